From an optimization exercise on the open Yosys and OpenROAD flow, aimed at small area, a short achievable clock period and few clock cycles per item; shortcuts taken in it are not production practice.
RTL that was checked went through simulation tests only; none was proved equivalent to the original.
Runs are listed by start time; runs that overlapped did not see each other's results, and the first one shown may already differ from the original design.
Some runs may be left out. An edit can pass the tests and still lose a function that they never use.
For runs 1, 2, 4 to 6, 8 to 16, 18, 20, 23, 26 and 30, only the layout was checked, not whether the RTL still works.

### flow/run.sh
#!/bin/bash
# synth_recipe.tcl (not shown) runs the flow's synth.tcl, then flattens the netlist and writes it again
# the make line also repeats each setting of config.mk as NAME=value (left out here)
make -C /OpenROAD-flow-scripts/flow DESIGN_CONFIG=/design/flow/config.mk WORK_HOME=/design/flow/orfs CLKGATE_MAP_FILE= SYNTH_SCRIPT=/design/flow/synth_recipe.tcl finish
### flow/config.mk
export PLATFORM = sky130hd
export DESIGN_NAME = sr_gen
export DESIGN_NICKNAME = sr_gen
export VERILOG_FILES = /design/flow/design.v
export SDC_FILE = /design/flow/constraint.sdc
export NUM_CORES = 4
export LEC_CHECK = 0
export CAP_MARGIN = 20
export CORE_MARGIN = 2
export CORE_UTILIZATION = 30
export PLACE_DENSITY = 0.5
export SETUP_SLACK_MARGIN = 0.4
export SLEW_MARGIN = 20
### flow/constraint.sdc
create_clock -name core_clock -period 12.0 [get_ports {clk}]
set_input_delay 2.4000 -clock core_clock [delete_from_list [all_inputs] [get_ports {clk}]]
set_output_delay 2.4000 -clock core_clock [all_outputs]
set_load 0.01 [all_outputs]
### flow/design.v
module sr_gen (
    input  wire        clk,
    input  wire        rst,
    input  wire        in_valid,
    output wire        in_ready,
    input  wire        in_load,
    input  wire [63:0] in_j,
    input  wire [63:0] in_s,
    input  wire [31:0] in_t,
    input  wire [47:0] in_x,
    output wire        out_valid,
    input  wire        out_ready,
    output wire [23:0] out_u
);
    localparam [63:0] KEY_SALT = 64'h6A3D_2F59_C1B8_7E05;
    localparam [63:0] MIX_M1   = 64'hD6E8_FEB8_6659_FD93;
    localparam [63:0] MIX_M2   = 64'hA5CB_9243_1A6D_B3C5;
    localparam [1:0] TAG_ELEM = 2'd0;    
    localparam [1:0] TAG_K1   = 2'd1;    
    localparam [1:0] TAG_K2   = 2'd2;    
    localparam [1:0] TAG_K3   = 2'd3;    
    reg  [63:0] key;
    reg  [63:0] s_hold;
    reg  [31:0] t_hold;
    reg         busy;            
    reg         v1;
    reg  [1:0]  tag1;
    reg  [63:0] p1;
    reg         v2;
    reg  [1:0]  tag2;
    reg  [63:0] z2;
    wire out_elem = v2 && (tag2 == TAG_ELEM);
    wire advance  = !(out_elem && !out_ready);
    wire reinject = v2 && (tag2 == TAG_K1 || tag2 == TAG_K2);
    assign in_ready  = advance && !busy;
    assign out_valid = out_elem;
    assign out_u     = z2[63:40];
    wire take = in_valid && in_ready;
    reg  [63:0] z_in;
    reg  [1:0]  tag_in;
    reg         v_in;
    always @(*) begin
        z_in   = 64'd0;
        tag_in = TAG_ELEM;
        v_in   = 1'b0;
        if (reinject) begin
            z_in   = z2 ^ ((tag2 == TAG_K1) ? s_hold : {32'd0, t_hold});
            tag_in = tag2 + 2'd1;
            v_in   = 1'b1;
        end else if (take) begin
            if (in_load) begin
                z_in   = in_j ^ KEY_SALT;
                tag_in = TAG_K1;
            end else begin
                z_in   = key ^ {16'd0, in_x};
                tag_in = TAG_ELEM;
            end
            v_in = 1'b1;
        end
    end
    wire [63:0] a1 = z_in ^ (z_in >> 31);
    wire [63:0] m1 = a1 * MIX_M1;
    wire [63:0] a2 = p1 ^ (p1 >> 29);
    wire [63:0] m2 = a2 * MIX_M2;
    wire [63:0] a3 = m2 ^ (m2 >> 32);
    always @(posedge clk) begin
        if (rst) begin
            v1   <= 1'b0;
            v2   <= 1'b0;
            busy <= 1'b0;
            key  <= 64'd0;
        end else if (advance) begin
            v1   <= v_in;
            tag1 <= tag_in;
            p1   <= m1;
            v2   <= v1;
            tag2 <= tag1;
            z2   <= a3;
            if (take && in_load)
                busy <= 1'b1;
            if (v2 && tag2 == TAG_K3) begin
                key  <= z2;
                busy <= 1'b0;
            end
        end
    end
    always @(posedge clk) begin
        if (take && in_load) begin
            s_hold <= in_s;
            t_hold <= in_t;
        end
    end
endmodule
==> impl_metrics.yaml, run 1 <==
sta:
  whs_ns: 0.430
  tightest_slew_ns: 1.20
  period_needed_ns: 11.32
  grt_setup_unrepaired: "false"
  finClkSkew_ns: 0.0446
  fmax_ghz: 0.0883
  slew_viol_final: 0
  slew_headroom_pct: 19.9
  period_share_pct: 94.4
  setup_viol: 0
  hold_viol_final: 0
floorplanning:
  core_area_um2: 262000
  ioPinCount: 239
  die_y_um: 517
  rows: 188
  start_util_pct: 30.1
  die_w_um: 517
  die-area_um2: 268000
place:
  gp_congestion: 1.04
  port_buffers: 238
  dpl.hpwl_um: 300000
  post_dp_cell_area_um2: 92400
grt:
  gr-usage-all-layers_pct: 25.0
  grt_pass1_vias: 61700
  grt_antenna_before_repair: 20
  grt_overflow_total: 0
  grt_pass1_wl_um: 464000
  grt_max_degree: 68
job:
  cap_violations: 0
clock_tree:
  cts_buffers: 36
  clkSlewWorstSetupHoldPaths_ns: 0.06
  cts.sinks: 295
  clk_path_buf_depth: 3
  htree_levels: 2
  insertion_delay_ns: 0.64
  cts_tree: "done"
  root_buffer: "clkbuf_16"
critical_path:
  path_class: "in2reg"
  path_max_fanout: 16
  max_stage_delay_ns: 0.62
  start_kind: "input port"
  crit_arrival_ns: 11.68
  critPathCaptureType: "register"
  worstPathRequired_ns: 12.35
  critPathSlowestCell: "fa_1"
  critPathMostFrequentCell: "fa_1"
layout:
  areaGrowthSynthToFinish_pct: 19.1
  final_cell_area_um2: 94100
  nFillCells: 26600
  nNetsFinal: 11700
  drive_gt1_share_pct: 12.5
status:
  status: "timing/DRC/antenna clean"
detailed_routing:
  vias_per_cell: 4.64
  drtPass1Iterations: 6
  drtIter0Drc: 4754
  avgRoutedWirePerCell_um: 27.1
  drc: 0
  totalWireLength_um: 329000
  drtAntennaViolNets: 0
  vias: 56500
yosys:
  synth_flop_cell: "edfxtp_1"
  yosys_warnings: 1
  ys_seq_area_share_pct: 10.4
  synth_cells: 7544
  async_reset_ff_share_pct: 0
  synth_seq_cells: 295
  synth_edf_count: 228
  synth_area_um2: 79000
  avgSynthCellArea_um2: 10.5
  synth_cell_types: 81
  syn_nets: 10700
min_path:
  hp-class: "reg2reg"
==> what timing repair did <==
action                                  in CTS  in global routing
pin swaps                                    5                 19
endpoints found under the hold margin        0                  0
resized for setup                           14                 69
hold buffers                                 0                  0
endpoints found under the setup margin      21                 23
setup buffers                                4                  8
==> area by class of cell <==
class	count	area, µm²	area share (%)
multi-input combinational	4567	61300	65.1
inverter	2578	9680	10.3
timing repair buffer	1124	9360	9.94
sequential	295	8190	8.70
tap	3515	4400	4.67
clock buffer	44	992	1.05
clock inverter	22	234	0.249
antenna	10	25.0	0.0266
==> flip-flops by register name, indices dropped and copies added, names as in the netlist <==
register,cells
s_hold,64
busy,1
t_hold,32
key,64
p1,64
v2,1
z2,64
tag1,2
tag2,2
v1,1
==> stage by stage <==
step / utilization (%) / setup TNS, ns / worst slack, ns / cells
detailed placement: 35.2 / -10.77 / -0.736 / 12100
CTS: 35.7 / 0 / 0.410 / 12100
global route: 35.9 / 0 / 0.377 / 12200
floorplan: - / 0 / 0.409 / 7544
finish: 35.9 / 0 / 0.676 / 12200
global placement: 35.2 / -9.46 / -0.668 / 12100
==> cell usage after synthesis, types with 21 or more instances <==
library cell  number  share of area [%]
nor2_1           124               0.59
a22oi_1           38               0.36
buf_2             21               0.13
buf_4             27               0.26
clkbuf_1          53               0.25
dfxtp_1           67                1.7
a21o_1            56               0.53
o21ai_0          103               0.65
xor2_1           158                1.8
edfxtp_1         228                8.7
inv_1           2577                 12
fa_1            1792                 45
nand4_1           21               0.17
o21bai_1          21               0.20
a21oi_1          220                1.4
nand3_1           28               0.18
ha_1            1106                 18
nand2_1          274                1.3
xnor2_1          335                3.7
mux2i_1           36               0.46
==> cells by family (layout without fill, tap and decap cells) <==
| logic type | after synthesis | in the layout | share of synthesized area (%) |
|---|---|---|---|
| compound gates | 569 | 569 | 4.50 |
| simple gates | 560 | 560 | 3.14 |
| flops | 295 | 295 | 10.4 |
| mux | 39 | 39 | 0.499 |
| buf+inv | 2682 | 3768 | 12.9 |
| fa+ha+maj | 2898 | 2898 | 62.9 |
| xor+xnor | 501 | 501 | 5.67 |
| other cells | 0 | 10 | 0 |
==> worst paths after layout <==
path	slack, ns	end	start	cells past startpoint
max	0.68	p1[63]	in_valid	35
min	0.43	tag2[0]	tag1[0]	0
max reg2reg	0.96	z2[29]	p1[51]	25
min reg2reg	0.43	tag2[0]	tag1[0]	0
==> cells in the final DEF (no fill, tap or decap), drive strengths merged, types with 28 or more instances in the layout <==
cell type,instances
nand2,274
a21oi,220
xnor2,335
dfxtp,67
inv,2584
ha,1106
xor2,163
clkdlybuf4s50,235
a22oi,42
buf,888
o21ai,107
nand3,28
clkbuf,44
a21o,56
nor2,124
fa,1792
mux2i,36
edfxtp,228
==> per-layer routing <==
layer | routed length [µm] | vias up | track usage [%]
met5 | 24 | - | 0.360
met4 | 10600 | 4 | 6.63
met3 | 23100 | 299 | 4.62
met2 | 144000 | 1932 | 38.2
met1 | 151000 | 29700 | 36.1
li1 | - | 24500 | -
==> worst max-delay path, delay by kind of cell <==
family / cells / cell delay [ns]
buffers and inverters: 12 / 1.83
AOI/OAI and AO/OA: 1 / 0.07
and+or+nand+nor: 2 / 0.34
xor gates and xnor gates: 10 / 2.08
adders and majority gates: 10 / 4.89
Power of run 1 is left out: the tool's default activity adds up to more than one toggle a clock period on the data nets, which glitch-free logic cannot reach.
--- run 2: outline of the changes from run 1 ---
flow/design.v: 93 -> 3785 lines; modules unchanged: 0
  sr_gen: edited, 93 -> 3785 lines, shown in part
==> module sr_gen, changes in run 2, first 49 of 3834 lines <==
@@ -15,51 +15,3735 @@
     localparam [63:0] KEY_SALT = 64'h6A3D_2F59_C1B8_7E05;
-    localparam [63:0] MIX_M1   = 64'hD6E8_FEB8_6659_FD93;
-    localparam [63:0] MIX_M2   = 64'hA5CB_9243_1A6D_B3C5;
-    localparam [1:0] TAG_ELEM = 2'd0;    
-    localparam [1:0] TAG_K1   = 2'd1;    
-    localparam [1:0] TAG_K2   = 2'd2;    
-    localparam [1:0] TAG_K3   = 2'd3;    
+    localparam [2:0] ST_IDLE = 3'd0;    
+    localparam [2:0] ST_W1   = 3'd1;    
+    localparam [2:0] ST_I2   = 3'd2;    
+    localparam [2:0] ST_W2   = 3'd3;    
+    localparam [2:0] ST_I3   = 3'd4;    
+    localparam [2:0] ST_W3   = 3'd5;    
+    reg  [2:0]  st;
     reg  [63:0] key;
-    reg  [63:0] s_hold;
-    reg  [31:0] t_hold;
-    reg         busy;            
-    reg         v1;
-    reg  [1:0]  tag1;
-    reg  [63:0] p1;
-    reg         v2;
-    reg  [1:0]  tag2;
+    reg         v1, k1;
+    reg  [63:0] z1;
+    reg         v2, k2;
     reg  [63:0] z2;
-    wire out_elem = v2 && (tag2 == TAG_ELEM);
-    wire advance  = !(out_elem && !out_ready);
-    wire reinject = v2 && (tag2 == TAG_K1 || tag2 == TAG_K2);
-    assign in_ready  = advance && !busy;
-    assign out_valid = out_elem;
-    assign out_u     = z2[63:40];
-    wire take = in_valid && in_ready;
-    reg  [63:0] z_in;
-    reg  [1:0]  tag_in;
-    reg         v_in;
+    reg         ov;
+    reg  [23:0] ou;
+    wire adv = !(ov && !out_ready);
+    wire idle = (st == ST_IDLE);
+    assign in_ready  = adv && ((idle && !in_load) || st == ST_I3);
+    assign out_valid = ov;
+    assign out_u     = ou;
+    wire take   = in_valid && in_ready;
+    wire start1 = in_valid && idle && in_load && adv;
+    wire kpass  = start1 || (st == ST_I2 && adv) || take && !idle;
+    wire issue  = start1 || (st == ST_I2 && adv) || take;
==> run 2 against run 1 <==
  * Global-route usage down 1.8 points
  * Final cell count down 46%
  * Setup slack better by 3.5 ns
  * Critical path depth down 10
  * Critical path type is now reg2reg
  * Largest cell class unchanged
==> impl_metrics.yaml, run 2 <==
status:
  status: "timing/DRC/antenna clean"
critical_path:
  timing.critical_path.buf_inv: 6
  path_max_fanout: 11
  critPathCaptureType: "register"
  crit_family: "adder cells"
  worstPathRequired_ns: 12.33
  cp-startpoint: "z1[53]"
  max_stage_delay_ns: 0.74
  path_class: "reg2reg"
  start_kind: "register"
  crit_arrival_ns: 8.20
  critPathSlowestCell: "edfxtp_1"
  reg2reg_from: "z1[53]"
place:
  port_buffers: 238
  dpl.hpwl_um: 147000
  gp_congestion: 0.955
  dp_slack_ns: 4.22
sta:
  period_share_pct: 65.5
  tightest_slew_ns: 1.06
  fmax_ghz: 0.127
  finClkSkew_ns: 0.0206
  period_needed_ns: 7.87
  fin_ws_ns: 4.13
  grt_setup_unrepaired: "false"
  slew_headroom_pct: 29.2
  slew_viol_final: 0
  setup_viol: 0
  fin_setup_tns_ns: 0
  hold_viol_final: 0
layout:
  areaGrowthSynthToFinish_pct: 14.7
  final_cell_mix: "inv_1, fa_1, xnor2_1"
  layout_commonest_cell: "inv_1"
  nFillCells: 15400
  drive_gt1_share_pct: 4.73
  nNetsFinal: 6142
  utilization_pct: 34.6
  multiInputGateArea_um2: 34800
  reg.largest.list: "key x64, z1 x64, z2 x64"
  ff_latch_area_um2: 6030
detailed_routing:
  avgRoutedWirePerCell_um: 27.0
  totalWireLength_um: 179000
  drc: 0
  vias: 31400
  drtIter0Drc: 2634
  drtAntennaViolNets: 0
  drtPass1Iterations: 5
  vias_per_cell: 4.75
grt:
  grt_overflow_total: 0
  grt_antenna_before_repair: 2
  grt_pass1_vias: 34400
  grt_pass1_wl_um: 256000
  grt_max_degree: 93
  gr-usage-all-layers_pct: 23.2
floorplanning:
  die-area_um2: 155000
  die_y_um: 394
  core_area_um2: 152000
  rows: 143
  start_util_pct: 30.2
  ioPinCount: 239
  die_w_um: 394
yosys:
  syn_nets: 5816
  synth.most_common_cell: "inv_1"
  synth_largest_area_cell: "fa_1"
  ys_seq_area_share_pct: 13.2
  async_reset_ff_share_pct: 0
  avgSynthCellArea_um2: 10.8
  synthTopCellsByCount: "inv_1, fa_1, xnor2_1"
  synth_cell_types: 74
  yosys_warnings: 1
  synth_edf_count: 154
  synth_cells: 4234
  synth_top_area_share_pct: 51.1
  post_synth_main_area_contributors: "fa_1, inv_1, edfxtp_1, xnor2_1, ha_1"
  synth_flop_cell: "edfxtp_1"
  synth_seq_cells: 224
  synth_area_um2: 45700
clock_tree:
  postCtsSetupRepairBufs: 0
  cts_hold_buf: 0
  root_buffer: "clkbuf_16"
  clkSlewWorstSetupHoldPaths_ns: 0.06
  htree_levels: 1
  post_cts_resized: 0
  cts_buffers: 30
  cts_tree: "done"
  clk_path_buf_depth: 3
  cts.sinks: 224
  insertion_delay_ns: 0.61
job:
  cap_violations: 0
min_path:
  hp-class: "reg2reg"
  hold_start: "k1"
[run 2: worst register-to-register path, cell delays in order, from the launching register on]
cell and delay, ns:
edfxtp_1 0.74, xnor2_2 0.18, buf_4 0.31, inv_1 0.43, ha_1 0.47, xnor2_1 0.18, fa_1 0.57, inv_1 0.06
fa_1 0.54, inv_1 0.06, fa_1 0.44, fa_1 0.55, inv_1 0.06, fa_1 0.53, inv_1 0.05, ha_1 0.32
and3_1 0.20, and3_1 0.22, nand4_1 0.16, o21bai_1 0.17, a22oi_1 0.11, o21a_1 0.24, o31a_4 0.37, o31ai_4 0.31
a21oi_1 0.16, xor2_1 0.18
[run 2: final timing paths]
path	end	slack [ns]	cells after the start
max	z2[34]	4.13	25
min	k2	0.43	0
min reg2reg	k2	0.43	0
max reg2reg	z2[34]	4.13	25
[run 2: metrics by stage]
step / hold WS, ns / instance area [µm²] / cells
floorplan: 0.400 / 45700 / 4234
global placement: 0.405 / 51400 / 6557
detailed placement: 0.420 / 51400 / 6557
CTS: 0.435 / 52400 / 6613
global route: 0.445 / 52400 / 6615
finish: 0.431 / 52400 / 6615
[run 2: per-layer routing]
layer	global-route usage [%]	vias to the layer above	wire, µm	part of all wire (%)
met3	4.30	265	14200	8.0
met2	37.4	1362	82900	46
met1	31.3	16700	74100	41
met5	0	-	13	0.0073
li1	-	13100	-	-
met4	7.95	2	7460	4.2
[run 2: layout make-up]
class | count | area share, %
clock buffers | 44 | 1.69
repair buffers | 352 | 6.17
clock inverters | 12 | 0.219
diodes | 1 | 0.00477
flip-flops and latches | 224 | 11.5
well taps | 2030 | 4.84
multi-input cells | 2650 | 66.3
inverters | 1302 | 9.33
[run 2: cell families (layout without fill, tap and decap cells)]
logic type	count (synthesis)	after routing	synth area share, %
other	0	1	0
AND/OR/NAND/NOR	404	404	4.08
XOR/XNOR	402	402	7.87
buffers and inverters	1360	1710	11.2
multiplexers	52	52	1.14
flip-flops	224	224	13.2
AO/OA/AOI/OAI	423	423	5.92
adder cells (fa/ha/maj)	1369	1369	56.6
Power of run 2 is left out for the same reason.
--- run 3: outline of the changes from run 2 ---
flow/design.v: 3785 -> 3923 lines; modules unchanged: 0
  sr_gen: edited, 3785 -> 3913 lines, shown in part
  sr_fa: new, 10 lines
==> module sr_gen as of run 3, first 54 of 3913 lines <==
module sr_gen (
    input  wire        clk,
    input  wire        rst,
    input  wire        in_valid,
    output wire        in_ready,
    input  wire        in_load,
    input  wire [63:0] in_j,
    input  wire [63:0] in_s,
    input  wire [31:0] in_t,
    input  wire [47:0] in_x,
    output wire        out_valid,
    input  wire        out_ready,
    output wire [23:0] out_u
);
    localparam [63:0] KEY_SALT = 64'h6A3D_2F59_C1B8_7E05;
    localparam [2:0] ST_IDLE = 3'd0;    
    localparam [2:0] ST_W1   = 3'd1;    
    localparam [2:0] ST_I2   = 3'd2;    
    localparam [2:0] ST_W2   = 3'd3;    
    localparam [2:0] ST_I3   = 3'd4;    
    localparam [2:0] ST_W3   = 3'd5;    
    reg  [2:0]  st;
    reg  [63:0] key;
    reg         v1, k1;
    reg  [63:0] z1;
    reg         v2, k2;
    reg  [63:0] z2;
    reg         ov;
    reg  [23:0] ou;
    wire adv = !(ov && !out_ready);
    wire idle = (st == ST_IDLE);
    assign in_ready  = adv && ((idle && !in_load) || st == ST_I3);
    assign out_valid = ov;
    assign out_u     = ou;
    wire take   = in_valid && in_ready;
    wire start1 = in_valid && idle && in_load && adv;
    wire kpass  = start1 || (st == ST_I2 && adv) || take && !idle;
    wire issue  = start1 || (st == ST_I2 && adv) || take;
    wire kdone  = adv && v2 && k2;
    wire [63:0] z_a = (idle && in_load) ? KEY_SALT : key;
    reg  [63:0] z_b;
    always @(*) begin
        case (st)
            ST_I2:   z_b = in_s;
            ST_I3:   z_b = {32'd0, in_t};
            default: z_b = in_load ? in_j : {16'd0, in_x};
        endcase
    end
    wire [63:0] z_in = z_a ^ z_b;
    wire xa_1 = z1[0] ^ z1[31];
    wire xa_2 = z1[1] ^ z1[32];
    wire xa_3 = z1[2] ^ z1[33];
    wire xa_4 = z1[3] ^ z1[34];
    wire xa_5 = z1[4] ^ z1[35];
==> module sr_fa as of run 3 <==
module sr_fa (
    input  wire a,
    input  wire b,
    input  wire c,
    output wire s,
    output wire co
);
    assign s  = a ^ b ^ c;
    assign co = (a & b) | (a & c) | (b & c);
endmodule
--- a/flow/config.mk
+++ b/flow/config.mk
@@ -13 +13,2 @@
 export SLEW_MARGIN = 20
+export SYNTH_HIERARCHICAL = 1
==> run 3 against run 2 <==
  * Clock skew is 0.0024 ns higher
  * Routed wire length down 12%
  * Critical path depth fell by 5
  * Synthesized cell count shrank 29%
  * Count of clock-buffer cells in the layout decreased by 5
  * Non-clock buffer count is 9 lower
  * Sequential cell count stayed put
  * Final cell count shrank 22%
  * Die area fell by 9.8%
==> impl_metrics.yaml, run 3 <==
yosys:
  yosys_warnings: 7
  avgSynthCellArea_um2: 13.7
  synth.most_common_cell: "fa_1"
  synth_seq_cells: 224
  synth_top_area_share_pct: 59.7
  post_synth_main_area_contributors: "fa_1, edfxtp_1, xnor2_1, ha_1, dfxtp_1"
  synth_largest_area_cell: "fa_1"
  synth_flop_cell: "edfxtp_1"
  syn_nets: 4575
  synthTopCellsByCount: "fa_1, xnor2_1, inv_1"
  synth_area_um2: 41200
  synth_edf_count: 154
  async_reset_ff_share_pct: 0
  synth_cells: 3015
  ys_seq_area_share_pct: 14.6
  synth_cell_types: 79
detailed_routing:
  drtIter0Drc: 2587
  vias_per_cell: 5.14
  vias: 26400
  drtAntennaViolNets: 0
  drtPass1Iterations: 5
  totalWireLength_um: 157000
  avgRoutedWirePerCell_um: 30.6
  drc: 0
sta:
  tightest_slew_ns: 1.11
  setup_viol: 0
  period_share_pct: 64.9
  fmax_ghz: 0.128
  grt_setup_unrepaired: "false"
  hold_viol_final: 0
  finClkSkew_ns: 0.0231
  fin_setup_tns_ns: 0
  period_needed_ns: 7.79
  slew_viol_final: 0
  slew_headroom_pct: 25.7
floorplanning:
  core_area_um2: 136000
  rows: 135
  die-area_um2: 140000
  start_util_pct: 30.3
  ioPinCount: 239
  die_w_um: 374
  die_y_um: 374
place:
  dpl.hpwl_um: 129000
  gp_congestion: 0.950
  port_buffers: 238
  place_inst: 5082
clock_tree:
  insertion_delay_ns: 0.63
  post_cts_resized: 0
  cts_buffers: 29
  cts_hold_buf: 0
  clkSlewWorstSetupHoldPaths_ns: 0.06
  root_buffer: "clkbuf_16"
  cts.sinks: 224
  htree_levels: 1
  clk_path_buf_depth: 3
  postCtsSetupRepairBufs: 0
  cts_tree: "done"
critical_path:
  path_class: "reg2reg"
  crit_arrival_ns: 8.14
  critPathCaptureType: "register"
  start_kind: "register"
  worstPathRequired_ns: 12.36
  path_max_fanout: 10
layout:
  layout_commonest_cell: "fa_1"
  drive_gt1_share_pct: 6.32
  nNetsFinal: 4892
  reg.largest.list: "key x64, z1 x64, z2 x64"
  areaGrowthSynthToFinish_pct: 15.3
  layoutNonFillerInstCount: 5137
  final_cell_mix: "fa_1, clkdlybuf4s50_1, xnor2_1"
grt:
  grt_antenna_before_repair: 2
  grt_overflow_total: 0
  grt_pass1_wl_um: 226000
  grt_pass1_vias: 29600
  gr-usage-all-layers_pct: 22.8
  grt_max_degree: 92
min_path:
  hp-class: "reg2reg"
job:
  cap_violations: 0
status:
  status: "timing/DRC/antenna clean"
run 3: changes by cell type after synthesis, moves of 8 or more:
| cell | before | now |
|---|---|---|
| inv_1 | 1296 | 211 |
| ha_1 | 202 | 120 |
| fa_1 | 1167 | 1227 |
| xnor2_1 | 290 | 243 |
| a21oi_1 | 120 | 78 |
| o21ai_0 | 107 | 73 |
| nand2_1 | 140 | 160 |
| nand3_1 | 14 | 26 |
| nand2b_1 | 16 | 8 |
run 3: per-layer routing:
layer  vias up  global-route usage (%)  part of all wire, %
met4         6                    8.38                  4.5
met3       312                    4.20                  7.5
li1      10400                       -                    -
met5         -                       0                0.028
met2      1305                    36.2                   46
met1     14300                    31.1                   42
run 3: cell families (layout without fill, tap and decap cells):
group                      Yosys count  in the layout  share of synthesized area, %
and+or+nand+nor                    410            410                          4.44
adders and majority gates         1347           1347                          63.3
xor gates and xnor gates           357            357                          7.92
other                                0              1                             0
muxes                               48             48                          1.17
buffers and inverters              270            610                          2.47
DFF                                224            224                          14.6
AOI/OAI and AO/OA                  359            359                          6.04
run 3: worst max-delay path, stage by stage, from the launching register on:
cell and delay [ns]:
edfxtp_1 0.53, xor2_1 0.20, buf_4 0.23, inv_1 0.83
fa_1 0.60, fa_1 0.46, fa_1 0.45, fa_1 0.39
fa_1 0.53, fa_1 0.42, ha_1 0.34, and3_1 0.23
and3_1 0.21, nand4_1 0.20, inv_1 0.12, a211oi_1 0.55
o21ai_0 0.24, a21oi_4 0.28, o21bai_2 0.16, a21oi_4 0.19
xnor3_1 0.33
run 3: through the flow:
| stage | hold slack, ns | area, µm² | setup WS (ns) | util (%) |
|---|---|---|---|---|
| finish | 0.416 | 47400 | 4.21 | 34.9 |
| global placement | 0.401 | 46500 | 4.22 | 34.2 |
| detailed placement | 0.406 | 46500 | 4.24 | 34.2 |
| global route | 0.444 | 47400 | 3.86 | 34.9 |
| floorplan | 0.400 | 41200 | 4.34 | - |
| CTS | 0.418 | 47400 | 4.21 | 34.9 |
run 3: path summary, 6_finish.rpt:
path          start  endpoint  slack [ns]  depth (start not counted)
max reg2reg  z1[50]    z2[31]        4.21                         20
min reg2reg      k1        k2        0.42                          0
min              k1        k2        0.42                          0
max          z1[50]    z2[31]        4.21                         20
run 3: cell type report:
class                   count  area, µm²
repair buffers            343       3160
diodes                      1       2.50
clock inverters            15        169
multi-input cells        2521      34300
flip-flops and latches    224       6030
fillers                 13300      88400
inverters                 213        807
well taps                1781       2230
clock buffers              39        805
run 3: Yosys stat by module (local to each module, per instance):
module	times used	area, µm²
sr_fa	1219	20.0
sr_gen	1	16800
Testbench counts for the RTL of run 3, summed over its fixed seeds: cycles 25,272, items 23,844.
Power of run 3 is left out for the same reason.
==> run 4: too many edits to list; what changed since run 3 <==
flow/design.v: 3923 -> 3668 lines; modules unchanged: 1
  sr_gen: edited, 3913 -> 3658 lines, shown in part
==> module sr_gen, changes in run 4, first 51 of 7469 lines <==
@@ -15,36 +15,15 @@
     localparam [63:0] KEY_SALT = 64'h6A3D_2F59_C1B8_7E05;
-    localparam [2:0] ST_IDLE = 3'd0;    
-    localparam [2:0] ST_W1   = 3'd1;    
-    localparam [2:0] ST_I2   = 3'd2;    
-    localparam [2:0] ST_W2   = 3'd3;    
-    localparam [2:0] ST_I3   = 3'd4;    
-    localparam [2:0] ST_W3   = 3'd5;    
-    reg  [2:0]  st;
+    localparam integer D = 6;     
+    localparam [1:0] ST_IDLE = 2'd0;    
+    localparam [1:0] ST_K1   = 2'd1;    
+    localparam [1:0] ST_K2   = 2'd2;    
+    localparam [1:0] ST_K3   = 2'd3;    
+    reg  [1:0]  st;
     reg  [63:0] key;
-    reg         v1, k1;
+    reg  [31:0] t_hold;
+    reg         rdy;
+    reg         v1, v2, v3, v4;         
+    reg         k1, k2, k3, k4;         
     reg  [63:0] z1;
-    reg         v2, k2;
-    reg  [63:0] z2;
-    reg         ov;
-    reg  [23:0] ou;
-    wire adv = !(ov && !out_ready);
-    wire idle = (st == ST_IDLE);
-    assign in_ready  = adv && ((idle && !in_load) || st == ST_I3);
-    assign out_valid = ov;
-    assign out_u     = ou;
-    wire take   = in_valid && in_ready;
-    wire start1 = in_valid && idle && in_load && adv;
-    wire kpass  = start1 || (st == ST_I2 && adv) || take && !idle;
-    wire issue  = start1 || (st == ST_I2 && adv) || take;
-    wire kdone  = adv && v2 && k2;
-    wire [63:0] z_a = (idle && in_load) ? KEY_SALT : key;
-    reg  [63:0] z_b;
-    always @(*) begin
-        case (st)
-            ST_I2:   z_b = in_s;
-            ST_I3:   z_b = {32'd0, in_t};
-            default: z_b = in_load ? in_j : {16'd0, in_x};
-        endcase
-    end
-    wire [63:0] z_in = z_a ^ z_b;
+    reg  [63:0] a2;
     wire xa_1 = z1[0] ^ z1[31];
@@ -82,3823 +61,3586 @@
     wire xa_33 = z1[32] ^ z1[63];
-    wire man_34 = ~xa_1;
==> run 4 against run 3 <==
  * Utilization up 0.16 points
  * Setup slack better by 1.4 ns
  * Global-route usage down 1.2 points
  * Clock skew up 0.015 ns
  * Worst hold slack better by 0.0063 ns
  * Final cell count up 28%
  * Synthesized cell count up 28%
  * Critical path depth down 5
  * Fmax up 23%
  * Die area up 27%
  * Sequential share of layout area up 11 points
==> impl_metrics.yaml, run 4 <==
status:
  status: "timing/DRC/antenna clean"
clock_tree:
  cts_hold_buf: 0
  cts_tree: "done"
  clk_path_buf_depth: 3
  clkSlewWorstSetupHoldPaths_ns: 0.06
  root_buffer: "clkbuf_16"
  postCtsSetupRepairBufs: 0
  cts_buffers: 74
  post_cts_resized: 0
  htree_levels: 3
  cts.sinks: 622
  insertion_delay_ns: 0.70
detailed_routing:
  totalWireLength_um: 190000
  drtPass1Iterations: 5
  avgRoutedWirePerCell_um: 28.8
  vias: 32400
  met2_length_um: 90300
  met3WireLength_um: 12700
  drc: 0
  top_layer: "met5"
  routedLengthMet1_um: 79200
  vias_per_cell: 4.92
  drtIter0Drc: 2868
  drtAntennaViolNets: 0
sta:
  setup_viol: 0
  slew_headroom_pct: 25.1
  period_needed_ns: 6.34
  tightest_slew_ns: 1.12
  slew_viol_final: 0
  grt_setup_unrepaired: "false"
  fmax_ghz: 0.158
  fin_setup_tns_ns: 0
  finClkSkew_ns: 0.0377
  period_share_pct: 52.8
  hold_viol_final: 0
layout:
  utilization_pct: 35.1
  nFillCells: 17100
  final_cell_mix: "fa_1, dfxtp_1, inv_1"
  areaGrowthSynthToFinish_pct: 16.2
  layoutNonFillerInstCount: 6588
  drive_gt1_share_pct: 7.75
  ff_latch_area_um2: 14300
  nNetsFinal: 5820
  reg.largest.list: "fifo x144, cs1 x118, cs2 x109"
  layout_commonest_cell: "fa_1"
  top_register: "fifo"
  multiInputGateArea_um2: 36800
  largest_reg_flops: 144
critical_path:
  max_stage_delay_ns: 1.04
  critPathCaptureType: "register"
  critPathSlowestCell: "dfxtp_1"
  crit_chain: "inv_1 -> fa_1 -> fa_1 -> fa_1 -> fa_1 -> fa_1 -> fa_1 -> fa_1 -> fa_1 -> xnor2_1 -> xnor2_1 -> xnor2_1 -> xnor2_1 -> xnor2_1 -> xnor2_1"
  path_max_fanout: 13
  path_class: "reg2reg"
  worstPathRequired_ns: 12.62
  crit_arrival_ns: 6.96
  start_kind: "register"
  critPathMostFrequentCell: "fa_1"
yosys:
  post_synth_main_area_contributors: "fa_1, dfxtp_1, edfxtp_1, xnor2_1, ha_1"
  synth_cells: 3867
  async_reset_ff_share_pct: 0
  synthTopCellsByCount: "fa_1, dfxtp_1, inv_1"
  synth.most_common_cell: "fa_1"
  synth_top_area_share_pct: 48.6
  synth_flop_cell: "dfxtp_1"
  synth_edf_count: 180
  ys_seq_area_share_pct: 27.2
  yosys_warnings: 7
  syn_nets: 5492
  synth_seq_cells: 622
  synth_cell_types: 78
  synth_area_um2: 52500
  avgSynthCellArea_um2: 13.6
  synth_largest_area_cell: "fa_1"
floorplanning:
  start_util_pct: 30.2
  die_w_um: 422
  die_y_um: 422
  die-area_um2: 178000
  rows: 153
  core_area_um2: 174000
  ioPinCount: 239
job:
  cap_violations: 0
place:
  gp_congestion: 0.951
  place_inst: 6444
  port_buffers: 238
  dpl.hpwl_um: 151000
grt:
  grt_antenna_before_repair: 8
  grt_pass1_vias: 35900
  gr-usage-all-layers_pct: 21.6
  grt_max_degree: 84
  grt_pass1_wl_um: 271000
  grt_overflow_total: 0
min_path:
  hp-class: "reg2reg"
-- run 4: cell count changes after synthesis, sizes merged, moves of 29 or more --
cell    before   now
fa        1227  1275
buf          2    31
inv        212   329
a21oi       85   178
a22oi       48     2
nor2       124   211
dfxtp       70   442
o211ai       5    36
-- run 4: per-module statistics from Yosys, one instance, submodules excluded --
module  copies in the design  cells inside
sr_fa                   1219             1
sr_gen                     1          2648
-- run 4: kinds of logic (layout without fill, tap and decap cells) --
| group | after synthesis | in the layout | synth area share, % |
|---|---|---|---|
| AO/OA/AOI/OAI | 473 | 473 | 5.91 |
| XOR/XNOR | 327 | 327 | 5.46 |
| adder cells (fa/ha/maj) | 1412 | 1412 | 51.9 |
| buffers and inverters | 427 | 816 | 3.05 |
| flip-flops | 622 | 622 | 27.2 |
| multiplexers | 91 | 91 | 2.32 |
| other | 0 | 7 | 0 |
| AND/OR/NAND/NOR | 515 | 515 | 4.21 |
-- run 4: path summary, 6_finish.rpt --
kind	startpoint	end	slack (ns)	depth (start not counted)
max	a2[6]	cs2[112]	5.66	15
min	k2	k3	0.42	0
max reg2reg	a2[6]	cs2[112]	5.66	15
min reg2reg	k2	k3	0.42	0
-- run 4: stage by stage --
step / instance area (µm²) / worst slack, ns / hold slack, ns
detailed placement: 58400 / 5.67 / 0.405
floorplan: 52500 / 6.18 / 0.400
CTS: 61000 / 5.65 / 0.421
global route: 61000 / 5.44 / 0.428
finish: 61000 / 5.66 / 0.422
global placement: 58400 / 5.71 / 0.407
-- run 4: final cells by class --
cell class / instances / area share, %
Clock buffer: 97 / 3.45
Sequential cell: 622 / 23.4
Inverter: 329 / 2.03
Multi-Input combinational cell: 2818 / 60.3
Timing Repair Buffer: 350 / 5.27
Tap cell: 2325 / 4.77
Clock inverter: 40 / 0.767
Antenna cell: 7 / 0.0287
-- run 4: worst max-delay path, delay by kind of cell (launching register included) --
family	cells	cell delay, ns
DFF	1	1.04
adders and majority gates	8	3.50
buffers and inverters	1	0.74
xor gates and xnor gates	6	1.00
-- run 4: layer usage --
metal | up-vias | track usage, %
li1 | 13200 | -
met3 | 340 | 4.36
met2 | 1304 | 34.6
met5 | - | 0
met4 | 2 | 7.68
met1 | 17600 | 29.0
Power of run 4 is left out for the same reason.
==> inputs of run 5 (changes only) <==
--- a/flow/config.mk
+++ b/flow/config.mk
@@ -7,3 +7,3 @@
 export LEC_CHECK = 0
-export CAP_MARGIN = 20
+export CAP_MARGIN = 50
 export CORE_MARGIN = 2
@@ -12,3 +12,3 @@
 export SETUP_SLACK_MARGIN = 0.4
-export SLEW_MARGIN = 20
+export SLEW_MARGIN = 80
 export SYNTH_HIERARCHICAL = 1
==> run 5 against run 4 <==
  * Count of clock-buffer cells in the layout down 5
  * Die area unchanged
  * Final cell count up 2.1%
  * Register-to-register slack better by 1.1 ns
  * Utilization up 2.1 points
  * Cell area up 6.0%
  * Fmax up 21%
  * First-iteration DRC count up 6.8%
  * Routed wire length up 1.1%
  * Global-route usage up 0.20 points
  * Synthesized cell count unchanged
  * Worst hold slack better by 0.0019 ns
==> impl_metrics.yaml, run 5 <==
layout:
  top_register: "fifo"
  final_cell_mix: "fa_1, dfxtp_1, inv_1"
  nNetsFinal: 5959
  reg.largest.list: "fifo x144, cs1 x118, cs2 x109"
  drive_gt1_share_pct: 18.0
  layoutNonFillerInstCount: 6725
  areaGrowthSynthToFinish_pct: 23.3
  layout_commonest_cell: "fa_1"
  largest_reg_flops: 144
yosys:
  syn_nets: 5492
  synth.most_common_cell: "fa_1"
  yosys-mux-area-fraction_pct: 2.32
  synth_largest_area_cell: "fa_1"
  synth_flop_cell: "dfxtp_1"
  synth_top_area_share_pct: 48.6
  synth_edf_count: 180
  synthTopCellsByCount: "fa_1, dfxtp_1, inv_1"
  yosys_warnings: 7
  post_synth_main_area_contributors: "fa_1, dfxtp_1, edfxtp_1, xnor2_1, ha_1"
  synthSimpleGateAreaFrac_pct: 4.21
  ys_seq_area_share_pct: 27.2
  synth_comb_area_leader: "adder cells"
  yosys.area_share.xor_xnor_pct: 5.46
  avgSynthCellArea_um2: 13.6
  synth_compound_area_share_pct: 5.91
  synth-adder-area-share_pct: 51.9
  synth_area_um2: 52500
  synth_cells: 3867
  async_reset_ff_share_pct: 0
  synth_seq_cells: 622
  synth_cell_types: 78
sta:
  setup_viol: 0
  finClkSkew_ns: 0.0347
  slew_headroom_pct: 77.9
  fin_ws_ns: 6.76
  period_needed_ns: 5.24
  period_share_pct: 43.6
  grt_setup_unrepaired: "false"
  fin_setup_tns_ns: 0
  tightest_slew_ns: 0.331
  fmax_ghz: 0.191
  slew_viol_final: 0
  hold_viol_final: 0
detailed_routing:
  vias: 33100
  drtAntennaViolNets: 0
  avgRoutedWirePerCell_um: 28.5
  drtPass1Iterations: 5
  drc: 0
  drtIter0Drc: 3064
  vias_per_cell: 4.92
  totalWireLength_um: 192000
clock_tree:
  htree_levels: 3
  post_cts_resized: 0
  cts_hold_buf: 0
  cts.sinks: 622
  cts_buffers: 72
  insertion_delay_ns: 0.69
  clk_path_buf_depth: 3
  cts_tree: "done"
  postCtsSetupRepairBufs: 0
  root_buffer: "clkbuf_16"
  clkSlewWorstSetupHoldPaths_ns: 0.06
critical_path:
  start_kind: "register"
  reg2reg_from: "cs2[3]"
  rr_endpoint: "z1[27]"
  crit_arrival_ns: 5.77
  critPathCaptureType: "register"
  worstPathRequired_ns: 12.53
  path_max_fanout: 10
  reg2reg_depth: 23
  rrSetupSlack_ns: 6.76
  path_class: "reg2reg"
place:
  dpl.hpwl_um: 155000
  dp_slack_ns: 6.68
  gp_congestion: 0.951
  place_inst: 6573
  port_buffers: 238
min_path:
  min_path_cells: 0
  hold_start: "k1"
  hp-class: "reg2reg"
  whs_endpoint: "k2"
floorplanning:
  die_w_um: 422
  ioPinCount: 239
  die-area_um2: 178000
  die_y_um: 422
  rows: 153
  start_util_pct: 30.2
  core_area_um2: 174000
status:
  status: "timing/DRC/antenna clean"
grt:
  gr-max-usage-layer: "met2"
  grt_overflow_total: 0
  gr-usage-all-layers_pct: 21.8
  use_met2_pct: 35.1
  grt_use_met1_pct: 29.7
  grt_max_degree: 38
  grt_antenna_before_repair: 14
  grtUsageMet3_pct: 3.56
  grt_pass1_wl_um: 274000
  grt_pass1_vias: 36500
job:
  cap_violations: 0
## run 5: layout make-up
type	count	area [µm²]
inverter	329	1390
antenna	7	17.5
tap	2325	2910
sequential	622	14400
clock inverter	41	584
fill	16700	109000
timing repair buffer	491	5000
clock buffer	92	1980
multi-input combinational	2818	38400
## run 5: critical path, cell delays in order (launching register included)
cell	delay (ns)
dfxtp_1	0.37
ha_1	0.16
inv_1	0.05
fa_1	0.39
and2b_2	0.27
o32ai_4	0.10
buf_1	0.14
o21ai_4	0.23
a31oi_4	0.16
o31ai_4	0.33
a21oi_4	0.14
o41a_4	0.51
o21ai_0	0.23
fa_4	0.29
xor2_1	0.20
buf_4	0.26
xnor2_2	0.15
clkdlybuf4s15_2	0.28
nor2_1	0.05
a21oi_1	0.22
xor2_1	0.17
nor2_1	0.05
a211oi_1	0.24
a21oi_2	0.10
## run 5: worst max-delay path by stage
stage / startpoint / end / cells after the start
after floorplan: z1[38] / cs1[117] / 14
after global placement: a2[6] / cs2[112] / 15
after detailed placement: cs2[3] / z1[28] / 21
after CTS: cs2[3] / z1[28] / 21
after global routing: cs2[3] / z1[27] / 23
final: cs2[3] / z1[27] / 23
## run 5: cells by family after synthesis
group	count (synthesis)
xor+xnor	327
fa+ha+maj	1412
compound gates	473
flops	622
mux	91
buf+inv	427
simple gates	515
## run 5: layer usage
layer	vias up	part of all wire, %
met4	4	3.9
met5	-	0.014
met1	17800	42
met3	322	6.4
li1	13500	-
met2	1377	48
## run 5: through the flow
step	util (%)	cell area, µm²	hold slack, ns
4_1_cts	36.9	64200	0.420
3_3_place_gp	33.6	58400	0.407
3_5_place_dp	35.5	61600	0.405
2_1_floorplan	-	52500	0.400
5_1_grt	37.2	64700	0.427
6_report	37.2	64700	0.424
## run 5: Yosys stat by module (local to each module, per instance)
module / flops+latches / times used
sr_fa: 0 / 1219
sr_gen: 622 / 1
Power of run 5 is left out for the same reason.
==> run 6: too many edits to list; what changed since run 5 <==
flow/design.v: 3668 -> 3861 lines; modules unchanged: 1
  sr_gen: edited, 3658 -> 3843 lines, shown in part
  sr_x3: new, 8 lines
==> module sr_gen, changes in run 6, first 52 of 6350 lines <==
@@ -16,825 +16,922 @@
     localparam integer D = 6;     
-    localparam [1:0] ST_IDLE = 2'd0;    
-    localparam [1:0] ST_K1   = 2'd1;    
-    localparam [1:0] ST_K2   = 2'd2;    
-    localparam [1:0] ST_K3   = 2'd3;    
-    reg  [1:0]  st;
+    localparam [2:0] ST_IDLE = 3'd0;    
+    localparam [2:0] ST_K1   = 3'd1;    
+    localparam [2:0] ST_I2   = 3'd2;    
+    localparam [2:0] ST_K2   = 3'd3;    
+    localparam [2:0] ST_I3   = 3'd4;    
+    localparam [2:0] ST_K3   = 3'd5;    
+    reg  [2:0]  st;
     reg  [63:0] key;
     reg  [31:0] t_hold;
-    reg         rdy;
+    reg         rdy, rdy_o;             
     reg         v1, v2, v3, v4;         
     reg         k1, k2, k3, k4;         
-    reg  [63:0] z1;
-    reg  [63:0] a2;
-    wire xa_1 = z1[0] ^ z1[31];
-    wire xa_2 = z1[1] ^ z1[32];
-    wire xa_3 = z1[2] ^ z1[33];
-    wire xa_4 = z1[3] ^ z1[34];
-    wire xa_5 = z1[4] ^ z1[35];
-    wire xa_6 = z1[5] ^ z1[36];
-    wire xa_7 = z1[6] ^ z1[37];
-    wire xa_8 = z1[7] ^ z1[38];
-    wire xa_9 = z1[8] ^ z1[39];
-    wire xa_10 = z1[9] ^ z1[40];
-    wire xa_11 = z1[10] ^ z1[41];
-    wire xa_12 = z1[11] ^ z1[42];
-    wire xa_13 = z1[12] ^ z1[43];
-    wire xa_14 = z1[13] ^ z1[44];
-    wire xa_15 = z1[14] ^ z1[45];
-    wire xa_16 = z1[15] ^ z1[46];
-    wire xa_17 = z1[16] ^ z1[47];
-    wire xa_18 = z1[17] ^ z1[48];
-    wire xa_19 = z1[18] ^ z1[49];
-    wire xa_20 = z1[19] ^ z1[50];
-    wire xa_21 = z1[20] ^ z1[51];
-    wire xa_22 = z1[21] ^ z1[52];
-    wire xa_23 = z1[22] ^ z1[53];
-    wire xa_24 = z1[23] ^ z1[54];
-    wire xa_25 = z1[24] ^ z1[55];
-    wire xa_26 = z1[25] ^ z1[56];
-    wire xa_27 = z1[26] ^ z1[57];
-    wire xa_28 = z1[27] ^ z1[58];
-    wire xa_29 = z1[28] ^ z1[59];
-    wire xa_30 = z1[29] ^ z1[60];
==> module sr_x3 as of run 6 <==
module sr_x3 (
    input  wire a,
    input  wire b,
    input  wire c,
    output wire s
);
    assign s = a ^ b ^ c;
endmodule
--- a/flow/config.mk
+++ b/flow/config.mk
@@ -9,4 +9,4 @@
 export CORE_MARGIN = 2
-export CORE_UTILIZATION = 30
-export PLACE_DENSITY = 0.5
+export CORE_UTILIZATION = 50
+export PLACE_DENSITY = 0.65
 export SETUP_SLACK_MARGIN = 0.4
==> run 6 against run 5 <==
  * Still clean
  * Critical path depth is 3 lower
  * Via count up 7.7%
  * Utilization up 24 points
  * Synthesized cell count is 2.8% higher
  * Fmax grew 14%
  * Area after synthesis is 4.7% higher
  * Non-clock buffer count shrank 7
  * Clock skew rose by 0.014 ns
  * Global-route usage up 12 points
==> impl_metrics.yaml, run 6 <==
status:
  status: "timing/DRC/antenna clean"
clock_tree:
  insertion_delay_ns: 0.70
  cts_tree: "done"
  clkSlewWorstSetupHoldPaths_ns: 0.06
  post_cts_resized: 0
  cts_buffers: 83
  root_buffer: "clkbuf_16"
  cts_hold_buf: 0
  postCtsSetupRepairBufs: 0
  clk_path_buf_depth: 3
  htree_levels: 3
  cts.sinks: 748
sta:
  fin_ws_ns: 7.42
  period_share_pct: 38.2
  grt_setup_unrepaired: "false"
  setup_viol: 0
  slew_viol_final: 0
  slew_headroom_pct: 77.4
  hold_viol_final: 0
  finClkSkew_ns: 0.0489
  fmax_ghz: 0.218
  tightest_slew_ns: 0.339
  fin_setup_tns_ns: 0
  period_needed_ns: 4.58
yosys:
  async_reset_ff_share_pct: 0
  synth_cells: 3975
  synth_area_um2: 55000
  synth_seq_cells: 748
  yosys_warnings: 7
  synth_flop_cell: "dfxtp_1"
  synth_top_area_share_pct: 44.7
  synth_cell_types: 96
  avgSynthCellArea_um2: 13.8
  synth_largest_area_cell: "fa_1"
  ys_seq_area_share_pct: 30.5
  synthTopCellsByCount: "fa_1, dfxtp_1, nor2_1"
  syn_nets: 5546
  synth.most_common_cell: "fa_1"
  synth_edf_count: 180
  post_synth_main_area_contributors: "fa_1, dfxtp_1, edfxtp_1, ha_1, xnor2_1"
floorplanning:
  core_area_um2: 109000
  start_util_pct: 50.4
  rows: 121
  die_y_um: 336
  die-area_um2: 113000
  die_w_um: 336
  ioPinCount: 239
place:
  dp_slack_ns: 7.26
  gp_congestion: 1.05
  post_dp_cell_area_um2: 62900
  dpl.hpwl_um: 146000
  port_buffers: 238
layout:
  final_cell_area_um2: 66500
  drive_gt1_share_pct: 19.1
  nNetsFinal: 6018
  areaGrowthSynthToFinish_pct: 20.9
  final_cell_mix: "fa_1, dfxtp_1, clkdlybuf4s50_1"
  largest_reg_flops: 120
  top_register: "fifo"
  layout_commonest_cell: "fa_1"
  reg.largest.list: "fifo x120, cs1 x118, cs2 x109"
detailed_routing:
  avgRoutedWirePerCell_um: 30.9
  totalWireLength_um: 184000
  drc: 0
  drtIter0Drc: 3858
  drtAntennaViolNets: 0
  vias_per_cell: 6.01
  vias: 35700
  drtPass1Iterations: 8
critical_path:
  path_class: "reg2reg"
  critPathCaptureType: "register"
  critPathMostFrequentCell: "buf_2"
  critPathSlowestCell: "or4_1"
  path_max_fanout: 4
  start_kind: "register"
  worstPathRequired_ns: 12.61
  max_stage_delay_ns: 0.59
  crit_arrival_ns: 5.19
  crit_chain: "ha_1 -> inv_1 -> fa_1 -> nor2b_1 -> or4_1 -> nand4_1 -> buf_2 -> buf_1 -> a211oi_4 -> buf_2 -> buf_2 -> o311ai_4 -> buf_1 -> nand2_2 -> a31oi_2 -> xor2_4 -> buf_4 -> buf_2 -> or4_1 -> a31oi_1"
grt:
  gr-usage-all-layers_pct: 33.7
  grt_pass1_wl_um: 265000
  grt_antenna_before_repair: 9
  grt_max_degree: 49
  grt_overflow_total: 0
  grt_pass1_vias: 38700
job:
  cap_violations: 0
min_path:
  hp-class: "reg2reg"
## run 6: worst paths after layout
| path | slack, ns | from | cells after the start | to |
|---|---|---|---|---|
| worst min register to register | 0.42 | k2 | 0 | k3 |
| worst max-delay path | 7.42 | cs2[7] | 20 | key[63] |
| worst min-delay path | 0.42 | k2 | 0 | k3 |
| worst max register to register | 7.42 | cs2[7] | 20 | key[63] |
## run 6: routing by layer
metal	global-route usage [%]	part of all wire, %
met5	0	0
met4	16.9	6.1
met3	10.0	11
met2	53.3	47
met1	42.2	36
## run 6: metrics by stage
| step | cells | hold WS, ns | util, % |
|---|---|---|---|
| final | 5938 | 0.424 | 61.0 |
| after global routing | 5934 | 0.427 | 61.0 |
| after CTS | 5913 | 0.422 | 60.5 |
| after detailed placement | 5758 | 0.406 | 57.7 |
| after global placement | 5621 | 0.402 | 54.6 |
| after floorplan | 3975 | 0.400 | - |
## run 6: logic make-up after synthesis
group / Yosys count / share of synthesized area [%]
AND/OR/NAND/NOR: 576 / 4.75
multiplexers: 80 / 2.04
adder cells (fa/ha/maj): 1358 / 47.7
AO/OA/AOI/OAI: 599 / 6.93
XOR/XNOR: 286 / 5.84
buffers and inverters: 328 / 2.26
flip-flops: 748 / 30.5
## run 6: cell type report
| type | instances | area [µm²] |
|---|---|---|
| timing repair buffer | 484 | 4660 |
| fill | 8227 | 42500 |
| sequential | 748 | 17300 |
| tap | 1414 | 1770 |
| clock buffer | 113 | 2350 |
| clock inverter | 42 | 691 |
| antenna | 7 | 17.5 |
| inverter | 231 | 870 |
| multi-input combinational | 2899 | 38800 |
## run 6: Yosys stat by module, one instance, submodules excluded
module,cell area [µm²],cells,copies in the design
sr_fa,20.0,1,1219
sr_gen,29600,2713,1
sr_x3,23.8,1,43
## run 6: worst max-delay path, delay by kind of cell, from the launching register on
family          cells  cell delay (ns)
buf+inv             8             1.39
simple gates        5             1.38
compound gates      4             0.87
fa+ha+maj           2             0.40
flops               1             0.34
xor+xnor            1             0.13
Power of run 6 is left out for the same reason.
## Run 7: large edit since run 6, in outline
flow/design.v: 3861 -> 3868 lines; modules unchanged: 2
  sr_gen: edited, 3843 -> 3850 lines, shown in part
==> module sr_gen, changes in run 7, first 42 of 6506 lines <==
@@ -16,922 +16,825 @@
     localparam integer D = 6;     
-    localparam [2:0] ST_IDLE = 3'd0;    
-    localparam [2:0] ST_K1   = 3'd1;    
-    localparam [2:0] ST_I2   = 3'd2;    
-    localparam [2:0] ST_K2   = 3'd3;    
-    localparam [2:0] ST_I3   = 3'd4;    
-    localparam [2:0] ST_K3   = 3'd5;    
-    reg  [2:0]  st;
+    localparam [1:0] ST_IDLE = 2'd0;    
+    localparam [1:0] ST_K1   = 2'd1;    
+    localparam [1:0] ST_K2   = 2'd2;    
+    localparam [1:0] ST_K3   = 2'd3;    
+    reg  [1:0]  st;
     reg  [63:0] key;
     reg  [31:0] t_hold;
-    reg         rdy, rdy_o;             
+    reg         rdy;
     reg         v1, v2, v3, v4;         
     reg         k1, k2, k3, k4;         
-    reg  [63:0] a1, na1;
-    reg  [63:0] a2, na2;
-    wire ta_s1, ta_c1;
-    sr_fa ta_fa1 (.a(na1[4]), .b(a1[2]), .c(a1[0]), .s(ta_s1), .co(ta_c1));
-    wire ta_s2, ta_c2;
-    sr_fa ta_fa2 (.a(na1[5]), .b(a1[3]), .c(a1[1]), .s(ta_s2), .co(ta_c2));
-    wire ta_s3, ta_c3;
-    sr_fa ta_fa3 (.a(na1[6]), .b(a1[4]), .c(a1[2]), .s(ta_s3), .co(ta_c3));
-    wire ta_s4, ta_c4;
-    sr_fa ta_fa4 (.a(na1[7]), .b(a1[5]), .c(a1[3]), .s(ta_s4), .co(ta_c4));
-    wire ta_s5, ta_c5;
-    sr_fa ta_fa5 (.a(na1[0]), .b(ta_c3), .c(ta_s4), .s(ta_s5), .co(ta_c5));
-    wire ta_s6, ta_c6;
-    sr_fa ta_fa6 (.a(na1[8]), .b(a1[6]), .c(a1[4]), .s(ta_s6), .co(ta_c6));
-    wire ta_s7, ta_c7;
-    sr_fa ta_fa7 (.a(na1[1]), .b(ta_c4), .c(ta_s6), .s(ta_s7), .co(ta_c7));
-    wire ta_s8, ta_c8;
-    sr_fa ta_fa8 (.a(na1[9]), .b(a1[7]), .c(a1[5]), .s(ta_s8), .co(ta_c8));
-    wire ta_9 = ~1'b0 ^ na1[2] ^ na1[0];
-    wire ta_10 = (~1'b0 & na1[2]) | (~1'b0 & na1[0]) | (na1[2] & na1[0]);
-    wire ta_s11, ta_c11;
-    sr_fa ta_fa11 (.a(ta_9), .b(ta_c6), .c(ta_s8), .s(ta_s11), .co(ta_c11));
==> run 7 against run 6 <==
  * Final cell count decreased by 2.0%
  * Area after synthesis fell by 2.4%
  * Still clean
  * Critical path type unchanged
  * Setup slack lost 0.29 ns
  * Sequential cell count is 125 lower
  * Non-clock buffer count shrank 4
  * Via count shrank 2.5%
==> impl_metrics.yaml, run 7 <==
yosys:
  avgSynthCellArea_um2: 13.8
  synth_cells: 3901
  syn_nets: 5505
  ys_seq_area_share_pct: 26.6
  post_synth_main_area_contributors: "fa_1, dfxtp_1, edfxtp_1, ha_1, inv_1"
  synthTopCellsByCount: "fa_1, dfxtp_1, inv_1"
  yosys_warnings: 7
  synth_compound_area_share_pct: 6.71
  synthSimpleGateAreaFrac_pct: 4.69
  async_reset_ff_share_pct: 0
  synth.most_common_cell: "fa_1"
  synth_flop_cell: "dfxtp_1"
  synth_edf_count: 180
  synth_seq_cells: 623
  synth_comb_area_leader: "adder cells"
  synth_cell_types: 100
  yosys-mux-area-fraction_pct: 2.68
  synth_top_area_share_pct: 46.8
  synth_area_um2: 53700
  yosys.area_share.xor_xnor_pct: 6.40
  synth-adder-area-share_pct: 50.0
  synth_largest_area_cell: "fa_1"
critical_path:
  crit_chain: "xor2_1 -> buf_4 -> inv_1 -> buf_4 -> fa_1 -> fa_1 -> fa_1 -> fa_1 -> fa_1 -> fa_1 -> fa_1"
  critPathMostFrequentCell: "fa_1"
  crit_arrival_ns: 5.39
  critPathSlowestCell: "dfxtp_2"
  max_stage_delay_ns: 0.51
  path_class: "reg2reg"
  path_max_fanout: 8
  worstPathRequired_ns: 12.52
  critPathCaptureType: "register"
  start_kind: "register"
sta:
  fin_setup_tns_ns: 0
  tightest_slew_ns: 0.319
  fmax_ghz: 0.205
  hold_viol_final: 0
  setup_viol: 0
  slew_viol_final: 0
  grt_setup_unrepaired: "false"
  fin_ws_ns: 7.13
  slew_headroom_pct: 78.5
  period_share_pct: 40.6
  period_needed_ns: 4.87
  finClkSkew_ns: 0.0333
grt:
  grt_pass1_wl_um: 267000
  gr-usage-all-layers_pct: 34.3
  grt_pass1_vias: 37900
  grt_max_degree: 49
  grt_overflow_total: 0
  grt_antenna_before_repair: 12
detailed_routing:
  drc: 0
  drtPass1Iterations: 6
  drtIter0Drc: 3803
  vias_per_cell: 5.98
  totalWireLength_um: 184000
  drtAntennaViolNets: 0
  vias: 34800
  avgRoutedWirePerCell_um: 31.6
place:
  gp_congestion: 1.00
  dpl.hpwl_um: 146000
  post_dp_cell_area_um2: 61600
  port_buffers: 238
  dp_slack_ns: 6.91
floorplanning:
  ioPinCount: 239
  die-area_um2: 110000
  rows: 120
  die_y_um: 332
  die_w_um: 332
  core_area_um2: 107000
  start_util_pct: 50.3
clock_tree:
  cts_buffers: 72
  clk_path_buf_depth: 3
  root_buffer: "clkbuf_16"
  cts_hold_buf: 0
  cts.sinks: 623
  clkSlewWorstSetupHoldPaths_ns: 0.06
  postCtsSetupRepairBufs: 0
  htree_levels: 3
  post_cts_resized: 0
  insertion_delay_ns: 0.67
  cts_tree: "done"
layout:
  drive_gt1_share_pct: 18.5
  final_cell_mix: "fa_1, dfxtp_1, clkdlybuf4s50_1"
  layout_commonest_cell: "fa_1"
  areaGrowthSynthToFinish_pct: 20.3
  nNetsFinal: 5954
  largest_reg_flops: 120
  final_cell_area_um2: 64600
  top_register: "fifo"
  reg.largest.list: "fifo x120, cs1 x118, cs2 x109"
min_path:
  hp-class: "reg2reg"
status:
  status: "timing/DRC/antenna clean"
job:
  cap_violations: 0
-- run 7: worst max-delay path, delay by kind of cell, from the launching register on --
kind,cells,cell delay (ns)
XOR/XNOR,1,0.18
adder cells (fa/ha/maj),7,3.28
buffers and inverters,3,0.75
flip-flops,1,0.51
-- run 7: path summary, 6_finish.rpt --
| check | start | end | slack, ns | depth (start not counted) |
|---|---|---|---|---|
| worst max-delay path | z1[45] | cs1[111] | 7.13 | 11 |
| worst min register to register | k2 | k3 | 0.42 | 0 |
| worst min-delay path | k2 | k3 | 0.42 | 0 |
| worst max register to register | z1[45] | cs1[111] | 7.13 | 11 |
-- run 7: layer usage --
metal  vias to the layer above  share of wire (%)  GRT usage (%)
met5                         -              0.034              0
met4                        10                4.8           13.8
met3                       460                9.8           8.31
met2                      2023                 47           53.8
met1                     18400                 39           46.3
li1                      13900                  -              -
-- run 7: cell type report --
type / instances / area [µm²]
fill: 8198 / 42200
clock inverter: 40 / 558
multi-input combinational: 2864 / 39700
clock buffer: 94 / 2010
timing repair buffer: 480 / 4720
sequential: 623 / 14400
antenna: 5 / 12.5
tap: 1403 / 1760
inverter: 309 / 1360
-- run 7: kinds of logic (layout without fill, tap and decap cells) --
logic type | after synthesis | count (layout)
adder cells (fa/ha/maj) | 1391 | 1391
flip-flops | 623 | 623
AND/OR/NAND/NOR | 540 | 540
buffers and inverters | 414 | 923
XOR/XNOR | 286 | 286
AO/OA/AOI/OAI | 534 | 534
other | 0 | 5
multiplexers | 113 | 113
-- run 7: per-stage QoR --
step | instances | hold WS [ns] | utilization [%]
6_report | 5818 | 0.419 | 60.5
5_1_grt | 5818 | 0.438 | 60.5
4_1_cts | 5806 | 0.420 | 60.1
3_5_place_dp | 5672 | 0.410 | 57.7
3_3_place_gp | 5547 | 0.402 | 54.6
2_1_floorplan | 3901 | 0.400 | -
-- run 7: per-module statistics from Yosys (local to each module, per instance) --
| module | area (µm²) | flip-flops and latches | cells inside |
|---|---|---|---|
| sr_gen | 28200 | 623 | 2639 |
| sr_x3 | 23.8 | 0 | 1 |
| sr_fa | 20.0 | 0 | 1 |
Testbench counts for the RTL of run 7, summed over its fixed seeds: cycles 25,756, items 23,844.
Power of run 7 is left out for the same reason.
==> run 8: too many edits to list; what changed since run 7 <==
flow/design.v: 3868 -> 4263 lines; modules unchanged: 2
  sr_gen: edited, 3850 -> 4245 lines, shown in part
==> module sr_gen, changes in run 8, first 52 of 7055 lines <==
@@ -16,3750 +16,4131 @@
     localparam integer D = 6;     
-    localparam [1:0] ST_IDLE = 2'd0;    
-    localparam [1:0] ST_K1   = 2'd1;    
-    localparam [1:0] ST_K2   = 2'd2;    
-    localparam [1:0] ST_K3   = 2'd3;    
-    reg  [1:0]  st;
+    localparam [2:0] ST_IDLE = 3'd0;    
+    localparam [2:0] ST_K1   = 3'd1;    
+    localparam [2:0] ST_I2   = 3'd2;    
+    localparam [2:0] ST_K2   = 3'd3;    
+    localparam [2:0] ST_I3   = 3'd4;    
+    localparam [2:0] ST_K3   = 3'd5;    
+    reg  [2:0]  st;
     reg  [63:0] key;
     reg  [31:0] t_hold;
-    reg         rdy;
+    reg         rdy, rdy_o;             
     reg         v1, v2, v3, v4;         
     reg         k1, k2, k3, k4;         
-    reg  [63:0] z1;
-    reg  [63:0] a2;
-    wire xa_1 = z1[0] ^ z1[31];
-    wire xa_2 = z1[1] ^ z1[32];
-    wire xa_3 = z1[2] ^ z1[33];
-    wire xa_4 = z1[3] ^ z1[34];
-    wire xa_5 = z1[4] ^ z1[35];
-    wire xa_6 = z1[5] ^ z1[36];
-    wire xa_7 = z1[6] ^ z1[37];
-    wire xa_8 = z1[7] ^ z1[38];
-    wire xa_9 = z1[8] ^ z1[39];
-    wire xa_10 = z1[9] ^ z1[40];
-    wire xa_11 = z1[10] ^ z1[41];
-    wire xa_12 = z1[11] ^ z1[42];
-    wire xa_13 = z1[12] ^ z1[43];
-    wire xa_14 = z1[13] ^ z1[44];
-    wire xa_15 = z1[14] ^ z1[45];
-    wire xa_16 = z1[15] ^ z1[46];
-    wire xa_17 = z1[16] ^ z1[47];
-    wire xa_18 = z1[17] ^ z1[48];
-    wire xa_19 = z1[18] ^ z1[49];
-    wire xa_20 = z1[19] ^ z1[50];
-    wire xa_21 = z1[20] ^ z1[51];
-    wire xa_22 = z1[21] ^ z1[52];
-    wire xa_23 = z1[22] ^ z1[53];
-    wire xa_24 = z1[23] ^ z1[54];
-    wire xa_25 = z1[24] ^ z1[55];
-    wire xa_26 = z1[25] ^ z1[56];
-    wire xa_27 = z1[26] ^ z1[57];
-    wire xa_28 = z1[27] ^ z1[58];
-    wire xa_29 = z1[28] ^ z1[59];
-    wire xa_30 = z1[29] ^ z1[60];
==> run 8 against run 7 <==
  * Critical path type unchanged
  * Sequential share of layout area is 2.9 points higher
  * Non-clock buffer count is 28 higher
  * Die area is 5.8% higher
==> impl_metrics.yaml, run 8 <==
yosys:
  synth_seq_cells: 748
  post_synth_main_area_contributors: "fa_1, dfxtp_1, edfxtp_1, ha_1, xnor2_1"
  synth_cell_types: 93
  avgSynthCellArea_um2: 13.3
  synth_largest_area_cell: "fa_1"
  syn_nets: 5838
  ys_seq_area_share_pct: 29.5
  synth_top_area_share_pct: 43.0
  synth_flop_cell: "dfxtp_1"
  async_reset_ff_share_pct: 0
  yosys_warnings: 7
  synth_cells: 4275
  synthTopCellsByCount: "fa_1, dfxtp_1, nor2_1"
  synth_area_um2: 56800
  synth_edf_count: 180
  synth.most_common_cell: "fa_1"
detailed_routing:
  drtIter0Drc: 4487
  totalWireLength_um: 200000
  drc: 0
  drtAntennaViolNets: 0
  vias_per_cell: 6.10
  drtPass1Iterations: 6
  vias: 38500
  avgRoutedWirePerCell_um: 31.7
layout:
  nNetsFinal: 6294
  top_register: "fifo"
  areaGrowthSynthToFinish_pct: 20.9
  layout_commonest_cell: "fa_1"
  largest_reg_flops: 120
  reg.largest.list: "fifo x120, cs1 x118, cs2 x109"
  drive_gt1_share_pct: 20.0
  nFillCells: 8771
  final_cell_mix: "fa_1, dfxtp_1, clkdlybuf4s50_1"
  layoutNonFillerInstCount: 6304
  utilization_pct: 61.0
floorplanning:
  die_w_um: 341
  die_y_um: 341
  core_area_um2: 113000
  ioPinCount: 239
  die-area_um2: 116000
  start_util_pct: 50.4
  rows: 123
clock_tree:
  cts.sinks: 748
  post_cts_resized: 0
  cts_tree: "done"
  cts_hold_buf: 0
  cts_buffers: 83
  htree_levels: 3
  insertion_delay_ns: 0.69
  postCtsSetupRepairBufs: 0
  root_buffer: "clkbuf_16"
  clk_path_buf_depth: 3
  clkSlewWorstSetupHoldPaths_ns: 0.07
grt:
  gr-max-usage-layer: "met2"
  gr-usage-all-layers_pct: 35.1
  grt_overflow_total: 0
  grt_pass1_wl_um: 287000
  grt_max_degree: 38
  grtUsageMet3_pct: 8.81
  use_met2_pct: 56.3
  grt_use_met1_pct: 44.9
  grt_antenna_before_repair: 5
  grt_pass1_vias: 41200
sta:
  slew_headroom_pct: 77.6
  slew_viol_final: 0
  finClkSkew_ns: 0.0553
  hold_viol_final: 0
  tightest_slew_ns: 0.336
  setup_viol: 0
  fin_setup_tns_ns: 0
  grt_setup_unrepaired: "false"
  period_share_pct: 38.0
  period_needed_ns: 4.56
  fmax_ghz: 0.219
min_path:
  whs_endpoint: "cs2[9]"
  hp-class: "reg2reg"
  min_path_cells: 0
  hold_start: "a2[3]"
place:
  gp_congestion: 1.03
  place_inst: 6134
  dpl.hpwl_um: 159000
  port_buffers: 238
critical_path:
  reg2reg_from: "cs2[7]"
  path_max_fanout: 7
  critPathCaptureType: "register"
  crit_arrival_ns: 5.11
  rrSetupSlack_ns: 7.44
  start_kind: "register"
  worstPathRequired_ns: 12.55
  reg2reg_depth: 19
  path_class: "reg2reg"
  rr_endpoint: "key[54]"
job:
  cap_violations: 0
status:
  status: "timing/DRC/antenna clean"
[run 8: cell count changes after synthesis, sizes merged, moves of 40 or more]
cell,delta
a22oi,+47
nand2,+40
nor2,+72
inv,-87
a21oi,+99
xnor2,+44
dfxtp,+125
[run 8: routing by layer]
| metal | part of all wire (%) | wire length, µm |
|---|---|---|
| met2 | 48 | 95000 |
| met3 | 9.9 | 19900 |
| met5 | 0.030 | 60 |
| met4 | 5.7 | 11500 |
| met1 | 37 | 73300 |
[run 8: how the worst max path moves through the flow]
stage | slack, ns | startpoint | endpoint
final | 7.44 | cs2[7] | key[54]
after global routing | 7.27 | cs2[3] | key[54]
after CTS | 7.40 | cs1[2] | a2[26]
after detailed placement | 7.02 | out_ready | fifo[4][20]
after global placement | 6.69 | out_ready | fifo[4][15]
after floorplan | 5.18 | out_ready | fifo[4][0]
[run 8: worst max-delay path, stage by stage (launching register included)]
cell and delay (ns):
dfxtp_1 0.39, ha_1 0.19, inv_1 0.05, fa_1 0.39
nor2b_1 0.21, o21bai_2 0.11, a211o_1 0.33, a2111oi_4 0.36
buf_1 0.15, clkdlybuf4s50_1 0.52, nor3_2 0.06, buf_1 0.14
o21ai_2 0.22, xnor2_2 0.14, clkdlybuf4s15_2 0.28, buf_2 0.18
inv_2 0.10, a221oi_2 0.24, buf_1 0.22, o21ai_0 0.10
[run 8: cells by family after synthesis]
group | after synthesis | synth area share [%]
DFF | 748 | 29.5
adders and majority gates | 1350 | 45.8
and+or+nand+nor | 660 | 5.34
AOI/OAI and AO/OA | 759 | 8.68
buffers and inverters | 359 | 2.39
muxes | 83 | 2.02
xor gates and xnor gates | 316 | 6.20
[run 8: Yosys stat by module, one instance, submodules excluded]
module	cells inside	cell area, µm²
sr_fa	1	20.0
sr_x3	1	23.8
sr_gen	3013	31400
[run 8: cell type report]
class | count | area (µm²) | share of cell area [%]
flip-flops and latches | 748 | 17300 | 25.2
clock buffers | 112 | 2350 | 3.42
multi-input cells | 3168 | 40900 | 59.5
inverters | 222 | 836 | 1.22
clock inverters | 44 | 490 | 0.714
diodes | 2 | 5.00 | 0.00728
well taps | 1500 | 1880 | 2.73
repair buffers | 508 | 4920 | 7.16
[run 8: stage by stage]
stage	hold WS [ns]	setup WS [ns]	area (µm²)
2_1_floorplan	0.400	5.18	56800
3_3_place_gp	0.392	6.69	61300
3_5_place_dp	0.408	7.02	65300
4_1_cts	0.401	7.40	68100
5_1_grt	0.432	7.27	68700
6_report	0.415	7.44	68700
Power of run 8 is left out for the same reason.
==> run 9: too many edits to list; what changed since run 8 <==
flow/design.v: 4263 -> 2725 lines; modules unchanged: 2
  sr_gen: edited, 4245 -> 2707 lines, shown in part
==> module sr_gen as of run 9, first 46 of 2707 lines <==
module sr_gen (
    input  wire        clk,
    input  wire        rst,
    input  wire        in_valid,
    output wire        in_ready,
    input  wire        in_load,
    input  wire [63:0] in_j,
    input  wire [63:0] in_s,
    input  wire [31:0] in_t,
    input  wire [47:0] in_x,
    output wire        out_valid,
    input  wire        out_ready,
    output wire [23:0] out_u
);
    localparam [63:0] KEY_SALT = 64'h6A3D_2F59_C1B8_7E05;
    localparam integer D = 6;     
    localparam [2:0] ST_IDLE = 3'd0;    
    localparam [2:0] ST_K1   = 3'd1;    
    localparam [2:0] ST_I2   = 3'd2;    
    localparam [2:0] ST_K2   = 3'd3;    
    localparam [2:0] ST_I3   = 3'd4;    
    localparam [2:0] ST_K3   = 3'd5;    
    reg  [2:0]  st;
    reg  [63:0] key;
    reg  [31:0] t_hold;
    reg         rdy, rdy_o;             
    reg         v1, v2, v3, v4;         
    reg         k1, k2, k3, k4;         
    reg  [63:0] a1, na1;
    reg  [63:0] a2, na2;
    wire ta_s1, ta_c1;
    sr_fa ta_fata_s1 (.a(na1[4]), .b(a1[2]), .c(a1[0]), .s(ta_s1), .co(ta_c1));
    wire ta_s2, ta_c2;
    sr_fa ta_fata_s2 (.a(na1[5]), .b(a1[3]), .c(a1[1]), .s(ta_s2), .co(ta_c2));
    wire ta_s3, ta_c3;
    sr_fa ta_fata_s3 (.a(na1[6]), .b(a1[4]), .c(a1[2]), .s(ta_s3), .co(ta_c3));
    wire ta_s4, ta_c4;
    sr_fa ta_fata_s4 (.a(na1[7]), .b(a1[5]), .c(a1[3]), .s(ta_s4), .co(ta_c4));
    wire ta_s5, ta_c5;
    sr_fa ta_fata_s5 (.a(na1[0]), .b(ta_c3), .c(ta_s4), .s(ta_s5), .co(ta_c5));
    wire ta_s6, ta_c6;
    sr_fa ta_fata_s6 (.a(na1[8]), .b(a1[6]), .c(a1[4]), .s(ta_s6), .co(ta_c6));
    wire ta_s7, ta_c7;
    sr_fa ta_fata_s7 (.a(na1[1]), .b(ta_c4), .c(ta_s6), .s(ta_s7), .co(ta_c7));
    wire ta_s8, ta_c8;
    sr_fa ta_fata_s8 (.a(na1[9]), .b(a1[7]), .c(a1[5]), .s(ta_s8), .co(ta_c8));
==> run 9 against run 8 <==
  * Synthesized cell count up 0.21%
  * Worst hold slack worse by 0.032 ns
  * First-iteration DRC count down 5.9%
  * Critical path depth down 1
  * Highest routed layer unchanged
  * Routed wire length down 2.6%
  * Largest cell class unchanged
==> impl_metrics.yaml, run 9 <==
critical_path:
  path_max_fanout: 4
  critPathCaptureType: "register"
  critPathSlowestCell: "or4_4"
  crit_chain: "ha_1 -> or4_4 -> o22a_1 -> o31a_4 -> a31oi_4 -> buf_2 -> a21oi_4 -> a31oi_4 -> o21ai_4 -> buf_4 -> buf_4 -> nor3b_4 -> o41ai_4 -> clkdlybuf4s50_1 -> buf_1 -> buf_1 -> a41oi_4 -> xor2_1"
  max_stage_delay_ns: 0.56
  crit_arrival_ns: 5.12
  path_class: "reg2reg"
  worstPathRequired_ns: 12.60
  start_kind: "register"
yosys:
  synth_cells: 4284
  yosys.area_share.xor_xnor_pct: 6.06
  synth_compound_area_share_pct: 8.32
  synthSimpleGateAreaFrac_pct: 5.56
  ys_seq_area_share_pct: 29.6
  async_reset_ff_share_pct: 0
  synth_comb_area_leader: "adder cells"
  synth_cell_types: 92
  post_synth_main_area_contributors: "fa_1, dfxtp_1, edfxtp_1, ha_1, xnor2_1"
  synth_flop_cell: "dfxtp_1"
  syn_nets: 5847
  synth_area_um2: 56700
  yosys_warnings: 7
  synth.most_common_cell: "fa_1"
  yosys-mux-area-fraction_pct: 2.08
  synth-adder-area-share_pct: 46.0
  synthTopCellsByCount: "fa_1, dfxtp_1, a21oi_1"
  avgSynthCellArea_um2: 13.2
  synth_edf_count: 180
  synth_seq_cells: 748
  synth_largest_area_cell: "fa_1"
  synth_top_area_share_pct: 43.1
clock_tree:
  insertion_delay_ns: 0.71
  root_buffer: "clkbuf_16"
  cts_tree: "done"
  clkSlewWorstSetupHoldPaths_ns: 0.06
  postCtsSetupRepairBufs: 0
  clk_path_buf_depth: 3
  post_cts_resized: 0
  htree_levels: 3
  cts.sinks: 748
  cts_hold_buf: 0
  cts_buffers: 84
layout:
  final_cell_mix: "fa_1, dfxtp_1, nor2_1"
  layout_commonest_cell: "fa_1"
  layoutNonFillerInstCount: 6304
  nNetsFinal: 6295
  final_cell_area_um2: 68600
  areaGrowthSynthToFinish_pct: 21.1
  reg.largest.list: "fifo x120, cs1 x118, cs2 x109"
  top_register: "fifo"
  largest_reg_flops: 120
  nFillCells: 8534
  drive_gt1_share_pct: 20.5
floorplanning:
  rows: 123
  die_y_um: 341
  ioPinCount: 239
  core_area_um2: 112000
  start_util_pct: 50.4
  die_w_um: 341
  die-area_um2: 116000
sta:
  tightest_slew_ns: 0.300
  finClkSkew_ns: 0.0739
  period_share_pct: 37.7
  setup_viol: 0
  grt_setup_unrepaired: "false"
  slew_viol_final: 0
  hold_viol_final: 0
  period_needed_ns: 4.52
  fin_setup_tns_ns: 0
  slew_headroom_pct: 79.6
  fin_ws_ns: 7.48
  fmax_ghz: 0.221
detailed_routing:
  avgRoutedWirePerCell_um: 30.9
  totalWireLength_um: 195000
  vias_per_cell: 6.07
  drtIter0Drc: 4222
  vias: 38300
  drtAntennaViolNets: 0
  drtPass1Iterations: 7
  drc: 0
grt:
  gr-max-usage-layer: "met2"
  grt_max_degree: 43
  grtUsageMet3_pct: 9.57
  grt_use_met1_pct: 43.0
  use_met2_pct: 55.0
  grt_pass1_vias: 41700
  grt_overflow_total: 0
  grt_antenna_before_repair: 3
  grt_pass1_wl_um: 281000
  gr-usage-all-layers_pct: 34.2
place:
  dpl.hpwl_um: 157000
  place_inst: 6132
  gp_congestion: 1.04
  dp_slack_ns: 7.17
  port_buffers: 238
  post_dp_cell_area_um2: 64900
job:
  cap_violations: 0
status:
  status: "timing/DRC/antenna clean"
min_path:
  hp-class: "reg2reg"
run 9: modules after synthesis (local to each module, per instance):
module / cell area [µm²] / copies in the design / cells
sr_gen: 31200 / 1 / 3022
sr_x3: 23.8 / 43 / 1
sr_fa: 20.0 / 1219 / 1
run 9: cell families after synthesis:
logic type	after synthesis
fa+ha+maj	1350
flops	748
compound gates	744
simple gates	687
buf+inv	358
xor+xnor	311
mux	86
run 9: metrics by stage:
step                utilization, %  hold slack, ns
finish                        61.0           0.383
CTS                           60.4           0.384
floorplan                        -           0.400
global route                  61.0           0.397
global placement              54.2           0.403
detailed placement            57.7           0.406
run 9: metal layers:
layer	share of wire (%)	up-vias
met2	47	2476
met1	36	19900
met3	11	615
li1	-	15300
met5	0.0067	-
met4	5.9	2
run 9: final timing paths:
check	from	to	slack, ns	depth (start not counted)
min	a2[0]	cs2[3]	0.38	0
max reg2reg	cs1[12]	a2[29]	7.48	18
min reg2reg	a2[0]	cs2[3]	0.38	0
max	cs1[12]	a2[29]	7.48	18
run 9: cell type report:
class | instances | area, µm² | area share (%)
multi-input cells | 3178 | 40800 | 59.5
flip-flops and latches | 748 | 17300 | 25.3
repair buffers | 497 | 4720 | 6.88
clock buffers | 105 | 2310 | 3.37
well taps | 1500 | 1880 | 2.73
inverters | 223 | 840 | 1.22
clock inverters | 52 | 727 | 1.06
diodes | 1 | 2.50 | 0.00365
run 9: worst max-delay path: cells and delay by family (launching register included):
kind	cells	cell delay, ns
adders and majority gates	1	0.26
xor gates and xnor gates	1	0.28
AOI/OAI and AO/OA	8	1.40
buffers and inverters	6	1.35
DFF	1	0.33
and+or+nand+nor	2	0.82
Power of run 9 is left out for the same reason.
==> inputs of run 10 (changes only) <==
==> flow/flow/run.sh (new file) <==
#!/bin/bash
# Layout: the standard flow (standard.sh), with the standard synthesis
# unchanged. After synthesis the delay cells (clkdlybuf4s*, dlygate*,
# dlymetal*) are added to the don't-use list, so that port buffering and the
# repair of slew and long wires use plain buffers. Each step's output goes to
# a log file in this folder.
set -euo pipefail
bash standard.sh synth > synth.log 2>&1
DU=""
for c in clkdlybuf4s15_1 clkdlybuf4s15_2 clkdlybuf4s18_1 clkdlybuf4s18_2 \
         clkdlybuf4s25_1 clkdlybuf4s25_2 clkdlybuf4s50_1 clkdlybuf4s50_2 \
         dlygate4sd1_1 dlygate4sd2_1 dlygate4sd3_1 \
         dlymetal6s2s_1 dlymetal6s4s_1 dlymetal6s6s_1; do
  DU="$DU sky130_fd_sc_hd__$c"
done
DONT_USE_CELLS="$DU" bash standard.sh finish > layout.log 2>&1
==> flow/standard.sh (new file) <==
#!/bin/bash
# synth_recipe.tcl (not shown) runs the flow's synth.tcl, then flattens the netlist and writes it again
# the make line also repeats each setting of config.mk as NAME=value (left out here)
make -C /OpenROAD-flow-scripts/flow DESIGN_CONFIG=/design/flow/config.mk WORK_HOME=/design/flow/orfs CLKGATE_MAP_FILE= SYNTH_SCRIPT=/design/flow/synth_recipe.tcl "${@:-finish}"
removed: flow/run.sh
==> run 10 against run 9 <==
  * Fmax unchanged
  * Critical path depth unchanged
  * Sequential cell count unchanged
  * Utilization unchanged
  * Non-clock buffer count unchanged
  * Critical path type unchanged
  * Largest cell class unchanged
==> impl_metrics.yaml, run 10 <==
status:
  status: "timing/DRC/antenna clean"
detailed_routing:
  vias: 38300
  vias_per_cell: 6.07
  totalWireLength_um: 195000
  drc: 0
  drtPass1Iterations: 7
  drtAntennaViolNets: 0
  drtIter0Drc: 4222
  avgRoutedWirePerCell_um: 30.9
yosys:
  yosys-mux-area-fraction_pct: 2.08
  synth-adder-area-share_pct: 46.0
  yosys.area_share.xor_xnor_pct: 6.06
  synthTopCellsByCount: "fa_1, dfxtp_1, a21oi_1"
  synth_flop_cell: "dfxtp_1"
  ys_seq_area_share_pct: 29.6
  avgSynthCellArea_um2: 13.2
  synth_largest_area_cell: "fa_1"
  synth_seq_cells: 748
  post_synth_main_area_contributors: "fa_1, dfxtp_1, edfxtp_1, ha_1, xnor2_1"
  synth_cells: 4284
  synth_compound_area_share_pct: 8.32
  yosys_warnings: 7
  synth_edf_count: 180
  synth_cell_types: 92
  synth_top_area_share_pct: 43.1
  syn_nets: 5847
  synth.most_common_cell: "fa_1"
  async_reset_ff_share_pct: 0
  synth_comb_area_leader: "adder cells"
  synth_area_um2: 56700
  synthSimpleGateAreaFrac_pct: 5.56
critical_path:
  crit_arrival_ns: 5.12
  worstPathRequired_ns: 12.60
  path_max_fanout: 4
  critPathCaptureType: "register"
  crit_chain: "ha_1 -> or4_4 -> o22a_1 -> o31a_4 -> a31oi_4 -> buf_2 -> a21oi_4 -> a31oi_4 -> o21ai_4 -> buf_4 -> buf_4 -> nor3b_4 -> o41ai_4 -> clkdlybuf4s50_1 -> buf_1 -> buf_1 -> a41oi_4 -> xor2_1"
  path_class: "reg2reg"
  start_kind: "register"
  rr_endpoint: "a2[29]"
  rrSetupSlack_ns: 7.48
  reg2reg_depth: 18
  max_stage_delay_ns: 0.56
  crit_family: "compound AO/OA/AOI/OAI gates"
  critPathSlowestCell: "or4_4"
  reg2reg_from: "cs1[12]"
  timing.critical_path.buf_inv: 6
floorplanning:
  die_y_um: 341
  ioPinCount: 239
  die_w_um: 341
  core_area_um2: 112000
  start_util_pct: 50.4
  die-area_um2: 116000
  rows: 123
grt:
  grt_pass1_vias: 41700
  grt_antenna_before_repair: 3
  gr-usage-all-layers_pct: 34.2
  grt_max_degree: 43
  grt_pass1_wl_um: 281000
  grt_overflow_total: 0
clock_tree:
  post_cts_resized: 0
  postCtsSetupRepairBufs: 0
  cts.sinks: 748
  clkSlewWorstSetupHoldPaths_ns: 0.06
  root_buffer: "clkbuf_16"
  cts_hold_buf: 0
  clk_path_buf_depth: 3
  cts_buffers: 84
  htree_levels: 3
  cts_tree: "done"
  insertion_delay_ns: 0.71
layout:
  drive_gt1_share_pct: 20.5
  areaGrowthSynthToFinish_pct: 21.1
  layout_commonest_cell: "fa_1"
  nNetsFinal: 6295
  top_register: "fifo"
  reg.largest.list: "fifo x120, cs1 x118, cs2 x109"
  largest_reg_flops: 120
  final_cell_mix: "fa_1, dfxtp_1, nor2_1"
sta:
  fmax_ghz: 0.221
  finClkSkew_ns: 0.0739
  hold_viol_final: 0
  period_needed_ns: 4.52
  fin_setup_tns_ns: 0
  setup_viol: 0
  tightest_slew_ns: 0.300
  slew_viol_final: 0
  period_share_pct: 37.7
  grt_setup_unrepaired: "false"
  slew_headroom_pct: 79.6
job:
  cap_violations: 0
place:
  port_buffers: 238
  gp_congestion: 1.04
  dpl.hpwl_um: 157000
min_path:
  hold_start: "a2[0]"
  whs_endpoint: "cs2[3]"
  min_path_cells: 0
  hp-class: "reg2reg"
-- run 10: cell counts after synthesis --
No cell type changed its count.
-- run 10: routing by layer --
metal	part of all wire (%)	track usage, %	up-vias
met4	5.9	16.5	2
met2	47	55.0	2476
met3	11	9.57	615
li1	-	-	15300
met5	0.0067	0	-
met1	36	43.0	19900
-- run 10: per-module statistics from Yosys (local to each module, per instance) --
module,copies in the design,cell area (µm²)
sr_gen,1,31200
sr_x3,43,23.8
sr_fa,1219,20.0
-- run 10: stage by stage --
step           instance area [µm²]  hold WS (ns)  util, %  cells  worst slack [ns]
6_report                     68600         0.383     61.0   6304              7.48
5_1_grt                      68600         0.397     61.0   6303              7.37
4_1_cts                      67900         0.384     60.4   6289              7.65
3_5_place_dp                 64900         0.406     57.7   6132              7.17
3_3_place_gp                 61000         0.403     54.2   5962              6.60
2_1_floorplan                56700         0.400        -   4284              5.47
-- run 10: area by class of cell --
type	instances	area, µm²
Inverter	223	840
Clock buffer	105	2310
Fill cell	8534	43900
Timing Repair Buffer	497	4720
Antenna cell	1	2.50
Multi-Input combinational cell	3178	40800
Tap cell	1500	1880
Clock inverter	52	727
Sequential cell	748	17300
-- run 10: cells by family after synthesis --
| family | count (synthesis) |
|---|---|
| AOI/OAI and AO/OA | 744 |
| xor gates and xnor gates | 311 |
| adders and majority gates | 1350 |
| buffers and inverters | 358 |
| DFF | 748 |
| muxes | 86 |
| and+or+nand+nor | 687 |
-- run 10: worst max-delay path by stage --
stage / start / endpoint / slack [ns] / depth (start not counted)
2_1_floorplan: out_ready / fifo[0][0] / 5.47 / 5
3_3_place_gp: out_ready / fifo[4][23] / 6.60 / 7
3_5_place_dp: out_ready / fifo[4][23] / 7.17 / 8
4_1_cts: na2[10] / cs2[109] / 7.65 / 9
5_1_grt: cs1[12] / a2[29] / 7.37 / 18
6_report: cs1[12] / a2[29] / 7.48 / 18
-- run 10: worst reg2reg max path, delay by kind of cell, from the launching register on --
kind	cells	cell delay [ns]
compound gates	8	1.41
xor+xnor	1	0.28
fa+ha+maj	1	0.26
buf+inv	6	1.35
flops	1	0.33
simple gates	2	0.83
Power of run 10 is left out for the same reason.
==> inputs of run 11 (changes only) <==
--- a/flow/design.v
+++ b/flow/design.v
@@ -753,3 +753,3 @@
     wire ta_s362, ta_c362;
-    sr_fa ta_fata_s362 (.a(ta_c346), .b(ta_s361), .c(ta_c347), .s(ta_s362), .co(ta_c362));
+    sr_fa ta_fata_s362 (.a(cs1[0]), .b(cs1[1]), .c(cs1[2]), .s(ta_s362), .co(ta_c362));
     wire ta_s363, ta_c363;
@@ -783,3 +783,3 @@
     wire ta_s377, ta_c377;
-    sr_fa ta_fata_s377 (.a(ta_c360), .b(ta_s376), .c(ta_c361), .s(ta_s377), .co(ta_c377));
+    sr_fa ta_fata_s377 (.a(cs1[3]), .b(cs1[4]), .c(cs1[5]), .s(ta_s377), .co(ta_c377));
     wire ta_s378, ta_c378;
@@ -845,3 +845,3 @@
     wire ta_s408, ta_c408;
-    sr_fa ta_fata_s408 (.a(ta_s406), .b(ta_c392), .c(ta_s407), .s(ta_s408), .co(ta_c408));
+    sr_fa ta_fata_s408 (.a(cs1[6]), .b(cs1[7]), .c(cs1[8]), .s(ta_s408), .co(ta_c408));
     wire ta_s409, ta_c409;
@@ -877,3 +877,3 @@
     wire ta_s424, ta_c424;
-    sr_fa ta_fata_s424 (.a(ta_c406), .b(ta_s423), .c(ta_c407), .s(ta_s424), .co(ta_c424));
+    sr_fa ta_fata_s424 (.a(cs1[9]), .b(cs1[10]), .c(cs1[11]), .s(ta_s424), .co(ta_c424));
     wire ta_s425, ta_c425;
@@ -1163,3 +1163,3 @@
     wire ta_s567, ta_c567;
-    sr_fa ta_fata_s567 (.a(ta_c547), .b(ta_s565), .c(ta_c548), .s(ta_s567), .co(ta_c567));
+    sr_fa ta_fata_s567 (.a(cs1[12]), .b(cs1[13]), .c(cs1[14]), .s(ta_s567), .co(ta_c567));
     wire ta_s568, ta_c568;
@@ -1203,3 +1203,3 @@
     wire ta_s587, ta_c587;
-    sr_fa ta_fata_s587 (.a(ta_s585), .b(ta_s586), .c(ta_c566), .s(ta_s587), .co(ta_c587));
+    sr_fa ta_fata_s587 (.a(cs1[15]), .b(cs1[16]), .c(cs1[17]), .s(ta_s587), .co(ta_c587));
     wire ta_s588, ta_c588;
@@ -1243,3 +1243,3 @@
     wire ta_s607, ta_c607;
-    sr_fa ta_fata_s607 (.a(ta_s605), .b(ta_c586), .c(ta_s606), .s(ta_s607), .co(ta_c607));
+    sr_fa ta_fata_s607 (.a(cs1[18]), .b(cs1[19]), .c(cs1[20]), .s(ta_s607), .co(ta_c607));
     wire ta_s608;
@@ -1283,6 +1283,6 @@
     wire ta_s627;
-    sr_x3 ta_xta_s627 (.a(ta_s625), .b(ta_c606), .c(ta_s626), .s(ta_s627));
-    reg  [117:0] cs1;
-    wire [117:0] cs1_d = {ta_s627, ta_c607, ta_s607, ta_c587, ta_s587, ta_c567, ta_s567, ta_s566, ta_s548, ta_c529, ta_s529, ta_c511, ta_s511, ta_c493, ta_s493, ta_c475, ta_s475, ta_c458, ta_s458, ta_c441, ta_s441, ta_c424, ta_s424, ta_c408, ta_s408, ta_s392, ta_c377, ta_s377, ta_c362, ta_s362, ta_s347, ta_c333, ta_s333, ta_c319, ta_s319, ta_c305, ta_s305, ta_c291, ta_s291, ta_c277, ta_s277, ta_c263, ta_s263, ta_c249, ta_s249, ta_c235, ta_s235, ta_c222, ta_s222, ta_c209, ta_s209, ta_c197, ta_s197, ta_c185, ta_s185, ta_c173, ta_s173, ta_c162, ta_s162, ta_c151, ta_s151, ta_c140, ta_s140, ta_s129, ta_c119, ta_s119, ta_c109, ta_s109, ta_c100, ta_s100, ta_s91, ta_c83, ta_s83, ta_c75, ta_s75, ta_c68, ta_s68, ta_s61, ta_c55, ta_s55, ta_c49, ta_s49, ta_c44, ta_s44, ta_c39, ta_s39, ta_c35, ta_s35, ta_s31, ta_c28, ta_s28, ta_c25, ta_s25, ta_c22, ta_s22, ta_c19, ta_s19, ta_c16, ta_s16, ta_c13, ta_s13, ta_c10, ta_s10, ta_c7, ta_s7, ta_c5, ta_s5, ta_s3, ta_c2, ta_s2, ta_c1, ta_s1, a1[1], na1[3], a1[0], na1[2], na1[1], na1[0]};
-    wire [63:0] pa_628 = {cs1[116], cs1[114], cs1[112], cs1[110], cs1[108], cs1[106], cs1[104], cs1[102], cs1[100], cs1[98], cs1[96], cs1[94], cs1[93], cs1[91], cs1[89], cs1[88], cs1[86], cs1[84], cs1[82], cs1[80], cs1[78], cs1[76], cs1[74], cs1[72], cs1[70], cs1[68], cs1[66], cs1[64], cs1[62], cs1[60], cs1[58], cs1[56], cs1[55], cs1[53], cs1[51], cs1[49], cs1[48], cs1[46], cs1[44], cs1[42], cs1[41], cs1[39], cs1[37], cs1[35], cs1[33], cs1[31], cs1[30], cs1[28], cs1[26], cs1[24], cs1[22], cs1[20], cs1[18], cs1[16], cs1[14], cs1[12], 1'b1, cs1[9], cs1[7], cs1[6], cs1[4], cs1[2], cs1[1], cs1[0]} + {cs1[117], cs1[115], cs1[113], cs1[111], cs1[109], cs1[107], cs1[105], cs1[103], cs1[101], cs1[99], cs1[97], cs1[95], 1'b0, cs1[92], cs1[90], 1'b0, cs1[87], cs1[85], cs1[83], cs1[81], cs1[79], cs1[77], cs1[75], cs1[73], cs1[71], cs1[69], cs1[67], cs1[65], cs1[63], cs1[61], cs1[59], cs1[57], 1'b0, cs1[54], cs1[52], cs1[50], 1'b0, cs1[47], cs1[45], cs1[43], 1'b0, cs1[40], cs1[38], cs1[36], cs1[34], cs1[32], 1'b0, cs1[29], cs1[27], cs1[25], cs1[23], cs1[21], cs1[19], cs1[17], cs1[15], cs1[13], cs1[11], cs1[10], cs1[8], 1'b0, cs1[5], cs1[3], 1'b0, 1'b1};
+    sr_x3 ta_xta_s627 (.a(cs1[21]), .b(cs1[22]), .c(cs1[23]), .s(ta_s627));
+    reg  [126:0] cs1;
+    wire [126:0] cs1_d = {ta_s566, ta_s548, ta_c529, ta_s529, ta_c511, ta_s511, ta_c493, ta_s493, ta_c475, ta_s475, ta_c458, ta_s458, ta_c441, ta_s441, ta_s392, ta_s347, ta_c333, ta_s333, ta_c319, ta_s319, ta_c305, ta_s305, ta_c291, ta_s291, ta_c277, ta_s277, ta_c263, ta_s263, ta_c249, ta_s249, ta_c235, ta_s235, ta_c222, ta_s222, ta_c209, ta_s209, ta_c197, ta_s197, ta_c185, ta_s185, ta_c173, ta_s173, ta_c162, ta_s162, ta_c151, ta_s151, ta_c140, ta_s140, ta_s129, ta_c119, ta_s119, ta_c109, ta_s109, ta_c100, ta_s100, ta_s91, ta_c83, ta_s83, ta_c75, ta_s75, ta_c68, ta_s68, ta_s61, ta_c55, ta_s55, ta_c49, ta_s49, ta_c44, ta_s44, ta_c39, ta_s39, ta_c35, ta_s35, ta_s31, ta_c28, ta_s28, ta_c25, ta_s25, ta_c22, ta_s22, ta_c19, ta_s19, ta_c16, ta_s16, ta_c13, ta_s13, ta_c10, ta_s10, ta_c7, ta_s7, ta_c5, ta_s5, ta_s3, ta_c2, ta_s2, ta_c1, ta_s1, a1[1], na1[3], a1[0], na1[2], na1[1], na1[0], ta_s626, ta_c606, ta_s625, ta_s606, ta_c586, ta_s605, ta_c566, ta_s586, ta_s585, ta_c548, ta_s565, ta_c547, ta_c407, ta_s423, ta_c406, ta_s407, ta_c392, ta_s406, ta_c361, ta_s376, ta_c360, ta_c347, ta_s361, ta_c346};
+    wire [63:0] pa_628 = {ta_c607, ta_c587, ta_c567, cs1[126], cs1[124], cs1[122], cs1[120], cs1[118], cs1[116], cs1[114], ta_c424, ta_c408, ta_s408, ta_c377, ta_c362, ta_s362, cs1[110], cs1[108], cs1[106], cs1[104], cs1[102], cs1[100], cs1[98], cs1[96], cs1[94], cs1[92], cs1[90], cs1[88], cs1[86], cs1[84], cs1[82], cs1[80], cs1[79], cs1[77], cs1[75], cs1[73], cs1[72], cs1[70], cs1[68], cs1[66], cs1[65], cs1[63], cs1[61], cs1[59], cs1[57], cs1[55], cs1[54], cs1[52], cs1[50], cs1[48], cs1[46], cs1[44], cs1[42], cs1[40], cs1[38], cs1[36], 1'b1, cs1[33], cs1[31], cs1[30], cs1[28], cs1[26], cs1[25], cs1[24]} + {ta_s627, ta_s607, ta_s587, ta_s567, cs1[125], cs1[123], cs1[121], cs1[119], cs1[117], cs1[115], cs1[113], ta_s424, 1'b0, cs1[112], ta_s377, 1'b0, cs1[111], cs1[109], cs1[107], cs1[105], cs1[103], cs1[101], cs1[99], cs1[97], cs1[95], cs1[93], cs1[91], cs1[89], cs1[87], cs1[85], cs1[83], cs1[81], 1'b0, cs1[78], cs1[76], cs1[74], 1'b0, cs1[71], cs1[69], cs1[67], 1'b0, cs1[64], cs1[62], cs1[60], cs1[58], cs1[56], 1'b0, cs1[53], cs1[51], cs1[49], cs1[47], cs1[45], cs1[43], cs1[41], cs1[39], cs1[37], cs1[35], cs1[34], cs1[32], 1'b0, cs1[29], cs1[27], 1'b0, 1'b1};
     wire [63:0] m1 = {pa_628[63], pa_628[62], pa_628[61], pa_628[60], pa_628[59], pa_628[58], pa_628[57], pa_628[56], pa_628[55], pa_628[54], pa_628[53], pa_628[52], pa_628[51], pa_628[50], pa_628[49], pa_628[48], pa_628[47], pa_628[46], pa_628[45], pa_628[44], pa_628[43], pa_628[42], pa_628[41], pa_628[40], pa_628[39], pa_628[38], pa_628[37], pa_628[36], pa_628[35], pa_628[34], pa_628[33], pa_628[32], pa_628[31], pa_628[30], pa_628[29], pa_628[28], pa_628[27], pa_628[26], pa_628[25], pa_628[24], pa_628[23], pa_628[22], pa_628[21], pa_628[20], pa_628[19], pa_628[18], pa_628[17], pa_628[16], pa_628[15], pa_628[14], pa_628[13], pa_628[12], pa_628[11], pa_628[10], pa_628[9], pa_628[8], pa_628[7], pa_628[6], pa_628[5], pa_628[4], pa_628[3], pa_628[2], pa_628[1], pa_628[0]};
@@ -1728,3 +1728,3 @@
     wire tb_s848, tb_c848;
-    sr_fa tb_fatb_s848 (.a(tb_c834), .b(tb_s847), .c(tb_c835), .s(tb_s848), .co(tb_c848));
+    sr_fa tb_fatb_s848 (.a(cs2[0]), .b(cs2[1]), .c(cs2[2]), .s(tb_s848), .co(tb_c848));
     wire tb_s849, tb_c849;
@@ -1808,3 +1808,3 @@
     wire tb_s888, tb_c888;
-    sr_fa tb_fatb_s888 (.a(tb_c873), .b(tb_s887), .c(tb_c874), .s(tb_s888), .co(tb_c888));
+    sr_fa tb_fatb_s888 (.a(cs2[3]), .b(cs2[4]), .c(cs2[5]), .s(tb_s888), .co(tb_c888));
     wire tb_s889, tb_c889;
@@ -1894,3 +1894,3 @@
     wire tb_s931, tb_c931;
-    sr_fa tb_fatb_s931 (.a(tb_c915), .b(tb_s930), .c(tb_c916), .s(tb_s931), .co(tb_c931));
+    sr_fa tb_fatb_s931 (.a(cs2[6]), .b(cs2[7]), .c(cs2[8]), .s(tb_s931), .co(tb_c931));
     wire tb_s932, tb_c932;
@@ -2154,3 +2154,3 @@
     wire tb_s1061, tb_c1061;
-    sr_fa tb_fatb_s1061 (.a(tb_s1059), .b(tb_c1043), .c(tb_s1060), .s(tb_s1061), .co(tb_c1061));
+    sr_fa tb_fatb_s1061 (.a(cs2[9]), .b(cs2[10]), .c(cs2[11]), .s(tb_s1061), .co(tb_c1061));
     wire tb_s1062, tb_c1062;
@@ -2190,3 +2190,3 @@
     wire tb_s1079, tb_c1079;
-    sr_fa tb_fatb_s1079 (.a(tb_s1077), .b(tb_c1060), .c(tb_s1078), .s(tb_s1079), .co(tb_c1079));
+    sr_fa tb_fatb_s1079 (.a(cs2[12]), .b(cs2[13]), .c(cs2[14]), .s(tb_s1079), .co(tb_c1079));
     wire tb_s1080, tb_c1080;
@@ -2227,4 +2227,4 @@
     sr_fa tb_fatb_s1097 (.a(tb_s1095), .b(tb_c1077), .c(tb_s1096), .s(tb_s1097), .co(tb_c1097));
-    wire tb_s1098 = ~1'b0 ^ tb_c1078 ^ tb_s1097;
-    wire tb_c1098 = (~1'b0 & tb_c1078) | (~1'b0 & tb_s1097) | (tb_c1078 & tb_s1097);
+    wire tb_s1098 = ~1'b0 ^ cs2[15] ^ cs2[16];
+    wire tb_c1098 = (~1'b0 & cs2[15]) | (~1'b0 & cs2[16]) | (cs2[15] & cs2[16]);
     wire tb_s1099, tb_c1099;
@@ -2266,3 +2266,3 @@
     wire tb_s1117, tb_c1117;
-    sr_fa tb_fatb_s1117 (.a(tb_s1115), .b(tb_c1097), .c(tb_s1116), .s(tb_s1117), .co(tb_c1117));
+    sr_fa tb_fatb_s1117 (.a(cs2[17]), .b(cs2[18]), .c(cs2[19]), .s(tb_s1117), .co(tb_c1117));
     wire tb_s1118, tb_c1118;
@@ -2304,3 +2304,3 @@
     wire tb_s1136, tb_c1136;
-    sr_fa tb_fatb_s1136 (.a(tb_s1134), .b(tb_c1116), .c(tb_s1135), .s(tb_s1136), .co(tb_c1136));
+    sr_fa tb_fatb_s1136 (.a(cs2[20]), .b(cs2[21]), .c(cs2[22]), .s(tb_s1136), .co(tb_c1136));
     wire tb_s1137, tb_c1137;
@@ -2344,3 +2344,3 @@
     wire tb_s1156, tb_c1156;
-    sr_fa tb_fatb_s1156 (.a(tb_s1154), .b(tb_s1155), .c(tb_c1135), .s(tb_s1156), .co(tb_c1156));
+    sr_fa tb_fatb_s1156 (.a(cs2[23]), .b(cs2[24]), .c(cs2[25]), .s(tb_s1156), .co(tb_c1156));
     wire tb_s1157, tb_c1157;
@@ -2384,3 +2384,3 @@
     wire tb_s1176, tb_c1176;
-    sr_fa tb_fatb_s1176 (.a(tb_s1174), .b(tb_c1155), .c(tb_s1175), .s(tb_s1176), .co(tb_c1176));
+    sr_fa tb_fatb_s1176 (.a(cs2[26]), .b(cs2[27]), .c(cs2[28]), .s(tb_s1176), .co(tb_c1176));
     wire tb_s1177, tb_c1177;
@@ -2426,3 +2426,3 @@
     wire tb_s1197, tb_c1197;
-    sr_fa tb_fatb_s1197 (.a(tb_c1175), .b(tb_s1196), .c(tb_c1176), .s(tb_s1197), .co(tb_c1197));
+    sr_fa tb_fatb_s1197 (.a(cs2[29]), .b(cs2[30]), .c(tb_c1176), .s(tb_s1197), .co(tb_c1197));
     wire tb_s1198, tb_c1198;
@@ -2468,3 +2468,3 @@
     wire tb_s1218, tb_c1218;
-    sr_fa tb_fatb_s1218 (.a(tb_s1216), .b(tb_c1196), .c(tb_s1217), .s(tb_s1218), .co(tb_c1218));
+    sr_fa tb_fatb_s1218 (.a(cs2[31]), .b(cs2[32]), .c(cs2[33]), .s(tb_s1218), .co(tb_c1218));
     wire tb_s1219, tb_c1219;
@@ -2510,5 +2510,5 @@
     wire tb_s1239, tb_c1239;
-    sr_fa tb_fatb_s1239 (.a(tb_c1216), .b(tb_s1237), .c(tb_s1238), .s(tb_s1239), .co(tb_c1239));
+    sr_fa tb_fatb_s1239 (.a(cs2[34]), .b(cs2[35]), .c(cs2[36]), .s(tb_s1239), .co(tb_c1239));
     wire tb_s1240, tb_c1240;
-    sr_fa tb_fatb_s1240 (.a(tb_c1217), .b(tb_s1239), .c(tb_c1218), .s(tb_s1240), .co(tb_c1240));
+    sr_fa tb_fatb_s1240 (.a(cs2[37]), .b(tb_s1239), .c(tb_c1218), .s(tb_s1240), .co(tb_c1240));
     wire tb_s1241, tb_c1241;
@@ -2556,3 +2556,3 @@
     wire tb_s1262, tb_c1262;
-    sr_fa tb_fatb_s1262 (.a(tb_c1238), .b(tb_s1261), .c(tb_c1239), .s(tb_s1262), .co(tb_c1262));
+    sr_fa tb_fatb_s1262 (.a(cs2[38]), .b(cs2[39]), .c(tb_c1239), .s(tb_s1262), .co(tb_c1262));
     wire tb_s1263;
@@ -2600,8 +2600,8 @@
     wire tb_s1284;
-    sr_x3 tb_xtb_s1284 (.a(tb_c1260), .b(tb_s1282), .c(tb_s1283), .s(tb_s1284));
+    sr_x3 tb_xtb_s1284 (.a(cs2[40]), .b(cs2[41]), .c(cs2[42]), .s(tb_s1284));
     wire tb_s1285;
-    sr_x3 tb_xtb_s1285 (.a(tb_c1261), .b(tb_s1284), .c(tb_c1262), .s(tb_s1285));
-    reg  [112:0] cs2;
-    wire [112:0] cs2_d = {tb_s1285, tb_s1262, tb_c1240, tb_s1240, tb_s1218, tb_c1197, tb_s1197, tb_s1176, tb_c1156, tb_s1156, tb_c1136, tb_s1136, tb_c1117, tb_s1117, tb_c1098, tb_s1098, tb_c1079, tb_s1079, tb_c1061, tb_s1061, tb_s1043, tb_c1026, tb_s1026, tb_c1009, tb_s1009, tb_c993, tb_s993, tb_c977, tb_s977, tb_c961, tb_s961, tb_c946, tb_s946, tb_c931, tb_s931, tb_s916, tb_c902, tb_s902, tb_c888, tb_s888, tb_s874, tb_c861, tb_s861, tb_c848, tb_s848, tb_s835, tb_c823, tb_s823, tb_c811, tb_s811, tb_c799, tb_s799, tb_s787, tb_c776, tb_s776, tb_c765, tb_s765, tb_c755, tb_s755, tb_c745, tb_s745, tb_s735, tb_c726, tb_s726, tb_c717, tb_s717, tb_c709, tb_s709, tb_s701, tb_c694, tb_s694, tb_s687, tb_c681, tb_s681, tb_c675, tb_s675, tb_c669, tb_s669, tb_c664, tb_s664, tb_c659, tb_s659, tb_c654, tb_s654, tb_c650, tb_s650, tb_c646, tb_s646, tb_c642, tb_s642, tb_c639, tb_s639, tb_c636, tb_s636, tb_c634, tb_s634, tb_s632, tb_c631, tb_s631, tb_c630, tb_s630, tb_c629, tb_s629, a2[3], a2[5], a2[2], a2[4], a2[1], a2[3], a2[0], a2[2], a2[1], a2[0]};
-    wire [63:0] pb_1286 = {cs2[112], cs2[110], cs2[109], cs2[107], cs2[106], cs2[104], cs2[102], cs2[100], cs2[98], cs2[96], cs2[94], cs2[93], cs2[91], cs2[89], cs2[87], cs2[85], cs2[83], cs2[81], cs2[79], cs2[78], cs2[76], cs2[74], cs2[73], cs2[71], cs2[69], cs2[68], cs2[66], cs2[64], cs2[62], cs2[61], cs2[59], cs2[57], cs2[55], cs2[53], cs2[52], cs2[50], cs2[48], cs2[46], cs2[45], cs2[43], cs2[42], cs2[40], cs2[38], cs2[36], cs2[34], cs2[32], cs2[30], cs2[28], cs2[26], cs2[24], cs2[22], cs2[20], cs2[18], cs2[17], cs2[15], cs2[13], cs2[11], 1'b1, cs2[8], cs2[6], cs2[4], cs2[2], cs2[1], cs2[0]} + {1'b0, cs2[111], 1'b0, cs2[108], 1'b0, cs2[105], cs2[103], cs2[101], cs2[99], cs2[97], cs2[95], 1'b0, cs2[92], cs2[90], cs2[88], cs2[86], cs2[84], cs2[82], cs2[80], 1'b0, cs2[77], cs2[75], 1'b0, cs2[72], cs2[70], 1'b0, cs2[67], cs2[65], cs2[63], 1'b0, cs2[60], cs2[58], cs2[56], cs2[54], 1'b0, cs2[51], cs2[49], cs2[47], 1'b0, cs2[44], 1'b0, cs2[41], cs2[39], cs2[37], cs2[35], cs2[33], cs2[31], cs2[29], cs2[27], cs2[25], cs2[23], cs2[21], cs2[19], 1'b0, cs2[16], cs2[14], cs2[12], cs2[10], cs2[9], cs2[7], cs2[5], cs2[3], 1'b0, 1'b0};
+    sr_x3 tb_xtb_s1285 (.a(cs2[43]), .b(tb_s1284), .c(tb_c1262), .s(tb_s1285));
+    reg  [126:0] cs2;
+    wire [126:0] cs2_d = {tb_s1043, tb_c1026, tb_s1026, tb_c1009, tb_s1009, tb_c993, tb_s993, tb_c977, tb_s977, tb_c961, tb_s961, tb_c946, tb_s946, tb_s916, tb_c902, tb_s902, tb_s874, tb_c861, tb_s861, tb_s835, tb_c823, tb_s823, tb_c811, tb_s811, tb_c799, tb_s799, tb_s787, tb_c776, tb_s776, tb_c765, tb_s765, tb_c755, tb_s755, tb_c745, tb_s745, tb_s735, tb_c726, tb_s726, tb_c717, tb_s717, tb_c709, tb_s709, tb_s701, tb_c694, tb_s694, tb_s687, tb_c681, tb_s681, tb_c675, tb_s675, tb_c669, tb_s669, tb_c664, tb_s664, tb_c659, tb_s659, tb_c654, tb_s654, tb_c650, tb_s650, tb_c646, tb_s646, tb_c642, tb_s642, tb_c639, tb_s639, tb_c636, tb_s636, tb_c634, tb_s634, tb_s632, tb_c631, tb_s631, tb_c630, tb_s630, tb_c629, tb_s629, a2[5], a2[4], a2[3], a2[2], a2[1], a2[0], tb_c1261, tb_s1283, tb_s1282, tb_c1260, tb_s1261, tb_c1238, tb_c1217, tb_s1238, tb_s1237, tb_c1216, tb_s1217, tb_c1196, tb_s1216, tb_s1196, tb_c1175, tb_s1175, tb_c1155, tb_s1174, tb_c1135, tb_s1155, tb_s1154, tb_s1135, tb_c1116, tb_s1134, tb_s1116, tb_c1097, tb_s1115, tb_s1097, tb_c1078, tb_s1078, tb_c1060, tb_s1077, tb_s1060, tb_c1043, tb_s1059, tb_c916, tb_s930, tb_c915, tb_c874, tb_s887, tb_c873, tb_c835, tb_s847, tb_c834};
+    wire [63:0] pb_1286 = {tb_s1285, tb_c1240, tb_s1240, tb_c1197, tb_s1197, tb_c1156, tb_c1136, tb_c1117, tb_c1098, tb_c1079, tb_c1061, tb_s1061, cs2[125], cs2[123], cs2[121], cs2[119], cs2[117], cs2[115], tb_c931, tb_s931, cs2[112], tb_c888, tb_s888, cs2[109], tb_c848, tb_s848, cs2[106], cs2[104], cs2[102], cs2[101], cs2[99], cs2[97], cs2[95], cs2[93], cs2[92], cs2[90], cs2[88], cs2[86], cs2[85], cs2[83], cs2[82], cs2[80], cs2[78], cs2[76], cs2[74], cs2[72], cs2[70], cs2[68], cs2[66], cs2[64], cs2[62], cs2[60], cs2[58], cs2[57], cs2[55], cs2[53], cs2[51], 1'b1, cs2[49], cs2[48], cs2[47], cs2[46], cs2[45], cs2[44]} + {1'b0, tb_s1262, 1'b0, tb_s1218, 1'b0, tb_s1176, tb_s1156, tb_s1136, tb_s1117, tb_s1098, tb_s1079, 1'b0, cs2[126], cs2[124], cs2[122], cs2[120], cs2[118], cs2[116], cs2[114], 1'b0, cs2[113], cs2[111], 1'b0, cs2[110], cs2[108], 1'b0, cs2[107], cs2[105], cs2[103], 1'b0, cs2[100], cs2[98], cs2[96], cs2[94], 1'b0, cs2[91], cs2[89], cs2[87], 1'b0, cs2[84], 1'b0, cs2[81], cs2[79], cs2[77], cs2[75], cs2[73], cs2[71], cs2[69], cs2[67], cs2[65], cs2[63], cs2[61], cs2[59], 1'b0, cs2[56], cs2[54], cs2[52], cs2[50], cs2[47], cs2[46], cs2[45], cs2[44], 1'b0, 1'b0};
     wire [63:0] m2 = {pb_1286[63], pb_1286[62], pb_1286[61], pb_1286[60], pb_1286[59], pb_1286[58], pb_1286[57], pb_1286[56], pb_1286[55], pb_1286[54], pb_1286[53], pb_1286[52], pb_1286[51], pb_1286[50], pb_1286[49], pb_1286[48], pb_1286[47], pb_1286[46], pb_1286[45], pb_1286[44], pb_1286[43], pb_1286[42], pb_1286[41], pb_1286[40], pb_1286[39], pb_1286[38], pb_1286[37], pb_1286[36], pb_1286[35], pb_1286[34], pb_1286[33], pb_1286[32], pb_1286[31], pb_1286[30], pb_1286[29], pb_1286[28], pb_1286[27], pb_1286[26], pb_1286[25], pb_1286[24], pb_1286[23], pb_1286[22], pb_1286[21], pb_1286[20], pb_1286[19], pb_1286[18], pb_1286[17], pb_1286[16], pb_1286[15], pb_1286[14], pb_1286[13], pb_1286[12], pb_1286[11], pb_1286[10], pb_1286[9], pb_1286[8], pb_1286[7], pb_1286[6], pb_1286[5], pb_1286[4], pb_1286[3], pb_1286[2], pb_1286[1], pb_1286[0]};
==> run 11 against run 10 <==
  * Still clean
  * Synthesized cell count rose by 1.3%
  * Area after synthesis rose by 1.4%
  * Count of clock-buffer cells in the layout rose by 16
  * Worst hold slack better by 0.034 ns
  * Fmax decreased by 4.0%
  * Die area rose by 1.4%
  * Clock skew down 0.030 ns
  * Critical endpoint is now key[3]
  * Largest cell class unchanged
  * Highest routed layer unchanged
==> impl_metrics.yaml, run 11 <==
sta:
  slew_viol_final: 0
  slew_headroom_pct: 79.4
  period_share_pct: 39.2
  period_needed_ns: 4.71
  grt_setup_unrepaired: "false"
  hold_viol_final: 0
  fin_setup_tns_ns: 0
  tightest_slew_ns: 0.307
  finClkSkew_ns: 0.0438
  setup_viol: 0
  fmax_ghz: 0.212
critical_path:
  path_class: "reg2reg"
  crit_chain: "ha_2 -> and3_1 -> nand4_1 -> clkbuf_2 -> a2111oi_4 -> clkdlybuf4s50_1 -> clkdlybuf4s50_1 -> clkdlybuf4s50_1 -> nor3_1 -> and3b_1 -> xor2_2 -> mux2i_1 -> a211oi_1 -> a211oi_1"
  timing.critical_path.buf_inv: 4
  crit_arrival_ns: 5.31
  max_stage_delay_ns: 0.55
  crit_family: "buffers and inverters"
  critPathCaptureType: "register"
  path_max_fanout: 9
  critPathSlowestCell: "clkdlybuf4s50_1"
  worstPathRequired_ns: 12.60
  critPathMostFrequentCell: "clkdlybuf4s50_1"
  start_kind: "register"
clock_tree:
  cts_hold_buf: 0
  cts_tree: "done"
  htree_levels: 3
  clkSlewWorstSetupHoldPaths_ns: 0.06
  insertion_delay_ns: 0.69
  cts_buffers: 86
  root_buffer: "clkbuf_16"
  post_cts_resized: 0
  cts.sinks: 775
  clk_path_buf_depth: 3
  postCtsSetupRepairBufs: 0
yosys:
  synth-adder-area-share_pct: 45.3
  synth_compound_area_share_pct: 8.44
  synth_area_um2: 57500
  yosys.area_share.xor_xnor_pct: 5.89
  ys_seq_area_share_pct: 30.1
  async_reset_ff_share_pct: 0
  yosys-mux-area-fraction_pct: 2.05
  synth_cells: 4339
  synth_top_area_share_pct: 42.5
  syn_nets: 5902
  synth_edf_count: 180
  synth.most_common_cell: "fa_1"
  synthTopCellsByCount: "fa_1, dfxtp_1, nor2_1"
  yosys_warnings: 7
  avgSynthCellArea_um2: 13.2
  synth_seq_cells: 775
  synth_largest_area_cell: "fa_1"
  synth_cell_types: 93
  synth_flop_cell: "dfxtp_1"
  post_synth_main_area_contributors: "fa_1, dfxtp_1, edfxtp_1, ha_1, xnor2_1"
  synthSimpleGateAreaFrac_pct: 5.91
  synth_comb_area_leader: "adder cells"
detailed_routing:
  drtIter0Drc: 4692
  vias: 39300
  totalWireLength_um: 200000
  vias_per_cell: 6.13
  drtPass1Iterations: 5
  drc: 0
  drtAntennaViolNets: 0
  avgRoutedWirePerCell_um: 31.2
grt:
  grt_pass1_wl_um: 288000
  gr-usage-all-layers_pct: 34.8
  grt_pass1_vias: 41600
  grt_overflow_total: 0
  grt_max_degree: 43
  grt_antenna_before_repair: 5
floorplanning:
  die-area_um2: 118000
  rows: 124
  die_w_um: 343
  start_util_pct: 50.3
  die_y_um: 343
  ioPinCount: 239
  core_area_um2: 114000
place:
  place_inst: 6211
  gp_congestion: 1.01
  port_buffers: 238
  dpl.hpwl_um: 159000
layout:
  reg.largest.list: "cs1 x127, cs2 x127, fifo x120"
  layoutNonFillerInstCount: 6402
  final_cell_mix: "fa_1, dfxtp_1, clkdlybuf4s50_1"
  utilization_pct: 61.1
  areaGrowthSynthToFinish_pct: 21.3
  drive_gt1_share_pct: 19.9
  layout_commonest_cell: "fa_1"
  nNetsFinal: 6378
job:
  cap_violations: 0
min_path:
  hp-class: "reg2reg"
status:
  status: "timing/DRC/antenna clean"
run 11: cell types whose count changed after synthesis, sizes merged, moves of 10 or more:
cell | previous run | this run
and3 | 23 | 38
dfxtp | 568 | 595
nand3 | 55 | 35
a21oi | 261 | 238
nor2 | 252 | 265
a31oi | 27 | 37
xnor2 | 165 | 148
inv | 223 | 209
run 11: cell families (layout without fill, tap and decap cells):
family / after synthesis / count (layout)
adder cells (fa/ha/maj): 1350 / 1350
flip-flops: 775 / 775
AO/OA/AOI/OAI: 754 / 754
AND/OR/NAND/NOR: 730 / 730
buffers and inverters: 343 / 893
XOR/XNOR: 301 / 301
multiplexers: 86 / 86
other: 0 / 1
run 11: worst paths after layout:
check,from,endpoint,slack (ns),cells after the start
max,cs2[76],key[3],7.29,14
max reg2reg,cs2[76],key[3],7.29,14
min,k3,k4,0.42,0
min reg2reg,k3,k4,0.42,0
run 11: worst reg2reg max path: stages (launching register included):
cell and delay [ns]:
dfxtp_1 0.31, ha_2 0.48, and3_1 0.33, nand4_1 0.25, clkbuf_2 0.21, a2111oi_4 0.26, clkdlybuf4s50_1 0.55, clkdlybuf4s50_1 0.48
clkdlybuf4s50_1 0.49, nor3_1 0.05, and3b_1 0.38, xor2_2 0.31, mux2i_1 0.24, a211oi_1 0.09, a211oi_1 0.20
run 11: through the flow:
stage / area [µm²] / worst slack [ns] / hold WS (ns)
2_1_floorplan: 57500 / 5.47 / 0.400
3_3_place_gp: 62000 / 6.76 / 0.403
3_5_place_dp: 66000 / 7.19 / 0.413
4_1_cts: 69000 / 7.35 / 0.431
5_1_grt: 69700 / 7.02 / 0.433
6_report: 69700 / 7.29 / 0.417
run 11: layout make-up:
cell class | count | area [µm²]
flip-flops and latches | 775 | 17800
multi-input cells | 3221 | 41300
fillers | 8793 | 44400
clock inverters | 41 | 587
clock buffers | 121 | 2400
diodes | 1 | 2.50
well taps | 1512 | 1890
inverters | 210 | 791
repair buffers | 521 | 4940
run 11: Yosys stat by module (local to each module, per instance):
module	flip-flops and latches	copies in the design
sr_fa	0	1219
sr_x3	0	43
sr_gen	775	1
run 11: per-layer routing:
layer / vias to the layer above / share of wire (%) / GRT usage [%]
met1: 20300 / 36 / 44.3
met2: 2664 / 47 / 55.2
li1: 15600 / - / -
met4: 2 / 6.4 / 17.5
met3: 633 / 11 / 9.23
met5: - / 0.0065 / 0
Power of run 11 is left out for the same reason.
==> inputs of run 12 (changes only) <==
==> flow/design.v: back to that of run 9 <==
==> flow/flow/run.sh (replaced) <==
#!/bin/bash
# Layout: the standard flow (standard.sh) with the standard synthesis
# unchanged. After synthesis two things differ from the standard run:
#  - the port buffers are buf_2 cells instead of the delay cell that
#    buffer_ports picks by default (every port still gets its buffer);
#  - the delay cells (clkdlybuf4s*, dlygate*, dlymetal*) are added to the
#    platform's don't-use list, so the repair of slew, capacitance and long
#    wires uses plain buffers.
# Each tool's output goes to a log file of its own in this folder.
set -euo pipefail
bash standard.sh synth > synth.log 2>&1
FULL=$(make -s -C "$FLOW_HOME" DESIGN_CONFIG="$PWD/config.mk" WORK_HOME="$PWD/orfs" \
       print-DONT_USE_CELLS 2> print_dont_use.log | sed -n 's/^DONT_USE_CELLS: //p')
DU="$FULL"
for c in clkdlybuf4s15_1 clkdlybuf4s15_2 clkdlybuf4s18_1 clkdlybuf4s18_2 \
         clkdlybuf4s25_1 clkdlybuf4s25_2 clkdlybuf4s50_1 clkdlybuf4s50_2 \
         dlygate4sd1_1 dlygate4sd2_1 dlygate4sd3_1 \
         dlymetal6s2s_1 dlymetal6s4s_1 dlymetal6s6s_1; do
  DU="$DU sky130_fd_sc_hd__$c"
done
echo "DONT_USE_CELLS=$DU" > dont_use.txt
bash standard.sh "DONT_USE_CELLS=$DU" \
  "BUFFER_PORTS_ARGS=-buffer_cell sky130_fd_sc_hd__buf_2" finish > layout.log 2>&1
==> run 12 against run 11 <==
  * Fmax increased by 6.8%
  * Worst hold slack gained 0.0017 ns
  * Count of clock-buffer cells in the layout is 5 lower
  * Critical endpoint is now cs2[109]
  * Final cell count down 0.55%
  * Setup slack gained 0.30 ns
  * Sequential share of layout area up 0.27 points
  * Global-route usage is 0.22 points lower
  * Critical path type unchanged
  * Cell area is 3.1% lower
  * Via count shrank 2.3%
  * Synthesized cell count fell by 1.3%
  * Highest routed layer unchanged
  * Register-to-register slack better by 0.30 ns
  * Area after synthesis is 1.4% lower
==> impl_metrics.yaml, run 12 <==
detailed_routing:
  met2_length_um: 92800
  drtIter0Drc: 4403
  vias: 38400
  drc: 0
  vias_per_cell: 6.03
  routedLengthMet1_um: 71000
  drtAntennaViolNets: 0
  avgRoutedWirePerCell_um: 30.9
  met3WireLength_um: 21300
  drtPass1Iterations: 6
  top_layer: "met5"
  totalWireLength_um: 197000
sta:
  slew_viol_final: 0
  slew_headroom_pct: 80.3
  tightest_slew_ns: 0.287
  period_share_pct: 36.7
  finClkSkew_ns: 0.0524
  grt_setup_unrepaired: "false"
  setup_viol: 0
  fin_setup_tns_ns: 0
  period_needed_ns: 4.41
  hold_viol_final: 0
  fin_ws_ns: 7.59
  fmax_ghz: 0.227
floorplanning:
  die_y_um: 341
  rows: 123
  start_util_pct: 50.4
  die_w_um: 341
  die-area_um2: 116000
  ioPinCount: 239
  core_area_um2: 112000
yosys:
  synth_cells: 4284
  synth_area_um2: 56700
  syn_nets: 5847
  ys_seq_area_share_pct: 29.6
  post_synth_main_area_contributors: "fa_1, dfxtp_1, edfxtp_1, ha_1, xnor2_1"
  async_reset_ff_share_pct: 0
  synth_edf_count: 180
  synth_flop_cell: "dfxtp_1"
  avgSynthCellArea_um2: 13.2
  synth.most_common_cell: "fa_1"
  synth_largest_area_cell: "fa_1"
  synthTopCellsByCount: "fa_1, dfxtp_1, a21oi_1"
  yosys_warnings: 7
  synth_cell_types: 92
  synth_seq_cells: 748
  synth_top_area_share_pct: 43.1
critical_path:
  path_max_fanout: 9
  critPathCaptureType: "register"
  start_kind: "register"
  crit_arrival_ns: 4.98
  path_class: "reg2reg"
  worstPathRequired_ns: 12.57
layout:
  utilization_pct: 60.1
  layout_commonest_cell: "fa_1"
  reg.largest.list: "fifo x120, cs1 x118, cs2 x109"
  final_cell_mix: "fa_1, buf_2, dfxtp_1"
  nNetsFinal: 6357
  largest_reg_flops: 120
  top_register: "fifo"
  areaGrowthSynthToFinish_pct: 19.2
  drive_gt1_share_pct: 27.6
grt:
  grt_overflow_total: 0
  gr-usage-all-layers_pct: 34.5
  grt_pass1_wl_um: 284000
  grt_antenna_before_repair: 5
  grt_pass1_vias: 41100
  grt_max_degree: 73
clock_tree:
  cts.sinks: 748
  clk_path_buf_depth: 3
  cts_hold_buf: 0
  insertion_delay_ns: 0.71
  cts_buffers: 82
  root_buffer: "clkbuf_16"
  postCtsSetupRepairBufs: 0
  post_cts_resized: 0
  cts_tree: "done"
  htree_levels: 3
  clkSlewWorstSetupHoldPaths_ns: 0.07
place:
  dpl.hpwl_um: 162000
  dp_slack_ns: 7.44
  port_buffers: 238
  gp_congestion: 1.03
status:
  status: "timing/DRC/antenna clean"
min_path:
  hp-class: "reg2reg"
job:
  cap_violations: 0
[run 12: changes by cell type in the layout (fill, tap and decap cells not counted), sizes merged, moves of 13 or more]
cell	before	now
nand3	35	55
dfxtp	595	568
xnor2	148	165
nor2	265	252
buf	256	550
a21oi	238	261
clkdlybuf4s50	246	0
and3	38	23
[run 12: layout make-up]
class	count	area, µm²
Multi-Input combinational cell	3178	40900
Sequential cell	748	17400
Fill cell	8723	44900
Clock buffer	116	2380
Timing Repair Buffer	561	3570
Tap cell	1500	1880
Inverter	223	847
Antenna cell	3	7.51
Clock inverter	38	593
[run 12: modules after synthesis (local to each module, per instance)]
| module | flip-flops and latches | cells | copies in the design | cell area [µm²] |
|---|---|---|---|---|
| sr_gen | 748 | 3022 | 1 | 31200 |
| sr_x3 | 0 | 1 | 43 | 23.8 |
| sr_fa | 0 | 1 | 1219 | 20.0 |
[run 12: metrics by stage]
stage,hold slack [ns],instances,area (µm²)
6_report,0.419,6367,67600
5_1_grt,0.433,6364,67600
4_1_cts,0.419,6351,67000
3_5_place_dp,0.405,6197,64000
3_3_place_gp,0.402,5972,59600
2_1_floorplan,0.400,4284,56700
[run 12: worst max-delay path: stages, from the launching register on]
cell and delay, ns:
dfxtp_4 0.42, buf_2 0.23, fa_1 0.44, fa_1 0.50, fa_1 0.46, fa_1 0.49
fa_1 0.52, fa_1 0.40, fa_1 0.41, fa_1 0.44
[run 12: worst paths after layout]
| check | startpoint | endpoint | slack, ns | depth (start not counted) |
|---|---|---|---|---|
| setup / recovery | a2[4] | cs2[109] | 7.59 | 9 |
| hold / removal | k3 | k4 | 0.42 | 0 |
| setup reg to reg | a2[4] | cs2[109] | 7.59 | 9 |
| hold reg to reg | k3 | k4 | 0.42 | 0 |
[run 12: kinds of logic after synthesis]
kind of cell | share of synthesized area, %
buffers and inverters | 2.39
flip-flops | 29.6
adder cells (fa/ha/maj) | 46.0
AO/OA/AOI/OAI | 8.32
multiplexers | 2.08
XOR/XNOR | 6.06
AND/OR/NAND/NOR | 5.56
[run 12: routing by layer]
metal,GRT usage (%),vias to the layer above
li1,-,15400
met1,44.1,19900
met2,54.9,2426
met3,9.55,630
met4,16.5,2
met5,0,-
Power of run 12 is left out for the same reason.
==> inputs of run 13 (changes only) <==
--- a/flow/design.v
+++ b/flow/design.v
@@ -753,3 +753,3 @@
     wire ta_s362, ta_c362;
-    sr_fa ta_fata_s362 (.a(ta_c346), .b(ta_s361), .c(ta_c347), .s(ta_s362), .co(ta_c362));
+    sr_fa ta_fata_s362 (.a(cs1[0]), .b(cs1[1]), .c(cs1[2]), .s(ta_s362), .co(ta_c362));
     wire ta_s363, ta_c363;
@@ -783,3 +783,3 @@
     wire ta_s377, ta_c377;
-    sr_fa ta_fata_s377 (.a(ta_c360), .b(ta_s376), .c(ta_c361), .s(ta_s377), .co(ta_c377));
+    sr_fa ta_fata_s377 (.a(cs1[3]), .b(cs1[4]), .c(cs1[5]), .s(ta_s377), .co(ta_c377));
     wire ta_s378, ta_c378;
@@ -845,3 +845,3 @@
     wire ta_s408, ta_c408;
-    sr_fa ta_fata_s408 (.a(ta_s406), .b(ta_c392), .c(ta_s407), .s(ta_s408), .co(ta_c408));
+    sr_fa ta_fata_s408 (.a(cs1[6]), .b(cs1[7]), .c(cs1[8]), .s(ta_s408), .co(ta_c408));
     wire ta_s409, ta_c409;
@@ -877,3 +877,3 @@
     wire ta_s424, ta_c424;
-    sr_fa ta_fata_s424 (.a(ta_c406), .b(ta_s423), .c(ta_c407), .s(ta_s424), .co(ta_c424));
+    sr_fa ta_fata_s424 (.a(cs1[9]), .b(cs1[10]), .c(cs1[11]), .s(ta_s424), .co(ta_c424));
     wire ta_s425, ta_c425;
@@ -1163,3 +1163,3 @@
     wire ta_s567, ta_c567;
-    sr_fa ta_fata_s567 (.a(ta_c547), .b(ta_s565), .c(ta_c548), .s(ta_s567), .co(ta_c567));
+    sr_fa ta_fata_s567 (.a(cs1[12]), .b(cs1[13]), .c(cs1[14]), .s(ta_s567), .co(ta_c567));
     wire ta_s568, ta_c568;
@@ -1203,3 +1203,3 @@
     wire ta_s587, ta_c587;
-    sr_fa ta_fata_s587 (.a(ta_s585), .b(ta_s586), .c(ta_c566), .s(ta_s587), .co(ta_c587));
+    sr_fa ta_fata_s587 (.a(cs1[15]), .b(cs1[16]), .c(cs1[17]), .s(ta_s587), .co(ta_c587));
     wire ta_s588, ta_c588;
@@ -1243,3 +1243,3 @@
     wire ta_s607, ta_c607;
-    sr_fa ta_fata_s607 (.a(ta_s605), .b(ta_c586), .c(ta_s606), .s(ta_s607), .co(ta_c607));
+    sr_fa ta_fata_s607 (.a(cs1[18]), .b(cs1[19]), .c(cs1[20]), .s(ta_s607), .co(ta_c607));
     wire ta_s608;
@@ -1283,6 +1283,6 @@
     wire ta_s627;
-    sr_x3 ta_xta_s627 (.a(ta_s625), .b(ta_c606), .c(ta_s626), .s(ta_s627));
-    reg  [117:0] cs1;
-    wire [117:0] cs1_d = {ta_s627, ta_c607, ta_s607, ta_c587, ta_s587, ta_c567, ta_s567, ta_s566, ta_s548, ta_c529, ta_s529, ta_c511, ta_s511, ta_c493, ta_s493, ta_c475, ta_s475, ta_c458, ta_s458, ta_c441, ta_s441, ta_c424, ta_s424, ta_c408, ta_s408, ta_s392, ta_c377, ta_s377, ta_c362, ta_s362, ta_s347, ta_c333, ta_s333, ta_c319, ta_s319, ta_c305, ta_s305, ta_c291, ta_s291, ta_c277, ta_s277, ta_c263, ta_s263, ta_c249, ta_s249, ta_c235, ta_s235, ta_c222, ta_s222, ta_c209, ta_s209, ta_c197, ta_s197, ta_c185, ta_s185, ta_c173, ta_s173, ta_c162, ta_s162, ta_c151, ta_s151, ta_c140, ta_s140, ta_s129, ta_c119, ta_s119, ta_c109, ta_s109, ta_c100, ta_s100, ta_s91, ta_c83, ta_s83, ta_c75, ta_s75, ta_c68, ta_s68, ta_s61, ta_c55, ta_s55, ta_c49, ta_s49, ta_c44, ta_s44, ta_c39, ta_s39, ta_c35, ta_s35, ta_s31, ta_c28, ta_s28, ta_c25, ta_s25, ta_c22, ta_s22, ta_c19, ta_s19, ta_c16, ta_s16, ta_c13, ta_s13, ta_c10, ta_s10, ta_c7, ta_s7, ta_c5, ta_s5, ta_s3, ta_c2, ta_s2, ta_c1, ta_s1, a1[1], na1[3], a1[0], na1[2], na1[1], na1[0]};
-    wire [63:0] pa_628 = {cs1[116], cs1[114], cs1[112], cs1[110], cs1[108], cs1[106], cs1[104], cs1[102], cs1[100], cs1[98], cs1[96], cs1[94], cs1[93], cs1[91], cs1[89], cs1[88], cs1[86], cs1[84], cs1[82], cs1[80], cs1[78], cs1[76], cs1[74], cs1[72], cs1[70], cs1[68], cs1[66], cs1[64], cs1[62], cs1[60], cs1[58], cs1[56], cs1[55], cs1[53], cs1[51], cs1[49], cs1[48], cs1[46], cs1[44], cs1[42], cs1[41], cs1[39], cs1[37], cs1[35], cs1[33], cs1[31], cs1[30], cs1[28], cs1[26], cs1[24], cs1[22], cs1[20], cs1[18], cs1[16], cs1[14], cs1[12], 1'b1, cs1[9], cs1[7], cs1[6], cs1[4], cs1[2], cs1[1], cs1[0]} + {cs1[117], cs1[115], cs1[113], cs1[111], cs1[109], cs1[107], cs1[105], cs1[103], cs1[101], cs1[99], cs1[97], cs1[95], 1'b0, cs1[92], cs1[90], 1'b0, cs1[87], cs1[85], cs1[83], cs1[81], cs1[79], cs1[77], cs1[75], cs1[73], cs1[71], cs1[69], cs1[67], cs1[65], cs1[63], cs1[61], cs1[59], cs1[57], 1'b0, cs1[54], cs1[52], cs1[50], 1'b0, cs1[47], cs1[45], cs1[43], 1'b0, cs1[40], cs1[38], cs1[36], cs1[34], cs1[32], 1'b0, cs1[29], cs1[27], cs1[25], cs1[23], cs1[21], cs1[19], cs1[17], cs1[15], cs1[13], cs1[11], cs1[10], cs1[8], 1'b0, cs1[5], cs1[3], 1'b0, 1'b1};
+    sr_x3 ta_xta_s627 (.a(cs1[21]), .b(cs1[22]), .c(cs1[23]), .s(ta_s627));
+    reg  [126:0] cs1;
+    wire [126:0] cs1_d = {ta_s566, ta_s548, ta_c529, ta_s529, ta_c511, ta_s511, ta_c493, ta_s493, ta_c475, ta_s475, ta_c458, ta_s458, ta_c441, ta_s441, ta_s392, ta_s347, ta_c333, ta_s333, ta_c319, ta_s319, ta_c305, ta_s305, ta_c291, ta_s291, ta_c277, ta_s277, ta_c263, ta_s263, ta_c249, ta_s249, ta_c235, ta_s235, ta_c222, ta_s222, ta_c209, ta_s209, ta_c197, ta_s197, ta_c185, ta_s185, ta_c173, ta_s173, ta_c162, ta_s162, ta_c151, ta_s151, ta_c140, ta_s140, ta_s129, ta_c119, ta_s119, ta_c109, ta_s109, ta_c100, ta_s100, ta_s91, ta_c83, ta_s83, ta_c75, ta_s75, ta_c68, ta_s68, ta_s61, ta_c55, ta_s55, ta_c49, ta_s49, ta_c44, ta_s44, ta_c39, ta_s39, ta_c35, ta_s35, ta_s31, ta_c28, ta_s28, ta_c25, ta_s25, ta_c22, ta_s22, ta_c19, ta_s19, ta_c16, ta_s16, ta_c13, ta_s13, ta_c10, ta_s10, ta_c7, ta_s7, ta_c5, ta_s5, ta_s3, ta_c2, ta_s2, ta_c1, ta_s1, a1[1], na1[3], a1[0], na1[2], na1[1], na1[0], ta_s626, ta_c606, ta_s625, ta_s606, ta_c586, ta_s605, ta_c566, ta_s586, ta_s585, ta_c548, ta_s565, ta_c547, ta_c407, ta_s423, ta_c406, ta_s407, ta_c392, ta_s406, ta_c361, ta_s376, ta_c360, ta_c347, ta_s361, ta_c346};
+    wire [63:0] pa_628 = {ta_c607, ta_c587, ta_c567, cs1[126], cs1[124], cs1[122], cs1[120], cs1[118], cs1[116], cs1[114], ta_c424, ta_c408, ta_s408, ta_c377, ta_c362, ta_s362, cs1[110], cs1[108], cs1[106], cs1[104], cs1[102], cs1[100], cs1[98], cs1[96], cs1[94], cs1[92], cs1[90], cs1[88], cs1[86], cs1[84], cs1[82], cs1[80], cs1[79], cs1[77], cs1[75], cs1[73], cs1[72], cs1[70], cs1[68], cs1[66], cs1[65], cs1[63], cs1[61], cs1[59], cs1[57], cs1[55], cs1[54], cs1[52], cs1[50], cs1[48], cs1[46], cs1[44], cs1[42], cs1[40], cs1[38], cs1[36], 1'b1, cs1[33], cs1[31], cs1[30], cs1[28], cs1[26], cs1[25], cs1[24]} + {ta_s627, ta_s607, ta_s587, ta_s567, cs1[125], cs1[123], cs1[121], cs1[119], cs1[117], cs1[115], cs1[113], ta_s424, 1'b0, cs1[112], ta_s377, 1'b0, cs1[111], cs1[109], cs1[107], cs1[105], cs1[103], cs1[101], cs1[99], cs1[97], cs1[95], cs1[93], cs1[91], cs1[89], cs1[87], cs1[85], cs1[83], cs1[81], 1'b0, cs1[78], cs1[76], cs1[74], 1'b0, cs1[71], cs1[69], cs1[67], 1'b0, cs1[64], cs1[62], cs1[60], cs1[58], cs1[56], 1'b0, cs1[53], cs1[51], cs1[49], cs1[47], cs1[45], cs1[43], cs1[41], cs1[39], cs1[37], cs1[35], cs1[34], cs1[32], 1'b0, cs1[29], cs1[27], 1'b0, 1'b1};
     wire [63:0] m1 = {pa_628[63], pa_628[62], pa_628[61], pa_628[60], pa_628[59], pa_628[58], pa_628[57], pa_628[56], pa_628[55], pa_628[54], pa_628[53], pa_628[52], pa_628[51], pa_628[50], pa_628[49], pa_628[48], pa_628[47], pa_628[46], pa_628[45], pa_628[44], pa_628[43], pa_628[42], pa_628[41], pa_628[40], pa_628[39], pa_628[38], pa_628[37], pa_628[36], pa_628[35], pa_628[34], pa_628[33], pa_628[32], pa_628[31], pa_628[30], pa_628[29], pa_628[28], pa_628[27], pa_628[26], pa_628[25], pa_628[24], pa_628[23], pa_628[22], pa_628[21], pa_628[20], pa_628[19], pa_628[18], pa_628[17], pa_628[16], pa_628[15], pa_628[14], pa_628[13], pa_628[12], pa_628[11], pa_628[10], pa_628[9], pa_628[8], pa_628[7], pa_628[6], pa_628[5], pa_628[4], pa_628[3], pa_628[2], pa_628[1], pa_628[0]};
@@ -1728,3 +1728,3 @@
     wire tb_s848, tb_c848;
-    sr_fa tb_fatb_s848 (.a(tb_c834), .b(tb_s847), .c(tb_c835), .s(tb_s848), .co(tb_c848));
+    sr_fa tb_fatb_s848 (.a(cs2[0]), .b(cs2[1]), .c(cs2[2]), .s(tb_s848), .co(tb_c848));
     wire tb_s849, tb_c849;
@@ -1808,3 +1808,3 @@
     wire tb_s888, tb_c888;
-    sr_fa tb_fatb_s888 (.a(tb_c873), .b(tb_s887), .c(tb_c874), .s(tb_s888), .co(tb_c888));
+    sr_fa tb_fatb_s888 (.a(cs2[3]), .b(cs2[4]), .c(cs2[5]), .s(tb_s888), .co(tb_c888));
     wire tb_s889, tb_c889;
@@ -1894,3 +1894,3 @@
     wire tb_s931, tb_c931;
-    sr_fa tb_fatb_s931 (.a(tb_c915), .b(tb_s930), .c(tb_c916), .s(tb_s931), .co(tb_c931));
+    sr_fa tb_fatb_s931 (.a(cs2[6]), .b(cs2[7]), .c(cs2[8]), .s(tb_s931), .co(tb_c931));
     wire tb_s932, tb_c932;
@@ -2154,3 +2154,3 @@
     wire tb_s1061, tb_c1061;
-    sr_fa tb_fatb_s1061 (.a(tb_s1059), .b(tb_c1043), .c(tb_s1060), .s(tb_s1061), .co(tb_c1061));
+    sr_fa tb_fatb_s1061 (.a(cs2[9]), .b(cs2[10]), .c(cs2[11]), .s(tb_s1061), .co(tb_c1061));
     wire tb_s1062, tb_c1062;
@@ -2190,3 +2190,3 @@
     wire tb_s1079, tb_c1079;
-    sr_fa tb_fatb_s1079 (.a(tb_s1077), .b(tb_c1060), .c(tb_s1078), .s(tb_s1079), .co(tb_c1079));
+    sr_fa tb_fatb_s1079 (.a(cs2[12]), .b(cs2[13]), .c(cs2[14]), .s(tb_s1079), .co(tb_c1079));
     wire tb_s1080, tb_c1080;
@@ -2227,4 +2227,4 @@
     sr_fa tb_fatb_s1097 (.a(tb_s1095), .b(tb_c1077), .c(tb_s1096), .s(tb_s1097), .co(tb_c1097));
-    wire tb_s1098 = ~1'b0 ^ tb_c1078 ^ tb_s1097;
-    wire tb_c1098 = (~1'b0 & tb_c1078) | (~1'b0 & tb_s1097) | (tb_c1078 & tb_s1097);
+    wire tb_s1098 = ~1'b0 ^ cs2[15] ^ cs2[16];
+    wire tb_c1098 = (~1'b0 & cs2[15]) | (~1'b0 & cs2[16]) | (cs2[15] & cs2[16]);
     wire tb_s1099, tb_c1099;
@@ -2266,3 +2266,3 @@
     wire tb_s1117, tb_c1117;
-    sr_fa tb_fatb_s1117 (.a(tb_s1115), .b(tb_c1097), .c(tb_s1116), .s(tb_s1117), .co(tb_c1117));
+    sr_fa tb_fatb_s1117 (.a(cs2[17]), .b(cs2[18]), .c(cs2[19]), .s(tb_s1117), .co(tb_c1117));
     wire tb_s1118, tb_c1118;
@@ -2304,3 +2304,3 @@
     wire tb_s1136, tb_c1136;
-    sr_fa tb_fatb_s1136 (.a(tb_s1134), .b(tb_c1116), .c(tb_s1135), .s(tb_s1136), .co(tb_c1136));
+    sr_fa tb_fatb_s1136 (.a(cs2[20]), .b(cs2[21]), .c(cs2[22]), .s(tb_s1136), .co(tb_c1136));
     wire tb_s1137, tb_c1137;
@@ -2344,3 +2344,3 @@
     wire tb_s1156, tb_c1156;
-    sr_fa tb_fatb_s1156 (.a(tb_s1154), .b(tb_s1155), .c(tb_c1135), .s(tb_s1156), .co(tb_c1156));
+    sr_fa tb_fatb_s1156 (.a(cs2[23]), .b(cs2[24]), .c(cs2[25]), .s(tb_s1156), .co(tb_c1156));
     wire tb_s1157, tb_c1157;
@@ -2384,3 +2384,3 @@
     wire tb_s1176, tb_c1176;
-    sr_fa tb_fatb_s1176 (.a(tb_s1174), .b(tb_c1155), .c(tb_s1175), .s(tb_s1176), .co(tb_c1176));
+    sr_fa tb_fatb_s1176 (.a(cs2[26]), .b(cs2[27]), .c(cs2[28]), .s(tb_s1176), .co(tb_c1176));
     wire tb_s1177, tb_c1177;
@@ -2426,3 +2426,3 @@
     wire tb_s1197, tb_c1197;
-    sr_fa tb_fatb_s1197 (.a(tb_c1175), .b(tb_s1196), .c(tb_c1176), .s(tb_s1197), .co(tb_c1197));
+    sr_fa tb_fatb_s1197 (.a(cs2[29]), .b(cs2[30]), .c(tb_c1176), .s(tb_s1197), .co(tb_c1197));
     wire tb_s1198, tb_c1198;
@@ -2468,3 +2468,3 @@
     wire tb_s1218, tb_c1218;
-    sr_fa tb_fatb_s1218 (.a(tb_s1216), .b(tb_c1196), .c(tb_s1217), .s(tb_s1218), .co(tb_c1218));
+    sr_fa tb_fatb_s1218 (.a(cs2[31]), .b(cs2[32]), .c(cs2[33]), .s(tb_s1218), .co(tb_c1218));
     wire tb_s1219, tb_c1219;
@@ -2510,5 +2510,5 @@
     wire tb_s1239, tb_c1239;
-    sr_fa tb_fatb_s1239 (.a(tb_c1216), .b(tb_s1237), .c(tb_s1238), .s(tb_s1239), .co(tb_c1239));
+    sr_fa tb_fatb_s1239 (.a(cs2[34]), .b(cs2[35]), .c(cs2[36]), .s(tb_s1239), .co(tb_c1239));
     wire tb_s1240, tb_c1240;
-    sr_fa tb_fatb_s1240 (.a(tb_c1217), .b(tb_s1239), .c(tb_c1218), .s(tb_s1240), .co(tb_c1240));
+    sr_fa tb_fatb_s1240 (.a(cs2[37]), .b(tb_s1239), .c(tb_c1218), .s(tb_s1240), .co(tb_c1240));
     wire tb_s1241, tb_c1241;
@@ -2556,3 +2556,3 @@
     wire tb_s1262, tb_c1262;
-    sr_fa tb_fatb_s1262 (.a(tb_c1238), .b(tb_s1261), .c(tb_c1239), .s(tb_s1262), .co(tb_c1262));
+    sr_fa tb_fatb_s1262 (.a(cs2[38]), .b(cs2[39]), .c(tb_c1239), .s(tb_s1262), .co(tb_c1262));
     wire tb_s1263;
@@ -2600,8 +2600,8 @@
     wire tb_s1284;
-    sr_x3 tb_xtb_s1284 (.a(tb_c1260), .b(tb_s1282), .c(tb_s1283), .s(tb_s1284));
+    sr_x3 tb_xtb_s1284 (.a(cs2[40]), .b(cs2[41]), .c(cs2[42]), .s(tb_s1284));
     wire tb_s1285;
-    sr_x3 tb_xtb_s1285 (.a(tb_c1261), .b(tb_s1284), .c(tb_c1262), .s(tb_s1285));
-    reg  [112:0] cs2;
-    wire [112:0] cs2_d = {tb_s1285, tb_s1262, tb_c1240, tb_s1240, tb_s1218, tb_c1197, tb_s1197, tb_s1176, tb_c1156, tb_s1156, tb_c1136, tb_s1136, tb_c1117, tb_s1117, tb_c1098, tb_s1098, tb_c1079, tb_s1079, tb_c1061, tb_s1061, tb_s1043, tb_c1026, tb_s1026, tb_c1009, tb_s1009, tb_c993, tb_s993, tb_c977, tb_s977, tb_c961, tb_s961, tb_c946, tb_s946, tb_c931, tb_s931, tb_s916, tb_c902, tb_s902, tb_c888, tb_s888, tb_s874, tb_c861, tb_s861, tb_c848, tb_s848, tb_s835, tb_c823, tb_s823, tb_c811, tb_s811, tb_c799, tb_s799, tb_s787, tb_c776, tb_s776, tb_c765, tb_s765, tb_c755, tb_s755, tb_c745, tb_s745, tb_s735, tb_c726, tb_s726, tb_c717, tb_s717, tb_c709, tb_s709, tb_s701, tb_c694, tb_s694, tb_s687, tb_c681, tb_s681, tb_c675, tb_s675, tb_c669, tb_s669, tb_c664, tb_s664, tb_c659, tb_s659, tb_c654, tb_s654, tb_c650, tb_s650, tb_c646, tb_s646, tb_c642, tb_s642, tb_c639, tb_s639, tb_c636, tb_s636, tb_c634, tb_s634, tb_s632, tb_c631, tb_s631, tb_c630, tb_s630, tb_c629, tb_s629, a2[3], a2[5], a2[2], a2[4], a2[1], a2[3], a2[0], a2[2], a2[1], a2[0]};
-    wire [63:0] pb_1286 = {cs2[112], cs2[110], cs2[109], cs2[107], cs2[106], cs2[104], cs2[102], cs2[100], cs2[98], cs2[96], cs2[94], cs2[93], cs2[91], cs2[89], cs2[87], cs2[85], cs2[83], cs2[81], cs2[79], cs2[78], cs2[76], cs2[74], cs2[73], cs2[71], cs2[69], cs2[68], cs2[66], cs2[64], cs2[62], cs2[61], cs2[59], cs2[57], cs2[55], cs2[53], cs2[52], cs2[50], cs2[48], cs2[46], cs2[45], cs2[43], cs2[42], cs2[40], cs2[38], cs2[36], cs2[34], cs2[32], cs2[30], cs2[28], cs2[26], cs2[24], cs2[22], cs2[20], cs2[18], cs2[17], cs2[15], cs2[13], cs2[11], 1'b1, cs2[8], cs2[6], cs2[4], cs2[2], cs2[1], cs2[0]} + {1'b0, cs2[111], 1'b0, cs2[108], 1'b0, cs2[105], cs2[103], cs2[101], cs2[99], cs2[97], cs2[95], 1'b0, cs2[92], cs2[90], cs2[88], cs2[86], cs2[84], cs2[82], cs2[80], 1'b0, cs2[77], cs2[75], 1'b0, cs2[72], cs2[70], 1'b0, cs2[67], cs2[65], cs2[63], 1'b0, cs2[60], cs2[58], cs2[56], cs2[54], 1'b0, cs2[51], cs2[49], cs2[47], 1'b0, cs2[44], 1'b0, cs2[41], cs2[39], cs2[37], cs2[35], cs2[33], cs2[31], cs2[29], cs2[27], cs2[25], cs2[23], cs2[21], cs2[19], 1'b0, cs2[16], cs2[14], cs2[12], cs2[10], cs2[9], cs2[7], cs2[5], cs2[3], 1'b0, 1'b0};
+    sr_x3 tb_xtb_s1285 (.a(cs2[43]), .b(tb_s1284), .c(tb_c1262), .s(tb_s1285));
+    reg  [126:0] cs2;
+    wire [126:0] cs2_d = {tb_s1043, tb_c1026, tb_s1026, tb_c1009, tb_s1009, tb_c993, tb_s993, tb_c977, tb_s977, tb_c961, tb_s961, tb_c946, tb_s946, tb_s916, tb_c902, tb_s902, tb_s874, tb_c861, tb_s861, tb_s835, tb_c823, tb_s823, tb_c811, tb_s811, tb_c799, tb_s799, tb_s787, tb_c776, tb_s776, tb_c765, tb_s765, tb_c755, tb_s755, tb_c745, tb_s745, tb_s735, tb_c726, tb_s726, tb_c717, tb_s717, tb_c709, tb_s709, tb_s701, tb_c694, tb_s694, tb_s687, tb_c681, tb_s681, tb_c675, tb_s675, tb_c669, tb_s669, tb_c664, tb_s664, tb_c659, tb_s659, tb_c654, tb_s654, tb_c650, tb_s650, tb_c646, tb_s646, tb_c642, tb_s642, tb_c639, tb_s639, tb_c636, tb_s636, tb_c634, tb_s634, tb_s632, tb_c631, tb_s631, tb_c630, tb_s630, tb_c629, tb_s629, a2[5], a2[4], a2[3], a2[2], a2[1], a2[0], tb_c1261, tb_s1283, tb_s1282, tb_c1260, tb_s1261, tb_c1238, tb_c1217, tb_s1238, tb_s1237, tb_c1216, tb_s1217, tb_c1196, tb_s1216, tb_s1196, tb_c1175, tb_s1175, tb_c1155, tb_s1174, tb_c1135, tb_s1155, tb_s1154, tb_s1135, tb_c1116, tb_s1134, tb_s1116, tb_c1097, tb_s1115, tb_s1097, tb_c1078, tb_s1078, tb_c1060, tb_s1077, tb_s1060, tb_c1043, tb_s1059, tb_c916, tb_s930, tb_c915, tb_c874, tb_s887, tb_c873, tb_c835, tb_s847, tb_c834};
+    wire [63:0] pb_1286 = {tb_s1285, tb_c1240, tb_s1240, tb_c1197, tb_s1197, tb_c1156, tb_c1136, tb_c1117, tb_c1098, tb_c1079, tb_c1061, tb_s1061, cs2[125], cs2[123], cs2[121], cs2[119], cs2[117], cs2[115], tb_c931, tb_s931, cs2[112], tb_c888, tb_s888, cs2[109], tb_c848, tb_s848, cs2[106], cs2[104], cs2[102], cs2[101], cs2[99], cs2[97], cs2[95], cs2[93], cs2[92], cs2[90], cs2[88], cs2[86], cs2[85], cs2[83], cs2[82], cs2[80], cs2[78], cs2[76], cs2[74], cs2[72], cs2[70], cs2[68], cs2[66], cs2[64], cs2[62], cs2[60], cs2[58], cs2[57], cs2[55], cs2[53], cs2[51], 1'b1, cs2[49], cs2[48], cs2[47], cs2[46], cs2[45], cs2[44]} + {1'b0, tb_s1262, 1'b0, tb_s1218, 1'b0, tb_s1176, tb_s1156, tb_s1136, tb_s1117, tb_s1098, tb_s1079, 1'b0, cs2[126], cs2[124], cs2[122], cs2[120], cs2[118], cs2[116], cs2[114], 1'b0, cs2[113], cs2[111], 1'b0, cs2[110], cs2[108], 1'b0, cs2[107], cs2[105], cs2[103], 1'b0, cs2[100], cs2[98], cs2[96], cs2[94], 1'b0, cs2[91], cs2[89], cs2[87], 1'b0, cs2[84], 1'b0, cs2[81], cs2[79], cs2[77], cs2[75], cs2[73], cs2[71], cs2[69], cs2[67], cs2[65], cs2[63], cs2[61], cs2[59], 1'b0, cs2[56], cs2[54], cs2[52], cs2[50], cs2[47], cs2[46], cs2[45], cs2[44], 1'b0, 1'b0};
     wire [63:0] m2 = {pb_1286[63], pb_1286[62], pb_1286[61], pb_1286[60], pb_1286[59], pb_1286[58], pb_1286[57], pb_1286[56], pb_1286[55], pb_1286[54], pb_1286[53], pb_1286[52], pb_1286[51], pb_1286[50], pb_1286[49], pb_1286[48], pb_1286[47], pb_1286[46], pb_1286[45], pb_1286[44], pb_1286[43], pb_1286[42], pb_1286[41], pb_1286[40], pb_1286[39], pb_1286[38], pb_1286[37], pb_1286[36], pb_1286[35], pb_1286[34], pb_1286[33], pb_1286[32], pb_1286[31], pb_1286[30], pb_1286[29], pb_1286[28], pb_1286[27], pb_1286[26], pb_1286[25], pb_1286[24], pb_1286[23], pb_1286[22], pb_1286[21], pb_1286[20], pb_1286[19], pb_1286[18], pb_1286[17], pb_1286[16], pb_1286[15], pb_1286[14], pb_1286[13], pb_1286[12], pb_1286[11], pb_1286[10], pb_1286[9], pb_1286[8], pb_1286[7], pb_1286[6], pb_1286[5], pb_1286[4], pb_1286[3], pb_1286[2], pb_1286[1], pb_1286[0]};
@@ -2701,3 +2701,3 @@
         cs2 <= cs2_d;
-        if (fpush)
+        if (push)                       
             fifo[wp] <= r[63:40];
==> run 13 against run 12 <==
  * Setup slack worse by 0.021 ns
  * First-iteration DRC count is 20% higher
  * Worst hold slack improved by 0.0025 ns
  * Final cell count is 2.1% higher
  * Synthesized cell count grew 2.3%
  * Area after synthesis up 1.8%
  * Non-clock buffer count up 33
  * Die area increased by 1.8%
  * Largest cell class unchanged
  * Register-to-register slack got worse by 0.02 ns
  * Utilization is 0.60 points higher
  * Critical path depth is 9 higher
==> impl_metrics.yaml, run 13 <==
detailed_routing:
  drtIter0Drc: 5277
  totalWireLength_um: 203000
  drtAntennaViolNets: 0
  vias_per_cell: 6.16
  vias: 40000
  drtPass1Iterations: 8
  avgRoutedWirePerCell_um: 31.2
  drc: 0
layout:
  nNetsFinal: 6477
  areaGrowthSynthToFinish_pct: 20.3
  layout_commonest_cell: "fa_1"
  utilization_pct: 60.7
  reg.largest.list: "cs1 x127, cs2 x127, fifo x120"
  drive_gt1_share_pct: 28.1
  final_cell_mix: "fa_1, buf_2, dfxtp_1"
floorplanning:
  die_y_um: 344
  core_area_um2: 114000
  die_w_um: 344
  die-area_um2: 118000
  ioPinCount: 239
  start_util_pct: 50.4
  rows: 124
critical_path:
  path_max_fanout: 6
  rrSetupSlack_ns: 7.57
  crit_chain: "fa_2 -> ha_2 -> nand4_2 -> nor4_4 -> buf_2 -> nand2_1 -> o31a_1 -> and3_4 -> o22ai_4 -> clkbuf_4 -> mux2_2 -> o211ai_1 -> buf_1 -> buf_1 -> buf_1 -> buf_1 -> nor2_1 -> a21oi_1"
  start_kind: "register"
  path_class: "reg2reg"
  max_stage_delay_ns: 0.46
  timing.critical_path.buf_inv: 6
  critPathMostFrequentCell: "buf_1"
  crit_family: "buffers and inverters"
  worstPathRequired_ns: 12.53
  critPathSlowestCell: "ha_2"
  crit_arrival_ns: 4.95
  critPathCaptureType: "register"
clock_tree:
  cts_buffers: 85
  htree_levels: 3
  postCtsSetupRepairBufs: 0
  clk_path_buf_depth: 3
  insertion_delay_ns: 0.70
  post_cts_resized: 0
  root_buffer: "clkbuf_16"
  cts_tree: "done"
  cts_hold_buf: 0
  cts.sinks: 775
  clkSlewWorstSetupHoldPaths_ns: 0.07
grt:
  grt_antenna_before_repair: 3
  grt_pass1_vias: 42700
  grt_pass1_wl_um: 293000
  grt_overflow_total: 0
  gr-usage-all-layers_pct: 35.3
  grt_max_degree: 62
sta:
  setup_viol: 0
  slew_viol_final: 0
  period_share_pct: 36.9
  tightest_slew_ns: 0.337
  grt_setup_unrepaired: "false"
  slew_headroom_pct: 77.4
  fin_setup_tns_ns: 0
  fin_ws_ns: 7.57
  hold_viol_final: 0
  period_needed_ns: 4.43
  finClkSkew_ns: 0.0373
  fmax_ghz: 0.226
place:
  dpl.hpwl_um: 168000
  dp_slack_ns: 7.74
  gp_congestion: 1.03
  port_buffers: 238
yosys:
  synth_flop_cell: "dfxtp_1"
  async_reset_ff_share_pct: 0
  synth.most_common_cell: "fa_1"
  yosys_warnings: 7
  synth_cells: 4383
  post_synth_main_area_contributors: "fa_1, dfxtp_1, edfxtp_1, ha_1, xnor2_1"
  synth_cell_types: 97
  synthTopCellsByCount: "fa_1, dfxtp_1, nor2_1"
  synth_seq_cells: 775
  synth_largest_area_cell: "fa_1"
  avgSynthCellArea_um2: 13.2
  ys_seq_area_share_pct: 30.0
  syn_nets: 5946
  synth_area_um2: 57700
  synth_top_area_share_pct: 42.3
  synth_edf_count: 180
min_path:
  hp-class: "reg2reg"
status:
  status: "timing/DRC/antenna clean"
job:
  cap_violations: 0
[run 13: cell count changes in the layout (fill, tap and decap cells not counted), moves of 16 or more]
| cell | before | now |
|---|---|---|
| a21oi_1 | 224 | 186 |
| a21oi_2 | 33 | 50 |
| buf_1 | 18 | 36 |
| dfxtp_1 | 312 | 336 |
| o21ai_0 | 109 | 93 |
| o21ai_1 | 15 | 36 |
[run 13: path summary, 6_finish.rpt]
path | startpoint | to | depth (start not counted)
worst max-delay path | cs2[0] | ou[20] | 18
worst min-delay path | k1 | k2 | 0
worst max register to register | cs2[0] | ou[20] | 18
worst min register to register | k1 | k2 | 0
[run 13: area by class of cell]
| cell class | instances | area, µm² |
|---|---|---|
| Multi-Input combinational cell | 3233 | 41800 |
| Sequential cell | 775 | 18000 |
| Clock buffer | 110 | 2420 |
| Timing Repair Buffer | 594 | 3820 |
| Fill cell | 8753 | 45000 |
| Tap cell | 1512 | 1890 |
| Inverter | 225 | 848 |
| Antenna cell | 4 | 10.0 |
| Clock inverter | 50 | 613 |
[run 13: kinds of logic after synthesis]
family	synth area share [%]
compound gates	8.49
xor+xnor	5.91
fa+ha+maj	45.2
buf+inv	2.48
flops	30.0
mux	2.03
simple gates	5.90
[run 13: Yosys stat by module, one instance, submodules excluded]
module  cells  area, µm²  flip-flops and latches
sr_x3       1       23.8                       0
sr_gen   3121      32200                     775
sr_fa       1       20.0                       0
[run 13: routing by layer]
layer  vias up  share of wire, %  GRT usage (%)
met5         -             0.044          0.401
met4         7               7.6           21.0
met2      2705                45           54.5
li1      15900                 -              -
met1     20700                36           44.9
met3       750                11           9.58
[run 13: per-stage QoR]
step / hold slack [ns] / area (µm²) / cells
floorplan: 0.400 / 57700 / 4383
global placement: 0.408 / 60600 / 6065
detailed placement: 0.405 / 65500 / 6313
CTS: 0.420 / 68500 / 6473
global route: 0.423 / 69400 / 6499
finish: 0.421 / 69400 / 6503
Power of run 13 is left out for the same reason.
==> inputs of run 14 (changes only) <==
--- a/flow/config.mk
+++ b/flow/config.mk
@@ -9,4 +9,4 @@
 export CORE_MARGIN = 2
-export CORE_UTILIZATION = 50
-export PLACE_DENSITY = 0.65
+export CORE_UTILIZATION = 65
+export PLACE_DENSITY = 0.8
 export SETUP_SLACK_MARGIN = 0.4
==> run 14 against run 13 <==
  * Still clean on timing, DRC and antenna
  * Non-clock buffer count shrank 2
  * Fmax shrank 4.2%
  * Count of clock-buffer cells in the layout is the same
  * First-iteration DRC count grew 15%
  * Utilization grew 17 points
  * Setup slack lost 0.19 ns
  * Critical path depth shrank 2
  * Synthesized cell count is the same
  * Final cell count shrank 5.4%
  * Clock skew grew 0.014 ns
  * Critical endpoint is now ou[22]
  * Highest routed layer unchanged
==> impl_metrics.yaml, run 14 <==
critical_path:
  crit_arrival_ns: 5.04
  worstPathRequired_ns: 12.42
  path_max_fanout: 6
  max_stage_delay_ns: 0.44
  path_class: "reg2reg"
  rr_endpoint: "ou[22]"
  rrSetupSlack_ns: 7.38
  start_kind: "register"
  critPathMostFrequentCell: "buf_2"
  critPathCaptureType: "register"
  critPathSlowestCell: "dfxtp_1"
  reg2reg_depth: 16
  crit_chain: "ha_1 -> fa_1 -> nand3_1 -> a2111oi_4 -> buf_1 -> a211oi_4 -> buf_2 -> o31a_2 -> o211a_1 -> o31ai_4 -> buf_2 -> buf_2 -> a31o_1 -> nand2_1 -> xnor2_2 -> mux2_2"
  reg2reg_from: "cs2[44]"
layout:
  utilization_pct: 78.0
  nNetsFinal: 6472
  layout_commonest_cell: "fa_1"
  reg.largest.list: "cs1 x127, cs2 x127, fifo x120"
  final_cell_mix: "fa_1, buf_2, dfxtp_1"
  areaGrowthSynthToFinish_pct: 19.1
  drive_gt1_share_pct: 27.5
  nFillCells: 5094
yosys:
  async_reset_ff_share_pct: 0
  synth.most_common_cell: "fa_1"
  synth_seq_cells: 775
  synth_cells: 4383
  synth_largest_area_cell: "fa_1"
  synth_flop_cell: "dfxtp_1"
  avgSynthCellArea_um2: 13.2
  synth_edf_count: 180
  synthTopCellsByCount: "fa_1, dfxtp_1, nor2_1"
  synth_cell_types: 97
  ys_seq_area_share_pct: 30.0
  synth_top_area_share_pct: 42.3
  yosys_warnings: 7
  post_synth_main_area_contributors: "fa_1, dfxtp_1, edfxtp_1, ha_1, xnor2_1"
  synth_area_um2: 57700
  syn_nets: 5946
sta:
  finClkSkew_ns: 0.0512
  tightest_slew_ns: 0.441
  hold_viol_final: 0
  setup_viol: 0
  period_needed_ns: 4.62
  grt_setup_unrepaired: "false"
  slew_viol_final: 0
  fmax_ghz: 0.216
  fin_setup_tns_ns: 0
  period_share_pct: 38.5
  slew_headroom_pct: 70.4
  fin_ws_ns: 7.38
place:
  dp_slack_ns: 7.66
  dpl.hpwl_um: 163000
  gp_congestion: 1.08
  port_buffers: 238
detailed_routing:
  routedLengthMet1_um: 66400
  met3WireLength_um: 28900
  drtPass1Iterations: 9
  met2_length_um: 93300
  drc: 0
  avgRoutedWirePerCell_um: 34.1
  vias_per_cell: 6.84
  totalWireLength_um: 210000
  drtIter0Drc: 6054
  drtAntennaViolNets: 0
  vias: 42100
  top_layer: "met5"
clock_tree:
  cts_tree: "done"
  post_cts_resized: 0
  cts.sinks: 775
  cts_buffers: 82
  htree_levels: 3
  root_buffer: "clkbuf_16"
  postCtsSetupRepairBufs: 0
  cts_hold_buf: 0
  clk_path_buf_depth: 3
  insertion_delay_ns: 0.70
  clkSlewWorstSetupHoldPaths_ns: 0.07
floorplanning:
  ioPinCount: 239
  core_area_um2: 88100
  start_util_pct: 65.5
  die_w_um: 302
  die-area_um2: 91100
  rows: 109
  die_y_um: 302
min_path:
  hp-class: "reg2reg"
  whs_endpoint: "k4"
  min_path_cells: 0
  hold_start: "k3"
job:
  cap_violations: 0
grt:
  grt_max_degree: 42
  grt_pass1_vias: 44400
  gr-usage-all-layers_pct: 46.4
  grt_pass1_wl_um: 295000
  grt_overflow_total: 0
  grt_antenna_before_repair: 9
status:
  status: "timing/DRC/antenna clean"
[run 14: metrics by stage]
step                      cells  instance area, µm²  hold slack [ns]
after floorplan            4383               57700            0.400
after global placement     5717               60100            0.406
after detailed placement   5957               64800            0.417
after CTS                  6111               67700            0.437
after global routing       6144               68700            0.446
final                      6150               68700            0.439
[run 14: cells by family (layout without fill, tap and decap cells)]
logic type	count (synthesis)	count (layout)	share of synthesized area, %
mux	85	85	2.03
compound gates	764	764	8.49
other cells	0	6	0
buf+inv	375	971	2.48
flops	775	775	30.0
xor+xnor	303	303	5.91
simple gates	731	731	5.90
fa+ha+maj	1350	1350	45.2
[run 14: final cells by class]
class	instances	area, µm²	share of cell area [%]
diodes	6	15.0	0.0219
well taps	1165	1460	2.12
flip-flops and latches	775	18000	26.1
clock buffers	110	2260	3.29
multi-input cells	3233	41800	60.8
repair buffers	592	3720	5.42
clock inverters	44	664	0.967
inverters	225	855	1.24
[run 14: critical path: cells and delay by family, from the launching register on]
kind	cells	cell delay [ns]
AOI/OAI and AO/OA	6	1.63
buffers and inverters	4	0.77
adders and majority gates	2	0.59
DFF	1	0.44
and+or+nand+nor	2	0.37
muxes	1	0.31
xor gates and xnor gates	1	0.22
[run 14: worst max path at each step]
| stage | from | endpoint | depth (start not counted) |
|---|---|---|---|
| 5_1_grt | cs2[44] | ou[22] | 16 |
| 2_1_floorplan | in_load | t_hold[0] | 4 |
| 4_1_cts | cs2[44] | ou[22] | 16 |
| 6_report | cs2[44] | ou[22] | 16 |
| 3_3_place_gp | in_load | key[3] | 8 |
| 3_5_place_dp | cs2[44] | ou[22] | 16 |
[run 14: routing by layer]
layer | track usage [%] | vias to the layer above
met3 | 17.3 | 1239
li1 | - | 15900
met4 | 34.7 | 6
met5 | 0.466 | -
met1 | 55.3 | 21000
met2 | 69.5 | 3967
[run 14: Yosys stat by module, one instance, submodules excluded]
module	flip-flops and latches	cell area [µm²]	cells	times used
sr_x3	0	23.8	1	43
sr_gen	775	32200	3121	1
sr_fa	0	20.0	1	1219
Power of run 14 is left out for the same reason.
==> inputs of run 15 (changes only) <==
--- a/flow/design.v
+++ b/flow/design.v
@@ -16,9 +16,7 @@
     localparam integer D = 6;     
-    localparam [2:0] ST_IDLE = 3'd0;    
-    localparam [2:0] ST_K1   = 3'd1;    
-    localparam [2:0] ST_I2   = 3'd2;    
-    localparam [2:0] ST_K2   = 3'd3;    
-    localparam [2:0] ST_I3   = 3'd4;    
-    localparam [2:0] ST_K3   = 3'd5;    
-    reg  [2:0]  st;
+    localparam [1:0] ST_IDLE = 2'd0;    
+    localparam [1:0] ST_K1   = 2'd1;    
+    localparam [1:0] ST_K2   = 2'd2;    
+    localparam [1:0] ST_K3   = 2'd3;    
+    reg  [1:0]  st;
     reg  [63:0] key;
@@ -1728,3 +1726,3 @@
     wire tb_s848, tb_c848;
-    sr_fa tb_fatb_s848 (.a(cs2[0]), .b(cs2[1]), .c(cs2[2]), .s(tb_s848), .co(tb_c848));
+    sr_fa tb_fatb_s848 (.a(tb_c834), .b(tb_s847), .c(tb_c835), .s(tb_s848), .co(tb_c848));
     wire tb_s849, tb_c849;
@@ -1808,3 +1806,3 @@
     wire tb_s888, tb_c888;
-    sr_fa tb_fatb_s888 (.a(cs2[3]), .b(cs2[4]), .c(cs2[5]), .s(tb_s888), .co(tb_c888));
+    sr_fa tb_fatb_s888 (.a(tb_c873), .b(tb_s887), .c(tb_c874), .s(tb_s888), .co(tb_c888));
     wire tb_s889, tb_c889;
@@ -1894,3 +1892,3 @@
     wire tb_s931, tb_c931;
-    sr_fa tb_fatb_s931 (.a(cs2[6]), .b(cs2[7]), .c(cs2[8]), .s(tb_s931), .co(tb_c931));
+    sr_fa tb_fatb_s931 (.a(tb_c915), .b(tb_s930), .c(tb_c916), .s(tb_s931), .co(tb_c931));
     wire tb_s932, tb_c932;
@@ -2154,3 +2152,3 @@
     wire tb_s1061, tb_c1061;
-    sr_fa tb_fatb_s1061 (.a(cs2[9]), .b(cs2[10]), .c(cs2[11]), .s(tb_s1061), .co(tb_c1061));
+    sr_fa tb_fatb_s1061 (.a(tb_s1059), .b(tb_c1043), .c(tb_s1060), .s(tb_s1061), .co(tb_c1061));
     wire tb_s1062, tb_c1062;
@@ -2190,3 +2188,3 @@
     wire tb_s1079, tb_c1079;
-    sr_fa tb_fatb_s1079 (.a(cs2[12]), .b(cs2[13]), .c(cs2[14]), .s(tb_s1079), .co(tb_c1079));
+    sr_fa tb_fatb_s1079 (.a(tb_s1077), .b(tb_c1060), .c(tb_s1078), .s(tb_s1079), .co(tb_c1079));
     wire tb_s1080, tb_c1080;
@@ -2227,4 +2225,4 @@
     sr_fa tb_fatb_s1097 (.a(tb_s1095), .b(tb_c1077), .c(tb_s1096), .s(tb_s1097), .co(tb_c1097));
-    wire tb_s1098 = ~1'b0 ^ cs2[15] ^ cs2[16];
-    wire tb_c1098 = (~1'b0 & cs2[15]) | (~1'b0 & cs2[16]) | (cs2[15] & cs2[16]);
+    wire tb_s1098 = ~1'b0 ^ tb_c1078 ^ tb_s1097;
+    wire tb_c1098 = (~1'b0 & tb_c1078) | (~1'b0 & tb_s1097) | (tb_c1078 & tb_s1097);
     wire tb_s1099, tb_c1099;
@@ -2266,3 +2264,3 @@
     wire tb_s1117, tb_c1117;
-    sr_fa tb_fatb_s1117 (.a(cs2[17]), .b(cs2[18]), .c(cs2[19]), .s(tb_s1117), .co(tb_c1117));
+    sr_fa tb_fatb_s1117 (.a(tb_s1115), .b(tb_c1097), .c(tb_s1116), .s(tb_s1117), .co(tb_c1117));
     wire tb_s1118, tb_c1118;
@@ -2304,3 +2302,3 @@
     wire tb_s1136, tb_c1136;
-    sr_fa tb_fatb_s1136 (.a(cs2[20]), .b(cs2[21]), .c(cs2[22]), .s(tb_s1136), .co(tb_c1136));
+    sr_fa tb_fatb_s1136 (.a(tb_s1134), .b(tb_c1116), .c(tb_s1135), .s(tb_s1136), .co(tb_c1136));
     wire tb_s1137, tb_c1137;
@@ -2344,3 +2342,3 @@
     wire tb_s1156, tb_c1156;
-    sr_fa tb_fatb_s1156 (.a(cs2[23]), .b(cs2[24]), .c(cs2[25]), .s(tb_s1156), .co(tb_c1156));
+    sr_fa tb_fatb_s1156 (.a(tb_s1154), .b(tb_s1155), .c(tb_c1135), .s(tb_s1156), .co(tb_c1156));
     wire tb_s1157, tb_c1157;
@@ -2384,3 +2382,3 @@
     wire tb_s1176, tb_c1176;
-    sr_fa tb_fatb_s1176 (.a(cs2[26]), .b(cs2[27]), .c(cs2[28]), .s(tb_s1176), .co(tb_c1176));
+    sr_fa tb_fatb_s1176 (.a(tb_s1174), .b(tb_c1155), .c(tb_s1175), .s(tb_s1176), .co(tb_c1176));
     wire tb_s1177, tb_c1177;
@@ -2426,3 +2424,3 @@
     wire tb_s1197, tb_c1197;
-    sr_fa tb_fatb_s1197 (.a(cs2[29]), .b(cs2[30]), .c(tb_c1176), .s(tb_s1197), .co(tb_c1197));
+    sr_fa tb_fatb_s1197 (.a(cs2[0]), .b(cs2[1]), .c(cs2[2]), .s(tb_s1197), .co(tb_c1197));
     wire tb_s1198, tb_c1198;
@@ -2468,3 +2466,3 @@
     wire tb_s1218, tb_c1218;
-    sr_fa tb_fatb_s1218 (.a(cs2[31]), .b(cs2[32]), .c(cs2[33]), .s(tb_s1218), .co(tb_c1218));
+    sr_fa tb_fatb_s1218 (.a(tb_s1216), .b(tb_c1196), .c(tb_s1217), .s(tb_s1218), .co(tb_c1218));
     wire tb_s1219, tb_c1219;
@@ -2510,5 +2508,5 @@
     wire tb_s1239, tb_c1239;
-    sr_fa tb_fatb_s1239 (.a(cs2[34]), .b(cs2[35]), .c(cs2[36]), .s(tb_s1239), .co(tb_c1239));
+    sr_fa tb_fatb_s1239 (.a(tb_c1216), .b(tb_s1237), .c(tb_s1238), .s(tb_s1239), .co(tb_c1239));
     wire tb_s1240, tb_c1240;
-    sr_fa tb_fatb_s1240 (.a(cs2[37]), .b(tb_s1239), .c(tb_c1218), .s(tb_s1240), .co(tb_c1240));
+    sr_fa tb_fatb_s1240 (.a(cs2[3]), .b(cs2[4]), .c(cs2[5]), .s(tb_s1240), .co(tb_c1240));
     wire tb_s1241, tb_c1241;
@@ -2556,3 +2554,3 @@
     wire tb_s1262, tb_c1262;
-    sr_fa tb_fatb_s1262 (.a(cs2[38]), .b(cs2[39]), .c(tb_c1239), .s(tb_s1262), .co(tb_c1262));
+    sr_fa tb_fatb_s1262 (.a(tb_c1238), .b(tb_s1261), .c(tb_c1239), .s(tb_s1262), .co(tb_c1262));
     wire tb_s1263;
@@ -2600,8 +2598,8 @@
     wire tb_s1284;
-    sr_x3 tb_xtb_s1284 (.a(cs2[40]), .b(cs2[41]), .c(cs2[42]), .s(tb_s1284));
+    sr_x3 tb_xtb_s1284 (.a(tb_c1260), .b(tb_s1282), .c(tb_s1283), .s(tb_s1284));
     wire tb_s1285;
-    sr_x3 tb_xtb_s1285 (.a(cs2[43]), .b(tb_s1284), .c(tb_c1262), .s(tb_s1285));
-    reg  [126:0] cs2;
-    wire [126:0] cs2_d = {tb_s1043, tb_c1026, tb_s1026, tb_c1009, tb_s1009, tb_c993, tb_s993, tb_c977, tb_s977, tb_c961, tb_s961, tb_c946, tb_s946, tb_s916, tb_c902, tb_s902, tb_s874, tb_c861, tb_s861, tb_s835, tb_c823, tb_s823, tb_c811, tb_s811, tb_c799, tb_s799, tb_s787, tb_c776, tb_s776, tb_c765, tb_s765, tb_c755, tb_s755, tb_c745, tb_s745, tb_s735, tb_c726, tb_s726, tb_c717, tb_s717, tb_c709, tb_s709, tb_s701, tb_c694, tb_s694, tb_s687, tb_c681, tb_s681, tb_c675, tb_s675, tb_c669, tb_s669, tb_c664, tb_s664, tb_c659, tb_s659, tb_c654, tb_s654, tb_c650, tb_s650, tb_c646, tb_s646, tb_c642, tb_s642, tb_c639, tb_s639, tb_c636, tb_s636, tb_c634, tb_s634, tb_s632, tb_c631, tb_s631, tb_c630, tb_s630, tb_c629, tb_s629, a2[5], a2[4], a2[3], a2[2], a2[1], a2[0], tb_c1261, tb_s1283, tb_s1282, tb_c1260, tb_s1261, tb_c1238, tb_c1217, tb_s1238, tb_s1237, tb_c1216, tb_s1217, tb_c1196, tb_s1216, tb_s1196, tb_c1175, tb_s1175, tb_c1155, tb_s1174, tb_c1135, tb_s1155, tb_s1154, tb_s1135, tb_c1116, tb_s1134, tb_s1116, tb_c1097, tb_s1115, tb_s1097, tb_c1078, tb_s1078, tb_c1060, tb_s1077, tb_s1060, tb_c1043, tb_s1059, tb_c916, tb_s930, tb_c915, tb_c874, tb_s887, tb_c873, tb_c835, tb_s847, tb_c834};
-    wire [63:0] pb_1286 = {tb_s1285, tb_c1240, tb_s1240, tb_c1197, tb_s1197, tb_c1156, tb_c1136, tb_c1117, tb_c1098, tb_c1079, tb_c1061, tb_s1061, cs2[125], cs2[123], cs2[121], cs2[119], cs2[117], cs2[115], tb_c931, tb_s931, cs2[112], tb_c888, tb_s888, cs2[109], tb_c848, tb_s848, cs2[106], cs2[104], cs2[102], cs2[101], cs2[99], cs2[97], cs2[95], cs2[93], cs2[92], cs2[90], cs2[88], cs2[86], cs2[85], cs2[83], cs2[82], cs2[80], cs2[78], cs2[76], cs2[74], cs2[72], cs2[70], cs2[68], cs2[66], cs2[64], cs2[62], cs2[60], cs2[58], cs2[57], cs2[55], cs2[53], cs2[51], 1'b1, cs2[49], cs2[48], cs2[47], cs2[46], cs2[45], cs2[44]} + {1'b0, tb_s1262, 1'b0, tb_s1218, 1'b0, tb_s1176, tb_s1156, tb_s1136, tb_s1117, tb_s1098, tb_s1079, 1'b0, cs2[126], cs2[124], cs2[122], cs2[120], cs2[118], cs2[116], cs2[114], 1'b0, cs2[113], cs2[111], 1'b0, cs2[110], cs2[108], 1'b0, cs2[107], cs2[105], cs2[103], 1'b0, cs2[100], cs2[98], cs2[96], cs2[94], 1'b0, cs2[91], cs2[89], cs2[87], 1'b0, cs2[84], 1'b0, cs2[81], cs2[79], cs2[77], cs2[75], cs2[73], cs2[71], cs2[69], cs2[67], cs2[65], cs2[63], cs2[61], cs2[59], 1'b0, cs2[56], cs2[54], cs2[52], cs2[50], cs2[47], cs2[46], cs2[45], cs2[44], 1'b0, 1'b0};
+    sr_x3 tb_xtb_s1285 (.a(cs2[6]), .b(cs2[7]), .c(cs2[8]), .s(tb_s1285));
+    reg  [112:0] cs2;
+    wire [112:0] cs2_d = {tb_s1262, tb_s1218, tb_s1176, tb_c1156, tb_s1156, tb_c1136, tb_s1136, tb_c1117, tb_s1117, tb_c1098, tb_s1098, tb_c1079, tb_s1079, tb_c1061, tb_s1061, tb_s1043, tb_c1026, tb_s1026, tb_c1009, tb_s1009, tb_c993, tb_s993, tb_c977, tb_s977, tb_c961, tb_s961, tb_c946, tb_s946, tb_c931, tb_s931, tb_s916, tb_c902, tb_s902, tb_c888, tb_s888, tb_s874, tb_c861, tb_s861, tb_c848, tb_s848, tb_s835, tb_c823, tb_s823, tb_c811, tb_s811, tb_c799, tb_s799, tb_s787, tb_c776, tb_s776, tb_c765, tb_s765, tb_c755, tb_s755, tb_c745, tb_s745, tb_s735, tb_c726, tb_s726, tb_c717, tb_s717, tb_c709, tb_s709, tb_s701, tb_c694, tb_s694, tb_s687, tb_c681, tb_s681, tb_c675, tb_s675, tb_c669, tb_s669, tb_c664, tb_s664, tb_c659, tb_s659, tb_c654, tb_s654, tb_c650, tb_s650, tb_c646, tb_s646, tb_c642, tb_s642, tb_c639, tb_s639, tb_c636, tb_s636, tb_c634, tb_s634, tb_s632, tb_c631, tb_s631, tb_c630, tb_s630, tb_c629, tb_s629, a2[5], a2[4], a2[3], a2[2], a2[1], a2[0], tb_c1262, tb_s1284, tb_c1261, tb_c1218, tb_s1239, tb_c1217, tb_c1176, tb_s1196, tb_c1175};
+    wire [63:0] pb_1286 = {tb_s1285, tb_c1240, tb_s1240, tb_c1197, tb_s1197, cs2[109], cs2[107], cs2[105], cs2[103], cs2[101], cs2[99], cs2[98], cs2[96], cs2[94], cs2[92], cs2[90], cs2[88], cs2[86], cs2[84], cs2[83], cs2[81], cs2[79], cs2[78], cs2[76], cs2[74], cs2[73], cs2[71], cs2[69], cs2[67], cs2[66], cs2[64], cs2[62], cs2[60], cs2[58], cs2[57], cs2[55], cs2[53], cs2[51], cs2[50], cs2[48], cs2[47], cs2[45], cs2[43], cs2[41], cs2[39], cs2[37], cs2[35], cs2[33], cs2[31], cs2[29], cs2[27], cs2[25], cs2[23], cs2[22], cs2[20], cs2[18], cs2[16], 1'b1, cs2[14], cs2[13], cs2[12], cs2[11], cs2[10], cs2[9]} + {1'b0, cs2[112], 1'b0, cs2[111], 1'b0, cs2[110], cs2[108], cs2[106], cs2[104], cs2[102], cs2[100], 1'b0, cs2[97], cs2[95], cs2[93], cs2[91], cs2[89], cs2[87], cs2[85], 1'b0, cs2[82], cs2[80], 1'b0, cs2[77], cs2[75], 1'b0, cs2[72], cs2[70], cs2[68], 1'b0, cs2[65], cs2[63], cs2[61], cs2[59], 1'b0, cs2[56], cs2[54], cs2[52], 1'b0, cs2[49], 1'b0, cs2[46], cs2[44], cs2[42], cs2[40], cs2[38], cs2[36], cs2[34], cs2[32], cs2[30], cs2[28], cs2[26], cs2[24], 1'b0, cs2[21], cs2[19], cs2[17], cs2[15], cs2[12], cs2[11], cs2[10], cs2[9], 1'b0, 1'b0};
     wire [63:0] m2 = {pb_1286[63], pb_1286[62], pb_1286[61], pb_1286[60], pb_1286[59], pb_1286[58], pb_1286[57], pb_1286[56], pb_1286[55], pb_1286[54], pb_1286[53], pb_1286[52], pb_1286[51], pb_1286[50], pb_1286[49], pb_1286[48], pb_1286[47], pb_1286[46], pb_1286[45], pb_1286[44], pb_1286[43], pb_1286[42], pb_1286[41], pb_1286[40], pb_1286[39], pb_1286[38], pb_1286[37], pb_1286[36], pb_1286[35], pb_1286[34], pb_1286[33], pb_1286[32], pb_1286[31], pb_1286[30], pb_1286[29], pb_1286[28], pb_1286[27], pb_1286[26], pb_1286[25], pb_1286[24], pb_1286[23], pb_1286[22], pb_1286[21], pb_1286[20], pb_1286[19], pb_1286[18], pb_1286[17], pb_1286[16], pb_1286[15], pb_1286[14], pb_1286[13], pb_1286[12], pb_1286[11], pb_1286[10], pb_1286[9], pb_1286[8], pb_1286[7], pb_1286[6], pb_1286[5], pb_1286[4], pb_1286[3], pb_1286[2], pb_1286[1], pb_1286[0]};
@@ -2627,8 +2625,9 @@
     wire kr     = v4 && k4;             
-    wire issue  = (st == ST_I2) || (st == ST_I3);
-    wire [63:0] z_a = in_load && !issue ? KEY_SALT : key;
-    wire [63:0] z_b = issue ? 64'd0 : (in_load ? in_j : {16'd0, in_x});
-    wire [63:0] z   = z_a ^ z_b;
+    wire fwd    = kr && (st != ST_K3);  
+    wire [63:0] z_a = in_load ? KEY_SALT : key;
+    wire [63:0] z_b = in_load ? in_j : {16'd0, in_x};
+    wire [63:0] z_w = (st == ST_K1) ? key : {32'd0, t_hold};
+    wire [63:0] z   = fwd ? r ^ z_w : z_a ^ z_b;
     wire [63:0] a1_d = z ^ (z >> 31);
-    reg  [2:0] st_n;
+    reg  [1:0] st_n;
     always @(*) begin
@@ -2637,8 +2636,5 @@
             ST_IDLE: if (tload) st_n = ST_K1;
-            ST_K1:   if (kr) st_n = ST_I2;
-            ST_I2:   st_n = ST_K2;
-            ST_K2:   if (kr) st_n = ST_I3;
-            ST_I3:   st_n = ST_K3;
-            ST_K3:   if (kr) st_n = ST_IDLE;
-            default: st_n = ST_IDLE;
+            ST_K1:   if (kr) st_n = ST_K2;
+            ST_K2:   if (kr) st_n = ST_K3;
+            default: if (kr) st_n = ST_IDLE;
         endcase
@@ -2669,6 +2665,6 @@
                 key <= in_s;
-            else if (kr)
-                key <= r ^ ((st == ST_K1) ? key : (st == ST_K2) ? {32'd0, t_hold} : 64'd0);
-            v1 <= take || issue;
-            k1 <= tload || issue;
+            else if (kr && st == ST_K3)
+                key <= r;
+            v1 <= take || fwd;
+            k1 <= tload || fwd;
             v2 <= v1;
--- a/flow/config.mk
+++ b/flow/config.mk
@@ -9,4 +9,4 @@
 export CORE_MARGIN = 2
-export CORE_UTILIZATION = 65
-export PLACE_DENSITY = 0.8
+export CORE_UTILIZATION = 50
+export PLACE_DENSITY = 0.65
 export SETUP_SLACK_MARGIN = 0.4
==> run 15 against run 14 <==
  * Synthesized cell count decreased by 0.39%
  * Register-to-register slack got worse by 0.13 ns
  * Die area is 30% higher
  * First-iteration DRC count decreased by 19%
  * Sequential cell count shrank 15
  * Count of clock-buffer cells in the layout fell by 4
  * Setup slack got worse by 0.13 ns
  * Largest cell class unchanged
  * Highest routed layer unchanged
==> impl_metrics.yaml, run 15 <==
status:
  status: "timing/DRC/antenna clean"
clock_tree:
  postCtsSetupRepairBufs: 0
  cts_hold_buf: 0
  root_buffer: "clkbuf_16"
  insertion_delay_ns: 0.68
  clk_path_buf_depth: 3
  cts_buffers: 81
  clkSlewWorstSetupHoldPaths_ns: 0.07
  htree_levels: 3
  post_cts_resized: 0
  cts_tree: "done"
  cts.sinks: 760
layout:
  top_register: "cs1"
  final_cell_mix: "fa_1, buf_2, dfxtp_1"
  multiInputGateArea_um2: 42700
  final_cell_area_um2: 70100
  nFillCells: 8788
  areaGrowthSynthToFinish_pct: 21.2
  drive_gt1_share_pct: 29.7
  antenna_cells: 0
  reg.largest.list: "cs1 x127, fifo x120, cs2 x113"
  layout_commonest_cell: "fa_1"
  largest_reg_flops: 127
  nNetsFinal: 6555
  layoutNonFillerInstCount: 6571
  ff_latch_area_um2: 17700
floorplanning:
  rows: 124
  die-area_um2: 118000
  die_w_um: 344
  core_area_um2: 115000
  ioPinCount: 239
  start_util_pct: 50.6
  die_y_um: 344
place:
  place_inst: 6403
  port_buffers: 238
  dpl.hpwl_um: 168000
  post_dp_cell_area_um2: 66700
  gp_congestion: 1.01
grt:
  grt_pass1_wl_um: 294000
  grt_antenna_before_repair: 6
  grt_max_degree: 39
  grt_overflow_total: 0
  gr-usage-all-layers_pct: 35.3
  grt_pass1_vias: 42700
sta:
  hold_viol_final: 0
  slew_viol_final: 0
  period_share_pct: 39.6
  finClkSkew_ns: 0.0355
  tightest_slew_ns: 0.328
  slew_headroom_pct: 78.2
  setup_viol: 0
  fmax_ghz: 0.210
  grt_setup_unrepaired: "false"
  fin_setup_tns_ns: 0
  period_needed_ns: 4.75
yosys:
  synth.most_common_cell: "fa_1"
  yosys_warnings: 7
  post_synth_main_area_contributors: "fa_1, dfxtp_1, edfxtp_1, xnor2_1, ha_1"
  synth_largest_area_cell: "fa_1"
  synth_edf_count: 180
  synth_cell_types: 97
  synth_cells: 4366
  ys_seq_area_share_pct: 29.4
  syn_nets: 5929
  async_reset_ff_share_pct: 0
  synth_top_area_share_pct: 42.2
  synthTopCellsByCount: "fa_1, dfxtp_1, nor2_1"
  synth_flop_cell: "dfxtp_1"
  avgSynthCellArea_um2: 13.3
  synth_seq_cells: 760
  synth_area_um2: 57900
job:
  cap_violations: 0
critical_path:
  path_max_fanout: 6
  reg2reg_depth: 17
  rrSetupSlack_ns: 7.25
  crit_arrival_ns: 5.35
  critPathCaptureType: "register"
  path_class: "reg2reg"
  worstPathRequired_ns: 12.60
  start_kind: "register"
detailed_routing:
  vias_per_cell: 6.09
  vias: 40000
  drtPass1Iterations: 6
  totalWireLength_um: 204000
  avgRoutedWirePerCell_um: 31.1
  drtIter0Drc: 4915
  drtAntennaViolNets: 0
  drc: 0
min_path:
  hp-class: "reg2reg"
  min_path_cells: 0
==> run 15: cell types whose count changed after synthesis, moves of 15 or more <==
cell,before,now
o22ai_1,37,1
a311oi_1,6,24
xnor2_1,150,213
o211ai_1,12,30
dfxtp_1,595,580
clkbuf_1,124,104
inv_1,224,195
mux2i_1,45,63
xor2_1,100,131
a211oi_1,22,45
o21ai_1,39,11
nand3_1,57,34
a22oi_1,51,1
==> run 15: final timing paths <==
check,from,end
setup / recovery,cs2[9],a1[20]
hold / removal,k2,k3
setup reg to reg,cs2[9],a1[20]
hold reg to reg,k2,k3
==> run 15: stage by stage <==
step	utilization (%)	hold WS (ns)	setup WS, ns
2_1_floorplan	-	0.400	7.53
3_3_place_gp	53.2	0.406	5.76
3_5_place_dp	58.2	0.408	7.46
4_1_cts	60.6	0.429	7.40
5_1_grt	61.3	0.431	7.15
6_report	61.3	0.435	7.25
==> run 15: metal layers <==
layer	GRT usage [%]	wire, µm	share of wire [%]
met1	46.9	77100	38
met2	53.9	92600	45
met4	19.1	13500	6.6
met5	0	15	0.0074
met3	8.59	20800	10
==> run 15: critical path: stages, from the launching register on <==
cell and delay, ns:
dfxtp_1 0.46, ha_1 0.33, fa_1 0.29, a21oi_2 0.12, or4_4 0.46, a211oi_2 0.29
and4bb_1 0.29, or3_2 0.60, a21oi_1 0.27, nor3b_4 0.06, buf_2 0.15, buf_2 0.15
buf_2 0.17, buf_2 0.16, xnor2_4 0.31, xnor2_1 0.17, a21oi_4 0.25, xnor2_1 0.14
==> run 15: cells by family (layout without fill, tap and decap cells) <==
family,count (synthesis),count (layout),share of synthesized area [%]
adders and majority gates,1350,1350,45.0
AOI/OAI and AO/OA,697,697,7.83
and+or+nand+nor,723,723,5.80
buffers and inverters,336,1029,2.22
muxes,95,95,2.18
xor gates and xnor gates,405,405,7.57
DFF,760,760,29.4
==> run 15: Yosys stat by module (local to each module, per instance) <==
module  times used  cells inside  area, µm²
sr_fa         1219             1       20.0
sr_gen           1          3104      32500
sr_x3           43             1       23.8
==> run 15: final cells by class <==
cell class	count	area share [%]
tap	1512	2.70
clock buffer	106	3.23
inverter	197	1.07
clock inverter	44	0.701
timing repair buffer	682	6.23
sequential	760	25.2
multi-input combinational	3270	60.9
Power of run 15 is left out for the same reason.
==> inputs of run 16 (changes only) <==
--- a/flow/design.v
+++ b/flow/design.v
@@ -16,7 +16,9 @@
     localparam integer D = 6;     
-    localparam [1:0] ST_IDLE = 2'd0;    
-    localparam [1:0] ST_K1   = 2'd1;    
-    localparam [1:0] ST_K2   = 2'd2;    
-    localparam [1:0] ST_K3   = 2'd3;    
-    reg  [1:0]  st;
+    localparam [2:0] ST_IDLE = 3'd0;    
+    localparam [2:0] ST_K1   = 3'd1;    
+    localparam [2:0] ST_I2   = 3'd2;    
+    localparam [2:0] ST_K2   = 3'd3;    
+    localparam [2:0] ST_I3   = 3'd4;    
+    localparam [2:0] ST_K3   = 3'd5;    
+    reg  [2:0]  st;
     reg  [63:0] key;
@@ -2382,3 +2384,3 @@
     wire tb_s1176, tb_c1176;
-    sr_fa tb_fatb_s1176 (.a(tb_s1174), .b(tb_c1155), .c(tb_s1175), .s(tb_s1176), .co(tb_c1176));
+    sr_fa tb_fatb_s1176 (.a(cs2[0]), .b(cs2[1]), .c(cs2[2]), .s(tb_s1176), .co(tb_c1176));
     wire tb_s1177, tb_c1177;
@@ -2424,3 +2426,3 @@
     wire tb_s1197, tb_c1197;
-    sr_fa tb_fatb_s1197 (.a(cs2[0]), .b(cs2[1]), .c(cs2[2]), .s(tb_s1197), .co(tb_c1197));
+    sr_fa tb_fatb_s1197 (.a(cs2[3]), .b(cs2[4]), .c(tb_c1176), .s(tb_s1197), .co(tb_c1197));
     wire tb_s1198, tb_c1198;
@@ -2466,3 +2468,3 @@
     wire tb_s1218, tb_c1218;
-    sr_fa tb_fatb_s1218 (.a(tb_s1216), .b(tb_c1196), .c(tb_s1217), .s(tb_s1218), .co(tb_c1218));
+    sr_fa tb_fatb_s1218 (.a(cs2[5]), .b(cs2[6]), .c(cs2[7]), .s(tb_s1218), .co(tb_c1218));
     wire tb_s1219, tb_c1219;
@@ -2510,3 +2512,3 @@
     wire tb_s1240, tb_c1240;
-    sr_fa tb_fatb_s1240 (.a(cs2[3]), .b(cs2[4]), .c(cs2[5]), .s(tb_s1240), .co(tb_c1240));
+    sr_fa tb_fatb_s1240 (.a(cs2[8]), .b(cs2[9]), .c(tb_c1218), .s(tb_s1240), .co(tb_c1240));
     wire tb_s1241, tb_c1241;
@@ -2554,3 +2556,3 @@
     wire tb_s1262, tb_c1262;
-    sr_fa tb_fatb_s1262 (.a(tb_c1238), .b(tb_s1261), .c(tb_c1239), .s(tb_s1262), .co(tb_c1262));
+    sr_fa tb_fatb_s1262 (.a(cs2[10]), .b(cs2[11]), .c(cs2[12]), .s(tb_s1262), .co(tb_c1262));
     wire tb_s1263;
@@ -2600,6 +2602,6 @@
     wire tb_s1285;
-    sr_x3 tb_xtb_s1285 (.a(cs2[6]), .b(cs2[7]), .c(cs2[8]), .s(tb_s1285));
-    reg  [112:0] cs2;
-    wire [112:0] cs2_d = {tb_s1262, tb_s1218, tb_s1176, tb_c1156, tb_s1156, tb_c1136, tb_s1136, tb_c1117, tb_s1117, tb_c1098, tb_s1098, tb_c1079, tb_s1079, tb_c1061, tb_s1061, tb_s1043, tb_c1026, tb_s1026, tb_c1009, tb_s1009, tb_c993, tb_s993, tb_c977, tb_s977, tb_c961, tb_s961, tb_c946, tb_s946, tb_c931, tb_s931, tb_s916, tb_c902, tb_s902, tb_c888, tb_s888, tb_s874, tb_c861, tb_s861, tb_c848, tb_s848, tb_s835, tb_c823, tb_s823, tb_c811, tb_s811, tb_c799, tb_s799, tb_s787, tb_c776, tb_s776, tb_c765, tb_s765, tb_c755, tb_s755, tb_c745, tb_s745, tb_s735, tb_c726, tb_s726, tb_c717, tb_s717, tb_c709, tb_s709, tb_s701, tb_c694, tb_s694, tb_s687, tb_c681, tb_s681, tb_c675, tb_s675, tb_c669, tb_s669, tb_c664, tb_s664, tb_c659, tb_s659, tb_c654, tb_s654, tb_c650, tb_s650, tb_c646, tb_s646, tb_c642, tb_s642, tb_c639, tb_s639, tb_c636, tb_s636, tb_c634, tb_s634, tb_s632, tb_c631, tb_s631, tb_c630, tb_s630, tb_c629, tb_s629, a2[5], a2[4], a2[3], a2[2], a2[1], a2[0], tb_c1262, tb_s1284, tb_c1261, tb_c1218, tb_s1239, tb_c1217, tb_c1176, tb_s1196, tb_c1175};
-    wire [63:0] pb_1286 = {tb_s1285, tb_c1240, tb_s1240, tb_c1197, tb_s1197, cs2[109], cs2[107], cs2[105], cs2[103], cs2[101], cs2[99], cs2[98], cs2[96], cs2[94], cs2[92], cs2[90], cs2[88], cs2[86], cs2[84], cs2[83], cs2[81], cs2[79], cs2[78], cs2[76], cs2[74], cs2[73], cs2[71], cs2[69], cs2[67], cs2[66], cs2[64], cs2[62], cs2[60], cs2[58], cs2[57], cs2[55], cs2[53], cs2[51], cs2[50], cs2[48], cs2[47], cs2[45], cs2[43], cs2[41], cs2[39], cs2[37], cs2[35], cs2[33], cs2[31], cs2[29], cs2[27], cs2[25], cs2[23], cs2[22], cs2[20], cs2[18], cs2[16], 1'b1, cs2[14], cs2[13], cs2[12], cs2[11], cs2[10], cs2[9]} + {1'b0, cs2[112], 1'b0, cs2[111], 1'b0, cs2[110], cs2[108], cs2[106], cs2[104], cs2[102], cs2[100], 1'b0, cs2[97], cs2[95], cs2[93], cs2[91], cs2[89], cs2[87], cs2[85], 1'b0, cs2[82], cs2[80], 1'b0, cs2[77], cs2[75], 1'b0, cs2[72], cs2[70], cs2[68], 1'b0, cs2[65], cs2[63], cs2[61], cs2[59], 1'b0, cs2[56], cs2[54], cs2[52], 1'b0, cs2[49], 1'b0, cs2[46], cs2[44], cs2[42], cs2[40], cs2[38], cs2[36], cs2[34], cs2[32], cs2[30], cs2[28], cs2[26], cs2[24], 1'b0, cs2[21], cs2[19], cs2[17], cs2[15], cs2[12], cs2[11], cs2[10], cs2[9], 1'b0, 1'b0};
+    sr_x3 tb_xtb_s1285 (.a(cs2[13]), .b(cs2[14]), .c(tb_c1262), .s(tb_s1285));
+    reg  [115:0] cs2;
+    wire [115:0] cs2_d = {tb_c1156, tb_s1156, tb_c1136, tb_s1136, tb_c1117, tb_s1117, tb_c1098, tb_s1098, tb_c1079, tb_s1079, tb_c1061, tb_s1061, tb_s1043, tb_c1026, tb_s1026, tb_c1009, tb_s1009, tb_c993, tb_s993, tb_c977, tb_s977, tb_c961, tb_s961, tb_c946, tb_s946, tb_c931, tb_s931, tb_s916, tb_c902, tb_s902, tb_c888, tb_s888, tb_s874, tb_c861, tb_s861, tb_c848, tb_s848, tb_s835, tb_c823, tb_s823, tb_c811, tb_s811, tb_c799, tb_s799, tb_s787, tb_c776, tb_s776, tb_c765, tb_s765, tb_c755, tb_s755, tb_c745, tb_s745, tb_s735, tb_c726, tb_s726, tb_c717, tb_s717, tb_c709, tb_s709, tb_s701, tb_c694, tb_s694, tb_s687, tb_c681, tb_s681, tb_c675, tb_s675, tb_c669, tb_s669, tb_c664, tb_s664, tb_c659, tb_s659, tb_c654, tb_s654, tb_c650, tb_s650, tb_c646, tb_s646, tb_c642, tb_s642, tb_c639, tb_s639, tb_c636, tb_s636, tb_c634, tb_s634, tb_s632, tb_c631, tb_s631, tb_c630, tb_s630, tb_c629, tb_s629, a2[5], a2[4], a2[3], a2[2], a2[1], a2[0], tb_s1284, tb_c1261, tb_c1239, tb_s1261, tb_c1238, tb_s1239, tb_c1217, tb_s1217, tb_c1196, tb_s1216, tb_s1196, tb_c1175, tb_s1175, tb_c1155, tb_s1174};
+    wire [63:0] pb_1286 = {tb_s1285, tb_c1240, tb_s1240, tb_c1197, tb_s1197, cs2[115], cs2[113], cs2[111], cs2[109], cs2[107], cs2[105], cs2[104], cs2[102], cs2[100], cs2[98], cs2[96], cs2[94], cs2[92], cs2[90], cs2[89], cs2[87], cs2[85], cs2[84], cs2[82], cs2[80], cs2[79], cs2[77], cs2[75], cs2[73], cs2[72], cs2[70], cs2[68], cs2[66], cs2[64], cs2[63], cs2[61], cs2[59], cs2[57], cs2[56], cs2[54], cs2[53], cs2[51], cs2[49], cs2[47], cs2[45], cs2[43], cs2[41], cs2[39], cs2[37], cs2[35], cs2[33], cs2[31], cs2[29], cs2[28], cs2[26], cs2[24], cs2[22], 1'b1, cs2[20], cs2[19], cs2[18], cs2[17], cs2[16], cs2[15]} + {1'b0, tb_s1262, 1'b0, tb_s1218, 1'b0, tb_s1176, cs2[114], cs2[112], cs2[110], cs2[108], cs2[106], 1'b0, cs2[103], cs2[101], cs2[99], cs2[97], cs2[95], cs2[93], cs2[91], 1'b0, cs2[88], cs2[86], 1'b0, cs2[83], cs2[81], 1'b0, cs2[78], cs2[76], cs2[74], 1'b0, cs2[71], cs2[69], cs2[67], cs2[65], 1'b0, cs2[62], cs2[60], cs2[58], 1'b0, cs2[55], 1'b0, cs2[52], cs2[50], cs2[48], cs2[46], cs2[44], cs2[42], cs2[40], cs2[38], cs2[36], cs2[34], cs2[32], cs2[30], 1'b0, cs2[27], cs2[25], cs2[23], cs2[21], cs2[18], cs2[17], cs2[16], cs2[15], 1'b0, 1'b0};
     wire [63:0] m2 = {pb_1286[63], pb_1286[62], pb_1286[61], pb_1286[60], pb_1286[59], pb_1286[58], pb_1286[57], pb_1286[56], pb_1286[55], pb_1286[54], pb_1286[53], pb_1286[52], pb_1286[51], pb_1286[50], pb_1286[49], pb_1286[48], pb_1286[47], pb_1286[46], pb_1286[45], pb_1286[44], pb_1286[43], pb_1286[42], pb_1286[41], pb_1286[40], pb_1286[39], pb_1286[38], pb_1286[37], pb_1286[36], pb_1286[35], pb_1286[34], pb_1286[33], pb_1286[32], pb_1286[31], pb_1286[30], pb_1286[29], pb_1286[28], pb_1286[27], pb_1286[26], pb_1286[25], pb_1286[24], pb_1286[23], pb_1286[22], pb_1286[21], pb_1286[20], pb_1286[19], pb_1286[18], pb_1286[17], pb_1286[16], pb_1286[15], pb_1286[14], pb_1286[13], pb_1286[12], pb_1286[11], pb_1286[10], pb_1286[9], pb_1286[8], pb_1286[7], pb_1286[6], pb_1286[5], pb_1286[4], pb_1286[3], pb_1286[2], pb_1286[1], pb_1286[0]};
@@ -2625,9 +2627,8 @@
     wire kr     = v4 && k4;             
-    wire fwd    = kr && (st != ST_K3);  
-    wire [63:0] z_a = in_load ? KEY_SALT : key;
-    wire [63:0] z_b = in_load ? in_j : {16'd0, in_x};
-    wire [63:0] z_w = (st == ST_K1) ? key : {32'd0, t_hold};
-    wire [63:0] z   = fwd ? r ^ z_w : z_a ^ z_b;
+    wire issue  = (st == ST_I2) || (st == ST_I3);
+    wire [63:0] z_a = in_load && !issue ? KEY_SALT : key;
+    wire [63:0] z_b = issue ? 64'd0 : (in_load ? in_j : {16'd0, in_x});
+    wire [63:0] z   = z_a ^ z_b;
     wire [63:0] a1_d = z ^ (z >> 31);
-    reg  [1:0] st_n;
+    reg  [2:0] st_n;
     always @(*) begin
@@ -2636,5 +2637,8 @@
             ST_IDLE: if (tload) st_n = ST_K1;
-            ST_K1:   if (kr) st_n = ST_K2;
-            ST_K2:   if (kr) st_n = ST_K3;
-            default: if (kr) st_n = ST_IDLE;
+            ST_K1:   if (kr) st_n = ST_I2;
+            ST_I2:   st_n = ST_K2;
+            ST_K2:   if (kr) st_n = ST_I3;
+            ST_I3:   st_n = ST_K3;
+            ST_K3:   if (kr) st_n = ST_IDLE;
+            default: st_n = ST_IDLE;
         endcase
@@ -2665,6 +2669,6 @@
                 key <= in_s;
-            else if (kr && st == ST_K3)
-                key <= r;
-            v1 <= take || fwd;
-            k1 <= tload || fwd;
+            else if (kr)
+                key <= r ^ ((st == ST_K1) ? key : (st == ST_K2) ? {32'd0, t_hold} : 64'd0);
+            v1 <= take || issue;
+            k1 <= tload || issue;
             v2 <= v1;
==> run 16 against run 15 <==
  * Sequential cell count rose by 4
  * Clock skew rose by 0.035 ns
  * Cell area decreased by 2.9%
  * Fmax grew 6.4%
  * Setup slack improved by 0.29 ns
  * Sequential share of layout area grew 0.93 points
  * Critical path type unchanged
  * Largest cell class unchanged
==> impl_metrics.yaml, run 16 <==
floorplanning:
  die_y_um: 341
  start_util_pct: 50.5
  die_w_um: 341
  ioPinCount: 239
  die-area_um2: 117000
  rows: 123
  core_area_um2: 113000
job:
  cap_violations: 0
yosys:
  synth_seq_cells: 764
  yosys-mux-area-fraction_pct: 2.08
  synth_largest_area_cell: "fa_1"
  synthSimpleGateAreaFrac_pct: 5.21
  async_reset_ff_share_pct: 0
  avgSynthCellArea_um2: 13.3
  yosys.area_share.xor_xnor_pct: 6.10
  synth_comb_area_leader: "adder cells"
  ys_seq_area_share_pct: 30.0
  synthTopCellsByCount: "fa_1, dfxtp_1, nor2_1"
  synth_top_area_share_pct: 42.9
  post_synth_main_area_contributors: "fa_1, dfxtp_1, edfxtp_1, ha_1, xnor2_1"
  synth_compound_area_share_pct: 8.34
  synth.most_common_cell: "fa_1"
  yosys_warnings: 7
  synth-adder-area-share_pct: 45.8
  synth_edf_count: 180
  synth_area_um2: 56900
  synth_flop_cell: "dfxtp_1"
  synth_cell_types: 84
  synth_cells: 4284
  syn_nets: 5847
layout:
  final_cell_area_um2: 68100
  ff_latch_area_um2: 17800
  largest_reg_flops: 127
  drive_gt1_share_pct: 27.8
  nNetsFinal: 6370
  nFillCells: 8740
  final_cell_mix: "fa_1, buf_2, dfxtp_1"
  areaGrowthSynthToFinish_pct: 19.7
  top_register: "cs1"
  reg.largest.list: "cs1 x127, fifo x120, cs2 x116"
  layout_commonest_cell: "fa_1"
  multiInputGateArea_um2: 40900
sta:
  setup_viol: 0
  finClkSkew_ns: 0.0708
  period_needed_ns: 4.47
  fin_setup_tns_ns: 0
  period_share_pct: 37.2
  grt_setup_unrepaired: "false"
  hold_viol_final: 0
  fmax_ghz: 0.224
  tightest_slew_ns: 0.318
  slew_viol_final: 0
  slew_headroom_pct: 78.7
detailed_routing:
  vias_per_cell: 6.10
  totalWireLength_um: 201000
  vias: 39000
  avgRoutedWirePerCell_um: 31.5
  drtIter0Drc: 4518
  drc: 0
  drtPass1Iterations: 6
  drtAntennaViolNets: 0
grt:
  grt_antenna_before_repair: 9
  grt_pass1_vias: 41700
  grt_pass1_wl_um: 288000
  grt_max_degree: 69
  gr-usage-all-layers_pct: 35.1
  grt_overflow_total: 0
clock_tree:
  cts_buffers: 84
  insertion_delay_ns: 0.71
  root_buffer: "clkbuf_16"
  cts_hold_buf: 0
  htree_levels: 3
  postCtsSetupRepairBufs: 0
  clk_path_buf_depth: 3
  clkSlewWorstSetupHoldPaths_ns: 0.06
  post_cts_resized: 0
  cts_tree: "done"
  cts.sinks: 764
place:
  dpl.hpwl_um: 164000
  port_buffers: 238
  post_dp_cell_area_um2: 64300
  gp_congestion: 1.02
critical_path:
  rrSetupSlack_ns: 7.53
  start_kind: "register"
  path_class: "reg2reg"
  critPathMostFrequentCell: "fa_1"
  crit_family: "adder cells"
  timing.critical_path.buf_inv: 3
  worstPathRequired_ns: 12.54
  path_max_fanout: 5
  critPathCaptureType: "register"
  crit_chain: "buf_2 -> buf_4 -> buf_6 -> fa_1 -> fa_1 -> fa_1 -> fa_1 -> fa_1 -> fa_1 -> fa_1"
  max_stage_delay_ns: 0.68
  critPathSlowestCell: "fa_1"
  crit_arrival_ns: 5.00
min_path:
  hp-class: "reg2reg"
status:
  status: "timing/DRC/antenna clean"
-- run 16: cell types whose count changed in the layout (fill, tap and decap cells not counted), moves of 33 or more --
cell     delta
buf_2      -65
dfxtp_2    +40
a22oi_1    +39
nand2_1    -39
a21oi_1    +34
o21ai_0    +34
inv_1      +33
-- run 16: cell families after synthesis --
group	count (synthesis)
AO/OA/AOI/OAI	751
XOR/XNOR	310
adder cells (fa/ha/maj)	1350
buffers and inverters	366
flip-flops	764
multiplexers	86
AND/OR/NAND/NOR	657
-- run 16: stage by stage --
step                      hold slack, ns  std cells  util [%]  worst slack (ns)
after floorplan                    0.400       4284         -              7.53
after global placement             0.401       5984      53.2              6.32
after detailed placement           0.413       6197      57.1              7.66
after CTS                          0.431       6355      59.7              7.62
after global routing               0.442       6379      60.4              7.44
final                              0.427       6384      60.4              7.53
-- run 16: final timing paths --
check | to | from | depth (start not counted)
setup / recovery | cs2[110] | a2[10] | 10
hold / removal | cs2[15] | a2[0] | 0
setup reg to reg | cs2[110] | a2[10] | 10
hold reg to reg | cs2[15] | a2[0] | 0
-- run 16: area by class of cell --
| cell class | count | share of cell area (%) |
|---|---|---|
| Tap cell | 1500 | 2.76 |
| Timing Repair Buffer | 574 | 5.33 |
| Inverter | 229 | 1.28 |
| Sequential cell | 764 | 26.1 |
| Multi-Input combinational cell | 3154 | 60.1 |
| Clock inverter | 45 | 1.03 |
| Antenna cell | 5 | 0.0184 |
| Clock buffer | 113 | 3.39 |
-- run 16: layer usage --
metal	global-route usage [%]	wire, µm
met4	19.3	13500
met2	54.5	92600
met5	0	50
met3	9.67	22400
met1	44.9	72400
-- run 16: per-module statistics from Yosys (local to each module, per instance) --
module,times used,area [µm²],cells inside
sr_gen,1,31500,3022
sr_fa,1219,20.0,1
sr_x3,43,23.8,1
Power of run 16 is left out for the same reason.
==> inputs of run 17 (changes only) <==
--- a/flow/design.v
+++ b/flow/design.v
@@ -2384,3 +2384,3 @@
     wire tb_s1176, tb_c1176;
-    sr_fa tb_fatb_s1176 (.a(cs2[0]), .b(cs2[1]), .c(cs2[2]), .s(tb_s1176), .co(tb_c1176));
+    sr_fa tb_fatb_s1176 (.a(tb_s1174), .b(tb_c1155), .c(tb_s1175), .s(tb_s1176), .co(tb_c1176));
     wire tb_s1177, tb_c1177;
@@ -2426,3 +2426,3 @@
     wire tb_s1197, tb_c1197;
-    sr_fa tb_fatb_s1197 (.a(cs2[3]), .b(cs2[4]), .c(tb_c1176), .s(tb_s1197), .co(tb_c1197));
+    sr_fa tb_fatb_s1197 (.a(cs2[0]), .b(cs2[1]), .c(cs2[2]), .s(tb_s1197), .co(tb_c1197));
     wire tb_s1198, tb_c1198;
@@ -2468,3 +2468,3 @@
     wire tb_s1218, tb_c1218;
-    sr_fa tb_fatb_s1218 (.a(cs2[5]), .b(cs2[6]), .c(cs2[7]), .s(tb_s1218), .co(tb_c1218));
+    sr_fa tb_fatb_s1218 (.a(tb_s1216), .b(tb_c1196), .c(tb_s1217), .s(tb_s1218), .co(tb_c1218));
     wire tb_s1219, tb_c1219;
@@ -2512,3 +2512,3 @@
     wire tb_s1240, tb_c1240;
-    sr_fa tb_fatb_s1240 (.a(cs2[8]), .b(cs2[9]), .c(tb_c1218), .s(tb_s1240), .co(tb_c1240));
+    sr_fa tb_fatb_s1240 (.a(cs2[3]), .b(cs2[4]), .c(cs2[5]), .s(tb_s1240), .co(tb_c1240));
     wire tb_s1241, tb_c1241;
@@ -2556,3 +2556,3 @@
     wire tb_s1262, tb_c1262;
-    sr_fa tb_fatb_s1262 (.a(cs2[10]), .b(cs2[11]), .c(cs2[12]), .s(tb_s1262), .co(tb_c1262));
+    sr_fa tb_fatb_s1262 (.a(tb_c1238), .b(tb_s1261), .c(tb_c1239), .s(tb_s1262), .co(tb_c1262));
     wire tb_s1263;
@@ -2602,6 +2602,6 @@
     wire tb_s1285;
-    sr_x3 tb_xtb_s1285 (.a(cs2[13]), .b(cs2[14]), .c(tb_c1262), .s(tb_s1285));
-    reg  [115:0] cs2;
-    wire [115:0] cs2_d = {tb_c1156, tb_s1156, tb_c1136, tb_s1136, tb_c1117, tb_s1117, tb_c1098, tb_s1098, tb_c1079, tb_s1079, tb_c1061, tb_s1061, tb_s1043, tb_c1026, tb_s1026, tb_c1009, tb_s1009, tb_c993, tb_s993, tb_c977, tb_s977, tb_c961, tb_s961, tb_c946, tb_s946, tb_c931, tb_s931, tb_s916, tb_c902, tb_s902, tb_c888, tb_s888, tb_s874, tb_c861, tb_s861, tb_c848, tb_s848, tb_s835, tb_c823, tb_s823, tb_c811, tb_s811, tb_c799, tb_s799, tb_s787, tb_c776, tb_s776, tb_c765, tb_s765, tb_c755, tb_s755, tb_c745, tb_s745, tb_s735, tb_c726, tb_s726, tb_c717, tb_s717, tb_c709, tb_s709, tb_s701, tb_c694, tb_s694, tb_s687, tb_c681, tb_s681, tb_c675, tb_s675, tb_c669, tb_s669, tb_c664, tb_s664, tb_c659, tb_s659, tb_c654, tb_s654, tb_c650, tb_s650, tb_c646, tb_s646, tb_c642, tb_s642, tb_c639, tb_s639, tb_c636, tb_s636, tb_c634, tb_s634, tb_s632, tb_c631, tb_s631, tb_c630, tb_s630, tb_c629, tb_s629, a2[5], a2[4], a2[3], a2[2], a2[1], a2[0], tb_s1284, tb_c1261, tb_c1239, tb_s1261, tb_c1238, tb_s1239, tb_c1217, tb_s1217, tb_c1196, tb_s1216, tb_s1196, tb_c1175, tb_s1175, tb_c1155, tb_s1174};
-    wire [63:0] pb_1286 = {tb_s1285, tb_c1240, tb_s1240, tb_c1197, tb_s1197, cs2[115], cs2[113], cs2[111], cs2[109], cs2[107], cs2[105], cs2[104], cs2[102], cs2[100], cs2[98], cs2[96], cs2[94], cs2[92], cs2[90], cs2[89], cs2[87], cs2[85], cs2[84], cs2[82], cs2[80], cs2[79], cs2[77], cs2[75], cs2[73], cs2[72], cs2[70], cs2[68], cs2[66], cs2[64], cs2[63], cs2[61], cs2[59], cs2[57], cs2[56], cs2[54], cs2[53], cs2[51], cs2[49], cs2[47], cs2[45], cs2[43], cs2[41], cs2[39], cs2[37], cs2[35], cs2[33], cs2[31], cs2[29], cs2[28], cs2[26], cs2[24], cs2[22], 1'b1, cs2[20], cs2[19], cs2[18], cs2[17], cs2[16], cs2[15]} + {1'b0, tb_s1262, 1'b0, tb_s1218, 1'b0, tb_s1176, cs2[114], cs2[112], cs2[110], cs2[108], cs2[106], 1'b0, cs2[103], cs2[101], cs2[99], cs2[97], cs2[95], cs2[93], cs2[91], 1'b0, cs2[88], cs2[86], 1'b0, cs2[83], cs2[81], 1'b0, cs2[78], cs2[76], cs2[74], 1'b0, cs2[71], cs2[69], cs2[67], cs2[65], 1'b0, cs2[62], cs2[60], cs2[58], 1'b0, cs2[55], 1'b0, cs2[52], cs2[50], cs2[48], cs2[46], cs2[44], cs2[42], cs2[40], cs2[38], cs2[36], cs2[34], cs2[32], cs2[30], 1'b0, cs2[27], cs2[25], cs2[23], cs2[21], cs2[18], cs2[17], cs2[16], cs2[15], 1'b0, 1'b0};
+    sr_x3 tb_xtb_s1285 (.a(cs2[6]), .b(cs2[7]), .c(cs2[8]), .s(tb_s1285));
+    reg  [112:0] cs2;
+    wire [112:0] cs2_d = {tb_s1262, tb_s1218, tb_s1176, tb_c1156, tb_s1156, tb_c1136, tb_s1136, tb_c1117, tb_s1117, tb_c1098, tb_s1098, tb_c1079, tb_s1079, tb_c1061, tb_s1061, tb_s1043, tb_c1026, tb_s1026, tb_c1009, tb_s1009, tb_c993, tb_s993, tb_c977, tb_s977, tb_c961, tb_s961, tb_c946, tb_s946, tb_c931, tb_s931, tb_s916, tb_c902, tb_s902, tb_c888, tb_s888, tb_s874, tb_c861, tb_s861, tb_c848, tb_s848, tb_s835, tb_c823, tb_s823, tb_c811, tb_s811, tb_c799, tb_s799, tb_s787, tb_c776, tb_s776, tb_c765, tb_s765, tb_c755, tb_s755, tb_c745, tb_s745, tb_s735, tb_c726, tb_s726, tb_c717, tb_s717, tb_c709, tb_s709, tb_s701, tb_c694, tb_s694, tb_s687, tb_c681, tb_s681, tb_c675, tb_s675, tb_c669, tb_s669, tb_c664, tb_s664, tb_c659, tb_s659, tb_c654, tb_s654, tb_c650, tb_s650, tb_c646, tb_s646, tb_c642, tb_s642, tb_c639, tb_s639, tb_c636, tb_s636, tb_c634, tb_s634, tb_s632, tb_c631, tb_s631, tb_c630, tb_s630, tb_c629, tb_s629, a2[5], a2[4], a2[3], a2[2], a2[1], a2[0], tb_c1262, tb_s1284, tb_c1261, tb_c1218, tb_s1239, tb_c1217, tb_c1176, tb_s1196, tb_c1175};
+    wire [63:0] pb_1286 = {tb_s1285, tb_c1240, tb_s1240, tb_c1197, tb_s1197, cs2[109], cs2[107], cs2[105], cs2[103], cs2[101], cs2[99], cs2[98], cs2[96], cs2[94], cs2[92], cs2[90], cs2[88], cs2[86], cs2[84], cs2[83], cs2[81], cs2[79], cs2[78], cs2[76], cs2[74], cs2[73], cs2[71], cs2[69], cs2[67], cs2[66], cs2[64], cs2[62], cs2[60], cs2[58], cs2[57], cs2[55], cs2[53], cs2[51], cs2[50], cs2[48], cs2[47], cs2[45], cs2[43], cs2[41], cs2[39], cs2[37], cs2[35], cs2[33], cs2[31], cs2[29], cs2[27], cs2[25], cs2[23], cs2[22], cs2[20], cs2[18], cs2[16], 1'b1, cs2[14], cs2[13], cs2[12], cs2[11], cs2[10], cs2[9]} + {1'b0, cs2[112], 1'b0, cs2[111], 1'b0, cs2[110], cs2[108], cs2[106], cs2[104], cs2[102], cs2[100], 1'b0, cs2[97], cs2[95], cs2[93], cs2[91], cs2[89], cs2[87], cs2[85], 1'b0, cs2[82], cs2[80], 1'b0, cs2[77], cs2[75], 1'b0, cs2[72], cs2[70], cs2[68], 1'b0, cs2[65], cs2[63], cs2[61], cs2[59], 1'b0, cs2[56], cs2[54], cs2[52], 1'b0, cs2[49], 1'b0, cs2[46], cs2[44], cs2[42], cs2[40], cs2[38], cs2[36], cs2[34], cs2[32], cs2[30], cs2[28], cs2[26], cs2[24], 1'b0, cs2[21], cs2[19], cs2[17], cs2[15], cs2[12], cs2[11], cs2[10], cs2[9], 1'b0, 1'b0};
     wire [63:0] m2 = {pb_1286[63], pb_1286[62], pb_1286[61], pb_1286[60], pb_1286[59], pb_1286[58], pb_1286[57], pb_1286[56], pb_1286[55], pb_1286[54], pb_1286[53], pb_1286[52], pb_1286[51], pb_1286[50], pb_1286[49], pb_1286[48], pb_1286[47], pb_1286[46], pb_1286[45], pb_1286[44], pb_1286[43], pb_1286[42], pb_1286[41], pb_1286[40], pb_1286[39], pb_1286[38], pb_1286[37], pb_1286[36], pb_1286[35], pb_1286[34], pb_1286[33], pb_1286[32], pb_1286[31], pb_1286[30], pb_1286[29], pb_1286[28], pb_1286[27], pb_1286[26], pb_1286[25], pb_1286[24], pb_1286[23], pb_1286[22], pb_1286[21], pb_1286[20], pb_1286[19], pb_1286[18], pb_1286[17], pb_1286[16], pb_1286[15], pb_1286[14], pb_1286[13], pb_1286[12], pb_1286[11], pb_1286[10], pb_1286[9], pb_1286[8], pb_1286[7], pb_1286[6], pb_1286[5], pb_1286[4], pb_1286[3], pb_1286[2], pb_1286[1], pb_1286[0]};
@@ -2701,3 +2701,3 @@
         cs2 <= cs2_d;
-        if (push)                       
+        if (fpush)
             fifo[wp] <= r[63:40];
==> run 17 against run 16 <==
  * Final cell count is 1.7% higher
  * Die area is 0.69% higher
  * First-iteration DRC count increased by 1.1%
  * Setup slack gained 0.16 ns
  * Worst hold slack got worse by 0.0065 ns
  * Register-to-register slack improved by 0.16 ns
  * Critical path depth is the same
  * Non-clock buffer count increased by 40
==> impl_metrics.yaml, run 17 <==
status:
  status: "timing/DRC/antenna clean"
clock_tree:
  cts_hold_buf: 0
  cts_tree: "done"
  htree_levels: 3
  clkSlewWorstSetupHoldPaths_ns: 0.07
  post_cts_resized: 0
  postCtsSetupRepairBufs: 0
  cts.sinks: 761
  cts_buffers: 85
  insertion_delay_ns: 0.69
  root_buffer: "clkbuf_16"
  clk_path_buf_depth: 3
layout:
  layoutNonFillerInstCount: 6491
  antenna_cells: 0
  reg.largest.list: "cs1 x127, fifo x120, cs2 x113"
  top_register: "cs1"
  largest_reg_flops: 127
  drive_gt1_share_pct: 28.2
  multiInputGateArea_um2: 41500
  layout_commonest_cell: "fa_1"
  nFillCells: 8829
  final_cell_area_um2: 68700
  ff_latch_area_um2: 17700
  areaGrowthSynthToFinish_pct: 20.0
  final_cell_mix: "fa_1, buf_2, dfxtp_1"
  nNetsFinal: 6469
detailed_routing:
  vias_per_cell: 6.05
  drtIter0Drc: 4566
  vias: 39200
  drtAntennaViolNets: 0
  drtPass1Iterations: 5
  avgRoutedWirePerCell_um: 30.6
  drc: 0
  totalWireLength_um: 199000
yosys:
  synth_cells: 4344
  async_reset_ff_share_pct: 0
  post_synth_main_area_contributors: "fa_1, dfxtp_1, edfxtp_1, ha_1, xnor2_1"
  synth_seq_cells: 761
  synth_area_um2: 57300
  syn_nets: 5907
  yosys_warnings: 7
  synth.most_common_cell: "fa_1"
  synth_edf_count: 180
  ys_seq_area_share_pct: 29.7
  synth_top_area_share_pct: 42.6
  avgSynthCellArea_um2: 13.2
  synthTopCellsByCount: "fa_1, dfxtp_1, nor2_1"
  synth_cell_types: 97
  synth_largest_area_cell: "fa_1"
  synth_flop_cell: "dfxtp_1"
critical_path:
  critPathSlowestCell: "fa_1"
  path_class: "reg2reg"
  max_stage_delay_ns: 0.47
  critPathCaptureType: "register"
  critPathMostFrequentCell: "fa_1"
  worstPathRequired_ns: 12.55
  timing.critical_path.buf_inv: 2
  crit_family: "adder cells"
  crit_arrival_ns: 4.85
  crit_chain: "buf_2 -> buf_4 -> fa_1 -> fa_1 -> fa_1 -> fa_1 -> fa_1 -> fa_1 -> fa_1 -> fa_1"
  path_max_fanout: 5
  cp-startpoint: "a2[12]"
  start_kind: "register"
  reg2reg_from: "a2[12]"
place:
  gp_congestion: 1.02
  dpl.hpwl_um: 165000
  post_dp_cell_area_um2: 65300
  place_inst: 6314
  port_buffers: 238
floorplanning:
  ioPinCount: 239
  start_util_pct: 50.2
  die-area_um2: 117000
  core_area_um2: 114000
  rows: 124
  die_y_um: 342
  die_w_um: 342
sta:
  fin_setup_tns_ns: 0
  hold_viol_final: 0
  setup_viol: 0
  whs_ns: 0.420
  fmax_ghz: 0.232
  finClkSkew_ns: 0.0394
  period_share_pct: 35.9
  slew_headroom_pct: 78.5
  tightest_slew_ns: 0.322
  slew_viol_final: 0
  grt_setup_unrepaired: "false"
  period_needed_ns: 4.31
grt:
  grt_pass1_wl_um: 288000
  grt_overflow_total: 0
  gr-usage-all-layers_pct: 34.8
  grt_antenna_before_repair: 4
  grt_max_degree: 44
  grt_pass1_vias: 42100
job:
  cap_violations: 0
min_path:
  hold_start: "k2"
  hp-class: "reg2reg"
[run 17: final timing paths]
kind	endpoint	slack [ns]	depth (start not counted)
min reg2reg	k3	0.42	0
max	cs2[112]	7.69	10
max reg2reg	cs2[112]	7.69	10
min	k3	0.42	0
[run 17: area by class of cell]
cell class / instances / share of cell area [%]
clock buffers: 107 / 3.36
clock inverters: 53 / 0.846
inverters: 221 / 1.22
multi-input cells: 3223 / 60.4
flip-flops and latches: 761 / 25.7
well taps: 1512 / 2.75
repair buffers: 614 / 5.71
[run 17: through the flow]
stage                     util, %  setup WS [ns]
after floorplan                 -           5.47
after global placement       52.8           6.57
after detailed placement     57.2           7.28
after CTS                    59.8           7.68
after global routing         60.3           7.59
final                        60.3           7.69
[run 17: per-module statistics from Yosys, one instance, submodules excluded]
module | times used | cells
sr_x3 | 43 | 1
sr_fa | 1219 | 1
sr_gen | 1 | 3082
[run 17: kinds of logic after synthesis]
kind of cell / synth area share, %
muxes: 2.09
xor gates and xnor gates: 5.96
DFF: 29.7
adders and majority gates: 45.5
buffers and inverters: 2.40
and+or+nand+nor: 5.85
AOI/OAI and AO/OA: 8.50
[run 17: routing by layer]
layer	part of all wire (%)	vias to the layer above	track usage, %
li1	-	15800	-
met1	37	20500	44.8
met2	46	2365	54.6
met3	10	605	9.45
met4	6.1	4	17.0
met5	0.013	-	0
Testbench counts for the RTL of run 17, summed over its fixed seeds: cycles 26,224, items 23,844.
Power of run 17 is left out for the same reason.
==> inputs of run 18 (changes only) <==
--- a/flow/design.v
+++ b/flow/design.v
@@ -15,3 +15,3 @@
     localparam [63:0] KEY_SALT = 64'h6A3D_2F59_C1B8_7E05;
-    localparam integer D = 6;     
+    localparam integer D = 7;     
     localparam [2:0] ST_IDLE = 3'd0;    
@@ -1728,3 +1728,3 @@
     wire tb_s848, tb_c848;
-    sr_fa tb_fatb_s848 (.a(tb_c834), .b(tb_s847), .c(tb_c835), .s(tb_s848), .co(tb_c848));
+    sr_fa tb_fatb_s848 (.a(cs2[0]), .b(cs2[1]), .c(cs2[2]), .s(tb_s848), .co(tb_c848));
     wire tb_s849, tb_c849;
@@ -1808,3 +1808,3 @@
     wire tb_s888, tb_c888;
-    sr_fa tb_fatb_s888 (.a(tb_c873), .b(tb_s887), .c(tb_c874), .s(tb_s888), .co(tb_c888));
+    sr_fa tb_fatb_s888 (.a(cs2[3]), .b(cs2[4]), .c(cs2[5]), .s(tb_s888), .co(tb_c888));
     wire tb_s889, tb_c889;
@@ -1894,3 +1894,3 @@
     wire tb_s931, tb_c931;
-    sr_fa tb_fatb_s931 (.a(tb_c915), .b(tb_s930), .c(tb_c916), .s(tb_s931), .co(tb_c931));
+    sr_fa tb_fatb_s931 (.a(cs2[6]), .b(cs2[7]), .c(cs2[8]), .s(tb_s931), .co(tb_c931));
     wire tb_s932, tb_c932;
@@ -2154,3 +2154,3 @@
     wire tb_s1061, tb_c1061;
-    sr_fa tb_fatb_s1061 (.a(tb_s1059), .b(tb_c1043), .c(tb_s1060), .s(tb_s1061), .co(tb_c1061));
+    sr_fa tb_fatb_s1061 (.a(cs2[9]), .b(cs2[10]), .c(cs2[11]), .s(tb_s1061), .co(tb_c1061));
     wire tb_s1062, tb_c1062;
@@ -2190,3 +2190,3 @@
     wire tb_s1079, tb_c1079;
-    sr_fa tb_fatb_s1079 (.a(tb_s1077), .b(tb_c1060), .c(tb_s1078), .s(tb_s1079), .co(tb_c1079));
+    sr_fa tb_fatb_s1079 (.a(cs2[12]), .b(cs2[13]), .c(cs2[14]), .s(tb_s1079), .co(tb_c1079));
     wire tb_s1080, tb_c1080;
@@ -2227,4 +2227,4 @@
     sr_fa tb_fatb_s1097 (.a(tb_s1095), .b(tb_c1077), .c(tb_s1096), .s(tb_s1097), .co(tb_c1097));
-    wire tb_s1098 = ~1'b0 ^ tb_c1078 ^ tb_s1097;
-    wire tb_c1098 = (~1'b0 & tb_c1078) | (~1'b0 & tb_s1097) | (tb_c1078 & tb_s1097);
+    wire tb_s1098 = ~1'b0 ^ cs2[15] ^ cs2[16];
+    wire tb_c1098 = (~1'b0 & cs2[15]) | (~1'b0 & cs2[16]) | (cs2[15] & cs2[16]);
     wire tb_s1099, tb_c1099;
@@ -2266,3 +2266,3 @@
     wire tb_s1117, tb_c1117;
-    sr_fa tb_fatb_s1117 (.a(tb_s1115), .b(tb_c1097), .c(tb_s1116), .s(tb_s1117), .co(tb_c1117));
+    sr_fa tb_fatb_s1117 (.a(cs2[17]), .b(cs2[18]), .c(cs2[19]), .s(tb_s1117), .co(tb_c1117));
     wire tb_s1118, tb_c1118;
@@ -2304,3 +2304,3 @@
     wire tb_s1136, tb_c1136;
-    sr_fa tb_fatb_s1136 (.a(tb_s1134), .b(tb_c1116), .c(tb_s1135), .s(tb_s1136), .co(tb_c1136));
+    sr_fa tb_fatb_s1136 (.a(cs2[20]), .b(cs2[21]), .c(cs2[22]), .s(tb_s1136), .co(tb_c1136));
     wire tb_s1137, tb_c1137;
@@ -2344,3 +2344,3 @@
     wire tb_s1156, tb_c1156;
-    sr_fa tb_fatb_s1156 (.a(tb_s1154), .b(tb_s1155), .c(tb_c1135), .s(tb_s1156), .co(tb_c1156));
+    sr_fa tb_fatb_s1156 (.a(cs2[23]), .b(cs2[24]), .c(cs2[25]), .s(tb_s1156), .co(tb_c1156));
     wire tb_s1157, tb_c1157;
@@ -2384,3 +2384,3 @@
     wire tb_s1176, tb_c1176;
-    sr_fa tb_fatb_s1176 (.a(tb_s1174), .b(tb_c1155), .c(tb_s1175), .s(tb_s1176), .co(tb_c1176));
+    sr_fa tb_fatb_s1176 (.a(cs2[26]), .b(cs2[27]), .c(cs2[28]), .s(tb_s1176), .co(tb_c1176));
     wire tb_s1177, tb_c1177;
@@ -2426,3 +2426,3 @@
     wire tb_s1197, tb_c1197;
-    sr_fa tb_fatb_s1197 (.a(cs2[0]), .b(cs2[1]), .c(cs2[2]), .s(tb_s1197), .co(tb_c1197));
+    sr_fa tb_fatb_s1197 (.a(cs2[29]), .b(cs2[30]), .c(tb_c1176), .s(tb_s1197), .co(tb_c1197));
     wire tb_s1198, tb_c1198;
@@ -2468,3 +2468,3 @@
     wire tb_s1218, tb_c1218;
-    sr_fa tb_fatb_s1218 (.a(tb_s1216), .b(tb_c1196), .c(tb_s1217), .s(tb_s1218), .co(tb_c1218));
+    sr_fa tb_fatb_s1218 (.a(cs2[31]), .b(cs2[32]), .c(cs2[33]), .s(tb_s1218), .co(tb_c1218));
     wire tb_s1219, tb_c1219;
@@ -2510,5 +2510,5 @@
     wire tb_s1239, tb_c1239;
-    sr_fa tb_fatb_s1239 (.a(tb_c1216), .b(tb_s1237), .c(tb_s1238), .s(tb_s1239), .co(tb_c1239));
+    sr_fa tb_fatb_s1239 (.a(cs2[34]), .b(cs2[35]), .c(cs2[36]), .s(tb_s1239), .co(tb_c1239));
     wire tb_s1240, tb_c1240;
-    sr_fa tb_fatb_s1240 (.a(cs2[3]), .b(cs2[4]), .c(cs2[5]), .s(tb_s1240), .co(tb_c1240));
+    sr_fa tb_fatb_s1240 (.a(cs2[37]), .b(tb_s1239), .c(tb_c1218), .s(tb_s1240), .co(tb_c1240));
     wire tb_s1241, tb_c1241;
@@ -2556,3 +2556,3 @@
     wire tb_s1262, tb_c1262;
-    sr_fa tb_fatb_s1262 (.a(tb_c1238), .b(tb_s1261), .c(tb_c1239), .s(tb_s1262), .co(tb_c1262));
+    sr_fa tb_fatb_s1262 (.a(cs2[38]), .b(cs2[39]), .c(tb_c1239), .s(tb_s1262), .co(tb_c1262));
     wire tb_s1263;
@@ -2600,8 +2600,8 @@
     wire tb_s1284;
-    sr_x3 tb_xtb_s1284 (.a(tb_c1260), .b(tb_s1282), .c(tb_s1283), .s(tb_s1284));
+    sr_x3 tb_xtb_s1284 (.a(cs2[40]), .b(cs2[41]), .c(cs2[42]), .s(tb_s1284));
     wire tb_s1285;
-    sr_x3 tb_xtb_s1285 (.a(cs2[6]), .b(cs2[7]), .c(cs2[8]), .s(tb_s1285));
-    reg  [112:0] cs2;
-    wire [112:0] cs2_d = {tb_s1262, tb_s1218, tb_s1176, tb_c1156, tb_s1156, tb_c1136, tb_s1136, tb_c1117, tb_s1117, tb_c1098, tb_s1098, tb_c1079, tb_s1079, tb_c1061, tb_s1061, tb_s1043, tb_c1026, tb_s1026, tb_c1009, tb_s1009, tb_c993, tb_s993, tb_c977, tb_s977, tb_c961, tb_s961, tb_c946, tb_s946, tb_c931, tb_s931, tb_s916, tb_c902, tb_s902, tb_c888, tb_s888, tb_s874, tb_c861, tb_s861, tb_c848, tb_s848, tb_s835, tb_c823, tb_s823, tb_c811, tb_s811, tb_c799, tb_s799, tb_s787, tb_c776, tb_s776, tb_c765, tb_s765, tb_c755, tb_s755, tb_c745, tb_s745, tb_s735, tb_c726, tb_s726, tb_c717, tb_s717, tb_c709, tb_s709, tb_s701, tb_c694, tb_s694, tb_s687, tb_c681, tb_s681, tb_c675, tb_s675, tb_c669, tb_s669, tb_c664, tb_s664, tb_c659, tb_s659, tb_c654, tb_s654, tb_c650, tb_s650, tb_c646, tb_s646, tb_c642, tb_s642, tb_c639, tb_s639, tb_c636, tb_s636, tb_c634, tb_s634, tb_s632, tb_c631, tb_s631, tb_c630, tb_s630, tb_c629, tb_s629, a2[5], a2[4], a2[3], a2[2], a2[1], a2[0], tb_c1262, tb_s1284, tb_c1261, tb_c1218, tb_s1239, tb_c1217, tb_c1176, tb_s1196, tb_c1175};
-    wire [63:0] pb_1286 = {tb_s1285, tb_c1240, tb_s1240, tb_c1197, tb_s1197, cs2[109], cs2[107], cs2[105], cs2[103], cs2[101], cs2[99], cs2[98], cs2[96], cs2[94], cs2[92], cs2[90], cs2[88], cs2[86], cs2[84], cs2[83], cs2[81], cs2[79], cs2[78], cs2[76], cs2[74], cs2[73], cs2[71], cs2[69], cs2[67], cs2[66], cs2[64], cs2[62], cs2[60], cs2[58], cs2[57], cs2[55], cs2[53], cs2[51], cs2[50], cs2[48], cs2[47], cs2[45], cs2[43], cs2[41], cs2[39], cs2[37], cs2[35], cs2[33], cs2[31], cs2[29], cs2[27], cs2[25], cs2[23], cs2[22], cs2[20], cs2[18], cs2[16], 1'b1, cs2[14], cs2[13], cs2[12], cs2[11], cs2[10], cs2[9]} + {1'b0, cs2[112], 1'b0, cs2[111], 1'b0, cs2[110], cs2[108], cs2[106], cs2[104], cs2[102], cs2[100], 1'b0, cs2[97], cs2[95], cs2[93], cs2[91], cs2[89], cs2[87], cs2[85], 1'b0, cs2[82], cs2[80], 1'b0, cs2[77], cs2[75], 1'b0, cs2[72], cs2[70], cs2[68], 1'b0, cs2[65], cs2[63], cs2[61], cs2[59], 1'b0, cs2[56], cs2[54], cs2[52], 1'b0, cs2[49], 1'b0, cs2[46], cs2[44], cs2[42], cs2[40], cs2[38], cs2[36], cs2[34], cs2[32], cs2[30], cs2[28], cs2[26], cs2[24], 1'b0, cs2[21], cs2[19], cs2[17], cs2[15], cs2[12], cs2[11], cs2[10], cs2[9], 1'b0, 1'b0};
+    sr_x3 tb_xtb_s1285 (.a(cs2[43]), .b(tb_s1284), .c(tb_c1262), .s(tb_s1285));
+    reg  [126:0] cs2;
+    wire [126:0] cs2_d = {tb_s1043, tb_c1026, tb_s1026, tb_c1009, tb_s1009, tb_c993, tb_s993, tb_c977, tb_s977, tb_c961, tb_s961, tb_c946, tb_s946, tb_s916, tb_c902, tb_s902, tb_s874, tb_c861, tb_s861, tb_s835, tb_c823, tb_s823, tb_c811, tb_s811, tb_c799, tb_s799, tb_s787, tb_c776, tb_s776, tb_c765, tb_s765, tb_c755, tb_s755, tb_c745, tb_s745, tb_s735, tb_c726, tb_s726, tb_c717, tb_s717, tb_c709, tb_s709, tb_s701, tb_c694, tb_s694, tb_s687, tb_c681, tb_s681, tb_c675, tb_s675, tb_c669, tb_s669, tb_c664, tb_s664, tb_c659, tb_s659, tb_c654, tb_s654, tb_c650, tb_s650, tb_c646, tb_s646, tb_c642, tb_s642, tb_c639, tb_s639, tb_c636, tb_s636, tb_c634, tb_s634, tb_s632, tb_c631, tb_s631, tb_c630, tb_s630, tb_c629, tb_s629, a2[5], a2[4], a2[3], a2[2], a2[1], a2[0], tb_c1261, tb_s1283, tb_s1282, tb_c1260, tb_s1261, tb_c1238, tb_c1217, tb_s1238, tb_s1237, tb_c1216, tb_s1217, tb_c1196, tb_s1216, tb_s1196, tb_c1175, tb_s1175, tb_c1155, tb_s1174, tb_c1135, tb_s1155, tb_s1154, tb_s1135, tb_c1116, tb_s1134, tb_s1116, tb_c1097, tb_s1115, tb_s1097, tb_c1078, tb_s1078, tb_c1060, tb_s1077, tb_s1060, tb_c1043, tb_s1059, tb_c916, tb_s930, tb_c915, tb_c874, tb_s887, tb_c873, tb_c835, tb_s847, tb_c834};
+    wire [63:0] pb_1286 = {tb_s1285, tb_c1240, tb_s1240, tb_c1197, tb_s1197, tb_c1156, tb_c1136, tb_c1117, tb_c1098, tb_c1079, tb_c1061, tb_s1061, cs2[125], cs2[123], cs2[121], cs2[119], cs2[117], cs2[115], tb_c931, tb_s931, cs2[112], tb_c888, tb_s888, cs2[109], tb_c848, tb_s848, cs2[106], cs2[104], cs2[102], cs2[101], cs2[99], cs2[97], cs2[95], cs2[93], cs2[92], cs2[90], cs2[88], cs2[86], cs2[85], cs2[83], cs2[82], cs2[80], cs2[78], cs2[76], cs2[74], cs2[72], cs2[70], cs2[68], cs2[66], cs2[64], cs2[62], cs2[60], cs2[58], cs2[57], cs2[55], cs2[53], cs2[51], 1'b1, cs2[49], cs2[48], cs2[47], cs2[46], cs2[45], cs2[44]} + {1'b0, tb_s1262, 1'b0, tb_s1218, 1'b0, tb_s1176, tb_s1156, tb_s1136, tb_s1117, tb_s1098, tb_s1079, 1'b0, cs2[126], cs2[124], cs2[122], cs2[120], cs2[118], cs2[116], cs2[114], 1'b0, cs2[113], cs2[111], 1'b0, cs2[110], cs2[108], 1'b0, cs2[107], cs2[105], cs2[103], 1'b0, cs2[100], cs2[98], cs2[96], cs2[94], 1'b0, cs2[91], cs2[89], cs2[87], 1'b0, cs2[84], 1'b0, cs2[81], cs2[79], cs2[77], cs2[75], cs2[73], cs2[71], cs2[69], cs2[67], cs2[65], cs2[63], cs2[61], cs2[59], 1'b0, cs2[56], cs2[54], cs2[52], cs2[50], cs2[47], cs2[46], cs2[45], cs2[44], 1'b0, 1'b0};
     wire [63:0] m2 = {pb_1286[63], pb_1286[62], pb_1286[61], pb_1286[60], pb_1286[59], pb_1286[58], pb_1286[57], pb_1286[56], pb_1286[55], pb_1286[54], pb_1286[53], pb_1286[52], pb_1286[51], pb_1286[50], pb_1286[49], pb_1286[48], pb_1286[47], pb_1286[46], pb_1286[45], pb_1286[44], pb_1286[43], pb_1286[42], pb_1286[41], pb_1286[40], pb_1286[39], pb_1286[38], pb_1286[37], pb_1286[36], pb_1286[35], pb_1286[34], pb_1286[33], pb_1286[32], pb_1286[31], pb_1286[30], pb_1286[29], pb_1286[28], pb_1286[27], pb_1286[26], pb_1286[25], pb_1286[24], pb_1286[23], pb_1286[22], pb_1286[21], pb_1286[20], pb_1286[19], pb_1286[18], pb_1286[17], pb_1286[16], pb_1286[15], pb_1286[14], pb_1286[13], pb_1286[12], pb_1286[11], pb_1286[10], pb_1286[9], pb_1286[8], pb_1286[7], pb_1286[6], pb_1286[5], pb_1286[4], pb_1286[3], pb_1286[2], pb_1286[1], pb_1286[0]};
@@ -2621,3 +2621,5 @@
     wire pop    = ov && out_ready;
-    wire push   = v4 && !k4;
+    reg         rv;                     
+    reg  [23:0] res;
+    wire push   = rv;
     wire hfree  = !ov || pop;           
@@ -2628,3 +2630,4 @@
     wire issue  = (st == ST_I2) || (st == ST_I3);
-    wire [63:0] z_a = in_load && !issue ? KEY_SALT : key;
+    wire [63:0] key_e = key ^ (key >> 32);   
+    wire [63:0] z_a = in_load && !issue ? KEY_SALT : key_e;
     wire [63:0] z_b = issue ? 64'd0 : (in_load ? in_j : {16'd0, in_x});
@@ -2663,2 +2666,3 @@
             ov    <= 1'b0;
+            rv    <= 1'b0;
         end else begin
@@ -2668,5 +2672,5 @@
             if (tload)
-                key <= in_s;
+                key <= in_s ^ (in_s >> 32);
             else if (kr)
-                key <= r ^ ((st == ST_K1) ? key : (st == ST_K2) ? {32'd0, t_hold} : 64'd0);
+                key <= m2 ^ ((st == ST_K1) ? key : (st == ST_K2) ? {32'd0, t_hold} : 64'd0);
             v1 <= take || issue;
@@ -2679,2 +2683,3 @@
             k4 <= k3;
+            rv <= v4 && !k4;
             if (hfree)
@@ -2701,6 +2706,7 @@
         cs2 <= cs2_d;
-        if (fpush)
-            fifo[wp] <= r[63:40];
+        res <= m2[63:40];
+        if (push)                       
+            fifo[wp] <= res;
         if (hfree)
-            ou <= fempty ? r[63:40] : fifo[rp];
+            ou <= fempty ? res : fifo[rp];
     end
==> run 18 against run 17 <==
  * Global-route usage down 0.73 points
  * Critical path type unchanged
  * Cell area up 4.0%
  * Utilization up 0.34 points
==> impl_metrics.yaml, run 18 <==
status:
  status: "timing/DRC/antenna clean"
clock_tree:
  root_buffer: "clkbuf_16"
  postCtsSetupRepairBufs: 0
  cts_buffers: 89
  cts_hold_buf: 0
  insertion_delay_ns: 0.70
  cts_tree: "done"
  clk_path_buf_depth: 3
  clkSlewWorstSetupHoldPaths_ns: 0.06
  htree_levels: 3
  cts.sinks: 826
  post_cts_resized: 0
detailed_routing:
  met3WireLength_um: 22100
  totalWireLength_um: 203000
  vias: 40900
  met2_length_um: 94800
  drtPass1Iterations: 6
  drtAntennaViolNets: 0
  routedLengthMet1_um: 72400
  drtIter0Drc: 4476
  vias_per_cell: 6.11
  top_layer: "met5"
  drc: 0
  avgRoutedWirePerCell_um: 30.3
layout:
  drive_gt1_share_pct: 28.3
  layout_commonest_cell: "fa_1"
  nNetsFinal: 6638
  final_cell_mix: "fa_1, buf_2, dfxtp_1"
  reg.largest.list: "fifo x144, cs1 x127, cs2 x127"
  areaGrowthSynthToFinish_pct: 20.4
  top_register: "fifo"
  largest_reg_flops: 144
yosys:
  syn_nets: 6063
  synthTopCellsByCount: "fa_1, dfxtp_1, a21oi_1"
  post_synth_main_area_contributors: "fa_1, dfxtp_1, edfxtp_1, ha_1, xnor2_1"
  synth_area_um2: 59400
  synth_cells: 4504
  async_reset_ff_share_pct: 0
  synth_edf_count: 204
  synth_largest_area_cell: "fa_1"
  avgSynthCellArea_um2: 13.2
  synth_top_area_share_pct: 41.1
  synth_cell_types: 87
  synth_seq_cells: 826
  yosys_warnings: 7
  synth_flop_cell: "dfxtp_1"
  ys_seq_area_share_pct: 31.3
  synth.most_common_cell: "fa_1"
critical_path:
  reg2reg_depth: 20
  reg2reg_from: "cs1[31]"
  start_kind: "register"
  critPathSlowestCell: "a221o_2"
  path_max_fanout: 5
  path_class: "reg2reg"
  rr_endpoint: "a2[25]"
  max_stage_delay_ns: 0.44
  critPathMostFrequentCell: "buf_1"
  rrSetupSlack_ns: 7.63
  worstPathRequired_ns: 12.62
  crit_arrival_ns: 4.99
  critPathCaptureType: "register"
  crit_chain: "ha_1 -> a31oi_2 -> o211ai_1 -> buf_1 -> buf_1 -> a2111oi_4 -> buf_1 -> o21bai_4 -> a221o_2 -> a2111oi_4 -> buf_1 -> buf_1 -> buf_1 -> nor3_4 -> buf_2 -> a21oi_1 -> xnor2_2 -> buf_2 -> buf_2 -> xor2_1"
grt:
  grt_antenna_before_repair: 6
  grt_overflow_total: 0
  grt_pass1_vias: 43600
  gr-usage-all-layers_pct: 34.1
  grt_max_degree: 40
  grt_pass1_wl_um: 295000
min_path:
  hold_start: "k2"
  whs_endpoint: "k3"
  hp-class: "reg2reg"
  min_path_cells: 0
sta:
  slew_viol_final: 0
  fin_setup_tns_ns: 0
  fmax_ghz: 0.229
  period_needed_ns: 4.37
  slew_headroom_pct: 78.6
  grt_setup_unrepaired: "false"
  finClkSkew_ns: 0.0396
  hold_viol_final: 0
  period_share_pct: 36.5
  setup_viol: 0
  tightest_slew_ns: 0.321
floorplanning:
  die-area_um2: 121000
  rows: 126
  ioPinCount: 239
  core_area_um2: 118000
  start_util_pct: 50.3
  die_y_um: 349
  die_w_um: 349
place:
  port_buffers: 238
  gp_congestion: 1.01
  dpl.hpwl_um: 167000
job:
  cap_violations: 0
==> run 18: cell count changes after synthesis, sizes merged, moves of 14 or more <==
cell,previous run,this run
a211oi,26,40
dfxtp,581,622
edfxtp,180,204
xor2,97,121
inv,220,236
nor2,254,215
o211ai,12,36
o21ai,155,175
nand2,215,236
==> run 18: cell families after synthesis <==
family	share of synthesized area, %
multiplexers	1.98
adder cells (fa/ha/maj)	43.8
XOR/XNOR	5.95
buffers and inverters	2.41
AND/OR/NAND/NOR	5.41
AO/OA/AOI/OAI	9.14
flip-flops	31.3
==> run 18: worst max path at each step <==
stage                  from   endpoint  slack, ns  cells past startpoint
finish              cs1[31]     a2[25]       7.63                     20
global placement    in_load    key[51]       5.81                      7
global route        cs1[31]     a2[25]       7.43                     20
CTS                 cs1[26]     a2[25]       7.65                     20
floorplan           in_load  t_hold[0]       7.44                      5
detailed placement  cs1[31]     a2[25]       7.69                     20
==> run 18: cell type report <==
| class | instances | area [µm²] |
|---|---|---|
| Multi-Input combinational cell | 3300 | 42200 |
| Sequential cell | 826 | 19200 |
| Tap cell | 1536 | 1920 |
| Timing Repair Buffer | 626 | 4070 |
| Clock buffer | 110 | 2420 |
| Fill cell | 9067 | 46400 |
| Clock inverter | 57 | 708 |
| Antenna cell | 3 | 7.51 |
| Inverter | 236 | 908 |
==> run 18: through the flow <==
step	utilization, %	setup WS, ns	instance area [µm²]	hold slack (ns)	std cells
after floorplan	-	7.44	59400	0.400	4504
after global placement	52.9	5.81	62300	0.404	6226
after detailed placement	57.2	7.69	67500	0.405	6504
after CTS	59.9	7.65	70600	0.415	6671
after global routing	60.6	7.43	71500	0.415	6691
final	60.6	7.63	71500	0.419	6694
==> run 18: critical path, delay by kind of cell (launching register included) <==
| kind | cells | cell delay [ns] |
|---|---|---|
| AND/OR/NAND/NOR | 1 | 0.08 |
| adder cells (fa/ha/maj) | 1 | 0.36 |
| XOR/XNOR | 2 | 0.29 |
| AO/OA/AOI/OAI | 7 | 1.85 |
| buffers and inverters | 9 | 1.42 |
| flip-flops | 1 | 0.30 |
==> run 18: per-module statistics from Yosys (local to each module, per instance) <==
module  flip-flops and latches  cells  times used
sr_fa                        0      1        1219
sr_gen                     826   3242           1
sr_x3                        0      1          43
==> run 18: routing by layer <==
| metal | vias to the layer above | GRT usage (%) |
|---|---|---|
| met4 | 8 | 18.9 |
| li1 | 16500 | - |
| met2 | 2699 | 53.9 |
| met1 | 21100 | 42.4 |
| met3 | 674 | 9.45 |
| met5 | - | 0 |
Power of run 18 is left out for the same reason.
==> inputs of run 19 (changes only) <==
==> flow/design.v: back to that of run 17 <==
--- a/flow/config.mk
+++ b/flow/config.mk
@@ -7,3 +7,3 @@
 export LEC_CHECK = 0
-export CAP_MARGIN = 50
+export CAP_MARGIN = 30
 export CORE_MARGIN = 2
@@ -12,3 +12,3 @@
 export SETUP_SLACK_MARGIN = 0.4
-export SLEW_MARGIN = 80
+export SLEW_MARGIN = 60
 export SYNTH_HIERARCHICAL = 1
==> run 19 against run 18 <==
  * Still clean
  * Clock skew is 0.022 ns higher
  * Synthesized cell count is 3.6% lower
  * Utilization is 4.3 points lower
  * Area after synthesis is 3.5% lower
  * Sequential share of layout area is 0.076 points lower
  * Count of clock-buffer cells in the layout is 1 lower
  * First-iteration DRC count is 2.4% higher
  * Highest routed layer unchanged
==> impl_metrics.yaml, run 19 <==
grt:
  gr-usage-all-layers_pct: 34.1
  grt_overflow_total: 0
  grt_pass1_wl_um: 280000
  grt_antenna_before_repair: 3
  grt_max_degree: 97
  grt_pass1_vias: 40100
detailed_routing:
  totalWireLength_um: 196000
  drtPass1Iterations: 6
  vias_per_cell: 6.09
  drc: 0
  drtIter0Drc: 4583
  avgRoutedWirePerCell_um: 31.5
  vias: 37800
  drtAntennaViolNets: 0
yosys:
  synth.most_common_cell: "fa_1"
  synth_largest_area_cell: "fa_1"
  avgSynthCellArea_um2: 13.2
  synthTopCellsByCount: "fa_1, dfxtp_1, nor2_1"
  synth_top_area_share_pct: 42.6
  synth_edf_count: 180
  synth_cells: 4344
  synth_flop_cell: "dfxtp_1"
  syn_nets: 5907
  post_synth_main_area_contributors: "fa_1, dfxtp_1, edfxtp_1, ha_1, xnor2_1"
  synth_cell_types: 97
  synth_area_um2: 57300
  ys_seq_area_share_pct: 29.7
  yosys_warnings: 7
  synth_seq_cells: 761
  async_reset_ff_share_pct: 0
sta:
  hold_viol_final: 0
  fin_setup_tns_ns: 0
  slew_headroom_pct: 58.9
  period_needed_ns: 4.43
  period_share_pct: 36.9
  grt_setup_unrepaired: "false"
  tightest_slew_ns: 0.614
  setup_viol: 0
  fmax_ghz: 0.226
  finClkSkew_ns: 0.0620
  whs_ns: 0.421
  slew_viol_final: 0
clock_tree:
  cts_tree: "done"
  htree_levels: 3
  cts.sinks: 761
  post_cts_resized: 0
  clk_path_buf_depth: 3
  cts_buffers: 83
  cts_hold_buf: 0
  clkSlewWorstSetupHoldPaths_ns: 0.06
  insertion_delay_ns: 0.70
  root_buffer: "clkbuf_16"
  postCtsSetupRepairBufs: 0
critical_path:
  reg2reg_from: "a2[7]"
  critPathMostFrequentCell: "fa_1"
  cp-startpoint: "a2[7]"
  rr_endpoint: "cs2[98]"
  crit_arrival_ns: 5.01
  reg2reg_depth: 8
  max_stage_delay_ns: 0.66
  critPathCaptureType: "register"
  crit_chain: "buf_2 -> fa_1 -> fa_1 -> fa_1 -> fa_1 -> fa_1 -> fa_1 -> fa_1"
  rrSetupSlack_ns: 7.57
  start_kind: "register"
  path_max_fanout: 6
  setup.worst_path.end: "cs2[98]"
  worstPathRequired_ns: 12.58
  critPathSlowestCell: "dfxtp_1"
  path_class: "reg2reg"
floorplanning:
  ioPinCount: 239
  core_area_um2: 114000
  die_w_um: 342
  rows: 124
  start_util_pct: 50.2
  die_y_um: 342
  die-area_um2: 117000
layout:
  nNetsFinal: 6191
  layout_commonest_cell: "fa_1"
  drive_gt1_share_pct: 15.6
  areaGrowthSynthToFinish_pct: 12.0
  top_register: "cs1"
  reg.largest.list: "cs1 x127, fifo x120, cs2 x113"
  utilization_pct: 56.3
  final_cell_mix: "fa_1, dfxtp_1, buf_2"
  largest_reg_flops: 127
place:
  port_buffers: 238
  dpl.hpwl_um: 157000
  gp_congestion: 1.02
min_path:
  hold_start: "k2"
  hp-class: "reg2reg"
status:
  status: "timing/DRC/antenna clean"
job:
  cap_violations: 0
-- run 19: per-layer routing --
metal  routed length, µm  track usage [%]  share of wire, %
met5                  10                0            0.0051
met3               20500             8.79                10
met1               73100             44.5                37
met4               11500             16.0               5.9
met2               90800             53.7                46
-- run 19: critical path: cells and delay by family, from the launching register on --
family / cells / cell delay, ns
adder cells (fa/ha/maj): 7 / 3.18
flip-flops: 1 / 0.66
buffers and inverters: 1 / 0.46
-- run 19: area by class of cell --
| type | count | area (µm²) |
|---|---|---|
| Antenna cell | 2 | 5.00 |
| Clock buffer | 109 | 2380 |
| Clock inverter | 47 | 661 |
| Fill cell | 9309 | 49800 |
| Inverter | 221 | 830 |
| Multi-Input combinational cell | 3223 | 39500 |
| Sequential cell | 761 | 17200 |
| Tap cell | 1512 | 1890 |
| Timing Repair Buffer | 338 | 1740 |
-- run 19: per-stage QoR --
step                      instance area (µm²)  setup slack [ns]  cells
after floorplan                         57300              5.47   4344
after detailed placement                61000              6.95   6051
after CTS                               64000              7.55   6207
after global placement                  60300              6.57   6049
after global routing                    64200              7.46   6211
final                                   64200              7.57   6213
-- run 19: Yosys stat by module (local to each module, per instance) --
| module | times used | area [µm²] |
|---|---|---|
| sr_x3 | 43 | 23.8 |
| sr_fa | 1219 | 20.0 |
| sr_gen | 1 | 31900 |
-- run 19: how the worst min path moves through the flow --
stage                     endpoint  slack [ns]  cells past startpoint
after floorplan                 k2        0.40                      0
after global placement          k3        0.40                      0
after detailed placement        k3        0.41                      0
after CTS                       k3        0.42                      0
after global routing            k2        0.43                      0
final                           k3        0.42                      0
-- run 19: logic make-up after synthesis --
family                     after synthesis  synth area share (%)
xor gates and xnor gates               303                  5.96
muxes                                   88                  2.09
DFF                                    761                  29.7
buffers and inverters                  360                  2.40
and+or+nand+nor                        722                  5.85
AOI/OAI and AO/OA                      760                  8.50
adders and majority gates             1350                  45.5
Testbench counts for the RTL of run 19, summed over its fixed seeds: cycles 26,224, items 23,844.
Power of run 19 is left out for the same reason.
==> inputs of run 20 (changes only) <==
--- a/flow/design.v
+++ b/flow/design.v
@@ -1244,42 +1244,42 @@
     sr_fa ta_fata_s607 (.a(cs1[18]), .b(cs1[19]), .c(cs1[20]), .s(ta_s607), .co(ta_c607));
-    wire ta_s608;
-    sr_x3 ta_xta_s608 (.a(na1[63]), .b(a1[61]), .c(a1[59]), .s(ta_s608));
-    wire ta_s609;
-    sr_x3 ta_xta_s609 (.a(na1[56]), .b(na1[54]), .c(a1[46]), .s(ta_s609));
-    wire ta_s610;
-    sr_x3 ta_xta_s610 (.a(na1[44]), .b(na1[42]), .c(a1[40]), .s(ta_s610));
-    wire ta_s611;
-    sr_x3 ta_xta_s611 (.a(na1[38]), .b(a1[36]), .c(na1[34]), .s(ta_s611));
-    wire ta_s612;
-    sr_x3 ta_xta_s612 (.a(a1[32]), .b(na1[28]), .c(na1[25]), .s(ta_s612));
-    wire ta_s613;
-    sr_x3 ta_xta_s613 (.a(na1[23]), .b(a1[15]), .c(a1[12]), .s(ta_s613));
-    wire ta_s614;
-    sr_x3 ta_xta_s614 (.a(na1[10]), .b(na1[7]), .c(na1[4]), .s(ta_s614));
-    wire ta_s615;
-    sr_x3 ta_xta_s615 (.a(na1[2]), .b(ta_c588), .c(ta_c589), .s(ta_s615));
-    wire ta_s616;
-    sr_x3 ta_xta_s616 (.a(ta_c590), .b(ta_c591), .c(ta_c592), .s(ta_s616));
-    wire ta_s617;
-    sr_x3 ta_xta_s617 (.a(ta_c593), .b(ta_c594), .c(ta_s608), .s(ta_s617));
-    wire ta_s618;
-    sr_x3 ta_xta_s618 (.a(ta_s609), .b(ta_s610), .c(ta_s611), .s(ta_s618));
-    wire ta_s619;
-    sr_x3 ta_xta_s619 (.a(ta_s612), .b(ta_s613), .c(ta_s614), .s(ta_s619));
-    wire ta_s620;
-    sr_x3 ta_xta_s620 (.a(ta_c595), .b(ta_c596), .c(ta_c597), .s(ta_s620));
-    wire ta_s621;
-    sr_x3 ta_xta_s621 (.a(ta_c598), .b(ta_c599), .c(ta_s615), .s(ta_s621));
-    wire ta_s622;
-    sr_x3 ta_xta_s622 (.a(ta_s616), .b(ta_s617), .c(ta_s618), .s(ta_s622));
-    wire ta_s623;
-    sr_x3 ta_xta_s623 (.a(ta_s619), .b(ta_c600), .c(ta_c601), .s(ta_s623));
-    wire ta_s624;
-    sr_x3 ta_xta_s624 (.a(ta_c602), .b(ta_s620), .c(ta_s621), .s(ta_s624));
-    wire ta_s625;
-    sr_x3 ta_xta_s625 (.a(ta_s622), .b(ta_c603), .c(ta_c604), .s(ta_s625));
-    wire ta_s626;
-    sr_x3 ta_xta_s626 (.a(ta_s623), .b(ta_s624), .c(ta_c605), .s(ta_s626));
-    wire ta_s627;
-    sr_x3 ta_xta_s627 (.a(cs1[21]), .b(cs1[22]), .c(cs1[23]), .s(ta_s627));
+    wire ta_s608, ta_c608;
+    sr_fa ta_fata_s608 (.a(na1[63]), .b(a1[61]), .c(a1[59]), .s(ta_s608), .co(ta_c608));
+    wire ta_s609, ta_c609;
+    sr_fa ta_fata_s609 (.a(na1[56]), .b(na1[54]), .c(a1[46]), .s(ta_s609), .co(ta_c609));
+    wire ta_s610, ta_c610;
+    sr_fa ta_fata_s610 (.a(na1[44]), .b(na1[42]), .c(a1[40]), .s(ta_s610), .co(ta_c610));
+    wire ta_s611, ta_c611;
+    sr_fa ta_fata_s611 (.a(na1[38]), .b(a1[36]), .c(na1[34]), .s(ta_s611), .co(ta_c611));
+    wire ta_s612, ta_c612;
+    sr_fa ta_fata_s612 (.a(a1[32]), .b(na1[28]), .c(na1[25]), .s(ta_s612), .co(ta_c612));
+    wire ta_s613, ta_c613;
+    sr_fa ta_fata_s613 (.a(na1[23]), .b(a1[15]), .c(a1[12]), .s(ta_s613), .co(ta_c613));
+    wire ta_s614, ta_c614;
+    sr_fa ta_fata_s614 (.a(na1[10]), .b(na1[7]), .c(na1[4]), .s(ta_s614), .co(ta_c614));
+    wire ta_s615, ta_c615;
+    sr_fa ta_fata_s615 (.a(na1[2]), .b(ta_c588), .c(ta_c589), .s(ta_s615), .co(ta_c615));
+    wire ta_s616, ta_c616;
+    sr_fa ta_fata_s616 (.a(ta_c590), .b(ta_c591), .c(ta_c592), .s(ta_s616), .co(ta_c616));
+    wire ta_s617, ta_c617;
+    sr_fa ta_fata_s617 (.a(ta_c593), .b(ta_c594), .c(ta_s608), .s(ta_s617), .co(ta_c617));
+    wire ta_s618, ta_c618;
+    sr_fa ta_fata_s618 (.a(ta_s609), .b(ta_s610), .c(ta_s611), .s(ta_s618), .co(ta_c618));
+    wire ta_s619, ta_c619;
+    sr_fa ta_fata_s619 (.a(ta_s612), .b(ta_s613), .c(ta_s614), .s(ta_s619), .co(ta_c619));
+    wire ta_s620, ta_c620;
+    sr_fa ta_fata_s620 (.a(ta_c595), .b(ta_c596), .c(ta_c597), .s(ta_s620), .co(ta_c620));
+    wire ta_s621, ta_c621;
+    sr_fa ta_fata_s621 (.a(ta_c598), .b(ta_c599), .c(ta_s615), .s(ta_s621), .co(ta_c621));
+    wire ta_s622, ta_c622;
+    sr_fa ta_fata_s622 (.a(ta_s616), .b(ta_s617), .c(ta_s618), .s(ta_s622), .co(ta_c622));
+    wire ta_s623, ta_c623;
+    sr_fa ta_fata_s623 (.a(ta_s619), .b(ta_c600), .c(ta_c601), .s(ta_s623), .co(ta_c623));
+    wire ta_s624, ta_c624;
+    sr_fa ta_fata_s624 (.a(ta_c602), .b(ta_s620), .c(ta_s621), .s(ta_s624), .co(ta_c624));
+    wire ta_s625, ta_c625;
+    sr_fa ta_fata_s625 (.a(ta_s622), .b(ta_c603), .c(ta_c604), .s(ta_s625), .co(ta_c625));
+    wire ta_s626, ta_c626;
+    sr_fa ta_fata_s626 (.a(ta_s623), .b(ta_s624), .c(ta_c605), .s(ta_s626), .co(ta_c626));
+    wire ta_s627, ta_c627;
+    sr_fa ta_fata_s627 (.a(cs1[21]), .b(cs1[22]), .c(cs1[23]), .s(ta_s627), .co(ta_c627));
     reg  [126:0] cs1;
@@ -2557,48 +2557,48 @@
     sr_fa tb_fatb_s1262 (.a(tb_c1238), .b(tb_s1261), .c(tb_c1239), .s(tb_s1262), .co(tb_c1262));
-    wire tb_s1263;
-    sr_x3 tb_xtb_s1263 (.a(a2[63]), .b(a2[61]), .c(na2[57]), .s(tb_s1263));
-    wire tb_s1264;
-    sr_x3 tb_xtb_s1264 (.a(a2[53]), .b(na2[51]), .c(na2[49]), .s(tb_s1264));
-    wire tb_s1265;
-    sr_x3 tb_xtb_s1265 (.a(na2[46]), .b(na2[43]), .c(a2[40]), .s(tb_s1265));
-    wire tb_s1266;
-    sr_x3 tb_xtb_s1266 (.a(a2[38]), .b(na2[36]), .c(a2[34]), .s(tb_s1266));
-    wire tb_s1267;
-    sr_x3 tb_xtb_s1267 (.a(na2[31]), .b(a2[29]), .c(a2[25]), .s(tb_s1267));
-    wire tb_s1268;
-    sr_x3 tb_xtb_s1268 (.a(a2[22]), .b(a2[19]), .c(na2[16]), .s(tb_s1268));
-    wire tb_s1269;
-    sr_x3 tb_xtb_s1269 (.a(na2[13]), .b(a2[11]), .c(na2[9]), .s(tb_s1269));
-    wire tb_s1270;
-    sr_x3 tb_xtb_s1270 (.a(na2[6]), .b(a2[4]), .c(a2[2]), .s(tb_s1270));
-    wire tb_s1271;
-    sr_x3 tb_xtb_s1271 (.a(a2[0]), .b(tb_c1241), .c(tb_c1242), .s(tb_s1271));
-    wire tb_s1272;
-    sr_x3 tb_xtb_s1272 (.a(tb_c1243), .b(tb_c1244), .c(tb_c1245), .s(tb_s1272));
-    wire tb_s1273;
-    sr_x3 tb_xtb_s1273 (.a(tb_c1246), .b(tb_c1247), .c(tb_c1248), .s(tb_s1273));
-    wire tb_s1274;
-    sr_x3 tb_xtb_s1274 (.a(tb_s1263), .b(tb_s1264), .c(tb_s1265), .s(tb_s1274));
-    wire tb_s1275;
-    sr_x3 tb_xtb_s1275 (.a(tb_s1266), .b(tb_s1267), .c(tb_s1268), .s(tb_s1275));
-    wire tb_s1276;
-    sr_x3 tb_xtb_s1276 (.a(tb_s1269), .b(tb_s1270), .c(tb_c1249), .s(tb_s1276));
-    wire tb_s1277;
-    sr_x3 tb_xtb_s1277 (.a(tb_c1250), .b(tb_c1251), .c(tb_c1252), .s(tb_s1277));
-    wire tb_s1278;
-    sr_x3 tb_xtb_s1278 (.a(tb_c1253), .b(tb_s1271), .c(tb_s1272), .s(tb_s1278));
-    wire tb_s1279;
-    sr_x3 tb_xtb_s1279 (.a(tb_s1273), .b(tb_s1274), .c(tb_s1275), .s(tb_s1279));
-    wire tb_s1280;
-    sr_x3 tb_xtb_s1280 (.a(tb_c1254), .b(tb_c1255), .c(tb_s1276), .s(tb_s1280));
-    wire tb_s1281;
-    sr_x3 tb_xtb_s1281 (.a(tb_c1256), .b(tb_s1277), .c(tb_s1278), .s(tb_s1281));
-    wire tb_s1282;
-    sr_x3 tb_xtb_s1282 (.a(tb_s1279), .b(tb_c1257), .c(tb_c1258), .s(tb_s1282));
-    wire tb_s1283;
-    sr_x3 tb_xtb_s1283 (.a(tb_s1280), .b(tb_s1281), .c(tb_c1259), .s(tb_s1283));
-    wire tb_s1284;
-    sr_x3 tb_xtb_s1284 (.a(tb_c1260), .b(tb_s1282), .c(tb_s1283), .s(tb_s1284));
-    wire tb_s1285;
-    sr_x3 tb_xtb_s1285 (.a(cs2[6]), .b(cs2[7]), .c(cs2[8]), .s(tb_s1285));
+    wire tb_s1263, tb_c1263;
+    sr_fa tb_fatb_s1263 (.a(a2[63]), .b(a2[61]), .c(na2[57]), .s(tb_s1263), .co(tb_c1263));
+    wire tb_s1264, tb_c1264;
+    sr_fa tb_fatb_s1264 (.a(a2[53]), .b(na2[51]), .c(na2[49]), .s(tb_s1264), .co(tb_c1264));
+    wire tb_s1265, tb_c1265;
+    sr_fa tb_fatb_s1265 (.a(na2[46]), .b(na2[43]), .c(a2[40]), .s(tb_s1265), .co(tb_c1265));
+    wire tb_s1266, tb_c1266;
+    sr_fa tb_fatb_s1266 (.a(a2[38]), .b(na2[36]), .c(a2[34]), .s(tb_s1266), .co(tb_c1266));
+    wire tb_s1267, tb_c1267;
+    sr_fa tb_fatb_s1267 (.a(na2[31]), .b(a2[29]), .c(a2[25]), .s(tb_s1267), .co(tb_c1267));
+    wire tb_s1268, tb_c1268;
+    sr_fa tb_fatb_s1268 (.a(a2[22]), .b(a2[19]), .c(na2[16]), .s(tb_s1268), .co(tb_c1268));
+    wire tb_s1269, tb_c1269;
+    sr_fa tb_fatb_s1269 (.a(na2[13]), .b(a2[11]), .c(na2[9]), .s(tb_s1269), .co(tb_c1269));
+    wire tb_s1270, tb_c1270;
+    sr_fa tb_fatb_s1270 (.a(na2[6]), .b(a2[4]), .c(a2[2]), .s(tb_s1270), .co(tb_c1270));
+    wire tb_s1271, tb_c1271;
+    sr_fa tb_fatb_s1271 (.a(a2[0]), .b(tb_c1241), .c(tb_c1242), .s(tb_s1271), .co(tb_c1271));
+    wire tb_s1272, tb_c1272;
+    sr_fa tb_fatb_s1272 (.a(tb_c1243), .b(tb_c1244), .c(tb_c1245), .s(tb_s1272), .co(tb_c1272));
+    wire tb_s1273, tb_c1273;
+    sr_fa tb_fatb_s1273 (.a(tb_c1246), .b(tb_c1247), .c(tb_c1248), .s(tb_s1273), .co(tb_c1273));
+    wire tb_s1274, tb_c1274;
+    sr_fa tb_fatb_s1274 (.a(tb_s1263), .b(tb_s1264), .c(tb_s1265), .s(tb_s1274), .co(tb_c1274));
+    wire tb_s1275, tb_c1275;
+    sr_fa tb_fatb_s1275 (.a(tb_s1266), .b(tb_s1267), .c(tb_s1268), .s(tb_s1275), .co(tb_c1275));
+    wire tb_s1276, tb_c1276;
+    sr_fa tb_fatb_s1276 (.a(tb_s1269), .b(tb_s1270), .c(tb_c1249), .s(tb_s1276), .co(tb_c1276));
+    wire tb_s1277, tb_c1277;
+    sr_fa tb_fatb_s1277 (.a(tb_c1250), .b(tb_c1251), .c(tb_c1252), .s(tb_s1277), .co(tb_c1277));
+    wire tb_s1278, tb_c1278;
+    sr_fa tb_fatb_s1278 (.a(tb_c1253), .b(tb_s1271), .c(tb_s1272), .s(tb_s1278), .co(tb_c1278));
+    wire tb_s1279, tb_c1279;
+    sr_fa tb_fatb_s1279 (.a(tb_s1273), .b(tb_s1274), .c(tb_s1275), .s(tb_s1279), .co(tb_c1279));
+    wire tb_s1280, tb_c1280;
+    sr_fa tb_fatb_s1280 (.a(tb_c1254), .b(tb_c1255), .c(tb_s1276), .s(tb_s1280), .co(tb_c1280));
+    wire tb_s1281, tb_c1281;
+    sr_fa tb_fatb_s1281 (.a(tb_c1256), .b(tb_s1277), .c(tb_s1278), .s(tb_s1281), .co(tb_c1281));
+    wire tb_s1282, tb_c1282;
+    sr_fa tb_fatb_s1282 (.a(tb_s1279), .b(tb_c1257), .c(tb_c1258), .s(tb_s1282), .co(tb_c1282));
+    wire tb_s1283, tb_c1283;
+    sr_fa tb_fatb_s1283 (.a(tb_s1280), .b(tb_s1281), .c(tb_c1259), .s(tb_s1283), .co(tb_c1283));
+    wire tb_s1284, tb_c1284;
+    sr_fa tb_fatb_s1284 (.a(tb_c1260), .b(tb_s1282), .c(tb_s1283), .s(tb_s1284), .co(tb_c1284));
+    wire tb_s1285, tb_c1285;
+    sr_fa tb_fatb_s1285 (.a(cs2[6]), .b(cs2[7]), .c(cs2[8]), .s(tb_s1285), .co(tb_c1285));
     reg  [112:0] cs2;
--- a/flow/config.mk
+++ b/flow/config.mk
@@ -7,3 +7,3 @@
 export LEC_CHECK = 0
-export CAP_MARGIN = 30
+export CAP_MARGIN = 50
 export CORE_MARGIN = 2
@@ -12,3 +12,3 @@
 export SETUP_SLACK_MARGIN = 0.4
-export SLEW_MARGIN = 60
+export SLEW_MARGIN = 80
 export SYNTH_HIERARCHICAL = 1
==> run 20 against run 19 <==
  * Still clean
  * Utilization is 3.8 points higher
  * Critical path type unchanged
  * Sequential cell count stayed put
  * Critical endpoint is now cs2[112]
  * Largest cell class unchanged
  * Die area is 0.28% lower
  * Register-to-register slack hardly changed
  * First-iteration DRC count is 0.96% lower
==> impl_metrics.yaml, run 20 <==
place:
  gp_congestion: 1.04
  dpl.hpwl_um: 164000
  port_buffers: 238
yosys:
  synth.most_common_cell: "fa_1"
  synth_area_um2: 57100
  synth_edf_count: 180
  post_synth_main_area_contributors: "fa_1, dfxtp_1, edfxtp_1, ha_1, xnor2_1"
  async_reset_ff_share_pct: 0
  synth_seq_cells: 761
  synthTopCellsByCount: "fa_1, dfxtp_1, nor2_1"
  ys_seq_area_share_pct: 29.8
  synth_cell_types: 96
  yosys_warnings: 7
  synth_cells: 4344
  avgSynthCellArea_um2: 13.2
  synth_top_area_share_pct: 44.3
  synth_largest_area_cell: "fa_1"
  synth_flop_cell: "dfxtp_1"
  syn_nets: 5950
layout:
  largest_reg_flops: 127
  final_cell_mix: "fa_1, buf_2, dfxtp_1"
  layout_commonest_cell: "fa_1"
  nNetsFinal: 6510
  reg.largest.list: "cs1 x127, fifo x120, cs2 x113"
  areaGrowthSynthToFinish_pct: 19.8
  top_register: "cs1"
  drive_gt1_share_pct: 28.2
clock_tree:
  cts_buffers: 83
  clkSlewWorstSetupHoldPaths_ns: 0.06
  post_cts_resized: 0
  postCtsSetupRepairBufs: 0
  root_buffer: "clkbuf_16"
  clk_path_buf_depth: 3
  cts.sinks: 761
  insertion_delay_ns: 0.69
  cts_tree: "done"
  cts_hold_buf: 0
  htree_levels: 3
grt:
  grt_max_degree: 60
  gr-usage-all-layers_pct: 34.8
  grt_pass1_vias: 42000
  grt_antenna_before_repair: 4
  grt_pass1_wl_um: 288000
  grt_overflow_total: 0
status:
  status: "timing/DRC/antenna clean"
min_path:
  hold_start: "k2"
  min_path_cells: 0
  hp-class: "reg2reg"
  whs_endpoint: "k3"
critical_path:
  reg2reg_from: "na2[6]"
  rrSetupSlack_ns: 7.57
  crit_arrival_ns: 5.00
  rr_endpoint: "cs2[112]"
  start_kind: "register"
  path_max_fanout: 6
  reg2reg_depth: 11
  worstPathRequired_ns: 12.57
  path_class: "reg2reg"
  critPathCaptureType: "register"
detailed_routing:
  totalWireLength_um: 200000
  drtAntennaViolNets: 0
  drc: 0
  drtIter0Drc: 4539
  drtPass1Iterations: 6
  vias_per_cell: 6.08
  avgRoutedWirePerCell_um: 30.8
  vias: 39500
sta:
  finClkSkew_ns: 0.0425
  setup_viol: 0
  grt_setup_unrepaired: "false"
  hold_viol_final: 0
  period_needed_ns: 4.43
  whs_ns: 0.420
  slew_viol_final: 0
  fmax_ghz: 0.226
  slew_headroom_pct: 76.5
  tightest_slew_ns: 0.353
  period_share_pct: 36.9
  fin_setup_tns_ns: 0
floorplanning:
  ioPinCount: 239
  die_w_um: 342
  die_y_um: 342
  core_area_um2: 114000
  rows: 124
  start_util_pct: 50.2
  die-area_um2: 117000
job:
  cap_violations: 0
==> run 20: changes by cell type in the layout (fill, tap and decap cells not counted), moves of 26 or more <==
cell | before | now
xnor2_1 | 131 | 105
a21oi_2 | 4 | 33
buf_2 | 313 | 397
buf_4 | 3 | 108
fa_1 | 1219 | 1257
buf_8 | 0 | 28
o21ai_0 | 142 | 98
ha_1 | 130 | 75
dfxtp_4 | 14 | 134
ha_2 | 0 | 53
a21oi_1 | 245 | 204
xor3_1 | 43 | 0
xnor2_2 | 20 | 46
dfxtp_1 | 465 | 321
==> run 20: layout make-up <==
class	instances	area [µm²]
Antenna cell	3	7.51
Clock buffer	109	2290
Clock inverter	47	494
Fill cell	8878	45400
Inverter	221	840
Multi-Input combinational cell	3223	41400
Sequential cell	761	17700
Tap cell	1512	1890
Timing Repair Buffer	614	3880
==> run 20: per-layer routing <==
| metal | share of wire (%) | track usage [%] |
|---|---|---|
| met5 | 0.0065 | 0 |
| met2 | 47 | 54.8 |
| met3 | 11 | 9.90 |
| met4 | 6.5 | 18.0 |
| met1 | 36 | 44.1 |
==> run 20: worst max-delay path by stage <==
stage	startpoint	endpoint	slack, ns	cells after the start
floorplan	out_ready	fifo[0][0]	5.47	5
global placement	in_load	key[26]	6.29	8
detailed placement	out_ready	fifo[0][9]	7.34	9
CTS	na2[6]	cs2[112]	7.57	11
global route	na2[6]	cs2[112]	7.46	11
finish	na2[6]	cs2[112]	7.57	11
==> run 20: stage by stage <==
stage / cell area, µm² / std cells / util, % / worst slack [ns]
CTS: 67700 / 6458 / 59.5 / 7.57
floorplan: 57100 / 4344 / - / 5.47
detailed placement: 65000 / 6302 / 57.0 / 7.34
global route: 68500 / 6487 / 60.1 / 7.46
finish: 68500 / 6490 / 60.1 / 7.57
global placement: 60100 / 6049 / 52.8 / 6.29
==> run 20: critical path, cell delays in order, from the launching register on <==
cell and delay [ns]:
dfxtp_2 0.41, buf_2 0.19, buf_2 0.17, buf_4 0.19, fa_1 0.47, fa_1 0.44
fa_1 0.40, fa_1 0.39, fa_1 0.38, fa_1 0.45, fa_1 0.39, fa_1 0.44
==> run 20: modules after synthesis (local to each module, per instance) <==
| module | cells inside | times used | cell area [µm²] | flip-flops and latches |
|---|---|---|---|---|
| sr_fa | 1 | 1262 | 20.0 | 0 |
| sr_gen | 3082 | 1 | 31900 | 761 |
==> run 20: logic make-up after synthesis <==
group / after synthesis / share of synthesized area, %
AO/OA/AOI/OAI: 760 / 8.52
XOR/XNOR: 260 / 4.19
AND/OR/NAND/NOR: 722 / 5.87
multiplexers: 88 / 2.10
flip-flops: 761 / 29.8
buffers and inverters: 360 / 2.40
adder cells (fa/ha/maj): 1393 / 47.1
Power of run 20 is left out for the same reason.
==> inputs of run 21 (changes only) <==
==> flow/design.v: back to that of run 17 <==
--- a/flow/config.mk
+++ b/flow/config.mk
@@ -7,3 +7,3 @@
 export LEC_CHECK = 0
-export CAP_MARGIN = 50
+export CAP_MARGIN = 20
 export CORE_MARGIN = 2
@@ -12,3 +12,3 @@
 export SETUP_SLACK_MARGIN = 0.4
-export SLEW_MARGIN = 80
+export SLEW_MARGIN = 40
 export SYNTH_HIERARCHICAL = 1
==> run 21 against run 20 <==
  * Critical path type unchanged
  * Utilization fell by 4.3 points
  * Via count fell by 3.6%
  * Critical endpoint is now cs2[98]
  * Largest cell class unchanged
  * Still clean
  * First-iteration DRC count rose by 4.1%
==> impl_metrics.yaml, run 21 <==
yosys:
  synth.most_common_cell: "fa_1"
  ys_seq_area_share_pct: 29.7
  synth_largest_area_cell: "fa_1"
  synth_area_um2: 57300
  synth_flop_cell: "dfxtp_1"
  synthTopCellsByCount: "fa_1, dfxtp_1, nor2_1"
  syn_nets: 5907
  synth_cell_types: 97
  synth_edf_count: 180
  synth_top_area_share_pct: 42.6
  yosys_warnings: 7
  synth_seq_cells: 761
  async_reset_ff_share_pct: 0
  synth_cells: 4344
  post_synth_main_area_contributors: "fa_1, dfxtp_1, edfxtp_1, ha_1, xnor2_1"
  avgSynthCellArea_um2: 13.2
place:
  port_buffers: 238
  dpl.hpwl_um: 157000
  post_dp_cell_area_um2: 60400
  gp_congestion: 1.02
sta:
  slew_headroom_pct: 36.3
  hold_viol_final: 0
  finClkSkew_ns: 0.0325
  period_needed_ns: 4.79
  grt_setup_unrepaired: "false"
  whs_ns: 0.421
  fin_setup_tns_ns: 0
  tightest_slew_ns: 0.953
  slew_viol_final: 0
  fmax_ghz: 0.209
  setup_viol: 0
  period_share_pct: 39.9
layout:
  drive_gt1_share_pct: 12.5
  nNetsFinal: 6188
  areaGrowthSynthToFinish_pct: 11.1
  final_cell_area_um2: 63600
  layout_commonest_cell: "fa_1"
  utilization_pct: 55.8
  final_cell_mix: "fa_1, dfxtp_1, buf_2"
  largest_reg_flops: 127
  top_register: "cs1"
  reg.largest.list: "cs1 x127, fifo x120, cs2 x113"
floorplanning:
  ioPinCount: 239
  die_w_um: 342
  die_y_um: 342
  rows: 124
  start_util_pct: 50.2
  die-area_um2: 117000
  core_area_um2: 114000
detailed_routing:
  drtAntennaViolNets: 0
  drtPass1Iterations: 5
  drc: 0
  totalWireLength_um: 197000
  drtIter0Drc: 4725
  vias_per_cell: 6.13
  avgRoutedWirePerCell_um: 31.7
  vias: 38100
grt:
  grt_max_degree: 97
  grt_antenna_before_repair: 5
  grt_pass1_vias: 40300
  grt_overflow_total: 0
  gr-usage-all-layers_pct: 34.3
  grt_pass1_wl_um: 282000
clock_tree:
  cts_hold_buf: 0
  cts_buffers: 84
  post_cts_resized: 0
  htree_levels: 3
  clkSlewWorstSetupHoldPaths_ns: 0.06
  clk_path_buf_depth: 3
  root_buffer: "clkbuf_16"
  cts_tree: "done"
  insertion_delay_ns: 0.70
  cts.sinks: 761
  postCtsSetupRepairBufs: 0
critical_path:
  max_stage_delay_ns: 0.73
  worstPathRequired_ns: 12.56
  critPathSlowestCell: "buf_1"
  crit_arrival_ns: 5.36
  path_class: "reg2reg"
  crit_chain: "buf_1 -> fa_1 -> fa_1 -> fa_1 -> fa_1 -> fa_1 -> fa_1 -> fa_1"
  critPathMostFrequentCell: "fa_1"
  critPathCaptureType: "register"
  path_max_fanout: 7
  start_kind: "register"
status:
  status: "timing/DRC/antenna clean"
min_path:
  hp-class: "reg2reg"
job:
  cap_violations: 0
run 21: changes by cell type after synthesis:
cell	delta
fa_1	-43
xor3_1	+43
run 21: stage by stage:
step,worst slack (ns),std cells
6_report,7.21,6209
5_1_grt,7.11,6207
4_1_cts,7.21,6205
3_5_place_dp,6.60,6049
3_3_place_gp,6.57,6049
2_1_floorplan,5.47,4344
run 21: worst paths after layout:
path,start,end,slack (ns),cells after the start
worst min-delay path,k2,k3,0.42,0
worst min register to register,k2,k3,0.42,0
worst max-delay path,a2[4],cs2[98],7.21,8
worst max register to register,a2[4],cs2[98],7.21,8
run 21: per-module statistics from Yosys (local to each module, per instance):
module  times used  cell area [µm²]
sr_gen           1            31900
sr_x3           43             23.8
sr_fa         1219             20.0
run 21: layout make-up:
class | count | area, µm²
fill | 9418 | 50400
antenna | 2 | 5.00
sequential | 761 | 17100
multi-input combinational | 3223 | 39100
clock buffer | 101 | 2290
inverter | 221 | 830
timing repair buffer | 334 | 1660
clock inverter | 55 | 818
tap | 1512 | 1890
run 21: layer usage:
layer / track usage (%) / wire (µm) / vias up / share of wire [%]
met5: 0 / 13 / - / 0.0066
met2: 53.8 / 90700 / 2465 / 46
met1: 44.6 / 73300 / 19700 / 37
met4: 17.0 / 12300 / 2 / 6.3
li1: - / - / 15300 / -
met3: 8.75 / 20200 / 606 / 10
run 21: cells by family (layout without fill, tap and decap cells):
family / count (synthesis) / count (layout) / synth area share (%)
adders and majority gates: 1350 / 1350 / 45.5
DFF: 761 / 761 / 29.7
AOI/OAI and AO/OA: 760 / 760 / 8.50
and+or+nand+nor: 722 / 722 / 5.85
buffers and inverters: 360 / 711 / 2.40
xor gates and xnor gates: 303 / 303 / 5.96
muxes: 88 / 88 / 2.09
other: 0 / 2 / 0
run 21: worst max-delay path, delay by kind of cell, from the launching register on:
kind                       cells  cell delay [ns]
adders and majority gates      7             3.27
buffers and inverters          1             0.73
DFF                            1             0.68
Testbench counts for the RTL of run 21, summed over its fixed seeds: cycles 26,224, items 23,844.
Power of run 21 is left out for the same reason.
==> inputs of run 22 (changes only) <==
--- a/flow/config.mk
+++ b/flow/config.mk
@@ -7,8 +7,9 @@
 export LEC_CHECK = 0
-export CAP_MARGIN = 20
+export CAP_MARGIN = 30
 export CORE_MARGIN = 2
 export CORE_UTILIZATION = 50
+export CTS_BUF_LIST = sky130_fd_sc_hd__clkbuf_4 sky130_fd_sc_hd__clkbuf_8
 export PLACE_DENSITY = 0.65
 export SETUP_SLACK_MARGIN = 0.4
-export SLEW_MARGIN = 40
+export SLEW_MARGIN = 60
 export SYNTH_HIERARCHICAL = 1
==> run 22 against run 21 <==
  * The layout now fails its checks (antenna rules)
  * Routed wire length is essentially flat
  * Via count rose by 0.11%
  * Register-to-register slack better by 0.38 ns
==> impl_metrics.yaml, run 22 <==
job:
  cap_violations: 0
floorplanning:
  die-area_um2: 117000
  core_area_um2: 114000
  die_y_um: 342
  rows: 124
  ioPinCount: 239
  start_util_pct: 50.2
  die_w_um: 342
sta:
  setup_viol: 0
  slew_viol_final: 0
  fmax_ghz: 0.226
  finClkSkew_ns: 0.0467
  tightest_slew_ns: 0.654
  fin_setup_tns_ns: 0
  period_needed_ns: 4.42
  whs_ns: 0.420
  period_share_pct: 36.8
  grt_setup_unrepaired: "false"
  slew_headroom_pct: 56.2
  hold_viol_final: 0
clock_tree:
  htree_levels: 4
  cts_tree: "done"
  clk_path_buf_depth: 3
  post_cts_resized: 0
  insertion_delay_ns: 0.87
  root_buffer: "clkbuf_8"
  cts_buffers: 131
  cts_hold_buf: 0
  clkSlewWorstSetupHoldPaths_ns: 0.06
  postCtsSetupRepairBufs: 0
  cts.sinks: 761
yosys:
  ys_seq_area_share_pct: 29.7
  synth_cells: 4344
  synth_area_um2: 57300
  synth_cell_types: 97
  synth.most_common_cell: "fa_1"
  async_reset_ff_share_pct: 0
  synthTopCellsByCount: "fa_1, dfxtp_1, nor2_1"
  syn_nets: 5907
  post_synth_main_area_contributors: "fa_1, dfxtp_1, edfxtp_1, ha_1, xnor2_1"
  synth_flop_cell: "dfxtp_1"
  synth_top_area_share_pct: 42.6
  avgSynthCellArea_um2: 13.2
  synth_edf_count: 180
  synth_largest_area_cell: "fa_1"
  yosys_warnings: 7
  synth_seq_cells: 761
critical_path:
  worstPathRequired_ns: 12.74
  path_max_fanout: 6
  path_class: "reg2reg"
  start_kind: "register"
  critPathCaptureType: "register"
  crit_arrival_ns: 5.15
detailed_routing:
  totalWireLength_um: 196000
  avgRoutedWirePerCell_um: 31.2
  drtAntennaViolNets: 1
  vias_per_cell: 6.04
  drtPass1Iterations: 6
  drc: 0
  drtIter0Drc: 4679
  vias: 38100
grt:
  grt_antenna_before_repair: 4
  grt_pass1_vias: 40500
  grt_pass1_wl_um: 281000
  gr-usage-all-layers_pct: 34.3
  grt_overflow_total: 0
  grt_max_degree: 97
layout:
  drive_gt1_share_pct: 17.2
  top_register: "cs1"
  largest_reg_flops: 127
  areaGrowthSynthToFinish_pct: 12.0
  nNetsFinal: 6239
  layout_commonest_cell: "fa_1"
  reg.largest.list: "cs1 x127, fifo x120, cs2 x113"
  final_cell_mix: "fa_1, dfxtp_1, buf_2"
  layoutNonFillerInstCount: 6303
min_path:
  hp-class: "reg2reg"
place:
  place_inst: 6051
  dpl.hpwl_um: 157000
  gp_congestion: 1.02
  port_buffers: 238
status:
  status: "complete, but fails checks"
  violations: "antenna rules"
run 22: per-layer routing:
metal | up-vias | wire, µm | GRT usage, %
met5 | - | 13 | 0
met4 | 2 | 11100 | 16.6
met3 | 554 | 20400 | 9.40
met2 | 2429 | 91300 | 53.9
met1 | 19800 | 73600 | 44.3
li1 | 15400 | - | -
run 22: cell families (layout without fill, tap and decap cells):
logic type               after synthesis  in the layout  share of synthesized area [%]
AO/OA/AOI/OAI                        760            760                           8.50
XOR/XNOR                             303            303                           5.96
adder cells (fa/ha/maj)             1350           1350                           45.5
buffers and inverters                360            800                           2.40
flip-flops                           761            761                           29.7
multiplexers                          88             88                           2.09
other                                  0              7                              0
AND/OR/NAND/NOR                      722            722                           5.85
run 22: cell type report:
| cell class | instances | area (µm²) |
|---|---|---|
| inverter | 221 | 830 |
| antenna | 7 | 17.5 |
| multi-input combinational | 3223 | 39400 |
| sequential | 761 | 17200 |
| fill | 9336 | 49900 |
| tap | 1512 | 1890 |
| timing repair buffer | 338 | 1740 |
| clock inverter | 50 | 612 |
| clock buffer | 191 | 2420 |
run 22: path summary, 6_finish.rpt:
kind / start / endpoint / slack [ns] / cells past startpoint
min reg2reg: k2 / k3 / 0.42 / 0
max: a2[7] / cs2[98] / 7.58 / 8
min: k2 / k3 / 0.42 / 0
max reg2reg: a2[7] / cs2[98] / 7.58 / 8
run 22: worst max-delay path: stages, from the launching register on:
cell and delay [ns]:
dfxtp_1 0.68, buf_2 0.46, fa_1 0.50, fa_1 0.41, fa_1 0.46, fa_1 0.44, fa_1 0.45, fa_1 0.51
fa_1 0.40
run 22: per-module statistics from Yosys, one instance, submodules excluded:
module | flip-flops and latches | times used | cells
sr_fa | 0 | 1219 | 1
sr_gen | 761 | 1 | 3082
sr_x3 | 0 | 43 | 1
run 22: stage by stage:
stage	setup WS, ns	util, %	cell area, µm²
finish	7.58	56.3	64200
CTS	7.58	56.1	64000
detailed placement	6.95	53.5	61000
global placement	6.57	52.8	60300
global route	7.48	56.2	64100
floorplan	5.47	-	57300
Power of run 22 is left out for the same reason.
==> inputs of run 23 (changes only) <==
--- a/flow/design.v
+++ b/flow/design.v
@@ -1244,42 +1244,42 @@
     sr_fa ta_fata_s607 (.a(cs1[18]), .b(cs1[19]), .c(cs1[20]), .s(ta_s607), .co(ta_c607));
-    wire ta_s608;
-    sr_x3 ta_xta_s608 (.a(na1[63]), .b(a1[61]), .c(a1[59]), .s(ta_s608));
-    wire ta_s609;
-    sr_x3 ta_xta_s609 (.a(na1[56]), .b(na1[54]), .c(a1[46]), .s(ta_s609));
-    wire ta_s610;
-    sr_x3 ta_xta_s610 (.a(na1[44]), .b(na1[42]), .c(a1[40]), .s(ta_s610));
-    wire ta_s611;
-    sr_x3 ta_xta_s611 (.a(na1[38]), .b(a1[36]), .c(na1[34]), .s(ta_s611));
-    wire ta_s612;
-    sr_x3 ta_xta_s612 (.a(a1[32]), .b(na1[28]), .c(na1[25]), .s(ta_s612));
-    wire ta_s613;
-    sr_x3 ta_xta_s613 (.a(na1[23]), .b(a1[15]), .c(a1[12]), .s(ta_s613));
-    wire ta_s614;
-    sr_x3 ta_xta_s614 (.a(na1[10]), .b(na1[7]), .c(na1[4]), .s(ta_s614));
-    wire ta_s615;
-    sr_x3 ta_xta_s615 (.a(na1[2]), .b(ta_c588), .c(ta_c589), .s(ta_s615));
-    wire ta_s616;
-    sr_x3 ta_xta_s616 (.a(ta_c590), .b(ta_c591), .c(ta_c592), .s(ta_s616));
-    wire ta_s617;
-    sr_x3 ta_xta_s617 (.a(ta_c593), .b(ta_c594), .c(ta_s608), .s(ta_s617));
-    wire ta_s618;
-    sr_x3 ta_xta_s618 (.a(ta_s609), .b(ta_s610), .c(ta_s611), .s(ta_s618));
-    wire ta_s619;
-    sr_x3 ta_xta_s619 (.a(ta_s612), .b(ta_s613), .c(ta_s614), .s(ta_s619));
-    wire ta_s620;
-    sr_x3 ta_xta_s620 (.a(ta_c595), .b(ta_c596), .c(ta_c597), .s(ta_s620));
-    wire ta_s621;
-    sr_x3 ta_xta_s621 (.a(ta_c598), .b(ta_c599), .c(ta_s615), .s(ta_s621));
-    wire ta_s622;
-    sr_x3 ta_xta_s622 (.a(ta_s616), .b(ta_s617), .c(ta_s618), .s(ta_s622));
-    wire ta_s623;
-    sr_x3 ta_xta_s623 (.a(ta_s619), .b(ta_c600), .c(ta_c601), .s(ta_s623));
-    wire ta_s624;
-    sr_x3 ta_xta_s624 (.a(ta_c602), .b(ta_s620), .c(ta_s621), .s(ta_s624));
-    wire ta_s625;
-    sr_x3 ta_xta_s625 (.a(ta_s622), .b(ta_c603), .c(ta_c604), .s(ta_s625));
-    wire ta_s626;
-    sr_x3 ta_xta_s626 (.a(ta_s623), .b(ta_s624), .c(ta_c605), .s(ta_s626));
-    wire ta_s627;
-    sr_x3 ta_xta_s627 (.a(cs1[21]), .b(cs1[22]), .c(cs1[23]), .s(ta_s627));
+    wire ta_s608, ta_c608;
+    sr_fa ta_fata_s608 (.a(na1[63]), .b(a1[61]), .c(a1[59]), .s(ta_s608), .co(ta_c608));
+    wire ta_s609, ta_c609;
+    sr_fa ta_fata_s609 (.a(na1[56]), .b(na1[54]), .c(a1[46]), .s(ta_s609), .co(ta_c609));
+    wire ta_s610, ta_c610;
+    sr_fa ta_fata_s610 (.a(na1[44]), .b(na1[42]), .c(a1[40]), .s(ta_s610), .co(ta_c610));
+    wire ta_s611, ta_c611;
+    sr_fa ta_fata_s611 (.a(na1[38]), .b(a1[36]), .c(na1[34]), .s(ta_s611), .co(ta_c611));
+    wire ta_s612, ta_c612;
+    sr_fa ta_fata_s612 (.a(a1[32]), .b(na1[28]), .c(na1[25]), .s(ta_s612), .co(ta_c612));
+    wire ta_s613, ta_c613;
+    sr_fa ta_fata_s613 (.a(na1[23]), .b(a1[15]), .c(a1[12]), .s(ta_s613), .co(ta_c613));
+    wire ta_s614, ta_c614;
+    sr_fa ta_fata_s614 (.a(na1[10]), .b(na1[7]), .c(na1[4]), .s(ta_s614), .co(ta_c614));
+    wire ta_s615, ta_c615;
+    sr_fa ta_fata_s615 (.a(na1[2]), .b(ta_c588), .c(ta_c589), .s(ta_s615), .co(ta_c615));
+    wire ta_s616, ta_c616;
+    sr_fa ta_fata_s616 (.a(ta_c590), .b(ta_c591), .c(ta_c592), .s(ta_s616), .co(ta_c616));
+    wire ta_s617, ta_c617;
+    sr_fa ta_fata_s617 (.a(ta_c593), .b(ta_c594), .c(ta_s608), .s(ta_s617), .co(ta_c617));
+    wire ta_s618, ta_c618;
+    sr_fa ta_fata_s618 (.a(ta_s609), .b(ta_s610), .c(ta_s611), .s(ta_s618), .co(ta_c618));
+    wire ta_s619, ta_c619;
+    sr_fa ta_fata_s619 (.a(ta_s612), .b(ta_s613), .c(ta_s614), .s(ta_s619), .co(ta_c619));
+    wire ta_s620, ta_c620;
+    sr_fa ta_fata_s620 (.a(ta_c595), .b(ta_c596), .c(ta_c597), .s(ta_s620), .co(ta_c620));
+    wire ta_s621, ta_c621;
+    sr_fa ta_fata_s621 (.a(ta_c598), .b(ta_c599), .c(ta_s615), .s(ta_s621), .co(ta_c621));
+    wire ta_s622, ta_c622;
+    sr_fa ta_fata_s622 (.a(ta_s616), .b(ta_s617), .c(ta_s618), .s(ta_s622), .co(ta_c622));
+    wire ta_s623, ta_c623;
+    sr_fa ta_fata_s623 (.a(ta_s619), .b(ta_c600), .c(ta_c601), .s(ta_s623), .co(ta_c623));
+    wire ta_s624, ta_c624;
+    sr_fa ta_fata_s624 (.a(ta_c602), .b(ta_s620), .c(ta_s621), .s(ta_s624), .co(ta_c624));
+    wire ta_s625, ta_c625;
+    sr_fa ta_fata_s625 (.a(ta_s622), .b(ta_c603), .c(ta_c604), .s(ta_s625), .co(ta_c625));
+    wire ta_s626, ta_c626;
+    sr_fa ta_fata_s626 (.a(ta_s623), .b(ta_s624), .c(ta_c605), .s(ta_s626), .co(ta_c626));
+    wire ta_s627, ta_c627;
+    sr_fa ta_fata_s627 (.a(cs1[21]), .b(cs1[22]), .c(cs1[23]), .s(ta_s627), .co(ta_c627));
     reg  [126:0] cs1;
@@ -2384,3 +2384,3 @@
     wire tb_s1176, tb_c1176;
-    sr_fa tb_fatb_s1176 (.a(tb_s1174), .b(tb_c1155), .c(tb_s1175), .s(tb_s1176), .co(tb_c1176));
+    sr_fa tb_fatb_s1176 (.a(cs2[0]), .b(cs2[1]), .c(cs2[2]), .s(tb_s1176), .co(tb_c1176));
     wire tb_s1177, tb_c1177;
@@ -2426,3 +2426,3 @@
     wire tb_s1197, tb_c1197;
-    sr_fa tb_fatb_s1197 (.a(cs2[0]), .b(cs2[1]), .c(cs2[2]), .s(tb_s1197), .co(tb_c1197));
+    sr_fa tb_fatb_s1197 (.a(cs2[3]), .b(cs2[4]), .c(tb_c1176), .s(tb_s1197), .co(tb_c1197));
     wire tb_s1198, tb_c1198;
@@ -2468,3 +2468,3 @@
     wire tb_s1218, tb_c1218;
-    sr_fa tb_fatb_s1218 (.a(tb_s1216), .b(tb_c1196), .c(tb_s1217), .s(tb_s1218), .co(tb_c1218));
+    sr_fa tb_fatb_s1218 (.a(cs2[5]), .b(cs2[6]), .c(cs2[7]), .s(tb_s1218), .co(tb_c1218));
     wire tb_s1219, tb_c1219;
@@ -2512,3 +2512,3 @@
     wire tb_s1240, tb_c1240;
-    sr_fa tb_fatb_s1240 (.a(cs2[3]), .b(cs2[4]), .c(cs2[5]), .s(tb_s1240), .co(tb_c1240));
+    sr_fa tb_fatb_s1240 (.a(cs2[8]), .b(cs2[9]), .c(tb_c1218), .s(tb_s1240), .co(tb_c1240));
     wire tb_s1241, tb_c1241;
@@ -2556,52 +2556,52 @@
     wire tb_s1262, tb_c1262;
-    sr_fa tb_fatb_s1262 (.a(tb_c1238), .b(tb_s1261), .c(tb_c1239), .s(tb_s1262), .co(tb_c1262));
-    wire tb_s1263;
-    sr_x3 tb_xtb_s1263 (.a(a2[63]), .b(a2[61]), .c(na2[57]), .s(tb_s1263));
-    wire tb_s1264;
-    sr_x3 tb_xtb_s1264 (.a(a2[53]), .b(na2[51]), .c(na2[49]), .s(tb_s1264));
-    wire tb_s1265;
-    sr_x3 tb_xtb_s1265 (.a(na2[46]), .b(na2[43]), .c(a2[40]), .s(tb_s1265));
-    wire tb_s1266;
-    sr_x3 tb_xtb_s1266 (.a(a2[38]), .b(na2[36]), .c(a2[34]), .s(tb_s1266));
-    wire tb_s1267;
-    sr_x3 tb_xtb_s1267 (.a(na2[31]), .b(a2[29]), .c(a2[25]), .s(tb_s1267));
-    wire tb_s1268;
-    sr_x3 tb_xtb_s1268 (.a(a2[22]), .b(a2[19]), .c(na2[16]), .s(tb_s1268));
-    wire tb_s1269;
-    sr_x3 tb_xtb_s1269 (.a(na2[13]), .b(a2[11]), .c(na2[9]), .s(tb_s1269));
-    wire tb_s1270;
-    sr_x3 tb_xtb_s1270 (.a(na2[6]), .b(a2[4]), .c(a2[2]), .s(tb_s1270));
-    wire tb_s1271;
-    sr_x3 tb_xtb_s1271 (.a(a2[0]), .b(tb_c1241), .c(tb_c1242), .s(tb_s1271));
-    wire tb_s1272;
-    sr_x3 tb_xtb_s1272 (.a(tb_c1243), .b(tb_c1244), .c(tb_c1245), .s(tb_s1272));
-    wire tb_s1273;
-    sr_x3 tb_xtb_s1273 (.a(tb_c1246), .b(tb_c1247), .c(tb_c1248), .s(tb_s1273));
-    wire tb_s1274;
-    sr_x3 tb_xtb_s1274 (.a(tb_s1263), .b(tb_s1264), .c(tb_s1265), .s(tb_s1274));
-    wire tb_s1275;
-    sr_x3 tb_xtb_s1275 (.a(tb_s1266), .b(tb_s1267), .c(tb_s1268), .s(tb_s1275));
-    wire tb_s1276;
-    sr_x3 tb_xtb_s1276 (.a(tb_s1269), .b(tb_s1270), .c(tb_c1249), .s(tb_s1276));
-    wire tb_s1277;
-    sr_x3 tb_xtb_s1277 (.a(tb_c1250), .b(tb_c1251), .c(tb_c1252), .s(tb_s1277));
-    wire tb_s1278;
-    sr_x3 tb_xtb_s1278 (.a(tb_c1253), .b(tb_s1271), .c(tb_s1272), .s(tb_s1278));
-    wire tb_s1279;
-    sr_x3 tb_xtb_s1279 (.a(tb_s1273), .b(tb_s1274), .c(tb_s1275), .s(tb_s1279));
-    wire tb_s1280;
-    sr_x3 tb_xtb_s1280 (.a(tb_c1254), .b(tb_c1255), .c(tb_s1276), .s(tb_s1280));
-    wire tb_s1281;
-    sr_x3 tb_xtb_s1281 (.a(tb_c1256), .b(tb_s1277), .c(tb_s1278), .s(tb_s1281));
-    wire tb_s1282;
-    sr_x3 tb_xtb_s1282 (.a(tb_s1279), .b(tb_c1257), .c(tb_c1258), .s(tb_s1282));
-    wire tb_s1283;
-    sr_x3 tb_xtb_s1283 (.a(tb_s1280), .b(tb_s1281), .c(tb_c1259), .s(tb_s1283));
-    wire tb_s1284;
-    sr_x3 tb_xtb_s1284 (.a(tb_c1260), .b(tb_s1282), .c(tb_s1283), .s(tb_s1284));
-    wire tb_s1285;
-    sr_x3 tb_xtb_s1285 (.a(cs2[6]), .b(cs2[7]), .c(cs2[8]), .s(tb_s1285));
-    reg  [112:0] cs2;
-    wire [112:0] cs2_d = {tb_s1262, tb_s1218, tb_s1176, tb_c1156, tb_s1156, tb_c1136, tb_s1136, tb_c1117, tb_s1117, tb_c1098, tb_s1098, tb_c1079, tb_s1079, tb_c1061, tb_s1061, tb_s1043, tb_c1026, tb_s1026, tb_c1009, tb_s1009, tb_c993, tb_s993, tb_c977, tb_s977, tb_c961, tb_s961, tb_c946, tb_s946, tb_c931, tb_s931, tb_s916, tb_c902, tb_s902, tb_c888, tb_s888, tb_s874, tb_c861, tb_s861, tb_c848, tb_s848, tb_s835, tb_c823, tb_s823, tb_c811, tb_s811, tb_c799, tb_s799, tb_s787, tb_c776, tb_s776, tb_c765, tb_s765, tb_c755, tb_s755, tb_c745, tb_s745, tb_s735, tb_c726, tb_s726, tb_c717, tb_s717, tb_c709, tb_s709, tb_s701, tb_c694, tb_s694, tb_s687, tb_c681, tb_s681, tb_c675, tb_s675, tb_c669, tb_s669, tb_c664, tb_s664, tb_c659, tb_s659, tb_c654, tb_s654, tb_c650, tb_s650, tb_c646, tb_s646, tb_c642, tb_s642, tb_c639, tb_s639, tb_c636, tb_s636, tb_c634, tb_s634, tb_s632, tb_c631, tb_s631, tb_c630, tb_s630, tb_c629, tb_s629, a2[5], a2[4], a2[3], a2[2], a2[1], a2[0], tb_c1262, tb_s1284, tb_c1261, tb_c1218, tb_s1239, tb_c1217, tb_c1176, tb_s1196, tb_c1175};
-    wire [63:0] pb_1286 = {tb_s1285, tb_c1240, tb_s1240, tb_c1197, tb_s1197, cs2[109], cs2[107], cs2[105], cs2[103], cs2[101], cs2[99], cs2[98], cs2[96], cs2[94], cs2[92], cs2[90], cs2[88], cs2[86], cs2[84], cs2[83], cs2[81], cs2[79], cs2[78], cs2[76], cs2[74], cs2[73], cs2[71], cs2[69], cs2[67], cs2[66], cs2[64], cs2[62], cs2[60], cs2[58], cs2[57], cs2[55], cs2[53], cs2[51], cs2[50], cs2[48], cs2[47], cs2[45], cs2[43], cs2[41], cs2[39], cs2[37], cs2[35], cs2[33], cs2[31], cs2[29], cs2[27], cs2[25], cs2[23], cs2[22], cs2[20], cs2[18], cs2[16], 1'b1, cs2[14], cs2[13], cs2[12], cs2[11], cs2[10], cs2[9]} + {1'b0, cs2[112], 1'b0, cs2[111], 1'b0, cs2[110], cs2[108], cs2[106], cs2[104], cs2[102], cs2[100], 1'b0, cs2[97], cs2[95], cs2[93], cs2[91], cs2[89], cs2[87], cs2[85], 1'b0, cs2[82], cs2[80], 1'b0, cs2[77], cs2[75], 1'b0, cs2[72], cs2[70], cs2[68], 1'b0, cs2[65], cs2[63], cs2[61], cs2[59], 1'b0, cs2[56], cs2[54], cs2[52], 1'b0, cs2[49], 1'b0, cs2[46], cs2[44], cs2[42], cs2[40], cs2[38], cs2[36], cs2[34], cs2[32], cs2[30], cs2[28], cs2[26], cs2[24], 1'b0, cs2[21], cs2[19], cs2[17], cs2[15], cs2[12], cs2[11], cs2[10], cs2[9], 1'b0, 1'b0};
+    sr_fa tb_fatb_s1262 (.a(cs2[10]), .b(cs2[11]), .c(cs2[12]), .s(tb_s1262), .co(tb_c1262));
+    wire tb_s1263, tb_c1263;
+    sr_fa tb_fatb_s1263 (.a(a2[63]), .b(a2[61]), .c(na2[57]), .s(tb_s1263), .co(tb_c1263));
+    wire tb_s1264, tb_c1264;
+    sr_fa tb_fatb_s1264 (.a(a2[53]), .b(na2[51]), .c(na2[49]), .s(tb_s1264), .co(tb_c1264));
+    wire tb_s1265, tb_c1265;
+    sr_fa tb_fatb_s1265 (.a(na2[46]), .b(na2[43]), .c(a2[40]), .s(tb_s1265), .co(tb_c1265));
+    wire tb_s1266, tb_c1266;
+    sr_fa tb_fatb_s1266 (.a(a2[38]), .b(na2[36]), .c(a2[34]), .s(tb_s1266), .co(tb_c1266));
+    wire tb_s1267, tb_c1267;
+    sr_fa tb_fatb_s1267 (.a(na2[31]), .b(a2[29]), .c(a2[25]), .s(tb_s1267), .co(tb_c1267));
+    wire tb_s1268, tb_c1268;
+    sr_fa tb_fatb_s1268 (.a(a2[22]), .b(a2[19]), .c(na2[16]), .s(tb_s1268), .co(tb_c1268));
+    wire tb_s1269, tb_c1269;
+    sr_fa tb_fatb_s1269 (.a(na2[13]), .b(a2[11]), .c(na2[9]), .s(tb_s1269), .co(tb_c1269));
+    wire tb_s1270, tb_c1270;
+    sr_fa tb_fatb_s1270 (.a(na2[6]), .b(a2[4]), .c(a2[2]), .s(tb_s1270), .co(tb_c1270));
+    wire tb_s1271, tb_c1271;
+    sr_fa tb_fatb_s1271 (.a(a2[0]), .b(tb_c1241), .c(tb_c1242), .s(tb_s1271), .co(tb_c1271));
+    wire tb_s1272, tb_c1272;
+    sr_fa tb_fatb_s1272 (.a(tb_c1243), .b(tb_c1244), .c(tb_c1245), .s(tb_s1272), .co(tb_c1272));
+    wire tb_s1273, tb_c1273;
+    sr_fa tb_fatb_s1273 (.a(tb_c1246), .b(tb_c1247), .c(tb_c1248), .s(tb_s1273), .co(tb_c1273));
+    wire tb_s1274, tb_c1274;
+    sr_fa tb_fatb_s1274 (.a(tb_s1263), .b(tb_s1264), .c(tb_s1265), .s(tb_s1274), .co(tb_c1274));
+    wire tb_s1275, tb_c1275;
+    sr_fa tb_fatb_s1275 (.a(tb_s1266), .b(tb_s1267), .c(tb_s1268), .s(tb_s1275), .co(tb_c1275));
+    wire tb_s1276, tb_c1276;
+    sr_fa tb_fatb_s1276 (.a(tb_s1269), .b(tb_s1270), .c(tb_c1249), .s(tb_s1276), .co(tb_c1276));
+    wire tb_s1277, tb_c1277;
+    sr_fa tb_fatb_s1277 (.a(tb_c1250), .b(tb_c1251), .c(tb_c1252), .s(tb_s1277), .co(tb_c1277));
+    wire tb_s1278, tb_c1278;
+    sr_fa tb_fatb_s1278 (.a(tb_c1253), .b(tb_s1271), .c(tb_s1272), .s(tb_s1278), .co(tb_c1278));
+    wire tb_s1279, tb_c1279;
+    sr_fa tb_fatb_s1279 (.a(tb_s1273), .b(tb_s1274), .c(tb_s1275), .s(tb_s1279), .co(tb_c1279));
+    wire tb_s1280, tb_c1280;
+    sr_fa tb_fatb_s1280 (.a(tb_c1254), .b(tb_c1255), .c(tb_s1276), .s(tb_s1280), .co(tb_c1280));
+    wire tb_s1281, tb_c1281;
+    sr_fa tb_fatb_s1281 (.a(tb_c1256), .b(tb_s1277), .c(tb_s1278), .s(tb_s1281), .co(tb_c1281));
+    wire tb_s1282, tb_c1282;
+    sr_fa tb_fatb_s1282 (.a(tb_s1279), .b(tb_c1257), .c(tb_c1258), .s(tb_s1282), .co(tb_c1282));
+    wire tb_s1283, tb_c1283;
+    sr_fa tb_fatb_s1283 (.a(tb_s1280), .b(tb_s1281), .c(tb_c1259), .s(tb_s1283), .co(tb_c1283));
+    wire tb_s1284, tb_c1284;
+    sr_fa tb_fatb_s1284 (.a(tb_c1260), .b(tb_s1282), .c(tb_s1283), .s(tb_s1284), .co(tb_c1284));
+    wire tb_s1285, tb_c1285;
+    sr_fa tb_fatb_s1285 (.a(cs2[13]), .b(cs2[14]), .c(tb_c1262), .s(tb_s1285), .co(tb_c1285));
+    reg  [115:0] cs2;
+    wire [115:0] cs2_d = {tb_c1156, tb_s1156, tb_c1136, tb_s1136, tb_c1117, tb_s1117, tb_c1098, tb_s1098, tb_c1079, tb_s1079, tb_c1061, tb_s1061, tb_s1043, tb_c1026, tb_s1026, tb_c1009, tb_s1009, tb_c993, tb_s993, tb_c977, tb_s977, tb_c961, tb_s961, tb_c946, tb_s946, tb_c931, tb_s931, tb_s916, tb_c902, tb_s902, tb_c888, tb_s888, tb_s874, tb_c861, tb_s861, tb_c848, tb_s848, tb_s835, tb_c823, tb_s823, tb_c811, tb_s811, tb_c799, tb_s799, tb_s787, tb_c776, tb_s776, tb_c765, tb_s765, tb_c755, tb_s755, tb_c745, tb_s745, tb_s735, tb_c726, tb_s726, tb_c717, tb_s717, tb_c709, tb_s709, tb_s701, tb_c694, tb_s694, tb_s687, tb_c681, tb_s681, tb_c675, tb_s675, tb_c669, tb_s669, tb_c664, tb_s664, tb_c659, tb_s659, tb_c654, tb_s654, tb_c650, tb_s650, tb_c646, tb_s646, tb_c642, tb_s642, tb_c639, tb_s639, tb_c636, tb_s636, tb_c634, tb_s634, tb_s632, tb_c631, tb_s631, tb_c630, tb_s630, tb_c629, tb_s629, a2[5], a2[4], a2[3], a2[2], a2[1], a2[0], tb_s1284, tb_c1261, tb_c1239, tb_s1261, tb_c1238, tb_s1239, tb_c1217, tb_s1217, tb_c1196, tb_s1216, tb_s1196, tb_c1175, tb_s1175, tb_c1155, tb_s1174};
+    wire [63:0] pb_1286 = {tb_s1285, tb_c1240, tb_s1240, tb_c1197, tb_s1197, cs2[115], cs2[113], cs2[111], cs2[109], cs2[107], cs2[105], cs2[104], cs2[102], cs2[100], cs2[98], cs2[96], cs2[94], cs2[92], cs2[90], cs2[89], cs2[87], cs2[85], cs2[84], cs2[82], cs2[80], cs2[79], cs2[77], cs2[75], cs2[73], cs2[72], cs2[70], cs2[68], cs2[66], cs2[64], cs2[63], cs2[61], cs2[59], cs2[57], cs2[56], cs2[54], cs2[53], cs2[51], cs2[49], cs2[47], cs2[45], cs2[43], cs2[41], cs2[39], cs2[37], cs2[35], cs2[33], cs2[31], cs2[29], cs2[28], cs2[26], cs2[24], cs2[22], 1'b1, cs2[20], cs2[19], cs2[18], cs2[17], cs2[16], cs2[15]} + {1'b0, tb_s1262, 1'b0, tb_s1218, 1'b0, tb_s1176, cs2[114], cs2[112], cs2[110], cs2[108], cs2[106], 1'b0, cs2[103], cs2[101], cs2[99], cs2[97], cs2[95], cs2[93], cs2[91], 1'b0, cs2[88], cs2[86], 1'b0, cs2[83], cs2[81], 1'b0, cs2[78], cs2[76], cs2[74], 1'b0, cs2[71], cs2[69], cs2[67], cs2[65], 1'b0, cs2[62], cs2[60], cs2[58], 1'b0, cs2[55], 1'b0, cs2[52], cs2[50], cs2[48], cs2[46], cs2[44], cs2[42], cs2[40], cs2[38], cs2[36], cs2[34], cs2[32], cs2[30], 1'b0, cs2[27], cs2[25], cs2[23], cs2[21], cs2[18], cs2[17], cs2[16], cs2[15], 1'b0, 1'b0};
     wire [63:0] m2 = {pb_1286[63], pb_1286[62], pb_1286[61], pb_1286[60], pb_1286[59], pb_1286[58], pb_1286[57], pb_1286[56], pb_1286[55], pb_1286[54], pb_1286[53], pb_1286[52], pb_1286[51], pb_1286[50], pb_1286[49], pb_1286[48], pb_1286[47], pb_1286[46], pb_1286[45], pb_1286[44], pb_1286[43], pb_1286[42], pb_1286[41], pb_1286[40], pb_1286[39], pb_1286[38], pb_1286[37], pb_1286[36], pb_1286[35], pb_1286[34], pb_1286[33], pb_1286[32], pb_1286[31], pb_1286[30], pb_1286[29], pb_1286[28], pb_1286[27], pb_1286[26], pb_1286[25], pb_1286[24], pb_1286[23], pb_1286[22], pb_1286[21], pb_1286[20], pb_1286[19], pb_1286[18], pb_1286[17], pb_1286[16], pb_1286[15], pb_1286[14], pb_1286[13], pb_1286[12], pb_1286[11], pb_1286[10], pb_1286[9], pb_1286[8], pb_1286[7], pb_1286[6], pb_1286[5], pb_1286[4], pb_1286[3], pb_1286[2], pb_1286[1], pb_1286[0]};
@@ -2701,3 +2701,3 @@
         cs2 <= cs2_d;
-        if (fpush)
+        if (push)                       
             fifo[wp] <= r[63:40];
--- a/flow/config.mk
+++ b/flow/config.mk
@@ -10,3 +10,2 @@
 export CORE_UTILIZATION = 50
-export CTS_BUF_LIST = sky130_fd_sc_hd__clkbuf_4 sky130_fd_sc_hd__clkbuf_8
 export PLACE_DENSITY = 0.65
==> run 23 against run 22 <==
  * Now clean on timing, DRC and antenna
  * Register-to-register slack worse by 0.05 ns
  * Worst hold slack worse by 0.0084 ns
  * Clock skew is 0.028 ns higher
  * Largest cell class unchanged
==> impl_metrics.yaml, run 23 <==
sta:
  tightest_slew_ns: 0.633
  grt_setup_unrepaired: "false"
  fin_setup_tns_ns: 0
  setup_viol: 0
  fmax_ghz: 0.224
  hold_viol_final: 0
  period_share_pct: 37.2
  period_needed_ns: 4.46
  slew_viol_final: 0
  finClkSkew_ns: 0.0747
  slew_headroom_pct: 57.8
job:
  cap_violations: 0
floorplanning:
  core_area_um2: 112000
  rows: 123
  die-area_um2: 116000
  die_w_um: 341
  start_util_pct: 50.4
  ioPinCount: 239
  die_y_um: 341
grt:
  grt_pass1_wl_um: 282000
  gr-usage-all-layers_pct: 34.6
  grt_overflow_total: 0
  grt_pass1_vias: 40800
  grt_max_degree: 74
  grt_antenna_before_repair: 8
detailed_routing:
  totalWireLength_um: 197000
  drc: 0
  drtAntennaViolNets: 0
  drtPass1Iterations: 6
  vias_per_cell: 6.16
  avgRoutedWirePerCell_um: 32.0
  drtIter0Drc: 4544
  vias: 37900
min_path:
  hp-class: "reg2reg"
clock_tree:
  cts_tree: "done"
  cts_hold_buf: 0
  insertion_delay_ns: 0.71
  root_buffer: "clkbuf_16"
  postCtsSetupRepairBufs: 0
  post_cts_resized: 0
  cts.sinks: 764
  cts_buffers: 84
  clkSlewWorstSetupHoldPaths_ns: 0.06
  clk_path_buf_depth: 3
  htree_levels: 3
yosys:
  synth_cell_types: 84
  synth-adder-area-share_pct: 47.4
  synth_top_area_share_pct: 44.6
  avgSynthCellArea_um2: 13.2
  synth_cells: 4284
  synth_area_um2: 56700
  synth_flop_cell: "dfxtp_1"
  yosys_warnings: 7
  synthTopCellsByCount: "fa_1, dfxtp_1, nor2_1"
  synth.most_common_cell: "fa_1"
  synthSimpleGateAreaFrac_pct: 5.22
  ys_seq_area_share_pct: 30.1
  synth_edf_count: 180
  synth_largest_area_cell: "fa_1"
  synth_compound_area_share_pct: 8.36
  syn_nets: 5890
  yosys-mux-area-fraction_pct: 2.09
  async_reset_ff_share_pct: 0
  synth_seq_cells: 764
  post_synth_main_area_contributors: "fa_1, dfxtp_1, edfxtp_1, ha_1, xnor2_1"
  synth_comb_area_leader: "adder cells"
  yosys.area_share.xor_xnor_pct: 4.31
critical_path:
  crit_arrival_ns: 4.99
  path_class: "reg2reg"
  start_kind: "register"
  critPathCaptureType: "register"
  path_max_fanout: 6
  worstPathRequired_ns: 12.53
place:
  port_buffers: 238
  dpl.hpwl_um: 157000
  place_inst: 5981
  gp_congestion: 1.04
layout:
  reg.largest.list: "cs1 x127, fifo x120, cs2 x116"
  top_register: "cs1"
  layoutNonFillerInstCount: 6144
  nFillCells: 9192
  nNetsFinal: 6176
  multiInputGateArea_um2: 38800
  final_cell_mix: "fa_1, dfxtp_1, buf_2"
  areaGrowthSynthToFinish_pct: 11.9
  largest_reg_flops: 127
  ff_latch_area_um2: 17300
  drive_gt1_share_pct: 16.0
  layout_commonest_cell: "fa_1"
status:
  status: "timing/DRC/antenna clean"
==> run 23: cell count changes in the layout (fill, tap and decap cells not counted), sizes merged, moves of 9 or more <==
cell / previous run / this run
nor3: 28 / 18
nand2: 215 / 196
fa: 1220 / 1263
nand3: 43 / 34
xor3: 43 / 1
a31o: 9 / 18
and3: 29 / 20
clkbuf: 199 / 116
==> run 23: routing by layer <==
metal  up-vias  wire [µm]  track usage (%)
met4         2      13600             19.3
met3       606      21100             9.04
met5         -         13                0
li1      14900          -                -
met1     19800      70800             44.0
met2      2489      91100             54.4
==> run 23: layout make-up <==
class / instances / share of cell area, %
diodes: 4 / 0.0158
clock inverters: 48 / 0.950
flip-flops and latches: 764 / 27.2
well taps: 1500 / 2.96
clock buffers: 108 / 3.64
multi-input cells: 3154 / 61.1
inverters: 229 / 1.36
repair buffers: 337 / 2.75
==> run 23: per-stage QoR <==
step	setup WS (ns)	hold WS (ns)	utilization [%]	cell area (µm²)
floorplan	7.53	0.400	-	56700
global placement	6.56	0.408	53.1	59700
detailed placement	7.10	0.421	53.7	60400
CTS	7.41	0.420	56.3	63400
global route	7.45	0.440	56.4	63500
finish	7.54	0.411	56.4	63500
==> run 23: worst paths after layout <==
check	start	endpoint	slack, ns	cells after the start
max	na2[2]	cs2[104]	7.54	8
min	k3	k4	0.41	0
max reg2reg	na2[2]	cs2[104]	7.54	8
min reg2reg	k3	k4	0.41	0
==> run 23: cell families after synthesis <==
group,Yosys count
fa+ha+maj,1393
flops,764
compound gates,751
simple gates,657
buf+inv,366
xor+xnor,267
mux,86
==> run 23: worst max-delay path, cell delays in order (launching register included) <==
cell and delay (ns):
dfxtp_1 0.62, buf_2 0.47, fa_1 0.50, fa_1 0.44, fa_1 0.44, fa_1 0.53, fa_1 0.42, fa_1 0.41
fa_1 0.45
==> run 23: modules after synthesis, one instance, submodules excluded <==
module	flip-flops and latches	cell area, µm²
sr_gen	764	31500
sr_fa	0	20.0
Power of run 23 is left out for the same reason.
==> inputs of run 24 (changes only) <==
--- a/flow/design.v
+++ b/flow/design.v
@@ -1728,3 +1728,3 @@
     wire tb_s848, tb_c848;
-    sr_fa tb_fatb_s848 (.a(tb_c834), .b(tb_s847), .c(tb_c835), .s(tb_s848), .co(tb_c848));
+    sr_fa tb_fatb_s848 (.a(cs2[0]), .b(cs2[1]), .c(cs2[2]), .s(tb_s848), .co(tb_c848));
     wire tb_s849, tb_c849;
@@ -1808,3 +1808,3 @@
     wire tb_s888, tb_c888;
-    sr_fa tb_fatb_s888 (.a(tb_c873), .b(tb_s887), .c(tb_c874), .s(tb_s888), .co(tb_c888));
+    sr_fa tb_fatb_s888 (.a(cs2[3]), .b(cs2[4]), .c(cs2[5]), .s(tb_s888), .co(tb_c888));
     wire tb_s889, tb_c889;
@@ -1894,3 +1894,3 @@
     wire tb_s931, tb_c931;
-    sr_fa tb_fatb_s931 (.a(tb_c915), .b(tb_s930), .c(tb_c916), .s(tb_s931), .co(tb_c931));
+    sr_fa tb_fatb_s931 (.a(cs2[6]), .b(cs2[7]), .c(cs2[8]), .s(tb_s931), .co(tb_c931));
     wire tb_s932, tb_c932;
@@ -2154,3 +2154,3 @@
     wire tb_s1061, tb_c1061;
-    sr_fa tb_fatb_s1061 (.a(tb_s1059), .b(tb_c1043), .c(tb_s1060), .s(tb_s1061), .co(tb_c1061));
+    sr_fa tb_fatb_s1061 (.a(cs2[9]), .b(cs2[10]), .c(cs2[11]), .s(tb_s1061), .co(tb_c1061));
     wire tb_s1062, tb_c1062;
@@ -2190,3 +2190,3 @@
     wire tb_s1079, tb_c1079;
-    sr_fa tb_fatb_s1079 (.a(tb_s1077), .b(tb_c1060), .c(tb_s1078), .s(tb_s1079), .co(tb_c1079));
+    sr_fa tb_fatb_s1079 (.a(cs2[12]), .b(cs2[13]), .c(cs2[14]), .s(tb_s1079), .co(tb_c1079));
     wire tb_s1080, tb_c1080;
@@ -2227,4 +2227,4 @@
     sr_fa tb_fatb_s1097 (.a(tb_s1095), .b(tb_c1077), .c(tb_s1096), .s(tb_s1097), .co(tb_c1097));
-    wire tb_s1098 = ~1'b0 ^ tb_c1078 ^ tb_s1097;
-    wire tb_c1098 = (~1'b0 & tb_c1078) | (~1'b0 & tb_s1097) | (tb_c1078 & tb_s1097);
+    wire tb_s1098 = ~1'b0 ^ cs2[15] ^ cs2[16];
+    wire tb_c1098 = (~1'b0 & cs2[15]) | (~1'b0 & cs2[16]) | (cs2[15] & cs2[16]);
     wire tb_s1099, tb_c1099;
@@ -2266,3 +2266,3 @@
     wire tb_s1117, tb_c1117;
-    sr_fa tb_fatb_s1117 (.a(tb_s1115), .b(tb_c1097), .c(tb_s1116), .s(tb_s1117), .co(tb_c1117));
+    sr_fa tb_fatb_s1117 (.a(cs2[17]), .b(cs2[18]), .c(cs2[19]), .s(tb_s1117), .co(tb_c1117));
     wire tb_s1118, tb_c1118;
@@ -2304,3 +2304,3 @@
     wire tb_s1136, tb_c1136;
-    sr_fa tb_fatb_s1136 (.a(tb_s1134), .b(tb_c1116), .c(tb_s1135), .s(tb_s1136), .co(tb_c1136));
+    sr_fa tb_fatb_s1136 (.a(cs2[20]), .b(cs2[21]), .c(cs2[22]), .s(tb_s1136), .co(tb_c1136));
     wire tb_s1137, tb_c1137;
@@ -2344,3 +2344,3 @@
     wire tb_s1156, tb_c1156;
-    sr_fa tb_fatb_s1156 (.a(tb_s1154), .b(tb_s1155), .c(tb_c1135), .s(tb_s1156), .co(tb_c1156));
+    sr_fa tb_fatb_s1156 (.a(cs2[23]), .b(cs2[24]), .c(cs2[25]), .s(tb_s1156), .co(tb_c1156));
     wire tb_s1157, tb_c1157;
@@ -2384,3 +2384,3 @@
     wire tb_s1176, tb_c1176;
-    sr_fa tb_fatb_s1176 (.a(cs2[0]), .b(cs2[1]), .c(cs2[2]), .s(tb_s1176), .co(tb_c1176));
+    sr_fa tb_fatb_s1176 (.a(cs2[26]), .b(cs2[27]), .c(cs2[28]), .s(tb_s1176), .co(tb_c1176));
     wire tb_s1177, tb_c1177;
@@ -2426,3 +2426,3 @@
     wire tb_s1197, tb_c1197;
-    sr_fa tb_fatb_s1197 (.a(cs2[3]), .b(cs2[4]), .c(tb_c1176), .s(tb_s1197), .co(tb_c1197));
+    sr_fa tb_fatb_s1197 (.a(cs2[29]), .b(cs2[30]), .c(tb_c1176), .s(tb_s1197), .co(tb_c1197));
     wire tb_s1198, tb_c1198;
@@ -2468,3 +2468,3 @@
     wire tb_s1218, tb_c1218;
-    sr_fa tb_fatb_s1218 (.a(cs2[5]), .b(cs2[6]), .c(cs2[7]), .s(tb_s1218), .co(tb_c1218));
+    sr_fa tb_fatb_s1218 (.a(cs2[31]), .b(cs2[32]), .c(cs2[33]), .s(tb_s1218), .co(tb_c1218));
     wire tb_s1219, tb_c1219;
@@ -2510,5 +2510,5 @@
     wire tb_s1239, tb_c1239;
-    sr_fa tb_fatb_s1239 (.a(tb_c1216), .b(tb_s1237), .c(tb_s1238), .s(tb_s1239), .co(tb_c1239));
+    sr_fa tb_fatb_s1239 (.a(cs2[34]), .b(cs2[35]), .c(cs2[36]), .s(tb_s1239), .co(tb_c1239));
     wire tb_s1240, tb_c1240;
-    sr_fa tb_fatb_s1240 (.a(cs2[8]), .b(cs2[9]), .c(tb_c1218), .s(tb_s1240), .co(tb_c1240));
+    sr_fa tb_fatb_s1240 (.a(cs2[37]), .b(tb_s1239), .c(tb_c1218), .s(tb_s1240), .co(tb_c1240));
     wire tb_s1241, tb_c1241;
@@ -2556,3 +2556,3 @@
     wire tb_s1262, tb_c1262;
-    sr_fa tb_fatb_s1262 (.a(cs2[10]), .b(cs2[11]), .c(cs2[12]), .s(tb_s1262), .co(tb_c1262));
+    sr_fa tb_fatb_s1262 (.a(cs2[38]), .b(cs2[39]), .c(tb_c1239), .s(tb_s1262), .co(tb_c1262));
     wire tb_s1263, tb_c1263;
@@ -2600,8 +2600,8 @@
     wire tb_s1284, tb_c1284;
-    sr_fa tb_fatb_s1284 (.a(tb_c1260), .b(tb_s1282), .c(tb_s1283), .s(tb_s1284), .co(tb_c1284));
+    sr_fa tb_fatb_s1284 (.a(cs2[40]), .b(cs2[41]), .c(cs2[42]), .s(tb_s1284), .co(tb_c1284));
     wire tb_s1285, tb_c1285;
-    sr_fa tb_fatb_s1285 (.a(cs2[13]), .b(cs2[14]), .c(tb_c1262), .s(tb_s1285), .co(tb_c1285));
-    reg  [115:0] cs2;
-    wire [115:0] cs2_d = {tb_c1156, tb_s1156, tb_c1136, tb_s1136, tb_c1117, tb_s1117, tb_c1098, tb_s1098, tb_c1079, tb_s1079, tb_c1061, tb_s1061, tb_s1043, tb_c1026, tb_s1026, tb_c1009, tb_s1009, tb_c993, tb_s993, tb_c977, tb_s977, tb_c961, tb_s961, tb_c946, tb_s946, tb_c931, tb_s931, tb_s916, tb_c902, tb_s902, tb_c888, tb_s888, tb_s874, tb_c861, tb_s861, tb_c848, tb_s848, tb_s835, tb_c823, tb_s823, tb_c811, tb_s811, tb_c799, tb_s799, tb_s787, tb_c776, tb_s776, tb_c765, tb_s765, tb_c755, tb_s755, tb_c745, tb_s745, tb_s735, tb_c726, tb_s726, tb_c717, tb_s717, tb_c709, tb_s709, tb_s701, tb_c694, tb_s694, tb_s687, tb_c681, tb_s681, tb_c675, tb_s675, tb_c669, tb_s669, tb_c664, tb_s664, tb_c659, tb_s659, tb_c654, tb_s654, tb_c650, tb_s650, tb_c646, tb_s646, tb_c642, tb_s642, tb_c639, tb_s639, tb_c636, tb_s636, tb_c634, tb_s634, tb_s632, tb_c631, tb_s631, tb_c630, tb_s630, tb_c629, tb_s629, a2[5], a2[4], a2[3], a2[2], a2[1], a2[0], tb_s1284, tb_c1261, tb_c1239, tb_s1261, tb_c1238, tb_s1239, tb_c1217, tb_s1217, tb_c1196, tb_s1216, tb_s1196, tb_c1175, tb_s1175, tb_c1155, tb_s1174};
-    wire [63:0] pb_1286 = {tb_s1285, tb_c1240, tb_s1240, tb_c1197, tb_s1197, cs2[115], cs2[113], cs2[111], cs2[109], cs2[107], cs2[105], cs2[104], cs2[102], cs2[100], cs2[98], cs2[96], cs2[94], cs2[92], cs2[90], cs2[89], cs2[87], cs2[85], cs2[84], cs2[82], cs2[80], cs2[79], cs2[77], cs2[75], cs2[73], cs2[72], cs2[70], cs2[68], cs2[66], cs2[64], cs2[63], cs2[61], cs2[59], cs2[57], cs2[56], cs2[54], cs2[53], cs2[51], cs2[49], cs2[47], cs2[45], cs2[43], cs2[41], cs2[39], cs2[37], cs2[35], cs2[33], cs2[31], cs2[29], cs2[28], cs2[26], cs2[24], cs2[22], 1'b1, cs2[20], cs2[19], cs2[18], cs2[17], cs2[16], cs2[15]} + {1'b0, tb_s1262, 1'b0, tb_s1218, 1'b0, tb_s1176, cs2[114], cs2[112], cs2[110], cs2[108], cs2[106], 1'b0, cs2[103], cs2[101], cs2[99], cs2[97], cs2[95], cs2[93], cs2[91], 1'b0, cs2[88], cs2[86], 1'b0, cs2[83], cs2[81], 1'b0, cs2[78], cs2[76], cs2[74], 1'b0, cs2[71], cs2[69], cs2[67], cs2[65], 1'b0, cs2[62], cs2[60], cs2[58], 1'b0, cs2[55], 1'b0, cs2[52], cs2[50], cs2[48], cs2[46], cs2[44], cs2[42], cs2[40], cs2[38], cs2[36], cs2[34], cs2[32], cs2[30], 1'b0, cs2[27], cs2[25], cs2[23], cs2[21], cs2[18], cs2[17], cs2[16], cs2[15], 1'b0, 1'b0};
+    sr_fa tb_fatb_s1285 (.a(cs2[43]), .b(tb_s1284), .c(tb_c1262), .s(tb_s1285), .co(tb_c1285));
+    reg  [126:0] cs2;
+    wire [126:0] cs2_d = {tb_s1043, tb_c1026, tb_s1026, tb_c1009, tb_s1009, tb_c993, tb_s993, tb_c977, tb_s977, tb_c961, tb_s961, tb_c946, tb_s946, tb_s916, tb_c902, tb_s902, tb_s874, tb_c861, tb_s861, tb_s835, tb_c823, tb_s823, tb_c811, tb_s811, tb_c799, tb_s799, tb_s787, tb_c776, tb_s776, tb_c765, tb_s765, tb_c755, tb_s755, tb_c745, tb_s745, tb_s735, tb_c726, tb_s726, tb_c717, tb_s717, tb_c709, tb_s709, tb_s701, tb_c694, tb_s694, tb_s687, tb_c681, tb_s681, tb_c675, tb_s675, tb_c669, tb_s669, tb_c664, tb_s664, tb_c659, tb_s659, tb_c654, tb_s654, tb_c650, tb_s650, tb_c646, tb_s646, tb_c642, tb_s642, tb_c639, tb_s639, tb_c636, tb_s636, tb_c634, tb_s634, tb_s632, tb_c631, tb_s631, tb_c630, tb_s630, tb_c629, tb_s629, a2[5], a2[4], a2[3], a2[2], a2[1], a2[0], tb_c1261, tb_s1283, tb_s1282, tb_c1260, tb_s1261, tb_c1238, tb_c1217, tb_s1238, tb_s1237, tb_c1216, tb_s1217, tb_c1196, tb_s1216, tb_s1196, tb_c1175, tb_s1175, tb_c1155, tb_s1174, tb_c1135, tb_s1155, tb_s1154, tb_s1135, tb_c1116, tb_s1134, tb_s1116, tb_c1097, tb_s1115, tb_s1097, tb_c1078, tb_s1078, tb_c1060, tb_s1077, tb_s1060, tb_c1043, tb_s1059, tb_c916, tb_s930, tb_c915, tb_c874, tb_s887, tb_c873, tb_c835, tb_s847, tb_c834};
+    wire [63:0] pb_1286 = {tb_s1285, tb_c1240, tb_s1240, tb_c1197, tb_s1197, tb_c1156, tb_c1136, tb_c1117, tb_c1098, tb_c1079, tb_c1061, tb_s1061, cs2[125], cs2[123], cs2[121], cs2[119], cs2[117], cs2[115], tb_c931, tb_s931, cs2[112], tb_c888, tb_s888, cs2[109], tb_c848, tb_s848, cs2[106], cs2[104], cs2[102], cs2[101], cs2[99], cs2[97], cs2[95], cs2[93], cs2[92], cs2[90], cs2[88], cs2[86], cs2[85], cs2[83], cs2[82], cs2[80], cs2[78], cs2[76], cs2[74], cs2[72], cs2[70], cs2[68], cs2[66], cs2[64], cs2[62], cs2[60], cs2[58], cs2[57], cs2[55], cs2[53], cs2[51], 1'b1, cs2[49], cs2[48], cs2[47], cs2[46], cs2[45], cs2[44]} + {1'b0, tb_s1262, 1'b0, tb_s1218, 1'b0, tb_s1176, tb_s1156, tb_s1136, tb_s1117, tb_s1098, tb_s1079, 1'b0, cs2[126], cs2[124], cs2[122], cs2[120], cs2[118], cs2[116], cs2[114], 1'b0, cs2[113], cs2[111], 1'b0, cs2[110], cs2[108], 1'b0, cs2[107], cs2[105], cs2[103], 1'b0, cs2[100], cs2[98], cs2[96], cs2[94], 1'b0, cs2[91], cs2[89], cs2[87], 1'b0, cs2[84], 1'b0, cs2[81], cs2[79], cs2[77], cs2[75], cs2[73], cs2[71], cs2[69], cs2[67], cs2[65], cs2[63], cs2[61], cs2[59], 1'b0, cs2[56], cs2[54], cs2[52], cs2[50], cs2[47], cs2[46], cs2[45], cs2[44], 1'b0, 1'b0};
     wire [63:0] m2 = {pb_1286[63], pb_1286[62], pb_1286[61], pb_1286[60], pb_1286[59], pb_1286[58], pb_1286[57], pb_1286[56], pb_1286[55], pb_1286[54], pb_1286[53], pb_1286[52], pb_1286[51], pb_1286[50], pb_1286[49], pb_1286[48], pb_1286[47], pb_1286[46], pb_1286[45], pb_1286[44], pb_1286[43], pb_1286[42], pb_1286[41], pb_1286[40], pb_1286[39], pb_1286[38], pb_1286[37], pb_1286[36], pb_1286[35], pb_1286[34], pb_1286[33], pb_1286[32], pb_1286[31], pb_1286[30], pb_1286[29], pb_1286[28], pb_1286[27], pb_1286[26], pb_1286[25], pb_1286[24], pb_1286[23], pb_1286[22], pb_1286[21], pb_1286[20], pb_1286[19], pb_1286[18], pb_1286[17], pb_1286[16], pb_1286[15], pb_1286[14], pb_1286[13], pb_1286[12], pb_1286[11], pb_1286[10], pb_1286[9], pb_1286[8], pb_1286[7], pb_1286[6], pb_1286[5], pb_1286[4], pb_1286[3], pb_1286[2], pb_1286[1], pb_1286[0]};
==> run 24 against run 23 <==
  * Critical path type unchanged
  * Fmax increased by 3.8%
  * Die area rose by 1.4%
  * Via count is 2.0% higher
  * Area after synthesis up 1.4%
  * Setup slack better by 0.17 ns
  * Clock skew fell by 0.00052 ns
  * Synthesized cell count is 2.3% higher
  * Sequential cell count is 11 higher
  * Global-route usage about the same
  * Utilization about the same
==> impl_metrics.yaml, run 24 <==
status:
  status: "timing/DRC/antenna clean"
detailed_routing:
  vias_per_cell: 6.17
  drtIter0Drc: 4607
  drc: 0
  drtPass1Iterations: 6
  vias: 38600
  totalWireLength_um: 199000
  drtAntennaViolNets: 0
  avgRoutedWirePerCell_um: 31.8
yosys:
  ys_seq_area_share_pct: 30.1
  synth_cell_types: 97
  synth_edf_count: 180
  syn_nets: 5989
  synth_flop_cell: "dfxtp_1"
  synth_cells: 4383
  synth_seq_cells: 775
  async_reset_ff_share_pct: 0
  synth_area_um2: 57500
  post_synth_main_area_contributors: "fa_1, dfxtp_1, edfxtp_1, ha_1, xnor2_1"
  synth.most_common_cell: "fa_1"
  synth_largest_area_cell: "fa_1"
  avgSynthCellArea_um2: 13.1
  synthTopCellsByCount: "fa_1, dfxtp_1, nor2_1"
  synth_top_area_share_pct: 44.0
  yosys_warnings: 7
clock_tree:
  root_buffer: "clkbuf_16"
  postCtsSetupRepairBufs: 0
  htree_levels: 3
  cts_hold_buf: 0
  cts_tree: "done"
  clkSlewWorstSetupHoldPaths_ns: 0.06
  post_cts_resized: 0
  clk_path_buf_depth: 3
  cts_buffers: 84
  cts.sinks: 775
  insertion_delay_ns: 0.71
layout:
  nNetsFinal: 6275
  areaGrowthSynthToFinish_pct: 12.1
  ff_latch_area_um2: 17500
  drive_gt1_share_pct: 15.9
  final_cell_mix: "fa_1, dfxtp_1, buf_2"
  multiInputGateArea_um2: 39300
  nFillCells: 9456
  reg.largest.list: "cs1 x127, cs2 x127, fifo x120"
  layout_commonest_cell: "fa_1"
critical_path:
  worstPathRequired_ns: 12.58
  reg2reg_depth: 12
  critPathCaptureType: "register"
  crit_arrival_ns: 4.88
  path_class: "reg2reg"
  path_max_fanout: 8
  start_kind: "register"
floorplanning:
  start_util_pct: 50.4
  die-area_um2: 118000
  ioPinCount: 239
  rows: 124
  die_y_um: 343
  core_area_um2: 114000
  die_w_um: 343
min_path:
  hp-class: "reg2reg"
  min_path_cells: 0
place:
  port_buffers: 238
  dpl.hpwl_um: 160000
  gp_congestion: 1.03
sta:
  tightest_slew_ns: 0.615
  slew_headroom_pct: 58.9
  period_needed_ns: 4.30
  fin_setup_tns_ns: 0
  grt_setup_unrepaired: "false"
  hold_viol_final: 0
  period_share_pct: 35.8
  slew_viol_final: 0
  finClkSkew_ns: 0.0741
  setup_viol: 0
  fmax_ghz: 0.233
grt:
  grt_overflow_total: 0
  grt_pass1_wl_um: 286000
  grt_antenna_before_repair: 6
  grt_max_degree: 73
  grt_pass1_vias: 41000
  gr-usage-all-layers_pct: 34.6
job:
  cap_violations: 0
[run 24: per-stage QoR]
stage	instance area (µm²)	hold slack [ns]	utilization (%)	instances	setup WS, ns
detailed placement	61200	0.406	53.6	6090	7.40
floorplan	57500	0.400	-	4383	7.49
global route	64400	0.430	56.4	6251	7.50
CTS	64200	0.418	56.3	6246	7.70
finish	64500	0.419	56.4	6259	7.70
global placement	60400	0.402	52.9	6073	6.43
[run 24: cell families after synthesis]
family	Yosys count	share of synthesized area (%)
xor+xnor	260	4.15
buf+inv	375	2.48
mux	85	2.04
flops	775	30.1
simple gates	731	5.92
compound gates	764	8.52
fa+ha+maj	1393	46.8
[run 24: path summary, 6_finish.rpt]
check | from | endpoint | slack (ns)
hold reg to reg | k1 | k2 | 0.42
setup / recovery | cs2[0] | key[56] | 7.70
hold / removal | k1 | k2 | 0.42
setup reg to reg | cs2[0] | key[56] | 7.70
[run 24: per-module statistics from Yosys, one instance, submodules excluded]
module | flip-flops and latches | area (µm²) | copies in the design
sr_gen | 775 | 32200 | 1
sr_fa | 0 | 20.0 | 1262
[run 24: area by class of cell]
type                    instances  share of cell area (%)
clock inverters                44                   0.973
inverters                     225                    1.31
repair buffers                350                    2.87
flip-flops and latches        775                    27.1
well taps                    1512                    2.94
diodes                          8                  0.0311
clock buffers                 112                    3.70
multi-input cells            3233                    61.0
[run 24: routing by layer]
layer / vias up / GRT usage (%) / wire, µm
met3: 636 / 9.62 / 22300
met4: 2 / 19.3 / 14100
met2: 2545 / 53.0 / 89800
met1: 20100 / 44.7 / 72600
li1: 15300 / - / -
met5: - / 0 / 13
[run 24: worst max-delay path, stage by stage (launching register included)]
cell and delay (ns):
dfxtp_1 0.32, fa_1 0.48, ha_1 0.47, nand4_2 0.21, nor4_2 0.45, nand2_1 0.09, o31a_1 0.29, and3_1 0.32
o41ai_1 0.37, a21o_2 0.29, xor2_2 0.45, a31oi_1 0.16, a32o_1 0.29
Testbench counts for the RTL of run 24, summed over its fixed seeds: cycles 26,224, items 23,844.
Power of run 24 is left out for the same reason.
==> inputs of run 25 (changes only) <==
--- a/flow/config.mk
+++ b/flow/config.mk
@@ -7,3 +7,3 @@
 export LEC_CHECK = 0
-export CAP_MARGIN = 30
+export CAP_MARGIN = 40
 export CORE_MARGIN = 2
@@ -12,3 +12,3 @@
 export SETUP_SLACK_MARGIN = 0.4
-export SLEW_MARGIN = 60
+export SLEW_MARGIN = 70
 export SYNTH_HIERARCHICAL = 1
==> run 25 against run 24 <==
  * Non-clock buffer count rose by 43
  * Fmax up 2.2%
  * Setup slack improved by 0.094 ns
  * Critical endpoint is now key[28]
  * Via count is 0.43% higher
  * Still clean on timing, DRC and antenna
  * Register-to-register slack gained 0.09 ns
  * Cell area is 1.6% higher
  * Worst hold slack better by 0.00099 ns
  * Die area did not move
  * Sequential share of layout area is 0.14 points lower
  * Routed wire length up 0.18%
==> impl_metrics.yaml, run 25 <==
critical_path:
  path_max_fanout: 6
  reg2reg_from: "cs2[0]"
  crit_chain: "fa_2 -> ha_1 -> nand4_2 -> nor4_2 -> nand2_1 -> o31a_1 -> and3_2 -> o22ai_2 -> mux2_2 -> o211ai_1 -> buf_2 -> buf_2 -> xnor2_1 -> o22ai_1"
  max_stage_delay_ns: 0.47
  crit_arrival_ns: 4.77
  worstPathRequired_ns: 12.57
  critPathSlowestCell: "ha_1"
  critPathCaptureType: "register"
  start_kind: "register"
  crit_family: "simple AND/OR/NAND/NOR gates"
  critPathMostFrequentCell: "buf_2"
  path_class: "reg2reg"
  rr_endpoint: "key[28]"
  timing.critical_path.buf_inv: 2
  reg2reg_depth: 14
  rrSetupSlack_ns: 7.79
sta:
  tightest_slew_ns: 0.500
  whs_ns: 0.420
  period_share_pct: 35.0
  period_needed_ns: 4.21
  hold_viol_final: 0
  slew_viol_final: 0
  fin_setup_tns_ns: 0
  finClkSkew_ns: 0.0599
  slew_headroom_pct: 66.7
  grt_setup_unrepaired: "false"
  fmax_ghz: 0.238
  setup_viol: 0
yosys:
  synth_compound_area_share_pct: 8.52
  synth_seq_cells: 775
  synth_top_area_share_pct: 44.0
  synth_flop_cell: "dfxtp_1"
  synth_cell_types: 97
  synth_area_um2: 57500
  synth_cells: 4383
  post_synth_main_area_contributors: "fa_1, dfxtp_1, edfxtp_1, ha_1, xnor2_1"
  synth_comb_area_leader: "adder cells"
  yosys_warnings: 7
  syn_nets: 5989
  synthSimpleGateAreaFrac_pct: 5.92
  yosys-mux-area-fraction_pct: 2.04
  ys_seq_area_share_pct: 30.1
  synthTopCellsByCount: "fa_1, dfxtp_1, nor2_1"
  synth_largest_area_cell: "fa_1"
  async_reset_ff_share_pct: 0
  yosys.area_share.xor_xnor_pct: 4.15
  synth.most_common_cell: "fa_1"
  synth-adder-area-share_pct: 46.8
  synth_edf_count: 180
  avgSynthCellArea_um2: 13.1
clock_tree:
  cts_buffers: 84
  post_cts_resized: 0
  htree_levels: 3
  cts.sinks: 775
  insertion_delay_ns: 0.71
  clkSlewWorstSetupHoldPaths_ns: 0.06
  root_buffer: "clkbuf_16"
  postCtsSetupRepairBufs: 0
  clk_path_buf_depth: 3
  cts_tree: "done"
  cts_hold_buf: 0
grt:
  grt_overflow_total: 0
  gr-max-usage-layer: "met2"
  grt_pass1_vias: 41100
  use_met2_pct: 52.5
  gr-usage-all-layers_pct: 34.7
  grt_use_met1_pct: 44.6
  grt_max_degree: 73
  grtUsageMet3_pct: 10.1
  grt_antenna_before_repair: 6
  grt_pass1_wl_um: 287000
layout:
  ff_latch_area_um2: 17700
  layout_commonest_cell: "fa_1"
  reg.largest.list: "cs1 x127, cs2 x127, fifo x120"
  areaGrowthSynthToFinish_pct: 13.9
  nFillCells: 9289
  multiInputGateArea_um2: 39900
  nNetsFinal: 6318
  final_cell_mix: "fa_1, dfxtp_1, buf_2"
  utilization_pct: 57.4
  drive_gt1_share_pct: 18.9
floorplanning:
  die_y_um: 343
  core_area_um2: 114000
  rows: 124
  die_w_um: 343
  start_util_pct: 50.4
  ioPinCount: 239
  die-area_um2: 118000
detailed_routing:
  avgRoutedWirePerCell_um: 31.6
  drc: 0
  totalWireLength_um: 199000
  drtPass1Iterations: 6
  vias: 38800
  vias_per_cell: 6.15
  drtIter0Drc: 4697
  drtAntennaViolNets: 0
place:
  dpl.hpwl_um: 161000
  port_buffers: 238
  gp_congestion: 1.03
min_path:
  hold_start: "k1"
  whs_endpoint: "k2"
  hp-class: "reg2reg"
  min_path_cells: 0
status:
  status: "timing/DRC/antenna clean"
job:
  cap_violations: 0
run 25: cell counts after synthesis:
Identical to the previous run, type by type.
run 25: worst max path at each step:
stage / startpoint / end / slack, ns / cells past startpoint
floorplan: in_load / t_hold[0] / 7.49 / 4
global placement: in_load / key[3] / 6.43 / 7
detailed placement: in_load / st[0] / 7.47 / 6
CTS: cs2[0] / key[28] / 7.78 / 14
global route: cs2[0] / key[28] / 7.65 / 14
finish: cs2[0] / key[28] / 7.79 / 14
run 25: logic make-up after synthesis:
kind of cell / after synthesis
muxes: 85
and+or+nand+nor: 731
AOI/OAI and AO/OA: 764
xor gates and xnor gates: 260
DFF: 775
adders and majority gates: 1393
buffers and inverters: 375
run 25: final cells by class:
cell class / count / share of cell area, %
multi-input cells: 3233 / 60.9
flip-flops and latches: 775 / 27.0
clock buffers: 117 / 3.63
repair buffers: 393 / 3.41
well taps: 1512 / 2.89
inverters: 225 / 1.30
clock inverters: 40 / 0.882
diodes: 5 / 0.0191
run 25: worst register-to-register path: stages, from the launching register on:
cell	delay, ns
dfxtp_1	0.33
fa_2	0.42
ha_1	0.47
nand4_2	0.22
nor4_2	0.45
nand2_1	0.09
o31a_1	0.28
and3_2	0.30
o22ai_2	0.37
mux2_2	0.39
o211ai_1	0.08
buf_2	0.17
buf_2	0.16
xnor2_1	0.21
o22ai_1	0.14
run 25: Yosys stat by module (local to each module, per instance):
module	copies in the design	cell area, µm²	cells inside
sr_gen	1	32200	3121
sr_fa	1262	20.0	1
run 25: per-stage QoR:
step | cell area (µm²) | setup WS [ns] | instances
finish | 65500 | 7.79 | 6300
global route | 65500 | 7.65 | 6295
CTS | 65100 | 7.78 | 6286
detailed placement | 62100 | 7.47 | 6129
global placement | 60400 | 6.43 | 6073
floorplan | 57500 | 7.49 | 4383
run 25: per-layer routing:
metal,vias to the layer above,wire length [µm]
met5,-,40
met2,2627,89100
met1,20100,72300
li1,15400,-
met3,644,22800
met4,6,14900
Power of run 25 is left out for the same reason.
==> inputs of run 26 (changes only) <==
--- a/flow/design.v
+++ b/flow/design.v
@@ -499,3 +499,3 @@
     wire ta_s235, ta_c235;
-    sr_fa ta_fata_s235 (.a(ta_s233), .b(ta_c221), .c(ta_s234), .s(ta_s235), .co(ta_c235));
+    sr_fa ta_fata_s235 (.a(cs1[0]), .b(cs1[1]), .c(cs1[2]), .s(ta_s235), .co(ta_c235));
     wire ta_s236, ta_c236;
@@ -527,3 +527,3 @@
     wire ta_s249, ta_c249;
-    sr_fa ta_fata_s249 (.a(ta_s247), .b(ta_c234), .c(ta_s248), .s(ta_s249), .co(ta_c249));
+    sr_fa ta_fata_s249 (.a(cs1[3]), .b(cs1[4]), .c(cs1[5]), .s(ta_s249), .co(ta_c249));
     wire ta_s250, ta_c250;
@@ -555,3 +555,3 @@
     wire ta_s263, ta_c263;
-    sr_fa ta_fata_s263 (.a(ta_s261), .b(ta_c248), .c(ta_s262), .s(ta_s263), .co(ta_c263));
+    sr_fa ta_fata_s263 (.a(cs1[6]), .b(cs1[7]), .c(cs1[8]), .s(ta_s263), .co(ta_c263));
     wire ta_s264, ta_c264;
@@ -611,3 +611,3 @@
     wire ta_s291, ta_c291;
-    sr_fa ta_fata_s291 (.a(ta_s289), .b(ta_c276), .c(ta_s290), .s(ta_s291), .co(ta_c291));
+    sr_fa ta_fata_s291 (.a(cs1[9]), .b(cs1[10]), .c(cs1[11]), .s(ta_s291), .co(ta_c291));
     wire ta_s292, ta_c292;
@@ -639,3 +639,3 @@
     wire ta_s305, ta_c305;
-    sr_fa ta_fata_s305 (.a(ta_s303), .b(ta_c290), .c(ta_s304), .s(ta_s305), .co(ta_c305));
+    sr_fa ta_fata_s305 (.a(cs1[12]), .b(cs1[13]), .c(cs1[14]), .s(ta_s305), .co(ta_c305));
     wire ta_s306, ta_c306;
@@ -667,3 +667,3 @@
     wire ta_s319, ta_c319;
-    sr_fa ta_fata_s319 (.a(ta_s317), .b(ta_c304), .c(ta_s318), .s(ta_s319), .co(ta_c319));
+    sr_fa ta_fata_s319 (.a(cs1[15]), .b(cs1[16]), .c(cs1[17]), .s(ta_s319), .co(ta_c319));
     wire ta_s320, ta_c320;
@@ -695,3 +695,3 @@
     wire ta_s333, ta_c333;
-    sr_fa ta_fata_s333 (.a(ta_s331), .b(ta_c318), .c(ta_s332), .s(ta_s333), .co(ta_c333));
+    sr_fa ta_fata_s333 (.a(cs1[18]), .b(cs1[19]), .c(cs1[20]), .s(ta_s333), .co(ta_c333));
     wire ta_s334, ta_c334;
@@ -723,3 +723,3 @@
     wire ta_s347, ta_c347;
-    sr_fa ta_fata_s347 (.a(ta_s345), .b(ta_c332), .c(ta_s346), .s(ta_s347), .co(ta_c347));
+    sr_fa ta_fata_s347 (.a(cs1[21]), .b(cs1[22]), .c(cs1[23]), .s(ta_s347), .co(ta_c347));
     wire ta_s348, ta_c348;
@@ -753,3 +753,3 @@
     wire ta_s362, ta_c362;
-    sr_fa ta_fata_s362 (.a(cs1[0]), .b(cs1[1]), .c(cs1[2]), .s(ta_s362), .co(ta_c362));
+    sr_fa ta_fata_s362 (.a(cs1[24]), .b(cs1[25]), .c(ta_c347), .s(ta_s362), .co(ta_c362));
     wire ta_s363, ta_c363;
@@ -783,3 +783,3 @@
     wire ta_s377, ta_c377;
-    sr_fa ta_fata_s377 (.a(cs1[3]), .b(cs1[4]), .c(cs1[5]), .s(ta_s377), .co(ta_c377));
+    sr_fa ta_fata_s377 (.a(cs1[26]), .b(cs1[27]), .c(cs1[28]), .s(ta_s377), .co(ta_c377));
     wire ta_s378, ta_c378;
@@ -813,3 +813,3 @@
     wire ta_s392, ta_c392;
-    sr_fa ta_fata_s392 (.a(ta_s390), .b(ta_c376), .c(ta_s391), .s(ta_s392), .co(ta_c392));
+    sr_fa ta_fata_s392 (.a(cs1[29]), .b(cs1[30]), .c(cs1[31]), .s(ta_s392), .co(ta_c392));
     wire ta_s393, ta_c393;
@@ -845,3 +845,3 @@
     wire ta_s408, ta_c408;
-    sr_fa ta_fata_s408 (.a(cs1[6]), .b(cs1[7]), .c(cs1[8]), .s(ta_s408), .co(ta_c408));
+    sr_fa ta_fata_s408 (.a(cs1[32]), .b(ta_c392), .c(cs1[33]), .s(ta_s408), .co(ta_c408));
     wire ta_s409, ta_c409;
@@ -877,3 +877,3 @@
     wire ta_s424, ta_c424;
-    sr_fa ta_fata_s424 (.a(cs1[9]), .b(cs1[10]), .c(cs1[11]), .s(ta_s424), .co(ta_c424));
+    sr_fa ta_fata_s424 (.a(cs1[34]), .b(cs1[35]), .c(cs1[36]), .s(ta_s424), .co(ta_c424));
     wire ta_s425, ta_c425;
@@ -911,3 +911,3 @@
     wire ta_s441, ta_c441;
-    sr_fa ta_fata_s441 (.a(ta_s438), .b(ta_c423), .c(ta_s440), .s(ta_s441), .co(ta_c441));
+    sr_fa ta_fata_s441 (.a(cs1[37]), .b(cs1[38]), .c(cs1[39]), .s(ta_s441), .co(ta_c441));
     wire ta_s442, ta_c442;
@@ -945,3 +945,3 @@
     wire ta_s458, ta_c458;
-    sr_fa ta_fata_s458 (.a(ta_s456), .b(ta_c440), .c(ta_s457), .s(ta_s458), .co(ta_c458));
+    sr_fa ta_fata_s458 (.a(cs1[40]), .b(cs1[41]), .c(cs1[42]), .s(ta_s458), .co(ta_c458));
     wire ta_s459, ta_c459;
@@ -979,3 +979,3 @@
     wire ta_s475, ta_c475;
-    sr_fa ta_fata_s475 (.a(ta_s473), .b(ta_c457), .c(ta_s474), .s(ta_s475), .co(ta_c475));
+    sr_fa ta_fata_s475 (.a(cs1[43]), .b(cs1[44]), .c(cs1[45]), .s(ta_s475), .co(ta_c475));
     wire ta_s476, ta_c476;
@@ -1015,3 +1015,3 @@
     wire ta_s493, ta_c493;
-    sr_fa ta_fata_s493 (.a(ta_s491), .b(ta_c474), .c(ta_s492), .s(ta_s493), .co(ta_c493));
+    sr_fa ta_fata_s493 (.a(cs1[46]), .b(cs1[47]), .c(cs1[48]), .s(ta_s493), .co(ta_c493));
     wire ta_s494, ta_c494;
@@ -1051,3 +1051,3 @@
     wire ta_s511, ta_c511;
-    sr_fa ta_fata_s511 (.a(ta_s509), .b(ta_c492), .c(ta_s510), .s(ta_s511), .co(ta_c511));
+    sr_fa ta_fata_s511 (.a(cs1[49]), .b(cs1[50]), .c(cs1[51]), .s(ta_s511), .co(ta_c511));
     wire ta_s512, ta_c512;
@@ -1087,3 +1087,3 @@
     wire ta_s529, ta_c529;
-    sr_fa ta_fata_s529 (.a(ta_s527), .b(ta_c510), .c(ta_s528), .s(ta_s529), .co(ta_c529));
+    sr_fa ta_fata_s529 (.a(cs1[52]), .b(cs1[53]), .c(cs1[54]), .s(ta_s529), .co(ta_c529));
     wire ta_s530, ta_c530;
@@ -1125,3 +1125,3 @@
     wire ta_s548, ta_c548;
-    sr_fa ta_fata_s548 (.a(ta_c528), .b(ta_s546), .c(ta_s547), .s(ta_s548), .co(ta_c548));
+    sr_fa ta_fata_s548 (.a(cs1[55]), .b(cs1[56]), .c(cs1[57]), .s(ta_s548), .co(ta_c548));
     wire ta_s549, ta_c549;
@@ -1163,3 +1163,3 @@
     wire ta_s567, ta_c567;
-    sr_fa ta_fata_s567 (.a(cs1[12]), .b(cs1[13]), .c(cs1[14]), .s(ta_s567), .co(ta_c567));
+    sr_fa ta_fata_s567 (.a(cs1[58]), .b(cs1[59]), .c(ta_c548), .s(ta_s567), .co(ta_c567));
     wire ta_s568, ta_c568;
@@ -1203,3 +1203,3 @@
     wire ta_s587, ta_c587;
-    sr_fa ta_fata_s587 (.a(cs1[15]), .b(cs1[16]), .c(cs1[17]), .s(ta_s587), .co(ta_c587));
+    sr_fa ta_fata_s587 (.a(cs1[60]), .b(cs1[61]), .c(cs1[62]), .s(ta_s587), .co(ta_c587));
     wire ta_s588, ta_c588;
@@ -1241,5 +1241,5 @@
     wire ta_s606, ta_c606;
-    sr_fa ta_fata_s606 (.a(ta_c584), .b(ta_s604), .c(ta_c585), .s(ta_s606), .co(ta_c606));
+    sr_fa ta_fata_s606 (.a(cs1[63]), .b(cs1[64]), .c(cs1[65]), .s(ta_s606), .co(ta_c606));
     wire ta_s607, ta_c607;
-    sr_fa ta_fata_s607 (.a(cs1[18]), .b(cs1[19]), .c(cs1[20]), .s(ta_s607), .co(ta_c607));
+    sr_fa ta_fata_s607 (.a(cs1[66]), .b(cs1[67]), .c(ta_s606), .s(ta_s607), .co(ta_c607));
     wire ta_s608, ta_c608;
@@ -1283,6 +1283,6 @@
     wire ta_s627, ta_c627;
-    sr_fa ta_fata_s627 (.a(cs1[21]), .b(cs1[22]), .c(cs1[23]), .s(ta_s627), .co(ta_c627));
-    reg  [126:0] cs1;
-    wire [126:0] cs1_d = {ta_s566, ta_s548, ta_c529, ta_s529, ta_c511, ta_s511, ta_c493, ta_s493, ta_c475, ta_s475, ta_c458, ta_s458, ta_c441, ta_s441, ta_s392, ta_s347, ta_c333, ta_s333, ta_c319, ta_s319, ta_c305, ta_s305, ta_c291, ta_s291, ta_c277, ta_s277, ta_c263, ta_s263, ta_c249, ta_s249, ta_c235, ta_s235, ta_c222, ta_s222, ta_c209, ta_s209, ta_c197, ta_s197, ta_c185, ta_s185, ta_c173, ta_s173, ta_c162, ta_s162, ta_c151, ta_s151, ta_c140, ta_s140, ta_s129, ta_c119, ta_s119, ta_c109, ta_s109, ta_c100, ta_s100, ta_s91, ta_c83, ta_s83, ta_c75, ta_s75, ta_c68, ta_s68, ta_s61, ta_c55, ta_s55, ta_c49, ta_s49, ta_c44, ta_s44, ta_c39, ta_s39, ta_c35, ta_s35, ta_s31, ta_c28, ta_s28, ta_c25, ta_s25, ta_c22, ta_s22, ta_c19, ta_s19, ta_c16, ta_s16, ta_c13, ta_s13, ta_c10, ta_s10, ta_c7, ta_s7, ta_c5, ta_s5, ta_s3, ta_c2, ta_s2, ta_c1, ta_s1, a1[1], na1[3], a1[0], na1[2], na1[1], na1[0], ta_s626, ta_c606, ta_s625, ta_s606, ta_c586, ta_s605, ta_c566, ta_s586, ta_s585, ta_c548, ta_s565, ta_c547, ta_c407, ta_s423, ta_c406, ta_s407, ta_c392, ta_s406, ta_c361, ta_s376, ta_c360, ta_c347, ta_s361, ta_c346};
-    wire [63:0] pa_628 = {ta_c607, ta_c587, ta_c567, cs1[126], cs1[124], cs1[122], cs1[120], cs1[118], cs1[116], cs1[114], ta_c424, ta_c408, ta_s408, ta_c377, ta_c362, ta_s362, cs1[110], cs1[108], cs1[106], cs1[104], cs1[102], cs1[100], cs1[98], cs1[96], cs1[94], cs1[92], cs1[90], cs1[88], cs1[86], cs1[84], cs1[82], cs1[80], cs1[79], cs1[77], cs1[75], cs1[73], cs1[72], cs1[70], cs1[68], cs1[66], cs1[65], cs1[63], cs1[61], cs1[59], cs1[57], cs1[55], cs1[54], cs1[52], cs1[50], cs1[48], cs1[46], cs1[44], cs1[42], cs1[40], cs1[38], cs1[36], 1'b1, cs1[33], cs1[31], cs1[30], cs1[28], cs1[26], cs1[25], cs1[24]} + {ta_s627, ta_s607, ta_s587, ta_s567, cs1[125], cs1[123], cs1[121], cs1[119], cs1[117], cs1[115], cs1[113], ta_s424, 1'b0, cs1[112], ta_s377, 1'b0, cs1[111], cs1[109], cs1[107], cs1[105], cs1[103], cs1[101], cs1[99], cs1[97], cs1[95], cs1[93], cs1[91], cs1[89], cs1[87], cs1[85], cs1[83], cs1[81], 1'b0, cs1[78], cs1[76], cs1[74], 1'b0, cs1[71], cs1[69], cs1[67], 1'b0, cs1[64], cs1[62], cs1[60], cs1[58], cs1[56], 1'b0, cs1[53], cs1[51], cs1[49], cs1[47], cs1[45], cs1[43], cs1[41], cs1[39], cs1[37], cs1[35], cs1[34], cs1[32], 1'b0, cs1[29], cs1[27], 1'b0, 1'b1};
+    sr_fa ta_fata_s627 (.a(cs1[68]), .b(ta_c606), .c(cs1[69]), .s(ta_s627), .co(ta_c627));
+    reg  [143:0] cs1;
+    wire [143:0] cs1_d = {ta_s566, ta_c277, ta_s277, ta_c222, ta_s222, ta_c209, ta_s209, ta_c197, ta_s197, ta_c185, ta_s185, ta_c173, ta_s173, ta_c162, ta_s162, ta_c151, ta_s151, ta_c140, ta_s140, ta_s129, ta_c119, ta_s119, ta_c109, ta_s109, ta_c100, ta_s100, ta_s91, ta_c83, ta_s83, ta_c75, ta_s75, ta_c68, ta_s68, ta_s61, ta_c55, ta_s55, ta_c49, ta_s49, ta_c44, ta_s44, ta_c39, ta_s39, ta_c35, ta_s35, ta_s31, ta_c28, ta_s28, ta_c25, ta_s25, ta_c22, ta_s22, ta_c19, ta_s19, ta_c16, ta_s16, ta_c13, ta_s13, ta_c10, ta_s10, ta_c7, ta_s7, ta_c5, ta_s5, ta_s3, ta_c2, ta_s2, ta_c1, ta_s1, a1[1], na1[3], a1[0], na1[2], na1[1], na1[0], ta_s626, ta_s625, ta_c586, ta_s605, ta_c585, ta_s604, ta_c584, ta_c566, ta_s586, ta_s585, ta_s565, ta_c547, ta_s547, ta_s546, ta_c528, ta_s528, ta_c510, ta_s527, ta_s510, ta_c492, ta_s509, ta_s492, ta_c474, ta_s491, ta_s474, ta_c457, ta_s473, ta_s457, ta_c440, ta_s456, ta_s440, ta_c423, ta_s438, ta_c407, ta_s423, ta_c406, ta_s407, ta_s406, ta_s391, ta_c376, ta_s390, ta_c361, ta_s376, ta_c360, ta_s361, ta_c346, ta_s346, ta_c332, ta_s345, ta_s332, ta_c318, ta_s331, ta_s318, ta_c304, ta_s317, ta_s304, ta_c290, ta_s303, ta_s290, ta_c276, ta_s289, ta_s262, ta_c248, ta_s261, ta_s248, ta_c234, ta_s247, ta_s234, ta_c221, ta_s233};
+    wire [63:0] pa_628 = {ta_c607, ta_c587, ta_c567, cs1[143], ta_c529, ta_c511, ta_c493, ta_c475, ta_c458, ta_c441, ta_c424, ta_c408, ta_s408, ta_c377, ta_c362, ta_s362, ta_c333, ta_c319, ta_c305, ta_c291, cs1[142], ta_c263, ta_c249, ta_c235, cs1[140], cs1[138], cs1[136], cs1[134], cs1[132], cs1[130], cs1[128], cs1[126], cs1[125], cs1[123], cs1[121], cs1[119], cs1[118], cs1[116], cs1[114], cs1[112], cs1[111], cs1[109], cs1[107], cs1[105], cs1[103], cs1[101], cs1[100], cs1[98], cs1[96], cs1[94], cs1[92], cs1[90], cs1[88], cs1[86], cs1[84], cs1[82], 1'b1, cs1[79], cs1[77], cs1[76], cs1[74], cs1[72], cs1[71], cs1[70]} + {ta_s627, ta_s607, ta_s587, ta_s567, ta_s548, ta_s529, ta_s511, ta_s493, ta_s475, ta_s458, ta_s441, ta_s424, 1'b0, ta_s392, ta_s377, 1'b0, ta_s347, ta_s333, ta_s319, ta_s305, ta_s291, cs1[141], ta_s263, ta_s249, ta_s235, cs1[139], cs1[137], cs1[135], cs1[133], cs1[131], cs1[129], cs1[127], 1'b0, cs1[124], cs1[122], cs1[120], 1'b0, cs1[117], cs1[115], cs1[113], 1'b0, cs1[110], cs1[108], cs1[106], cs1[104], cs1[102], 1'b0, cs1[99], cs1[97], cs1[95], cs1[93], cs1[91], cs1[89], cs1[87], cs1[85], cs1[83], cs1[81], cs1[80], cs1[78], 1'b0, cs1[75], cs1[73], 1'b0, 1'b1};
     wire [63:0] m1 = {pa_628[63], pa_628[62], pa_628[61], pa_628[60], pa_628[59], pa_628[58], pa_628[57], pa_628[56], pa_628[55], pa_628[54], pa_628[53], pa_628[52], pa_628[51], pa_628[50], pa_628[49], pa_628[48], pa_628[47], pa_628[46], pa_628[45], pa_628[44], pa_628[43], pa_628[42], pa_628[41], pa_628[40], pa_628[39], pa_628[38], pa_628[37], pa_628[36], pa_628[35], pa_628[34], pa_628[33], pa_628[32], pa_628[31], pa_628[30], pa_628[29], pa_628[28], pa_628[27], pa_628[26], pa_628[25], pa_628[24], pa_628[23], pa_628[22], pa_628[21], pa_628[20], pa_628[19], pa_628[18], pa_628[17], pa_628[16], pa_628[15], pa_628[14], pa_628[13], pa_628[12], pa_628[11], pa_628[10], pa_628[9], pa_628[8], pa_628[7], pa_628[6], pa_628[5], pa_628[4], pa_628[3], pa_628[2], pa_628[1], pa_628[0]};
--- a/flow/config.mk
+++ b/flow/config.mk
@@ -10,2 +10,3 @@
 export CORE_UTILIZATION = 50
+export GPL_ROUTABILITY_DRIVEN = 0
 export PLACE_DENSITY = 0.65
==> run 26 against run 25 <==
  * Highest routed layer unchanged
  * Routed wire length down 0.13%
  * Die area rose by 0.59%
  * Worst hold slack improved by 0.0055 ns
  * Fmax is 2.6% lower
  * Still clean on timing, DRC and antenna
  * Clock skew shrank 0.036 ns
  * Synthesized cell count grew 0.39%
  * Register-to-register slack lost 0.11 ns
  * Global-route usage decreased by 0.33 points
  * Via count up 0.85%
  * First-iteration DRC count rose by 5.9%
  * Area after synthesis increased by 0.59%
==> impl_metrics.yaml, run 26 <==
yosys:
  synth_flop_cell: "dfxtp_1"
  avgSynthCellArea_um2: 13.1
  yosys_warnings: 7
  post_synth_main_area_contributors: "fa_1, dfxtp_1, edfxtp_1, ha_1, xnor2_1"
  synth_edf_count: 180
  synth_area_um2: 57900
  async_reset_ff_share_pct: 0
  synth_compound_area_share_pct: 8.47
  syn_nets: 6006
  synth.most_common_cell: "fa_1"
  synth_seq_cells: 792
  synth_largest_area_cell: "fa_1"
  synth_comb_area_leader: "adder cells"
  ys_seq_area_share_pct: 30.5
  yosys-mux-area-fraction_pct: 2.02
  synth_cells: 4400
  synth_top_area_share_pct: 43.7
  synthSimpleGateAreaFrac_pct: 5.88
  synth_cell_types: 97
  yosys.area_share.xor_xnor_pct: 4.12
  synthTopCellsByCount: "fa_1, dfxtp_1, nor2_1"
  synth-adder-area-share_pct: 46.5
grt:
  grt_overflow_total: 0
  grt_pass1_vias: 41600
  gr-usage-all-layers_pct: 34.4
  grt_antenna_before_repair: 9
  grt_pass1_wl_um: 285000
  grt_max_degree: 89
job:
  cap_violations: 0
layout:
  drive_gt1_share_pct: 18.2
  nFillCells: 9332
  reg.largest.list: "cs1 x144, cs2 x127, fifo x120"
  largest_reg_flops: 144
  final_cell_mix: "fa_1, dfxtp_1, buf_2"
  ff_latch_area_um2: 18000
  areaGrowthSynthToFinish_pct: 13.4
  multiInputGateArea_um2: 39800
  nNetsFinal: 6330
  top_register: "cs1"
  layout_commonest_cell: "fa_1"
  layoutNonFillerInstCount: 6308
detailed_routing:
  drtPass1Iterations: 8
  drtIter0Drc: 4972
  drtAntennaViolNets: 0
  vias_per_cell: 6.20
  avgRoutedWirePerCell_um: 31.5
  totalWireLength_um: 199000
  drc: 0
  vias: 39100
clock_tree:
  root_buffer: "clkbuf_16"
  clk_path_buf_depth: 3
  cts_tree: "done"
  insertion_delay_ns: 0.69
  clkSlewWorstSetupHoldPaths_ns: 0.06
  cts_hold_buf: 0
  htree_levels: 3
  cts_buffers: 86
  cts.sinks: 792
  post_cts_resized: 0
  postCtsSetupRepairBufs: 0
sta:
  tightest_slew_ns: 0.523
  grt_setup_unrepaired: "false"
  setup_viol: 0
  slew_viol_final: 0
  fmax_ghz: 0.232
  slew_headroom_pct: 65.1
  period_needed_ns: 4.32
  finClkSkew_ns: 0.0236
  fin_setup_tns_ns: 0
  fin_ws_ns: 7.68
  hold_viol_final: 0
  period_share_pct: 36.0
critical_path:
  rrSetupSlack_ns: 7.68
  crit_arrival_ns: 4.79
  reg2reg_depth: 13
  path_max_fanout: 6
  setup.worst_path.end: "ou[20]"
  cp-startpoint: "cs2[0]"
  rr_endpoint: "ou[20]"
  start_kind: "register"
  critPathCaptureType: "register"
  path_class: "reg2reg"
  reg2reg_from: "cs2[0]"
  worstPathRequired_ns: 12.48
place:
  dpl.hpwl_um: 160000
  dp_slack_ns: 7.57
  place_inst: 6142
  port_buffers: 238
floorplanning:
  die_y_um: 344
  rows: 124
  die_w_um: 344
  ioPinCount: 239
  core_area_um2: 115000
  start_util_pct: 50.5
  die-area_um2: 118000
min_path:
  hp-class: "reg2reg"
status:
  status: "timing/DRC/antenna clean"
[run 26: cell types whose count changed after synthesis, sizes merged]
cell   change
dfxtp     +17
[run 26: critical path: stages (launching register included)]
cell	delay, ns
dfxtp_1	0.33
fa_2	0.43
ha_1	0.51
nand4_2	0.23
nor4_2	0.46
nand2_1	0.10
o31a_1	0.30
and3_2	0.31
o22ai_2	0.38
mux2_2	0.39
o211ai_1	0.17
buf_2	0.22
nor2_1	0.04
a21oi_1	0.23
[run 26: area by class of cell]
cell class / count / share of cell area (%)
antenna: 5 / 0.0191
clock buffer: 116 / 3.77
clock inverter: 39 / 0.576
inverter: 225 / 1.29
multi-input combinational: 3233 / 60.6
sequential: 792 / 27.4
tap: 1512 / 2.88
timing repair buffer: 386 / 3.44
[run 26: stage by stage]
stage                     hold slack (ns)  cell area, µm²  util (%)
after floorplan                     0.400           57900         -
after global placement              0.403           60800      53.1
after detailed placement            0.407           62500      54.6
after CTS                           0.421           65300      57.1
after global routing                0.428           65600      57.3
final                               0.425           65600      57.3
[run 26: Yosys stat by module, one instance, submodules excluded]
module  cells inside  flops+latches  cell area (µm²)
sr_gen          3138            792            32600
sr_fa              1              0             20.0
[run 26: worst min path at each step]
stage	startpoint	endpoint	slack [ns]	depth (start not counted)
floorplan	k1	k2	0.40	0
global placement	k1	k2	0.40	0
detailed placement	k3	k4	0.41	0
CTS	k3	k4	0.42	0
global route	k3	k4	0.43	0
finish	k3	k4	0.43	0
[run 26: layer usage]
metal  routed length [µm]  share of wire (%)  global-route usage [%]
met4                15600                7.9                    21.6
met1                70100                 35                    42.8
met3                24000                 12                    11.1
met5                   37              0.019                       0
met2                89100                 45                    52.4
[run 26: logic make-up (layout without fill, tap and decap cells)]
family	count (synthesis)	in the layout
muxes	85	85
xor gates and xnor gates	260	260
other	0	5
DFF	792	792
buffers and inverters	375	766
and+or+nand+nor	731	731
AOI/OAI and AO/OA	764	764
adders and majority gates	1393	1393
Power of run 26 is left out for the same reason.
==> inputs of run 27 (changes only) <==
==> flow/design.v: back to that of run 24 <==
==> run 27 against run 26 <==
  * Still clean on timing, DRC and antenna
  * Worst hold slack better by 0.0035 ns
  * Sequential cell count fell by 17
  * Die area shrank 0.58%
  * Global-route usage shrank 0.47 points
  * First-iteration DRC count down 5.8%
  * Non-clock buffer count fell by 7
  * Cell area shrank 0.44%
  * Critical path depth stayed put
  * Critical path type unchanged
  * Critical endpoint is now key[28]
==> impl_metrics.yaml, run 27 <==
status:
  status: "timing/DRC/antenna clean"
floorplanning:
  die_y_um: 343
  die-area_um2: 118000
  start_util_pct: 50.4
  ioPinCount: 239
  die_w_um: 343
  rows: 124
  core_area_um2: 114000
yosys:
  synth_edf_count: 180
  avgSynthCellArea_um2: 13.1
  yosys_warnings: 7
  ys_seq_area_share_pct: 30.1
  synth-adder-area-share_pct: 46.8
  synthTopCellsByCount: "fa_1, dfxtp_1, nor2_1"
  synthSimpleGateAreaFrac_pct: 5.92
  yosys-mux-area-fraction_pct: 2.04
  synth_compound_area_share_pct: 8.52
  post_synth_main_area_contributors: "fa_1, dfxtp_1, edfxtp_1, ha_1, xnor2_1"
  syn_nets: 5989
  synth_area_um2: 57500
  synth.most_common_cell: "fa_1"
  synth_cells: 4383
  synth_flop_cell: "dfxtp_1"
  synth_comb_area_leader: "adder cells"
  synth_top_area_share_pct: 44.0
  synth_largest_area_cell: "fa_1"
  async_reset_ff_share_pct: 0
  synth_cell_types: 97
  synth_seq_cells: 775
  yosys.area_share.xor_xnor_pct: 4.15
layout:
  nFillCells: 9174
  multiInputGateArea_um2: 39800
  reg.largest.list: "cs1 x127, cs2 x127, fifo x120"
  layoutNonFillerInstCount: 6289
  utilization_pct: 57.2
  drive_gt1_share_pct: 18.6
  areaGrowthSynthToFinish_pct: 13.6
  final_cell_mix: "fa_1, dfxtp_1, buf_2"
  ff_latch_area_um2: 17700
  nNetsFinal: 6305
  layout_commonest_cell: "fa_1"
grt:
  grt_use_met1_pct: 42.6
  grt_max_degree: 77
  grt_antenna_before_repair: 5
  grtUsageMet3_pct: 10.7
  use_met2_pct: 51.9
  grt_pass1_vias: 41400
  grt_overflow_total: 0
  gr-usage-all-layers_pct: 33.9
  gr-max-usage-layer: "met2"
  grt_pass1_wl_um: 282000
clock_tree:
  postCtsSetupRepairBufs: 0
  htree_levels: 3
  cts_tree: "done"
  clkSlewWorstSetupHoldPaths_ns: 0.06
  clk_path_buf_depth: 3
  cts_hold_buf: 0
  cts_buffers: 85
  post_cts_resized: 0
  insertion_delay_ns: 0.70
  cts.sinks: 775
  root_buffer: "clkbuf_16"
detailed_routing:
  drtIter0Drc: 4682
  vias: 38800
  drtAntennaViolNets: 0
  totalWireLength_um: 195000
  vias_per_cell: 6.16
  drc: 0
  drtPass1Iterations: 7
  avgRoutedWirePerCell_um: 31.1
sta:
  fmax_ghz: 0.243
  setup_viol: 0
  finClkSkew_ns: 0.0291
  tightest_slew_ns: 0.500
  period_share_pct: 34.3
  slew_viol_final: 0
  slew_headroom_pct: 66.6
  period_needed_ns: 4.12
  grt_setup_unrepaired: "false"
  hold_viol_final: 0
  whs_ns: 0.429
  fin_setup_tns_ns: 0
min_path:
  hp-class: "reg2reg"
critical_path:
  start_kind: "register"
  critPathCaptureType: "register"
  crit_arrival_ns: 4.68
  path_max_fanout: 9
  worstPathRequired_ns: 12.56
  path_class: "reg2reg"
place:
  port_buffers: 238
  place_inst: 6114
  dpl.hpwl_um: 157000
job:
  cap_violations: 0
-- run 27: changes by cell type in the layout (fill, tap and decap cells not counted), moves of 6 or more --
| cell | before | now |
|---|---|---|
| clkinv_2 | 18 | 11 |
| buf_4 | 27 | 19 |
| buf_2 | 329 | 319 |
| clkbuf_16 | 92 | 86 |
| buf_8 | 1 | 12 |
| dfxtp_1 | 452 | 424 |
| dfxtp_2 | 102 | 109 |
-- run 27: area by class of cell --
| class | count | area share [%] |
|---|---|---|
| Clock inverter | 45 | 0.854 |
| Timing Repair Buffer | 379 | 3.39 |
| Inverter | 225 | 1.30 |
| Clock buffer | 114 | 3.61 |
| Antenna cell | 6 | 0.0230 |
| Tap cell | 1512 | 2.90 |
| Sequential cell | 775 | 27.1 |
| Multi-Input combinational cell | 3233 | 60.9 |
-- run 27: logic make-up (layout without fill, tap and decap cells) --
kind of cell	after synthesis	after routing
buffers and inverters	375	763
DFF	775	775
and+or+nand+nor	731	731
adders and majority gates	1393	1393
xor gates and xnor gates	260	260
muxes	85	85
other	0	6
AOI/OAI and AO/OA	764	764
-- run 27: routing by layer --
metal | up-vias | part of all wire (%)
met2 | 2731 | 45
met5 | - | 0.034
met1 | 19900 | 35
li1 | 15300 | -
met4 | 4 | 7.4
met3 | 736 | 12
-- run 27: critical path, cell delays in order (launching register included) --
cell	delay (ns)
dfxtp_1	0.31
fa_1	0.42
ha_1	0.49
nand4_2	0.22
nor4_2	0.43
nand2_1	0.09
o31a_1	0.30
and3_2	0.30
o22ai_2	0.33
mux2_2	0.38
o211ai_1	0.08
buf_2	0.28
xnor2_1	0.22
o22ai_1	0.13
-- run 27: path summary, 6_finish.rpt --
path                                 to  startpoint  slack (ns)  cells after the start
worst min-delay path                 k4          k3        0.43                      0
worst min register to register       k4          k3        0.43                      0
worst max register to register  key[28]      cs2[0]        7.88                     13
worst max-delay path            key[28]      cs2[0]        7.88                     13
-- run 27: modules after synthesis, one instance, submodules excluded --
module / flip-flops and latches / area, µm² / times used / cells inside
sr_gen: 775 / 32200 / 1 / 3121
sr_fa: 0 / 20.0 / 1262 / 1
-- run 27: through the flow --
stage / instance area [µm²] / setup slack, ns
finish: 65300 / 7.88
global route: 65300 / 7.63
CTS: 64900 / 7.84
detailed placement: 62000 / 7.52
global placement: 60400 / 6.71
floorplan: 57500 / 7.49
Testbench counts for the RTL of run 27, summed over its fixed seeds: cycles 26,224, items 23,844.
Power of run 27 is left out for the same reason.
==> inputs of run 28 (changes only) <==
--- a/flow/config.mk
+++ b/flow/config.mk
@@ -11,3 +11,3 @@
 export GPL_ROUTABILITY_DRIVEN = 0
-export PLACE_DENSITY = 0.65
+export PLACE_DENSITY = 0.72
 export SETUP_SLACK_MARGIN = 0.4
==> run 28 against run 27 <==
  * Setup slack worse by 0.069 ns
  * Register-to-register slack worse by 0.07 ns
  * Utilization down 0.078 points
  * Routed wire length up 1.2%
  * Still clean
  * Sequential cell count unchanged
  * Global-route usage up 0.28 points
  * Die area unchanged
  * Worst hold slack worse by 0.0082 ns
  * First-iteration DRC count up 18%
  * Count of clock-buffer cells in the layout down 9
  * Fmax down 1.6%
  * Sequential share of layout area up 0.060 points
==> impl_metrics.yaml, run 28 <==
status:
  status: "timing/DRC/antenna clean"
critical_path:
  critPathSlowestCell: "ha_1"
  crit_family: "simple AND/OR/NAND/NOR gates"
  path_max_fanout: 9
  path_class: "reg2reg"
  max_stage_delay_ns: 0.51
  start_kind: "register"
  crit_chain: "fa_1 -> ha_1 -> nand4_2 -> nor4_2 -> nand2_1 -> o31a_1 -> and3_2 -> o22ai_2 -> mux2_2 -> o211ai_1 -> buf_2 -> xnor2_1 -> o22ai_1"
  crit_arrival_ns: 4.75
  critPathCaptureType: "register"
  timing.critical_path.buf_inv: 1
  worstPathRequired_ns: 12.56
yosys:
  synth_seq_cells: 775
  syn_nets: 5989
  synth-adder-area-share_pct: 46.8
  synth.most_common_cell: "fa_1"
  synth_comb_area_leader: "adder cells"
  synthTopCellsByCount: "fa_1, dfxtp_1, nor2_1"
  synth_compound_area_share_pct: 8.52
  yosys.area_share.xor_xnor_pct: 4.15
  synth_edf_count: 180
  synth_largest_area_cell: "fa_1"
  synth_top_area_share_pct: 44.0
  synthSimpleGateAreaFrac_pct: 5.92
  synth_cells: 4383
  avgSynthCellArea_um2: 13.1
  async_reset_ff_share_pct: 0
  synth_area_um2: 57500
  ys_seq_area_share_pct: 30.1
  synth_cell_types: 97
  synth_flop_cell: "dfxtp_1"
  post_synth_main_area_contributors: "fa_1, dfxtp_1, edfxtp_1, ha_1, xnor2_1"
  yosys-mux-area-fraction_pct: 2.04
  yosys_warnings: 7
detailed_routing:
  totalWireLength_um: 198000
  drc: 0
  vias_per_cell: 6.36
  drtPass1Iterations: 11
  drtAntennaViolNets: 0
  avgRoutedWirePerCell_um: 31.5
  met2_length_um: 87000
  met3WireLength_um: 28300
  top_layer: "met5"
  routedLengthMet1_um: 65200
  vias: 39900
  drtIter0Drc: 5519
place:
  port_buffers: 238
  dpl.hpwl_um: 155000
clock_tree:
  cts_tree: "done"
  postCtsSetupRepairBufs: 0
  cts.sinks: 775
  cts_buffers: 82
  clkSlewWorstSetupHoldPaths_ns: 0.07
  insertion_delay_ns: 0.70
  root_buffer: "clkbuf_16"
  cts_hold_buf: 0
  htree_levels: 3
  clk_path_buf_depth: 3
  post_cts_resized: 0
layout:
  layout_commonest_cell: "fa_1"
  final_cell_mix: "fa_1, dfxtp_1, buf_2"
  multiInputGateArea_um2: 39900
  drive_gt1_share_pct: 18.3
  reg.largest.list: "cs1 x127, cs2 x127, fifo x120"
  ff_latch_area_um2: 17700
  nNetsFinal: 6292
  areaGrowthSynthToFinish_pct: 13.4
  nFillCells: 8917
floorplanning:
  die_w_um: 343
  ioPinCount: 239
  start_util_pct: 50.4
  rows: 124
  die-area_um2: 118000
  core_area_um2: 114000
  die_y_um: 343
min_path:
  hp-class: "reg2reg"
grt:
  gr-usage-all-layers_pct: 34.2
  grt_pass1_vias: 42500
  grt_antenna_before_repair: 9
  grt_max_degree: 49
  grt_overflow_total: 0
  grt_pass1_wl_um: 285000
sta:
  grt_setup_unrepaired: "false"
  fmax_ghz: 0.239
  period_share_pct: 34.9
  setup_viol: 0
  slew_headroom_pct: 64.7
  fin_setup_tns_ns: 0
  finClkSkew_ns: 0.0602
  hold_viol_final: 0
  period_needed_ns: 4.19
  tightest_slew_ns: 0.527
  slew_viol_final: 0
job:
  cap_violations: 0
==> run 28: stage by stage <==
| step | utilization, % | std cells | setup WS, ns | hold WS (ns) | instance area (µm²) |
|---|---|---|---|---|---|
| 5_1_grt | 57.1 | 6267 | 7.67 | 0.429 | 65200 |
| 3_3_place_gp | 52.9 | 6060 | 7.11 | 0.401 | 60400 |
| 3_5_place_dp | 54.3 | 6106 | 7.49 | 0.407 | 62000 |
| 4_1_cts | 56.7 | 6256 | 7.80 | 0.420 | 64800 |
| 6_report | 57.1 | 6273 | 7.81 | 0.421 | 65200 |
| 2_1_floorplan | - | 4383 | 7.49 | 0.400 | 57500 |
==> run 28: cell type report <==
class,instances,share of cell area [%]
multi-input cells,3233,61.1
flip-flops and latches,775,27.1
clock buffers,105,3.42
repair buffers,369,3.28
well taps,1512,2.90
inverters,225,1.30
clock inverters,45,0.840
diodes,9,0.0345
==> run 28: worst paths after layout <==
check / startpoint / endpoint / slack (ns) / cells after the start
hold reg to reg: k3 / k4 / 0.42 / 0
setup / recovery: cs2[0] / key[28] / 7.81 / 13
setup reg to reg: cs2[0] / key[28] / 7.81 / 13
hold / removal: k3 / k4 / 0.42 / 0
==> run 28: cells by family (layout without fill, tap and decap cells) <==
logic type / Yosys count / after routing
AND/OR/NAND/NOR: 731 / 731
XOR/XNOR: 260 / 260
flip-flops: 775 / 775
AO/OA/AOI/OAI: 764 / 764
adder cells (fa/ha/maj): 1393 / 1393
buffers and inverters: 375 / 744
other: 0 / 9
multiplexers: 85 / 85
==> run 28: Yosys stat by module (local to each module, per instance) <==
module / flops+latches / copies in the design
sr_fa: 0 / 1262
sr_gen: 775 / 1
==> run 28: worst register-to-register path, cell delays in order, from the launching register on <==
cell and delay (ns):
dfxtp_1 0.32, fa_1 0.46, ha_1 0.51, nand4_2 0.23, nor4_2 0.41, nand2_1 0.09, o31a_1 0.28, and3_2 0.29
o22ai_2 0.35, mux2_2 0.38, o211ai_1 0.08, buf_2 0.29, xnor2_1 0.23, o22ai_1 0.13
==> run 28: routing by layer <==
metal	global-route usage [%]	vias up
li1	-	15300
met5	0	-
met2	51.4	3352
met1	41.1	20200
met3	13.4	1059
met4	22.4	8
Power of run 28 is left out for the same reason.
==> inputs of run 29 (changes only) <==
--- a/flow/config.mk
+++ b/flow/config.mk
@@ -11,3 +11,3 @@
 export GPL_ROUTABILITY_DRIVEN = 0
-export PLACE_DENSITY = 0.72
+export PLACE_DENSITY = 0.6
 export SETUP_SLACK_MARGIN = 0.4
==> run 29 against run 28 <==
  * Routed wire length increased by 2.0%
  * Global-route usage increased by 0.89 points
  * Die area unchanged
  * Sequential share of layout area decreased by 0.11 points
  * Cell area increased by 0.29%
  * Setup slack got worse by 0.21 ns
  * Largest cell class unchanged
  * Count of clock-buffer cells in the layout increased by 9
  * Utilization increased by 0.16 points
  * Area after synthesis unchanged
  * Worst hold slack improved by 0.0041 ns
==> impl_metrics.yaml, run 29 <==
yosys:
  synth_seq_cells: 775
  synth_top_area_share_pct: 44.0
  ys_seq_area_share_pct: 30.1
  avgSynthCellArea_um2: 13.1
  yosys_warnings: 7
  synthTopCellsByCount: "fa_1, dfxtp_1, nor2_1"
  synth_flop_cell: "dfxtp_1"
  async_reset_ff_share_pct: 0
  synth_cell_types: 97
  synth_area_um2: 57500
  synth_largest_area_cell: "fa_1"
  synth_cells: 4383
  synth_edf_count: 180
  synth.most_common_cell: "fa_1"
  syn_nets: 5989
  post_synth_main_area_contributors: "fa_1, dfxtp_1, edfxtp_1, ha_1, xnor2_1"
critical_path:
  cp-startpoint: "cs2[0]"
  reg2reg_from: "cs2[0]"
  critPathCaptureType: "register"
  path_class: "reg2reg"
  worstPathRequired_ns: 12.57
  path_max_fanout: 9
  rrSetupSlack_ns: 7.61
  setup.worst_path.end: "key[28]"
  crit_arrival_ns: 4.97
  start_kind: "register"
  rr_endpoint: "key[28]"
  reg2reg_depth: 13
grt:
  grt_pass1_wl_um: 289000
  grt_pass1_vias: 41100
  gr-usage-all-layers_pct: 35.1
  grt_max_degree: 71
  grt_overflow_total: 0
  grt_antenna_before_repair: 6
sta:
  slew_headroom_pct: 68.1
  period_needed_ns: 4.39
  slew_viol_final: 0
  grt_setup_unrepaired: "false"
  fin_setup_tns_ns: 0
  setup_viol: 0
  hold_viol_final: 0
  period_share_pct: 36.6
  fmax_ghz: 0.228
  tightest_slew_ns: 0.478
  finClkSkew_ns: 0.0474
  fin_ws_ns: 7.61
floorplanning:
  start_util_pct: 50.4
  ioPinCount: 239
  die_y_um: 343
  die-area_um2: 118000
  die_w_um: 343
  core_area_um2: 114000
  rows: 124
place:
  dp_slack_ns: 7.39
  port_buffers: 238
  dpl.hpwl_um: 163000
clock_tree:
  cts_buffers: 85
  cts.sinks: 775
  cts_hold_buf: 0
  clk_path_buf_depth: 3
  postCtsSetupRepairBufs: 0
  clkSlewWorstSetupHoldPaths_ns: 0.06
  cts_tree: "done"
  root_buffer: "clkbuf_16"
  insertion_delay_ns: 0.70
  htree_levels: 3
  post_cts_resized: 0
layout:
  nNetsFinal: 6312
  reg.largest.list: "cs1 x127, cs2 x127, fifo x120"
  final_cell_mix: "fa_1, dfxtp_1, buf_2"
  layout_commonest_cell: "fa_1"
  drive_gt1_share_pct: 18.7
  nFillCells: 9398
  areaGrowthSynthToFinish_pct: 13.8
job:
  cap_violations: 0
status:
  status: "timing/DRC/antenna clean"
detailed_routing:
  totalWireLength_um: 202000
  drtPass1Iterations: 6
  vias: 38800
  drtIter0Drc: 4508
  drtAntennaViolNets: 0
  avgRoutedWirePerCell_um: 32.1
  drc: 0
  vias_per_cell: 6.16
min_path:
  hp-class: "reg2reg"
## run 29: cell counts after synthesis
Identical to the previous run, type by type.
## run 29: kinds of logic (layout without fill, tap and decap cells)
family	Yosys count	in the layout	share of synthesized area, %
AO/OA/AOI/OAI	764	764	8.52
XOR/XNOR	260	260	4.15
adder cells (fa/ha/maj)	1393	1393	46.8
buffers and inverters	375	771	2.48
flip-flops	775	775	30.1
multiplexers	85	85	2.04
other	0	2	0
AND/OR/NAND/NOR	731	731	5.92
## run 29: final cells by class
type | instances | area (µm²) | share of cell area (%)
diodes | 2 | 5.00 | 0.00765
clock buffers | 114 | 2380 | 3.63
clock inverters | 46 | 624 | 0.954
inverters | 225 | 850 | 1.30
multi-input cells | 3233 | 39800 | 60.8
flip-flops and latches | 775 | 17700 | 27.0
well taps | 1512 | 1890 | 2.89
repair buffers | 386 | 2230 | 3.41
## run 29: layer usage
layer	vias to the layer above	GRT usage [%]	wire length [µm]
met5	-	0	23
li1	15400	-	-
met3	692	9.01	20500
met1	20300	45.7	75400
met4	4	19.8	14500
met2	2455	53.9	91400
## run 29: worst max-delay path: stages, from the launching register on
cell and delay (ns):
dfxtp_1 0.32, fa_1 0.49, ha_1 0.52, nand4_2 0.25, nor4_2 0.48, nand2_1 0.09
o31a_1 0.33, and3_2 0.31, o22ai_2 0.35, mux2_2 0.38, o211ai_1 0.09, buf_2 0.28
xnor2_1 0.24, o22ai_1 0.13
## run 29: worst min path at each step
stage	startpoint	to	slack, ns	cells after the start
finish	k3	k4	0.42	0
global route	k1	k2	0.44	0
CTS	k3	k4	0.43	0
detailed placement	k2	k3	0.41	0
global placement	k2	k3	0.40	0
floorplan	k1	k2	0.40	0
## run 29: per-module statistics from Yosys, one instance, submodules excluded
module	cell area, µm²	times used	flops+latches	cells
sr_fa	20.0	1262	0	1
sr_gen	32200	1	775	3121
## run 29: metrics by stage
stage / util (%) / area (µm²) / std cells / hold slack [ns]
6_report: 57.3 / 65400 / 6293 / 0.425
5_1_grt: 57.3 / 65400 / 6291 / 0.439
4_1_cts: 57.0 / 65000 / 6284 / 0.428
3_5_place_dp: 54.3 / 62000 / 6124 / 0.411
3_3_place_gp: 52.9 / 60500 / 6075 / 0.401
2_1_floorplan: - / 57500 / 4383 / 0.400
Power of run 29 is left out for the same reason.
==> inputs of run 30 (changes only) <==
==> flow/design.v: back to that of run 23 <==
--- a/flow/config.mk
+++ b/flow/config.mk
@@ -11,3 +11,3 @@
 export GPL_ROUTABILITY_DRIVEN = 0
-export PLACE_DENSITY = 0.6
+export PLACE_DENSITY = 0.65
 export SETUP_SLACK_MARGIN = 0.4
==> run 30 against run 29 <==
  * Still clean on timing, DRC and antenna
  * Routed wire length fell by 4.7%
  * Register-to-register slack improved by 0.02 ns
  * Global-route usage fell by 1.3 points
  * Critical path depth fell by 5
  * Non-clock buffer count fell by 24
  * Area after synthesis fell by 1.4%
  * Final cell count fell by 2.1%
  * Cell area fell by 1.9%
  * Critical endpoint is now cs2[89]
==> impl_metrics.yaml, run 30 <==
grt:
  gr-usage-all-layers_pct: 33.8
  grt_pass1_wl_um: 277000
  grt_overflow_total: 0
  grt_max_degree: 73
  grt_pass1_vias: 41000
  grt_antenna_before_repair: 12
yosys:
  synth_area_um2: 56700
  synthTopCellsByCount: "fa_1, dfxtp_1, nor2_1"
  synth_top_area_share_pct: 44.6
  syn_nets: 5890
  post_synth_main_area_contributors: "fa_1, dfxtp_1, edfxtp_1, ha_1, xnor2_1"
  synth_cell_types: 84
  synth_flop_cell: "dfxtp_1"
  synth_seq_cells: 764
  synth.most_common_cell: "fa_1"
  ys_seq_area_share_pct: 30.1
  synth_largest_area_cell: "fa_1"
  async_reset_ff_share_pct: 0
  synth_cells: 4284
  yosys_warnings: 7
  avgSynthCellArea_um2: 13.2
  synth_edf_count: 180
min_path:
  hp-class: "reg2reg"
detailed_routing:
  vias: 37900
  drtIter0Drc: 4530
  vias_per_cell: 6.15
  drc: 0
  drtPass1Iterations: 6
  avgRoutedWirePerCell_um: 31.2
  drtAntennaViolNets: 0
  totalWireLength_um: 192000
layout:
  nFillCells: 8992
  ff_latch_area_um2: 17500
  reg.largest.list: "cs1 x127, fifo x120, cs2 x116"
  areaGrowthSynthToFinish_pct: 13.2
  layoutNonFillerInstCount: 6163
  final_cell_mix: "fa_1, dfxtp_1, buf_2"
  layout_commonest_cell: "fa_1"
  drive_gt1_share_pct: 18.6
  nNetsFinal: 6199
  largest_reg_flops: 127
  final_cell_area_um2: 64200
  multiInputGateArea_um2: 39200
  top_register: "cs1"
critical_path:
  critPathMostFrequentCell: "fa_1"
  path_class: "reg2reg"
  critPathSlowestCell: "dfxtp_1"
  max_stage_delay_ns: 0.57
  worstPathRequired_ns: 12.53
  timing.critical_path.buf_inv: 1
  rrSetupSlack_ns: 7.63
  crit_arrival_ns: 4.90
  path_max_fanout: 7
  crit_family: "adder cells"
  crit_chain: "buf_2 -> fa_1 -> fa_1 -> fa_1 -> fa_1 -> fa_1 -> fa_1 -> fa_1"
  critPathCaptureType: "register"
  start_kind: "register"
status:
  status: "timing/DRC/antenna clean"
clock_tree:
  postCtsSetupRepairBufs: 0
  clk_path_buf_depth: 3
  cts_tree: "done"
  post_cts_resized: 0
  cts_hold_buf: 0
  root_buffer: "clkbuf_16"
  cts.sinks: 764
  cts_buffers: 82
  htree_levels: 3
  insertion_delay_ns: 0.68
  clkSlewWorstSetupHoldPaths_ns: 0.06
place:
  post_dp_cell_area_um2: 61100
  place_inst: 6007
  dpl.hpwl_um: 155000
  port_buffers: 238
sta:
  grt_setup_unrepaired: "false"
  finClkSkew_ns: 0.0338
  period_needed_ns: 4.37
  slew_headroom_pct: 66.5
  fin_setup_tns_ns: 0
  fmax_ghz: 0.229
  setup_viol: 0
  tightest_slew_ns: 0.502
  slew_viol_final: 0
  hold_viol_final: 0
  period_share_pct: 36.4
floorplanning:
  rows: 123
  die_w_um: 341
  ioPinCount: 239
  die_y_um: 341
  core_area_um2: 112000
  die-area_um2: 116000
  start_util_pct: 50.4
job:
  cap_violations: 0
==> run 30: worst reg2reg max path, stage by stage, from the launching register on <==
cell and delay [ns]:
dfxtp_1 0.57, buf_2 0.49, fa_1 0.53, fa_1 0.44, fa_1 0.48, fa_1 0.43
fa_1 0.41, fa_1 0.42, fa_1 0.44
==> run 30: final cells by class <==
class,instances,share of cell area [%]
Sequential cell,764,27.2
Tap cell,1500,2.92
Clock inverter,41,0.669
Inverter,229,1.34
Multi-Input combinational cell,3154,61.1
Timing Repair Buffer,362,3.11
Clock buffer,112,3.62
Antenna cell,1,0.00390
==> run 30: per-module statistics from Yosys, one instance, submodules excluded <==
module,cells,flops+latches,area (µm²),times used
sr_gen,3022,764,31500,1
sr_fa,1,0,20.0,1262
==> run 30: logic make-up after synthesis <==
family	count (synthesis)	share of synthesized area, %
flops	764	30.1
xor+xnor	267	4.31
compound gates	751	8.36
buf+inv	366	2.44
mux	86	2.09
fa+ha+maj	1393	47.4
simple gates	657	5.22
==> run 30: worst paths after layout <==
kind | startpoint | end | cells past startpoint
worst max-delay path | a2[16] | cs2[89] | 8
worst min-delay path | k2 | k3 | 0
worst max register to register | a2[16] | cs2[89] | 8
worst min register to register | k2 | k3 | 0
==> run 30: through the flow <==
| step | util [%] | worst slack [ns] | hold slack, ns |
|---|---|---|---|
| 2_1_floorplan | - | 7.53 | 0.400 |
| 3_3_place_gp | 53.1 | 6.65 | 0.406 |
| 3_5_place_dp | 54.3 | 7.53 | 0.414 |
| 4_1_cts | 56.8 | 7.58 | 0.429 |
| 5_1_grt | 57.1 | 7.54 | 0.441 |
| 6_report | 57.1 | 7.63 | 0.428 |
==> run 30: layer usage <==
layer	GRT usage, %	up-vias	part of all wire [%]
met5	0	-	0.030
met4	20.9	10	7.8
met3	11.8	721	13
met2	52.0	2605	45
met1	41.2	19600	34
li1	-	15000	-
Power of run 30 is left out for the same reason.

[separate check: timing with driven ports]
The results above use ideal ports. As a check the final layouts listed here were re-extracted and re-timed, cells and wires unchanged.
Step 1 sets driving cells, clkbuf_16 on the clock port and buf_2 on the other inputs (assumed; they add their load-dependent delay and slew).
Step 2, shift: input delay + t, output delay - t, t = (earliest + latest rising clock arrival at the registers) / 2. This alone moves slack from input paths to output paths.
Slacks: ideal / step 1 / step 2; pairs: ideal / step 1.
| run | t, ns | slack for setup (ns) | worst hold slack (ns) | slew at the worst register clock pin (ns) |
|---|---|---|---|---|
| run 1 | 0.698 | 0.676 / 0.735 / 0.038 | 0.430 / 0.430 / 0.430 | 0.08 / 0.08 |
| run 2 | 0.661 | 4.135 / 4.135 / 4.135 | 0.431 / 0.431 / 0.431 | 0.07 / 0.07 |
| run 3 | 0.673 | 4.214 / 4.214 / 4.214 | 0.416 / 0.416 / 0.416 | 0.07 / 0.07 |
| run 4 | 0.772 | 5.659 / 5.659 / 5.659 | 0.422 / 0.422 / 0.422 | 0.07 / 0.07 |
| run 5 | 0.763 | 6.765 / 6.763 / 6.765 | 0.424 / 0.424 / 0.424 | 0.07 / 0.07 |
| run 6 | 0.744 | 7.421 / 7.421 / 7.259 | 0.424 / 0.424 / 0.424 | 0.07 / 0.07 |
| run 7 | 0.732 | 7.128 / 7.128 / 6.916 | 0.419 / 0.419 / 0.419 | 0.07 / 0.07 |
| run 8 | 0.742 | 7.444 / 7.444 / 6.967 | 0.415 / 0.415 / 0.415 | 0.07 / 0.07 |
| run 9 | 0.748 | 7.480 / 7.480 / 7.145 | 0.383 / 0.383 / 0.383 | 0.07 / 0.07 |
| run 10 | 0.748 | 7.480 / 7.480 / 7.145 | 0.383 / 0.383 / 0.383 | 0.07 / 0.07 |
| run 11 | 0.743 | 7.293 / 7.293 / 7.159 | 0.417 / 0.417 / 0.417 | 0.07 / 0.07 |
| run 12 | 0.746 | 7.592 / 7.592 / 7.502 | 0.419 / 0.419 / 0.419 | 0.07 / 0.07 |
| run 13 | 0.754 | 7.571 / 7.571 / 7.571 | 0.421 / 0.421 / 0.421 | 0.07 / 0.07 |
| run 14 | 0.746 | 7.376 / 7.376 / 7.376 | 0.439 / 0.439 / 0.439 | 0.07 / 0.07 |
| run 15 | 0.732 | 7.247 / 7.247 / 7.247 | 0.435 / 0.435 / 0.435 | 0.07 / 0.07 |
| run 16 | 0.746 | 7.535 / 7.535 / 7.535 | 0.427 / 0.427 / 0.427 | 0.07 / 0.07 |
| run 17 | 0.744 | 7.693 / 7.693 / 7.260 | 0.420 / 0.420 / 0.420 | 0.07 / 0.07 |
| run 18 | 0.759 | 7.626 / 7.626 / 7.626 | 0.419 / 0.419 / 0.419 | 0.07 / 0.07 |
| run 19 | 0.744 | 7.568 / 7.568 / 7.019 | 0.421 / 0.421 / 0.421 | 0.07 / 0.07 |
| run 20 | 0.744 | 7.570 / 7.570 / 7.277 | 0.420 / 0.420 / 0.420 | 0.07 / 0.07 |
| run 21 | 0.758 | 7.207 / 7.207 / 6.686 | 0.421 / 0.421 / 0.421 | 0.07 / 0.07 |
| run 22 | 0.913 | 7.583 / 7.583 / 6.971 | 0.420 / 0.420 / 0.420 | 0.08 / 0.08 |
| run 23 | 0.748 | 7.536 / 7.536 / 7.252 | 0.411 / 0.411 / 0.411 | 0.07 / 0.07 |
| run 24 | 0.738 | 7.701 / 7.701 / 7.274 | 0.419 / 0.419 / 0.419 | 0.08 / 0.08 |
| run 25 | 0.756 | 7.794 / 7.794 / 7.386 | 0.420 / 0.420 / 0.420 | 0.07 / 0.07 |
| run 26 | 0.752 | 7.684 / 7.684 / 7.547 | 0.425 / 0.425 / 0.425 | 0.07 / 0.07 |
| run 27 | 0.758 | 7.881 / 7.881 / 7.461 | 0.429 / 0.429 / 0.429 | 0.07 / 0.07 |
| run 28 | 0.744 | 7.813 / 7.813 / 7.341 | 0.421 / 0.421 / 0.421 | 0.07 / 0.07 |
| run 29 | 0.749 | 7.607 / 7.607 / 7.411 | 0.425 / 0.425 / 0.425 | 0.07 / 0.07 |
| run 30 | 0.736 | 7.631 / 7.631 / 7.398 | 0.428 / 0.428 / 0.428 | 0.07 / 0.07 |
The setup slack of run 1, which loses most, moves by +0.059 ns with the drivers and by -0.638 ns with both steps.
